Background: an optimization exercise with open tools, aiming at small area, a short achievable clock period and few clock cycles. Do not read the settings as production practice.
RTL that was checked went through simulation tests only; none was proved equivalent to the original.
Runs are listed by start time; runs that overlapped did not see each other's results, and the first one shown may already differ from the original design.
The series may have gaps, and a smaller design here may also do less where the tests do not look.
The RTL of runs 2 to 9, 14 to 19, 25 and 31 to 33 was laid out without a check of its function.

==> design/flow/run.sh <==
#!/bin/bash
# synth_recipe.tcl (not shown) runs the flow's synth.tcl, then flattens the netlist and writes it again
# the make line also repeats each setting of config.mk as NAME=value (left out here)
make -C /OpenROAD-flow-scripts/flow DESIGN_CONFIG=/design/flow/config.mk WORK_HOME=/design/flow/orfs CLKGATE_MAP_FILE= SYNTH_SCRIPT=/design/flow/synth_recipe.tcl finish
==> design/flow/config.mk <==
export PLATFORM = sky130hd
export DESIGN_NAME = press_aes
export DESIGN_NICKNAME = press_aes
export VERILOG_FILES = /design/flow/design.v
export SDC_FILE = /design/flow/constraint.sdc
export NUM_CORES = 8
export LEC_CHECK = 0
export CAP_MARGIN = 20
export CORE_MARGIN = 2
export CORE_UTILIZATION = 30
export PLACE_DENSITY = 0.4
export SLEW_MARGIN = 20
==> design/flow/constraint.sdc <==
create_clock -name core_clock -period 12.0 [get_ports {clk}]
set_input_delay 2.4000 -clock core_clock [delete_from_list [all_inputs] [get_ports {clk}]]
set_output_delay 2.4000 -clock core_clock [all_outputs]
set_load 0.01 [all_outputs]
==> design/flow/design.v <==
module aes_sbox (
    input  wire [7:0] a,
    output reg  [7:0] y
);
    always @(*) begin
        case (a)
            8'h00: y = 8'h63;
            8'h01: y = 8'h7c;
            8'h02: y = 8'h77;
            8'h03: y = 8'h7b;
            8'h04: y = 8'hf2;
            8'h05: y = 8'h6b;
            8'h06: y = 8'h6f;
            8'h07: y = 8'hc5;
            8'h08: y = 8'h30;
            8'h09: y = 8'h01;
            8'h0a: y = 8'h67;
            8'h0b: y = 8'h2b;
            8'h0c: y = 8'hfe;
            8'h0d: y = 8'hd7;
            8'h0e: y = 8'hab;
            8'h0f: y = 8'h76;
            8'h10: y = 8'hca;
            8'h11: y = 8'h82;
            8'h12: y = 8'hc9;
            8'h13: y = 8'h7d;
            8'h14: y = 8'hfa;
            8'h15: y = 8'h59;
            8'h16: y = 8'h47;
            8'h17: y = 8'hf0;
            8'h18: y = 8'had;
            8'h19: y = 8'hd4;
            8'h1a: y = 8'ha2;
            8'h1b: y = 8'haf;
            8'h1c: y = 8'h9c;
            8'h1d: y = 8'ha4;
            8'h1e: y = 8'h72;
            8'h1f: y = 8'hc0;
            8'h20: y = 8'hb7;
            8'h21: y = 8'hfd;
            8'h22: y = 8'h93;
            8'h23: y = 8'h26;
            8'h24: y = 8'h36;
            8'h25: y = 8'h3f;
            8'h26: y = 8'hf7;
            8'h27: y = 8'hcc;
            8'h28: y = 8'h34;
            8'h29: y = 8'ha5;
            8'h2a: y = 8'he5;
            8'h2b: y = 8'hf1;
            8'h2c: y = 8'h71;
            8'h2d: y = 8'hd8;
            8'h2e: y = 8'h31;
            8'h2f: y = 8'h15;
            8'h30: y = 8'h04;
            8'h31: y = 8'hc7;
            8'h32: y = 8'h23;
            8'h33: y = 8'hc3;
            8'h34: y = 8'h18;
            8'h35: y = 8'h96;
            8'h36: y = 8'h05;
            8'h37: y = 8'h9a;
            8'h38: y = 8'h07;
            8'h39: y = 8'h12;
            8'h3a: y = 8'h80;
            8'h3b: y = 8'he2;
            8'h3c: y = 8'heb;
            8'h3d: y = 8'h27;
            8'h3e: y = 8'hb2;
            8'h3f: y = 8'h75;
            8'h40: y = 8'h09;
            8'h41: y = 8'h83;
            8'h42: y = 8'h2c;
            8'h43: y = 8'h1a;
            8'h44: y = 8'h1b;
            8'h45: y = 8'h6e;
            8'h46: y = 8'h5a;
            8'h47: y = 8'ha0;
            8'h48: y = 8'h52;
            8'h49: y = 8'h3b;
            8'h4a: y = 8'hd6;
            8'h4b: y = 8'hb3;
            8'h4c: y = 8'h29;
            8'h4d: y = 8'he3;
            8'h4e: y = 8'h2f;
            8'h4f: y = 8'h84;
            8'h50: y = 8'h53;
            8'h51: y = 8'hd1;
            8'h52: y = 8'h00;
            8'h53: y = 8'hed;
            8'h54: y = 8'h20;
            8'h55: y = 8'hfc;
            8'h56: y = 8'hb1;
            8'h57: y = 8'h5b;
            8'h58: y = 8'h6a;
            8'h59: y = 8'hcb;
            8'h5a: y = 8'hbe;
            8'h5b: y = 8'h39;
            8'h5c: y = 8'h4a;
            8'h5d: y = 8'h4c;
            8'h5e: y = 8'h58;
            8'h5f: y = 8'hcf;
            8'h60: y = 8'hd0;
            8'h61: y = 8'hef;
            8'h62: y = 8'haa;
            8'h63: y = 8'hfb;
            8'h64: y = 8'h43;
            8'h65: y = 8'h4d;
            8'h66: y = 8'h33;
            8'h67: y = 8'h85;
            8'h68: y = 8'h45;
            8'h69: y = 8'hf9;
            8'h6a: y = 8'h02;
            8'h6b: y = 8'h7f;
            8'h6c: y = 8'h50;
            8'h6d: y = 8'h3c;
            8'h6e: y = 8'h9f;
            8'h6f: y = 8'ha8;
            8'h70: y = 8'h51;
            8'h71: y = 8'ha3;
            8'h72: y = 8'h40;
            8'h73: y = 8'h8f;
            8'h74: y = 8'h92;
            8'h75: y = 8'h9d;
            8'h76: y = 8'h38;
            8'h77: y = 8'hf5;
            8'h78: y = 8'hbc;
            8'h79: y = 8'hb6;
            8'h7a: y = 8'hda;
            8'h7b: y = 8'h21;
            8'h7c: y = 8'h10;
            8'h7d: y = 8'hff;
            8'h7e: y = 8'hf3;
            8'h7f: y = 8'hd2;
            8'h80: y = 8'hcd;
            8'h81: y = 8'h0c;
            8'h82: y = 8'h13;
            8'h83: y = 8'hec;
            8'h84: y = 8'h5f;
            8'h85: y = 8'h97;
            8'h86: y = 8'h44;
            8'h87: y = 8'h17;
            8'h88: y = 8'hc4;
            8'h89: y = 8'ha7;
            8'h8a: y = 8'h7e;
            8'h8b: y = 8'h3d;
            8'h8c: y = 8'h64;
            8'h8d: y = 8'h5d;
            8'h8e: y = 8'h19;
            8'h8f: y = 8'h73;
            8'h90: y = 8'h60;
            8'h91: y = 8'h81;
            8'h92: y = 8'h4f;
            8'h93: y = 8'hdc;
            8'h94: y = 8'h22;
            8'h95: y = 8'h2a;
            8'h96: y = 8'h90;
            8'h97: y = 8'h88;
            8'h98: y = 8'h46;
            8'h99: y = 8'hee;
            8'h9a: y = 8'hb8;
            8'h9b: y = 8'h14;
            8'h9c: y = 8'hde;
            8'h9d: y = 8'h5e;
            8'h9e: y = 8'h0b;
            8'h9f: y = 8'hdb;
            8'ha0: y = 8'he0;
            8'ha1: y = 8'h32;
            8'ha2: y = 8'h3a;
            8'ha3: y = 8'h0a;
            8'ha4: y = 8'h49;
            8'ha5: y = 8'h06;
            8'ha6: y = 8'h24;
            8'ha7: y = 8'h5c;
            8'ha8: y = 8'hc2;
            8'ha9: y = 8'hd3;
            8'haa: y = 8'hac;
            8'hab: y = 8'h62;
            8'hac: y = 8'h91;
            8'had: y = 8'h95;
            8'hae: y = 8'he4;
            8'haf: y = 8'h79;
            8'hb0: y = 8'he7;
            8'hb1: y = 8'hc8;
            8'hb2: y = 8'h37;
            8'hb3: y = 8'h6d;
            8'hb4: y = 8'h8d;
            8'hb5: y = 8'hd5;
            8'hb6: y = 8'h4e;
            8'hb7: y = 8'ha9;
            8'hb8: y = 8'h6c;
            8'hb9: y = 8'h56;
            8'hba: y = 8'hf4;
            8'hbb: y = 8'hea;
            8'hbc: y = 8'h65;
            8'hbd: y = 8'h7a;
            8'hbe: y = 8'hae;
            8'hbf: y = 8'h08;
            8'hc0: y = 8'hba;
            8'hc1: y = 8'h78;
            8'hc2: y = 8'h25;
            8'hc3: y = 8'h2e;
            8'hc4: y = 8'h1c;
            8'hc5: y = 8'ha6;
            8'hc6: y = 8'hb4;
            8'hc7: y = 8'hc6;
            8'hc8: y = 8'he8;
            8'hc9: y = 8'hdd;
            8'hca: y = 8'h74;
            8'hcb: y = 8'h1f;
            8'hcc: y = 8'h4b;
            8'hcd: y = 8'hbd;
            8'hce: y = 8'h8b;
            8'hcf: y = 8'h8a;
            8'hd0: y = 8'h70;
            8'hd1: y = 8'h3e;
            8'hd2: y = 8'hb5;
            8'hd3: y = 8'h66;
            8'hd4: y = 8'h48;
            8'hd5: y = 8'h03;
            8'hd6: y = 8'hf6;
            8'hd7: y = 8'h0e;
            8'hd8: y = 8'h61;
            8'hd9: y = 8'h35;
            8'hda: y = 8'h57;
            8'hdb: y = 8'hb9;
            8'hdc: y = 8'h86;
            8'hdd: y = 8'hc1;
            8'hde: y = 8'h1d;
            8'hdf: y = 8'h9e;
            8'he0: y = 8'he1;
            8'he1: y = 8'hf8;
            8'he2: y = 8'h98;
            8'he3: y = 8'h11;
            8'he4: y = 8'h69;
            8'he5: y = 8'hd9;
            8'he6: y = 8'h8e;
            8'he7: y = 8'h94;
            8'he8: y = 8'h9b;
            8'he9: y = 8'h1e;
            8'hea: y = 8'h87;
            8'heb: y = 8'he9;
            8'hec: y = 8'hce;
            8'hed: y = 8'h55;
            8'hee: y = 8'h28;
            8'hef: y = 8'hdf;
            8'hf0: y = 8'h8c;
            8'hf1: y = 8'ha1;
            8'hf2: y = 8'h89;
            8'hf3: y = 8'h0d;
            8'hf4: y = 8'hbf;
            8'hf5: y = 8'he6;
            8'hf6: y = 8'h42;
            8'hf7: y = 8'h68;
            8'hf8: y = 8'h41;
            8'hf9: y = 8'h99;
            8'hfa: y = 8'h2d;
            8'hfb: y = 8'h0f;
            8'hfc: y = 8'hb0;
            8'hfd: y = 8'h54;
            8'hfe: y = 8'hbb;
            8'hff: y = 8'h16;
            default: y = 8'h00;
        endcase
    end
endmodule
module aes_inv_sbox (
    input  wire [7:0] a,
    output reg  [7:0] y
);
    always @(*) begin
        case (a)
            8'h00: y = 8'h52;
            8'h01: y = 8'h09;
            8'h02: y = 8'h6a;
            8'h03: y = 8'hd5;
            8'h04: y = 8'h30;
            8'h05: y = 8'h36;
            8'h06: y = 8'ha5;
            8'h07: y = 8'h38;
            8'h08: y = 8'hbf;
            8'h09: y = 8'h40;
            8'h0a: y = 8'ha3;
            8'h0b: y = 8'h9e;
            8'h0c: y = 8'h81;
            8'h0d: y = 8'hf3;
            8'h0e: y = 8'hd7;
            8'h0f: y = 8'hfb;
            8'h10: y = 8'h7c;
            8'h11: y = 8'he3;
            8'h12: y = 8'h39;
            8'h13: y = 8'h82;
            8'h14: y = 8'h9b;
            8'h15: y = 8'h2f;
            8'h16: y = 8'hff;
            8'h17: y = 8'h87;
            8'h18: y = 8'h34;
            8'h19: y = 8'h8e;
            8'h1a: y = 8'h43;
            8'h1b: y = 8'h44;
            8'h1c: y = 8'hc4;
            8'h1d: y = 8'hde;
            8'h1e: y = 8'he9;
            8'h1f: y = 8'hcb;
            8'h20: y = 8'h54;
            8'h21: y = 8'h7b;
            8'h22: y = 8'h94;
            8'h23: y = 8'h32;
            8'h24: y = 8'ha6;
            8'h25: y = 8'hc2;
            8'h26: y = 8'h23;
            8'h27: y = 8'h3d;
            8'h28: y = 8'hee;
            8'h29: y = 8'h4c;
            8'h2a: y = 8'h95;
            8'h2b: y = 8'h0b;
            8'h2c: y = 8'h42;
            8'h2d: y = 8'hfa;
            8'h2e: y = 8'hc3;
            8'h2f: y = 8'h4e;
            8'h30: y = 8'h08;
            8'h31: y = 8'h2e;
            8'h32: y = 8'ha1;
            8'h33: y = 8'h66;
            8'h34: y = 8'h28;
            8'h35: y = 8'hd9;
            8'h36: y = 8'h24;
            8'h37: y = 8'hb2;
            8'h38: y = 8'h76;
            8'h39: y = 8'h5b;
            8'h3a: y = 8'ha2;
            8'h3b: y = 8'h49;
            8'h3c: y = 8'h6d;
            8'h3d: y = 8'h8b;
            8'h3e: y = 8'hd1;
            8'h3f: y = 8'h25;
            8'h40: y = 8'h72;
            8'h41: y = 8'hf8;
            8'h42: y = 8'hf6;
            8'h43: y = 8'h64;
            8'h44: y = 8'h86;
            8'h45: y = 8'h68;
            8'h46: y = 8'h98;
            8'h47: y = 8'h16;
            8'h48: y = 8'hd4;
            8'h49: y = 8'ha4;
            8'h4a: y = 8'h5c;
            8'h4b: y = 8'hcc;
            8'h4c: y = 8'h5d;
            8'h4d: y = 8'h65;
            8'h4e: y = 8'hb6;
            8'h4f: y = 8'h92;
            8'h50: y = 8'h6c;
            8'h51: y = 8'h70;
            8'h52: y = 8'h48;
            8'h53: y = 8'h50;
            8'h54: y = 8'hfd;
            8'h55: y = 8'hed;
            8'h56: y = 8'hb9;
            8'h57: y = 8'hda;
            8'h58: y = 8'h5e;
            8'h59: y = 8'h15;
            8'h5a: y = 8'h46;
            8'h5b: y = 8'h57;
            8'h5c: y = 8'ha7;
            8'h5d: y = 8'h8d;
            8'h5e: y = 8'h9d;
            8'h5f: y = 8'h84;
            8'h60: y = 8'h90;
            8'h61: y = 8'hd8;
            8'h62: y = 8'hab;
            8'h63: y = 8'h00;
            8'h64: y = 8'h8c;
            8'h65: y = 8'hbc;
            8'h66: y = 8'hd3;
            8'h67: y = 8'h0a;
            8'h68: y = 8'hf7;
            8'h69: y = 8'he4;
            8'h6a: y = 8'h58;
            8'h6b: y = 8'h05;
            8'h6c: y = 8'hb8;
            8'h6d: y = 8'hb3;
            8'h6e: y = 8'h45;
            8'h6f: y = 8'h06;
            8'h70: y = 8'hd0;
            8'h71: y = 8'h2c;
            8'h72: y = 8'h1e;
            8'h73: y = 8'h8f;
            8'h74: y = 8'hca;
            8'h75: y = 8'h3f;
            8'h76: y = 8'h0f;
            8'h77: y = 8'h02;
            8'h78: y = 8'hc1;
            8'h79: y = 8'haf;
            8'h7a: y = 8'hbd;
            8'h7b: y = 8'h03;
            8'h7c: y = 8'h01;
            8'h7d: y = 8'h13;
            8'h7e: y = 8'h8a;
            8'h7f: y = 8'h6b;
            8'h80: y = 8'h3a;
            8'h81: y = 8'h91;
            8'h82: y = 8'h11;
            8'h83: y = 8'h41;
            8'h84: y = 8'h4f;
            8'h85: y = 8'h67;
            8'h86: y = 8'hdc;
            8'h87: y = 8'hea;
            8'h88: y = 8'h97;
            8'h89: y = 8'hf2;
            8'h8a: y = 8'hcf;
            8'h8b: y = 8'hce;
            8'h8c: y = 8'hf0;
            8'h8d: y = 8'hb4;
            8'h8e: y = 8'he6;
            8'h8f: y = 8'h73;
            8'h90: y = 8'h96;
            8'h91: y = 8'hac;
            8'h92: y = 8'h74;
            8'h93: y = 8'h22;
            8'h94: y = 8'he7;
            8'h95: y = 8'had;
            8'h96: y = 8'h35;
            8'h97: y = 8'h85;
            8'h98: y = 8'he2;
            8'h99: y = 8'hf9;
            8'h9a: y = 8'h37;
            8'h9b: y = 8'he8;
            8'h9c: y = 8'h1c;
            8'h9d: y = 8'h75;
            8'h9e: y = 8'hdf;
            8'h9f: y = 8'h6e;
            8'ha0: y = 8'h47;
            8'ha1: y = 8'hf1;
            8'ha2: y = 8'h1a;
            8'ha3: y = 8'h71;
            8'ha4: y = 8'h1d;
            8'ha5: y = 8'h29;
            8'ha6: y = 8'hc5;
            8'ha7: y = 8'h89;
            8'ha8: y = 8'h6f;
            8'ha9: y = 8'hb7;
            8'haa: y = 8'h62;
            8'hab: y = 8'h0e;
            8'hac: y = 8'haa;
            8'had: y = 8'h18;
            8'hae: y = 8'hbe;
            8'haf: y = 8'h1b;
            8'hb0: y = 8'hfc;
            8'hb1: y = 8'h56;
            8'hb2: y = 8'h3e;
            8'hb3: y = 8'h4b;
            8'hb4: y = 8'hc6;
            8'hb5: y = 8'hd2;
            8'hb6: y = 8'h79;
            8'hb7: y = 8'h20;
            8'hb8: y = 8'h9a;
            8'hb9: y = 8'hdb;
            8'hba: y = 8'hc0;
            8'hbb: y = 8'hfe;
            8'hbc: y = 8'h78;
            8'hbd: y = 8'hcd;
            8'hbe: y = 8'h5a;
            8'hbf: y = 8'hf4;
            8'hc0: y = 8'h1f;
            8'hc1: y = 8'hdd;
            8'hc2: y = 8'ha8;
            8'hc3: y = 8'h33;
            8'hc4: y = 8'h88;
            8'hc5: y = 8'h07;
            8'hc6: y = 8'hc7;
            8'hc7: y = 8'h31;
            8'hc8: y = 8'hb1;
            8'hc9: y = 8'h12;
            8'hca: y = 8'h10;
            8'hcb: y = 8'h59;
            8'hcc: y = 8'h27;
            8'hcd: y = 8'h80;
            8'hce: y = 8'hec;
            8'hcf: y = 8'h5f;
            8'hd0: y = 8'h60;
            8'hd1: y = 8'h51;
            8'hd2: y = 8'h7f;
            8'hd3: y = 8'ha9;
            8'hd4: y = 8'h19;
            8'hd5: y = 8'hb5;
            8'hd6: y = 8'h4a;
            8'hd7: y = 8'h0d;
            8'hd8: y = 8'h2d;
            8'hd9: y = 8'he5;
            8'hda: y = 8'h7a;
            8'hdb: y = 8'h9f;
            8'hdc: y = 8'h93;
            8'hdd: y = 8'hc9;
            8'hde: y = 8'h9c;
            8'hdf: y = 8'hef;
            8'he0: y = 8'ha0;
            8'he1: y = 8'he0;
            8'he2: y = 8'h3b;
            8'he3: y = 8'h4d;
            8'he4: y = 8'hae;
            8'he5: y = 8'h2a;
            8'he6: y = 8'hf5;
            8'he7: y = 8'hb0;
            8'he8: y = 8'hc8;
            8'he9: y = 8'heb;
            8'hea: y = 8'hbb;
            8'heb: y = 8'h3c;
            8'hec: y = 8'h83;
            8'hed: y = 8'h53;
            8'hee: y = 8'h99;
            8'hef: y = 8'h61;
            8'hf0: y = 8'h17;
            8'hf1: y = 8'h2b;
            8'hf2: y = 8'h04;
            8'hf3: y = 8'h7e;
            8'hf4: y = 8'hba;
            8'hf5: y = 8'h77;
            8'hf6: y = 8'hd6;
            8'hf7: y = 8'h26;
            8'hf8: y = 8'he1;
            8'hf9: y = 8'h69;
            8'hfa: y = 8'h14;
            8'hfb: y = 8'h63;
            8'hfc: y = 8'h55;
            8'hfd: y = 8'h21;
            8'hfe: y = 8'h0c;
            8'hff: y = 8'h7d;
            default: y = 8'h00;
        endcase
    end
endmodule
module aes_mixcol (
    input  wire [31:0] a,
    output wire [31:0] y
);
    function [7:0] xt;
        input [7:0] b;
        xt = {b[6:0], 1'b0} ^ (b[7] ? 8'h1b : 8'h00);
    endfunction
    wire [7:0] a0 = a[7:0];
    wire [7:0] a1 = a[15:8];
    wire [7:0] a2 = a[23:16];
    wire [7:0] a3 = a[31:24];
    assign y[7:0]   = xt(a0) ^ (xt(a1) ^ a1) ^ a2 ^ a3;
    assign y[15:8]  = a0 ^ xt(a1) ^ (xt(a2) ^ a2) ^ a3;
    assign y[23:16] = a0 ^ a1 ^ xt(a2) ^ (xt(a3) ^ a3);
    assign y[31:24] = (xt(a0) ^ a0) ^ a1 ^ a2 ^ xt(a3);
endmodule
module aes_inv_mixcol (
    input  wire [31:0] a,
    output wire [31:0] y
);
    function [7:0] xt;
        input [7:0] b;
        xt = {b[6:0], 1'b0} ^ (b[7] ? 8'h1b : 8'h00);
    endfunction
    function [7:0] m9;
        input [7:0] b;
        m9 = xt(xt(xt(b))) ^ b;
    endfunction
    function [7:0] mb;
        input [7:0] b;
        mb = xt(xt(xt(b))) ^ xt(b) ^ b;
    endfunction
    function [7:0] md;
        input [7:0] b;
        md = xt(xt(xt(b))) ^ xt(xt(b)) ^ b;
    endfunction
    function [7:0] me;
        input [7:0] b;
        me = xt(xt(xt(b))) ^ xt(xt(b)) ^ xt(b);
    endfunction
    wire [7:0] a0 = a[7:0];
    wire [7:0] a1 = a[15:8];
    wire [7:0] a2 = a[23:16];
    wire [7:0] a3 = a[31:24];
    assign y[7:0]   = me(a0) ^ mb(a1) ^ md(a2) ^ m9(a3);
    assign y[15:8]  = m9(a0) ^ me(a1) ^ mb(a2) ^ md(a3);
    assign y[23:16] = md(a0) ^ m9(a1) ^ me(a2) ^ mb(a3);
    assign y[31:24] = mb(a0) ^ md(a1) ^ m9(a2) ^ me(a3);
endmodule
module press_aes (
    input  wire         clk,
    input  wire         rst,         
    input  wire         key_valid,
    output wire         key_ready,
    input  wire [1:0]   key_len,     
    input  wire [255:0] key,
    input  wire         in_valid,
    output wire         in_ready,
    input  wire         in_dec,      
    input  wire [127:0] in_data,
    output wire         out_valid,
    input  wire         out_ready,
    output wire [127:0] out_data
);
    reg        key_ok;       
    reg        kexp;         
    reg        busy;         
    reg        done;         
    reg [3:0]  nr;           
    reg [3:0]  rnd;          
    reg        dec;          
    reg [127:0] state;
    wire idle = !kexp && !busy && !done;
    assign key_ready = idle;
    assign in_ready  = idle && key_ok;
    assign out_valid = done;
    assign out_data  = state;
    wire key_go = key_valid && key_ready;
    wire blk_go = in_valid && in_ready;
    reg [1919:0] rk;         
    reg [31:0]   kw [0:7];   
    reg [5:0]    ki;         
    reg [5:0]    kend;       
    reg [2:0]    kc;         
    reg [3:0]    nk;         
    reg [7:0]    rcon;
    wire [31:0] prev = kw[0];
    wire [31:0] back = kw[nk[2:0] - 3'd1];
    wire [31:0] sw_in = (kc == 3'd0) ? {prev[7:0], prev[31:8]} : prev;
    wire [31:0] sw_out;
    aes_sbox u_ks0 (.a(sw_in[7:0]),   .y(sw_out[7:0]));
    aes_sbox u_ks1 (.a(sw_in[15:8]),  .y(sw_out[15:8]));
    aes_sbox u_ks2 (.a(sw_in[23:16]), .y(sw_out[23:16]));
    aes_sbox u_ks3 (.a(sw_in[31:24]), .y(sw_out[31:24]));
    reg [31:0] temp;
    always @(*) begin
        if (kc == 3'd0)
            temp = sw_out ^ {24'd0, rcon};
        else if (nk == 4'd8 && kc == 3'd4)
            temp = sw_out;
        else
            temp = prev;
    end
    wire [31:0] wnew = back ^ temp;
    wire [3:0] nk_in = (key_len == 2'd0) ? 4'd4 : (key_len == 2'd1) ? 4'd6 : 4'd8;
    wire [3:0] nr_in = (key_len == 2'd0) ? 4'd10 : (key_len == 2'd1) ? 4'd12 : 4'd14;
    integer j;
    always @(posedge clk) begin
        if (key_go) begin
            nk   <= nk_in;
            nr   <= nr_in;
            ki   <= {2'b00, nk_in};
            kend <= {nr_in, 2'b00} + 6'd4;
            kc   <= 3'd0;
            rcon <= 8'h01;
            for (j = 0; j < 8; j = j + 1) begin
                if (j < nk_in)
                    kw[j] <= key[32*(nk_in-1-j) +: 32];
                else
                    kw[j] <= 32'd0;
                if (j < nk_in)
                    rk[32*j +: 32] <= key[32*j +: 32];
            end
        end else if (kexp) begin
            for (j = 0; j < 60; j = j + 1)
                if (ki == j)
                    rk[32*j +: 32] <= wnew;
            kw[0] <= wnew;
            for (j = 1; j < 8; j = j + 1)
                kw[j] <= kw[j-1];
            ki <= ki + 6'd1;
            if (kc == nk[2:0] - 3'd1 || (nk == 4'd8 && kc == 3'd7)) begin
                kc <= 3'd0;
            end else begin
                kc <= kc + 3'd1;
            end
            if (kc == 3'd0)
                rcon <= {rcon[6:0], 1'b0} ^ (rcon[7] ? 8'h1b : 8'h00);
        end
    end
    always @(posedge clk) begin
        if (rst)
            kexp <= 1'b0;
        else if (key_go)
            kexp <= 1'b1;
        else if (kexp && ki == kend - 6'd1)
            kexp <= 1'b0;
    end
    always @(posedge clk) begin
        if (rst)
            key_ok <= 1'b0;
        else if (key_go)
            key_ok <= 1'b1;
    end
    reg [3:0] rsel;
    always @(*) begin
        if (!busy)
            rsel = in_dec ? nr : 4'd0;
        else
            rsel = dec ? (nr - rnd) : rnd;
    end
    wire [127:0] rkey = rk[128*rsel +: 128];
    wire last = (rnd == nr);
    wire [127:0] e_sb, e_sr, e_mc;
    wire [127:0] d_sr, d_sb, d_ak, d_mc;
    genvar g;
    generate
        for (g = 0; g < 16; g = g + 1) begin : g_sbox
            aes_sbox     u_sb  (.a(state[8*g +: 8]), .y(e_sb[8*g +: 8]));
            aes_inv_sbox u_isb (.a(d_sr[8*g +: 8]),  .y(d_sb[8*g +: 8]));
        end
        for (g = 0; g < 16; g = g + 1) begin : g_shift
            assign e_sr[8*g +: 8] = e_sb[8*((4*(((g/4) + (g%4)) % 4) + (g%4))) +: 8];
            assign d_sr[8*g +: 8] = state[8*((4*(((g/4) + 4 - (g%4)) % 4) + (g%4))) +: 8];
        end
        for (g = 0; g < 4; g = g + 1) begin : g_mix
            aes_mixcol     u_mc  (.a(e_sr[32*g +: 32]), .y(e_mc[32*g +: 32]));
            aes_inv_mixcol u_imc (.a(d_ak[32*g +: 32]), .y(d_mc[32*g +: 32]));
        end
    endgenerate
    assign d_ak = d_sb ^ rkey;
    wire [127:0] enc_next = (last ? e_sr : e_mc) ^ rkey;
    wire [127:0] dec_next = last ? d_ak : d_mc;
    always @(posedge clk) begin
        if (blk_go) begin
            state <= in_data ^ rkey;
            dec   <= in_dec;
        end else if (busy) begin
            state <= dec ? dec_next : enc_next;
        end
    end
    always @(posedge clk) begin
        if (rst) begin
            busy <= 1'b0;
            done <= 1'b0;
            rnd  <= 4'd0;
        end else if (blk_go) begin
            busy <= 1'b1;
            rnd  <= 4'd1;
        end else if (busy) begin
            rnd <= rnd + 4'd1;
            if (last) begin
                busy <= 1'b0;
                done <= 1'b1;
            end
        end else if (done && out_ready) begin
            done <= 1'b0;
        end
    end
endmodule
==> results by group, run 1 <==
GRT
  – First-pass GRT wire length: approximately 2400000 microns
  – Grt met2 use: a little over three fifths
  – Gr ovfl total: 0
  – M1 GR Usage: 56.72%
  – Pin count of the biggest net entering global routing: 180
  – Global route hottest layer: met2
  – Initial antenna violation count: ~160
  – GR met3 Demand/Resource: ~15%
  – Overall routing resource usage: between 40% and 50%
  – Vias in the first global route: around 260k

Die
  – Die area: roughly 800000 sq um
  – Initial core utilization: 30.08%
  – Die height: between 800 and 900 microns
  – I/O pins: about 520
  – FP Rows: between 300 and 400
  – Width of the chip: 895.2 microns
  – Core area: roughly 800000 sq um

Synthesis
  – Async SR Flop Fraction: 0%
  – Synthesized area: 238300 sq um
  – Syn Inst Count: between 20000 and 30000
  – Synth Area per Inst: 8.223 sq um
  – Yosys Warn Count: 7
  – Top post-synthesis cells by area: edfxtp_1 29%, nand2_1 5.9%, o21ai_0 5.4%
  – Post-synth EDFFs: approximately 2300
  – Post-synth top area cell: edfxtp_1
  – Synth unique cells: approximately 160
  – Register area share after synthesis: a little under a third
  – Share of the synthesized area in the top cell type: between 20% and 30%
  – Yosys reg bits: between 2000 and 3000
  – Post-Syn Nets: roughly 30000
  – Dominant synthesized flop cell: edfxtp_1

Drt
  – WL final: between 1500000 and 2000000 microns
  – Vias/cell: approximately 7.0
  – Drc violations: 0
  – Drt first-iter violations: just over 50000
  – DRT Pass-1 Iters: 10
  – Vias: around 280k
  – Wire per inst: roughly 47 microns
  – ANT nets after route: 0

STA
  – Max transition margin: 6.350%
  – Post-layout minimum cycle time: 10930 ps
  – Worst-Margin Slew: about 1400 ps
  – Worst Skew: around 230 ps
  – RSZ-0062 raised after global routing: no
  – Final setup viols: 0
  – Setup TNS Final: 0 ps
  – Max Clock Freq: 91.47 MHz
  – Slew Limit Fails: 0
  – Hold Vio Cnt, Final: 0
  – Fin crit share: 91.10%

Clock network
  – Post-CTS setup buffers: 0
  – CTS tree: done
  – H-tree Lvls: 5
  – Clock transition at the registers of the reported paths: about 70 ps
  – Post_cts resized: 0
  – Worst-Skew Late Latency: 1180 ps
  – CTS Root Buffer Type: clkbuf_16
  – Clock sink total: ~2600
  – CTS Hold Bufs: 0
  – Number of buffers created by CTS: around 340
  – CTS Buffer Depth: 4

Finish
  – Leading cell types in the layout, fill and taps excluded: 3699 x nand2_1, 2716 x nor2_1, 2526 x o21ai_0, 2526 x a21oi_1, 2314 x edfxtp_1
  – Post-route cell area: around 280000 sq um
  – Post-Layout Cell Count: 40030
  – Nets@finish: 29930
  – P&R area growth vs syn: 15.50%
  – Share of cells above drive strength 1: 12.84%
  – Most common cell after layout, fill and taps aside: nand2_1
  – Fin util: a little over a third

Worst hold path
  – Min-Delay Path Class: flip-flop to flip-flop

Place
  – Placer congestion estimate: between 1 and 1.5
  – Port Buf Inserts: between 500 and 600
  – HPWL Detailed: approximately 1400000 microns
  – Placed cell area: approximately 260000 sq um
  – Placed insts: 39280

Setup path
  – CP required: around 13000 ps
  – Setup crit end kind: flip-flop
  – Slowest cell on the critical path: xor2_2
  – CP Max Fanout: 32
  – Worst path max stage delay: roughly 910 ps
  – CP Cell Sequence: buf_4 -> ha_1 -> nor2b_1 -> o211ai_1 -> o211ai_4 -> buf_12 -> buf_4 -> a31oi_1 -> nand3_1 -> xor2_2 -> xor3_1 -> xnor3_1 -> o21ai_0 -> o221ai_2 -> buf_4 -> ha_1 -> nand2_1 -> a21oi_1 -> a211oi_1 -> a31oi_1 -> o22ai_1 -> a21oi_1 -> and3_1
  – Setup crit start kind: flip-flop
  – WP data arrival: between 10000 and 15000 ps
  – Setup CP Type: flip-flop to flip-flop
  – Crit path top cell by count: buf_4

Job
  – Max Cap Viol: 0

Run status
  – Status: no timing/DRC/antenna violations
worst paths after layout:
| check | cells past startpoint | slack, ps | from | end |
|---|---|---|---|---|
| max reg2reg | 23 | 1070 | kend[3] | g_mix[1].u_mc.a1[5] |
| min | 2 | 470 | key_ok | key_ok |
| max | 23 | 1070 | kend[3] | g_mix[1].u_mc.a1[5] |
| min reg2reg | 2 | 470 | key_ok | key_ok |
cells in the mapped netlist, types with 200 or more instances:
cell type,count
a211oi_1,584
a21o_1,201
a21oi_1,2544
a221oi_1,428
a311oi_1,353
a31oi_1,717
and3_1,200
buf_1,261
buf_2,891
clkbuf_1,1402
dfxtp_1,277
edfxtp_1,2314
ha_1,434
mux2i_1,478
mux4_2,232
nand2_1,3717
nand3_1,942
nor2_1,2800
nor3_1,874
o211ai_1,509
o21ai_0,2549
o221ai_1,250
o22ai_1,337
o311ai_0,316
o31ai_1,211
xnor2_1,944
xor2_1,373
cell type report:
cell class | count | area (sq um)
Inverter | 175 | 704.4
Sequential cell | 2591 | 75050
Multi-Input combinational cell | 23330 | 152000
Timing Repair Buffer | 2663 | 22810
Clock buffer | 414 | 8876
Antenna cell | 136 | 340.3
Clock inverter | 193 | 2257
Tap cell | 10530 | 13170
Fill cell | 83630 | 516900
registers in the layout, summed over array words and instances, names as in the netlist, 6 cells and up:
register / flops
kw: 256
g_mix.u_mc.a3: 32
rcon: 8
rk: 1920
g_mix.u_mc.a1: 32
ki: 6
g_mix.u_mc.a2: 32
state: 128
g_mix.u_mc.a0: 32
g_sbox.u_isb.y: 128
critical path: cells and delay by family (launching register included):
family	cells	cell delay (ps)
simple gates	4	1830
xor+xnor	3	1880
buf+inv	4	1640
compound gates	10	3770
fa+ha+maj	2	1090
flops	1	440
routing by layer:
metal | vias to the layer above | part of all wire, %
li1 | 111000 | -
met1 | 140500 | 39
met2 | 23300 | 41
met3 | 4997 | 13
met4 | 98 | 8.1
met5 | - | 0.036
cells by family (layout without fill, tap and decap cells):
logic type | count (synthesis) | in the layout | synth area share, %
xor+xnor | 1615 | 1615 | 7.490
compound gates | 10680 | 10680 | 29.55
buf+inv | 3050 | 3445 | 6.065
flops | 2591 | 2591 | 31.49
simple gates | 9744 | 9744 | 18.04
mux | 862 | 862 | 5.077
other cells | 0 | 136 | 0
fa+ha+maj | 435 | 435 | 2.288
through the flow:
step,hold slack (ps),worst slack (ps)
after global routing,518.3,1102
after detailed placement,462.0,502.7
after CTS,477.4,1493
after floorplan,431.7,3016
final,466.9,1068
after global placement,443.5,246.3
Testbench counts, summed over its fixed seeds: cycles 35,878.
Power of run 1 is left out: the tool's default activity adds up to more than one toggle a clock period on the data nets, which glitch-free logic cannot reach.
==> run 2, diff against run 1 <==
==> design/flow/design.v (replaced) <==
module aes_sbox (input wire [7:0] a, output wire [7:0] y);
    wire U0=a[7],U1=a[6],U2=a[5],U3=a[4],U4=a[3],U5=a[2],U6=a[1],U7=a[0];
    wire T1, T2, T3, T4, T5, T6, T7, T8, T9, T10, T11, T12, T13, T14, T15, T16, T17, T18, T19, T20, T21, T22, T23, T24, T25, T26, T27, D, M1, M2, M3, M4, M5, M6, M7, M8, M9, M10, M11, M12, M13, M14, M15, M16, M17, M18, M19, M20, M21, M22, M23, M24, M25, M26, M27, M28, M29, M30, M31, M32, M33, M34, M35, M36, M37, M38, M39, M40, M41, M42, M43, M44, M45, M46, M47, M48, M49, M50, M51, M52, M53, M54, M55, M56, M57, M58, M59, M60, M61, M62, M63, L0, L1, L2, L3, L4, L5, L6, L7, L8, L9, L10, L11, L12, L13, L14, L15, L16, L17, L18, L19, L20, L21, L22, L23, L24, L25, L26, L27, L28, L29;
    wire S0,S1,S2,S3,S4,S5,S6,S7;
    assign T1 = U0 ^ U3;
    assign T2 = U0 ^ U5;
    assign T3 = U0 ^ U6;
    assign T4 = U3 ^ U5;
    assign T5 = U4 ^ U6;
    assign T6 = T1 ^ T5;
    assign T7 = U1 ^ U2;
    assign T8 = U7 ^ T6;
    assign T9 = U7 ^ T7;
    assign T10 = T6 ^ T7;
    assign T11 = U1 ^ U5;
    assign T12 = U2 ^ U5;
    assign T13 = T3 ^ T4;
    assign T14 = T6 ^ T11;
    assign T15 = T5 ^ T11;
    assign T16 = T5 ^ T12;
    assign T17 = T9 ^ T16;
    assign T18 = U3 ^ U7;
    assign T19 = T7 ^ T18;
    assign T20 = T1 ^ T19;
    assign T21 = U6 ^ U7;
    assign T22 = T7 ^ T21;
    assign T23 = T2 ^ T22;
    assign T24 = T2 ^ T10;
    assign T25 = T20 ^ T17;
    assign T26 = T3 ^ T16;
    assign T27 = T1 ^ T12;
    assign D = U7;
    assign M1 = T13 & T6;
    assign M2 = T23 & T8;
    assign M3 = T14 ^ M1;
    assign M4 = T19 & D;
    assign M5 = M4 ^ M1;
    assign M6 = T3 & T16;
    assign M7 = T22 & T9;
    assign M8 = T26 ^ M6;
    assign M9 = T20 & T17;
    assign M10 = M9 ^ M6;
    assign M11 = T1 & T15;
    assign M12 = T4 & T27;
    assign M13 = M12 ^ M11;
    assign M14 = T2 & T10;
    assign M15 = M14 ^ M11;
    assign M16 = M3 ^ M2;
    assign M17 = M5 ^ T24;
    assign M18 = M8 ^ M7;
    assign M19 = M10 ^ M15;
    assign M20 = M16 ^ M13;
    assign M21 = M17 ^ M15;
    assign M22 = M18 ^ M13;
    assign M23 = M19 ^ T25;
    assign M24 = M22 ^ M23;
    assign M25 = M22 & M20;
    assign M26 = M21 ^ M25;
    assign M27 = M20 ^ M21;
    assign M28 = M23 ^ M25;
    assign M29 = M28 & M27;
    assign M30 = M26 & M24;
    assign M31 = M20 & M23;
    assign M32 = M27 & M31;
    assign M33 = M27 ^ M25;
    assign M34 = M21 & M22;
    assign M35 = M24 & M34;
    assign M36 = M24 ^ M25;
    assign M37 = M21 ^ M29;
    assign M38 = M32 ^ M33;
    assign M39 = M23 ^ M30;
    assign M40 = M35 ^ M36;
    assign M41 = M38 ^ M40;
    assign M42 = M37 ^ M39;
    assign M43 = M37 ^ M38;
    assign M44 = M39 ^ M40;
    assign M45 = M42 ^ M41;
    assign M46 = M44 & T6;
    assign M47 = M40 & T8;
    assign M48 = M39 & D;
    assign M49 = M43 & T16;
    assign M50 = M38 & T9;
    assign M51 = M37 & T17;
    assign M52 = M42 & T15;
    assign M53 = M45 & T27;
    assign M54 = M41 & T10;
    assign M55 = M44 & T13;
    assign M56 = M40 & T23;
    assign M57 = M39 & T19;
    assign M58 = M43 & T3;
    assign M59 = M38 & T22;
    assign M60 = M37 & T20;
    assign M61 = M42 & T1;
    assign M62 = M45 & T4;
    assign M63 = M41 & T2;
    assign L0 = M61 ^ M62;
    assign L1 = M50 ^ M56;
    assign L2 = M46 ^ M48;
    assign L3 = M47 ^ M55;
    assign L4 = M54 ^ M58;
    assign L5 = M49 ^ M61;
    assign L6 = M62 ^ L5;
    assign L7 = M46 ^ L3;
    assign L8 = M51 ^ M59;
    assign L9 = M52 ^ M53;
    assign L10 = M53 ^ L4;
    assign L11 = M60 ^ L2;
    assign L12 = M48 ^ M51;
    assign L13 = M50 ^ L0;
    assign L14 = M52 ^ M61;
    assign L15 = M55 ^ L1;
    assign L16 = M56 ^ L0;
    assign L17 = M57 ^ L1;
    assign L18 = M58 ^ L8;
    assign L19 = M63 ^ L4;
    assign L20 = L0 ^ L1;
    assign L21 = L1 ^ L7;
    assign L22 = L3 ^ L12;
    assign L23 = L18 ^ L2;
    assign L24 = L15 ^ L9;
    assign L25 = L6 ^ L10;
    assign L26 = L7 ^ L9;
    assign L27 = L8 ^ L10;
    assign L28 = L11 ^ L14;
    assign L29 = L11 ^ L17;
    assign S0 = L6 ^ L24;
    assign S1 = ~(L16 ^ L26);
    assign S2 = ~(L19 ^ L28);
    assign S3 = L6 ^ L21;
    assign S4 = L20 ^ L22;
    assign S5 = L25 ^ L29;
    assign S6 = ~(L13 ^ L27);
    assign S7 = ~(L6 ^ L23);
    assign y = {S0,S1,S2,S3,S4,S5,S6,S7};
endmodule
module aes_gf16_mul (input wire [3:0] a, input wire [3:0] b, output wire [3:0] y);
    wire [6:0] p = ({7{b[0]}} & {3'b000, a}) ^ ({7{b[1]}} & {2'b00, a, 1'b0}) ^
                   ({7{b[2]}} & {1'b0, a, 2'b00}) ^ ({7{b[3]}} & {a, 3'b000});
    assign y = {p[3] ^ p[4] ^ p[5] ^ p[6], p[2] ^ p[6], p[1] ^ p[5] ^ p[6], p[0] ^ p[4] ^ p[5] ^ p[6]};
endmodule
module aes_sb_front (input wire [7:0] a, input wire dec, output wire [7:0] y);
    wire [7:0] te, td, t;
    assign te[0] = a[0] ^ a[1] ^ a[2] ^ a[6] ^ a[7];
    assign te[1] = a[1] ^ a[2] ^ a[5] ^ a[6] ^ a[7];
    assign te[2] = a[2] ^ a[5];
    assign te[3] = a[3];
    assign te[4] = a[4] ^ a[6] ^ a[7];
    assign te[5] = a[2] ^ a[3];
    assign te[6] = a[1] ^ a[2] ^ a[3] ^ a[4] ^ a[5] ^ a[6];
    assign te[7] = a[1] ^ a[4] ^ a[6] ^ a[7];
    assign td[0] = a[2];
    assign td[1] = ~(a[2] ^ a[4] ^ a[5]);
    assign td[2] = ~(a[1] ^ a[2]);
    assign td[3] = a[0] ^ a[2] ^ a[5];
    assign td[4] = a[0] ^ a[4] ^ a[5];
    assign td[5] = ~(a[0] ^ a[1] ^ a[2] ^ a[4] ^ a[5] ^ a[7]);
    assign td[6] = ~(a[0] ^ a[3]);
    assign td[7] = a[3] ^ a[4] ^ a[5] ^ a[6];
    assign t = dec ? td : te;
    wire [3:0] ah = t[7:4], al = t[3:0];
    wire [3:0] sl = {ah[0] ^ ah[1], ah[2] ^ ah[3], ah[1] ^ ah[2], ah[1] ^ ah[2] ^ ah[3]};    
    wire [3:0] sq = {al[2] ^ al[3], al[1] ^ al[3], al[3], al[0] ^ al[2] ^ al[3]};    
    wire [3:0] m, d, ih, il;
    aes_gf16_mul u_m (.a(ah), .b(al), .y(m));
    assign d = sl ^ m ^ sq;
    reg [3:0] di;
    always @(*) begin
        case (d)
            4'd0: di = 4'd0;
            4'd1: di = 4'd1;
            4'd2: di = 4'd12;
            4'd3: di = 4'd8;
            4'd4: di = 4'd6;
            4'd5: di = 4'd15;
            4'd6: di = 4'd4;
            4'd7: di = 4'd14;
            4'd8: di = 4'd3;
            4'd9: di = 4'd13;
            4'd10: di = 4'd11;
            4'd11: di = 4'd10;
            4'd12: di = 4'd2;
            4'd13: di = 4'd9;
            4'd14: di = 4'd7;
            4'd15: di = 4'd5;
        endcase
    end
    aes_gf16_mul u_h (.a(ah), .b(di), .y(ih));
    aes_gf16_mul u_l (.a(ah ^ al), .b(di), .y(il));
    assign y = {ih, il};
endmodule
module aes_sb_back (input wire [7:0] a, input wire dec, output wire [7:0] y);
    wire [7:0] ye, yd;
    assign ye[0] = ~(a[0] ^ a[1] ^ a[4]);
    assign ye[1] = ~(a[0] ^ a[2]);
    assign ye[2] = a[0];
    assign ye[3] = a[0] ^ a[1] ^ a[4] ^ a[6];
    assign ye[4] = a[0] ^ a[3] ^ a[4];
    assign ye[5] = ~(a[1] ^ a[3] ^ a[4]);
    assign ye[6] = ~(a[4] ^ a[6] ^ a[7]);
    assign ye[7] = a[2] ^ a[4] ^ a[5];
    assign yd[0] = a[0] ^ a[1] ^ a[2] ^ a[3] ^ a[5];
    assign yd[1] = a[4] ^ a[7];
    assign yd[2] = a[3] ^ a[5];
    assign yd[3] = a[3];
    assign yd[4] = a[1] ^ a[2] ^ a[7];
    assign yd[5] = a[2] ^ a[3] ^ a[5];
    assign yd[6] = a[1] ^ a[3] ^ a[4] ^ a[6];
    assign yd[7] = a[2] ^ a[3] ^ a[6] ^ a[7];
    assign y = dec ? yd : ye;
endmodule
module aes_mixcol (
    input  wire [31:0] a,
    output wire [31:0] y
);
    function [7:0] xt;
        input [7:0] b;
        xt = {b[6:0], 1'b0} ^ (b[7] ? 8'h1b : 8'h00);
    endfunction
    wire [7:0] a0 = a[7:0];
    wire [7:0] a1 = a[15:8];
    wire [7:0] a2 = a[23:16];
    wire [7:0] a3 = a[31:24];
    assign y[7:0]   = xt(a0) ^ (xt(a1) ^ a1) ^ a2 ^ a3;
    assign y[15:8]  = a0 ^ xt(a1) ^ (xt(a2) ^ a2) ^ a3;
    assign y[23:16] = a0 ^ a1 ^ xt(a2) ^ (xt(a3) ^ a3);
    assign y[31:24] = (xt(a0) ^ a0) ^ a1 ^ a2 ^ xt(a3);
endmodule
module aes_inv_mixcol (
    input  wire [31:0] a,
    output wire [31:0] y
);
    function [7:0] xt;
        input [7:0] b;
        xt = {b[6:0], 1'b0} ^ (b[7] ? 8'h1b : 8'h00);
    endfunction
    function [7:0] m9;
        input [7:0] b;
        m9 = xt(xt(xt(b))) ^ b;
    endfunction
    function [7:0] mb;
        input [7:0] b;
        mb = xt(xt(xt(b))) ^ xt(b) ^ b;
    endfunction
    function [7:0] md;
        input [7:0] b;
        md = xt(xt(xt(b))) ^ xt(xt(b)) ^ b;
    endfunction
    function [7:0] me;
        input [7:0] b;
        me = xt(xt(xt(b))) ^ xt(xt(b)) ^ xt(b);
    endfunction
    wire [7:0] a0 = a[7:0];
    wire [7:0] a1 = a[15:8];
    wire [7:0] a2 = a[23:16];
    wire [7:0] a3 = a[31:24];
    assign y[7:0]   = me(a0) ^ mb(a1) ^ md(a2) ^ m9(a3);
    assign y[15:8]  = m9(a0) ^ me(a1) ^ mb(a2) ^ md(a3);
    assign y[23:16] = md(a0) ^ m9(a1) ^ me(a2) ^ mb(a3);
    assign y[31:24] = mb(a0) ^ md(a1) ^ m9(a2) ^ me(a3);
endmodule
module press_aes (
    input  wire         clk,
    input  wire         rst,         
    input  wire         key_valid,
    output wire         key_ready,
    input  wire [1:0]   key_len,     
    input  wire [255:0] key,
    input  wire         in_valid,
    output wire         in_ready,
    input  wire         in_dec,      
    input  wire [127:0] in_data,
    output wire         out_valid,
    input  wire         out_ready,
    output wire [127:0] out_data
);
    reg         key_ok;      
    reg [1:0]   klen;        
    reg         f_raw;       
    reg         f_end;       
    reg [255:0] kst;
    reg         ib_v;        
    reg         ib_dec;
    reg [127:0] ib;
    reg         st_v, st_dec;
    reg [127:0] st;          
    reg         pr_v, pr_dec, pr_last;
    reg [127:0] pr;          
    reg         ovalid;
    reg [127:0] obuf;
    reg         eact;        
    reg         econv;       
    reg [4:0]   ecyc;
    reg         edir;        
    reg [1:0]   elen;        
    reg [3:0]   q;           
    reg [255:0] kw;
    reg [31:0]  tw;          
    wire [4:0] e_end = (elen == 2'd0) ? 5'd20 : (elen == 2'd1) ? 5'd24 : 5'd28;
    wire       e_lst = (ecyc == e_end) || (ecyc == e_end - 5'd1);
    wire stall = pr_v && pr_last && ovalid && !out_ready;
    wire e_free  = !eact ? !(pr_v && pr_last && ovalid) : (ecyc == e_end && !ovalid);
    wire admit_x = ib_v && (ib_dec == f_end) && e_free;
    wire conv_go = ib_v && (ib_dec != f_end) && !eact && !stall;
    wire admit_y = ib_v && eact && !econv && (ecyc == 5'd1) && (ib_dec == edir) && !stall;
    wire e_load  = eact && (ecyc == 5'd1) && !stall;
    wire e_step  = eact && ecyc[0] && (ecyc != 5'd1) && (ecyc != e_end + 5'd1) && !stall;
    wire e_cend  = econv && (ecyc == e_end - 5'd1) && !stall;
    assign in_ready  = key_ok && (!ib_v || admit_x);
    assign key_ready = !ib_v && !(eact && ecyc == 5'd1);
    assign out_valid = ovalid;
    assign out_data  = obuf;
    wire key_go = key_valid && key_ready;
    wire blk_go = in_valid && in_ready;
    wire [31:0] L0 = kw[31:0],    L1 = kw[63:32],   L2 = kw[95:64],   L3 = kw[127:96];
    wire [31:0] H0 = kw[159:128], H1 = kw[191:160], H2 = kw[223:192], H3 = kw[255:224];
    reg [2:0] tpos;
    reg       trot;
    reg [3:0] rci;       
    reg [1:0] q3;        
    wire [5:0] q6  = {2'b00, q};
    wire [5:0] f6a = (q6 * 6'd2 + 6'd4) / 6'd3;
    wire [5:0] f6b = (q6 * 6'd2 + 6'd5) / 6'd3;
    wire [5:0] b6a = (q6 * 6'd2 + 6'd1) / 6'd3;
    wire [5:0] b6b = (q6 * 6'd2 + 6'd2) / 6'd3;
    always @(*) begin
        case (q)
            4'd0, 4'd3, 4'd6, 4'd9, 4'd12: q3 = 2'd0;
            4'd1, 4'd4, 4'd7, 4'd10, 4'd13: q3 = 2'd1;
            default: q3 = 2'd2;
        endcase
        tpos = 3'd4;
        trot = 1'b1;
        rci  = 4'd0;
        if (!edir) begin
            case (elen)
                2'd0: begin tpos = 3'd0; rci = q + 4'd2; end
                2'd1: begin
                    if (q3 == 2'd1) begin tpos = 3'd0; rci = f6a[3:0]; end
                    else if (q3 == 2'd2) begin tpos = 3'd2; rci = f6b[3:0]; end
                end
                default: begin tpos = 3'd0; trot = !q[0]; rci = q[3:1] + 4'd1; end
            endcase
        end else begin
            case (elen)
                2'd0: begin tpos = 3'd3; rci = q; end
                2'd1: begin
                    if (q3 == 2'd1) begin tpos = 3'd3; rci = b6a[3:0]; end
                    else if (q3 == 2'd2) begin tpos = 3'd1; rci = b6b[3:0]; end
                end
                default: begin tpos = 3'd3; trot = q[0]; rci = (q + 4'd1) >> 1; end
            endcase
        end
    end
    reg [7:0] rcon;
    always @(*) begin
        case (rci)
            4'd1: rcon = 8'h01;  4'd2: rcon = 8'h02;  4'd3: rcon = 8'h04;
            4'd4: rcon = 8'h08;  4'd5: rcon = 8'h10;  4'd6: rcon = 8'h20;
            4'd7: rcon = 8'h40;  4'd8: rcon = 8'h80;  4'd9: rcon = 8'h1b;
            4'd10: rcon = 8'h36;
            default: rcon = 8'h00;
        endcase
    end
    wire [31:0] K0 = kst[31:0], K1 = kst[63:32], K2 = kst[95:64], K3 = kst[127:96];
    wire [31:0] K5 = kst[191:160];
    reg  [31:0] fin, bin;
    always @(*) begin
        if (elen == 2'd1 && tpos == 3'd2) fin = L2 ^ L3 ^ H3;
        else fin = H3;
        if (elen == 2'd0) bin = H3 ^ H2;
        else if (elen == 2'd1 && tpos == 3'd1) bin = H3;
        else if (elen == 2'd1) bin = H1;
        else bin = H3;
    end
    wire        s_init = !eact || (ecyc == 5'd1) || (ecyc == e_end);
    wire [31:0] sin  = s_init ? ((klen == 2'd0) ? K3 : K5) : (edir ? bin : fin);
    wire        srot = s_init || trot;
    wire [31:0] sw_in = srot ? {sin[7:0], sin[31:8]} : sin;
    wire [31:0] sw_out;
    aes_sbox u_ks0 (.a(sw_in[7:0]),   .y(sw_out[7:0]));
    aes_sbox u_ks1 (.a(sw_in[15:8]),  .y(sw_out[15:8]));
    aes_sbox u_ks2 (.a(sw_in[23:16]), .y(sw_out[23:16]));
    aes_sbox u_ks3 (.a(sw_in[31:24]), .y(sw_out[31:24]));
    always @(posedge clk)
        tw <= sw_out ^ {24'd0, (s_init ? 8'h01 : (trot ? rcon : 8'h00))};
    reg [31:0] fn0, fn1, fn2, fn3;
    always @(*) begin
        case (elen)
            2'd0: begin
                fn0 = H0 ^ tw;
                fn1 = H1 ^ fn0;
                fn2 = H2 ^ fn1;
                fn3 = H3 ^ fn2;
            end
            2'd1: begin
                fn0 = L2 ^ ((tpos == 3'd0) ? tw : H3);
                fn1 = L3 ^ fn0;
                fn2 = H0 ^ ((tpos == 3'd2) ? tw : fn1);
                fn3 = H1 ^ fn2;
            end
            default: begin
                fn0 = L0 ^ tw;
                fn1 = L1 ^ fn0;
                fn2 = L2 ^ fn1;
                fn3 = L3 ^ fn2;
            end
        endcase
    end
    reg [31:0] bo0, bo1, bo2, bo3;
    always @(*) begin
        case (elen)
            2'd0: begin
                bo0 = H3 ^ H2;
                bo1 = H2 ^ H1;
                bo2 = H1 ^ H0;
                bo3 = H0 ^ tw;
            end
            2'd1: begin
                bo0 = L1 ^ L0;
                bo1 = L0 ^ ((tpos == 3'd1) ? tw : H3);
                bo2 = H3 ^ H2;
                bo3 = H2 ^ ((tpos == 3'd3) ? tw : H1);
            end
            default: begin
                bo0 = L3 ^ L2;
                bo1 = L2 ^ L1;
                bo2 = L1 ^ L0;
                bo3 = L0 ^ tw;
            end
        endcase
    end
    wire [127:0] nw = edir ? {bo0, bo1, bo2, bo3} : {fn3, fn2, fn1, fn0};
    wire [31:0] a0 = K0 ^ tw;
    wire [31:0] a1 = K1 ^ a0;
    wire [31:0] a2 = K2 ^ a1;
    wire [31:0] a3 = K3 ^ a2;
    wire [255:0] kst_ld = !f_raw ? kst :
                          (klen == 2'd0) ? {a3, a2, a1, a0, kst[127:0]} :
                                           {a1, a0, kst[191:0]};
    always @(posedge clk) begin
        if (key_go) begin
            kst   <= key;
            klen  <= key_len;
            f_raw <= (key_len != 2'd2);
            f_end <= 1'b0;
        end else if (e_load) begin
            kst   <= kst_ld;
            f_raw <= 1'b0;
        end else if (e_cend) begin
            kst   <= {kw[255:128], nw};
            f_end <= !f_end;
        end
    end
    always @(posedge clk) begin
        if (e_load) begin
            kw <= kst_ld;
            q  <= f_end ? ((klen == 2'd0) ? 4'd9 : (klen == 2'd1) ? 4'd11 : 4'd13) : 4'd0;
        end else if (e_step) begin
            kw <= {nw, kw[255:128]};
            q  <= edir ? q - 4'd1 : q + 4'd1;
        end
    end
    always @(posedge clk) begin
        if (rst) begin
            eact <= 1'b0;
        end else if (admit_x || conv_go) begin
            eact  <= 1'b1;
            econv <= conv_go;
            ecyc  <= 5'd1;
            edir  <= f_end;
            elen  <= klen;
        end else if (eact && !stall) begin
            if (ecyc == e_end)
                eact <= 1'b0;
            ecyc <= ecyc + 5'd1;
        end
    end
    always @(posedge clk) begin
        if (rst)
            key_ok <= 1'b0;
        else if (key_go)
            key_ok <= 1'b1;
    end
    wire [127:0] s1_out, y;
    wire [127:0] e_sr, e_mc, d_sr, d_ak, d_mc;
    wire [127:0] rk = kw[255:128];
    genvar g;
    generate
        for (g = 0; g < 16; g = g + 1) begin : g_sbox
            aes_sb_front u_f (.a(st[8*g +: 8]), .dec(st_dec), .y(s1_out[8*g +: 8]));
            aes_sb_back  u_b (.a(pr[8*g +: 8]), .dec(pr_dec), .y(y[8*g +: 8]));
        end
        for (g = 0; g < 16; g = g + 1) begin : g_shift
            assign e_sr[8*g +: 8] = y[8*((4*(((g/4) + (g%4)) % 4) + (g%4))) +: 8];
            assign d_sr[8*g +: 8] = y[8*((4*(((g/4) + 4 - (g%4)) % 4) + (g%4))) +: 8];
        end
        for (g = 0; g < 4; g = g + 1) begin : g_mix
            aes_mixcol     u_mc  (.a(e_sr[32*g +: 32]), .y(e_mc[32*g +: 32]));
            aes_inv_mixcol u_imc (.a(d_ak[32*g +: 32]), .y(d_mc[32*g +: 32]));
        end
    endgenerate
    assign d_ak = d_sr ^ rk;
    wire [127:0] rnd_out = pr_dec ? d_mc : (e_mc ^ rk);
    wire [127:0] fin_out = pr_dec ? d_ak : (e_sr ^ rk);
    always @(posedge clk) begin
        if (!stall) begin
            if (admit_x || admit_y) begin
                st     <= ib ^ kst[127:0];
                st_dec <= ib_dec;
            end else if (pr_v && !pr_last) begin
                st     <= rnd_out;
                st_dec <= pr_dec;
            end
            pr      <= s1_out;
            pr_dec  <= st_dec;
            pr_last <= eact && e_lst;
        end
        if (pr_v && pr_last && !stall)
            obuf <= fin_out;
        if (blk_go) begin
            ib     <= in_data;
            ib_dec <= in_dec;
        end
    end
    always @(posedge clk) begin
        if (rst) begin
            ib_v   <= 1'b0;
            st_v   <= 1'b0;
            pr_v   <= 1'b0;
            ovalid <= 1'b0;
        end else begin
            if (blk_go)
                ib_v <= 1'b1;
            else if (admit_x || admit_y)
                ib_v <= 1'b0;
            if (!stall) begin
                st_v <= admit_x || admit_y || (pr_v && !pr_last);
                pr_v <= st_v;
            end
            if (pr_v && pr_last && !stall)
                ovalid <= 1'b1;
            else if (out_ready)
                ovalid <= 1'b0;
        end
    end
endmodule
==> design/flow/config.mk (replaced) <==
export PLATFORM = sky130hd
export DESIGN_NAME = press_aes
export DESIGN_NICKNAME = press_aes
export VERILOG_FILES = /design/flow/design.v
export SDC_FILE = /design/flow/constraint.sdc
export NUM_CORES = 8
export LEC_CHECK = 0
export ABC_CLOCK_PERIOD_IN_PS = 3500
export CAP_MARGIN = 20
export CORE_MARGIN = 2
export CORE_UTILIZATION = 45
export PLACE_DENSITY = 0.6
export SETUP_SLACK_MARGIN = 5
export SLEW_MARGIN = 20
==> results by group, run 2 <==
STA
  – Worst-Margin Slew: 1172 ps
  – Fin crit share: 56.66%
  – Max Clock Freq: about 150 MHz
  – Setup TNS Final: 0 ps
  – Post-layout minimum cycle time: 6799 ps
  – Hold Vio Cnt, Final: 0
  – Max transition margin: about a fifth
  – RSZ-0062 raised after global routing: no
  – Worst Skew: 47.80 ps
  – Slew Limit Fails: 0
  – Final setup viols: 0

Synthesis
  – Syn Inst Count: 12850
  – Top post-synthesis cells by area: edfxtp_1 28%, xnor2_1 22%, xor2_1 9.1%
  – Synth cell count leaders: 2821 x xnor2_1, 1898 x nand2_1, 1143 x xor2_1
  – Yosys reg bits: 1085
  – Share of the synthesized area in the top cell type: between 20% and 30%
  – Post-synth EDFFs: roughly 1000
  – Count leader, synth: xnor2_1
  – Dominant synthesized flop cell: edfxtp_1
  – Register area share after synthesis: between 20 and 30%
  – Yosys Warn Count: 4
  – Post-synth top area cell: edfxtp_1
  – Async SR Flop Fraction: 0%
  – Synth Area per Inst: around 8.6 sq um
  – Post-Syn Nets: ~13000
  – Synth unique cells: between 100 and 150
  – Synthesized area: roughly 110000 sq um

Clock network
  – CTS Buffer Depth: 3
  – Worst-Skew Late Latency: about 860 ps
  – Clock sink total: roughly 1100
  – Clock transition at the registers of the reported paths: ~60 ps
  – Number of buffers created by CTS: ~140
  – CTS tree: done
  – CTS Hold Bufs: 0
  – CTS Root Buffer Type: clkbuf_16
  – H-tree Lvls: 4

Finish
  – Reg area: 32170 sq um
  – Layout filler cell count: 22500
  – Leading cell types in the layout, fill and taps excluded: 2779 x xnor2_1, 1890 x nand2_1, 1128 x xor2_1, 1044 x edfxtp_1, 1029 x nor2_1
  – P&R area growth vs syn: 14.04%
  – Share of cells above drive strength 1: under 10%
  – Nets@finish: about 14000
  – Most common cell after layout, fill and taps aside: xnor2_1
  – Multi-input gate area: around 76000 sq um
  – Top Registers: kst (256), kw (256)

Place
  – Placer congestion estimate: between 1 and 1.5
  – Port Buf Inserts: 522
  – HPWL Detailed: a little under 400000 microns

Setup path
  – Slowest cell on the critical path: o221ai_4
  – CP required: 12720 ps
  – Delay-heaviest family, CP: XOR/XNOR gates
  – Setup crit end kind: flip-flop
  – Buffers plus inverters on the worst setup path: 4
  – CP Cell Sequence: buf_8 -> buf_16 -> nand4bb_2 -> buf_12 -> nor3_1 -> xor2_1 -> o22ai_4 -> o221ai_4 -> xor2_4 -> nand2_1 -> and2_2 -> xnor2_2 -> ha_1 -> xor2_1 -> xnor2_2 -> xor2_2 -> buf_6 -> xnor3_1 -> nand2b_1 -> a31o_2 -> a32oi_2 -> xnor2_1 -> xnor3_1
  – Setup CP Type: flip-flop to flip-flop
  – Setup crit start kind: flip-flop
  – WP data arrival: 7520 ps
  – CP Max Fanout: 53
  – Worst path max stage delay: around 500 ps

GRT
  – Overall routing resource usage: 40.06%
  – First-pass GRT wire length: 715600 microns
  – Initial antenna violation count: 32
  – Vias in the first global route: approximately 94000
  – Gr ovfl total: 0
  – Pin count of the biggest net entering global routing: 148

Drt
  – Vias/cell: just over 6
  – WL final: ~520000 microns
  – Drt first-iter violations: 13580
  – ANT nets after route: 0
  – Met2 WL: approximately 220000 microns
  – Wire per inst: 31.64 microns
  – Vias: ~100k
  – Met3 WL: about 52000 microns
  – Top layer in use: met5
  – Drc violations: 0
  – Met1 WL: approximately 200000 microns
  – DRT Pass-1 Iters: 9

Die
  – Die area: between 200000 and 250000 sq um
  – FP Rows: between 150 and 200
  – Width of the chip: ~500 microns
  – Die height: 498.9 microns
  – Initial core utilization: between 40% and 50%
  – Core area: ~240000 sq um
  – I/O pins: between 500 and 600

Run status
  – Status: no timing/DRC/antenna violations

Job
  – Max Cap Viol: 0

Worst hold path
  – Min-Delay Path Class: flip-flop to flip-flop
## run 2: timing repair
| item | 4_1_cts | 5_1_grt |
|---|---|---|
| setup buffers | 30 | 27 |
| resized for setup | 114 | 101 |
| pin swaps | 17 | 24 |
| gates cloned | 4 | 3 |
| setup endpoints to repair | 33 | 29 |
| endpoints found under the hold margin | 0 | 0 |
## run 2: stage by stage
stage          util [%]  setup slack, ps  cell area (sq um)  cells  hold slack (ps)
2_1_floorplan         -             2422             110400  12850            433.7
3_3_place_gp      48.92             3090             119100  16040            442.1
3_5_place_dp      48.94             3072             119100  16040            465.1
4_1_cts           51.21             4866             124700  16320            477.5
5_1_grt           51.62             4958             125700  16360            505.7
6_report          51.63             5201             125700  16360            481.6
## run 2: worst paths after layout
path,cells past startpoint,to,slack [ps],from
hold / removal,2,pr_v,480,st_v
setup reg to reg,23,tw[2],5200,elen[1]
hold reg to reg,2,pr_v,480,st_v
setup / recovery,23,tw[2],5200,elen[1]
## run 2: layout make-up
type	count	share of cell area (%)
multi-input combinational	10730	60.14
sequential	1085	25.59
timing repair buffer	939	6.964
tap	3202	3.187
clock buffer	158	2.840
clock inverter	90	0.7645
inverter	158	0.4917
antenna	7	0.01394
## run 2: tightest hold or removal path, stage by stage (launching register included)
cell     delay, ps
dfxtp_1        320
nor2_1          50
nor2_1          70
## run 2: kinds of logic (layout without fill, tap and decap cells)
group                    count (synthesis)  in the layout  synth area share [%]
AO/OA/AOI/OAI                         2469           2470                 14.47
AND/OR/NAND/NOR                       3753           3756                 14.54
XOR/XNOR                              4080           4080                 33.74
other                                    0              7                     0
adder cells (fa/ha/maj)                105            105                 1.190
multiplexers                           314            314                 3.191
flip-flops                            1085           1085                 29.19
buffers and inverters                 1045           1345                 3.685
## run 2: per-layer routing
metal | vias up | track usage, %
met5 | - | 0
met4 | 30 | 30.03
met3 | 1277 | 9.468
met2 | 5727 | 59.67
met1 | 49130 | 50.32
li1 | 44200 | -
Power of run 2 is left out for the same reason.
==> run 3, diff against run 2 <==
--- a/design/flow/config.mk
+++ b/design/flow/config.mk
@@ -6,9 +6,9 @@
 export NUM_CORES = 8
 export LEC_CHECK = 0
 export ABC_CLOCK_PERIOD_IN_PS = 3500
-export CAP_MARGIN = 20
+export CAP_MARGIN = 85
 export CORE_MARGIN = 2
 export CORE_UTILIZATION = 45
 export PLACE_DENSITY = 0.6
 export SETUP_SLACK_MARGIN = 5
-export SLEW_MARGIN = 20
+export SLEW_MARGIN = 85
==> results by group, run 3 <==
GRT
  – Gr ovfl total: 510
  – Overall routing resource usage: 78.11%
  – Pin count of the biggest net entering global routing: 29

Synthesis
  – Synthesized area: 110200 sq um
  – Register area share after synthesis: between 20% and 30%
  – Share of the synthesized area in the top cell type: around 28%
  – Async SR Flop Fraction: 0%
  – Synth cell count leaders: 2821 x xnor2_1, 1898 x nand2_1, 1143 x xor2_1
  – Post-Syn Nets: between 10000 and 15000
  – Dominant synthesized flop cell: edfxtp_1
  – Post-synth top area cell: edfxtp_1
  – Yosys reg bits: between 1000 and 1500
  – Top post-synthesis cells by area: edfxtp_1 28%, xnor2_1 22%, xor2_1 9.1%
  – Synth Area per Inst: 8.577 sq um
  – Post-synth EDFFs: roughly 1000
  – Syn Inst Count: 12850
  – Count leader, synth: xnor2_1
  – Synth unique cells: approximately 120
  – Yosys Warn Count: 4

Clock network
  – CTS Root Buffer Type: clkbuf_16
  – CTS Buffer Depth: 3
  – Number of buffers created by CTS: roughly 140
  – H-tree Lvls: 4
  – Clock sink total: approximately 1100

Die
  – Width of the chip: 498.9 microns
  – FP Rows: between 150 and 200
  – Die height: roughly 500 microns
  – Initial core utilization: between 40 and 50%
  – I/O pins: between 500 and 600

Run status
  – Failed at: global routing (5_1_grt)
  – Status: did not finish
  – Stop err: [ERROR GRT-0232] Routing congestion too high. Check the congestion heatmap in the GUI.

Place
  – Port Buf Inserts: between 500 and 600
  – Placer congestion estimate: about 1.0
  – HPWL Detailed: roughly 500000 microns
## run 3: cell counts after synthesis
Identical to the previous run, type by type.
## run 3: worst max path at each step
stage / endpoint / cells after the start
2_1_floorplan: q3[0] / 9
3_3_place_gp: tw[18] / 21
3_5_place_dp: tw[18] / 42
4_1_cts: tw[15] / 38
## run 3: kinds of logic after synthesis
logic type / synth area share, %
AND/OR/NAND/NOR: 14.54
buffers and inverters: 3.685
flip-flops: 29.19
multiplexers: 3.191
XOR/XNOR: 33.74
adder cells (fa/ha/maj): 1.190
AO/OA/AOI/OAI: 14.47
## run 3: repair_timing
| action | in CTS |
|---|---|
| endpoints found under the setup margin | 51 |
| resized for setup | 614 |
| cloned | 11 |
| hold buffers | 0 |
| setup buffers | 203 |
| pin swaps | 131 |
## run 3: through the flow
stage               util (%)  setup slack (ps)  area [sq um]  cells  hold WS, ps
floorplan                  -              2422        110400  12850        433.7
global placement       48.92              3090        119100  16040        442.1
detailed placement     74.24              1332        180700  20420        476.5
CTS                    77.33              4845        188300  20880        493.4
## run 3: per-layer routing
metal / GRT overflow / track usage [%]
met5: 3 / 49.68
met2: 241 / 91.24
met3: 52 / 67.75
met1: 36 / 76.85
met4: 178 / 76.12
==> run 4, diff against run 3 <==
--- a/design/flow/config.mk
+++ b/design/flow/config.mk
@@ -6,9 +6,9 @@
 export NUM_CORES = 8
 export LEC_CHECK = 0
 export ABC_CLOCK_PERIOD_IN_PS = 3500
-export CAP_MARGIN = 85
+export CAP_MARGIN = 70
 export CORE_MARGIN = 2
 export CORE_UTILIZATION = 45
 export PLACE_DENSITY = 0.6
 export SETUP_SLACK_MARGIN = 5
-export SLEW_MARGIN = 85
+export SLEW_MARGIN = 70
==> results by group, run 4 <==
Finish
  – Share of cells above drive strength 1: between 15 and 20%
  – P&R area growth vs syn: 25.40%
  – Nets@finish: between 10000 and 15000
  – Top Registers: kst (256), kw (256)
  – Leading cell types in the layout, fill and taps excluded: 2354 x xnor2_1, 1876 x nand2_1, 1044 x edfxtp_1, 997 x nor2_1, 948 x xor2_1
  – Most common cell after layout, fill and taps aside: xnor2_1

Setup path
  – WP data arrival: 7560 ps
  – Worst path max stage delay: around 510 ps
  – CP required: 12740 ps
  – Setup crit start kind: flip-flop
  – CP Max Fanout: 29
  – Slowest cell on the critical path: edfxtp_1
  – Setup CP Type: flip-flop to flip-flop
  – CP Cell Sequence: buf_6 -> buf_8 -> and3_1 -> a211o_1 -> nor2_2 -> buf_8 -> a21oi_1 -> or3_1 -> o211a_2 -> xnor2_4 -> buf_4 -> xnor2_4 -> ha_1 -> xor2_1 -> xnor2_2 -> xnor2_1 -> buf_4 -> nand2_2 -> o22ai_1 -> a311o_1 -> a211oi_4 -> xor2_2 -> xor2_2 -> xnor3_1
  – Setup crit end kind: flip-flop

Clock network
  – H-tree Lvls: 4
  – CTS Root Buffer Type: clkbuf_16
  – CTS tree: done
  – CTS Hold Bufs: 0
  – Clock sink total: about 1100
  – Number of buffers created by CTS: between 100 and 150
  – Clock transition at the registers of the reported paths: 60 ps
  – CTS Buffer Depth: 3
  – Worst-Skew Late Latency: about 880 ps

Synthesis
  – Synth cell count leaders: 2821 x xnor2_1, 1898 x nand2_1, 1143 x xor2_1
  – Syn Inst Count: ~13000
  – Post-synth top area cell: edfxtp_1
  – Share of the synthesized area in the top cell type: between 20% and 30%
  – Synthesized area: around 110000 sq um
  – Yosys reg bits: about 1100
  – Top post-synthesis cells by area: edfxtp_1 28%, xnor2_1 22%, xor2_1 9.1%
  – Post-synth EDFFs: between 1000 and 1500
  – Synth Area per Inst: around 8.6 sq um
  – Register area share after synthesis: 29.19%
  – Dominant synthesized flop cell: edfxtp_1
  – Async SR Flop Fraction: 0%
  – Count leader, synth: xnor2_1
  – Post-Syn Nets: about 13000
  – Yosys Warn Count: 4
  – Synth unique cells: about 120

GRT
  – Initial antenna violation count: 36
  – Vias in the first global route: 96660
  – Gr ovfl total: 0
  – First-pass GRT wire length: 725200 microns
  – Pin count of the biggest net entering global routing: 77
  – Overall routing resource usage: roughly 41%

Drt
  – WL final: around 520000 microns
  – Wire per inst: 30.98 microns
  – Vias: around 100k
  – Vias/cell: between 6 and 7
  – Drc violations: 0
  – ANT nets after route: 0
  – DRT Pass-1 Iters: 7
  – Drt first-iter violations: 12940

Place
  – Port Buf Inserts: 522
  – Placer congestion estimate: 1.033
  – HPWL Detailed: 412800 microns

STA
  – Slew Limit Fails: 0
  – Final setup viols: 0
  – Max transition margin: approximately 64%
  – Max Clock Freq: between 100 and 150 MHz
  – Post-layout minimum cycle time: between 6000 and 7000 ps
  – RSZ-0062 raised after global routing: yes
  – Hold Vio Cnt, Final: 0
  – Worst-Margin Slew: approximately 540 ps
  – Worst Skew: 41.81 ps
  – Fin crit share: roughly 57%
  – Setup TNS Final: 0 ps

Run status
  – Status: no timing/DRC/antenna violations

Die
  – Core area: about 240000 sq um
  – Width of the chip: between 400 and 500 microns
  – I/O pins: between 500 and 600
  – FP Rows: 181
  – Initial core utilization: between 40% and 50%
  – Die area: between 200000 and 250000 sq um
  – Die height: 498.9 microns

Job
  – Max Cap Viol: 0

Worst hold path
  – Min-Delay Path Class: flip-flop to flip-flop
==> run 4: final cells by class <==
type | instances | area (sq um)
Antenna cell | 14 | 35.03
Clock buffer | 157 | 3513
Clock inverter | 88 | 1056
Fill cell | 21320 | 105200
Inverter | 158 | 644.4
Multi-Input combinational cell | 10720 | 83330
Sequential cell | 1085 | 32230
Tap cell | 3202 | 4006
Timing Repair Buffer | 1425 | 13410
==> run 4: metrics by stage <==
stage | area [sq um] | utilization (%) | setup slack [ps] | hold WS (ps) | std cells
after floorplan | 110400 | - | 2422 | 433.7 | 12850
after global placement | 119100 | 48.92 | 3090 | 442.1 | 16040
after detailed placement | 130100 | 53.44 | 3932 | 467.6 | 16470
after CTS | 135100 | 55.48 | 4952 | 480.8 | 16730
after global routing | 138200 | 56.76 | 4971 | 519.2 | 16840
final | 138200 | 56.77 | 5185 | 483.1 | 16850
==> run 4: kinds of logic (layout without fill, tap and decap cells) <==
family          after synthesis  in the layout  synth area share [%]
mux                         314            314                 3.191
fa+ha+maj                   105            105                 1.190
simple gates               3753           3754                 14.54
buf+inv                    1045           1828                 3.685
flops                      1085           1085                 29.19
xor+xnor                   4080           4081                 33.74
compound gates             2469           2469                 14.47
other cells                   0             14                     0
==> run 4: final timing paths <==
| path | startpoint | end | slack, ps | cells after the start |
|---|---|---|---|---|
| worst max-delay path | elen[1] | tw[7] | 5190 | 24 |
| worst min-delay path | st_v | pr_v | 480 | 2 |
| worst max register to register | elen[1] | tw[7] | 5190 | 24 |
| worst min register to register | st_v | pr_v | 480 | 2 |
==> run 4: worst max-delay path: cells and delay by family (launching register included) <==
kind	cells	cell delay [ps]
AO/OA/AOI/OAI	6	1740
buffers and inverters	5	1190
XOR/XNOR	8	1940
adder cells (fa/ha/maj)	1	290
AND/OR/NAND/NOR	4	940
flip-flops	1	510
==> run 4: repair_timing <==
item | 4_1_cts | 5_1_grt
setup buffers | 16 | 41
resized for setup | 43 | 56
pin swaps | 8 | 22
gates cloned | 1 | 4
setup endpoints to repair | 32 | 23
==> run 4: routing by layer <==
metal  up-vias  global-route usage, %  share of wire, %
met5         -                 0.4631             0.073
met4        36                  30.87               9.4
met1     50220                  50.56                37
met2      5944                  60.26                43
met3      1437                  9.903                11
li1      45050                      -                 -
Power of run 4 is left out for the same reason.
==> run 5, diff against run 4 <==
--- a/design/flow/design.v
+++ b/design/flow/design.v
@@ -138,7 +138,7 @@
                    ({7{b[2]}} & {1'b0, a, 2'b00}) ^ ({7{b[3]}} & {a, 3'b000});
     assign y = {p[3] ^ p[4] ^ p[5] ^ p[6], p[2] ^ p[6], p[1] ^ p[5] ^ p[6], p[0] ^ p[4] ^ p[5] ^ p[6]};
 endmodule
-module aes_sb_front (input wire [7:0] a, input wire dec, output wire [7:0] y);
+module aes_sb_f1 (input wire [7:0] a, input wire dec, output wire [11:0] y);
     wire [7:0] te, td, t;
     assign te[0] = a[0] ^ a[1] ^ a[2] ^ a[6] ^ a[7];
     assign te[1] = a[1] ^ a[2] ^ a[5] ^ a[6] ^ a[7];
@@ -160,9 +160,12 @@
     wire [3:0] ah = t[7:4], al = t[3:0];
     wire [3:0] sl = {ah[0] ^ ah[1], ah[2] ^ ah[3], ah[1] ^ ah[2], ah[1] ^ ah[2] ^ ah[3]};    
     wire [3:0] sq = {al[2] ^ al[3], al[1] ^ al[3], al[3], al[0] ^ al[2] ^ al[3]};    
-    wire [3:0] m, d, ih, il;
+    wire [3:0] m;
     aes_gf16_mul u_m (.a(ah), .b(al), .y(m));
-    assign d = sl ^ m ^ sq;
+    assign y = {ah, ah ^ al, sl ^ m ^ sq};
+endmodule
+module aes_sb_f2 (input wire [11:0] a, output wire [7:0] y);
+    wire [3:0] d = a[3:0];
     reg [3:0] di;
     always @(*) begin
         case (d)
@@ -184,8 +187,9 @@
             4'd15: di = 4'd5;
         endcase
     end
-    aes_gf16_mul u_h (.a(ah), .b(di), .y(ih));
-    aes_gf16_mul u_l (.a(ah ^ al), .b(di), .y(il));
+    wire [3:0] ih, il;
+    aes_gf16_mul u_h (.a(a[11:8]), .b(di), .y(ih));
+    aes_gf16_mul u_l (.a(a[7:4]), .b(di), .y(il));
     assign y = {ih, il};
 endmodule
 module aes_sb_back (input wire [7:0] a, input wire dec, output wire [7:0] y);
@@ -278,111 +282,124 @@
     reg         f_raw;       
     reg         f_end;       
     reg [255:0] kst;
-    reg         ib_v;        
-    reg         ib_dec;
-    reg [127:0] ib;
+    reg [1:0]   ib_n;        
+    reg         ib0_dec, ib1_dec;
+    reg [127:0] ib0, ib1;    
     reg         st_v, st_dec;
     reg [127:0] st;          
-    reg         pr_v, pr_dec, pr_last;
-    reg [127:0] pr;          
+    reg         r1_v, r1_dec, r1_last;
+    reg [191:0] r1;          
+    reg         r2_v, r2_dec, r2_last;
+    reg [127:0] r2;          
     reg         ovalid;
     reg [127:0] obuf;
+    reg         in_rdy, key_rdy;
     reg         eact;        
     reg         econv;       
-    reg [4:0]   ecyc;
+    reg [5:0]   ecyc;
+    reg [1:0]   eph;         
     reg         edir;        
     reg [1:0]   elen;        
     reg [3:0]   q;           
     reg [255:0] kw;
+    reg         kpend;       
+    reg [31:0]  sreg;        
+    reg         srot;        
+    reg [7:0]   srcon;
     reg [31:0]  tw;          
-    wire [4:0] e_end = (elen == 2'd0) ? 5'd20 : (elen == 2'd1) ? 5'd24 : 5'd28;
-    wire       e_lst = (ecyc == e_end) || (ecyc == e_end - 5'd1);
-    wire stall = pr_v && pr_last && ovalid && !out_ready;
-    wire e_free  = !eact ? !(pr_v && pr_last && ovalid) : (ecyc == e_end && !ovalid);
-    wire admit_x = ib_v && (ib_dec == f_end) && e_free;
-    wire conv_go = ib_v && (ib_dec != f_end) && !eact && !stall;
-    wire admit_y = ib_v && eact && !econv && (ecyc == 5'd1) && (ib_dec == edir) && !stall;
-    wire e_load  = eact && (ecyc == 5'd1) && !stall;
-    wire e_step  = eact && ecyc[0] && (ecyc != 5'd1) && (ecyc != e_end + 5'd1) && !stall;
-    wire e_cend  = econv && (ecyc == e_end - 5'd1) && !stall;
-    assign in_ready  = key_ok && (!ib_v || admit_x);
-    assign key_ready = !ib_v && !(eact && ecyc == 5'd1);
+    wire [3:0] enr  = (elen == 2'd0) ? 4'd10 : (elen == 2'd1) ? 4'd12 : 4'd14;
+    wire [5:0] e3nr = (elen == 2'd0) ? 6'd30 : (elen == 2'd1) ? 6'd36 : 6'd42;
+    wire [5:0] e2nr = {1'b0, enr, 1'b0};
+    wire [5:0] eend = econv ? e2nr : e3nr;
+    wire stall = r2_v && r2_last && ovalid && !out_ready;
+    wire e_free  = !eact ? !(r2_v && r2_last && ovalid) :
+                           (!econv && ecyc == e3nr && !ovalid);
+    wire ib_any  = (ib_n != 2'd0);
+    wire admit_x = ib_any && (ib0_dec == f_end) && e_free;
+    wire conv_go = ib_any && (ib0_dec != f_end) && !eact && !stall;
+    wire admit_n = ib_any && eact && !econv && (ecyc == 6'd1 || ecyc == 6'd2) &&
+                   (ib0_dec == edir) && !stall;
+    wire pop     = admit_x || admit_n;
+    wire start   = admit_x || conv_go;
+    wire e_load  = eact && (ecyc == 6'd2) && !stall;
+    wire e_step  = eact && !stall &&
+                   (econv ? (!ecyc[0] && ecyc >= 6'd4) : (eph == 2'd2 && ecyc >= 6'd5 && ecyc < e3nr));
+    wire e_lstep = econv ? (ecyc == e2nr) : (ecyc == e3nr - 6'd1);
+    wire e_cend  = econv && e_step && e_lstep;
+    assign in_ready  = in_rdy;
+    assign key_ready = key_rdy;
     assign out_valid = ovalid;
     assign out_data  = obuf;
     wire key_go = key_valid && key_ready;
     wire blk_go = in_valid && in_ready;
-    wire [31:0] L0 = kw[31:0],    L1 = kw[63:32],   L2 = kw[95:64],   L3 = kw[127:96];
-    wire [31:0] H0 = kw[159:128], H1 = kw[191:160], H2 = kw[223:192], H3 = kw[255:224];
-    reg [2:0] tpos;
-    reg       trot;
-    reg [3:0] rci;       
-    reg [1:0] q3;        
-    wire [5:0] q6  = {2'b00, q};
-    wire [5:0] f6a = (q6 * 6'd2 + 6'd4) / 6'd3;
-    wire [5:0] f6b = (q6 * 6'd2 + 6'd5) / 6'd3;
-    wire [5:0] b6a = (q6 * 6'd2 + 6'd1) / 6'd3;
-    wire [5:0] b6b = (q6 * 6'd2 + 6'd2) / 6'd3;
-    always @(*) begin
-        case (q)
-            4'd0, 4'd3, 4'd6, 4'd9, 4'd12: q3 = 2'd0;
-            4'd1, 4'd4, 4'd7, 4'd10, 4'd13: q3 = 2'd1;
-            default: q3 = 2'd2;
-        endcase
-        tpos = 3'd4;
-        trot = 1'b1;
-        rci  = 4'd0;
-        if (!edir) begin
-            case (elen)
-                2'd0: begin tpos = 3'd0; rci = q + 4'd2; end
-                2'd1: begin
-                    if (q3 == 2'd1) begin tpos = 3'd0; rci = f6a[3:0]; end
-                    else if (q3 == 2'd2) begin tpos = 3'd2; rci = f6b[3:0]; end
-                end
-                default: begin tpos = 3'd0; trot = !q[0]; rci = q[3:1] + 4'd1; end
+    function [2:0] f_tpos;
+        input [3:0] qq;
+        input [1:0] len;
+        input       dir;
+        reg   [3:0] q3;
+        begin
+            q3 = qq % 4'd3;
+            if (len == 2'd1)
+                f_tpos = (q3 == 4'd1) ? (dir ? 3'd3 : 3'd0) :
+                         (q3 == 4'd2) ? (dir ? 3'd1 : 3'd2) : 3'd4;
+            else
+                f_tpos = dir ? 3'd3 : 3'd0;
+        end
+    endfunction
+    function f_trot;
+        input [3:0] qq;
+        input [1:0] len;
+        input       dir;
+        begin
+            f_trot = (len == 2'd2) ? (dir ? qq[0] : !qq[0]) : 1'b1;
+        end
+    endfunction
+    function [7:0] f_rcon;
+        input [3:0] qq;
+        input [1:0] len;
+        input       dir;
+        reg   [5:0] i;       
+        reg   [5:0] q6;
+        begin
+            q6 = {2'b00, qq};
+            case (len)
+                2'd0: i = dir ? q6 : q6 + 6'd2;
+                2'd1: i = dir ? ((q6 % 6'd3 == 6'd1) ? (q6 * 6'd2 + 6'd1) / 6'd3 : (q6 * 6'd2 + 6'd2) / 6'd3)
+                              : ((q6 % 6'd3 == 6'd1) ? (q6 * 6'd2 + 6'd4) / 6'd3 : (q6 * 6'd2 + 6'd5) / 6'd3);
+                default: i = dir ? (q6 + 6'd1) >> 1 : (q6 >> 1) + 6'd1;
             endcase
-        end else begin
-            case (elen)
-                2'd0: begin tpos = 3'd3; rci = q; end
-                2'd1: begin
-                    if (q3 == 2'd1) begin tpos = 3'd3; rci = b6a[3:0]; end
-                    else if (q3 == 2'd2) begin tpos = 3'd1; rci = b6b[3:0]; end
-                end
-                default: begin tpos = 3'd3; trot = q[0]; rci = (q + 4'd1) >> 1; end
+            if (!f_trot(qq, len, dir)) i = 6'd0;
+            case (i)
+                6'd1: f_rcon = 8'h01;  6'd2: f_rcon = 8'h02;  6'd3: f_rcon = 8'h04;
+                6'd4: f_rcon = 8'h08;  6'd5: f_rcon = 8'h10;  6'd6: f_rcon = 8'h20;
+                6'd7: f_rcon = 8'h40;  6'd8: f_rcon = 8'h80;  6'd9: f_rcon = 8'h1b;
+                6'd10: f_rcon = 8'h36;
+                default: f_rcon = 8'h00;
             endcase
         end
-    end
-    reg [7:0] rcon;
-    always @(*) begin
-        case (rci)
-            4'd1: rcon = 8'h01;  4'd2: rcon = 8'h02;  4'd3: rcon = 8'h04;
-            4'd4: rcon = 8'h08;  4'd5: rcon = 8'h10;  4'd6: rcon = 8'h20;
-            4'd7: rcon = 8'h40;  4'd8: rcon = 8'h80;  4'd9: rcon = 8'h1b;
-            4'd10: rcon = 8'h36;
-            default: rcon = 8'h00;
-        endcase
-    end
-    wire [31:0] K0 = kst[31:0], K1 = kst[63:32], K2 = kst[95:64], K3 = kst[127:96];
-    wire [31:0] K5 = kst[191:160];
-    reg  [31:0] fin, bin;
-    always @(*) begin
-        if (elen == 2'd1 && tpos == 3'd2) fin = L2 ^ L3 ^ H3;
-        else fin = H3;
-        if (elen == 2'd0) bin = H3 ^ H2;
-        else if (elen == 2'd1 && tpos == 3'd1) bin = H3;
-        else if (elen == 2'd1) bin = H1;
-        else bin = H3;
-    end
-    wire        s_init = !eact || (ecyc == 5'd1) || (ecyc == e_end);
-    wire [31:0] sin  = s_init ? ((klen == 2'd0) ? K3 : K5) : (edir ? bin : fin);
-    wire        srot = s_init || trot;
-    wire [31:0] sw_in = srot ? {sin[7:0], sin[31:8]} : sin;
-    wire [31:0] sw_out;
-    aes_sbox u_ks0 (.a(sw_in[7:0]),   .y(sw_out[7:0]));
-    aes_sbox u_ks1 (.a(sw_in[15:8]),  .y(sw_out[15:8]));
-    aes_sbox u_ks2 (.a(sw_in[23:16]), .y(sw_out[23:16]));
-    aes_sbox u_ks3 (.a(sw_in[31:24]), .y(sw_out[31:24]));
-    always @(posedge clk)
-        tw <= sw_out ^ {24'd0, (s_init ? 8'h01 : (trot ? rcon : 8'h00))};
+    endfunction
+    function [31:0] f_src;
+        input [255:0] w;
+        input [3:0]   qq;
+        input [1:0]   len;
+        input         dir;
+        reg   [2:0]   tp;
+        begin
+            tp = f_tpos(qq, len, dir);
+            if (!dir) begin
+                if (len == 2'd1 && tp == 3'd2) f_src = w[95:64] ^ w[127:96] ^ w[255:224];
+                else f_src = w[255:224];
+            end else begin
+                if (len == 2'd0) f_src = w[255:224] ^ w[223:192];
+                else if (len == 2'd1 && tp == 3'd1) f_src = w[255:224];
+                else if (len == 2'd1) f_src = w[191:160];
+                else f_src = w[255:224];
+            end
+        end
+    endfunction
+    wire [31:0] L0 = kw[31:0],    L1 = kw[63:32],   L2 = kw[95:64],   L3 = kw[127:96];
+    wire [31:0] H0 = kw[159:128], H1 = kw[191:160], H2 = kw[223:192], H3 = kw[255:224];
+    wire [2:0]  tpos = f_tpos(q, elen, edir);
     reg [31:0] fn0, fn1, fn2, fn3;
     always @(*) begin
         case (elen)
@@ -429,7 +446,11 @@
             end
         endcase
     end
-    wire [127:0] nw = edir ? {bo0, bo1, bo2, bo3} : {fn3, fn2, fn1, fn0};
+    wire [127:0] nw   = edir ? {bo0, bo1, bo2, bo3} : {fn3, fn2, fn1, fn0};
+    wire [255:0] kw_n = {nw, kw[255:128]};
+    wire [3:0]   q_n  = edir ? q - 4'd1 : q + 4'd1;
+    wire [31:0] K0 = kst[31:0], K1 = kst[63:32], K2 = kst[95:64], K3 = kst[127:96];
+    wire [31:0] K5 = kst[191:160];
     wire [31:0] a0 = K0 ^ tw;
     wire [31:0] a1 = K1 ^ a0;
     wire [31:0] a2 = K2 ^ a1;
@@ -437,6 +458,15 @@
     wire [255:0] kst_ld = !f_raw ? kst :
                           (klen == 2'd0) ? {a3, a2, a1, a0, kst[127:0]} :
                                            {a1, a0, kst[191:0]};
+    wire [3:0]   q_0    = f_end ? (enr - 4'd1) : 4'd0;
+    wire [31:0] sw_in = srot ? {sreg[7:0], sreg[31:8]} : sreg;
+    wire [31:0] sw_out;
+    aes_sbox u_ks0 (.a(sw_in[7:0]),   .y(sw_out[7:0]));
+    aes_sbox u_ks1 (.a(sw_in[15:8]),  .y(sw_out[15:8]));
+    aes_sbox u_ks2 (.a(sw_in[23:16]), .y(sw_out[23:16]));
+    aes_sbox u_ks3 (.a(sw_in[31:24]), .y(sw_out[31:24]));
+    always @(posedge clk)
+        tw <= sw_out ^ {24'd0, srcon};
     always @(posedge clk) begin
         if (key_go) begin
             kst   <= key;
@@ -454,41 +484,58 @@
     always @(posedge clk) begin
         if (e_load) begin
             kw <= kst_ld;
-            q  <= f_end ? ((klen == 2'd0) ? 4'd9 : (klen == 2'd1) ? 4'd11 : 4'd13) : 4'd0;
+            q  <= q_0;
         end else if (e_step) begin
-            kw <= {nw, kw[255:128]};
-            q  <= edir ? q - 4'd1 : q + 4'd1;
+            kw <= kw_n;
+            q  <= q_n;
+        end
+    end
+    always @(posedge clk) begin
+        if (rst) begin
+            kpend <= 1'b0;
+        end else if (e_load) begin
+            kpend <= 1'b1;
+            sreg  <= f_src(kst_ld, q_0, elen, edir);
+            srot  <= f_trot(q_0, elen, edir);
+            srcon <= f_rcon(q_0, elen, edir);
+        end else if (e_step && !e_lstep) begin
+            sreg  <= f_src(kw_n, q_n, elen, edir);
+            srot  <= f_trot(q_n, elen, edir);
+            srcon <= f_rcon(q_n, elen, edir);
+        end else if (!stall && !(kpend && !e_step)) begin
+            kpend <= 1'b0;
+            sreg  <= (klen == 2'd0) ? K3 : K5;
+            srot  <= 1'b1;
+            srcon <= 8'h01;
         end
     end
     always @(posedge clk) begin
         if (rst) begin
             eact <= 1'b0;
-        end else if (admit_x || conv_go) begin
+        end else if (start) begin
             eact  <= 1'b1;
             econv <= conv_go;
-            ecyc  <= 5'd1;
+            ecyc  <= 6'd1;
+            eph   <= 2'd1;
             edir  <= f_end;
             elen  <= klen;
         end else if (eact && !stall) begin
-            if (ecyc == e_end)
+            if (ecyc == eend)
                 eact <= 1'b0;
-            ecyc <= ecyc + 5'd1;
+            ecyc <= ecyc + 6'd1;
+            eph  <= (eph == 2'd2) ? 2'd0 : eph + 2'd1;
         end
     end
-    always @(posedge clk) begin
-        if (rst)
-            key_ok <= 1'b0;
-        else if (key_go)
-            key_ok <= 1'b1;
-    end
-    wire [127:0] s1_out, y;
+    wire [191:0] f1_out;
+    wire [127:0] f2_out, y;
     wire [127:0] e_sr, e_mc, d_sr, d_ak, d_mc;
     wire [127:0] rk = kw[255:128];
     genvar g;
     generate
         for (g = 0; g < 16; g = g + 1) begin : g_sbox
-            aes_sb_front u_f (.a(st[8*g +: 8]), .dec(st_dec), .y(s1_out[8*g +: 8]));
-            aes_sb_back  u_b (.a(pr[8*g +: 8]), .dec(pr_dec), .y(y[8*g +: 8]));
+            aes_sb_f1   u_f1 (.a(st[8*g +: 8]),   .dec(st_dec), .y(f1_out[12*g +: 12]));
+            aes_sb_f2   u_f2 (.a(r1[12*g +: 12]), .y(f2_out[8*g +: 8]));
+            aes_sb_back u_b  (.a(r2[8*g +: 8]),   .dec(r2_dec), .y(y[8*g +: 8]));
         end
         for (g = 0; g < 16; g = g + 1) begin : g_shift
             assign e_sr[8*g +: 8] = y[8*((4*(((g/4) + (g%4)) % 4) + (g%4))) +: 8];
@@ -500,47 +547,73 @@
         end
     endgenerate
     assign d_ak = d_sr ^ rk;
-    wire [127:0] rnd_out = pr_dec ? d_mc : (e_mc ^ rk);
-    wire [127:0] fin_out = pr_dec ? d_ak : (e_sr ^ rk);
+    wire [127:0] f3_out  = r2_dec ? d_mc : (e_mc ^ rk);
+    wire [127:0] fin_out = r2_dec ? d_ak : (e_sr ^ rk);
     always @(posedge clk) begin
         if (!stall) begin
-            if (admit_x || admit_y) begin
-                st     <= ib ^ kst[127:0];
-                st_dec <= ib_dec;
-            end else if (pr_v && !pr_last) begin
-                st     <= rnd_out;
-                st_dec <= pr_dec;
-            end
-            pr      <= s1_out;
-            pr_dec  <= st_dec;
-            pr_last <= eact && e_lst;
+            if (pop) begin
+                st     <= ib0 ^ kst[127:0];
+                st_dec <= ib0_dec;
+            end else if (r2_v && !r2_last) begin
+                st     <= f3_out;
+                st_dec <= r2_dec;
+            end
+            r1      <= f1_out;
+            r1_dec  <= st_dec;
+            r1_last <= eact && !econv && (ecyc >= e3nr - 6'd2);
+            r2      <= f2_out;
+            r2_dec  <= r1_dec;
+            r2_last <= r1_last;
         end
-        if (pr_v && pr_last && !stall)
+        if (r2_v && r2_last && !stall)
             obuf <= fin_out;
-        if (blk_go) begin
-            ib     <= in_data;
-            ib_dec <= in_dec;
+    end
+    wire [1:0] ib_nn = ib_n + {1'b0, blk_go} - {1'b0, pop};
+    always @(posedge clk) begin
+        if (pop) begin
+            ib0     <= (ib_n == 2'd2) ? ib1 : in_data;
+            ib0_dec <= (ib_n == 2'd2) ? ib1_dec : in_dec;
+            if (ib_n == 2'd2) begin
+                ib1     <= in_data;
+                ib1_dec <= in_dec;
+            end
+        end else if (blk_go) begin
+            if (ib_n == 2'd0) begin
+                ib0     <= in_data;
+                ib0_dec <= in_dec;
+            end else begin
+                ib1     <= in_data;
+                ib1_dec <= in_dec;
+            end
         end
     end
+    wire       n_key_ok = !rst && (key_ok || key_go);
+    wire [1:0] n_ib_n   = rst ? 2'd0 : ib_nn;
+    wire       n_eact   = !rst && (start || (eact && !(ecyc == eend && !stall)));
+    wire [5:0] n_ecyc   = start ? 6'd1 : (eact && !stall) ? ecyc + 6'd1 : ecyc;
     always @(posedge clk) begin
         if (rst) begin
-            ib_v   <= 1'b0;
+            key_ok <= 1'b0;
+            ib_n   <= 2'd0;
             st_v   <= 1'b0;
-            pr_v   <= 1'b0;
+            r1_v   <= 1'b0;
+            r2_v   <= 1'b0;
             ovalid <= 1'b0;
         end else begin
-            if (blk_go)
-                ib_v <= 1'b1;
-            else if (admit_x || admit_y)
-                ib_v <= 1'b0;
+            if (key_go)
+                key_ok <= 1'b1;
+            ib_n <= ib_nn;
             if (!stall) begin
-                st_v <= admit_x || admit_y || (pr_v && !pr_last);
-                pr_v <= st_v;
+                st_v <= pop || (r2_v && !r2_last);
+                r1_v <= st_v;
+                r2_v <= r1_v;
             end
-            if (pr_v && pr_last && !stall)
+            if (r2_v && r2_last && !stall)
                 ovalid <= 1'b1;
             else if (out_ready)
                 ovalid <= 1'b0;
         end
+        in_rdy  <= n_key_ok && (n_ib_n != 2'd2);
+        key_rdy <= (n_ib_n == 2'd0) && !(n_eact && (n_ecyc == 6'd1 || n_ecyc == 6'd2));
     end
 endmodule
--- a/design/flow/config.mk
+++ b/design/flow/config.mk
@@ -6,9 +6,9 @@
 export NUM_CORES = 8
 export LEC_CHECK = 0
 export ABC_CLOCK_PERIOD_IN_PS = 3500
-export CAP_MARGIN = 70
+export CAP_MARGIN = 20
 export CORE_MARGIN = 2
 export CORE_UTILIZATION = 45
 export PLACE_DENSITY = 0.6
 export SETUP_SLACK_MARGIN = 5
-export SLEW_MARGIN = 70
+export SLEW_MARGIN = 20
==> results by group, run 5 <==
Run status
  – Status: finished with violations
  – Layout violations: max-capacitance violations, max-slew violations

STA
  – Post-layout minimum cycle time: ~7100 ps
  – Hold Vio Cnt, Final: 0
  – Final setup viols: 0
  – Slew Limit Fails: 11
  – Worst-Margin Slew: about 2500 ps
  – Fin crit share: between 50 and 60%
  – Setup ws final: 4856 ps
  – RSZ-0062 raised after global routing: yes
  – Max transition margin: -70.87%
  – Setup TNS Final: 0 ps
  – Worst Skew: about 75 ps
  – Max Clock Freq: approximately 140 MHz

Synthesis
  – Syn Inst Count: between 10000 and 15000
  – Dominant synthesized flop cell: edfxtp_1
  – Yosys Warn Count: 4
  – Register area share after synthesis: between 30% and 40%
  – Synthesized area: roughly 130000 sq um
  – Async SR Flop Fraction: 0%
  – Synth cell count leaders: 2897 x xnor2_1, 1963 x nand2_1, 1411 x edfxtp_1
  – Top post-synthesis cells by area: edfxtp_1 34%, xnor2_1 20%, xor2_1 9.5%
  – Count leader, synth: xnor2_1
  – Post-synth EDFFs: 1411
  – Post-Syn Nets: roughly 14000
  – Share of the synthesized area in the top cell type: 33.68%
  – Synth unique cells: 109
  – Synth Area per Inst: 9.024 sq um
  – Post-synth top area cell: edfxtp_1
  – Yosys reg bits: approximately 1500

Clock network
  – CTS Hold Bufs: 0
  – Number of buffers created by CTS: approximately 180
  – Clock sink total: ~1500
  – Worst-Skew Late Latency: 930 ps
  – CTS Buffer Depth: 4
  – CTS Root Buffer Type: clkbuf_16
  – Clock transition at the registers of the reported paths: about 60 ps
  – H-tree Lvls: 4
  – CTS tree: done

Finish
  – Share of cells above drive strength 1: under 10%
  – Nets@finish: between 10000 and 15000
  – Leading cell types in the layout, fill and taps excluded: 2878 x xnor2_1, 1953 x nand2_1, 1411 x edfxtp_1, 1349 x xor2_1, 958 x nor2_1
  – Fin util: slightly above 50%
  – P&R area growth vs syn: 13.39%
  – Most common cell after layout, fill and taps aside: xnor2_1
  – Top Registers: kst (256), kw (256), r1 (192)

GRT
  – Gr ovfl total: 0
  – First-pass GRT wire length: 772900 microns
  – Vias in the first global route: between 90000 and 100k
  – Initial antenna violation count: 62
  – Overall routing resource usage: about two fifths
  – Pin count of the biggest net entering global routing: 197

Drt
  – Drc violations: 0
  – ANT nets after route: 0
  – WL final: roughly 570000 microns
  – Vias: between 100k and 150k
  – DRT Pass-1 Iters: 9
  – Wire per inst: ~31 microns
  – Vias/cell: a little over 6
  – Drt first-iter violations: 15640

Die
  – FP Rows: a little under 200
  – Initial core utilization: between 40% and 50%
  – Die area: 283800 sq um
  – I/O pins: about 520
  – Core area: 278700 sq um
  – Width of the chip: between 500 and 600 microns
  – Die height: about 530 microns

Setup path
  – Slowest cell on the critical path: edfxtp_1
  – Setup CP Type: flip-flop to flip-flop
  – Setup crit start kind: flip-flop
  – Reg-to-reg setup timing slack: a little under 5000 ps
  – Worst R2R End: srcon[4]
  – Crit. Startpoint: edir
  – R2R Path Start: edir
  – Cell depth of the worst flop-to-flop path: a little over 40
  – Setup crit end kind: flip-flop
  – CP Max Fanout: 6
  – CP required: roughly 13000 ps
  – Worst path max stage delay: 430 ps
  – WP data arrival: around 7700 ps
  – Crit path top cell by count: ha_4
  – Crit path to: srcon[4]

Place
  – HPWL Detailed: approximately 430000 microns
  – Placer congestion estimate: 1.057
  – Port Buf Inserts: around 520
  – Post-Place Worst Slack: roughly 3400 ps

Job
  – Max Cap Viol: 3

Worst hold path
  – Min-Delay Path Class: flip-flop to flip-flop
[run 5: worst max-delay path, delay by kind of cell, from the launching register on]
kind,cells,cell delay [ps]
xor gates and xnor gates,4,510
adders and majority gates,8,1790
DFF,1,430
and+or+nand+nor,15,1750
buffers and inverters,2,230
AOI/OAI and AO/OA,12,2130
[run 5: cell type report]
class	instances	area (sq um)
diodes	34	85.08
clock buffers	228	4840
fillers	26440	136000
well taps	3724	4659
clock inverters	104	1295
inverters	268	1037
repair buffers	945	8677
flip-flops and latches	1519	44530
multi-input cells	11190	77520
[run 5: metrics by stage]
stage / cells / hold WS (ps) / instance area [sq um]
2_1_floorplan: 13940 / 400.3 / 125900
5_1_grt: 17990 / 438.4 / 142600
4_1_cts: 17950 / 424.2 / 141900
6_report: 18010 / 422.5 / 142600
3_3_place_gp: 17590 / 401.0 / 135300
3_5_place_dp: 17590 / 410.2 / 135300
[run 5: cell families (layout without fill, tap and decap cells)]
kind of cell | count (synthesis) | after routing | share of synthesized area (%)
fa+ha+maj | 139 | 139 | 1.389
buf+inv | 1233 | 1545 | 3.743
mux | 542 | 542 | 4.535
compound gates | 2678 | 2680 | 13.09
simple gates | 3536 | 3536 | 11.65
flops | 1519 | 1519 | 35.40
xor+xnor | 4293 | 4293 | 30.20
other cells | 0 | 34 | 0
[run 5: repair_timing]
action	in CTS	in global routing
gates cloned	2	1
setup buffers	24	19
gates resized for setup	45	52
pin swaps	18	33
setup endpoints to repair	170	182
[run 5: worst min-delay path by stage]
stage | startpoint | end | slack [ps] | cells past startpoint
after floorplan | r1_dec | r2_dec | 400 | 0
after global placement | r1_dec | r2_dec | 400 | 0
after detailed placement | r1_dec | r2_dec | 410 | 0
after CTS | r1_dec | r2_dec | 420 | 0
after global routing | r1_dec | r2_dec | 440 | 0
final | r1_dec | r2_dec | 420 | 0
[run 5: metal layers]
layer	up-vias	share of wire [%]	global-route usage (%)
li1	47890	-	-
met1	52300	37	46.92
met2	6902	41	54.99
met3	1862	12	11.69
met4	34	10	31.42
met5	-	0.10	0.8266
Power of run 5 is left out for the same reason.
==> run 6, diff against run 5 <==
--- a/design/flow/design.v
+++ b/design/flow/design.v
@@ -285,11 +285,14 @@
     reg [1:0]   ib_n;        
     reg         ib0_dec, ib1_dec;
     reg [127:0] ib0, ib1;    
-    reg         st_v, st_dec;
+    reg         st_v;
+    reg [15:0]  st_dec;
     reg [127:0] st;          
-    reg         r1_v, r1_dec, r1_last;
+    reg         r1_v, r1_last;
+    reg [15:0]  r1_dec;
     reg [191:0] r1;          
-    reg         r2_v, r2_dec, r2_last;
+    reg         r2_v, r2_last;
+    reg [15:0]  r2_dec;
     reg [127:0] r2;          
     reg         ovalid;
     reg [127:0] obuf;
@@ -297,34 +300,36 @@
     reg         eact;        
     reg         econv;       
     reg [5:0]   ecyc;
-    reg [1:0]   eph;         
     reg         edir;        
     reg [1:0]   elen;        
-    reg [3:0]   q;           
-    reg [255:0] kw;
-    reg         kpend;       
+    reg [255:0] kw;          
+    reg [3:0]   srem;        
+    reg [1:0]   sdly;        
+    reg [1:0]   q3;          
+    reg         qodd;        
+    reg [7:0]   rc;          
+    reg [2:0]   tpos;        
     reg [31:0]  sreg;        
     reg         srot;        
     reg [7:0]   srcon;
     reg [31:0]  tw;          
     wire [3:0] enr  = (elen == 2'd0) ? 4'd10 : (elen == 2'd1) ? 4'd12 : 4'd14;
     wire [5:0] e3nr = (elen == 2'd0) ? 6'd30 : (elen == 2'd1) ? 6'd36 : 6'd42;
-    wire [5:0] e2nr = {1'b0, enr, 1'b0};
-    wire [5:0] eend = econv ? e2nr : e3nr;
-    wire stall = r2_v && r2_last && ovalid && !out_ready;
-    wire e_free  = !eact ? !(r2_v && r2_last && ovalid) :
-                           (!econv && ecyc == e3nr && !ovalid);
+    wire stall_arm = r2_v && r2_last && ovalid;
+    wire stall     = stall_arm && !out_ready;
+    wire e_free  = !eact ? !stall_arm : (!econv && ecyc == e3nr && !ovalid);
     wire ib_any  = (ib_n != 2'd0);
     wire admit_x = ib_any && (ib0_dec == f_end) && e_free;
     wire conv_go = ib_any && (ib0_dec != f_end) && !eact && !stall;
     wire admit_n = ib_any && eact && !econv && (ecyc == 6'd1 || ecyc == 6'd2) &&
-                   (ib0_dec == edir) && !stall;
-    wire pop     = admit_x || admit_n;
+                   (ib0_dec == edir);
+    wire pop_ns  = admit_x || admit_n;
+    wire pop     = admit_x || (admit_n && !stall);
     wire start   = admit_x || conv_go;
+    wire kpend   = (srem != 4'd0);
     wire e_load  = eact && (ecyc == 6'd2) && !stall;
-    wire e_step  = eact && !stall &&
-                   (econv ? (!ecyc[0] && ecyc >= 6'd4) : (eph == 2'd2 && ecyc >= 6'd5 && ecyc < e3nr));
-    wire e_lstep = econv ? (ecyc == e2nr) : (ecyc == e3nr - 6'd1);
+    wire e_step  = eact && kpend && (sdly == 2'd0) && !stall;
+    wire e_lstep = (srem == 4'd1);
     wire e_cend  = econv && e_step && e_lstep;
     assign in_ready  = in_rdy;
     assign key_ready = key_rdy;
@@ -333,59 +338,39 @@
     wire key_go = key_valid && key_ready;
     wire blk_go = in_valid && in_ready;
     function [2:0] f_tpos;
-        input [3:0] qq;
+        input [1:0] qq3;
         input [1:0] len;
         input       dir;
-        reg   [3:0] q3;
         begin
-            q3 = qq % 4'd3;
             if (len == 2'd1)
-                f_tpos = (q3 == 4'd1) ? (dir ? 3'd3 : 3'd0) :
-                         (q3 == 4'd2) ? (dir ? 3'd1 : 3'd2) : 3'd4;
+                f_tpos = (qq3 == 2'd1) ? (dir ? 3'd3 : 3'd0) :
+                         (qq3 == 2'd2) ? (dir ? 3'd1 : 3'd2) : 3'd4;
             else
                 f_tpos = dir ? 3'd3 : 3'd0;
         end
     endfunction
     function f_trot;
-        input [3:0] qq;
+        input       qq1;
         input [1:0] len;
         input       dir;
         begin
-            f_trot = (len == 2'd2) ? (dir ? qq[0] : !qq[0]) : 1'b1;
+            f_trot = (len == 2'd2) ? (dir ? qq1 : !qq1) : 1'b1;
         end
     endfunction
-    function [7:0] f_rcon;
-        input [3:0] qq;
-        input [1:0] len;
+    function [7:0] f_rcmul;
+        input [7:0] r;
         input       dir;
-        reg   [5:0] i;       
-        reg   [5:0] q6;
         begin
-            q6 = {2'b00, qq};
-            case (len)
-                2'd0: i = dir ? q6 : q6 + 6'd2;
-                2'd1: i = dir ? ((q6 % 6'd3 == 6'd1) ? (q6 * 6'd2 + 6'd1) / 6'd3 : (q6 * 6'd2 + 6'd2) / 6'd3)
-                              : ((q6 % 6'd3 == 6'd1) ? (q6 * 6'd2 + 6'd4) / 6'd3 : (q6 * 6'd2 + 6'd5) / 6'd3);
-                default: i = dir ? (q6 + 6'd1) >> 1 : (q6 >> 1) + 6'd1;
-            endcase
-            if (!f_trot(qq, len, dir)) i = 6'd0;
-            case (i)
-                6'd1: f_rcon = 8'h01;  6'd2: f_rcon = 8'h02;  6'd3: f_rcon = 8'h04;
-                6'd4: f_rcon = 8'h08;  6'd5: f_rcon = 8'h10;  6'd6: f_rcon = 8'h20;
-                6'd7: f_rcon = 8'h40;  6'd8: f_rcon = 8'h80;  6'd9: f_rcon = 8'h1b;
-                6'd10: f_rcon = 8'h36;
-                default: f_rcon = 8'h00;
-            endcase
+            f_rcmul = dir ? ({1'b0, r[7:1]} ^ (r[0] ? 8'h8d : 8'h00)) :
+                            ({r[6:0], 1'b0} ^ (r[7] ? 8'h1b : 8'h00));
         end
     endfunction
     function [31:0] f_src;
         input [255:0] w;
-        input [3:0]   qq;
+        input [2:0]   tp;
         input [1:0]   len;
         input         dir;
-        reg   [2:0]   tp;
         begin
-            tp = f_tpos(qq, len, dir);
             if (!dir) begin
                 if (len == 2'd1 && tp == 3'd2) f_src = w[95:64] ^ w[127:96] ^ w[255:224];
                 else f_src = w[255:224];
@@ -399,7 +384,6 @@
     endfunction
     wire [31:0] L0 = kw[31:0],    L1 = kw[63:32],   L2 = kw[95:64],   L3 = kw[127:96];
     wire [31:0] H0 = kw[159:128], H1 = kw[191:160], H2 = kw[223:192], H3 = kw[255:224];
-    wire [2:0]  tpos = f_tpos(q, elen, edir);
     reg [31:0] fn0, fn1, fn2, fn3;
     always @(*) begin
         case (elen)
@@ -448,7 +432,11 @@
     end
     wire [127:0] nw   = edir ? {bo0, bo1, bo2, bo3} : {fn3, fn2, fn1, fn0};
     wire [255:0] kw_n = {nw, kw[255:128]};
-    wire [3:0]   q_n  = edir ? q - 4'd1 : q + 4'd1;
+    wire [1:0]   q3_n   = edir ? ((q3 == 2'd0) ? 2'd2 : q3 - 2'd1) : ((q3 == 2'd2) ? 2'd0 : q3 + 2'd1);
+    wire         qodd_n = !qodd;
+    wire [7:0]   rc_n   = (srot && tpos != 3'd4) ? f_rcmul(rc, edir) : rc;
+    wire [2:0]   tpos_n = f_tpos(q3_n, elen, edir);
+    wire         trot_n = f_trot(qodd_n, elen, edir);
     wire [31:0] K0 = kst[31:0], K1 = kst[63:32], K2 = kst[95:64], K3 = kst[127:96];
     wire [31:0] K5 = kst[191:160];
     wire [31:0] a0 = K0 ^ tw;
@@ -458,7 +446,12 @@
     wire [255:0] kst_ld = !f_raw ? kst :
                           (klen == 2'd0) ? {a3, a2, a1, a0, kst[127:0]} :
                                            {a1, a0, kst[191:0]};
-    wire [3:0]   q_0    = f_end ? (enr - 4'd1) : 4'd0;
+    wire [1:0]   q3_0   = !f_end ? 2'd0 : (elen == 2'd1) ? 2'd2 : (elen == 2'd2) ? 2'd1 : 2'd0;
+    wire         qodd_0 = f_end;
+    wire [7:0]   rc_0   = !f_end ? ((elen == 2'd2) ? 8'h01 : 8'h02) :
+                          (elen == 2'd0) ? 8'h1b : (elen == 2'd1) ? 8'h80 : 8'h40;
+    wire [2:0]   tpos_0 = f_tpos(q3_0, elen, f_end);
+    wire         trot_0 = f_trot(qodd_0, elen, f_end);
     wire [31:0] sw_in = srot ? {sreg[7:0], sreg[31:8]} : sreg;
     wire [31:0] sw_out;
     aes_sbox u_ks0 (.a(sw_in[7:0]),   .y(sw_out[7:0]));
@@ -482,31 +475,48 @@
         end
     end
     always @(posedge clk) begin
-        if (e_load) begin
+        if (e_load)
             kw <= kst_ld;
-            q  <= q_0;
-        end else if (e_step) begin
+        else if (e_step)
             kw <= kw_n;
-            q  <= q_n;
-        end
     end
     always @(posedge clk) begin
         if (rst) begin
-            kpend <= 1'b0;
+            srem <= 4'd0;
         end else if (e_load) begin
-            kpend <= 1'b1;
-            sreg  <= f_src(kst_ld, q_0, elen, edir);
-            srot  <= f_trot(q_0, elen, edir);
-            srcon <= f_rcon(q_0, elen, edir);
-        end else if (e_step && !e_lstep) begin
-            sreg  <= f_src(kw_n, q_n, elen, edir);
-            srot  <= f_trot(q_n, elen, edir);
-            srcon <= f_rcon(q_n, elen, edir);
-        end else if (!stall && !(kpend && !e_step)) begin
-            kpend <= 1'b0;
-            sreg  <= (klen == 2'd0) ? K3 : K5;
-            srot  <= 1'b1;
-            srcon <= 8'h01;
+            srem  <= enr - 4'd1;
+            sdly  <= econv ? 2'd1 : 2'd2;
+            q3    <= q3_0;
+            qodd  <= qodd_0;
+            rc    <= rc_0;
+            tpos  <= tpos_0;
+            sreg  <= f_src(kst_ld, tpos_0, elen, f_end);
+            srot  <= trot_0;
+            srcon <= trot_0 ? rc_0 : 8'h00;
+        end else if (e_step) begin
+            srem  <= srem - 4'd1;
+            sdly  <= econv ? 2'd1 : 2'd2;
+            q3    <= q3_n;
+            qodd  <= qodd_n;
+            rc    <= rc_n;
+            tpos  <= tpos_n;
+            if (!e_lstep) begin
+                sreg  <= f_src(kw_n, tpos_n, elen, edir);
+                srot  <= trot_n;
+                srcon <= trot_n ? rc_n : 8'h00;
+            end else begin
+                sreg  <= (klen == 2'd0) ? K3 : K5;
+                srot  <= 1'b1;
+                srcon <= 8'h01;
+            end
+        end else if (!stall) begin
+            if (kpend) begin
+                sdly <= sdly - 2'd1;
+            end else begin
+                sreg  <= (klen == 2'd0) ? K3 : K5;
+                srot  <= 1'b1;
+                srcon <= 8'h01;
+            end
         end
     end
     always @(posedge clk) begin
@@ -516,14 +526,12 @@
             eact  <= 1'b1;
             econv <= conv_go;
             ecyc  <= 6'd1;
-            eph   <= 2'd1;
             edir  <= f_end;
             elen  <= klen;
         end else if (eact && !stall) begin
-            if (ecyc == eend)
+            if (econv ? e_cend : (ecyc == e3nr))
                 eact <= 1'b0;
             ecyc <= ecyc + 6'd1;
-            eph  <= (eph == 2'd2) ? 2'd0 : eph + 2'd1;
         end
     end
     wire [191:0] f1_out;
@@ -533,9 +541,9 @@
     genvar g;
     generate
         for (g = 0; g < 16; g = g + 1) begin : g_sbox
-            aes_sb_f1   u_f1 (.a(st[8*g +: 8]),   .dec(st_dec), .y(f1_out[12*g +: 12]));
+            aes_sb_f1   u_f1 (.a(st[8*g +: 8]),   .dec(st_dec[g]), .y(f1_out[12*g +: 12]));
             aes_sb_f2   u_f2 (.a(r1[12*g +: 12]), .y(f2_out[8*g +: 8]));
-            aes_sb_back u_b  (.a(r2[8*g +: 8]),   .dec(r2_dec), .y(y[8*g +: 8]));
+            aes_sb_back u_b  (.a(r2[8*g +: 8]),   .dec(r2_dec[g]), .y(y[8*g +: 8]));
         end
         for (g = 0; g < 16; g = g + 1) begin : g_shift
             assign e_sr[8*g +: 8] = y[8*((4*(((g/4) + (g%4)) % 4) + (g%4))) +: 8];
@@ -547,14 +555,19 @@
         end
     endgenerate
     assign d_ak = d_sr ^ rk;
-    wire [127:0] f3_out  = r2_dec ? d_mc : (e_mc ^ rk);
-    wire [127:0] fin_out = r2_dec ? d_ak : (e_sr ^ rk);
+    wire [127:0] f3_out, fin_out;
+    generate
+        for (g = 0; g < 16; g = g + 1) begin : g_out
+            assign f3_out[8*g +: 8]  = r2_dec[g] ? d_mc[8*g +: 8] : (e_mc[8*g +: 8] ^ rk[8*g +: 8]);
+            assign fin_out[8*g +: 8] = r2_dec[g] ? d_ak[8*g +: 8] : (e_sr[8*g +: 8] ^ rk[8*g +: 8]);
+        end
+    endgenerate
     always @(posedge clk) begin
         if (!stall) begin
-            if (pop) begin
+            if (pop_ns) begin
                 st     <= ib0 ^ kst[127:0];
-                st_dec <= ib0_dec;
-            end else if (r2_v && !r2_last) begin
+                st_dec <= {16{ib0_dec}};
+            end else begin
                 st     <= f3_out;
                 st_dec <= r2_dec;
             end
@@ -589,7 +602,7 @@
     end
     wire       n_key_ok = !rst && (key_ok || key_go);
     wire [1:0] n_ib_n   = rst ? 2'd0 : ib_nn;
-    wire       n_eact   = !rst && (start || (eact && !(ecyc == eend && !stall)));
+    wire       n_eact   = !rst && (start || (eact && !(!stall && (econv ? e_cend : (ecyc == e3nr)))));
     wire [5:0] n_ecyc   = start ? 6'd1 : (eact && !stall) ? ecyc + 6'd1 : ecyc;
     always @(posedge clk) begin
         if (rst) begin
==> design/flow/flow/run.sh (new file) <==
#!/bin/bash
set -euo pipefail
bash standard.sh SETUP_SLACK_MARGIN=7 finish > flow.log 2>&1
==> design/flow/standard.sh (new file) <==
#!/bin/bash
# synth_recipe.tcl (not shown) runs the flow's synth.tcl, then flattens the netlist and writes it again
# the make line also repeats each setting of config.mk as NAME=value (left out here)
make -C /OpenROAD-flow-scripts/flow DESIGN_CONFIG=/design/flow/config.mk WORK_HOME=/design/flow/orfs CLKGATE_MAP_FILE= SYNTH_SCRIPT=/design/flow/synth_recipe.tcl "${@:-finish}"
removed: design/flow/run.sh
==> results by group, run 6 <==
Drt
  – WL final: ~530000 microns
  – Wire per inst: 29.65 microns
  – Drc violations: 0
  – Vias/cell: between 5 and 6
  – Drt first-iter violations: 14870
  – Vias: around 100k
  – ANT nets after route: 0
  – DRT Pass-1 Iters: 7

Finish
  – Reg area: 46240 sq um
  – Nets@finish: around 14000
  – P&R area growth vs syn: 13.74%
  – Most common cell after layout, fill and taps aside: xnor2_1
  – Post-route cell area: 143400 sq um
  – Multi-input gate area: about 76000 sq um
  – Layout filler cell count: 25720
  – Share of cells above drive strength 1: about 8.4%
  – Top Registers: kst (256), kw (256), r1 (192)
  – Leading cell types in the layout, fill and taps excluded: 2846 x xnor2_1, 1900 x nand2_1, 1466 x edfxtp_1, 1313 x xor2_1, 1040 x nor2_1

Setup path
  – Delay-heaviest family, CP: simple AND/OR/NAND/NOR gates
  – Cell depth of the worst flop-to-flop path: 16
  – CP required: about 13000 ps
  – Setup crit start kind: flip-flop
  – Buffers plus inverters on the worst setup path: 6
  – Worst R2R End: st[20]
  – WP data arrival: between 5000 and 6000 ps
  – Setup crit end kind: flip-flop
  – Slowest cell on the critical path: nor2_1
  – Reg-to-reg setup timing slack: roughly 7000 ps
  – CP Max Fanout: about 160
  – Crit. Startpoint: elen[0]
  – Crit path depth: 16
  – Setup CP Type: flip-flop to flip-flop
  – R2R Path Start: elen[0]
  – Worst path max stage delay: 1150 ps
  – Crit path to: st[20]
  – CP Cell Sequence: clkbuf_16 -> inv_4 -> nand2_4 -> inv_4 -> ha_1 -> nand2_1 -> nor4_1 -> nand3_1 -> nor2_1 -> o221ai_1 -> inv_1 -> a31oi_4 -> buf_6 -> buf_12 -> nor2_1 -> a21oi_1

Synthesis
  – Dominant synthesized flop cell: edfxtp_1
  – Share of the synthesized area in the top cell type: 34.92%
  – Top post-synthesis cells by area: edfxtp_1 35%, xnor2_1 20%, xor2_1 9.3%
  – Post-synthesis compound-gate area fraction: 11.50%
  – Post-Syn Nets: between 10000 and 15000
  – Mux share of post-synthesis cell area: about 5.5%
  – Synthesized area: 126100 sq um
  – Post-synth top area cell: edfxtp_1
  – Adder-Cell Fraction of Synth Area: 0.9211%
  – Synth unique cells: 99
  – Post-synth EDFFs: around 1500
  – Yosys reg bits: around 1600
  – Async SR Flop Fraction: 0%
  – Largest family of logic cells by synthesized area: XOR/XNOR gates
  – Synth cell count leaders: 2900 x xnor2_1, 1909 x nand2_1, 1466 x edfxtp_1
  – XOR/XNOR share of the synthesized area: roughly 30%
  – Yosys Warn Count: 4
  – Syn Inst Count: ~14000
  – Simple-Gate Fraction of Synth Area: between 10% and 20%
  – Register area share after synthesis: 36.68%
  – Count leader, synth: xnor2_1
  – Synth Area per Inst: around 9 sq um

GRT
  – Pin count of the biggest net entering global routing: between 150 and 200
  – Initial antenna violation count: 42
  – Vias in the first global route: about 96000
  – Overall routing resource usage: between 30% and 40%
  – Gr ovfl total: 0
  – First-pass GRT wire length: a little over 700000 microns

STA
  – Fin Hold WS: between 400 and 500 ps
  – Worst Skew: between 90 and 100 ps
  – Fin crit share: 43.14%
  – Final setup viols: 0
  – Setup TNS Final: 0 ps
  – RSZ-0062 raised after global routing: yes
  – Max Clock Freq: slightly below 200 MHz
  – Hold Vio Cnt, Final: 0
  – Worst-Margin Slew: 1226 ps
  – Max transition margin: between 10% and 20%
  – Setup ws final: between 6000 and 7000 ps
  – Slew Limit Fails: 0
  – Post-layout minimum cycle time: a little over 5000 ps

Die
  – I/O pins: approximately 520
  – Core area: 278900 sq um
  – Width of the chip: around 530 microns
  – Die height: 533.3 microns
  – Die area: ~280000 sq um
  – Initial core utilization: a little under half
  – FP Rows: ~190

Place
  – Post-Place Worst Slack: 4988 ps
  – Placer congestion estimate: about 1.1
  – HPWL Detailed: between 300000 and 400000 microns
  – Port Buf Inserts: between 500 and 600
  – Placed cell area: about 140000 sq um

Worst hold path
  – Min-Delay Path Class: flip-flop to flip-flop
  – Hold path depth: 0

Clock network
  – CTS Root Buffer Type: clkbuf_16
  – CTS Buffer Depth: 4
  – Number of buffers created by CTS: about 190
  – Worst-Skew Late Latency: approximately 940 ps
  – H-tree Lvls: 4
  – Clock sink total: 1577
  – CTS tree: done
  – CTS Hold Bufs: 0
  – Clock transition at the registers of the reported paths: ~60 ps

Job
  – Max Cap Viol: 0

Run status
  – Status: no timing/DRC/antenna violations
run 6: cell count changes after synthesis, moves of 32 or more:
cell,change
nor2_1,+75
edfxtp_1,+55
nand3_1,-40
nand2_1,-54
a21oi_1,-97
a21boi_0,-32
ha_1,-46
clkbuf_1,-68
nor3_1,+39
o21ai_0,-69
mux2i_1,+66
buf_1,+32
run 6: layer usage:
| metal | GRT usage, % | vias up | part of all wire [%] |
|---|---|---|---|
| met4 | 26.83 | 42 | 9.3 |
| li1 | - | 46830 | - |
| met3 | 10.27 | 1427 | 13 |
| met1 | 46.08 | 50210 | 38 |
| met5 | 0 | - | 0.056 |
| met2 | 49.88 | 6321 | 40 |
run 6: repair_timing:
| action | CTS | global route |
|---|---|---|
| endpoints found under the setup margin | 917 | 578 |
| setup buffers | 32 | 24 |
| gates cloned | 6 | 5 |
| pin swaps | 14 | 17 |
| gates resized for setup | 98 | 84 |
run 6: area by class of cell:
class / count / share of cell area [%]
Inverter: 249 / 0.6894
Multi-Input combinational cell: 10910 / 53.26
Clock inverter: 110 / 0.7252
Tap cell: 3724 / 3.250
Clock buffer: 233 / 3.456
Timing Repair inverter: 2 / 0.009599
Antenna cell: 16 / 0.02793
Timing Repair Buffer: 951 / 6.329
Sequential cell: 1577 / 32.25
run 6: cell families (layout without fill, tap and decap cells):
| family | after synthesis | in the layout |
|---|---|---|
| flops | 1577 | 1577 |
| simple gates | 3507 | 3509 |
| compound gates | 2384 | 2384 |
| xor+xnor | 4292 | 4292 |
| buf+inv | 1204 | 1545 |
| other cells | 0 | 16 |
| fa+ha+maj | 93 | 93 |
| mux | 636 | 636 |
run 6: stage by stage:
step | util, % | std cells
3_3_place_gp | 48.59 | 17350
2_1_floorplan | - | 13690
5_1_grt | 51.40 | 17760
6_report | 51.41 | 17780
4_1_cts | 51.11 | 17730
3_5_place_dp | 48.59 | 17350
run 6: how the worst min path moves through the flow:
stage | startpoint | to | slack, ps
after detailed placement | r1_dec[11] | r2_dec[11] | 400
final | r1_dec[10] | r2_dec[10] | 400
after CTS | r1_dec[11] | r2_dec[11] | 420
after floorplan | r1_dec[0] | r2_dec[0] | 400
after global routing | r1_dec[6] | r2_dec[6] | 420
after global placement | r1_dec[1] | r2_dec[1] | 400
run 6: worst reg2reg max path: stages (launching register included):
cell,delay (ps)
edfxtp_1,380
clkbuf_16,340
inv_4,310
nand2_4,280
inv_4,100
ha_1,290
nand2_1,60
nor4_1,220
nand3_1,200
nor2_1,130
o221ai_1,100
inv_1,140
a31oi_4,40
buf_6,240
buf_12,320
nor2_1,1600
a21oi_1,70
Power of run 6 is left out for the same reason.
==> run 7, diff against run 6 <==
==> design/flow/flow/run.sh (replaced) <==
#!/bin/bash
set -euo pipefail
bash standard.sh SETUP_SLACK_MARGIN=8 finish > flow.log 2>&1
==> results by group, run 7 <==
Setup path
  – CP required: 12780 ps
  – Setup CP Type: flip-flop to flip-flop
  – Slowest cell on the critical path: edfxtp_1
  – WP data arrival: roughly 5300 ps
  – Setup crit start kind: flip-flop
  – Cell depth of the worst flop-to-flop path: 19
  – Setup crit end kind: flip-flop
  – Crit path top cell by count: xnor2_2
  – CP Cell Sequence: xor2_4 -> mux2_4 -> xnor2_2 -> xor2_1 -> inv_1 -> ha_4 -> xor2_2 -> xnor2_1 -> buf_4 -> xnor2_2 -> buf_6 -> xnor3_1 -> buf_4 -> buf_6 -> o31ai_4 -> a21oi_2 -> xnor2_2 -> xnor2_2 -> xnor2_2
  – Worst path max stage delay: between 700 and 800 ps
  – CP Max Fanout: 7

Drt
  – Drc violations: 0
  – Wire per inst: 31.03 microns
  – ANT nets after route: 0
  – Drt first-iter violations: 15460
  – Vias: 109500
  – DRT Pass-1 Iters: 7
  – WL final: approximately 570000 microns
  – Vias/cell: about 6

Finish
  – Nets@finish: between 10000 and 15000
  – P&R area growth vs syn: 22.03%
  – Top Registers: kst (256), kw (256), r1 (192)
  – Post-Layout Cell Count: between 15000 and 20000
  – Most common cell after layout, fill and taps aside: xnor2_1
  – Layout filler cell count: between 20000 and 25000
  – Leading cell types in the layout, fill and taps excluded: 2662 x xnor2_1, 1875 x nand2_1, 1466 x edfxtp_1, 1225 x xor2_1, 1018 x nor2_1
  – Share of cells above drive strength 1: between 10% and 20%

STA
  – Slew Limit Fails: 0
  – Worst Skew: about 140 ps
  – RSZ-0062 raised after global routing: yes
  – Hold Vio Cnt, Final: 0
  – Post-layout minimum cycle time: about 4500 ps
  – Fin crit share: ~38%
  – Worst-Margin Slew: roughly 1400 ps
  – Max Clock Freq: around 220 MHz
  – Max transition margin: 5.007%
  – Setup TNS Final: 0 ps
  – Final setup viols: 0

Synthesis
  – Yosys Warn Count: 4
  – Async SR Flop Fraction: 0%
  – Dominant synthesized flop cell: edfxtp_1
  – Yosys reg bits: 1577
  – Synth Area per Inst: ~9 sq um
  – Synth unique cells: 99
  – Syn Inst Count: ~14000
  – Register area share after synthesis: 36.68%
  – Top post-synthesis cells by area: edfxtp_1 35%, xnor2_1 20%, xor2_1 9.3%
  – Post-Syn Nets: 14180
  – Share of the synthesized area in the top cell type: between 30% and 40%
  – Post-synth EDFFs: ~1500
  – Count leader, synth: xnor2_1
  – Post-synth top area cell: edfxtp_1
  – Synth cell count leaders: 2900 x xnor2_1, 1909 x nand2_1, 1466 x edfxtp_1
  – Synthesized area: roughly 130000 sq um

Place
  – Placed insts: between 15000 and 20000
  – Port Buf Inserts: approximately 520
  – Placer congestion estimate: between 1 and 1.5
  – HPWL Detailed: 392400 microns

Die
  – Core area: about 280000 sq um
  – Die area: approximately 280000 sq um
  – FP Rows: around 190
  – Width of the chip: approximately 530 microns
  – Initial core utilization: 45.20%
  – Die height: between 500 and 600 microns
  – I/O pins: around 520

Clock network
  – Worst-Skew Late Latency: ~1000 ps
  – CTS tree: done
  – Clock transition at the registers of the reported paths: around 70 ps
  – Number of buffers created by CTS: roughly 190
  – H-tree Lvls: 4
  – CTS Hold Bufs: 0
  – CTS Root Buffer Type: clkbuf_16
  – Clock sink total: roughly 1600
  – CTS Buffer Depth: 4

Job
  – Max Cap Viol: 0

GRT
  – Pin count of the biggest net entering global routing: around 140
  – First-pass GRT wire length: between 700000 and 800000 microns
  – Initial antenna violation count: 50
  – Overall routing resource usage: 37.83%
  – Vias in the first global route: ~99000
  – Gr ovfl total: 0

Run status
  – Status: no timing/DRC/antenna violations

Worst hold path
  – Hold path depth: 0
  – Min-Delay Path Class: flip-flop to flip-flop
## run 7: path summary, 6_finish.rpt
kind,to,startpoint,slack [ps]
max reg2reg,tw[14],sreg[11],7460
min,r2_dec[14],r1_dec[14],420
min reg2reg,r2_dec[14],r1_dec[14],420
max,tw[14],sreg[11],7460
## run 7: stage by stage
stage / hold WS [ps] / setup WS, ps / util [%] / area (sq um)
after global routing: 417.9 / 7443 / 55.14 / 153800
after detailed placement: 404.5 / 4596 / 48.59 / 135500
after floorplan: 400.3 / 4450 / - / 126200
after global placement: 400.8 / 4627 / 48.58 / 135500
after CTS: 410.9 / 7682 / 53.79 / 150000
final: 418.7 / 7464 / 55.16 / 153800
## run 7: layout make-up
| type | count | area [sq um] | area share (%) |
|---|---|---|---|
| multi-input combinational | 10920 | 80980 | 52.64 |
| timing repair buffer | 1423 | 14210 | 9.236 |
| inverter | 249 | 1085 | 0.7052 |
| clock buffer | 228 | 4996 | 3.248 |
| clock inverter | 120 | 1496 | 0.9728 |
| timing repair inverter | 11 | 97.59 | 0.06344 |
| antenna | 24 | 60.06 | 0.03904 |
| tap | 3724 | 4659 | 3.029 |
| sequential | 1577 | 46250 | 30.06 |
## run 7: layer usage
layer / vias up / share of wire (%) / global-route usage [%]
met5: - / 0.033 / 0
met4: 22 / 10 / 31.21
met3: 1813 / 13 / 12.09
met2: 7265 / 40 / 52.56
met1: 52620 / 37 / 47.73
li1: 47820 / - / -
## run 7: kinds of logic (layout without fill, tap and decap cells)
group | after synthesis | in the layout | share of synthesized area, %
other cells | 0 | 24 | 0
buf+inv | 1204 | 2031 | 3.664
xor+xnor | 4292 | 4294 | 30.35
fa+ha+maj | 93 | 93 | 0.9211
mux | 636 | 636 | 5.490
compound gates | 2384 | 2384 | 11.50
simple gates | 3507 | 3516 | 11.40
flops | 1577 | 1577 | 36.68
## run 7: worst max-delay path: cells and delay by family, from the launching register on
family,cells,cell delay [ps]
compound gates,2,290
fa+ha+maj,1,230
buf+inv,5,680
mux,1,350
flops,1,750
xor+xnor,10,2060
## run 7: repair_timing
action,in CTS,in global routing
pin swaps,197,144
setup buffers,338,149
cloned,59,19
endpoints found under the setup margin,2422,892
gates resized for setup,932,371
Power of run 7 is left out for the same reason.
==> run 8, diff against run 7 <==
--- a/design/flow/design.v
+++ b/design/flow/design.v
@@ -1,138 +1,3 @@
-module aes_sbox (input wire [7:0] a, output wire [7:0] y);
-    wire U0=a[7],U1=a[6],U2=a[5],U3=a[4],U4=a[3],U5=a[2],U6=a[1],U7=a[0];
-    wire T1, T2, T3, T4, T5, T6, T7, T8, T9, T10, T11, T12, T13, T14, T15, T16, T17, T18, T19, T20, T21, T22, T23, T24, T25, T26, T27, D, M1, M2, M3, M4, M5, M6, M7, M8, M9, M10, M11, M12, M13, M14, M15, M16, M17, M18, M19, M20, M21, M22, M23, M24, M25, M26, M27, M28, M29, M30, M31, M32, M33, M34, M35, M36, M37, M38, M39, M40, M41, M42, M43, M44, M45, M46, M47, M48, M49, M50, M51, M52, M53, M54, M55, M56, M57, M58, M59, M60, M61, M62, M63, L0, L1, L2, L3, L4, L5, L6, L7, L8, L9, L10, L11, L12, L13, L14, L15, L16, L17, L18, L19, L20, L21, L22, L23, L24, L25, L26, L27, L28, L29;
-    wire S0,S1,S2,S3,S4,S5,S6,S7;
-    assign T1 = U0 ^ U3;
-    assign T2 = U0 ^ U5;
-    assign T3 = U0 ^ U6;
-    assign T4 = U3 ^ U5;
-    assign T5 = U4 ^ U6;
-    assign T6 = T1 ^ T5;
-    assign T7 = U1 ^ U2;
-    assign T8 = U7 ^ T6;
-    assign T9 = U7 ^ T7;
-    assign T10 = T6 ^ T7;
-    assign T11 = U1 ^ U5;
-    assign T12 = U2 ^ U5;
-    assign T13 = T3 ^ T4;
-    assign T14 = T6 ^ T11;
-    assign T15 = T5 ^ T11;
-    assign T16 = T5 ^ T12;
-    assign T17 = T9 ^ T16;
-    assign T18 = U3 ^ U7;
-    assign T19 = T7 ^ T18;
-    assign T20 = T1 ^ T19;
-    assign T21 = U6 ^ U7;
-    assign T22 = T7 ^ T21;
-    assign T23 = T2 ^ T22;
-    assign T24 = T2 ^ T10;
-    assign T25 = T20 ^ T17;
-    assign T26 = T3 ^ T16;
-    assign T27 = T1 ^ T12;
-    assign D = U7;
-    assign M1 = T13 & T6;
-    assign M2 = T23 & T8;
-    assign M3 = T14 ^ M1;
-    assign M4 = T19 & D;
-    assign M5 = M4 ^ M1;
-    assign M6 = T3 & T16;
-    assign M7 = T22 & T9;
-    assign M8 = T26 ^ M6;
-    assign M9 = T20 & T17;
-    assign M10 = M9 ^ M6;
-    assign M11 = T1 & T15;
-    assign M12 = T4 & T27;
-    assign M13 = M12 ^ M11;
-    assign M14 = T2 & T10;
-    assign M15 = M14 ^ M11;
-    assign M16 = M3 ^ M2;
-    assign M17 = M5 ^ T24;
-    assign M18 = M8 ^ M7;
-    assign M19 = M10 ^ M15;
-    assign M20 = M16 ^ M13;
-    assign M21 = M17 ^ M15;
-    assign M22 = M18 ^ M13;
-    assign M23 = M19 ^ T25;
-    assign M24 = M22 ^ M23;
-    assign M25 = M22 & M20;
-    assign M26 = M21 ^ M25;
-    assign M27 = M20 ^ M21;
-    assign M28 = M23 ^ M25;
-    assign M29 = M28 & M27;
-    assign M30 = M26 & M24;
-    assign M31 = M20 & M23;
-    assign M32 = M27 & M31;
-    assign M33 = M27 ^ M25;
-    assign M34 = M21 & M22;
-    assign M35 = M24 & M34;
-    assign M36 = M24 ^ M25;
-    assign M37 = M21 ^ M29;
-    assign M38 = M32 ^ M33;
-    assign M39 = M23 ^ M30;
-    assign M40 = M35 ^ M36;
-    assign M41 = M38 ^ M40;
-    assign M42 = M37 ^ M39;
-    assign M43 = M37 ^ M38;
-    assign M44 = M39 ^ M40;
-    assign M45 = M42 ^ M41;
-    assign M46 = M44 & T6;
-    assign M47 = M40 & T8;
-    assign M48 = M39 & D;
-    assign M49 = M43 & T16;
-    assign M50 = M38 & T9;
-    assign M51 = M37 & T17;
-    assign M52 = M42 & T15;
-    assign M53 = M45 & T27;
-    assign M54 = M41 & T10;
-    assign M55 = M44 & T13;
-    assign M56 = M40 & T23;
-    assign M57 = M39 & T19;
-    assign M58 = M43 & T3;
-    assign M59 = M38 & T22;
-    assign M60 = M37 & T20;
-    assign M61 = M42 & T1;
-    assign M62 = M45 & T4;
-    assign M63 = M41 & T2;
-    assign L0 = M61 ^ M62;
-    assign L1 = M50 ^ M56;
-    assign L2 = M46 ^ M48;
-    assign L3 = M47 ^ M55;
-    assign L4 = M54 ^ M58;
-    assign L5 = M49 ^ M61;
-    assign L6 = M62 ^ L5;
-    assign L7 = M46 ^ L3;
-    assign L8 = M51 ^ M59;
-    assign L9 = M52 ^ M53;
-    assign L10 = M53 ^ L4;
-    assign L11 = M60 ^ L2;
-    assign L12 = M48 ^ M51;
-    assign L13 = M50 ^ L0;
-    assign L14 = M52 ^ M61;
-    assign L15 = M55 ^ L1;
-    assign L16 = M56 ^ L0;
-    assign L17 = M57 ^ L1;
-    assign L18 = M58 ^ L8;
-    assign L19 = M63 ^ L4;
-    assign L20 = L0 ^ L1;
-    assign L21 = L1 ^ L7;
-    assign L22 = L3 ^ L12;
-    assign L23 = L18 ^ L2;
-    assign L24 = L15 ^ L9;
-    assign L25 = L6 ^ L10;
-    assign L26 = L7 ^ L9;
-    assign L27 = L8 ^ L10;
-    assign L28 = L11 ^ L14;
-    assign L29 = L11 ^ L17;
-    assign S0 = L6 ^ L24;
-    assign S1 = ~(L16 ^ L26);
-    assign S2 = ~(L19 ^ L28);
-    assign S3 = L6 ^ L21;
-    assign S4 = L20 ^ L22;
-    assign S5 = L25 ^ L29;
-    assign S6 = ~(L13 ^ L27);
-    assign S7 = ~(L6 ^ L23);
-    assign y = {S0,S1,S2,S3,S4,S5,S6,S7};
-endmodule
 module aes_gf16_mul (input wire [3:0] a, input wire [3:0] b, output wire [3:0] y);
     wire [6:0] p = ({7{b[0]}} & {3'b000, a}) ^ ({7{b[1]}} & {2'b00, a, 1'b0}) ^
                    ({7{b[2]}} & {1'b0, a, 2'b00}) ^ ({7{b[3]}} & {a, 3'b000});
@@ -212,6 +77,14 @@
     assign yd[7] = a[2] ^ a[3] ^ a[6] ^ a[7];
     assign y = dec ? yd : ye;
 endmodule
+module aes_ks_f1 (input wire [7:0] a, output wire [11:0] y);
+    aes_sb_f1 u (.a(a), .dec(1'b0), .y(y));
+endmodule
+module aes_ks_f2 (input wire [11:0] a, output wire [7:0] y);
+    wire [7:0] i;
+    aes_sb_f2   u_i (.a(a), .y(i));
+    aes_sb_back u_b (.a(i), .dec(1'b0), .y(y));
+endmodule
 module aes_mixcol (
     input  wire [31:0] a,
     output wire [31:0] y
@@ -311,13 +184,14 @@
     reg [2:0]   tpos;        
     reg [31:0]  sreg;        
     reg         srot;        
-    reg [7:0]   srcon;
+    reg [7:0]   srcon;       
+    reg [47:0]  kmid;        
     reg [31:0]  tw;          
+    reg [5:0]   erem;        
     wire [3:0] enr  = (elen == 2'd0) ? 4'd10 : (elen == 2'd1) ? 4'd12 : 4'd14;
-    wire [5:0] e3nr = (elen == 2'd0) ? 6'd30 : (elen == 2'd1) ? 6'd36 : 6'd42;
     wire stall_arm = r2_v && r2_last && ovalid;
     wire stall     = stall_arm && !out_ready;
-    wire e_free  = !eact ? !stall_arm : (!econv && ecyc == e3nr && !ovalid);
+    wire e_free  = !eact ? !stall_arm : (!econv && erem == 6'd0 && !ovalid);
     wire ib_any  = (ib_n != 2'd0);
     wire admit_x = ib_any && (ib0_dec == f_end) && e_free;
     wire conv_go = ib_any && (ib0_dec != f_end) && !eact && !stall;
@@ -329,6 +203,7 @@
     wire kpend   = (srem != 4'd0);
     wire e_load  = eact && (ecyc == 6'd2) && !stall;
     wire e_step  = eact && kpend && (sdly == 2'd0) && !stall;
+    wire [31:0] twr = tw ^ {24'd0, srcon};
     wire e_lstep = (srem == 4'd1);
     wire e_cend  = econv && e_step && e_lstep;
     assign in_ready  = in_rdy;
@@ -388,19 +263,19 @@
     always @(*) begin
         case (elen)
             2'd0: begin
-                fn0 = H0 ^ tw;
+                fn0 = H0 ^ twr;
                 fn1 = H1 ^ fn0;
                 fn2 = H2 ^ fn1;
                 fn3 = H3 ^ fn2;
             end
             2'd1: begin
-                fn0 = L2 ^ ((tpos == 3'd0) ? tw : H3);
+                fn0 = L2 ^ ((tpos == 3'd0) ? twr : H3);
                 fn1 = L3 ^ fn0;
-                fn2 = H0 ^ ((tpos == 3'd2) ? tw : fn1);
+                fn2 = H0 ^ ((tpos == 3'd2) ? twr : fn1);
                 fn3 = H1 ^ fn2;
             end
             default: begin
-                fn0 = L0 ^ tw;
+                fn0 = L0 ^ twr;
                 fn1 = L1 ^ fn0;
                 fn2 = L2 ^ fn1;
                 fn3 = L3 ^ fn2;
@@ -414,19 +289,19 @@
                 bo0 = H3 ^ H2;
                 bo1 = H2 ^ H1;
                 bo2 = H1 ^ H0;
-                bo3 = H0 ^ tw;
+                bo3 = H0 ^ twr;
             end
             2'd1: begin
                 bo0 = L1 ^ L0;
-                bo1 = L0 ^ ((tpos == 3'd1) ? tw : H3);
+                bo1 = L0 ^ ((tpos == 3'd1) ? twr : H3);
                 bo2 = H3 ^ H2;
-                bo3 = H2 ^ ((tpos == 3'd3) ? tw : H1);
+                bo3 = H2 ^ ((tpos == 3'd3) ? twr : H1);
             end
             default: begin
                 bo0 = L3 ^ L2;
                 bo1 = L2 ^ L1;
                 bo2 = L1 ^ L0;
-                bo3 = L0 ^ tw;
+                bo3 = L0 ^ twr;
             end
         endcase
     end
@@ -439,7 +314,7 @@
     wire         trot_n = f_trot(qodd_n, elen, edir);
     wire [31:0] K0 = kst[31:0], K1 = kst[63:32], K2 = kst[95:64], K3 = kst[127:96];
     wire [31:0] K5 = kst[191:160];
-    wire [31:0] a0 = K0 ^ tw;
+    wire [31:0] a0 = K0 ^ twr;
     wire [31:0] a1 = K1 ^ a0;
     wire [31:0] a2 = K2 ^ a1;
     wire [31:0] a3 = K3 ^ a2;
@@ -452,14 +327,27 @@
                           (elen == 2'd0) ? 8'h1b : (elen == 2'd1) ? 8'h80 : 8'h40;
     wire [2:0]   tpos_0 = f_tpos(q3_0, elen, f_end);
     wire         trot_0 = f_trot(qodd_0, elen, f_end);
-    wire [31:0] sw_in = srot ? {sreg[7:0], sreg[31:8]} : sreg;
-    wire [31:0] sw_out;
-    aes_sbox u_ks0 (.a(sw_in[7:0]),   .y(sw_out[7:0]));
-    aes_sbox u_ks1 (.a(sw_in[15:8]),  .y(sw_out[15:8]));
-    aes_sbox u_ks2 (.a(sw_in[23:16]), .y(sw_out[23:16]));
-    aes_sbox u_ks3 (.a(sw_in[31:24]), .y(sw_out[31:24]));
-    always @(posedge clk)
-        tw <= sw_out ^ {24'd0, srcon};
+    wire [47:0] ks1;
+    wire [31:0] ks2;
+    genvar g;
+    generate
+        for (g = 0; g < 4; g = g + 1) begin : g_ks
+            aes_ks_f1 u_1 (.a(sreg[8*g +: 8]),   .y(ks1[12*g +: 12]));
+            aes_ks_f2 u_2 (.a(kmid[12*g +: 12]), .y(ks2[8*g +: 8]));
+        end
+    endgenerate
+    always @(posedge clk) begin
+        kmid <= ks1;
+        tw   <= ks2;
+    end
+    function [31:0] f_rot;
+        input [31:0] w;
+        input        rot;
+        begin
+            f_rot = rot ? {w[7:0], w[31:8]} : w;
+        end
+    endfunction
+    wire [31:0] sinit = (klen == 2'd0) ? {K3[7:0], K3[31:8]} : {K5[7:0], K5[31:8]};
     always @(posedge clk) begin
         if (key_go) begin
             kst   <= key;
@@ -485,27 +373,27 @@
             srem <= 4'd0;
         end else if (e_load) begin
             srem  <= enr - 4'd1;
-            sdly  <= econv ? 2'd1 : 2'd2;
+            sdly  <= 2'd2;
             q3    <= q3_0;
             qodd  <= qodd_0;
             rc    <= rc_0;
             tpos  <= tpos_0;
-            sreg  <= f_src(kst_ld, tpos_0, elen, f_end);
+            sreg  <= f_rot(f_src(kst_ld, tpos_0, elen, f_end), trot_0);
             srot  <= trot_0;
             srcon <= trot_0 ? rc_0 : 8'h00;
         end else if (e_step) begin
             srem  <= srem - 4'd1;
-            sdly  <= econv ? 2'd1 : 2'd2;
+            sdly  <= 2'd2;
             q3    <= q3_n;
             qodd  <= qodd_n;
             rc    <= rc_n;
             tpos  <= tpos_n;
             if (!e_lstep) begin
-                sreg  <= f_src(kw_n, tpos_n, elen, edir);
+                sreg  <= f_rot(f_src(kw_n, tpos_n, elen, edir), trot_n);
                 srot  <= trot_n;
                 srcon <= trot_n ? rc_n : 8'h00;
             end else begin
-                sreg  <= (klen == 2'd0) ? K3 : K5;
+                sreg  <= sinit;
                 srot  <= 1'b1;
                 srcon <= 8'h01;
             end
@@ -513,7 +401,7 @@
             if (kpend) begin
                 sdly <= sdly - 2'd1;
             end else begin
-                sreg  <= (klen == 2'd0) ? K3 : K5;
+                sreg  <= sinit;
                 srot  <= 1'b1;
                 srcon <= 8'h01;
             end
@@ -526,19 +414,20 @@
             eact  <= 1'b1;
             econv <= conv_go;
             ecyc  <= 6'd1;
+            erem  <= ((klen == 2'd0) ? 6'd30 : (klen == 2'd1) ? 6'd36 : 6'd42) - 6'd1;
             edir  <= f_end;
             elen  <= klen;
         end else if (eact && !stall) begin
-            if (econv ? e_cend : (ecyc == e3nr))
+            if (econv ? e_cend : (erem == 6'd0))
                 eact <= 1'b0;
             ecyc <= ecyc + 6'd1;
+            erem <= erem - 6'd1;
         end
     end
     wire [191:0] f1_out;
     wire [127:0] f2_out, y;
     wire [127:0] e_sr, e_mc, d_sr, d_ak, d_mc;
     wire [127:0] rk = kw[255:128];
-    genvar g;
     generate
         for (g = 0; g < 16; g = g + 1) begin : g_sbox
             aes_sb_f1   u_f1 (.a(st[8*g +: 8]),   .dec(st_dec[g]), .y(f1_out[12*g +: 12]));
@@ -573,7 +462,7 @@
             end
             r1      <= f1_out;
             r1_dec  <= st_dec;
-            r1_last <= eact && !econv && (ecyc >= e3nr - 6'd2);
+            r1_last <= eact && !econv && (erem <= 6'd2);
             r2      <= f2_out;
             r2_dec  <= r1_dec;
             r2_last <= r1_last;
@@ -602,7 +491,7 @@
     end
     wire       n_key_ok = !rst && (key_ok || key_go);
     wire [1:0] n_ib_n   = rst ? 2'd0 : ib_nn;
-    wire       n_eact   = !rst && (start || (eact && !(!stall && (econv ? e_cend : (ecyc == e3nr)))));
+    wire       n_eact   = !rst && (start || (eact && !(!stall && (econv ? e_cend : (erem == 6'd0)))));
     wire [5:0] n_ecyc   = start ? 6'd1 : (eact && !stall) ? ecyc + 6'd1 : ecyc;
     always @(posedge clk) begin
         if (rst) begin
==> results by group, run 8 <==
Finish
  – Post-route cell area: 154500 sq um
  – Layout filler cell count: 25370
  – P&R area growth vs syn: 18.67%
  – Most common cell after layout, fill and taps aside: xnor2_1
  – Nets@finish: between 10000 and 15000
  – Share of cells above drive strength 1: about 14%
  – Top Registers: kst (256), kw (256), r1 (192)
  – Leading cell types in the layout, fill and taps excluded: 2470 x xnor2_1, 1876 x nand2_1, 1472 x edfxtp_1, 1051 x xor2_1, 869 x nor2_1
  – Post-Layout Cell Count: roughly 18000
  – Fin util: a little over half

Synthesis
  – Synth cell count leaders: 2575 x xnor2_1, 1887 x nand2_1, 1472 x edfxtp_1
  – Synthesized area: about 130000 sq um
  – Yosys Warn Count: 4
  – Count leader, synth: xnor2_1
  – Top post-synthesis cells by area: edfxtp_1 34%, xnor2_1 17%, xor2_1 7.5%
  – Post-synth EDFFs: approximately 1500
  – Post-synth top area cell: edfxtp_1
  – Async SR Flop Fraction: 0%
  – Syn Inst Count: between 10000 and 15000
  – Synth Area per Inst: about 9.8 sq um
  – Yosys reg bits: approximately 1600
  – Dominant synthesized flop cell: edfxtp_1
  – Synth unique cells: between 90 and 100
  – Register area share after synthesis: between 30% and 40%
  – Post-Syn Nets: 13840
  – Share of the synthesized area in the top cell type: about a third

Die
  – Die height: around 540 microns
  – FP Rows: between 150 and 200
  – Initial core utilization: between 40% and 50%
  – Width of the chip: between 500 and 600 microns
  – I/O pins: around 520
  – Core area: 287900 sq um
  – Die area: approximately 290000 sq um

GRT
  – First-pass GRT wire length: 813800 microns
  – Pin count of the biggest net entering global routing: between 100 and 150
  – Overall routing resource usage: roughly 40%
  – Vias in the first global route: around 100k
  – Gr ovfl total: 0
  – Initial antenna violation count: 58

Place
  – Placed cell area: approximately 140000 sq um
  – HPWL Detailed: about 440000 microns
  – Port Buf Inserts: around 520
  – Placed insts: roughly 17000
  – Placer congestion estimate: between 1 and 1.5

Setup path
  – CP Cell Sequence: buf_4 -> buf_12 -> inv_4 -> nand2_8 -> buf_6 -> o21ai_0 -> nand2_1 -> o21ai_2 -> mux2i_1 -> o21ai_2 -> o22ai_1 -> a21oi_1 -> a21oi_1
  – Delay-heaviest family, CP: compound AO/OA/AOI/OAI gates
  – Worst path max stage delay: roughly 630 ps
  – Cell depth of the worst flop-to-flop path: 13
  – Setup crit end kind: flip-flop
  – Setup CP Type: flip-flop to flip-flop
  – CP required: 12770 ps
  – WP data arrival: 4920 ps
  – Worst R2R End: sreg[10]
  – Setup crit start kind: flip-flop
  – Buffers plus inverters on the worst setup path: 4
  – Reg-to-reg setup timing slack: between 7000 and 8000 ps
  – R2R Path Start: elen[1]
  – CP Max Fanout: 50
  – Slowest cell on the critical path: o22ai_1

STA
  – Post-layout minimum cycle time: between 4000 and 5000 ps
  – RSZ-0062 raised after global routing: yes
  – Worst Skew: ~88 ps
  – Worst-Margin Slew: about 1300 ps
  – Fin crit share: between 30% and 40%
  – Setup TNS Final: 0 ps
  – Max Clock Freq: ~240 MHz
  – Max transition margin: approximately 7.7%
  – Hold Vio Cnt, Final: 0
  – Slew Limit Fails: 0
  – Final setup viols: 0

Job
  – Max Cap Viol: 0

Clock network
  – Number of buffers created by CTS: 199
  – Clock sink total: roughly 1600
  – CTS Hold Bufs: 0
  – CTS Root Buffer Type: clkbuf_16
  – Worst-Skew Late Latency: ~1000 ps
  – CTS tree: done
  – H-tree Lvls: 4
  – Clock transition at the registers of the reported paths: 70 ps
  – CTS Buffer Depth: 4

Worst hold path
  – Worst hold path startpoint: r1_dec[2]
  – WHS Endpoint: r2_dec[2]
  – Hold path depth: 0
  – Min-Delay Path Class: flip-flop to flip-flop

Drt
  – Vias/cell: between 6 and 7
  – Drt first-iter violations: around 17000
  – DRT Pass-1 Iters: 9
  – Vias: approximately 110k
  – Wire per inst: about 34 microns
  – Drc violations: 0
  – ANT nets after route: 0
  – WL final: ~600000 microns

Run status
  – Status: no timing/DRC/antenna violations
==> run 8: cell types whose count changed after synthesis, moves of 98 or more <==
| cell | before | now |
|---|---|---|
| xnor2_1 | 2900 | 2575 |
| o21ai_0 | 734 | 636 |
| a21oi_1 | 668 | 532 |
| nor2_1 | 1053 | 891 |
| xnor3_1 | 31 | 265 |
| xor2_1 | 1334 | 1121 |
==> run 8: through the flow <==
| stage | hold slack (ps) | worst slack [ps] |
|---|---|---|
| CTS | 420.1 | 7891 |
| detailed placement | 406.1 | 5052 |
| global placement | 403.9 | 5091 |
| finish | 419.8 | 7849 |
| global route | 420.9 | 7834 |
| floorplan | 400.3 | 4212 |
==> run 8: timing repair <==
item | in CTS | in global routing
cloned | 39 | 21
setup buffers | 189 | 147
endpoints found under the setup margin | 2086 | 698
pin swaps | 40 | 34
gates resized for setup | 860 | 258
==> run 8: cells by family after synthesis <==
logic type / after synthesis / share of synthesized area (%)
AOI/OAI and AO/OA: 2230 / 10.91
and+or+nand+nor: 3385 / 10.87
adders and majority gates: 99 / 0.9513
DFF: 1631 / 36.39
buffers and inverters: 1193 / 3.538
muxes: 731 / 5.972
xor gates and xnor gates: 4077 / 31.37
==> run 8: worst max path at each step <==
stage                           to      start  depth (start not counted)  slack (ps)
after global placement     ib0[58]  out_ready                          9        5090
final                     sreg[10]    elen[1]                         13        7850
after floorplan              kw[0]  out_ready                          9        4210
after global routing        st[34]     r2[11]                         12        7830
after CTS                  st[125]     r2[75]                         13        7890
after detailed placement   ib0[57]  out_ready                          9        5050
==> run 8: area by class of cell <==
type                    count  area (sq um)  share of cell area (%)
diodes                     31         77.57                 0.05020
clock buffers             244          5385                   3.485
clock inverters           128          1690                   1.094
inverters                 230         979.7                  0.6340
multi-input cells       10530         81620                   52.82
flip-flops and latches   1631         47390                   30.67
well taps                3781          4731                   3.062
repair buffers           1213         12580                   8.143
repair inverters            5         65.06                 0.04211
==> run 8: layer usage <==
| metal | vias to the layer above | routed length (microns) | global-route usage (%) |
|---|---|---|---|
| met1 | 53890 | 229800 | 51.83 |
| li1 | 46840 | - | - |
| met2 | 7386 | 245500 | 55.63 |
| met3 | 1518 | 81320 | 11.73 |
| met5 | - | 397 | 0.1315 |
| met4 | 32 | 52890 | 27.87 |
Power of run 8 is left out for the same reason.
==> run 9, diff against run 8 <==
==> design/flow/flow/run.sh (replaced) <==
#!/bin/bash
set -euo pipefail
bash standard.sh SETUP_SLACK_MARGIN=8 RECOVER_POWER=100 finish > flow.log 2>&1
==> results by group, run 9 <==
Synthesis
  – Register area share after synthesis: a little over a third
  – Dominant synthesized flop cell: edfxtp_1
  – Count leader, synth: xnor2_1
  – Synth Area per Inst: between 9 and 10 sq um
  – Async SR Flop Fraction: 0%
  – Top post-synthesis cells by area: edfxtp_1 34%, xnor2_1 17%, xor2_1 7.5%
  – Yosys reg bits: roughly 1600
  – Share of the synthesized area in the top cell type: between 30% and 40%
  – Synth cell count leaders: 2575 x xnor2_1, 1887 x nand2_1, 1472 x edfxtp_1
  – Post-synth top area cell: edfxtp_1
  – Syn Inst Count: 13350
  – Yosys Warn Count: 4
  – Post-Syn Nets: approximately 14000
  – Synth unique cells: just under 100
  – Synthesized area: 130200 sq um
  – Post-synth EDFFs: 1472

Drt
  – Vias: 109900
  – Vias/cell: about 6
  – WL final: between 600000 and 700000 microns
  – ANT nets after route: 0
  – DRT Pass-1 Iters: 8
  – Drc violations: 0
  – Drt first-iter violations: about 17000
  – Wire per inst: between 30 and 40 microns

Clock network
  – CTS Buffer Depth: 4
  – Worst-Skew Late Latency: 980 ps
  – Clock transition at the registers of the reported paths: around 60 ps
  – Number of buffers created by CTS: ~200
  – CTS Root Buffer Type: clkbuf_16
  – Clock sink total: between 1500 and 2000
  – CTS tree: done
  – CTS Hold Bufs: 0
  – H-tree Lvls: 4

STA
  – Fin Hold WS: between 400 and 500 ps
  – Max Clock Freq: 120.8 MHz
  – Post-layout minimum cycle time: 8278 ps
  – Fin crit share: 68.98%
  – Hold Vio Cnt, Final: 0
  – Slew Limit Fails: about 1700
  – RSZ-0062 raised after global routing: yes
  – Worst-Margin Slew: around 4000 ps
  – Setup TNS Final: 0 ps
  – Worst Skew: between 80 and 90 ps
  – Final setup viols: 0
  – Max transition margin: -160.2%

Setup path
  – Buffers plus inverters on the worst setup path: 5
  – R2R Path Start: r2_last
  – Worst R2R End: kw[242]
  – Setup crit end kind: flip-flop
  – Cell depth of the worst flop-to-flop path: 9
  – Crit path top cell by count: clkbuf_1
  – Delay-heaviest family, CP: buffers and inverters
  – CP Max Fanout: 38
  – Slowest cell on the critical path: clkbuf_1
  – Worst path max stage delay: between 2000 and 2500 ps
  – Setup CP Type: input port to flip-flop
  – CP required: between 10000 and 15000 ps
  – Setup crit start kind: input port
  – WP data arrival: ~8800 ps
  – Reg-to-reg setup timing slack: 4640 ps
  – CP Cell Sequence: clkbuf_2 -> nand2b_1 -> nor2_4 -> clkbuf_1 -> clkinvlp_2 -> and2_0 -> and3_1 -> clkbuf_1 -> clkbuf_1 -> o21ai_0

Die
  – Core area: 287900 sq um
  – FP Rows: roughly 200
  – Initial core utilization: between 40% and 50%
  – Die area: 293700 sq um
  – Die height: 541.9 microns
  – Width of the chip: roughly 540 microns
  – I/O pins: between 500 and 600

GRT
  – Vias in the first global route: around 100k
  – Overall routing resource usage: a little under 40%
  – Initial antenna violation count: between 60 and 70
  – Pin count of the biggest net entering global routing: between 100 and 150
  – Gr ovfl total: 0
  – First-pass GRT wire length: 813800 microns

Worst hold path
  – Worst hold path startpoint: r1_dec[6]
  – Hold path depth: 0
  – WHS Endpoint: r2_dec[6]
  – Min-Delay Path Class: flip-flop to flip-flop

Run status
  – Layout violations: max-capacitance violations, max-slew violations
  – Status: finished with violations

Place
  – HPWL Detailed: between 400000 and 500000 microns
  – Port Buf Inserts: between 500 and 600
  – Placer congestion estimate: roughly 1.0

Finish
  – Layout filler cell count: between 20000 and 30000
  – Top Registers: kst (256), kw (256), r1 (192)
  – P&R area growth vs syn: 15.88%
  – Leading cell types in the layout, fill and taps excluded: 2520 x xnor2_1, 1882 x nand2_1, 1472 x edfxtp_1, 1078 x xor2_1, 879 x nor2_1
  – Nets@finish: 14300
  – Most common cell after layout, fill and taps aside: xnor2_1
  – Share of cells above drive strength 1: about a tenth

Job
  – Max Cap Viol: 56
-- run 9: layer usage --
layer,part of all wire (%),track usage [%],vias up,routed length [microns]
li1,-,-,46840,-
met1,38,51.83,53930,229900
met2,40,55.63,7541,244000
met3,13,11.73,1595,82340
met4,8.9,27.87,34,54320
met5,0.090,0.1315,-,548
-- run 9: final cells by class --
class,count,area (sq um),share of cell area (%)
diodes,38,95.09,0.06302
clock buffers,244,5385,3.569
clock inverters,128,1690,1.120
inverters,230,949.7,0.6294
multi-input cells,10530,80060,53.06
flip-flops and latches,1631,47390,31.41
well taps,3781,4731,3.135
repair buffers,1213,10550,6.993
repair inverters,5,36.28,0.02405
-- run 9: timing repair --
item                        CTS  global route
setup endpoints to repair  2086           698
setup buffers               189           147
gates cloned                 39            21
resized for setup           860           258
pin swaps                    40            34
-- run 9: through the flow --
stage	cell area [sq um]	worst slack, ps	std cells	utilization, %
CTS	151300	7891	17600	52.57
finish	150900	3722	17800	52.41
global route	150800	4106	17780	52.39
detailed placement	139300	5052	17000	48.38
floorplan	130400	4212	13350	-
global placement	139200	5091	16990	48.37
-- run 9: worst register-to-register path, stage by stage, from the launching register on --
cell and delay (ps):
edfxtp_1 450, nand2_1 330, nor2_4 40, clkbuf_1 140
clkinvlp_2 600, and2_0 400, and3_1 530, clkbuf_1 2050
clkbuf_1 2090, o21ai_0 320
-- run 9: logic make-up (layout without fill, tap and decap cells) --
family | Yosys count | in the layout | synth area share [%]
and+or+nand+nor | 3385 | 3394 | 10.87
adders and majority gates | 99 | 99 | 0.9513
buffers and inverters | 1193 | 1820 | 3.538
AOI/OAI and AO/OA | 2230 | 2232 | 10.91
DFF | 1631 | 1631 | 36.39
other | 0 | 38 | 0
muxes | 731 | 731 | 5.972
xor gates and xnor gates | 4077 | 4077 | 31.37
-- run 9: worst max path at each step --
stage	start	to	slack, ps	cells after the start
final	out_ready	kw[242]	3720	10
after global routing	out_ready	kw[242]	4110	10
after CTS	r2[75]	st[125]	7890	13
after detailed placement	out_ready	ib0[57]	5050	9
after global placement	out_ready	ib0[58]	5090	9
after floorplan	out_ready	kw[0]	4210	9
Power of run 9 is left out for the same reason.
==> run 10, diff against run 9 <==
--- a/design/flow/design.v
+++ b/design/flow/design.v
@@ -102,38 +102,21 @@
     assign y[23:16] = a0 ^ a1 ^ xt(a2) ^ (xt(a3) ^ a3);
     assign y[31:24] = (xt(a0) ^ a0) ^ a1 ^ a2 ^ xt(a3);
 endmodule
-module aes_inv_mixcol (
+module aes_invmix_pre (
     input  wire [31:0] a,
     output wire [31:0] y
 );
-    function [7:0] xt;
+    function [7:0] x4;       
         input [7:0] b;
-        xt = {b[6:0], 1'b0} ^ (b[7] ? 8'h1b : 8'h00);
-    endfunction
-    function [7:0] m9;
-        input [7:0] b;
-        m9 = xt(xt(xt(b))) ^ b;
-    endfunction
-    function [7:0] mb;
-        input [7:0] b;
-        mb = xt(xt(xt(b))) ^ xt(b) ^ b;
-    endfunction
-    function [7:0] md;
-        input [7:0] b;
-        md = xt(xt(xt(b))) ^ xt(xt(b)) ^ b;
-    endfunction
-    function [7:0] me;
-        input [7:0] b;
-        me = xt(xt(xt(b))) ^ xt(xt(b)) ^ xt(b);
+        x4 = {b[5:0], 2'b00} ^ (b[6] ? 8'h1b : 8'h00) ^ (b[7] ? 8'h36 : 8'h00);
     endfunction
     wire [7:0] a0 = a[7:0];
     wire [7:0] a1 = a[15:8];
     wire [7:0] a2 = a[23:16];
     wire [7:0] a3 = a[31:24];
-    assign y[7:0]   = me(a0) ^ mb(a1) ^ md(a2) ^ m9(a3);
-    assign y[15:8]  = m9(a0) ^ me(a1) ^ mb(a2) ^ md(a3);
-    assign y[23:16] = md(a0) ^ m9(a1) ^ me(a2) ^ mb(a3);
-    assign y[31:24] = mb(a0) ^ md(a1) ^ m9(a2) ^ me(a3);
+    wire [7:0] u  = x4(a0 ^ a2);
+    wire [7:0] v  = x4(a1 ^ a3);
+    assign y = {a3 ^ v, a2 ^ u, a1 ^ v, a0 ^ u};
 endmodule
 module press_aes (
     input  wire         clk,
@@ -425,32 +408,36 @@
         end
     end
     wire [191:0] f1_out;
-    wire [127:0] f2_out, y;
-    wire [127:0] e_sr, e_mc, d_sr, d_ak, d_mc;
+    wire [127:0] f2_out;
+    wire [127:0] e_sr, d_sr, t, p, v, m;
     wire [127:0] rk = kw[255:128];
     generate
         for (g = 0; g < 16; g = g + 1) begin : g_sbox
+            wire [7:0] inv;
             aes_sb_f1   u_f1 (.a(st[8*g +: 8]),   .dec(st_dec[g]), .y(f1_out[12*g +: 12]));
-            aes_sb_f2   u_f2 (.a(r1[12*g +: 12]), .y(f2_out[8*g +: 8]));
-            aes_sb_back u_b  (.a(r2[8*g +: 8]),   .dec(r2_dec[g]), .y(y[8*g +: 8]));
+            aes_sb_f2   u_f2 (.a(r1[12*g +: 12]), .y(inv));
+            aes_sb_back u_b  (.a(inv),            .dec(r1_dec[g]), .y(f2_out[8*g +: 8]));
         end
         for (g = 0; g < 16; g = g + 1) begin : g_shift
-            assign e_sr[8*g +: 8] = y[8*((4*(((g/4) + (g%4)) % 4) + (g%4))) +: 8];
-            assign d_sr[8*g +: 8] = y[8*((4*(((g/4) + 4 - (g%4)) % 4) + (g%4))) +: 8];
+            assign e_sr[8*g +: 8] = r2[8*((4*(((g/4) + (g%4)) % 4) + (g%4))) +: 8];
+            assign d_sr[8*g +: 8] = r2[8*((4*(((g/4) + 4 - (g%4)) % 4) + (g%4))) +: 8];
+        end
+        for (g = 0; g < 16; g = g + 1) begin : g_key
+            assign t[8*g +: 8] = (r2_dec[g] ? d_sr[8*g +: 8] : e_sr[8*g +: 8]) ^ rk[8*g +: 8];
+            assign v[8*g +: 8] = r2_dec[g] ? p[8*g +: 8] : e_sr[8*g +: 8];
         end
         for (g = 0; g < 4; g = g + 1) begin : g_mix
-            aes_mixcol     u_mc  (.a(e_sr[32*g +: 32]), .y(e_mc[32*g +: 32]));
-            aes_inv_mixcol u_imc (.a(d_ak[32*g +: 32]), .y(d_mc[32*g +: 32]));
+            aes_invmix_pre u_p  (.a(t[32*g +: 32]), .y(p[32*g +: 32]));
+            aes_mixcol     u_mc (.a(v[32*g +: 32]), .y(m[32*g +: 32]));
         end
     endgenerate
-    assign d_ak = d_sr ^ rk;
     wire [127:0] f3_out, fin_out;
     generate
         for (g = 0; g < 16; g = g + 1) begin : g_out
-            assign f3_out[8*g +: 8]  = r2_dec[g] ? d_mc[8*g +: 8] : (e_mc[8*g +: 8] ^ rk[8*g +: 8]);
-            assign fin_out[8*g +: 8] = r2_dec[g] ? d_ak[8*g +: 8] : (e_sr[8*g +: 8] ^ rk[8*g +: 8]);
+            assign f3_out[8*g +: 8]  = m[8*g +: 8] ^ (r2_dec[g] ? 8'h00 : rk[8*g +: 8]);
         end
     endgenerate
+    assign fin_out = t;
     always @(posedge clk) begin
         if (!stall) begin
             if (pop_ns) begin
==> design/flow/flow/run.sh (replaced) <==
#!/bin/bash
set -euo pipefail
bash standard.sh SETUP_SLACK_MARGIN=8 "BUFFER_PORTS_ARGS=-buffer_cell sky130_fd_sc_hd__buf_1" finish > flow.log 2>&1
==> results by group, run 10 <==
Synthesis
  – Synth unique cells: roughly 110
  – Register area share after synthesis: between 30% and 40%
  – Syn Inst Count: roughly 13000
  – Post-Syn Nets: 13660
  – Yosys Warn Count: 4
  – Share of the synthesized area in the top cell type: around a third
  – Yosys reg bits: 1631
  – Async SR Flop Fraction: 0%
  – Top post-synthesis cells by area: edfxtp_1 35%, xnor2_1 16%, xor2_1 7.3%
  – Synth Area per Inst: roughly 9.5 sq um
  – Count leader, synth: xnor2_1
  – Synthesized area: 125400 sq um
  – Dominant synthesized flop cell: edfxtp_1
  – Post-synth top area cell: edfxtp_1
  – Synth cell count leaders: 2240 x xnor2_1, 2061 x nand2_1, 1472 x edfxtp_1
  – Post-synth EDFFs: approximately 1500

Finish
  – Most common cell after layout, fill and taps aside: xnor2_1
  – Leading cell types in the layout, fill and taps excluded: 2145 x xnor2_1, 2047 x nand2_1, 1472 x edfxtp_1, 1010 x xor2_1, 897 x nor2_1
  – Nets@finish: between 10000 and 15000
  – Top Registers: kst (256), kw (256), r1 (192)
  – Post-route cell area: 142800 sq um
  – P&R area growth vs syn: 13.88%
  – Share of cells above drive strength 1: 10.62%

Drt
  – Vias: approximately 110k
  – Drc violations: 0
  – Wire per inst: roughly 33 microns
  – ANT nets after route: 0
  – Vias/cell: 6.163
  – WL final: 581400 microns
  – Drt first-iter violations: ~15000
  – DRT Pass-1 Iters: 9

STA
  – Worst-Margin Slew: approximately 1400 ps
  – Setup ws final: about 7800 ps
  – RSZ-0062 raised after global routing: yes
  – Fin crit share: between 30% and 40%
  – Post-layout minimum cycle time: approximately 4200 ps
  – Max transition margin: under 10%
  – Hold Vio Cnt, Final: 0
  – Slew Limit Fails: 0
  – Worst Skew: around 82 ps
  – Setup TNS Final: 0 ps
  – Final setup viols: 0
  – Max Clock Freq: approximately 240 MHz

GRT
  – Initial antenna violation count: 76
  – Pin count of the biggest net entering global routing: about 150
  – Overall routing resource usage: between 30% and 40%
  – Vias in the first global route: 99140
  – Gr ovfl total: 0
  – First-pass GRT wire length: 783100 microns

Setup path
  – Setup crit end kind: flip-flop
  – CP required: ~13000 ps
  – WP data arrival: 4870 ps
  – R2R Path Start: tpos[2]
  – Setup crit start kind: flip-flop
  – Setup CP Type: flip-flop to flip-flop
  – CP Max Fanout: 19
  – Crit. Startpoint: tpos[2]

Job
  – Max Cap Viol: 0

Clock network
  – CTS Root Buffer Type: clkbuf_16
  – Worst-Skew Late Latency: between 900 and 1000 ps
  – Clock transition at the registers of the reported paths: about 60 ps
  – CTS tree: done
  – Clock sink total: around 1600
  – Number of buffers created by CTS: about 200
  – CTS Buffer Depth: 4
  – H-tree Lvls: 4

Place
  – Port Buf Inserts: ~520
  – Placer congestion estimate: between 1 and 1.5
  – Placed cell area: 130900 sq um
  – Post-Place Worst Slack: 4761 ps
  – HPWL Detailed: between 400000 and 500000 microns

Worst hold path
  – Min-Delay Path Class: flip-flop to flip-flop
  – Worst hold path startpoint: r1_last

Die
  – Die area: around 280000 sq um
  – Width of the chip: 531.8 microns
  – I/O pins: ~520
  – FP Rows: slightly below 200
  – Die height: around 530 microns
  – Initial core utilization: a little under half
  – Core area: 276700 sq um

Run status
  – Status: no timing/DRC/antenna violations
## run 10: cell families after synthesis
logic type                 synth area share (%)
AOI/OAI and AO/OA                         11.49
xor gates and xnor gates                  27.54
adders and majority gates                 1.004
buffers and inverters                     3.572
DFF                                       37.80
muxes                                     5.566
and+or+nand+nor                           13.03
## run 10: stage by stage
step	hold WS, ps	cells	utilization (%)
2_1_floorplan	400.3	13170	-
3_3_place_gp	419.5	16750	47.30
3_5_place_dp	408.2	16750	47.30
4_1_cts	432.1	17200	50.76
5_1_grt	448.2	17350	51.56
6_report	426.0	17380	51.59
## run 10: cell type report
type                    instances  area [sq um]
diodes                         50         125.1
clock buffers                 250          5379
clock inverters               114          1305
fillers                     25200        134000
inverters                     239         955.9
multi-input cells           10380         75820
flip-flops and latches       1631         47390
well taps                    3705          4636
repair buffers               1008          7111
repair inverters                4         51.30
## run 10: worst paths after layout
path                   end  slack, ps  cells after the start
setup / recovery  sreg[15]       7820                     10
hold / removal     r2_last        430                      0
setup reg to reg  sreg[15]       7820                     10
hold reg to reg    r2_last        430                      0
## run 10: routing by layer
| layer | up-vias | global-route usage [%] | wire length [microns] |
|---|---|---|---|
| met4 | 22 | 30.50 | 55980 |
| met2 | 6878 | 58.46 | 246600 |
| met3 | 1734 | 9.656 | 65840 |
| li1 | 45900 | - | - |
| met5 | - | 0 | 137 |
| met1 | 52580 | 48.64 | 212800 |
## run 10: what timing repair did
action                                  4_1_cts  5_1_grt
endpoints found under the setup margin     1784      564
gates resized for setup                     344      176
setup buffers                                61      118
pin swaps                                    23       33
hold buffers                                  0        0
gates cloned                                 25       10
## run 10: worst max-delay path, cell delays in order (launching register included)
cell	delay, ps
edfxtp_1	580
or2_2	360
buf_4	300
nor2_1	580
a221oi_1	180
xnor2_1	200
a221oi_1	450
mux2i_1	610
nand3_1	250
o211ai_1	240
a21oi_1	120
Testbench counts for the RTL of run 10, summed over its fixed seeds: cycles 29,406.
Power of run 10 is left out for the same reason.
==> run 11, diff against run 10 <==
--- a/design/flow/config.mk
+++ b/design/flow/config.mk
@@ -9,6 +9,8 @@
 export CAP_MARGIN = 20
 export CORE_MARGIN = 2
 export CORE_UTILIZATION = 45
+export CTS_CLUSTER_DIAMETER = 200
+export CTS_CLUSTER_SIZE = 20
 export PLACE_DENSITY = 0.6
 export SETUP_SLACK_MARGIN = 5
 export SLEW_MARGIN = 20
==> results by group, run 11 <==
GRT
  – Initial antenna violation count: 81
  – First-pass GRT wire length: roughly 800000 microns
  – Gr ovfl total: 0
  – Pin count of the biggest net entering global routing: 149
  – Overall routing resource usage: about 39%
  – Vias in the first global route: slightly below 100k

Place
  – Post-Place Worst Slack: roughly 4800 ps
  – Placed insts: 16750
  – HPWL Detailed: 430300 microns
  – Port Buf Inserts: about 520
  – Placer congestion estimate: around 1.1

Synthesis
  – Top post-synthesis cells by area: edfxtp_1 35%, xnor2_1 16%, xor2_1 7.3%
  – Share of the synthesized area in the top cell type: around a third
  – Synth unique cells: 106
  – Count leader, synth: xnor2_1
  – Synthesized area: about 130000 sq um
  – Register area share after synthesis: 37.80%
  – Yosys reg bits: 1631
  – Synth cell count leaders: 2240 x xnor2_1, 2061 x nand2_1, 1472 x edfxtp_1
  – Post-Syn Nets: ~14000
  – Dominant synthesized flop cell: edfxtp_1
  – Synth Area per Inst: 9.520 sq um
  – Post-synth top area cell: edfxtp_1
  – Syn Inst Count: roughly 13000
  – Yosys Warn Count: 4
  – Async SR Flop Fraction: 0%
  – Post-synth EDFFs: approximately 1500

Setup path
  – Cell depth of the worst flop-to-flop path: 11
  – Worst R2R End: kw[223]
  – Crit path depth: 11
  – Setup crit start kind: flip-flop
  – Worst path max stage delay: 710 ps
  – CP required: approximately 13000 ps
  – WP data arrival: approximately 4700 ps
  – Slowest cell on the critical path: a21oi_1
  – Reg-to-reg setup timing slack: ~7900 ps
  – Crit path top cell by count: a21oi_1
  – Setup crit end kind: flip-flop
  – R2R Path Start: tpos[2]
  – Buffers plus inverters on the worst setup path: 1
  – CP Max Fanout: 19
  – Setup CP Type: flip-flop to flip-flop
  – Delay-heaviest family, CP: compound AO/OA/AOI/OAI gates
  – CP Cell Sequence: or2_2 -> buf_4 -> nor2_1 -> o21ai_0 -> a21boi_0 -> o211ai_1 -> xnor2_1 -> nor2_1 -> a21oi_1 -> a21oi_1 -> a21oi_1

Finish
  – Post-Layout Cell Count: 17220
  – Share of cells above drive strength 1: about a tenth
  – Layout filler cell count: 25460
  – Top Registers: kst (256), kw (256), r1 (192)
  – Nets@finish: about 14000
  – Most common cell after layout, fill and taps aside: xnor2_1
  – P&R area growth vs syn: 11.43%
  – Leading cell types in the layout, fill and taps excluded: 2146 x xnor2_1, 2047 x nand2_1, 1472 x edfxtp_1, 1009 x xor2_1, 900 x nor2_1

Clock network
  – CTS tree: done
  – H-tree Lvls: 3
  – Clock transition at the registers of the reported paths: roughly 100 ps
  – Clock sink total: 1631
  – CTS Root Buffer Type: clkbuf_16
  – Number of buffers created by CTS: ~90
  – Worst-Skew Late Latency: between 800 and 900 ps
  – CTS Buffer Depth: 3

Run status
  – Status: no timing/DRC/antenna violations

Drt
  – DRT Pass-1 Iters: 9
  – Vias/cell: slightly above 6
  – Vias: approximately 110k
  – ANT nets after route: 0
  – WL final: 583900 microns
  – Drc violations: 0
  – Wire per inst: between 30 and 40 microns
  – Drt first-iter violations: approximately 15000

Job
  – Max Cap Viol: 0

Worst hold path
  – Worst hold path startpoint: r1_last
  – Min-Delay Path Class: flip-flop to flip-flop
  – Hold path depth: 0
  – WHS Endpoint: r2_last

STA
  – Max transition margin: between 5 and 6%
  – Hold Vio Cnt, Final: 0
  – RSZ-0062 raised after global routing: yes
  – Final setup viols: 0
  – Worst-Margin Slew: approximately 1400 ps
  – Max Clock Freq: 243.6 MHz
  – Setup TNS Final: 0 ps
  – Worst Skew: 99.14 ps
  – Fin crit share: 34.21%
  – Setup ws final: roughly 7900 ps
  – Slew Limit Fails: 0
  – Post-layout minimum cycle time: 4105 ps

Die
  – Initial core utilization: 45.30%
  – Die area: roughly 280000 sq um
  – FP Rows: 193
  – I/O pins: between 500 and 600
  – Core area: ~280000 sq um
  – Die height: about 530 microns
  – Width of the chip: ~530 microns
-- run 11: cell counts after synthesis --
Identical to the previous run, type by type.
-- run 11: how the worst max path moves through the flow --
stage / slack (ps) / endpoint / startpoint
6_report: 7890 / kw[223] / tpos[2]
4_1_cts: 7800 / st[17] / r2_dec[1]
3_3_place_gp: 4820 / kst[152] / out_ready
5_1_grt: 7910 / g_sbox[13].u_f2.u_h.b[2] / st[109]
2_1_floorplan: 4150 / kw[0] / out_ready
3_5_place_dp: 4760 / kst[150] / out_ready
-- run 11: stage by stage --
step	hold WS, ps	cell area [sq um]	util [%]
after floorplan	400.3	125500	-
after global placement	419.5	130900	47.30
after detailed placement	408.2	130900	47.30
after CTS	442.2	136900	49.48
after global routing	457.1	139600	50.46
final	438.1	139700	50.48
-- run 11: cells by family (layout without fill, tap and decap cells) --
logic type                 count (synthesis)  in the layout  share of synthesized area [%]
and+or+nand+nor                         3790           3797                          13.03
muxes                                    667            667                          5.566
buffers and inverters                   1164           1475                          3.572
xor gates and xnor gates                3542           3542                          27.54
AOI/OAI and AO/OA                       2273           2273                          11.49
DFF                                     1631           1631                          37.80
other                                      0             32                              0
adders and majority gates                101            101                          1.004
-- run 11: repair_timing --
item	4_1_cts	5_1_grt
hold buffers	0	0
pin swaps	24	31
setup buffers	84	138
gates cloned	32	13
endpoints found under the setup margin	1974	679
resized for setup	344	213
-- run 11: final cells by class --
cell class	count	area, sq um	area share, %
clock buffer	164	2572	1.842
timing repair inverter	3	40.04	0.02866
timing repair buffer	1063	7938	5.682
inverter	239	969.7	0.6942
tap	3705	4636	3.318
sequential	1631	47390	33.92
antenna	32	80.08	0.05732
clock inverter	6	73.82	0.05285
multi-input combinational	10380	76000	54.40
-- run 11: layer usage --
| layer | track usage, % | wire [microns] | vias to the layer above |
|---|---|---|---|
| met5 | 0 | 163 | - |
| met4 | 30.39 | 56670 | 26 |
| met3 | 10.21 | 65990 | 1677 |
| met2 | 58.67 | 247300 | 6831 |
| li1 | - | - | 45650 |
| met1 | 48.39 | 213800 | 52460 |
Power of run 11 is left out for the same reason.
==> run 12, diff against run 11 <==
--- a/design/flow/design.v
+++ b/design/flow/design.v
@@ -242,52 +242,24 @@
     endfunction
     wire [31:0] L0 = kw[31:0],    L1 = kw[63:32],   L2 = kw[95:64],   L3 = kw[127:96];
     wire [31:0] H0 = kw[159:128], H1 = kw[191:160], H2 = kw[223:192], H3 = kw[255:224];
-    reg [31:0] fn0, fn1, fn2, fn3;
-    always @(*) begin
-        case (elen)
-            2'd0: begin
-                fn0 = H0 ^ twr;
-                fn1 = H1 ^ fn0;
-                fn2 = H2 ^ fn1;
-                fn3 = H3 ^ fn2;
-            end
-            2'd1: begin
-                fn0 = L2 ^ ((tpos == 3'd0) ? twr : H3);
-                fn1 = L3 ^ fn0;
-                fn2 = H0 ^ ((tpos == 3'd2) ? twr : fn1);
-                fn3 = H1 ^ fn2;
-            end
-            default: begin
-                fn0 = L0 ^ twr;
-                fn1 = L1 ^ fn0;
-                fn2 = L2 ^ fn1;
-                fn3 = L3 ^ fn2;
-            end
-        endcase
-    end
-    reg [31:0] bo0, bo1, bo2, bo3;
-    always @(*) begin
-        case (elen)
-            2'd0: begin
-                bo0 = H3 ^ H2;
-                bo1 = H2 ^ H1;
-                bo2 = H1 ^ H0;
-                bo3 = H0 ^ twr;
-            end
-            2'd1: begin
-                bo0 = L1 ^ L0;
-                bo1 = L0 ^ ((tpos == 3'd1) ? twr : H3);
-                bo2 = H3 ^ H2;
-                bo3 = H2 ^ ((tpos == 3'd3) ? twr : H1);
-            end
-            default: begin
-                bo0 = L3 ^ L2;
-                bo1 = L2 ^ L1;
-                bo2 = L1 ^ L0;
-                bo3 = L0 ^ twr;
-            end
-        endcase
-    end
+    wire k6 = (elen == 2'd1);
+    wire k8 = (elen == 2'd2);
+    wire [31:0] fb0 = k6 ? L2 : k8 ? L0 : H0;
+    wire [31:0] fb1 = k6 ? L3 : k8 ? L1 : H1;
+    wire [31:0] fb2 = k6 ? H0 : k8 ? L2 : H2;
+    wire [31:0] fb3 = k6 ? H1 : k8 ? L3 : H3;
+    wire [31:0] fn0 = fb0 ^ ((k6 && tpos != 3'd0) ? H3 : twr);
+    wire [31:0] fn1 = fb1 ^ fn0;
+    wire [31:0] fn2 = fb2 ^ ((k6 && tpos == 3'd2) ? twr : fn1);
+    wire [31:0] fn3 = fb3 ^ fn2;
+    wire [31:0] bu0 = k6 ? L1 : k8 ? L3 : H3;
+    wire [31:0] bu1 = k6 ? L0 : k8 ? L2 : H2;
+    wire [31:0] bu2 = k6 ? H3 : k8 ? L1 : H1;
+    wire [31:0] bu3 = k6 ? H2 : k8 ? L0 : H0;
+    wire [31:0] bo0 = bu0 ^ bu1;
+    wire [31:0] bo1 = bu1 ^ ((k6 && tpos == 3'd1) ? twr : bu2);
+    wire [31:0] bo2 = bu2 ^ bu3;
+    wire [31:0] bo3 = bu3 ^ ((k6 && tpos != 3'd3) ? H1 : twr);
     wire [127:0] nw   = edir ? {bo0, bo1, bo2, bo3} : {fn3, fn2, fn1, fn0};
     wire [255:0] kw_n = {nw, kw[255:128]};
     wire [1:0]   q3_n   = edir ? ((q3 == 2'd0) ? 2'd2 : q3 - 2'd1) : ((q3 == 2'd2) ? 2'd0 : q3 + 2'd1);
==> design/flow/flow/run.sh (replaced) <==
#!/bin/bash
set -euo pipefail
bash standard.sh SETUP_SLACK_MARGIN=8.25 "BUFFER_PORTS_ARGS=-buffer_cell sky130_fd_sc_hd__buf_1" finish > flow.log 2>&1
==> results by group, run 12 <==
Synthesis
  – Top post-synthesis cells by area: edfxtp_1 37%, xnor2_1 15%, xor2_1 7.2%
  – Adder-Cell Fraction of Synth Area: under 10%
  – Synth Area per Inst: 9.761 sq um
  – Post-synth top area cell: edfxtp_1
  – Yosys Warn Count: 4
  – Post-Syn Nets: between 10000 and 15000
  – Post-synthesis compound-gate area fraction: a little under an eighth
  – Simple-Gate Fraction of Synth Area: about an eighth
  – Yosys reg bits: between 1500 and 2000
  – Syn Inst Count: ~12000
  – Synth cell count leaders: 2005 x xnor2_1, 1771 x nand2_1, 1472 x edfxtp_1
  – Share of the synthesized area in the top cell type: 36.88%
  – Async SR Flop Fraction: 0%
  – Post-synth EDFFs: about 1500
  – Synthesized area: 119800 sq um
  – Largest family of logic cells by synthesized area: XOR/XNOR gates
  – Synth unique cells: roughly 110
  – Count leader, synth: xnor2_1
  – Dominant synthesized flop cell: edfxtp_1
  – Mux share of post-synthesis cell area: around 6.0%
  – Register area share after synthesis: between 30% and 40%
  – XOR/XNOR share of the synthesized area: 26.21%

Clock network
  – CTS tree: done
  – H-tree Lvls: 3
  – Clock sink total: roughly 1600
  – CTS Buffer Depth: 3
  – Clock transition at the registers of the reported paths: 100 ps
  – Number of buffers created by CTS: between 90 and 100
  – CTS Root Buffer Type: clkbuf_16
  – Worst-Skew Late Latency: 870 ps

Setup path
  – Setup CP Type: flip-flop to flip-flop
  – Reg-to-reg setup timing slack: 8010 ps
  – Setup crit start kind: flip-flop
  – CP required: 12580 ps
  – WP data arrival: about 4600 ps
  – Setup crit end kind: flip-flop
  – R2R Path Start: elen[1]
  – Worst R2R End: kst[118]
  – CP Max Fanout: 7
  – Cell depth of the worst flop-to-flop path: 16

GRT
  – Initial antenna violation count: 60
  – Gr ovfl total: 0
  – Overall routing resource usage: between 30 and 40%
  – First-pass GRT wire length: between 700000 and 800000 microns
  – Vias in the first global route: about 92000
  – Pin count of the biggest net entering global routing: 129

STA
  – Setup TNS Final: 0 ps
  – Setup ws final: 8009 ps
  – Slew Limit Fails: 0
  – RSZ-0062 raised after global routing: yes
  – Fin crit share: between 30% and 40%
  – Final setup viols: 0
  – Worst-Margin Slew: 1418 ps
  – Max transition margin: under 10%
  – Max Clock Freq: about 250 MHz
  – Hold Vio Cnt, Final: 0
  – Fin Hold WS: approximately 440 ps
  – Worst Skew: between 70 and 80 ps
  – Post-layout minimum cycle time: 3991 ps

Worst hold path
  – Hold path depth: 0
  – WHS Endpoint: r2_last
  – Min-Delay Path Class: flip-flop to flip-flop
  – Worst hold path startpoint: r1_last

Drt
  – Vias/cell: between 6 and 7
  – Drc violations: 0
  – ANT nets after route: 0
  – Vias: between 100k and 150k
  – WL final: 566700 microns
  – Drt first-iter violations: approximately 16000
  – Wire per inst: 34.03 microns
  – DRT Pass-1 Iters: 28

Place
  – HPWL Detailed: between 300000 and 400000 microns
  – Placed cell area: 125200 sq um
  – Post-Place Worst Slack: roughly 5000 ps
  – Placer congestion estimate: about 1.0
  – Port Buf Inserts: ~520

Run status
  – Status: no timing/DRC/antenna violations

Finish
  – Most common cell after layout, fill and taps aside: xnor2_1
  – Nets@finish: between 10000 and 15000
  – Share of cells above drive strength 1: roughly 17%
  – Post-route cell area: between 100000 and 150000 sq um
  – Layout filler cell count: ~23000
  – Leading cell types in the layout, fill and taps excluded: 1783 x xnor2_1, 1756 x nand2_1, 1472 x edfxtp_1, 896 x xor2_1, 821 x nor2_1
  – P&R area growth vs syn: 18.94%
  – Top Registers: kst (256), kw (256), r1 (192)

Die
  – Die height: around 520 microns
  – FP Rows: ~190
  – Initial core utilization: 45.21%
  – Width of the chip: approximately 520 microns
  – Die area: between 200000 and 300000 sq um
  – I/O pins: around 520
  – Core area: around 270000 sq um

Job
  – Max Cap Viol: 0
[run 12: routing by layer]
metal	up-vias	routed length (microns)	GRT usage, %
met4	42	47250	26.10
met3	1239	74390	11.48
met1	50470	217800	52.55
li1	43750	-	-
met5	-	763	0
met2	6734	226500	54.38
[run 12: cell families (layout without fill, tap and decap cells)]
group	after synthesis	in the layout
other cells	0	25
mux	676	676
compound gates	2216	2217
flops	1631	1631
simple gates	3397	3407
buf+inv	1035	1841
fa+ha+maj	99	99
xor+xnor	3224	3225
[run 12: final cells by class]
class | count | area, sq um | share of cell area (%)
inverters | 244 | 964.7 | 0.6768
flip-flops and latches | 1631 | 47390 | 33.25
repair inverters | 5 | 42.54 | 0.02984
clock inverters | 8 | 125.1 | 0.08778
multi-input cells | 9624 | 73870 | 51.82
diodes | 25 | 62.56 | 0.04389
repair buffers | 1430 | 13150 | 9.226
well taps | 3533 | 4420 | 3.101
clock buffers | 154 | 2514 | 1.763
[run 12: how the worst max path moves through the flow]
stage,start,to,slack [ps],cells after the start
detailed placement,out_ready,kw[158],5000,11
CTS,obuf[61],out_data[61],8030,1
finish,elen[1],kst[118],8010,16
global route,obuf[61],out_data[61],8060,1
floorplan,out_ready,kw[0],4430,8
global placement,out_ready,kw[214],5080,11
[run 12: worst max-delay path, stage by stage, from the launching register on]
cell and delay [ps]:
edfxtp_1 440, buf_12 180, buf_16 160, xor2_4 190, buf_4 150, buf_8 150, buf_16 160, buf_12 150
o22ai_1 170, nor2_1 110, xnor2_2 440, xnor2_1 170, mux2i_1 270, xor2_1 300, xnor2_1 170, a21oi_4 350
o21ai_0 130
[run 12: through the flow]
step	instances	util [%]
after floorplan	12280	-
after global placement	15770	47.20
after detailed placement	15770	47.21
after CTS	16270	51.12
after global routing	16640	53.75
final	16650	53.77
[run 12: what timing repair did]
action                                  4_1_cts  5_1_grt
pin swaps                                    86      185
endpoints found under the setup margin     2134     1281
gates resized for setup                     666      670
setup buffers                               269      296
hold buffers                                  0        0
cloned                                       71       65
Testbench counts for the RTL of run 12, summed over its fixed seeds: cycles 29,406.
Power of run 12 is left out for the same reason.
==> run 13, diff against run 12 <==
==> design/flow/flow/run.sh (replaced) <==
#!/bin/bash
set -euo pipefail
bash standard.sh SETUP_SLACK_MARGIN=8 "BUFFER_PORTS_ARGS=-buffer_cell sky130_fd_sc_hd__buf_1" finish > flow.log 2>&1
==> results by group, run 13 <==
Clock network
  – Clock transition at the registers of the reported paths: about 100 ps
  – Number of buffers created by CTS: 91
  – CTS Root Buffer Type: clkbuf_16
  – Worst-Skew Late Latency: 850 ps
  – Clock sink total: ~1600
  – CTS tree: done
  – H-tree Lvls: 3
  – CTS Buffer Depth: 3
  – CTS Hold Bufs: 0

Setup path
  – CP Cell Sequence: xnor2_4 -> xor2_1 -> xnor3_1 -> mux2i_2 -> xnor2_1 -> xor2_1 -> xnor2_1 -> a21oi_1
  – WP data arrival: 4710 ps
  – Setup crit end kind: flip-flop
  – Setup CP Type: flip-flop to flip-flop
  – Worst path max stage delay: 810 ps
  – Setup crit start kind: flip-flop
  – Slowest cell on the critical path: edfxtp_1
  – CP Max Fanout: 8
  – Delay-heaviest family, CP: XOR/XNOR gates
  – CP required: around 13000 ps
  – Buffers plus inverters on the worst setup path: 0

Place
  – Placer congestion estimate: 1.025
  – Port Buf Inserts: 522
  – Placed insts: about 16000
  – HPWL Detailed: 394300 microns
  – Post-Place Worst Slack: 5003 ps

Synthesis
  – Count leader, synth: xnor2_1
  – Post-synth top area cell: edfxtp_1
  – Synth Area per Inst: around 9.8 sq um
  – Post-synth EDFFs: between 1000 and 1500
  – Async SR Flop Fraction: 0%
  – Share of the synthesized area in the top cell type: between 30% and 40%
  – Synth unique cells: 106
  – Yosys Warn Count: 4
  – Dominant synthesized flop cell: edfxtp_1
  – Yosys reg bits: roughly 1600
  – Synth cell count leaders: 2005 x xnor2_1, 1771 x nand2_1, 1472 x edfxtp_1
  – Syn Inst Count: approximately 12000
  – Top post-synthesis cells by area: edfxtp_1 37%, xnor2_1 15%, xor2_1 7.2%
  – Post-Syn Nets: roughly 13000
  – Synthesized area: between 100000 and 150000 sq um
  – Register area share after synthesis: 39.54%

Finish
  – Share of cells above drive strength 1: a little over a tenth
  – P&R area growth vs syn: 12.18%
  – Most common cell after layout, fill and taps aside: xnor2_1
  – Nets@finish: around 13000
  – Top Registers: kst (256), kw (256), r1 (192)
  – Post-Layout Cell Count: about 16000
  – Leading cell types in the layout, fill and taps excluded: 1892 x xnor2_1, 1764 x nand2_1, 1472 x edfxtp_1, 937 x xor2_1, 831 x nor2_1

Die
  – I/O pins: 523
  – Initial core utilization: a little under half
  – Die height: around 520 microns
  – Width of the chip: about 520 microns
  – FP Rows: between 150 and 200
  – Core area: approximately 270000 sq um
  – Die area: between 200000 and 300000 sq um

STA
  – Worst Skew: around 57 ps
  – Worst-Margin Slew: 1352 ps
  – Max transition margin: between 9 and 10%
  – Post-layout minimum cycle time: between 4000 and 5000 ps
  – Final setup viols: 0
  – Hold Vio Cnt, Final: 0
  – Slew Limit Fails: 0
  – Setup ws final: roughly 8000 ps
  – Setup TNS Final: 0 ps
  – Fin crit share: approximately a third
  – Fin Hold WS: 433.1 ps
  – RSZ-0062 raised after global routing: yes
  – Max Clock Freq: approximately 240 MHz

GRT
  – Initial antenna violation count: 66
  – Gr ovfl total: 0
  – First-pass GRT wire length: approximately 700000 microns
  – Vias in the first global route: 90030
  – Overall routing resource usage: 37.98%
  – Pin count of the biggest net entering global routing: ~130

Drt
  – Vias: around 99000
  – WL final: approximately 540000 microns
  – Wire per inst: around 33 microns
  – DRT Pass-1 Iters: 27
  – Vias/cell: 6.072
  – Drt first-iter violations: 13790
  – Drc violations: 0
  – ANT nets after route: 0

Job
  – Max Cap Viol: 0

Worst hold path
  – Min-Delay Path Class: flip-flop to flip-flop

Run status
  – Status: no timing/DRC/antenna violations
-- run 13: changes by cell type in the layout (fill, tap and decap cells not counted), sizes merged --
cell,before,now
buf,1273,998
diode,25,41
clkbuf,285,169
nor2,852,851
bufbuf,26,23
clkinv,9,7
clkinvlp,2,3
nand2,1773,1772
-- run 13: cell type report --
class                           instances  area (sq um)
Sequential cell                      1631         47390
Inverter                              244         952.2
Timing Repair Buffer                 1036          7752
Clock inverter                          8         125.1
Multi-Input combinational cell       9622         71150
Clock buffer                          154          2514
Antenna cell                           41         102.6
Tap cell                             3533          4420
Timing Repair inverter                  4         33.78
Fill cell                           24210        130700
-- run 13: repair_timing --
item | CTS | global route
gates cloned | 41 | 11
endpoints found under the hold margin | 0 | 0
setup buffers | 73 | 179
pin swaps | 23 | 46
endpoints found under the setup margin | 1941 | 799
resized for setup | 327 | 263
-- run 13: cells by family (layout without fill, tap and decap cells) --
logic type,count (synthesis),after routing,synth area share [%]
fa+ha+maj,99,99,1.034
xor+xnor,3224,3225,26.21
flops,1631,1631,39.54
compound gates,2216,2217,11.42
mux,676,676,6.025
simple gates,3397,3405,12.38
other cells,0,41,0
buf+inv,1035,1446,3.390
-- run 13: worst paths after layout --
check	startpoint	end	slack, ps	cells past startpoint
setup / recovery	kw[239]	st[117]	7840	8
hold / removal	r1_last	r2_last	430	0
setup reg to reg	kw[239]	st[117]	7840	8
hold reg to reg	r1_last	r2_last	430	0
-- run 13: worst reg2reg max path, cell delays in order, from the launching register on --
cell and delay, ps:
edfxtp_1 810, xnor2_4 550, xor2_1 310, xnor3_1 470, mux2i_2 510, xnor2_1 230
xor2_1 210, xnor2_1 610, a21oi_1 150
-- run 13: through the flow --
step                      instance area, sq um  util [%]
after floorplan                         120000         -
after global placement                  125100     47.20
after detailed placement                125200     47.21
after CTS                               131200     49.48
after global routing                    134300     50.68
final                                   134400     50.71
-- run 13: metal layers --
layer,GRT usage (%),part of all wire [%],vias up
li1,-,-,42940
met2,53.25,40,5989
met3,10.70,12,940
met5,0,0.038,-
met1,51.46,40,48920
met4,23.81,7.7,30
Power of run 13 is left out for the same reason.
==> run 14, diff against run 13 <==
--- a/design/flow/design.v
+++ b/design/flow/design.v
@@ -158,6 +158,7 @@
     reg [5:0]   ecyc;
     reg         edir;        
     reg [1:0]   elen;        
+    reg         k6, k8;      
     reg [255:0] kw;          
     reg [3:0]   srem;        
     reg [1:0]   sdly;        
@@ -177,7 +178,7 @@
     wire e_free  = !eact ? !stall_arm : (!econv && erem == 6'd0 && !ovalid);
     wire ib_any  = (ib_n != 2'd0);
     wire admit_x = ib_any && (ib0_dec == f_end) && e_free;
-    wire conv_go = ib_any && (ib0_dec != f_end) && !eact && !stall;
+    wire conv_go = ib_any && (ib0_dec != f_end) && e_free;
     wire admit_n = ib_any && eact && !econv && (ecyc == 6'd1 || ecyc == 6'd2) &&
                    (ib0_dec == edir);
     wire pop_ns  = admit_x || admit_n;
@@ -242,8 +243,6 @@
     endfunction
     wire [31:0] L0 = kw[31:0],    L1 = kw[63:32],   L2 = kw[95:64],   L3 = kw[127:96];
     wire [31:0] H0 = kw[159:128], H1 = kw[191:160], H2 = kw[223:192], H3 = kw[255:224];
-    wire k6 = (elen == 2'd1);
-    wire k8 = (elen == 2'd2);
     wire [31:0] fb0 = k6 ? L2 : k8 ? L0 : H0;
     wire [31:0] fb1 = k6 ? L3 : k8 ? L1 : H1;
     wire [31:0] fb2 = k6 ? H0 : k8 ? L2 : H2;
@@ -372,6 +371,8 @@
             erem  <= ((klen == 2'd0) ? 6'd30 : (klen == 2'd1) ? 6'd36 : 6'd42) - 6'd1;
             edir  <= f_end;
             elen  <= klen;
+            k6    <= (klen == 2'd1);
+            k8    <= (klen == 2'd2);
         end else if (eact && !stall) begin
             if (econv ? e_cend : (erem == 6'd0))
                 eact <= 1'b0;
==> results by group, run 14 <==
Run status
  – Status: no timing/DRC/antenna violations

Synthesis
  – Synth unique cells: slightly above 100
  – Share of the synthesized area in the top cell type: ~36%
  – Top post-synthesis cells by area: edfxtp_1 36%, xnor2_1 14%, xor2_1 7.4%
  – Post-Syn Nets: around 13000
  – Async SR Flop Fraction: 0%
  – Synth cell count leaders: 1939 x nand2_1, 1939 x xnor2_1, 1474 x edfxtp_1
  – Register area share after synthesis: between 30% and 40%
  – Dominant synthesized flop cell: edfxtp_1
  – Yosys reg bits: around 1600
  – Synth Area per Inst: a little under 10 sq um
  – Post-synth top area cell: edfxtp_1
  – Post-synth EDFFs: 1474
  – Synthesized area: between 100000 and 150000 sq um
  – Syn Inst Count: between 10000 and 15000
  – Yosys Warn Count: 4

Worst hold path
  – Worst hold path startpoint: r1_last
  – Min-Delay Path Class: flip-flop to flip-flop

Setup path
  – Slowest cell on the critical path: xnor2_2
  – CP Cell Sequence: buf_8 -> inv_4 -> buf_12 -> nor2_1 -> a21oi_2 -> inv_1 -> ha_1 -> nor3_4 -> buf_4 -> nand2_1 -> xnor2_2 -> a22oi_1 -> o21ai_0 -> o22ai_1
  – Setup CP Type: flip-flop to flip-flop
  – Reg-to-reg setup timing slack: between 7000 and 8000 ps
  – WP data arrival: roughly 4700 ps
  – Setup crit end kind: flip-flop
  – Setup crit start kind: flip-flop
  – CP required: 12580 ps
  – CP Max Fanout: 27
  – Crit. Startpoint: edir
  – Worst path max stage delay: ~600 ps
  – R2R Path Start: edir

GRT
  – Global route hottest layer: met2
  – Initial antenna violation count: 63
  – Pin count of the biggest net entering global routing: between 100 and 150
  – M1 GR Usage: about half
  – Overall routing resource usage: between 30 and 40%
  – Grt met2 use: between 50% and 60%
  – Gr ovfl total: 0
  – GR met3 Demand/Resource: about 9.7%
  – First-pass GRT wire length: roughly 700000 microns
  – Vias in the first global route: between 90000 and 100k

Finish
  – Top Registers: kst (256), kw (256), r1 (192)
  – Post-Layout Cell Count: 16430
  – Leading cell types in the layout, fill and taps excluded: 1928 x nand2_1, 1823 x xnor2_1, 1474 x edfxtp_1, 975 x xor2_1, 800 x o21ai_0
  – Most common cell after layout, fill and taps aside: nand2_1
  – P&R area growth vs syn: 12.07%
  – Nets@finish: approximately 13000
  – Layout filler cell count: 24180
  – Share of cells above drive strength 1: 10.89%

Drt
  – Drt first-iter violations: about 14000
  – Wire per inst: ~33 microns
  – Vias/cell: approximately 6.1
  – Vias: 100500
  – ANT nets after route: 0
  – Drc violations: 0
  – WL final: 534500 microns
  – DRT Pass-1 Iters: 7

Die
  – Width of the chip: roughly 520 microns
  – Initial core utilization: 45.31%
  – Die height: 523.9 microns
  – I/O pins: 523
  – Core area: roughly 270000 sq um
  – Die area: about 270000 sq um
  – FP Rows: 190

STA
  – Max Clock Freq: 241.8 MHz
  – RSZ-0062 raised after global routing: yes
  – Fin Hold WS: 444.1 ps
  – Hold Vio Cnt, Final: 0
  – Setup TNS Final: 0 ps
  – Post-layout minimum cycle time: roughly 4100 ps
  – Fin crit share: between 30% and 40%
  – Max transition margin: 15.71%
  – Final setup viols: 0
  – Worst-Margin Slew: 1255 ps
  – Worst Skew: 78.82 ps
  – Slew Limit Fails: 0

Clock network
  – Number of buffers created by CTS: ~90
  – CTS tree: done
  – CTS Hold Bufs: 0
  – Worst-Skew Late Latency: 850 ps
  – CTS Root Buffer Type: clkbuf_16
  – CTS Buffer Depth: 3
  – Clock transition at the registers of the reported paths: approximately 100 ps
  – Clock sink total: between 1500 and 2000
  – H-tree Lvls: 3

Place
  – Placed insts: ~16000
  – HPWL Detailed: around 390000 microns
  – Placer congestion estimate: around 1.1
  – Port Buf Inserts: 522

Job
  – Max Cap Viol: 0
==> run 14: changes by cell type after synthesis, sizes merged, moves of 49 or more <==
cell and change:
mux2i +200, nand2 +168, o21ai +109, mux2 +84
nor2 -84, o21bai -82, a21oi -77, xnor2 -68
o221ai -55, o22ai -55, nand2b -51, xor2 +49
==> run 14: cells by family after synthesis <==
logic type | count (synthesis) | synth area share (%)
compound gates | 2106 | 10.50
xor+xnor | 3196 | 25.56
fa+ha+maj | 100 | 1.027
buf+inv | 1028 | 3.404
flops | 1633 | 39.01
mux | 961 | 8.372
simple gates | 3435 | 12.12
==> run 14: repair_timing <==
item / CTS / global route
gates cloned: 45 / 17
resized for setup: 391 / 234
endpoints found under the setup margin: 2003 / 901
setup buffers: 92 / 111
pin swaps: 37 / 58
==> run 14: per-layer routing <==
metal,routed length [microns],part of all wire [%],up-vias
li1,-,-,43430
met1,205300,38,49350
met2,220800,41,6324
met3,63260,12,1324
met4,44830,8.4,30
met5,186,0.035,-
==> run 14: area by class of cell <==
| class | count | area, sq um | share of cell area (%) |
|---|---|---|---|
| clock buffers | 163 | 2590 | 1.900 |
| repair inverters | 6 | 61.31 | 0.04498 |
| diodes | 27 | 67.56 | 0.04957 |
| well taps | 3552 | 4444 | 3.261 |
| inverters | 245 | 998.5 | 0.7326 |
| clock inverters | 6 | 67.56 | 0.04957 |
| flip-flops and latches | 1633 | 47450 | 34.81 |
| multi-input cells | 9805 | 73060 | 53.61 |
| repair buffers | 990 | 7553 | 5.542 |
==> run 14: final timing paths <==
kind,to,depth (start not counted)
worst max-delay path,sreg[6],14
worst min-delay path,r2_last,0
worst max register to register,sreg[6],14
worst min register to register,r2_last,0
==> run 14: through the flow <==
stage / worst slack (ps) / instance area, sq um / utilization [%]
6_report: 7864 / 136300 / 50.78
3_3_place_gp: 5483 / 126800 / 47.26
5_1_grt: 7906 / 136200 / 50.76
3_5_place_dp: 5419 / 126800 / 47.26
2_1_floorplan: 4262 / 121700 / -
4_1_cts: 7937 / 133600 / 49.78
==> run 14: critical path: cells and delay by family, from the launching register on <==
kind	cells	cell delay (ps)
XOR/XNOR	1	600
buffers and inverters	5	1050
AO/OA/AOI/OAI	4	650
flip-flops	1	400
AND/OR/NAND/NOR	3	760
adder cells (fa/ha/maj)	1	390
Power of run 14 is left out for the same reason.
==> run 15, diff against run 14 <==
==> design/flow/flow/run.sh (replaced) <==
#!/bin/bash
set -euo pipefail
W=$PWD
export OWN_ABC_SCRIPT=$W/flow/abc_map.script
{
  cat <<'TCL'
# ORFS's synthesis calls abc with its own -script; use ours instead.
proc abc {args} {
  set i [lsearch -exact $args -script]
  if {$i >= 0} { lset args [expr {$i + 1}] $::env(OWN_ABC_SCRIPT) }
  puts "abc with own script: $args"
  yosys abc {*}$args
}
TCL
  cat synth_recipe.tcl
} > own_synth.tcl
bash standard.sh SYNTH_SCRIPT=$W/own_synth.tcl SETUP_SLACK_MARGIN=8 \
  "BUFFER_PORTS_ARGS=-buffer_cell sky130_fd_sc_hd__buf_1" finish > flow.log 2>&1
==> design/flow/flow/abc_map.script (new file) <==
&get -n
&st
&syn2
&dch
&nf -R 1000
&put
==> results by group, run 15 <==
Worst hold path
  – Worst hold path startpoint: r1_last
  – Hold path depth: 0
  – WHS Endpoint: r2_last
  – Min-Delay Path Class: flip-flop to flip-flop

GRT
  – Initial antenna violation count: 44
  – Gr ovfl total: 0
  – Overall routing resource usage: about two fifths
  – Pin count of the biggest net entering global routing: around 160
  – Vias in the first global route: 86610
  – First-pass GRT wire length: between 600000 and 700000 microns

Drt
  – Drt first-iter violations: between 10000 and 15000
  – Wire per inst: 31.60 microns
  – DRT Pass-1 Iters: 9
  – Drc violations: 0
  – WL final: ~500000 microns
  – Vias/cell: between 6 and 7
  – ANT nets after route: 0
  – Vias: between 90000 and 100k

Place
  – Port Buf Inserts: approximately 520
  – Placer congestion estimate: between 1 and 1.5
  – HPWL Detailed: between 300000 and 400000 microns

Synthesis
  – Register area share after synthesis: 43.67%
  – Yosys Warn Count: 4
  – Post-synth top area cell: edfxtp_1
  – Synth cell count leaders: 2287 x xnor2_1, 1800 x nand2_1, 1474 x edfxtp_1
  – Share of the synthesized area in the top cell type: around two fifths
  – Async SR Flop Fraction: 0%
  – Top post-synthesis cells by area: edfxtp_1 41%, xnor2_1 18%, xor2_1 7.4%
  – Yosys reg bits: 1633
  – Synthesized area: roughly 110000 sq um
  – Post-Syn Nets: around 12000
  – Dominant synthesized flop cell: edfxtp_1
  – Syn Inst Count: between 10000 and 15000
  – Count leader, synth: xnor2_1
  – Synth Area per Inst: between 9 and 10 sq um
  – Post-synth EDFFs: around 1500
  – Synth unique cells: 55

Setup path
  – Setup crit start kind: flip-flop
  – Slowest cell on the critical path: o211ai_1
  – CP required: about 13000 ps
  – Cell depth of the worst flop-to-flop path: 13
  – Setup CP Type: flip-flop to flip-flop
  – CP Max Fanout: 4
  – R2R Path Start: r2[63]
  – Reg-to-reg setup timing slack: roughly 7700 ps
  – Worst path max stage delay: around 910 ps
  – Setup crit end kind: flip-flop
  – CP Cell Sequence: nor2b_2 -> a21oi_1 -> xnor2_2 -> buf_4 -> xor2_4 -> xor2_4 -> buf_4 -> xor2_2 -> a21oi_4 -> xnor2_2 -> xor2_2 -> o211ai_1 -> o21ai_2
  – Worst R2R End: st[89]
  – WP data arrival: roughly 4800 ps

STA
  – Worst-Margin Slew: between 1000 and 1500 ps
  – Final setup viols: 0
  – Post-layout minimum cycle time: about 4300 ps
  – Fin crit share: a little over a third
  – Hold Vio Cnt, Final: 0
  – Worst Skew: 65.32 ps
  – Slew Limit Fails: 0
  – Setup TNS Final: 0 ps
  – Max Clock Freq: roughly 230 MHz
  – Max transition margin: about 14%
  – RSZ-0062 raised after global routing: yes

Die
  – Core area: around 240000 sq um
  – I/O pins: ~520
  – Die area: between 200000 and 250000 sq um
  – Width of the chip: 495.4 microns
  – FP Rows: between 150 and 200
  – Initial core utilization: between 40% and 50%
  – Die height: just under 500 microns

Clock network
  – CTS Root Buffer Type: clkbuf_16
  – CTS tree: done
  – Clock sink total: roughly 1600
  – H-tree Lvls: 3
  – CTS Hold Bufs: 0
  – Worst-Skew Late Latency: 850 ps
  – CTS Buffer Depth: 3
  – Clock transition at the registers of the reported paths: about 100 ps
  – Number of buffers created by CTS: 91

Run status
  – Status: no timing/DRC/antenna violations

Finish
  – Layout filler cell count: approximately 22000
  – Leading cell types in the layout, fill and taps excluded: 2078 x xnor2_1, 1789 x nand2_1, 1474 x edfxtp_1, 969 x nor2_1, 899 x o21ai_0
  – Most common cell after layout, fill and taps aside: xnor2_1
  – Top Registers: kst (256), kw (256), r1 (192)
  – P&R area growth vs syn: 18.56%
  – Nets@finish: approximately 13000
  – Share of cells above drive strength 1: just over 10%

Job
  – Max Cap Viol: 0
-- run 15: cell type report --
class	count	area, sq um	share of cell area [%]
sequential	1633	47450	36.83
clock inverter	3	43.79	0.03399
clock buffer	166	2644	2.052
timing repair inverter	5	71.32	0.05536
multi-input combinational	9462	65160	50.58
tap	3185	3985	3.093
inverter	297	1212	0.9411
timing repair buffer	1060	8209	6.372
antenna	21	52.55	0.04079
-- run 15: per-stage QoR --
step	worst slack, ps	hold slack (ps)	instances	cell area (sq um)	utilization [%]
after floorplan	544.2	400.3	11380	108800	-
after global placement	4841	413.0	15300	116600	48.53
after detailed placement	4781	418.0	15310	116600	48.54
after CTS	7820	449.6	15630	124500	51.81
after global routing	7802	471.5	15810	128800	53.59
final	7675	443.3	15830	128800	53.61
-- run 15: timing repair --
action,4_1_cts,5_1_grt
resized for setup,636,524
gates cloned,32,23
pin swaps,73,198
setup buffers,123,159
endpoints found under the setup margin,2253,1019
-- run 15: worst max path at each step --
stage | slack, ps | to | start
2_1_floorplan | 540 | kst[128] | out_ready
3_3_place_gp | 4840 | kst[112] | out_ready
3_5_place_dp | 4780 | kw[80] | out_ready
4_1_cts | 7820 | g_sbox[14].u_f2.u_h.b[3] | out_ready
5_1_grt | 7800 | st[89] | r2[63]
6_report | 7680 | st[89] | r2[63]
-- run 15: critical path, delay by kind of cell, from the launching register on --
family / cells / cell delay, ps
XOR/XNOR: 6 / 1320
buffers and inverters: 2 / 350
flip-flops: 1 / 560
AO/OA/AOI/OAI: 4 / 1500
AND/OR/NAND/NOR: 1 / 260
-- run 15: logic make-up after synthesis --
group / Yosys count / share of synthesized area (%)
adders and majority gates: 103 / 1.177
xor gates and xnor gates: 3200 / 25.81
muxes: 314 / 3.049
buffers and inverters: 297 / 1.026
AOI/OAI and AO/OA: 2503 / 12.56
DFF: 1633 / 43.67
and+or+nand+nor: 3330 / 12.72
-- run 15: metal layers --
layer / wire length (microns) / GRT usage (%)
met1: 189700 / 50.72
met2: 204000 / 54.63
met3: 64750 / 10.97
met4: 41710 / 25.82
met5: 118 / 0
Power of run 15 is left out for the same reason.
==> run 16, diff against run 15 <==
--- a/design/flow/design.v
+++ b/design/flow/design.v
@@ -308,11 +308,9 @@
             klen  <= key_len;
             f_raw <= (key_len != 2'd2);
             f_end <= 1'b0;
-        end else if (e_load) begin
-            kst   <= kst_ld;
-            f_raw <= 1'b0;
         end else if (e_cend) begin
             kst   <= {kw[255:128], nw};
+            f_raw <= 1'b0;
             f_end <= !f_end;
         end
     end
==> design/flow/flow/run.sh (replaced) <==
#!/bin/bash
set -euo pipefail
bash standard.sh SETUP_SLACK_MARGIN=8 "BUFFER_PORTS_ARGS=-buffer_cell sky130_fd_sc_hd__buf_1" finish > flow.log 2>&1
removed: design/flow/flow/abc_map.script
==> results by group, run 16 <==
Run status
  – Status: no timing/DRC/antenna violations

Die
  – Initial core utilization: about 45%
  – I/O pins: 523
  – Width of the chip: 522.8 microns
  – Core area: 267900 sq um
  – Die height: about 520 microns
  – Die area: around 270000 sq um
  – FP Rows: 190

Clock network
  – Worst-Skew Late Latency: 820 ps
  – CTS Root Buffer Type: clkbuf_16
  – Clock transition at the registers of the reported paths: around 90 ps
  – CTS tree: done
  – Number of buffers created by CTS: 91
  – CTS Buffer Depth: 3
  – H-tree Lvls: 3
  – Clock sink total: ~1600

Finish
  – Multi-input gate area: about 72000 sq um
  – Leading cell types in the layout, fill and taps excluded: 2128 x nand2_1, 1870 x xnor2_1, 1474 x edfxtp_1, 819 x xor2_1, 685 x o21ai_0
  – Layout filler cell count: 24350
  – Reg area: roughly 47000 sq um
  – P&R area growth vs syn: 11.87%
  – Most common cell after layout, fill and taps aside: nand2_1
  – Top Registers: kst (256), kw (256), r1 (192)
  – Fin util: just over 50%
  – Nets@finish: 13200
  – Share of cells above drive strength 1: around a tenth

Drt
  – Vias/cell: ~6.0
  – Wire per inst: around 31 microns
  – ANT nets after route: 0
  – Drt first-iter violations: 13540
  – DRT Pass-1 Iters: 7
  – Drc violations: 0
  – WL final: 503200 microns
  – Vias: between 90000 and 100k

Setup path
  – Cell depth of the worst flop-to-flop path: 10
  – CP required: about 13000 ps
  – CP Max Fanout: 23
  – Setup crit end kind: flip-flop
  – Worst R2R End: kw[247]
  – Reg-to-reg setup timing slack: between 7000 and 8000 ps
  – R2R Path Start: k8
  – Setup CP Type: flip-flop to flip-flop
  – WP data arrival: 4610 ps
  – Setup crit start kind: flip-flop

Worst hold path
  – WHS Endpoint: r2_last
  – Hold path depth: 0
  – Min-Delay Path Class: flip-flop to flip-flop
  – Worst hold path startpoint: r1_last

STA
  – Setup ws final: between 7000 and 8000 ps
  – Worst-Margin Slew: roughly 1300 ps
  – RSZ-0062 raised after global routing: yes
  – Max Clock Freq: approximately 240 MHz
  – Slew Limit Fails: 0
  – Setup TNS Final: 0 ps
  – Max transition margin: approximately 13%
  – Worst Skew: between 50 and 60 ps
  – Final setup viols: 0
  – Hold Vio Cnt, Final: 0
  – Fin crit share: 34.04%
  – Post-layout minimum cycle time: around 4100 ps

GRT
  – First-pass GRT wire length: ~700000 microns
  – Overall routing resource usage: between 30% and 40%
  – Gr ovfl total: 0
  – Vias in the first global route: a little under 90000
  – Initial antenna violation count: slightly above 40
  – Pin count of the biggest net entering global routing: between 100 and 150

Synthesis
  – Count leader, synth: nand2_1
  – Synth unique cells: 94
  – Synth Area per Inst: approximately 9.8 sq um
  – Post-synth top area cell: edfxtp_1
  – Synth cell count leaders: 2135 x nand2_1, 1987 x xnor2_1, 1474 x edfxtp_1
  – Post-Syn Nets: 12830
  – Top post-synthesis cells by area: edfxtp_1 37%, xnor2_1 14%, nand2_1 6.6%
  – Register area share after synthesis: about two fifths
  – Share of the synthesized area in the top cell type: 36.54%
  – Async SR Flop Fraction: 0%
  – Syn Inst Count: around 12000
  – Yosys Warn Count: 4
  – Post-synth EDFFs: roughly 1500
  – Dominant synthesized flop cell: edfxtp_1
  – Yosys reg bits: about 1600
  – Synthesized area: 121100 sq um

Job
  – Max Cap Viol: 0

Place
  – Post-Place Worst Slack: about 5200 ps
  – Port Buf Inserts: 522
  – Placer congestion estimate: ~0.97
  – HPWL Detailed: about 370000 microns
run 16: cell types whose count changed after synthesis, sizes merged, moves of 211 or more:
cell / before / now
inv: 0 / 240
nor2: 994 / 698
a21oi: 936 / 488
clkbuf: 0 / 611
clkinv: 297 / 6
xnor3: 1 / 212
o21ai: 1075 / 714
nand2: 1800 / 2135
mux2i: 178 / 639
xnor2: 2287 / 2011
run 16: critical path: stages (launching register included):
cell and delay [ps]:
edfxtp_1 440, buf_12 290, buf_16 250, mux2_2 370
mux2i_1 230, xnor3_1 460, mux2i_1 190, xnor2_1 200
xor2_1 160, o21ai_0 890, o21ai_0 240
run 16: logic make-up (layout without fill, tap and decap cells):
| kind of cell | count (synthesis) | after routing | share of synthesized area, % |
|---|---|---|---|
| buffers and inverters | 1028 | 1461 | 3.306 |
| XOR/XNOR | 3154 | 3154 | 26.17 |
| flip-flops | 1633 | 1633 | 39.17 |
| AO/OA/AOI/OAI | 1845 | 1845 | 9.127 |
| adder cells (fa/ha/maj) | 99 | 99 | 1.023 |
| other | 0 | 15 | 0 |
| multiplexers | 951 | 951 | 8.227 |
| AND/OR/NAND/NOR | 3633 | 3637 | 12.98 |
run 16: final cells by class:
type | instances | share of cell area (%)
Clock inverter | 8 | 0.07571
Clock buffer | 161 | 1.874
Sequential cell | 1633 | 35.01
Tap cell | 3552 | 3.280
Timing Repair Buffer | 1043 | 5.586
Inverter | 246 | 0.7525
Multi-Input combinational cell | 9686 | 53.37
Timing Repair inverter | 3 | 0.01939
Antenna cell | 15 | 0.02770
run 16: worst max path at each step:
| stage | cells after the start | endpoint | startpoint |
|---|---|---|---|
| detailed placement | 11 | kw[77] | out_ready |
| finish | 10 | kw[247] | k8 |
| floorplan | 10 | kw[0] | out_ready |
| CTS | 10 | st[72] | r2_dec[11] |
| global route | 9 | g_sbox[7].u_f2.u_h.b[2] | out_ready |
| global placement | 11 | kw[102] | out_ready |
run 16: through the flow:
stage          cells  cell area (sq um)  hold WS [ps]
2_1_floorplan  12340             121200         400.3
6_report       16350             135500         427.6
3_3_place_gp   15830             126300         405.4
5_1_grt        16330             135500         440.9
4_1_cts        16130             132400         426.6
3_5_place_dp   15840             126300         405.6
run 16: what timing repair did:
item,4_1_cts,5_1_grt
endpoints found under the setup margin,1716,962
resized for setup,313,231
gates cloned,33,10
hold buffers,0,0
pin swaps,23,55
setup buffers,92,193
run 16: metal layers:
layer / vias up / wire, microns / global-route usage (%) / share of wire (%)
li1: 42860 / - / - / -
met1: 48230 / 203100 / 48.55 / 40
met2: 5409 / 211700 / 51.73 / 42
met3: 915 / 53770 / 7.126 / 11
met4: 22 / 34480 / 19.10 / 6.9
met5: - / 151 / 0 / 0.030
Power of run 16 is left out for the same reason.
==> run 17, diff against run 16 <==
==> design/flow/flow/run.sh (replaced) <==
#!/bin/bash
set -euo pipefail
W=$PWD
export OWN_ABC_SCRIPT=$W/flow/abc_map.script
{
  cat <<'TCL'
# ORFS's synthesis calls abc with its own -script; use ours instead.
proc abc {args} {
  set i [lsearch -exact $args -script]
  if {$i >= 0} { lset args [expr {$i + 1}] $::env(OWN_ABC_SCRIPT) }
  puts "abc with own script: $args"
  yosys abc {*}$args
}
TCL
  cat synth_recipe.tcl
} > own_synth.tcl
bash standard.sh SYNTH_SCRIPT=$W/own_synth.tcl SETUP_SLACK_MARGIN=8 \
  "BUFFER_PORTS_ARGS=-buffer_cell sky130_fd_sc_hd__buf_1" finish > flow.log 2>&1
==> design/flow/flow/abc_map.script (new file) <==
&get -n
&st
&syn2
&dch
&nf -R 1000
&put
==> results by group, run 17 <==
Run status
  – Status: no timing/DRC/antenna violations

Drt
  – ANT nets after route: 0
  – WL final: around 480000 microns
  – Wire per inst: 30.34 microns
  – Drc violations: 0
  – DRT Pass-1 Iters: 6
  – Vias: ~94000
  – Vias/cell: roughly 6.0
  – Drt first-iter violations: 13460

STA
  – Hold Vio Cnt, Final: 0
  – Final setup viols: 0
  – Fin crit share: about a third
  – Max transition margin: 16.20%
  – Max Clock Freq: roughly 240 MHz
  – Worst Skew: just over 70 ps
  – Setup TNS Final: 0 ps
  – Setup ws final: 7827 ps
  – Worst-Margin Slew: approximately 1200 ps
  – RSZ-0062 raised after global routing: yes
  – Post-layout minimum cycle time: roughly 4200 ps
  – Fin Hold WS: 481.3 ps
  – Slew Limit Fails: 0

Clock network
  – Clock transition at the registers of the reported paths: around 90 ps
  – CTS tree: done
  – CTS Root Buffer Type: clkbuf_16
  – Clock sink total: between 1500 and 2000
  – Number of buffers created by CTS: ~90
  – CTS Buffer Depth: 3
  – CTS Hold Bufs: 0
  – Worst-Skew Late Latency: roughly 860 ps
  – H-tree Lvls: 3

Die
  – FP Rows: 179
  – Die area: about 240000 sq um
  – Die height: between 400 and 500 microns
  – Initial core utilization: a little under half
  – Core area: ~240000 sq um
  – Width of the chip: around 490 microns
  – I/O pins: between 500 and 600

Setup path
  – R2R Path Start: r2[37]
  – CP Max Fanout: 5
  – WP data arrival: 4600 ps
  – Setup crit end kind: flip-flop
  – Setup CP Type: flip-flop to flip-flop
  – CP required: 12430 ps
  – Setup crit start kind: flip-flop
  – Crit. Startpoint: r2[37]

GRT
  – First-pass GRT wire length: between 600000 and 700000 microns
  – Pin count of the biggest net entering global routing: 92
  – Gr ovfl total: 0
  – Initial antenna violation count: 33
  – Overall routing resource usage: ~37%
  – Vias in the first global route: roughly 85000

Place
  – Placer congestion estimate: ~1.0
  – Post-Place Worst Slack: approximately 4600 ps
  – Port Buf Inserts: about 520
  – HPWL Detailed: approximately 340000 microns

Synthesis
  – Count leader, synth: xnor2_1
  – Register area share after synthesis: 43.93%
  – Yosys Warn Count: 4
  – Synth Area per Inst: between 9 and 10 sq um
  – Synthesized area: approximately 110000 sq um
  – Post-synth top area cell: edfxtp_1
  – Syn Inst Count: between 10000 and 15000
  – Yosys reg bits: around 1600
  – Post-synth EDFFs: 1474
  – Top post-synthesis cells by area: edfxtp_1 41%, xnor2_1 18%, xor2_1 8.0%
  – Share of the synthesized area in the top cell type: about two fifths
  – Post-Syn Nets: ~12000
  – Synth cell count leaders: 2219 x xnor2_1, 1639 x nand2_1, 1474 x edfxtp_1
  – Synth unique cells: 50
  – Async SR Flop Fraction: 0%
  – Dominant synthesized flop cell: edfxtp_1

Finish
  – Leading cell types in the layout, fill and taps excluded: 2063 x xnor2_1, 1631 x nand2_1, 1474 x edfxtp_1, 1100 x o21ai_0, 1025 x nor2_1
  – Fin util: 53.32%
  – P&R area growth vs syn: 17.63%
  – Share of cells above drive strength 1: under 10%
  – Most common cell after layout, fill and taps aside: xnor2_1
  – Nets@finish: 12900
  – Top Registers: kst (256), kw (256), r1 (192)
  – Layout filler cell count: 21810

Worst hold path
  – Min-Delay Path Class: flip-flop to flip-flop
  – Worst hold path startpoint: r1_last

Job
  – Max Cap Viol: 0
run 17: through the flow:
| stage | cells | cell area (sq um) |
|---|---|---|
| floorplan | 11310 | 108100 |
| global placement | 15160 | 115500 |
| detailed placement | 15160 | 115500 |
| CTS | 15460 | 122900 |
| global route | 15650 | 127000 |
| finish | 15660 | 127100 |
run 17: per-layer routing:
layer,vias to the layer above,share of wire [%],global-route usage [%]
li1,41210,-,-
met1,46010,38,48.95
met2,5886,42,53.54
met3,1168,11,7.557
met4,12,8.3,23.96
met5,-,0.031,0
run 17: worst paths after layout:
| check | endpoint | slack, ps | depth (start not counted) |
|---|---|---|---|
| worst min register to register | r2_last | 480 | 0 |
| worst min-delay path | r2_last | 480 | 0 |
| worst max register to register | st[39] | 7830 | 10 |
| worst max-delay path | st[39] | 7830 | 10 |
run 17: final cells by class:
class,instances,area [sq um],area share (%)
antenna,15,37.54,0.02954
clock buffer,164,2615,2.058
clock inverter,5,66.31,0.05219
inverter,310,1271,1.001
multi-input combinational,9378,63880,50.28
sequential,1633,47450,37.34
tap,3167,3963,3.119
timing repair buffer,983,7676,6.042
timing repair inverter,8,100.1,0.07878
run 17: cell families after synthesis:
group,count (synthesis),share of synthesized area [%]
buf+inv,310,1.077
xor+xnor,3204,25.98
simple gates,3182,12.21
mux,293,2.875
flops,1633,43.93
fa+ha+maj,102,1.175
compound gates,2588,12.76
run 17: what timing repair did:
action | in CTS | in global routing
cloned | 36 | 29
setup buffers | 96 | 154
hold endpoints to repair | 0 | 0
pin swaps | 52 | 118
endpoints found under the setup margin | 1937 | 1028
gates resized for setup | 550 | 437
run 17: worst max-delay path: stages (launching register included):
cell	delay, ps
edfxtp_1	620
xor2_2	580
xnor2_1	280
xnor2_1	200
nand2_1	100
xor2_2	480
xnor2_2	240
xnor2_2	440
nand2_1	100
o211ai_1	250
o21ai_0	480
Power of run 17 is left out for the same reason.
==> run 18, diff against run 17 <==
--- a/design/flow/flow/run.sh
+++ b/design/flow/flow/run.sh
@@ -14,5 +14,5 @@
 TCL
   cat synth_recipe.tcl
 } > own_synth.tcl
-bash standard.sh SYNTH_SCRIPT=$W/own_synth.tcl SETUP_SLACK_MARGIN=8 \
+bash standard.sh SYNTH_SCRIPT=$W/own_synth.tcl SETUP_SLACK_MARGIN=8.15 \
   "BUFFER_PORTS_ARGS=-buffer_cell sky130_fd_sc_hd__buf_1" finish > flow.log 2>&1
==> results by group, run 18 <==
Finish
  – Layout filler cell count: about 21000
  – P&R area growth vs syn: 20.57%
  – Top Registers: kst (256), kw (256), r1 (192)
  – Share of cells above drive strength 1: a little under an eighth
  – Nets@finish: about 13000
  – Leading cell types in the layout, fill and taps excluded: 1995 x xnor2_1, 1631 x nand2_1, 1474 x edfxtp_1, 1065 x o21ai_0, 1017 x nor2_1
  – Most common cell after layout, fill and taps aside: xnor2_1

Drt
  – Vias/cell: about 6
  – WL final: between 400000 and 500000 microns
  – Wire per inst: 30.40 microns
  – Drt first-iter violations: between 10000 and 15000
  – Drc violations: 0
  – Vias: approximately 95000
  – ANT nets after route: 0
  – DRT Pass-1 Iters: 9

Clock network
  – CTS Root Buffer Type: clkbuf_16
  – CTS tree: done
  – CTS Buffer Depth: 3
  – H-tree Lvls: 3
  – Clock transition at the registers of the reported paths: between 100 and 150 ps
  – CTS Hold Bufs: 0
  – Worst-Skew Late Latency: 860 ps
  – Clock sink total: about 1600
  – Number of buffers created by CTS: about 90

GRT
  – Vias in the first global route: around 86000
  – Overall routing resource usage: 37.23%
  – Gr ovfl total: 0
  – Pin count of the biggest net entering global routing: 92
  – Initial antenna violation count: between 40 and 50
  – First-pass GRT wire length: about 650000 microns

Place
  – Placer congestion estimate: between 1 and 1.5
  – Post-Place Worst Slack: ~4600 ps
  – HPWL Detailed: between 300000 and 400000 microns
  – Port Buf Inserts: roughly 520

Synthesis
  – Post-synth top area cell: edfxtp_1
  – Top post-synthesis cells by area: edfxtp_1 41%, xnor2_1 18%, xor2_1 8.0%
  – Syn Inst Count: 11310
  – Dominant synthesized flop cell: edfxtp_1
  – Async SR Flop Fraction: 0%
  – Synth cell count leaders: 2219 x xnor2_1, 1639 x nand2_1, 1474 x edfxtp_1
  – Post-Syn Nets: 11800
  – Yosys Warn Count: 4
  – Register area share after synthesis: between 40% and 50%
  – Count leader, synth: xnor2_1
  – Synth unique cells: 50
  – Post-synth EDFFs: between 1000 and 1500
  – Synth Area per Inst: 9.549 sq um
  – Synthesized area: ~110000 sq um
  – Yosys reg bits: 1633
  – Share of the synthesized area in the top cell type: between 40% and 50%

Worst hold path
  – Hold path depth: 0
  – Min-Delay Path Class: flip-flop to flip-flop
  – WHS Endpoint: r2_last
  – Worst hold path startpoint: r1_last

Setup path
  – CP Max Fanout: 7
  – R2R Path Start: tpos[0]
  – Cell depth of the worst flop-to-flop path: 19
  – Reg-to-reg setup timing slack: 8010 ps
  – Setup CP Type: flip-flop to flip-flop
  – Setup crit start kind: flip-flop
  – Worst R2R End: sreg[7]
  – WP data arrival: about 4600 ps
  – Setup crit end kind: flip-flop
  – CP required: 12610 ps

Die
  – Width of the chip: ~500 microns
  – Core area: around 240000 sq um
  – I/O pins: between 500 and 600
  – Die height: between 400 and 500 microns
  – Initial core utilization: a little under half
  – FP Rows: around 180
  – Die area: 244000 sq um

STA
  – Worst-Margin Slew: approximately 1300 ps
  – Max transition margin: about a tenth
  – Post-layout minimum cycle time: about 4000 ps
  – Fin crit share: 33.21%
  – Worst Skew: roughly 70 ps
  – Setup ws final: roughly 8000 ps
  – Hold Vio Cnt, Final: 0
  – Setup TNS Final: 0 ps
  – Final setup viols: 0
  – Slew Limit Fails: 0
  – RSZ-0062 raised after global routing: yes
  – Max Clock Freq: 250.9 MHz

Run status
  – Status: no timing/DRC/antenna violations

Job
  – Max Cap Viol: 0
run 18: cell families after synthesis:
logic type	after synthesis	share of synthesized area (%)
multiplexers	293	2.875
flip-flops	1633	43.93
AO/OA/AOI/OAI	2588	12.76
AND/OR/NAND/NOR	3182	12.21
adder cells (fa/ha/maj)	102	1.175
buffers and inverters	310	1.077
XOR/XNOR	3204	25.98
run 18: per-layer routing:
layer  track usage [%]  part of all wire (%)  vias up
li1                  -                     -    41460
met1             49.22                    38    46160
met2             54.10                    41     5991
met3             8.550                    12     1319
met4             25.46                   9.0       20
met5                 0                 0.044        -
run 18: final cells by class:
class	count	area, sq um	area share [%]
Timing Repair Buffer	1118	9234	7.090
Clock inverter	5	66.31	0.05092
Antenna cell	16	40.04	0.03074
Inverter	310	1264	0.9704
Timing Repair inverter	9	111.4	0.08551
Sequential cell	1633	47450	36.43
Clock buffer	164	2615	2.008
Multi-Input combinational cell	9379	65490	50.29
Tap cell	3167	3963	3.043
run 18: worst max-delay path by stage:
stage	start	endpoint	slack, ps	cells after the start
after floorplan	out_ready	f_raw	400	7
after global placement	out_ready	kw[14]	4640	9
after global routing	k8	sreg[16]	7840	21
after CTS	obuf[54]	out_data[54]	8010	1
after detailed placement	out_ready	kw[78]	4580	9
final	tpos[0]	sreg[7]	8010	19
run 18: worst max-delay path: stages, from the launching register on:
cell,delay [ps]
edfxtp_1,450
nor3_4,220
nand2b_4,180
buf_12,170
buf_12,150
mux2i_1,210
xnor2_1,190
xnor2_1,180
nand2_1,70
o21ai_0,110
xor2_1,260
nor2_1,90
a21oi_2,260
nand2_1,140
o2bb2ai_1,300
o22ai_4,170
o21ai_0,320
o32ai_1,120
nor2_1,100
a21oi_1,50
run 18: metrics by stage:
step	instances	hold WS (ps)	util [%]	instance area, sq um
after floorplan	11310	400.3	-	108100
after global placement	15160	414.0	48.47	115500
after detailed placement	15160	420.4	48.47	115500
after CTS	15550	468.9	52.41	124900
after global routing	15790	487.0	54.64	130200
final	15800	492.8	54.65	130200
run 18: timing repair:
action,CTS,global route
endpoints found under the setup margin,2139,836
resized for setup,732,568
setup buffers,172,208
pin swaps,93,156
gates cloned,49,23
Power of run 18 is left out for the same reason.
==> run 19, diff against run 18 <==
--- a/design/flow/flow/run.sh
+++ b/design/flow/flow/run.sh
@@ -14,5 +14,5 @@
 TCL
   cat synth_recipe.tcl
 } > own_synth.tcl
-bash standard.sh SYNTH_SCRIPT=$W/own_synth.tcl SETUP_SLACK_MARGIN=8.15 \
+bash standard.sh SYNTH_SCRIPT=$W/own_synth.tcl SETUP_SLACK_MARGIN=8 \
   "BUFFER_PORTS_ARGS=-buffer_cell sky130_fd_sc_hd__buf_1" finish > flow.log 2>&1
==> design/flow/flow/abc_map.script (replaced) <==
&get -n
&st
&syn2
&dch
&if -g -K 6
&synch2
&nf -R 1000
&put
==> results by group, run 19 <==
Synthesis
  – Yosys Warn Count: 4
  – Largest family of logic cells by synthesized area: XOR/XNOR gates
  – Share of the synthesized area in the top cell type: around two fifths
  – Count leader, synth: xnor2_1
  – Adder-Cell Fraction of Synth Area: approximately 1.1%
  – Syn Inst Count: 11420
  – Register area share after synthesis: between 40% and 50%
  – Top post-synthesis cells by area: edfxtp_1 40%, xnor2_1 18%, xor2_1 8.3%
  – Synth Area per Inst: between 9 and 10 sq um
  – Mux share of post-synthesis cell area: 4.626%
  – Synth unique cells: between 50 and 60
  – Simple-Gate Fraction of Synth Area: 13.87%
  – Yosys reg bits: ~1600
  – Post-synth EDFFs: between 1000 and 1500
  – Post-synth top area cell: edfxtp_1
  – Post-Syn Nets: 11910
  – Async SR Flop Fraction: 0%
  – Synth cell count leaders: 2283 x xnor2_1, 2251 x nand2_1, 1474 x edfxtp_1
  – Dominant synthesized flop cell: edfxtp_1
  – XOR/XNOR share of the synthesized area: 26.61%
  – Synthesized area: between 100000 and 150000 sq um
  – Post-synthesis compound-gate area fraction: about a tenth

GRT
  – Initial antenna violation count: 52
  – Gr ovfl total: 0
  – Vias in the first global route: 85320
  – Overall routing resource usage: between 30% and 40%
  – First-pass GRT wire length: about 630000 microns
  – Pin count of the biggest net entering global routing: around 120

Clock network
  – CTS Buffer Depth: 3
  – CTS Hold Bufs: 0
  – Clock transition at the registers of the reported paths: 90 ps
  – CTS tree: done
  – CTS Root Buffer Type: clkbuf_16
  – Clock sink total: approximately 1600
  – Number of buffers created by CTS: slightly above 90
  – Worst-Skew Late Latency: 820 ps
  – H-tree Lvls: 3

Setup path
  – Setup crit start kind: flip-flop
  – CP Max Fanout: 5
  – Worst R2R End: sreg[21]
  – Buffers plus inverters on the worst setup path: 4
  – Worst path max stage delay: about 450 ps
  – Cell depth of the worst flop-to-flop path: 19
  – Setup crit end kind: flip-flop
  – Setup CP Type: flip-flop to flip-flop
  – CP Cell Sequence: nor3_4 -> buf_12 -> nand2b_4 -> buf_12 -> buf_16 -> mux2i_2 -> xor2_1 -> xor2_1 -> o21ai_2 -> xnor2_2 -> xor2_1 -> nor2_1 -> a21oi_2 -> buf_4 -> o211a_4 -> o21ai_4 -> a21oi_2 -> nor3_1 -> a21oi_1
  – Crit path top cell by count: xor2_1
  – Reg-to-reg setup timing slack: around 7900 ps
  – R2R Path Start: tpos[1]
  – Slowest cell on the critical path: edfxtp_1
  – Delay-heaviest family, CP: compound AO/OA/AOI/OAI gates
  – WP data arrival: ~4600 ps
  – CP required: approximately 13000 ps

Finish
  – Fin util: 52.19%
  – Share of cells above drive strength 1: approximately 8%
  – Layout filler cell count: around 22000
  – P&R area growth vs syn: 15.52%
  – Nets@finish: 12960
  – Post-Layout Cell Count: 15780
  – Most common cell after layout, fill and taps aside: nand2_1
  – Top Registers: kst (256), kw (256), r1 (192)
  – Leading cell types in the layout, fill and taps excluded: 2242 x nand2_1, 2148 x xnor2_1, 1474 x edfxtp_1, 993 x xor2_1, 857 x nor2_1

Place
  – Placed insts: between 15000 and 20000
  – HPWL Detailed: between 300000 and 400000 microns
  – Port Buf Inserts: about 520
  – Placer congestion estimate: around 1

Die
  – I/O pins: roughly 520
  – Width of the chip: approximately 500 microns
  – Core area: about 240000 sq um
  – Initial core utilization: between 40% and 50%
  – Die height: approximately 500 microns
  – Die area: roughly 250000 sq um
  – FP Rows: approximately 180

STA
  – Final setup viols: 0
  – Fin crit share: 34.01%
  – Worst-Margin Slew: ~1200 ps
  – Hold Vio Cnt, Final: 0
  – Setup TNS Final: 0 ps
  – Worst Skew: between 60 and 70 ps
  – Max transition margin: 18.16%
  – Slew Limit Fails: 0
  – Post-layout minimum cycle time: between 4000 and 5000 ps
  – Fin Hold WS: 428.5 ps
  – Max Clock Freq: 245.0 MHz
  – RSZ-0062 raised after global routing: yes

Drt
  – Vias/cell: roughly 5.9
  – WL final: 462700 microns
  – DRT Pass-1 Iters: 6
  – ANT nets after route: 0
  – Drt first-iter violations: 12850
  – Wire per inst: just under 30 microns
  – Vias: 92810
  – Drc violations: 0

Run status
  – Status: no timing/DRC/antenna violations

Worst hold path
  – Worst hold path startpoint: r1_last
  – WHS Endpoint: r2_last
  – Hold path depth: 0
  – Min-Delay Path Class: flip-flop to flip-flop

Job
  – Max Cap Viol: 0
[run 19: metrics by stage]
step / worst slack (ps) / instance area (sq um)
6_report: 7919 / 126800
5_1_grt: 7804 / 126800
4_1_cts: 7871 / 124000
3_5_place_dp: 5062 / 117700
3_3_place_gp: 5145 / 117700
2_1_floorplan: 117.9 / 109900
[run 19: what timing repair did]
action / in CTS / in global routing
setup buffers: 78 / 97
endpoints found under the setup margin: 1769 / 448
pin swaps: 30 / 98
gates resized for setup: 376 / 377
endpoints found under the hold margin: 0 / 0
gates cloned: 41 / 8
[run 19: worst max path at each step]
stage | slack [ps] | from | depth (start not counted) | endpoint
after detailed placement | 5060 | out_ready | 9 | kw[95]
after CTS | 7870 | key_rdy | 1 | key_ready
after floorplan | 120 | out_ready | 7 | f_raw
after global routing | 7800 | tpos[1] | 19 | sreg[19]
after global placement | 5150 | out_ready | 9 | kw[31]
final | 7920 | tpos[1] | 19 | sreg[21]
[run 19: cell type report]
type	instances	area (sq um)	share of cell area, %
Sequential cell	1633	47450	37.41
Inverter	200	845.8	0.6669
Timing Repair Buffer	936	6948	5.478
Tap cell	3202	4006	3.159
Multi-Input combinational cell	9596	64770	51.07
Timing Repair inverter	7	76.32	0.06018
Clock inverter	6	75.07	0.05919
Antenna cell	31	77.57	0.06117
Clock buffer	165	2576	2.031
[run 19: worst reg2reg max path, stage by stage, from the launching register on]
cell      delay (ps)
edfxtp_1         450
nor3_4           280
buf_12           170
nand2b_4         180
buf_12           140
buf_16           160
mux2i_2          240
xor2_1           230
xor2_1           260
o21ai_2          110
xnor2_2          160
xor2_1           190
nor2_1           150
a21oi_2           50
buf_4            160
o211a_4          250
o21ai_4          360
a21oi_2           60
nor3_1           150
a21oi_1           60
[run 19: kinds of logic (layout without fill, tap and decap cells)]
group | count (synthesis) | after routing
mux | 491 | 491
other cells | 0 | 31
fa+ha+maj | 101 | 101
flops | 1633 | 1633
compound gates | 1961 | 1962
buf+inv | 200 | 1314
xor+xnor | 3327 | 3327
simple gates | 3707 | 3715
[run 19: metal layers]
layer | wire [microns] | track usage, %
met2 | 193900 | 52.10
met3 | 49340 | 7.163
met1 | 181400 | 47.53
met5 | 193 | 0
met4 | 37810 | 23.62
Power of run 19 is left out for the same reason.
==> run 20, diff against run 19 <==
--- a/design/flow/design.v
+++ b/design/flow/design.v
@@ -449,6 +449,9 @@
     end
     wire       n_key_ok = !rst && (key_ok || key_go);
     wire [1:0] n_ib_n   = rst ? 2'd0 : ib_nn;
+    wire       n_ib0_dec = pop ? ((ib_n == 2'd2) ? ib1_dec : in_dec) :
+                           (blk_go && ib_n == 2'd0) ? in_dec : ib0_dec;
+    wire       n_f_end  = key_go ? 1'b0 : e_cend ? !f_end : f_end;
     wire       n_eact   = !rst && (start || (eact && !(!stall && (econv ? e_cend : (erem == 6'd0)))));
     wire [5:0] n_ecyc   = start ? 6'd1 : (eact && !stall) ? ecyc + 6'd1 : ecyc;
     always @(posedge clk) begin
@@ -473,7 +476,7 @@
             else if (out_ready)
                 ovalid <= 1'b0;
         end
-        in_rdy  <= n_key_ok && (n_ib_n != 2'd2);
+        in_rdy  <= n_key_ok && (n_ib_n == 2'd0 || (n_ib_n == 2'd1 && n_ib0_dec == n_f_end));
         key_rdy <= (n_ib_n == 2'd0) && !(n_eact && (n_ecyc == 6'd1 || n_ecyc == 6'd2));
     end
 endmodule
==> results by group, run 20 <==
Run status
  – Status: no timing/DRC/antenna violations

GRT
  – Initial antenna violation count: 49
  – First-pass GRT wire length: 635300 microns
  – M1 GR Usage: 47.83%
  – Gr ovfl total: 0
  – GR met3 Demand/Resource: slightly above 8%
  – Pin count of the biggest net entering global routing: approximately 140
  – Vias in the first global route: about 86000
  – Global route hottest layer: met2
  – Overall routing resource usage: 35.79%
  – Grt met2 use: between 50% and 60%

Die
  – FP Rows: around 180
  – Initial core utilization: 45.17%
  – Die height: approximately 500 microns
  – Die area: around 250000 sq um
  – I/O pins: 523
  – Width of the chip: between 400 and 500 microns
  – Core area: around 240000 sq um

Drt
  – Vias: a little over 90000
  – Wire per inst: approximately 30 microns
  – WL final: roughly 470000 microns
  – Drt first-iter violations: 13280
  – ANT nets after route: 0
  – Vias/cell: about 5.9
  – DRT Pass-1 Iters: 6
  – Drc violations: 0

Clock network
  – CTS Buffer Depth: 3
  – Clock sink total: roughly 1600
  – Clock transition at the registers of the reported paths: approximately 100 ps
  – CTS Root Buffer Type: clkbuf_16
  – Number of buffers created by CTS: 91
  – Worst-Skew Late Latency: 860 ps
  – H-tree Lvls: 3
  – CTS tree: done
  – CTS Hold Bufs: 0

Setup path
  – Crit. Startpoint: kw[208]
  – R2R Path Start: kw[208]
  – CP Max Fanout: 5
  – Setup CP Type: flip-flop to flip-flop
  – Worst R2R End: st[67]
  – Cell depth of the worst flop-to-flop path: 11
  – WP data arrival: between 4000 and 5000 ps
  – Reg-to-reg setup timing slack: around 7900 ps
  – CP required: around 13000 ps
  – Setup crit end kind: flip-flop
  – Setup crit start kind: flip-flop

Synthesis
  – Async SR Flop Fraction: 0%
  – Top post-synthesis cells by area: edfxtp_1 40%, xnor2_1 18%, xor2_1 8.4%
  – Share of the synthesized area in the top cell type: between 40 and 50%
  – Dominant synthesized flop cell: edfxtp_1
  – Synth Area per Inst: a little under 10 sq um
  – Register area share after synthesis: roughly 43%
  – Synth cell count leaders: 2265 x xnor2_1, 2250 x nand2_1, 1474 x edfxtp_1
  – Post-Syn Nets: about 12000
  – Post-synth EDFFs: around 1500
  – Post-synth top area cell: edfxtp_1
  – Yosys reg bits: roughly 1600
  – Yosys Warn Count: 4
  – Syn Inst Count: 11380
  – Synthesized area: about 110000 sq um
  – Count leader, synth: xnor2_1
  – Synth unique cells: 58

STA
  – Worst-Margin Slew: between 1000 and 1500 ps
  – Post-layout minimum cycle time: 4128 ps
  – Final setup viols: 0
  – Worst Skew: roughly 87 ps
  – Slew Limit Fails: 0
  – Fin Hold WS: 466.9 ps
  – RSZ-0062 raised after global routing: yes
  – Fin crit share: 34.40%
  – Max transition margin: 6.795%
  – Hold Vio Cnt, Final: 0
  – Setup TNS Final: 0 ps
  – Max Clock Freq: 242.2 MHz

Worst hold path
  – WHS Endpoint: r1_v
  – Min-Delay Path Class: flip-flop to flip-flop
  – Worst hold path startpoint: r1_v
  – Hold path depth: 2

Job
  – Max Cap Viol: 0

Place
  – Port Buf Inserts: 522
  – Placed cell area: about 120000 sq um
  – Placer congestion estimate: around 1.0
  – HPWL Detailed: approximately 330000 microns

Finish
  – P&R area growth vs syn: 15.94%
  – Most common cell after layout, fill and taps aside: nand2_1
  – Post-route cell area: ~130000 sq um
  – Fin util: ~52%
  – Leading cell types in the layout, fill and taps excluded: 2235 x nand2_1, 2105 x xnor2_1, 1474 x edfxtp_1, 1022 x xor2_1, 835 x nor2_1
  – Layout filler cell count: about 22000
  – Nets@finish: around 13000
  – Top Registers: kst (256), kw (256), r1 (192)
  – Share of cells above drive strength 1: under 10%
run 20: logic make-up (layout without fill, tap and decap cells):
kind of cell,count (synthesis),after routing,share of synthesized area [%]
AO/OA/AOI/OAI,1952,1952,9.786
XOR/XNOR,3329,3329,26.67
adder cells (fa/ha/maj),103,103,1.166
buffers and inverters,201,1349,0.6880
flip-flops,1633,1633,43.27
multiplexers,507,507,4.783
other,0,14,0
AND/OR/NAND/NOR,3650,3655,13.64
run 20: per-stage QoR:
| stage | std cells | worst slack [ps] |
|---|---|---|
| after floorplan | 11380 | -740.3 |
| after global placement | 15300 | 5304 |
| after detailed placement | 15300 | 5120 |
| after CTS | 15580 | 7932 |
| after global routing | 15730 | 7763 |
| final | 15740 | 7872 |
run 20: area by class of cell:
class                      instances  area [sq um]  area share, %
antenna                           14         35.03        0.02756
timing repair buffer             975          7333          5.768
inverter                         201         854.6         0.6722
tap                             3202          4006          3.151
sequential                      1633         47450          37.32
clock inverter                     4         35.03        0.02756
multi-input combinational       9546         64790          50.96
timing repair inverter             8         93.84        0.07381
clock buffer                     161          2540          1.998
run 20: worst max path at each step:
stage,slack [ps],end,depth (start not counted)
3_3_place_gp,5300,sreg[25],10
3_5_place_dp,5120,sreg[25],10
6_report,7870,st[67],11
4_1_cts,7930,g_sbox[15].u_f2.u_h.b[0],13
5_1_grt,7760,sreg[22],18
2_1_floorplan,-740,in_rdy,10
run 20: critical path: stages, from the launching register on:
cell	delay (ps)
edfxtp_1	430
buf_4	300
xor2_1	590
xor3_1	500
xnor2_1	160
nand2_1	90
o21ai_0	270
xnor2_1	440
xnor2_1	200
xnor2_1	100
xnor2_1	490
a21oi_1	230
run 20: timing repair:
item / CTS / global route
gates cloned: 30 / 21
setup endpoints to repair: 1642 / 856
pin swaps: 31 / 110
gates resized for setup: 423 / 387
setup buffers: 88 / 128
run 20: routing by layer:
metal	wire length, microns	vias to the layer above
li1	-	41110
met1	180900	45060
met2	193900	5405
met3	54420	1140
met4	38180	32
met5	358	-
Testbench counts for the RTL of run 20, summed over its fixed seeds: cycles 29,355.
Power of run 20 is left out for the same reason.
==> run 21, diff against run 20 <==
--- a/design/flow/config.mk
+++ b/design/flow/config.mk
@@ -9,8 +9,8 @@
 export CAP_MARGIN = 20
 export CORE_MARGIN = 2
 export CORE_UTILIZATION = 45
-export CTS_CLUSTER_DIAMETER = 200
-export CTS_CLUSTER_SIZE = 20
+export CTS_CLUSTER_DIAMETER = 150
+export CTS_CLUSTER_SIZE = 16
 export PLACE_DENSITY = 0.6
 export SETUP_SLACK_MARGIN = 5
 export SLEW_MARGIN = 20
==> results by group, run 21 <==
Drt
  – Drc violations: 0
  – Vias/cell: 5.866
  – ANT nets after route: 0
  – WL final: 465400 microns
  – Wire per inst: slightly below 30 microns
  – Vias: around 93000
  – DRT Pass-1 Iters: 6
  – Drt first-iter violations: 12780

Synthesis
  – Post-synth EDFFs: around 1500
  – Synth unique cells: 58
  – Yosys reg bits: 1633
  – Yosys Warn Count: 4
  – Synthesized area: 109700 sq um
  – Post-synth top area cell: edfxtp_1
  – Synth cell count leaders: 2265 x xnor2_1, 2250 x nand2_1, 1474 x edfxtp_1
  – Dominant synthesized flop cell: edfxtp_1
  – Synth Area per Inst: approximately 9.6 sq um
  – Register area share after synthesis: 43.27%
  – Share of the synthesized area in the top cell type: roughly 40%
  – Post-Syn Nets: roughly 12000
  – Top post-synthesis cells by area: edfxtp_1 40%, xnor2_1 18%, xor2_1 8.4%
  – Async SR Flop Fraction: 0%
  – Count leader, synth: xnor2_1
  – Syn Inst Count: around 11000

GRT
  – Initial antenna violation count: between 40 and 50
  – M1 GR Usage: between 40% and 50%
  – GR met3 Demand/Resource: between 8 and 9%
  – Global route hottest layer: met2
  – Overall routing resource usage: a little over a third
  – Vias in the first global route: ~86000
  – Gr ovfl total: 0
  – Pin count of the biggest net entering global routing: 136
  – Grt met2 use: a little over half
  – First-pass GRT wire length: ~640000 microns

Place
  – HPWL Detailed: 331400 microns
  – Placed insts: 15300
  – Placer congestion estimate: a little over 1
  – Port Buf Inserts: between 500 and 600
  – Post-Place Worst Slack: 5120 ps

Finish
  – Post-Layout Cell Count: 15800
  – P&R area growth vs syn: 16.32%
  – Layout filler cell count: about 22000
  – Reg area: approximately 47000 sq um
  – Share of cells above drive strength 1: between 8 and 9%
  – Most common cell after layout, fill and taps aside: nand2_1
  – Nets@finish: approximately 13000
  – Top Registers: kst (256), kw (256), r1 (192)
  – Multi-input gate area: between 60000 and 70000 sq um
  – Leading cell types in the layout, fill and taps excluded: 2234 x nand2_1, 2113 x xnor2_1, 1474 x edfxtp_1, 1023 x xor2_1, 833 x nor2_1

Die
  – Die height: around 500 microns
  – I/O pins: around 520
  – FP Rows: roughly 180
  – Core area: between 200000 and 250000 sq um
  – Initial core utilization: a little under half
  – Width of the chip: between 400 and 500 microns
  – Die area: approximately 250000 sq um

Clock network
  – Clock transition at the registers of the reported paths: approximately 90 ps
  – CTS Hold Bufs: 0
  – Number of buffers created by CTS: 112
  – Clock sink total: roughly 1600
  – CTS Buffer Depth: 3
  – CTS tree: done
  – H-tree Lvls: 3
  – Worst-Skew Late Latency: around 860 ps
  – CTS Root Buffer Type: clkbuf_16

Worst hold path
  – Min-Delay Path Class: flip-flop to flip-flop
  – Worst hold path startpoint: r1_v
  – WHS Endpoint: r1_v
  – Hold path depth: 2

STA
  – Hold Vio Cnt, Final: 0
  – Max Clock Freq: ~240 MHz
  – Post-layout minimum cycle time: 4216 ps
  – Final setup viols: 0
  – Fin crit share: 35.13%
  – Worst-Margin Slew: about 1300 ps
  – Setup ws final: approximately 7800 ps
  – Worst Skew: approximately 75 ps
  – Max transition margin: a little under an eighth
  – RSZ-0062 raised after global routing: yes
  – Slew Limit Fails: 0

Setup path
  – R2R Path Start: r2_dec[3]
  – CP Max Fanout: 33
  – Setup crit start kind: flip-flop
  – Cell depth of the worst flop-to-flop path: 13
  – WP data arrival: slightly below 5000 ps
  – Setup CP Type: flip-flop to flip-flop
  – CP required: around 13000 ps
  – Setup crit end kind: flip-flop
  – Crit. Startpoint: r2_dec[3]
  – Worst R2R End: st[26]
  – Reg-to-reg setup timing slack: just under 8000 ps

Run status
  – Status: no timing/DRC/antenna violations

Job
  – Max Cap Viol: 0
[run 21: cell types whose count changed in the layout (fill, tap and decap cells not counted), moves of 7 or more]
cell	delta
buf_4	+23
a21oi_2	-7
xnor2_1	+8
xnor2_2	-7
clkbuf_1	+22
clkbuf_16	+17
[run 21: repair_timing]
action | in CTS | in global routing
gates cloned | 30 | 10
gates resized for setup | 426 | 336
setup endpoints to repair | 1608 | 732
setup buffers | 97 | 139
pin swaps | 29 | 92
[run 21: worst max-delay path, cell delays in order, from the launching register on]
cell and delay [ps]:
edfxtp_1 390, clkbuf_8 250, nor2b_1 360, a21oi_1 100, xnor2_1 460, xnor2_1 200, xnor2_2 350, xnor2_1 170
a21oi_4 350, xnor2_1 180, xnor2_1 400, xnor2_1 170, nor2_1 70, a21oi_2 380
[run 21: how the worst max path moves through the flow]
stage          endpoint  slack, ps  cells after the start
2_1_floorplan    in_rdy       -740                     10
3_3_place_gp   sreg[25]       5300                     10
3_5_place_dp   sreg[25]       5120                     10
4_1_cts        sreg[16]       7920                     16
5_1_grt        sreg[27]       7740                     16
6_report         st[26]       7780                     13
[run 21: cell type report]
type	instances	share of cell area [%]
clock inverters	7	0.07455
diodes	13	0.02550
multi-input cells	9546	50.71
inverters	201	0.6591
flip-flops and latches	1633	37.19
well taps	3202	3.141
clock buffers	206	2.507
repair buffers	984	5.621
repair inverters	8	0.07062
[run 21: metrics by stage]
stage | hold WS (ps) | setup TNS (ps) | cell area, sq um | util [%]
after detailed placement | 441.3 | 0 | 117500 | 48.40
after global placement | 440.6 | 0 | 117500 | 48.40
after CTS | 466.4 | 0 | 124400 | 51.26
after global routing | 474.7 | 0 | 127500 | 52.54
after floorplan | 400.3 | -305770 | 109800 | -
final | 463.9 | 0 | 127600 | 52.54
[run 21: layer usage]
layer	up-vias	part of all wire [%]
met5	-	0.029
met4	20	8.2
met3	1170	11
met2	5314	42
met1	44990	39
li1	41180	-
[run 21: cells by family (layout without fill, tap and decap cells)]
logic type	after synthesis	after routing	synth area share [%]
flops	1633	1633	43.27
compound gates	1952	1952	9.786
other cells	0	13	0
mux	507	507	4.783
simple gates	3650	3655	13.64
fa+ha+maj	103	103	1.166
xor+xnor	3329	3329	26.67
buf+inv	201	1406	0.6880
Power of run 21 is left out for the same reason.
==> run 22, diff against run 21 <==
==> design/flow/flow/abc_map.script (replaced) <==
&get -n
&st
&syn2
&dch
&if -g -K 6
&synch2
&nf -R 1000
&st
&syn2
&dch
&if -g -K 6
&synch2
&nf -R 1000
&put
==> results by group, run 22 <==
Finish
  – Multi-input gate area: 65080 sq um
  – Most common cell after layout, fill and taps aside: nand2_1
  – P&R area growth vs syn: 15.81%
  – Nets@finish: roughly 13000
  – Top Registers: kst (256), kw (256), r1 (192)
  – Reg area: ~47000 sq um
  – Post-Layout Cell Count: 15780
  – Layout filler cell count: about 22000
  – Share of cells above drive strength 1: under 10%
  – Leading cell types in the layout, fill and taps excluded: 2294 x nand2_1, 2034 x xnor2_1, 1474 x edfxtp_1, 1073 x xor2_1, 772 x o21ai_0

Synthesis
  – Synth unique cells: between 60 and 70
  – Synthesized area: 110400 sq um
  – Count leader, synth: nand2_1
  – Syn Inst Count: roughly 11000
  – Post-Syn Nets: around 12000
  – Synth Area per Inst: about 9.7 sq um
  – Post-synth EDFFs: about 1500
  – Share of the synthesized area in the top cell type: about 40%
  – Post-synth top area cell: edfxtp_1
  – Register area share after synthesis: between 40% and 50%
  – Yosys Warn Count: 4
  – Yosys reg bits: roughly 1600
  – Async SR Flop Fraction: 0%
  – Synth cell count leaders: 2305 x nand2_1, 2155 x xnor2_1, 1474 x edfxtp_1
  – Dominant synthesized flop cell: edfxtp_1
  – Top post-synthesis cells by area: edfxtp_1 40%, xnor2_1 17%, xor2_1 9.0%

Die
  – Core area: 243500 sq um
  – Initial core utilization: 45.34%
  – FP Rows: 181
  – Width of the chip: around 500 microns
  – I/O pins: about 520
  – Die height: roughly 500 microns
  – Die area: between 200000 and 250000 sq um

STA
  – Setup TNS Final: 0 ps
  – Final setup viols: 0
  – Max Clock Freq: roughly 240 MHz
  – Max transition margin: under 10%
  – Worst Skew: about 38 ps
  – Hold Vio Cnt, Final: 0
  – Post-layout minimum cycle time: about 4000 ps
  – RSZ-0062 raised after global routing: yes
  – Slew Limit Fails: 0
  – Worst-Margin Slew: 1395 ps
  – Fin crit share: around a third

Clock network
  – CTS Buffer Depth: 3
  – H-tree Lvls: 3
  – CTS tree: done
  – Clock sink total: between 1500 and 2000
  – Number of buffers created by CTS: about 110
  – Worst-Skew Late Latency: between 800 and 900 ps
  – CTS Root Buffer Type: clkbuf_16
  – Clock transition at the registers of the reported paths: 80 ps
  – CTS Hold Bufs: 0

Setup path
  – CP Max Fanout: between 150 and 200
  – Setup crit end kind: flip-flop
  – Setup CP Type: input port to flip-flop
  – Cell depth of the worst flop-to-flop path: 10
  – Setup crit start kind: input port
  – CP required: between 10000 and 15000 ps
  – WP data arrival: 4670 ps

Drt
  – Drc violations: 0
  – ANT nets after route: 0
  – Vias/cell: roughly 6
  – Vias: between 90000 and 100k
  – WL final: approximately 470000 microns
  – Wire per inst: 29.82 microns
  – DRT Pass-1 Iters: 7
  – Drt first-iter violations: 12780

Place
  – Port Buf Inserts: 522
  – HPWL Detailed: between 300000 and 400000 microns
  – Placer congestion estimate: 0.9854
  – Placed insts: ~15000

Worst hold path
  – Hold path depth: 0
  – Min-Delay Path Class: flip-flop to flip-flop

Job
  – Max Cap Viol: 0

GRT
  – Gr ovfl total: 0
  – Initial antenna violation count: 43
  – Vias in the first global route: ~86000
  – First-pass GRT wire length: between 600000 and 700000 microns
  – Pin count of the biggest net entering global routing: 169
  – Overall routing resource usage: between 30% and 40%

Run status
  – Status: no timing/DRC/antenna violations
## run 22: changes by cell type in the layout (fill, tap and decap cells not counted), sizes merged, moves of 17 or more
cell    change
buf        -52
xor2       +78
nand2      +53
nor2       -98
xnor2     -110
nand3      +30
o211ai     +24
a211oi     +17
nor2b      -24
mux2i      +23
a21oi      -86
clkinv     -27
## run 22: area by class of cell
| class | instances | share of cell area, % |
|---|---|---|
| multi-input cells | 9585 | 50.92 |
| flip-flops and latches | 1633 | 37.12 |
| repair buffers | 949 | 5.534 |
| well taps | 3202 | 3.134 |
| clock buffers | 207 | 2.505 |
| inverters | 173 | 0.6001 |
| repair inverters | 8 | 0.08712 |
| clock inverters | 6 | 0.07342 |
| diodes | 16 | 0.03132 |
## run 22: per-stage QoR
stage | hold slack (ps) | area, sq um | setup slack [ps] | utilization, %
6_report | 432.6 | 127800 | 7894 | 52.50
2_1_floorplan | 400.3 | 110600 | -1046 | -
3_5_place_dp | 416.4 | 118200 | 4945 | 48.56
4_1_cts | 434.3 | 125200 | 7976 | 51.42
5_1_grt | 435.0 | 127800 | 7837 | 52.49
3_3_place_gp | 424.9 | 118200 | 5010 | 48.56
## run 22: critical path: stages
cell and delay, ps:
buf_1 270, nand2_8 330, buf_12 350, nor2_1 810, a21oi_1 90
## run 22: what timing repair did
item | in CTS | in global routing
setup buffers | 82 | 107
gates cloned | 34 | 17
pin swaps | 27 | 68
setup endpoints to repair | 1894 | 524
gates resized for setup | 390 | 260
## run 22: final timing paths
path,from,to,slack (ps)
worst min register to register,r1_last,r2_last,430
worst min-delay path,r1_last,r2_last,430
worst max register to register,erem[3],st[26],7950
worst max-delay path,key_valid,kst[27],7890
## run 22: logic make-up after synthesis
group	Yosys count	synth area share, %
AND/OR/NAND/NOR	3684	13.83
XOR/XNOR	3309	26.50
AO/OA/AOI/OAI	1961	10.01
flip-flops	1633	42.99
buffers and inverters	173	0.5884
adder cells (fa/ha/maj)	102	1.150
multiplexers	527	4.930
## run 22: metal layers
layer  share of wire [%]  global-route usage, %
met5               0.058                      0
met4                 7.7                  22.75
met3                  11                  7.797
met2                  42                  52.01
met1                  39                  48.53
Power of run 22 is left out for the same reason.
==> run 23, diff against run 22 <==
--- a/design/flow/flow/run.sh
+++ b/design/flow/flow/run.sh
@@ -14,5 +14,5 @@
 TCL
   cat synth_recipe.tcl
 } > own_synth.tcl
-bash standard.sh SYNTH_SCRIPT=$W/own_synth.tcl SETUP_SLACK_MARGIN=8 \
+bash standard.sh SYNTH_SCRIPT=$W/own_synth.tcl SETUP_SLACK_MARGIN=8.2 \
   "BUFFER_PORTS_ARGS=-buffer_cell sky130_fd_sc_hd__buf_1" finish > flow.log 2>&1
==> results by group, run 23 <==
Clock network
  – CTS Hold Bufs: 0
  – CTS Buffer Depth: 3
  – Clock transition at the registers of the reported paths: 90 ps
  – Number of buffers created by CTS: around 110
  – Clock sink total: around 1600
  – CTS Root Buffer Type: clkbuf_16
  – H-tree Lvls: 3
  – CTS tree: done
  – Worst-Skew Late Latency: roughly 850 ps

STA
  – RSZ-0062 raised after global routing: yes
  – Final setup viols: 0
  – Worst Skew: approximately 47 ps
  – Max Clock Freq: about 250 MHz
  – Setup TNS Final: 0 ps
  – Fin crit share: 33.17%
  – Max transition margin: ~15%
  – Worst-Margin Slew: around 1300 ps
  – Post-layout minimum cycle time: 3981 ps
  – Slew Limit Fails: 0
  – Hold Vio Cnt, Final: 0

Finish
  – Share of cells above drive strength 1: around 11%
  – Top Registers: kst (256), kw (256), r1 (192)
  – Nets@finish: approximately 13000
  – Leading cell types in the layout, fill and taps excluded: 2293 x nand2_1, 1954 x xnor2_1, 1474 x edfxtp_1, 1050 x xor2_1, 748 x o21ai_0
  – Post-route cell area: 131700 sq um
  – Most common cell after layout, fill and taps aside: nand2_1
  – P&R area growth vs syn: 19.29%

Setup path
  – CP Cell Sequence: clkbuf_2
  – Setup CP Type: flip-flop to primary output
  – WP data arrival: about 1600 ps
  – CP Max Fanout: 1
  – Buffers plus inverters on the worst setup path: 1
  – Slowest cell on the critical path: edfxtp_1
  – Setup crit end kind: primary output
  – Setup crit start kind: flip-flop
  – CP required: ~9600 ps
  – Delay-heaviest family, CP: flip-flops
  – Worst path max stage delay: 540 ps

Synthesis
  – Post-synth EDFFs: between 1000 and 1500
  – Dominant synthesized flop cell: edfxtp_1
  – Top post-synthesis cells by area: edfxtp_1 40%, xnor2_1 17%, xor2_1 9.0%
  – Count leader, synth: nand2_1
  – Yosys reg bits: between 1500 and 2000
  – Post-synth top area cell: edfxtp_1
  – Post-Syn Nets: about 12000
  – Synthesized area: roughly 110000 sq um
  – Synth Area per Inst: just under 10 sq um
  – Syn Inst Count: between 10000 and 15000
  – Synth unique cells: between 60 and 70
  – Synth cell count leaders: 2305 x nand2_1, 2155 x xnor2_1, 1474 x edfxtp_1
  – Async SR Flop Fraction: 0%
  – Register area share after synthesis: between 40 and 50%
  – Share of the synthesized area in the top cell type: between 40 and 50%
  – Yosys Warn Count: 4

Place
  – HPWL Detailed: 337800 microns
  – Placed cell area: roughly 120000 sq um
  – Port Buf Inserts: around 520
  – Placer congestion estimate: between 0.9 and 1

Run status
  – Status: no timing/DRC/antenna violations

Drt
  – Met1 WL: 187500 microns
  – Met3 WL: approximately 55000 microns
  – Vias/cell: approximately 5.9
  – Met2 WL: between 150000 and 200000 microns
  – ANT nets after route: 0
  – Drt first-iter violations: around 13000
  – Top layer in use: met5
  – Wire per inst: approximately 30 microns
  – Vias: roughly 95000
  – Drc violations: 0
  – DRT Pass-1 Iters: 7
  – WL final: around 480000 microns

GRT
  – Vias in the first global route: slightly below 90000
  – First-pass GRT wire length: about 650000 microns
  – Initial antenna violation count: 45
  – Pin count of the biggest net entering global routing: roughly 170
  – Gr ovfl total: 0
  – Overall routing resource usage: a little over a third

Die
  – Width of the chip: between 400 and 500 microns
  – I/O pins: about 520
  – Die height: roughly 500 microns
  – Core area: 243500 sq um
  – FP Rows: between 150 and 200
  – Die area: 249200 sq um
  – Initial core utilization: about 45%

Job
  – Max Cap Viol: 0

Worst hold path
  – Min-Delay Path Class: flip-flop to flip-flop
run 23: kinds of logic after synthesis:
kind of cell             after synthesis  synth area share, %
AO/OA/AOI/OAI                       1961                10.01
adder cells (fa/ha/maj)              102                1.150
AND/OR/NAND/NOR                     3684                13.83
buffers and inverters                173               0.5884
multiplexers                         527                4.930
XOR/XNOR                            3309                26.50
flip-flops                          1633                42.99
run 23: layout make-up:
type	count	area, sq um
antenna	21	52.55
clock buffer	207	3202
clock inverter	6	93.84
fill	21770	111800
inverter	173	757.0
multi-input combinational	9585	66720
sequential	1633	47450
tap	3202	4006
timing repair buffer	1136	9239
timing repair inverter	9	130.1
run 23: path summary, 6_finish.rpt:
kind | start | endpoint | slack, ps | cells after the start
worst max-delay path | obuf[98] | out_data[98] | 8020 | 1
worst min register to register | r1_last | r2_last | 430 | 0
worst max register to register | k6 | sreg[30] | 8030 | 16
worst min-delay path | r1_last | r2_last | 430 | 0
run 23: timing repair:
action / 4_1_cts / 5_1_grt
gates resized for setup: 604 / 433
cloned: 53 / 12
pin swaps: 75 / 143
endpoints found under the setup margin: 2025 / 825
setup buffers: 181 / 182
run 23: metal layers:
metal,up-vias,global-route usage (%)
li1,41790,-
met1,46250,49.72
met2,5622,52.56
met3,1167,7.848
met4,12,24.41
met5,-,0
run 23: stage by stage:
| stage | cells | worst slack, ps | utilization (%) | hold WS [ps] |
|---|---|---|---|---|
| after floorplan | 11390 | -1046 | - | 400.3 |
| after global placement | 15310 | 5010 | 48.56 | 424.9 |
| after detailed placement | 15310 | 4945 | 48.56 | 416.4 |
| after CTS | 15760 | 7987 | 52.41 | 434.3 |
| after global routing | 15960 | 7939 | 54.06 | 434.9 |
| final | 15970 | 8019 | 54.08 | 433.6 |
Power of run 23 is left out for the same reason.
==> run 24, diff against run 23 <==
--- a/design/flow/flow/run.sh
+++ b/design/flow/flow/run.sh
@@ -14,5 +14,5 @@
 TCL
   cat synth_recipe.tcl
 } > own_synth.tcl
-bash standard.sh SYNTH_SCRIPT=$W/own_synth.tcl SETUP_SLACK_MARGIN=8.2 \
+bash standard.sh SYNTH_SCRIPT=$W/own_synth.tcl SETUP_SLACK_MARGIN=8 \
   "BUFFER_PORTS_ARGS=-buffer_cell sky130_fd_sc_hd__buf_1" finish > flow.log 2>&1
--- a/design/flow/config.mk
+++ b/design/flow/config.mk
@@ -11,6 +11,6 @@
 export CORE_UTILIZATION = 45
 export CTS_CLUSTER_DIAMETER = 150
 export CTS_CLUSTER_SIZE = 16
-export PLACE_DENSITY = 0.6
+export PLACE_DENSITY = 0.65
 export SETUP_SLACK_MARGIN = 5
 export SLEW_MARGIN = 20
==> results by group, run 24 <==
Clock network
  – Worst-Skew Late Latency: 850 ps
  – CTS Buffer Depth: 3
  – CTS Root Buffer Type: clkbuf_16
  – Clock transition at the registers of the reported paths: 80 ps
  – Number of buffers created by CTS: between 100 and 150
  – CTS tree: done
  – Clock sink total: between 1500 and 2000
  – CTS Hold Bufs: 0
  – H-tree Lvls: 3

Die
  – FP Rows: around 180
  – Initial core utilization: a little under half
  – Width of the chip: between 400 and 500 microns
  – Die area: 249200 sq um
  – Core area: 243500 sq um
  – Die height: 499.2 microns
  – I/O pins: 523

STA
  – Slew Limit Fails: 0
  – Worst Skew: around 55 ps
  – Fin Hold WS: 430.2 ps
  – Worst-Margin Slew: 1179 ps
  – Hold Vio Cnt, Final: 0
  – Max transition margin: 21.11%
  – RSZ-0062 raised after global routing: yes
  – Post-layout minimum cycle time: 4096 ps
  – Max Clock Freq: ~240 MHz
  – Fin crit share: around a third
  – Final setup viols: 0

GRT
  – Gr ovfl total: 0
  – Overall routing resource usage: a little over a third
  – Pin count of the biggest net entering global routing: ~140
  – First-pass GRT wire length: approximately 640000 microns
  – Vias in the first global route: between 80000 and 90000
  – Initial antenna violation count: 36

Synthesis
  – Yosys Warn Count: 4
  – Share of the synthesized area in the top cell type: 40.10%
  – Post-synth EDFFs: about 1500
  – Post-Syn Nets: between 10000 and 15000
  – Top post-synthesis cells by area: edfxtp_1 40%, xnor2_1 17%, xor2_1 9.0%
  – Post-synth top area cell: edfxtp_1
  – Synth cell count leaders: 2305 x nand2_1, 2155 x xnor2_1, 1474 x edfxtp_1
  – Synth unique cells: just under 70
  – Count leader, synth: nand2_1
  – Dominant synthesized flop cell: edfxtp_1
  – Yosys reg bits: ~1600
  – Synthesized area: between 100000 and 150000 sq um
  – Register area share after synthesis: 42.99%
  – Simple-Gate Fraction of Synth Area: 13.83%
  – Adder-Cell Fraction of Synth Area: 1.150%
  – Synth Area per Inst: just under 10 sq um
  – Post-synthesis compound-gate area fraction: between 10% and 20%
  – Syn Inst Count: between 10000 and 15000
  – Async SR Flop Fraction: 0%
  – Largest family of logic cells by synthesized area: XOR/XNOR gates
  – XOR/XNOR share of the synthesized area: 26.50%
  – Mux share of post-synthesis cell area: slightly below 5%

Setup path
  – WP data arrival: between 4000 and 5000 ps
  – Worst path max stage delay: approximately 500 ps
  – CP Max Fanout: 5
  – Crit path to: sreg[11]
  – CP required: 12700 ps
  – Reg-to-reg setup timing slack: a little under 8000 ps
  – R2R Path Start: tpos[2]
  – Crit path top cell by count: xor2_1
  – CP Cell Sequence: nor2_4 -> nor2_4 -> a21oi_4 -> buf_12 -> buf_6 -> buf_16 -> mux2i_2 -> xor2_1 -> xor2_1 -> o21ai_1 -> xor2_1 -> xnor2_1 -> nor2_2 -> a21o_1 -> a32oi_1 -> o21ai_1 -> o21ai_2 -> buf_6 -> nor2_2 -> a21oi_2 -> a21oi_1 -> a21oi_1
  – Crit. Startpoint: tpos[2]
  – Setup CP Type: flip-flop to flip-flop
  – Setup crit end kind: flip-flop
  – Slowest cell on the critical path: edfxtp_1
  – Worst R2R End: sreg[11]
  – Setup crit start kind: flip-flop
  – Cell depth of the worst flop-to-flop path: 22

Drt
  – ANT nets after route: 0
  – Wire per inst: between 20 and 30 microns
  – WL final: 471500 microns
  – Drc violations: 0
  – DRT Pass-1 Iters: 10
  – Drt first-iter violations: approximately 13000
  – Vias/cell: 5.958
  – Vias: approximately 94000

Finish
  – Leading cell types in the layout, fill and taps excluded: 2293 x nand2_1, 2025 x xnor2_1, 1474 x edfxtp_1, 1064 x xor2_1, 758 x o21ai_0
  – Most common cell after layout, fill and taps aside: nand2_1
  – Share of cells above drive strength 1: between 8 and 9%
  – Top Registers: kst (256), kw (256), r1 (192)
  – Nets@finish: approximately 13000
  – Layout filler cell count: approximately 22000
  – P&R area growth vs syn: 16.28%
  – Fin util: 52.71%

Job
  – Max Cap Viol: 0

Place
  – HPWL Detailed: around 340000 microns
  – Port Buf Inserts: ~520
  – Placer congestion estimate: approximately 1

Run status
  – Status: no timing/DRC/antenna violations

Worst hold path
  – Min-Delay Path Class: flip-flop to flip-flop
-- run 24: how the worst min path moves through the flow --
stage,from,endpoint,slack (ps),cells after the start
2_1_floorplan,r1_last,r2_last,400,0
3_3_place_gp,r1_last,r2_last,400,0
3_5_place_dp,r1_last,r2_last,410,0
4_1_cts,r1_last,r2_last,420,0
5_1_grt,r1_last,r2_last,430,0
6_report,r1_last,r2_last,430,0
-- run 24: worst max-delay path, delay by kind of cell, from the launching register on --
kind / cells / cell delay (ps)
XOR/XNOR: 4 / 940
buffers and inverters: 4 / 600
AND/OR/NAND/NOR: 4 / 420
flip-flops: 1 / 500
AO/OA/AOI/OAI: 9 / 1260
multiplexers: 1 / 230
-- run 24: layout make-up --
cell class / count / area [sq um] / share of cell area (%)
diodes: 26 / 65.06 / 0.05070
clock buffers: 203 / 3187 / 2.483
clock inverters: 7 / 92.59 / 0.07215
inverters: 173 / 760.7 / 0.5928
multi-input cells: 9591 / 65470 / 51.01
flip-flops and latches: 1633 / 47450 / 36.97
well taps: 3202 / 4006 / 3.122
repair buffers: 974 / 7193 / 5.605
repair inverters: 9 / 116.4 / 0.09067
-- run 24: through the flow --
| stage | worst slack, ps | cells | area (sq um) | TNS (ps) |
|---|---|---|---|---|
| floorplan | -1046 | 11390 | 110600 | -233440 |
| global placement | 4956 | 15290 | 118100 | 0 |
| detailed placement | 4791 | 15290 | 118100 | 0 |
| CTS | 7907 | 15640 | 125200 | 0 |
| global route | 7765 | 15800 | 128300 | 0 |
| finish | 7904 | 15820 | 128300 | 0 |
-- run 24: timing repair --
action / CTS / global route
pin swaps: 40 / 102
setup endpoints to repair: 1887 / 796
gates cloned: 37 / 17
gates resized for setup: 388 / 314
setup buffers: 97 / 139
-- run 24: cells by family (layout without fill, tap and decap cells) --
logic type,Yosys count,in the layout
compound gates,1961,1962
xor+xnor,3309,3309
fa+ha+maj,102,102
buf+inv,173,1366
flops,1633,1633
mux,527,527
other cells,0,26
simple gates,3684,3691
-- run 24: per-layer routing --
layer  global-route usage (%)  wire length (microns)
met1                    48.71                 182900
met2                    51.62                 194300
met3                    7.237                  53920
met4                    25.08                  40170
met5                        0                    230
Power of run 24 is left out for the same reason.
==> run 25, diff against run 24 <==
--- a/design/flow/design.v
+++ b/design/flow/design.v
@@ -1,80 +1,74 @@
+module aes_gf4_mul (input wire [1:0] a, input wire [1:0] b, output wire [1:0] y);
+    wire e = (a[1] ^ a[0]) & (b[1] ^ b[0]);
+    assign y = {e ^ (a[1] & b[1]), e ^ (a[0] & b[0])};
+endmodule
 module aes_gf16_mul (input wire [3:0] a, input wire [3:0] b, output wire [3:0] y);
-    wire [6:0] p = ({7{b[0]}} & {3'b000, a}) ^ ({7{b[1]}} & {2'b00, a, 1'b0}) ^
-                   ({7{b[2]}} & {1'b0, a, 2'b00}) ^ ({7{b[3]}} & {a, 3'b000});
-    assign y = {p[3] ^ p[4] ^ p[5] ^ p[6], p[2] ^ p[6], p[1] ^ p[5] ^ p[6], p[0] ^ p[4] ^ p[5] ^ p[6]};
+    wire [1:0] hh, ll, ee;
+    aes_gf4_mul u_h (.a(a[3:2]), .b(b[3:2]), .y(hh));
+    aes_gf4_mul u_l (.a(a[1:0]), .b(b[1:0]), .y(ll));
+    aes_gf4_mul u_e (.a(a[3:2] ^ a[1:0]), .b(b[3:2] ^ b[1:0]), .y(ee));
+    wire [1:0] en = {ee[0] ^ ee[1], ee[1]};    
+    assign y = {hh ^ en, ll ^ en};
 endmodule
 module aes_sb_f1 (input wire [7:0] a, input wire dec, output wire [11:0] y);
     wire [7:0] te, td, t;
-    assign te[0] = a[0] ^ a[1] ^ a[2] ^ a[6] ^ a[7];
-    assign te[1] = a[1] ^ a[2] ^ a[5] ^ a[6] ^ a[7];
-    assign te[2] = a[2] ^ a[5];
-    assign te[3] = a[3];
-    assign te[4] = a[4] ^ a[6] ^ a[7];
-    assign te[5] = a[2] ^ a[3];
-    assign te[6] = a[1] ^ a[2] ^ a[3] ^ a[4] ^ a[5] ^ a[6];
-    assign te[7] = a[1] ^ a[4] ^ a[6] ^ a[7];
-    assign td[0] = a[2];
-    assign td[1] = ~(a[2] ^ a[4] ^ a[5]);
-    assign td[2] = ~(a[1] ^ a[2]);
-    assign td[3] = a[0] ^ a[2] ^ a[5];
-    assign td[4] = a[0] ^ a[4] ^ a[5];
-    assign td[5] = ~(a[0] ^ a[1] ^ a[2] ^ a[4] ^ a[5] ^ a[7]);
-    assign td[6] = ~(a[0] ^ a[3]);
-    assign td[7] = a[3] ^ a[4] ^ a[5] ^ a[6];
+    assign te[0] = a[0] ^ a[5] ^ a[6];
+    assign te[1] = a[0] ^ a[1] ^ a[2] ^ a[3] ^ a[6];
+    assign te[2] = a[0] ^ a[1] ^ a[3] ^ a[4] ^ a[7];
+    assign te[3] = a[0];
+    assign te[4] = a[0] ^ a[1] ^ a[5] ^ a[6];
+    assign te[5] = a[0] ^ a[5] ^ a[6] ^ a[7];
+    assign te[6] = a[0] ^ a[1] ^ a[2] ^ a[5] ^ a[6] ^ a[7];
+    assign te[7] = a[0] ^ a[4] ^ a[5] ^ a[6];
+    assign td[0] = ~(a[0] ^ a[3] ^ a[4]);
+    assign td[1] = a[0] ^ a[1] ^ a[4] ^ a[5] ^ a[6];
+    assign td[2] = ~(a[4] ^ a[6] ^ a[7]);
+    assign td[3] = ~(a[2] ^ a[5] ^ a[7]);
+    assign td[4] = ~(a[4] ^ a[6]);
+    assign td[5] = ~(a[0] ^ a[1] ^ a[3] ^ a[6]);
+    assign td[6] = a[4] ^ a[7];
+    assign td[7] = ~(a[0] ^ a[1] ^ a[4] ^ a[6]);
     assign t = dec ? td : te;
-    wire [3:0] ah = t[7:4], al = t[3:0];
-    wire [3:0] sl = {ah[0] ^ ah[1], ah[2] ^ ah[3], ah[1] ^ ah[2], ah[1] ^ ah[2] ^ ah[3]};    
-    wire [3:0] sq = {al[2] ^ al[3], al[1] ^ al[3], al[3], al[0] ^ al[2] ^ al[3]};    
-    wire [3:0] m;
-    aes_gf16_mul u_m (.a(ah), .b(al), .y(m));
-    assign y = {ah, ah ^ al, sl ^ m ^ sq};
+    wire [3:0] g1 = t[7:4], g0 = t[3:0], s = g1 ^ g0;
+    wire [3:0] p;
+    wire [3:0] sn = {s[0] ^ s[2], s[1] ^ s[3], s[1], s[0] ^ s[1]};    
+    aes_gf16_mul u_m (.a(g1), .b(g0), .y(p));
+    assign y = {g1, g0, sn ^ p};
 endmodule
 module aes_sb_f2 (input wire [11:0] a, output wire [7:0] y);
-    wire [3:0] d = a[3:0];
-    reg [3:0] di;
-    always @(*) begin
-        case (d)
-            4'd0: di = 4'd0;
-            4'd1: di = 4'd1;
-            4'd2: di = 4'd12;
-            4'd3: di = 4'd8;
-            4'd4: di = 4'd6;
-            4'd5: di = 4'd15;
-            4'd6: di = 4'd4;
-            4'd7: di = 4'd14;
-            4'd8: di = 4'd3;
-            4'd9: di = 4'd13;
-            4'd10: di = 4'd11;
-            4'd11: di = 4'd10;
-            4'd12: di = 4'd2;
-            4'd13: di = 4'd9;
-            4'd14: di = 4'd7;
-            4'd15: di = 4'd5;
-        endcase
-    end
+    wire [3:0] g1 = a[11:8], g0 = a[7:4], th = a[3:0];
+    wire [1:0] t1 = th[3:2], t0 = th[1:0], ts = t1 ^ t0;
+    wire [1:0] tp, ni0, ni1;
+    wire [1:0] tsn = {ts[0] ^ ts[1], ts[0]};    
+    aes_gf4_mul u_p (.a(t1), .b(t0), .y(tp));
+    wire [1:0] n = tsn ^ tp;
+    wire [1:0] nin = {n[0], n[1]};
+    aes_gf4_mul u_a (.a(t0), .b(nin), .y(ni1));
+    aes_gf4_mul u_b (.a(t1), .b(nin), .y(ni0));
+    wire [3:0] thi = {ni1, ni0};
     wire [3:0] ih, il;
-    aes_gf16_mul u_h (.a(a[11:8]), .b(di), .y(ih));
-    aes_gf16_mul u_l (.a(a[7:4]), .b(di), .y(il));
+    aes_gf16_mul u_h (.a(g0), .b(thi), .y(ih));
+    aes_gf16_mul u_l (.a(g1), .b(thi), .y(il));
     assign y = {ih, il};
 endmodule
 module aes_sb_back (input wire [7:0] a, input wire dec, output wire [7:0] y);
     wire [7:0] ye, yd;
-    assign ye[0] = ~(a[0] ^ a[1] ^ a[4]);
-    assign ye[1] = ~(a[0] ^ a[2]);
-    assign ye[2] = a[0];
-    assign ye[3] = a[0] ^ a[1] ^ a[4] ^ a[6];
-    assign ye[4] = a[0] ^ a[3] ^ a[4];
-    assign ye[5] = ~(a[1] ^ a[3] ^ a[4]);
-    assign ye[6] = ~(a[4] ^ a[6] ^ a[7]);
-    assign ye[7] = a[2] ^ a[4] ^ a[5];
-    assign yd[0] = a[0] ^ a[1] ^ a[2] ^ a[3] ^ a[5];
-    assign yd[1] = a[4] ^ a[7];
-    assign yd[2] = a[3] ^ a[5];
-    assign yd[3] = a[3];
-    assign yd[4] = a[1] ^ a[2] ^ a[7];
-    assign yd[5] = a[2] ^ a[3] ^ a[5];
-    assign yd[6] = a[1] ^ a[3] ^ a[4] ^ a[6];
-    assign yd[7] = a[2] ^ a[3] ^ a[6] ^ a[7];
+    assign ye[0] = ~(a[0] ^ a[5] ^ a[7]);
+    assign ye[1] = ~(a[0] ^ a[4] ^ a[5]);
+    assign ye[2] = a[1] ^ a[2] ^ a[3] ^ a[4] ^ a[7];
+    assign ye[3] = a[2] ^ a[4] ^ a[5] ^ a[6] ^ a[7];
+    assign ye[4] = a[2] ^ a[4] ^ a[6];
+    assign ye[5] = ~(a[1] ^ a[7]);
+    assign ye[6] = ~(a[2] ^ a[6]);
+    assign ye[7] = a[2] ^ a[4];
+    assign yd[0] = a[3];
+    assign yd[1] = a[0] ^ a[4];
+    assign yd[2] = a[0] ^ a[4] ^ a[5] ^ a[6];
+    assign yd[3] = a[0] ^ a[2] ^ a[3] ^ a[4] ^ a[5] ^ a[7];
+    assign yd[4] = a[0] ^ a[7];
+    assign yd[5] = a[1] ^ a[2] ^ a[3] ^ a[4] ^ a[6] ^ a[7];
+    assign yd[6] = a[0] ^ a[1] ^ a[2] ^ a[4] ^ a[6] ^ a[7];
+    assign yd[7] = a[0] ^ a[5];
     assign y = dec ? yd : ye;
 endmodule
 module aes_ks_f1 (input wire [7:0] a, output wire [11:0] y);
--- a/design/flow/config.mk
+++ b/design/flow/config.mk
@@ -11,6 +11,6 @@
 export CORE_UTILIZATION = 45
 export CTS_CLUSTER_DIAMETER = 150
 export CTS_CLUSTER_SIZE = 16
-export PLACE_DENSITY = 0.65
+export PLACE_DENSITY = 0.6
 export SETUP_SLACK_MARGIN = 5
 export SLEW_MARGIN = 20
==> results by group, run 25 <==
Run status
  – Status: no timing/DRC/antenna violations

Drt
  – DRT Pass-1 Iters: 6
  – Top layer in use: met5
  – Met2 WL: slightly below 200000 microns
  – Drt first-iter violations: 12580
  – Wire per inst: 30.34 microns
  – WL final: approximately 470000 microns
  – Vias: ~93000
  – ANT nets after route: 0
  – Drc violations: 0
  – Met3 WL: 56480 microns
  – Met1 WL: between 150000 and 200000 microns
  – Vias/cell: about 6.0

Die
  – Die area: around 250000 sq um
  – Core area: 240500 sq um
  – Initial core utilization: 45.25%
  – FP Rows: 180
  – Width of the chip: around 500 microns
  – I/O pins: between 500 and 600
  – Die height: around 500 microns

Setup path
  – Setup crit end kind: flip-flop
  – WP data arrival: between 4000 and 5000 ps
  – Slowest cell on the critical path: ha_2
  – Setup CP Type: flip-flop to flip-flop
  – Setup crit start kind: flip-flop
  – CP Max Fanout: 7
  – Delay-heaviest family, CP: XOR/XNOR gates
  – CP required: between 10000 and 15000 ps
  – CP Cell Sequence: ha_2 -> xor2_2 -> xor2_1 -> nor3b_1 -> a21oi_2 -> xnor2_2 -> buf_4 -> nor4b_4 -> a311oi_2 -> buf_4 -> xnor2_4 -> xor2_4 -> xor2_2 -> xnor2_1 -> nand2_2 -> xnor2_4
  – Buffers plus inverters on the worst setup path: 2
  – Worst path max stage delay: roughly 440 ps

Finish
  – Top Registers: kst (256), kw (256), r1 (192)
  – Post-Layout Cell Count: 15560
  – P&R area growth vs syn: 20.82%
  – Share of cells above drive strength 1: a little over an eighth
  – Leading cell types in the layout, fill and taps excluded: 1921 x xnor2_1, 1786 x nand2_1, 1474 x edfxtp_1, 1024 x xor2_1, 785 x nor2_1
  – Layout filler cell count: between 20000 and 25000
  – Nets@finish: between 10000 and 15000
  – Most common cell after layout, fill and taps aside: xnor2_1

Clock network
  – Clock sink total: 1569
  – Worst-Skew Late Latency: between 800 and 900 ps
  – Clock transition at the registers of the reported paths: roughly 80 ps
  – Number of buffers created by CTS: approximately 110
  – H-tree Lvls: 3
  – CTS tree: done
  – CTS Root Buffer Type: clkbuf_16
  – CTS Buffer Depth: 3

STA
  – Max transition margin: a little over an eighth
  – Fin Hold WS: 425.2 ps
  – Worst Skew: roughly 89 ps
  – Worst-Margin Slew: about 1300 ps
  – Hold Vio Cnt, Final: 0
  – Final setup viols: 0
  – Slew Limit Fails: 0
  – Post-layout minimum cycle time: 4159 ps
  – Fin crit share: roughly 35%
  – Max Clock Freq: about 240 MHz
  – RSZ-0062 raised after global routing: yes

Synthesis
  – Top post-synthesis cells by area: edfxtp_1 41%, xnor2_1 18%, xor2_1 9.2%
  – Register area share after synthesis: a little over two fifths
  – Yosys reg bits: roughly 1600
  – Count leader, synth: xnor2_1
  – Synthesized area: around 110000 sq um
  – Post-Syn Nets: 11520
  – Dominant synthesized flop cell: edfxtp_1
  – Post-synth top area cell: edfxtp_1
  – Post-synth EDFFs: between 1000 and 1500
  – Synth Area per Inst: 9.899 sq um
  – Synth cell count leaders: 2238 x xnor2_1, 1804 x nand2_1, 1474 x edfxtp_1
  – Syn Inst Count: between 10000 and 15000
  – Share of the synthesized area in the top cell type: 40.67%
  – Synth unique cells: 61
  – Async SR Flop Fraction: 0%
  – Yosys Warn Count: 3

Place
  – Port Buf Inserts: about 520
  – Placer congestion estimate: between 1 and 1.5
  – HPWL Detailed: ~330000 microns
  – Placed insts: 14900

GRT
  – First-pass GRT wire length: 631000 microns
  – Gr ovfl total: 0
  – Vias in the first global route: roughly 85000
  – Initial antenna violation count: 39
  – Pin count of the biggest net entering global routing: 140
  – Overall routing resource usage: around 36%

Job
  – Max Cap Viol: 0

Worst hold path
  – Min-Delay Path Class: flip-flop to flip-flop
run 25: cell count changes in the layout (fill, tap and decap cells not counted), sizes merged, moves of 62 or more:
cell / before / now
a21oi: 642 / 740
buf: 944 / 1143
clkinv: 176 / 99
dfxtp: 159 / 95
mux2: 133 / 231
nand2: 2309 / 1806
nor2: 757 / 819
xnor2: 2155 / 2238
run 25: final cells by class:
cell class              count  area (sq um)  share of cell area [%]
diodes                     19         47.55                 0.03616
clock buffers             170          2999                   2.281
clock inverters            10         137.6                  0.1047
inverters                  95         452.9                  0.3444
multi-input cells        9336         69000                   52.47
flip-flops and latches   1569         46160                   35.11
well taps                3185          3985                   3.031
repair buffers           1176          8647                   6.576
repair inverters            4         63.81                 0.04853
run 25: through the flow:
stage / utilization (%) / setup WS [ps] / setup TNS [ps] / area [sq um]
after global placement: 48.48 / 5289 / 0 / 116600
after CTS: 52.38 / 7840 / 0 / 126000
after floorplan: - / -709.4 / -97100 / 108900
after global routing: 54.65 / 7764 / 0 / 131500
final: 54.67 / 7841 / 0 / 131500
after detailed placement: 48.48 / 5203 / 0 / 116600
run 25: path summary, 6_finish.rpt:
kind,from,slack [ps],end,cells after the start
min,r1_last,430,r2_last,0
max reg2reg,r1[86],7840,r2[61],16
max,r1[86],7840,r2[61],16
min reg2reg,r1_last,430,r2_last,0
run 25: cells by family (layout without fill, tap and decap cells):
family	count (synthesis)	count (layout)	synth area share, %
flip-flops	1569	1569	42.42
AND/OR/NAND/NOR	3253	3257	12.56
adder cells (fa/ha/maj)	135	135	1.552
buffers and inverters	95	1455	0.3276
other	0	19	0
XOR/XNOR	3404	3404	27.64
multiplexers	574	574	5.545
AO/OA/AOI/OAI	1964	1966	9.957
run 25: per-layer routing:
layer / vias up / global-route usage, %
met3: 1232 / 9.752
li1: 40690 / -
met1: 45200 / 46.72
met4: 16 / 23.97
met5: - / 0
met2: 5679 / 53.02
run 25: timing repair:
action	CTS	global route
gates cloned	26	24
hold buffers	0	0
endpoints found under the setup margin	1856	951
resized for setup	661	527
setup buffers	187	228
pin swaps	113	225
Power of run 25 is left out for the same reason.
==> run 26, diff against run 25 <==
==> design/flow/design.v: back to that of run 20 <==
--- a/design/flow/flow/run.sh
+++ b/design/flow/flow/run.sh
@@ -14,5 +14,5 @@
 TCL
   cat synth_recipe.tcl
 } > own_synth.tcl
-bash standard.sh SYNTH_SCRIPT=$W/own_synth.tcl SETUP_SLACK_MARGIN=8 \
+bash standard.sh SYNTH_SCRIPT=$W/own_synth.tcl SETUP_SLACK_MARGIN=7.8 \
   "BUFFER_PORTS_ARGS=-buffer_cell sky130_fd_sc_hd__buf_1" finish > flow.log 2>&1
==> results by group, run 26 <==
Synthesis
  – Post-synth EDFFs: between 1000 and 1500
  – Yosys Warn Count: 4
  – Post-Syn Nets: approximately 12000
  – Post-synth top area cell: edfxtp_1
  – Synthesized area: between 100000 and 150000 sq um
  – Yosys reg bits: around 1600
  – Async SR Flop Fraction: 0%
  – Count leader, synth: nand2_1
  – Top post-synthesis cells by area: edfxtp_1 40%, xnor2_1 17%, xor2_1 9.0%
  – Syn Inst Count: between 10000 and 15000
  – Register area share after synthesis: between 40% and 50%
  – Share of the synthesized area in the top cell type: around two fifths
  – Dominant synthesized flop cell: edfxtp_1
  – Synth cell count leaders: 2305 x nand2_1, 2155 x xnor2_1, 1474 x edfxtp_1
  – Synth Area per Inst: around 9.7 sq um
  – Synth unique cells: slightly below 70

Drt
  – Vias: between 90000 and 100k
  – Drt first-iter violations: approximately 13000
  – Vias/cell: around 6
  – Drc violations: 0
  – WL final: between 400000 and 500000 microns
  – Wire per inst: slightly below 30 microns
  – ANT nets after route: 0
  – DRT Pass-1 Iters: 7

Setup path
  – R2R Path Start: r2_dec[13]
  – WP data arrival: about 4700 ps
  – Setup crit end kind: flip-flop
  – CP required: 12490 ps
  – CP Max Fanout: 33
  – Crit. Startpoint: r2_dec[13]
  – Setup CP Type: flip-flop to flip-flop
  – Setup crit start kind: flip-flop

Clock network
  – H-tree Lvls: 3
  – CTS Buffer Depth: 3
  – CTS tree: done
  – CTS Root Buffer Type: clkbuf_16
  – Number of buffers created by CTS: ~110
  – CTS Hold Bufs: 0
  – Clock sink total: ~1600
  – Clock transition at the registers of the reported paths: ~80 ps
  – Worst-Skew Late Latency: 840 ps

Die
  – Core area: about 240000 sq um
  – Width of the chip: around 500 microns
  – I/O pins: 523
  – Die height: around 500 microns
  – Initial core utilization: a little under half
  – FP Rows: 181
  – Die area: about 250000 sq um

STA
  – Setup TNS Final: 0 ps
  – Max Clock Freq: between 200 and 250 MHz
  – Slew Limit Fails: 0
  – Post-layout minimum cycle time: around 4200 ps
  – Final setup viols: 0
  – Worst-Margin Slew: 1320 ps
  – Hold Vio Cnt, Final: 0
  – Fin crit share: 35.12%
  – Max transition margin: approximately an eighth
  – RSZ-0062 raised after global routing: yes
  – Worst Skew: roughly 38 ps

Worst hold path
  – Min-Delay Path Class: flip-flop to flip-flop
  – Worst hold path startpoint: r1_last

GRT
  – Pin count of the biggest net entering global routing: 169
  – Overall routing resource usage: a little over a third
  – Initial antenna violation count: 40
  – Gr ovfl total: 0
  – First-pass GRT wire length: around 630000 microns
  – Vias in the first global route: 85280

Finish
  – P&R area growth vs syn: 13.56%
  – Share of cells above drive strength 1: about 5.7%
  – Layout filler cell count: about 22000
  – Multi-input gate area: roughly 64000 sq um
  – Reg area: ~47000 sq um
  – Top Registers: kst (256), kw (256), r1 (192)
  – Most common cell after layout, fill and taps aside: nand2_1
  – Nets@finish: ~13000
  – Leading cell types in the layout, fill and taps excluded: 2294 x nand2_1, 2073 x xnor2_1, 1474 x edfxtp_1, 1096 x xor2_1, 795 x o21ai_0

Job
  – Max Cap Viol: 0

Run status
  – Status: no timing/DRC/antenna violations

Place
  – Port Buf Inserts: approximately 520
  – HPWL Detailed: between 300000 and 400000 microns
  – Placer congestion estimate: 0.9854
[run 26: cell count changes after synthesis, sizes merged, moves of 41 or more]
cell	previous run	this run
a21oi	740	642
clkinv	95	173
mux2i	343	394
nand2	1804	2305
mux2	231	133
dfxtp	95	159
nor2	818	757
nor3	110	59
xnor2	2238	2155
a211oi	114	73
[run 26: cells by family (layout without fill, tap and decap cells)]
| logic type | after synthesis | after routing | synth area share [%] |
|---|---|---|---|
| AOI/OAI and AO/OA | 1961 | 1961 | 10.01 |
| xor gates and xnor gates | 3309 | 3309 | 26.50 |
| adders and majority gates | 102 | 102 | 1.150 |
| buffers and inverters | 173 | 1224 | 0.5884 |
| DFF | 1633 | 1633 | 42.99 |
| muxes | 527 | 527 | 4.930 |
| other | 0 | 24 | 0 |
| and+or+nand+nor | 3684 | 3686 | 13.83 |
[run 26: through the flow]
stage / util (%) / worst slack (ps) / hold slack, ps / cell area, sq um / instances
floorplan: - / -1046 / 400.3 / 110600 / 11390
detailed placement: 48.56 / 4945 / 416.4 / 118200 / 15310
finish: 51.49 / 7786 / 436.1 / 125300 / 15670
CTS: 50.86 / 7554 / 434.3 / 123800 / 15590
global placement: 48.56 / 5010 / 424.9 / 118200 / 15310
global route: 51.46 / 7737 / 435.0 / 125300 / 15650
[run 26: worst paths after layout]
kind	to	slack, ps	depth (start not counted)
max	st[105]	7790	11
min	r2_last	440	0
max reg2reg	st[105]	7790	11
min reg2reg	r2_last	440	0
[run 26: critical path, stage by stage (launching register included)]
cell	delay, ps
edfxtp_1	330
buf_4	390
nor2b_1	150
a21oi_1	230
xnor2_2	190
xnor2_2	410
xor2_2	310
xor2_1	140
a21oi_2	410
xnor2_1	240
xnor2_2	630
o21ai_0	370
[run 26: timing repair]
action	4_1_cts	5_1_grt
setup endpoints to repair	1570	442
resized for setup	266	159
pin swaps	13	19
gates cloned	23	14
setup buffers	44	41
[run 26: layer usage]
metal	vias up	track usage, %	routed length [microns]
met5	-	0	101
met4	16	22.06	34930
met3	978	7.424	49440
met2	5289	51.32	192500
met1	45240	48.20	185000
li1	41180	-	-
[run 26: area by class of cell]
| cell class | count | area share (%) |
|---|---|---|
| diodes | 24 | 0.04792 |
| clock buffers | 207 | 2.554 |
| clock inverters | 6 | 0.07487 |
| inverters | 173 | 0.5999 |
| multi-input cells | 9585 | 51.11 |
| flip-flops and latches | 1633 | 37.85 |
| well taps | 3202 | 3.196 |
| repair buffers | 832 | 4.500 |
| repair inverters | 6 | 0.05989 |
Testbench counts for the RTL of run 26, summed over its fixed seeds: cycles 29,355.
Power of run 26 is left out for the same reason.
==> run 27, diff against run 26 <==
--- a/design/flow/flow/run.sh
+++ b/design/flow/flow/run.sh
@@ -14,5 +14,5 @@
 TCL
   cat synth_recipe.tcl
 } > own_synth.tcl
-bash standard.sh SYNTH_SCRIPT=$W/own_synth.tcl SETUP_SLACK_MARGIN=7.8 \
+bash standard.sh SYNTH_SCRIPT=$W/own_synth.tcl SETUP_SLACK_MARGIN=8 \
   "BUFFER_PORTS_ARGS=-buffer_cell sky130_fd_sc_hd__buf_1" finish > flow.log 2>&1
==> design/flow/flow/abc_map.script (replaced) <==
&get -n
&st
&syn2
&dch
&if -g -K 6
&synch2
&nf -R 1000
&st
&syn2
&dch
&if -g -K 6
&synch2
&nf -R 1000
&st
&syn2
&dch
&if -g -K 6
&synch2
&nf -R 1000
&put
==> results by group, run 27 <==
Clock network
  – CTS Hold Bufs: 0
  – Clock transition at the registers of the reported paths: 80 ps
  – Number of buffers created by CTS: 113
  – CTS Buffer Depth: 3
  – Worst-Skew Late Latency: about 910 ps
  – CTS tree: done
  – Clock sink total: approximately 1600
  – CTS Root Buffer Type: clkbuf_16
  – H-tree Lvls: 3

STA
  – Max Clock Freq: ~240 MHz
  – Worst-Margin Slew: between 1000 and 1500 ps
  – Setup ws final: ~7900 ps
  – Final setup viols: 0
  – Hold Vio Cnt, Final: 0
  – Worst Skew: roughly 86 ps
  – Slew Limit Fails: 0
  – Setup TNS Final: 0 ps
  – Fin crit share: about a third
  – Max transition margin: 17.18%
  – RSZ-0062 raised after global routing: yes
  – Post-layout minimum cycle time: approximately 4100 ps

Die
  – Core area: roughly 250000 sq um
  – Die area: 250100 sq um
  – I/O pins: 523
  – Width of the chip: between 500 and 600 microns
  – FP Rows: about 180
  – Die height: around 500 microns
  – Initial core utilization: between 40 and 50%

Setup path
  – Setup crit start kind: flip-flop
  – Setup CP Type: flip-flop to flip-flop
  – CP required: between 10000 and 15000 ps
  – R2R Path Start: r2[4]
  – CP Max Fanout: 3
  – Reg-to-reg setup timing slack: between 7000 and 8000 ps
  – Worst R2R End: st[6]
  – Setup crit end kind: flip-flop
  – WP data arrival: 4710 ps
  – Cell depth of the worst flop-to-flop path: 9

Worst hold path
  – WHS Endpoint: r2_last
  – Worst hold path startpoint: r1_last
  – Min-Delay Path Class: flip-flop to flip-flop
  – Hold path depth: 0

Drt
  – DRT Pass-1 Iters: 7
  – ANT nets after route: 0
  – Drc violations: 0
  – WL final: around 480000 microns
  – Drt first-iter violations: around 13000
  – Vias/cell: between 5 and 6
  – Vias: ~95000
  – Wire per inst: about 30 microns

Synthesis
  – Synth cell count leaders: 2299 x nand2_1, 2179 x xnor2_1, 1474 x edfxtp_1
  – XOR/XNOR share of the synthesized area: a little over a quarter
  – Synth Area per Inst: around 9.7 sq um
  – Adder-Cell Fraction of Synth Area: under 10%
  – Post-synthesis compound-gate area fraction: about 10%
  – Synthesized area: 110800 sq um
  – Largest family of logic cells by synthesized area: XOR/XNOR gates
  – Post-synth EDFFs: approximately 1500
  – Post-synth top area cell: edfxtp_1
  – Async SR Flop Fraction: 0%
  – Simple-Gate Fraction of Synth Area: around 14%
  – Top post-synthesis cells by area: edfxtp_1 40%, xnor2_1 17%, xor2_1 8.7%
  – Share of the synthesized area in the top cell type: around two fifths
  – Mux share of post-synthesis cell area: 5.005%
  – Yosys Warn Count: 4
  – Syn Inst Count: between 10000 and 15000
  – Post-Syn Nets: 11970
  – Yosys reg bits: approximately 1600
  – Register area share after synthesis: around 43%
  – Count leader, synth: nand2_1
  – Synth unique cells: between 60 and 70
  – Dominant synthesized flop cell: edfxtp_1

Job
  – Max Cap Viol: 0

GRT
  – Gr ovfl total: 0
  – First-pass GRT wire length: 654400 microns
  – Overall routing resource usage: 36.70%
  – Initial antenna violation count: 65
  – Pin count of the biggest net entering global routing: 132
  – Vias in the first global route: a little under 90000

Finish
  – Post-route cell area: between 100000 and 150000 sq um
  – Nets@finish: between 10000 and 15000
  – P&R area growth vs syn: 16.22%
  – Post-Layout Cell Count: around 16000
  – Reg area: between 40000 and 50000 sq um
  – Top Registers: kst (256), kw (256), r1 (192)
  – Most common cell after layout, fill and taps aside: nand2_1
  – Share of cells above drive strength 1: 8.151%
  – Layout filler cell count: between 20000 and 25000
  – Leading cell types in the layout, fill and taps excluded: 2285 x nand2_1, 2017 x xnor2_1, 1474 x edfxtp_1, 1018 x xor2_1, 766 x o21ai_0
  – Multi-input gate area: ~66000 sq um

Run status
  – Status: no timing/DRC/antenna violations

Place
  – Port Buf Inserts: around 520
  – Placed insts: between 15000 and 20000
  – HPWL Detailed: between 300000 and 400000 microns
  – Placer congestion estimate: roughly 1.0
  – Placed cell area: 118700 sq um
  – Post-Place Worst Slack: just over 5000 ps
run 27: cell type report:
class                   count  area share, %
repair buffers            947          5.343
repair inverters            6        0.07193
clock inverters             9         0.1477
flip-flops and latches   1633          36.86
inverters                 183         0.6279
multi-input cells        9666          51.28
clock buffers             205          2.498
well taps                3220          3.130
diodes                     22        0.04277
run 27: worst max-delay path by stage:
stage                          from                       to
after floorplan                edir                   ib0[0]
after global placement    out_ready                  kw[214]
after detailed placement  out_ready                  kw[150]
after CTS                 out_ready  g_sbox[2].u_f2.u_h.b[2]
after global routing             k6                  sreg[8]
final                         r2[4]                    st[6]
run 27: cell families (layout without fill, tap and decap cells):
family | after synthesis | in the layout
and+or+nand+nor | 3706 | 3711
xor gates and xnor gates | 3293 | 3293
AOI/OAI and AO/OA | 2021 | 2023
DFF | 1633 | 1633
muxes | 537 | 537
buffers and inverters | 183 | 1350
adders and majority gates | 102 | 102
other | 0 | 22
run 27: worst max-delay path, stage by stage, from the launching register on:
cell      delay, ps
edfxtp_1        690
xor2_1          570
xor2_1          370
xor2_1          180
nand2_1          80
xor2_1          610
xnor2_1         340
xnor2_1         250
xnor2_2         490
o21ai_0         240
run 27: repair_timing:
action / 4_1_cts / 5_1_grt
endpoints found under the setup margin: 1930 / 447
setup buffers: 76 / 108
endpoints found under the hold margin: 0 / 0
pin swaps: 31 / 65
gates resized for setup: 426 / 297
cloned: 40 / 9
run 27: stage by stage:
| step | util, % | hold WS (ps) |
|---|---|---|
| 6_report | 52.49 | 430.2 |
| 5_1_grt | 52.47 | 445.9 |
| 4_1_cts | 51.41 | 427.2 |
| 3_5_place_dp | 48.40 | 414.9 |
| 3_3_place_gp | 48.39 | 434.7 |
| 2_1_floorplan | - | 400.3 |
run 27: layer usage:
layer  global-route usage [%]  up-vias  share of wire [%]
met3                    10.12     1311                 12
met4                    25.66       36                8.7
li1                         -    41720                  -
met5                        0        -               0.11
met2                    52.89     5722                 41
met1                    47.58    46000                 38
Power of run 27 is left out for the same reason.
==> run 28, diff against run 27 <==
==> design/flow/flow/abc_map.script (replaced) <==
&get -n
&st
&dch
&if -g -K 6
&synch2
&nf -R 1000
&st
&dch
&if -g -K 6
&synch2
&nf -R 1000
&put
==> results by group, run 28 <==
Run status
  – Status: no timing/DRC/antenna violations

Setup path
  – Setup crit end kind: flip-flop
  – CP Max Fanout: 9
  – R2R Path Start: kw[228]
  – Cell depth of the worst flop-to-flop path: 10
  – Reg-to-reg setup timing slack: about 7900 ps
  – Setup crit start kind: flip-flop
  – Setup CP Type: flip-flop to flip-flop
  – WP data arrival: about 4700 ps
  – Crit path to: st[111]
  – Worst R2R End: st[111]
  – Crit. Startpoint: kw[228]
  – CP required: about 13000 ps

Die
  – Core area: roughly 240000 sq um
  – Die area: 248600 sq um
  – FP Rows: 181
  – I/O pins: roughly 520
  – Initial core utilization: between 40% and 50%
  – Die height: approximately 500 microns
  – Width of the chip: between 400 and 500 microns

Drt
  – Vias/cell: ~5.9
  – Vias: ~93000
  – DRT Pass-1 Iters: 7
  – Wire per inst: 30.50 microns
  – ANT nets after route: 0
  – Drc violations: 0
  – Drt first-iter violations: between 10000 and 15000
  – WL final: roughly 480000 microns

Clock network
  – Worst-Skew Late Latency: between 800 and 900 ps
  – Clock sink total: 1633
  – H-tree Lvls: 3
  – Clock transition at the registers of the reported paths: roughly 90 ps
  – CTS Buffer Depth: 3
  – Number of buffers created by CTS: 112
  – CTS tree: done
  – CTS Root Buffer Type: clkbuf_16
  – CTS Hold Bufs: 0

Synthesis
  – Syn Inst Count: 11380
  – Register area share after synthesis: 43.09%
  – Count leader, synth: nand2_1
  – Yosys reg bits: 1633
  – Post-Syn Nets: between 10000 and 15000
  – Dominant synthesized flop cell: edfxtp_1
  – Synth Area per Inst: roughly 9.7 sq um
  – Yosys Warn Count: 4
  – Async SR Flop Fraction: 0%
  – Post-synth EDFFs: about 1500
  – Share of the synthesized area in the top cell type: around two fifths
  – Synth unique cells: 62
  – Post-synth top area cell: edfxtp_1
  – Synth cell count leaders: 2360 x nand2_1, 2128 x xnor2_1, 1474 x edfxtp_1
  – Top post-synthesis cells by area: edfxtp_1 40%, xnor2_1 17%, xor2_1 9.4%
  – Synthesized area: 110100 sq um

Job
  – Max Cap Viol: 0

GRT
  – Pin count of the biggest net entering global routing: 139
  – Initial antenna violation count: 55
  – Gr ovfl total: 0
  – Overall routing resource usage: 37.07%
  – First-pass GRT wire length: roughly 650000 microns
  – Vias in the first global route: around 86000

Place
  – HPWL Detailed: ~340000 microns
  – Placer congestion estimate: 1.017
  – Placed insts: between 15000 and 20000
  – Port Buf Inserts: between 500 and 600
  – Placed cell area: between 100000 and 150000 sq um
  – Post-Place Worst Slack: ~5000 ps

STA
  – Slew Limit Fails: 0
  – Setup ws final: about 8000 ps
  – Worst Skew: roughly 61 ps
  – Fin crit share: about a third
  – Final setup viols: 0
  – Max transition margin: approximately a quarter
  – Hold Vio Cnt, Final: 0
  – Worst-Margin Slew: 1146 ps
  – Post-layout minimum cycle time: between 4000 and 5000 ps
  – Setup TNS Final: 0 ps
  – Max Clock Freq: 241.5 MHz
  – RSZ-0062 raised after global routing: yes

Finish
  – Post-Layout Cell Count: between 15000 and 20000
  – P&R area growth vs syn: 16.87%
  – Share of cells above drive strength 1: 8.542%
  – Most common cell after layout, fill and taps aside: nand2_1
  – Nets@finish: between 10000 and 15000
  – Top Registers: kst (256), kw (256), r1 (192)
  – Leading cell types in the layout, fill and taps excluded: 2348 x nand2_1, 1930 x xnor2_1, 1474 x edfxtp_1, 1085 x xor2_1, 776 x o21ai_0
  – Post-route cell area: 128700 sq um

Worst hold path
  – Min-Delay Path Class: flip-flop to flip-flop
  – Worst hold path startpoint: r1_last
## run 28: cell types whose count changed in the layout (fill, tap and decap cells not counted), moves of 16 or more
| cell | before | now |
|---|---|---|
| a21oi_1 | 605 | 527 |
| a21oi_2 | 80 | 50 |
| clkinv_1 | 177 | 208 |
| mux2i_1 | 392 | 340 |
| nand2_1 | 2285 | 2348 |
| nand2b_1 | 176 | 126 |
| nand3_1 | 63 | 47 |
| o21ai_2 | 25 | 47 |
| xnor2_1 | 2017 | 1930 |
| xnor2_2 | 153 | 180 |
| xor2_1 | 1018 | 1085 |
## run 28: worst min path at each step
stage	end	slack [ps]	depth (start not counted)
floorplan	r2_last	400	0
global placement	r2_last	420	0
detailed placement	r2_last	420	0
CTS	r2_last	430	0
global route	r2_last	450	0
finish	r2_last	440	0
## run 28: cells by family (layout without fill, tap and decap cells)
logic type,Yosys count,count (layout),synth area share [%]
XOR/XNOR,3331,3331,26.76
other,0,24,0
buffers and inverters,215,1396,0.7330
AO/OA/AOI/OAI,1941,1942,10.00
multiplexers,497,497,4.680
AND/OR/NAND/NOR,3662,3664,13.60
adder cells (fa/ha/maj),99,99,1.125
flip-flops,1633,1633,43.09
## run 28: cell type report
type	instances	area [sq um]
Fill cell	22040	114600
Multi-Input combinational cell	9533	65730
Sequential cell	1633	47450
Timing Repair Buffer	961	7137
Tap cell	3202	4006
Clock buffer	207	3202
Inverter	215	918.4
Clock inverter	7	93.84
Timing Repair inverter	6	72.57
Antenna cell	24	60.06
## run 28: per-layer routing
metal	wire length [microns]	global-route usage, %	vias to the layer above
li1	-	-	41270
met1	186200	48.98	45490
met2	204400	54.83	5459
met3	52430	8.367	1123
met4	38380	23.58	16
met5	107	0	-
## run 28: metrics by stage
stage | utilization (%) | hold WS [ps]
finish | 52.90 | 438.1
global route | 52.88 | 445.7
CTS | 51.63 | 432.3
detailed placement | 48.51 | 420.7
global placement | 48.51 | 417.3
floorplan | - | 400.3
## run 28: what timing repair did
item,in CTS,in global routing
cloned,31,12
pin swaps,40,63
gates resized for setup,471,327
hold endpoints to repair,0,0
setup buffers,87,125
setup endpoints to repair,1761,954
## run 28: worst max-delay path, cell delays in order, from the launching register on
cell and delay (ps):
edfxtp_1 780, xor2_1 660, xor2_1 320, xor2_1 170, nand2_1 80, xor2_1 520, xnor2_1 290, xnor2_1 190
xnor2_1 170, xnor2_2 400, a21oi_1 240
Power of run 28 is left out for the same reason.
==> run 29, diff against run 28 <==
==> design/flow/flow/abc_map.script (replaced) <==
&get -n
&st
&syn2
&dch
&if -g -K 6
&synch2
&nf -R 1000
&st
&syn2
&dch
&if -g -K 6
&synch2
&nf -R 1000
&put
--- a/design/flow/config.mk
+++ b/design/flow/config.mk
@@ -11,6 +11,7 @@
 export CORE_UTILIZATION = 45
 export CTS_CLUSTER_DIAMETER = 150
 export CTS_CLUSTER_SIZE = 16
+export GPL_ROUTABILITY_DRIVEN = 0
 export PLACE_DENSITY = 0.6
 export SETUP_SLACK_MARGIN = 5
 export SLEW_MARGIN = 20
==> results by group, run 29 <==
Synthesis
  – Post-synth EDFFs: 1474
  – Synth cell count leaders: 2305 x nand2_1, 2155 x xnor2_1, 1474 x edfxtp_1
  – Dominant synthesized flop cell: edfxtp_1
  – Count leader, synth: nand2_1
  – Synth unique cells: around 70
  – Post-Syn Nets: 11880
  – Share of the synthesized area in the top cell type: ~40%
  – Yosys Warn Count: 4
  – Register area share after synthesis: around 43%
  – Top post-synthesis cells by area: edfxtp_1 40%, xnor2_1 17%, xor2_1 9.0%
  – Synthesized area: 110400 sq um
  – Async SR Flop Fraction: 0%
  – Synth Area per Inst: between 9 and 10 sq um
  – Post-synth top area cell: edfxtp_1
  – Yosys reg bits: approximately 1600
  – Syn Inst Count: approximately 11000

Finish
  – Most common cell after layout, fill and taps aside: nand2_1
  – Top Registers: kst (256), kw (256), r1 (192)
  – Fin util: a little over half
  – P&R area growth vs syn: 16.00%
  – Layout filler cell count: between 20000 and 25000
  – Nets@finish: around 13000
  – Share of cells above drive strength 1: under 10%
  – Post-route cell area: roughly 130000 sq um
  – Leading cell types in the layout, fill and taps excluded: 2293 x nand2_1, 2021 x xnor2_1, 1474 x edfxtp_1, 1063 x xor2_1, 770 x o21ai_0

Clock network
  – Number of buffers created by CTS: approximately 110
  – Clock transition at the registers of the reported paths: roughly 80 ps
  – CTS tree: done
  – Worst-Skew Late Latency: 870 ps
  – CTS Buffer Depth: 3
  – CTS Root Buffer Type: clkbuf_16
  – H-tree Lvls: 3
  – Clock sink total: 1633

Worst hold path
  – Hold path depth: 0
  – Min-Delay Path Class: flip-flop to flip-flop
  – WHS Endpoint: r2_last
  – Worst hold path startpoint: r1_last

Place
  – HPWL Detailed: between 300000 and 400000 microns
  – Port Buf Inserts: between 500 and 600
  – Placed cell area: between 100000 and 150000 sq um
  – Post-Place Worst Slack: 4970 ps

Setup path
  – R2R Path Start: kw[231]
  – CP required: 12600 ps
  – CP Max Fanout: 3
  – WP data arrival: ~4700 ps
  – Reg-to-reg setup timing slack: between 7000 and 8000 ps
  – Setup crit start kind: flip-flop
  – Cell depth of the worst flop-to-flop path: 12
  – Setup CP Type: flip-flop to flip-flop
  – Setup crit end kind: flip-flop
  – Worst R2R End: st[108]

Die
  – Core area: roughly 240000 sq um
  – I/O pins: around 520
  – FP Rows: approximately 180
  – Initial core utilization: 45.34%
  – Die height: 499.2 microns
  – Width of the chip: roughly 500 microns
  – Die area: about 250000 sq um

Drt
  – Drt first-iter violations: 13910
  – DRT Pass-1 Iters: 7
  – Vias: approximately 95000
  – Wire per inst: 29.28 microns
  – Vias/cell: 6.017
  – ANT nets after route: 0
  – WL final: approximately 460000 microns
  – Drc violations: 0

STA
  – Final setup viols: 0
  – Fin crit share: ~34%
  – Worst-Margin Slew: 1301 ps
  – Max transition margin: approximately an eighth
  – Worst Skew: roughly 60 ps
  – Post-layout minimum cycle time: 4138 ps
  – RSZ-0062 raised after global routing: yes
  – Slew Limit Fails: 0
  – Setup ws final: 7862 ps
  – Max Clock Freq: about 240 MHz
  – Hold Vio Cnt, Final: 0
  – Setup TNS Final: 0 ps

GRT
  – Vias in the first global route: 86770
  – Initial antenna violation count: 48
  – Gr ovfl total: 0
  – Overall routing resource usage: between 30% and 40%
  – Pin count of the biggest net entering global routing: roughly 130
  – First-pass GRT wire length: between 600000 and 700000 microns

Job
  – Max Cap Viol: 0

Run status
  – Status: no timing/DRC/antenna violations
## run 29: cell types whose count changed after synthesis, moves of 14 or more
cell      before   now
a211o_1        2    20
a21oi_1      590   642
a221oi_1      29    13
clkinv_1     215   173
mux2i_1      355   394
nand2_1     2360  2305
nand2b_1     130   183
nand3_1       48    74
nand4_1        8    22
nor2b_1      192   169
o21ai_0      867   842
xnor2_1     2128  2155
xor2_1      1183  1136
## run 29: critical path: stages (launching register included)
cell and delay, ps:
edfxtp_1 430, buf_12 180, xor2_1 460, xor2_2 290
xor2_2 280, xor3_1 550, xor2_1 170, nand2_1 120
xor2_2 300, xnor2_1 140, xnor2_1 380, xnor2_4 220
o21ai_0 370
## run 29: through the flow
step / instances / hold slack, ps
global placement: 15290 / 404.6
detailed placement: 15290 / 426.5
floorplan: 11390 / 400.3
finish: 15780 / 426.3
CTS: 15630 / 430.7
global route: 15760 / 457.5
## run 29: area by class of cell
| class | instances | area, sq um | area share [%] |
|---|---|---|---|
| clock inverters | 9 | 102.6 | 0.08014 |
| clock buffers | 200 | 3133 | 2.447 |
| repair buffers | 941 | 6912 | 5.398 |
| diodes | 21 | 52.55 | 0.04105 |
| flip-flops and latches | 1633 | 47450 | 37.06 |
| well taps | 3202 | 4006 | 3.129 |
| repair inverters | 10 | 120.1 | 0.09382 |
| inverters | 173 | 757.0 | 0.5912 |
| multi-input cells | 9590 | 65500 | 51.16 |
## run 29: cell families (layout without fill, tap and decap cells)
kind of cell,Yosys count,count (layout),synth area share (%)
and+or+nand+nor,3684,3690,13.83
xor gates and xnor gates,3309,3309,26.50
AOI/OAI and AO/OA,1961,1962,10.01
DFF,1633,1633,42.99
muxes,527,527,4.930
buffers and inverters,173,1333,0.5884
adders and majority gates,102,102,1.150
other,0,21,0
## run 29: how the worst max path moves through the flow
stage                          from  cells past startpoint  slack [ps]      end
after floorplan                edir                      6       -1050   ib0[0]
after global placement    out_ready                     10        5040  kw[251]
after detailed placement  out_ready                     10        4970  kw[251]
after CTS                   kw[230]                     12        7780  st[108]
after global routing        kw[230]                     12        7750  st[108]
final                       kw[231]                     12        7860  st[108]
## run 29: what timing repair did
action	CTS	global route
endpoints found under the setup margin	1743	807
gates resized for setup	391	329
cloned	34	18
pin swaps	31	99
setup buffers	96	106
hold buffers	0	0
## run 29: per-layer routing
layer | vias up | GRT usage, % | part of all wire (%)
li1 | 41410 | - | -
met5 | - | 0.1351 | 0.026
met3 | 1318 | 10.52 | 14
met4 | 16 | 26.59 | 9.2
met1 | 45840 | 45.56 | 37
met2 | 6371 | 48.81 | 40
Power of run 29 is left out for the same reason.
==> run 30, diff against run 29 <==
--- a/design/flow/config.mk
+++ b/design/flow/config.mk
@@ -8,10 +8,9 @@
 export ABC_CLOCK_PERIOD_IN_PS = 3500
 export CAP_MARGIN = 20
 export CORE_MARGIN = 2
-export CORE_UTILIZATION = 45
+export CORE_UTILIZATION = 40
 export CTS_CLUSTER_DIAMETER = 150
 export CTS_CLUSTER_SIZE = 16
-export GPL_ROUTABILITY_DRIVEN = 0
 export PLACE_DENSITY = 0.6
 export SETUP_SLACK_MARGIN = 5
 export SLEW_MARGIN = 20
==> results by group, run 30 <==
Clock network
  – CTS Buffer Depth: 3
  – Worst-Skew Late Latency: around 860 ps
  – Clock transition at the registers of the reported paths: 80 ps
  – CTS tree: done
  – CTS Hold Bufs: 0
  – Number of buffers created by CTS: approximately 110
  – H-tree Lvls: 3
  – Clock sink total: 1633
  – CTS Root Buffer Type: clkbuf_16

Setup path
  – Setup crit end kind: primary output
  – Buffers plus inverters on the worst setup path: 1
  – Worst path max stage delay: 770 ps
  – Reg-to-reg setup timing slack: slightly below 8000 ps
  – Cell depth of the worst flop-to-flop path: 7
  – CP required: ~9600 ps
  – Setup CP Type: flip-flop to primary output
  – CP Max Fanout: 2
  – Worst R2R End: sreg[9]
  – R2R Path Start: f_raw
  – Setup crit start kind: flip-flop
  – CP Cell Sequence: buf_1
  – Slowest cell on the critical path: edfxtp_1
  – Delay-heaviest family, CP: flip-flops
  – WP data arrival: between 1500 and 2000 ps

Synthesis
  – Share of the synthesized area in the top cell type: between 40% and 50%
  – Adder-Cell Fraction of Synth Area: around 1.1%
  – Async SR Flop Fraction: 0%
  – Register area share after synthesis: ~43%
  – Post-Syn Nets: ~12000
  – Yosys reg bits: approximately 1600
  – Synth Area per Inst: just under 10 sq um
  – Post-synth EDFFs: approximately 1500
  – Post-synth top area cell: edfxtp_1
  – Largest family of logic cells by synthesized area: XOR/XNOR gates
  – Synthesized area: between 100000 and 150000 sq um
  – Synth cell count leaders: 2305 x nand2_1, 2155 x xnor2_1, 1474 x edfxtp_1
  – Yosys Warn Count: 4
  – Syn Inst Count: around 11000
  – Simple-Gate Fraction of Synth Area: between 10% and 20%
  – Dominant synthesized flop cell: edfxtp_1
  – Synth unique cells: 68
  – XOR/XNOR share of the synthesized area: between 20% and 30%
  – Count leader, synth: nand2_1
  – Top post-synthesis cells by area: edfxtp_1 40%, xnor2_1 17%, xor2_1 9.0%
  – Post-synthesis compound-gate area fraction: approximately a tenth
  – Mux share of post-synthesis cell area: approximately 5%

Worst hold path
  – Min-Delay Path Class: flip-flop to flip-flop
  – WHS Endpoint: r2_last
  – Worst hold path startpoint: r1_last
  – Hold path depth: 0

GRT
  – Vias in the first global route: between 80000 and 90000
  – First-pass GRT wire length: roughly 630000 microns
  – Pin count of the biggest net entering global routing: between 100 and 150
  – M1 GR Usage: a little over two fifths
  – Global route hottest layer: met2
  – GR met3 Demand/Resource: ~7%
  – Overall routing resource usage: 31.26%
  – Gr ovfl total: 0
  – Grt met2 use: between 40% and 50%
  – Initial antenna violation count: 39

Die
  – I/O pins: roughly 520
  – Initial core utilization: 40.27%
  – Die height: between 500 and 600 microns
  – Die area: 280100 sq um
  – FP Rows: roughly 190
  – Width of the chip: between 500 and 600 microns
  – Core area: 274100 sq um

Place
  – Placer congestion estimate: ~1.0
  – Port Buf Inserts: 522
  – HPWL Detailed: 330700 microns

STA
  – Final setup viols: 0
  – Max transition margin: about 8.7%
  – Fin crit share: a little over a third
  – Slew Limit Fails: 0
  – Hold Vio Cnt, Final: 0
  – Worst Skew: approximately 76 ps
  – RSZ-0062 raised after global routing: yes
  – Worst-Margin Slew: 1364 ps
  – Post-layout minimum cycle time: approximately 4200 ps
  – Max Clock Freq: between 200 and 250 MHz

Finish
  – P&R area growth vs syn: 16.24%
  – Nets@finish: 12940
  – Share of cells above drive strength 1: approximately 7.6%
  – Fin util: roughly 47%
  – Most common cell after layout, fill and taps aside: nand2_1
  – Leading cell types in the layout, fill and taps excluded: 2290 x nand2_1, 2035 x xnor2_1, 1474 x edfxtp_1, 1067 x xor2_1, 766 x o21ai_0
  – Top Registers: kst (256), kw (256), r1 (192)

Job
  – Max Cap Viol: 0

Run status
  – Status: no timing/DRC/antenna violations

Drt
  – Drc violations: 0
  – DRT Pass-1 Iters: 8
  – Vias: about 92000
  – WL final: ~460000 microns
  – ANT nets after route: 0
  – Drt first-iter violations: around 13000
  – Vias/cell: ~5.7
  – Wire per inst: 28.40 microns
[run 30: cell counts after synthesis]
Identical to the previous run, type by type.
[run 30: final cells by class]
type | count | area, sq um
clock inverter | 9 | 192.7
timing repair buffer | 928 | 6683
clock buffer | 203 | 3208
multi-input combinational | 9589 | 65250
tap | 3686 | 4612
timing repair inverter | 8 | 100.1
fill | 26280 | 145800
antenna | 23 | 57.56
sequential | 1633 | 47450
inverter | 173 | 747.0
[run 30: kinds of logic (layout without fill, tap and decap cells)]
family	count (synthesis)	after routing
AO/OA/AOI/OAI	1961	1961
XOR/XNOR	3309	3309
adder cells (fa/ha/maj)	102	102
buffers and inverters	173	1321
flip-flops	1633	1633
multiplexers	527	527
other	0	23
AND/OR/NAND/NOR	3684	3690
[run 30: timing repair]
action                     in CTS  in global routing
gates cloned                   28                 16
setup buffers                  81                 98
gates resized for setup       379                291
setup endpoints to repair    1691                875
pin swaps                      27                 64
[run 30: how the worst max path moves through the flow]
stage / from / end / slack (ps) / depth (start not counted)
after CTS: obuf[80] / out_data[80] / 7780 / 1
after detailed placement: out_ready / kw[169] / 5040 / 9
after global routing: k6 / sreg[30] / 7760 / 18
final: obuf[80] / out_data[80] / 7770 / 1
after floorplan: edir / ib0[0] / -1050 / 6
after global placement: out_ready / kw[141] / 5130 / 9
[run 30: metrics by stage]
stage | setup TNS (ps) | instances | setup slack, ps | hold WS, ps | area (sq um)
after global placement | 0 | 15790 | 5127 | 407.6 | 118800
final | 0 | 16250 | 7769 | 444.8 | 128300
after floorplan | -233440 | 11390 | -1046 | 400.3 | 110600
after global routing | 0 | 16240 | 7762 | 462.7 | 128300
after detailed placement | 0 | 15790 | 5042 | 430.1 | 118800
after CTS | 0 | 16120 | 7785 | 446.9 | 125500
[run 30: metal layers]
metal	wire length [microns]	part of all wire [%]
met1	181900	39
met2	188000	41
met3	54330	12
met4	37120	8.0
met5	98	0.021
Power of run 30 is left out for the same reason.
==> run 31, diff against run 30 <==
--- a/design/flow/design.v
+++ b/design/flow/design.v
@@ -1,30 +1,30 @@
 module aes_gf16_mul (input wire [3:0] a, input wire [3:0] b, output wire [3:0] y);
     wire [6:0] p = ({7{b[0]}} & {3'b000, a}) ^ ({7{b[1]}} & {2'b00, a, 1'b0}) ^
                    ({7{b[2]}} & {1'b0, a, 2'b00}) ^ ({7{b[3]}} & {a, 3'b000});
-    assign y = {p[3] ^ p[4] ^ p[5] ^ p[6], p[2] ^ p[6], p[1] ^ p[5] ^ p[6], p[0] ^ p[4] ^ p[5] ^ p[6]};
+    assign y = {p[3] ^ p[6], p[2] ^ p[5] ^ p[6], p[1] ^ p[4] ^ p[5], p[0] ^ p[4]};
 endmodule
 module aes_sb_f1 (input wire [7:0] a, input wire dec, output wire [11:0] y);
     wire [7:0] te, td, t;
-    assign te[0] = a[0] ^ a[1] ^ a[2] ^ a[6] ^ a[7];
-    assign te[1] = a[1] ^ a[2] ^ a[5] ^ a[6] ^ a[7];
-    assign te[2] = a[2] ^ a[5];
-    assign te[3] = a[3];
-    assign te[4] = a[4] ^ a[6] ^ a[7];
-    assign te[5] = a[2] ^ a[3];
-    assign te[6] = a[1] ^ a[2] ^ a[3] ^ a[4] ^ a[5] ^ a[6];
-    assign te[7] = a[1] ^ a[4] ^ a[6] ^ a[7];
-    assign td[0] = a[2];
-    assign td[1] = ~(a[2] ^ a[4] ^ a[5]);
-    assign td[2] = ~(a[1] ^ a[2]);
-    assign td[3] = a[0] ^ a[2] ^ a[5];
-    assign td[4] = a[0] ^ a[4] ^ a[5];
-    assign td[5] = ~(a[0] ^ a[1] ^ a[2] ^ a[4] ^ a[5] ^ a[7]);
-    assign td[6] = ~(a[0] ^ a[3]);
-    assign td[7] = a[3] ^ a[4] ^ a[5] ^ a[6];
+    assign te[0] = a[0] ^ a[1] ^ a[2] ^ a[3] ^ a[7];
+    assign te[1] = a[1] ^ a[4] ^ a[6];
+    assign te[2] = a[2] ^ a[3] ^ a[6] ^ a[7];
+    assign te[3] = a[1] ^ a[2] ^ a[6] ^ a[7];
+    assign te[4] = a[2] ^ a[3] ^ a[4] ^ a[6] ^ a[7];
+    assign te[5] = a[2] ^ a[3] ^ a[5] ^ a[7];
+    assign te[6] = a[1] ^ a[4] ^ a[5] ^ a[6];
+    assign te[7] = a[5] ^ a[7];
+    assign td[0] = a[3];
+    assign td[1] = a[1] ^ a[3] ^ a[5];
+    assign td[2] = ~(a[2] ^ a[3] ^ a[6] ^ a[7]);
+    assign td[3] = ~(a[5] ^ a[7]);
+    assign td[4] = ~(a[1] ^ a[2] ^ a[7]);
+    assign td[5] = ~(a[0] ^ a[4] ^ a[5] ^ a[6]);
+    assign td[6] = a[1] ^ a[2] ^ a[3] ^ a[4] ^ a[5] ^ a[7];
+    assign td[7] = a[1] ^ a[2] ^ a[6] ^ a[7];
     assign t = dec ? td : te;
     wire [3:0] ah = t[7:4], al = t[3:0];
-    wire [3:0] sl = {ah[0] ^ ah[1], ah[2] ^ ah[3], ah[1] ^ ah[2], ah[1] ^ ah[2] ^ ah[3]};    
-    wire [3:0] sq = {al[2] ^ al[3], al[1] ^ al[3], al[3], al[0] ^ al[2] ^ al[3]};    
+    wire [3:0] sl = {ah[0], ah[0] ^ ah[2], ah[3], ah[0] ^ ah[1] ^ ah[3]};    
+    wire [3:0] sq = {al[3], al[1] ^ al[3], al[2], al[0] ^ al[2]};    
     wire [3:0] m;
     aes_gf16_mul u_m (.a(ah), .b(al), .y(m));
     assign y = {ah, ah ^ al, sl ^ m ^ sq};
@@ -36,20 +36,20 @@
         case (d)
             4'd0: di = 4'd0;
             4'd1: di = 4'd1;
-            4'd2: di = 4'd12;
-            4'd3: di = 4'd8;
-            4'd4: di = 4'd6;
-            4'd5: di = 4'd15;
-            4'd6: di = 4'd4;
-            4'd7: di = 4'd14;
-            4'd8: di = 4'd3;
-            4'd9: di = 4'd13;
-            4'd10: di = 4'd11;
-            4'd11: di = 4'd10;
-            4'd12: di = 4'd2;
-            4'd13: di = 4'd9;
-            4'd14: di = 4'd7;
-            4'd15: di = 4'd5;
+            4'd2: di = 4'd9;
+            4'd3: di = 4'd14;
+            4'd4: di = 4'd13;
+            4'd5: di = 4'd11;
+            4'd6: di = 4'd7;
+            4'd7: di = 4'd6;
+            4'd8: di = 4'd15;
+            4'd9: di = 4'd2;
+            4'd10: di = 4'd12;
+            4'd11: di = 4'd5;
+            4'd12: di = 4'd10;
+            4'd13: di = 4'd4;
+            4'd14: di = 4'd3;
+            4'd15: di = 4'd8;
         endcase
     end
     wire [3:0] ih, il;
@@ -59,22 +59,22 @@
 endmodule
 module aes_sb_back (input wire [7:0] a, input wire dec, output wire [7:0] y);
     wire [7:0] ye, yd;
-    assign ye[0] = ~(a[0] ^ a[1] ^ a[4]);
-    assign ye[1] = ~(a[0] ^ a[2]);
-    assign ye[2] = a[0];
-    assign ye[3] = a[0] ^ a[1] ^ a[4] ^ a[6];
-    assign ye[4] = a[0] ^ a[3] ^ a[4];
-    assign ye[5] = ~(a[1] ^ a[3] ^ a[4]);
-    assign ye[6] = ~(a[4] ^ a[6] ^ a[7]);
-    assign ye[7] = a[2] ^ a[4] ^ a[5];
-    assign yd[0] = a[0] ^ a[1] ^ a[2] ^ a[3] ^ a[5];
-    assign yd[1] = a[4] ^ a[7];
-    assign yd[2] = a[3] ^ a[5];
-    assign yd[3] = a[3];
-    assign yd[4] = a[1] ^ a[2] ^ a[7];
-    assign yd[5] = a[2] ^ a[3] ^ a[5];
-    assign yd[6] = a[1] ^ a[3] ^ a[4] ^ a[6];
-    assign yd[7] = a[2] ^ a[3] ^ a[6] ^ a[7];
+    assign ye[0] = ~(a[0] ^ a[5] ^ a[6] ^ a[7]);
+    assign ye[1] = ~(a[0] ^ a[2] ^ a[7]);
+    assign ye[2] = a[0] ^ a[1] ^ a[3] ^ a[4];
+    assign ye[3] = a[0];
+    assign ye[4] = a[0] ^ a[1] ^ a[2] ^ a[4] ^ a[6] ^ a[7];
+    assign ye[5] = ~(a[1] ^ a[2] ^ a[7]);
+    assign ye[6] = ~(a[4] ^ a[7]);
+    assign ye[7] = a[1] ^ a[2] ^ a[3] ^ a[7];
+    assign yd[0] = a[0] ^ a[1] ^ a[4];
+    assign yd[1] = a[4] ^ a[5] ^ a[6];
+    assign yd[2] = a[2] ^ a[3] ^ a[4] ^ a[6] ^ a[7];
+    assign yd[3] = a[2] ^ a[3] ^ a[4] ^ a[5] ^ a[6];
+    assign yd[4] = a[2] ^ a[4];
+    assign yd[5] = a[1] ^ a[6];
+    assign yd[6] = a[1] ^ a[2] ^ a[5] ^ a[6];
+    assign yd[7] = a[1] ^ a[6] ^ a[7];
     assign y = dec ? yd : ye;
 endmodule
 module aes_ks_f1 (input wire [7:0] a, output wire [11:0] y);
--- a/design/flow/config.mk
+++ b/design/flow/config.mk
@@ -8,7 +8,7 @@
 export ABC_CLOCK_PERIOD_IN_PS = 3500
 export CAP_MARGIN = 20
 export CORE_MARGIN = 2
-export CORE_UTILIZATION = 40
+export CORE_UTILIZATION = 45
 export CTS_CLUSTER_DIAMETER = 150
 export CTS_CLUSTER_SIZE = 16
 export PLACE_DENSITY = 0.6
==> results by group, run 31 <==
Clock network
  – Clock sink total: approximately 1600
  – CTS Hold Bufs: 0
  – CTS tree: done
  – Worst-Skew Late Latency: approximately 830 ps
  – H-tree Lvls: 3
  – Number of buffers created by CTS: 112
  – Clock transition at the registers of the reported paths: ~90 ps
  – CTS Buffer Depth: 3
  – CTS Root Buffer Type: clkbuf_16

Setup path
  – Worst path max stage delay: approximately 900 ps
  – Setup crit start kind: flip-flop
  – Cell depth of the worst flop-to-flop path: 10
  – Setup CP Type: flip-flop to flip-flop
  – CP Max Fanout: 6
  – WP data arrival: between 4000 and 5000 ps
  – Slowest cell on the critical path: xor2_1
  – CP required: 12520 ps
  – CP Cell Sequence: buf_4 -> xor2_1 -> xor2_1 -> xnor2_1 -> nand2_1 -> xor2_1 -> xnor2_1 -> xnor2_1 -> xnor2_1 -> a21oi_1
  – Crit path top cell by count: xnor2_1
  – Setup crit end kind: flip-flop

Die
  – Die height: 501.0 microns
  – FP Rows: 182
  – I/O pins: between 500 and 600
  – Core area: 245700 sq um
  – Die area: between 200000 and 300000 sq um
  – Width of the chip: approximately 500 microns
  – Initial core utilization: a little under half

GRT
  – Gr ovfl total: 0
  – First-pass GRT wire length: approximately 650000 microns
  – Overall routing resource usage: a little over a third
  – Initial antenna violation count: 49
  – Vias in the first global route: between 80000 and 90000
  – Pin count of the biggest net entering global routing: between 70 and 80

STA
  – Post-layout minimum cycle time: around 4300 ps
  – Final setup viols: 0
  – Fin crit share: 35.66%
  – Hold Vio Cnt, Final: 0
  – Max transition margin: around 18%
  – Slew Limit Fails: 0
  – Worst Skew: roughly 57 ps
  – Max Clock Freq: roughly 230 MHz
  – RSZ-0062 raised after global routing: yes
  – Worst-Margin Slew: between 1000 and 1500 ps

Drt
  – ANT nets after route: 0
  – Vias: roughly 94000
  – Drt first-iter violations: 12770
  – DRT Pass-1 Iters: 7
  – Drc violations: 0
  – Vias/cell: between 5 and 6
  – WL final: around 480000 microns
  – Wire per inst: around 30 microns

Finish
  – Reg area: 47450 sq um
  – Most common cell after layout, fill and taps aside: nand2_1
  – Layout filler cell count: about 22000
  – P&R area growth vs syn: 18.01%
  – Nets@finish: between 10000 and 15000
  – Fin util: 53.38%
  – Multi-input gate area: 67500 sq um
  – Leading cell types in the layout, fill and taps excluded: 2714 x nand2_1, 2025 x xnor2_1, 1474 x edfxtp_1, 1154 x xor2_1, 720 x nor2_1
  – Share of cells above drive strength 1: ~10%
  – Post-Layout Cell Count: 16160
  – Top Registers: kst (256), kw (256), r1 (192)

Synthesis
  – Syn Inst Count: roughly 12000
  – Synth cell count leaders: 2728 x nand2_1, 2236 x xnor2_1, 1474 x edfxtp_1
  – Count leader, synth: nand2_1
  – Top post-synthesis cells by area: edfxtp_1 40%, xnor2_1 18%, xor2_1 9.8%
  – Register area share after synthesis: around 43%
  – Synth unique cells: 58
  – Post-synth top area cell: edfxtp_1
  – Yosys Warn Count: 4
  – Synth Area per Inst: ~9.6 sq um
  – Async SR Flop Fraction: 0%
  – Yosys reg bits: ~1600
  – Post-synth EDFFs: ~1500
  – Post-Syn Nets: 12220
  – Synthesized area: between 100000 and 150000 sq um
  – Dominant synthesized flop cell: edfxtp_1
  – Share of the synthesized area in the top cell type: approximately two fifths

Worst hold path
  – Min-Delay Path Class: flip-flop to flip-flop
  – Hold path depth: 0

Place
  – Placed insts: 15580
  – Port Buf Inserts: about 520
  – Placer congestion estimate: between 1 and 1.5
  – HPWL Detailed: between 300000 and 400000 microns

Run status
  – Status: no timing/DRC/antenna violations

Job
  – Max Cap Viol: 0
[run 31: cell types whose count changed in the layout (fill, tap and decap cells not counted), sizes merged, moves of 30 or more]
| cell | change |
|---|---|
| nand2 | +423 |
| nand3 | -34 |
| o21ai | -147 |
| xnor2 | +81 |
| o211ai | -41 |
| ha | +104 |
| a21oi | +73 |
| mux2 | -114 |
| xor2 | +112 |
| a31oi | -30 |
| o22ai | -35 |
| buf | +147 |
| nand2b | -84 |
[run 31: final cells by class]
cell class | instances | area share, %
Antenna cell | 17 | 0.03244
Clock buffer | 207 | 2.481
Clock inverter | 4 | 0.04865
Inverter | 202 | 0.6688
Multi-Input combinational cell | 9792 | 51.47
Sequential cell | 1633 | 36.18
Tap cell | 3220 | 3.072
Timing Repair Buffer | 1075 | 5.996
Timing Repair inverter | 8 | 0.05533
[run 31: cells by family (layout without fill, tap and decap cells)]
group                      count (synthesis)  after routing  share of synthesized area [%]
and+or+nand+nor                         3944           3951                          14.25
xor gates and xnor gates                3499           3499                          27.78
AOI/OAI and AO/OA                       1723           1723                          8.508
DFF                                     1633           1633                          42.69
muxes                                    416            416                          3.802
adders and majority gates                203            203                          2.285
buffers and inverters                    202           1496                         0.6823
other                                      0             17                              0
[run 31: metrics by stage]
stage / area [sq um] / TNS, ps / worst slack (ps) / hold WS (ps)
2_1_floorplan: 111200 / -4719830 / -7981 / 400.3
3_3_place_gp: 119100 / 0 / 5125 / 408.3
3_5_place_dp: 119100 / 0 / 5039 / 420.7
4_1_cts: 127000 / 0 / 7855 / 432.7
5_1_grt: 131100 / 0 / 7800 / 462.6
6_report: 131200 / 0 / 7721 / 447.1
[run 31: path summary, 6_finish.rpt]
| kind | to | slack (ps) | startpoint |
|---|---|---|---|
| worst max-delay path | st[62] | 7720 | kw[164] |
| worst min-delay path | r2_last | 450 | r1_last |
| worst max register to register | st[62] | 7720 | kw[164] |
| worst min register to register | r2_last | 450 | r1_last |
[run 31: layer usage]
layer / vias up / share of wire (%) / routed length (microns) / global-route usage (%)
li1: 41740 / - / - / -
met1: 45580 / 39 / 186400 / 48.38
met3: 1149 / 12 / 56850 / 9.394
met4: 24 / 7.3 / 34680 / 21.81
met2: 5496 / 42 / 199500 / 52.85
met5: - / 0.032 / 155 / 0
[run 31: what timing repair did]
action / in CTS / in global routing
pin swaps: 53 / 118
gates resized for setup: 539 / 395
gates cloned: 34 / 14
hold endpoints to repair: 0 / 0
setup buffers: 105 / 197
endpoints found under the setup margin: 1909 / 654
[run 31: critical path: cells and delay by family, from the launching register on]
kind                      cells  cell delay, ps
and+or+nand+nor               1              90
xor gates and xnor gates      7            2620
DFF                           1             440
buffers and inverters         1             230
AOI/OAI and AO/OA             1             570
Power of run 31 is left out for the same reason.
==> run 32, diff against run 31 <==
--- a/design/flow/design.v
+++ b/design/flow/design.v
@@ -5,25 +5,25 @@
 endmodule
 module aes_sb_f1 (input wire [7:0] a, input wire dec, output wire [11:0] y);
     wire [7:0] te, td, t;
-    assign te[0] = a[0] ^ a[1] ^ a[2] ^ a[3] ^ a[7];
-    assign te[1] = a[1] ^ a[4] ^ a[6];
-    assign te[2] = a[2] ^ a[3] ^ a[6] ^ a[7];
-    assign te[3] = a[1] ^ a[2] ^ a[6] ^ a[7];
+    assign te[0] = a[0] ^ a[1] ^ a[2] ^ a[3] ^ a[4] ^ a[5] ^ a[6] ^ a[7];
+    assign te[1] = a[5];
+    assign te[2] = a[2] ^ a[3] ^ a[5] ^ a[6];
+    assign te[3] = a[1] ^ a[3] ^ a[4];
     assign te[4] = a[2] ^ a[3] ^ a[4] ^ a[6] ^ a[7];
     assign te[5] = a[2] ^ a[3] ^ a[5] ^ a[7];
     assign te[6] = a[1] ^ a[4] ^ a[5] ^ a[6];
     assign te[7] = a[5] ^ a[7];
-    assign td[0] = a[3];
-    assign td[1] = a[1] ^ a[3] ^ a[5];
-    assign td[2] = ~(a[2] ^ a[3] ^ a[6] ^ a[7]);
-    assign td[3] = ~(a[5] ^ a[7]);
+    assign td[0] = a[0] ^ a[1] ^ a[2] ^ a[3] ^ a[4] ^ a[5] ^ a[6] ^ a[7];
+    assign td[1] = a[2] ^ a[4] ^ a[7];
+    assign td[2] = ~(a[1] ^ a[3]);
+    assign td[3] = a[1] ^ a[2] ^ a[5];
     assign td[4] = ~(a[1] ^ a[2] ^ a[7]);
     assign td[5] = ~(a[0] ^ a[4] ^ a[5] ^ a[6]);
     assign td[6] = a[1] ^ a[2] ^ a[3] ^ a[4] ^ a[5] ^ a[7];
     assign td[7] = a[1] ^ a[2] ^ a[6] ^ a[7];
     assign t = dec ? td : te;
     wire [3:0] ah = t[7:4], al = t[3:0];
-    wire [3:0] sl = {ah[0], ah[0] ^ ah[2], ah[3], ah[0] ^ ah[1] ^ ah[3]};    
+    wire [3:0] sl = {ah[0] ^ ah[2], ah[3], ah[1] ^ ah[3], ah[0]};    
     wire [3:0] sq = {al[3], al[1] ^ al[3], al[2], al[0] ^ al[2]};    
     wire [3:0] m;
     aes_gf16_mul u_m (.a(ah), .b(al), .y(m));
@@ -59,22 +59,22 @@
 endmodule
 module aes_sb_back (input wire [7:0] a, input wire dec, output wire [7:0] y);
     wire [7:0] ye, yd;
-    assign ye[0] = ~(a[0] ^ a[5] ^ a[6] ^ a[7]);
-    assign ye[1] = ~(a[0] ^ a[2] ^ a[7]);
-    assign ye[2] = a[0] ^ a[1] ^ a[3] ^ a[4];
-    assign ye[3] = a[0];
-    assign ye[4] = a[0] ^ a[1] ^ a[2] ^ a[4] ^ a[6] ^ a[7];
-    assign ye[5] = ~(a[1] ^ a[2] ^ a[7]);
+    assign ye[0] = ~(a[0] ^ a[4] ^ a[6] ^ a[7]);
+    assign ye[1] = ~(a[0] ^ a[2] ^ a[4] ^ a[5]);
+    assign ye[2] = a[0] ^ a[1] ^ a[3] ^ a[4] ^ a[5] ^ a[6];
+    assign ye[3] = a[0] ^ a[4] ^ a[5];
+    assign ye[4] = a[0] ^ a[1] ^ a[2] ^ a[5];
+    assign ye[5] = ~(a[1] ^ a[2] ^ a[6]);
     assign ye[6] = ~(a[4] ^ a[7]);
-    assign ye[7] = a[1] ^ a[2] ^ a[3] ^ a[7];
-    assign yd[0] = a[0] ^ a[1] ^ a[4];
+    assign ye[7] = a[1] ^ a[2] ^ a[3] ^ a[4] ^ a[6];
+    assign yd[0] = a[0] ^ a[1] ^ a[5] ^ a[6];
     assign yd[1] = a[4] ^ a[5] ^ a[6];
-    assign yd[2] = a[2] ^ a[3] ^ a[4] ^ a[6] ^ a[7];
-    assign yd[3] = a[2] ^ a[3] ^ a[4] ^ a[5] ^ a[6];
-    assign yd[4] = a[2] ^ a[4];
-    assign yd[5] = a[1] ^ a[6];
-    assign yd[6] = a[1] ^ a[2] ^ a[5] ^ a[6];
-    assign yd[7] = a[1] ^ a[6] ^ a[7];
+    assign yd[2] = a[2] ^ a[3] ^ a[6];
+    assign yd[3] = a[2] ^ a[3] ^ a[5] ^ a[6] ^ a[7];
+    assign yd[4] = a[2] ^ a[4] ^ a[7];
+    assign yd[5] = a[1];
+    assign yd[6] = a[1] ^ a[2] ^ a[5] ^ a[7];
+    assign yd[7] = a[1] ^ a[7];
     assign y = dec ? yd : ye;
 endmodule
 module aes_ks_f1 (input wire [7:0] a, output wire [11:0] y);
==> results by group, run 32 <==
Run status
  – Status: no timing/DRC/antenna violations

GRT
  – Initial antenna violation count: 46
  – Global route hottest layer: met2
  – Gr ovfl total: 0
  – GR met3 Demand/Resource: 10.00%
  – First-pass GRT wire length: approximately 640000 microns
  – Vias in the first global route: approximately 87000
  – Pin count of the biggest net entering global routing: about 110
  – M1 GR Usage: between 40% and 50%
  – Grt met2 use: between 50 and 60%
  – Overall routing resource usage: between 30 and 40%

Die
  – Core area: between 200000 and 250000 sq um
  – Die height: between 500 and 600 microns
  – I/O pins: 523
  – Initial core utilization: 45.19%
  – Width of the chip: about 500 microns
  – FP Rows: ~180
  – Die area: 250700 sq um

Drt
  – Drc violations: 0
  – WL final: 470100 microns
  – DRT Pass-1 Iters: 8
  – ANT nets after route: 0
  – Vias/cell: 5.892
  – Vias: roughly 94000
  – Drt first-iter violations: 13370
  – Wire per inst: around 30 microns

Synthesis
  – Async SR Flop Fraction: 0%
  – Post-synth top area cell: edfxtp_1
  – Synth unique cells: 58
  – Yosys Warn Count: 4
  – Share of the synthesized area in the top cell type: around two fifths
  – Count leader, synth: nand2_1
  – Syn Inst Count: around 11000
  – Synth cell count leaders: 2287 x nand2_1, 2250 x xnor2_1, 1474 x edfxtp_1
  – Dominant synthesized flop cell: edfxtp_1
  – Post-synth EDFFs: 1474
  – Top post-synthesis cells by area: edfxtp_1 40%, xnor2_1 18%, xor2_1 9.8%
  – Register area share after synthesis: 42.73%
  – Synthesized area: roughly 110000 sq um
  – Yosys reg bits: between 1500 and 2000
  – Synth Area per Inst: just under 10 sq um
  – Post-Syn Nets: between 10000 and 15000

Setup path
  – CP required: about 13000 ps
  – Setup crit start kind: flip-flop
  – CP Cell Sequence: buf_6 -> nor2b_1 -> a21oi_1 -> xnor2_2 -> xnor2_1 -> xnor2_1 -> a21oi_4 -> xnor2_1 -> xnor2_1 -> xnor2_4 -> xnor2_1 -> a21oi_1
  – CP Max Fanout: 33
  – WP data arrival: about 4700 ps
  – Buffers plus inverters on the worst setup path: 1
  – Setup CP Type: flip-flop to flip-flop
  – Worst path max stage delay: roughly 580 ps
  – Setup crit end kind: flip-flop
  – Slowest cell on the critical path: xnor2_1
  – Delay-heaviest family, CP: XOR/XNOR gates
  – Crit path top cell by count: xnor2_1

Clock network
  – Clock transition at the registers of the reported paths: 80 ps
  – Clock sink total: 1633
  – Number of buffers created by CTS: roughly 110
  – CTS Root Buffer Type: clkbuf_16
  – CTS tree: done
  – Worst-Skew Late Latency: 860 ps
  – CTS Hold Bufs: 0
  – CTS Buffer Depth: 3
  – H-tree Lvls: 3

Job
  – Max Cap Viol: 0

STA
  – Worst Skew: approximately 65 ps
  – Hold Vio Cnt, Final: 0
  – Post-layout minimum cycle time: approximately 4200 ps
  – RSZ-0062 raised after global routing: yes
  – Max Clock Freq: ~240 MHz
  – Max transition margin: between 10% and 20%
  – Setup TNS Final: 0 ps
  – Fin crit share: about a third
  – Worst-Margin Slew: about 1300 ps
  – Final setup viols: 0
  – Slew Limit Fails: 0

Finish
  – Most common cell after layout, fill and taps aside: nand2_1
  – Top Registers: kst (256), kw (256), r1 (192)
  – Nets@finish: between 10000 and 15000
  – Leading cell types in the layout, fill and taps excluded: 2264 x nand2_1, 2062 x xnor2_1, 1474 x edfxtp_1, 1165 x xor2_1, 818 x nor2_1
  – P&R area growth vs syn: 19.26%
  – Layout filler cell count: ~22000
  – Share of cells above drive strength 1: approximately 11%

Place
  – Port Buf Inserts: roughly 520
  – Placer congestion estimate: between 1 and 1.5
  – HPWL Detailed: between 300000 and 400000 microns

Worst hold path
  – Min-Delay Path Class: flip-flop to flip-flop
==> run 32: path summary, 6_finish.rpt <==
path	startpoint	endpoint	slack [ps]	depth (start not counted)
worst min-delay path	r1_last	r2_last	460	0
worst min register to register	r1_last	r2_last	460	0
worst max-delay path	r2_dec[7]	st[49]	7830	12
worst max register to register	r2_dec[7]	st[49]	7830	12
==> run 32: per-stage QoR <==
step	setup slack [ps]	area [sq um]	utilization [%]	hold WS [ps]	instances
after floorplan	-2192	112100	-	400.3	11380
after global placement	4466	119800	48.74	428.5	15320
after detailed placement	4322	119800	48.75	428.1	15320
after CTS	7898	127800	52.03	448.6	15660
after global routing	7848	132400	53.87	456.9	15890
final	7829	132400	53.89	456.4	15910
==> run 32: final cells by class <==
type                    instances  area, sq um  area share [%]
repair buffers               1063         8446           6.378
diodes                         19        47.55         0.03591
clock inverters                 5        55.05         0.04158
flip-flops and latches       1633        47450           35.83
inverters                     205        918.4          0.6936
repair inverters                8        110.1         0.08315
multi-input cells            9550        68170           51.48
clock buffers                 205         3198           2.415
well taps                    3220         4029           3.043
==> run 32: kinds of logic after synthesis <==
logic type	Yosys count	synth area share (%)
flip-flops	1633	42.73
buffers and inverters	205	0.6930
AO/OA/AOI/OAI	1777	8.772
XOR/XNOR	3512	27.89
adder cells (fa/ha/maj)	207	2.333
AND/OR/NAND/NOR	3556	12.91
multiplexers	493	4.670
==> run 32: layer usage <==
metal | wire length (microns) | share of wire, % | up-vias
li1 | - | - | 41110
met1 | 174600 | 37 | 45290
met2 | 196700 | 42 | 5894
met3 | 58090 | 12 | 1402
met4 | 40300 | 8.6 | 34
met5 | 404 | 0.086 | -
==> run 32: timing repair <==
item | in CTS | in global routing
gates cloned | 42 | 21
setup endpoints to repair | 2208 | 955
setup buffers | 94 | 206
pin swaps | 42 | 121
resized for setup | 511 | 408
==> run 32: worst reg2reg max path: cells and delay by family (launching register included) <==
family | cells | cell delay, ps
xor gates and xnor gates | 7 | 2400
and+or+nand+nor | 1 | 400
DFF | 1 | 420
AOI/OAI and AO/OA | 3 | 430
buffers and inverters | 1 | 220
Power of run 32 is left out for the same reason.
==> run 33, diff against run 32 <==
--- a/design/flow/design.v
+++ b/design/flow/design.v
@@ -1,30 +1,30 @@
 module aes_gf16_mul (input wire [3:0] a, input wire [3:0] b, output wire [3:0] y);
     wire [6:0] p = ({7{b[0]}} & {3'b000, a}) ^ ({7{b[1]}} & {2'b00, a, 1'b0}) ^
                    ({7{b[2]}} & {1'b0, a, 2'b00}) ^ ({7{b[3]}} & {a, 3'b000});
-    assign y = {p[3] ^ p[6], p[2] ^ p[5] ^ p[6], p[1] ^ p[4] ^ p[5], p[0] ^ p[4]};
+    assign y = {p[3] ^ p[4] ^ p[5] ^ p[6], p[2] ^ p[6], p[1] ^ p[5] ^ p[6], p[0] ^ p[4] ^ p[5] ^ p[6]};
 endmodule
 module aes_sb_f1 (input wire [7:0] a, input wire dec, output wire [11:0] y);
     wire [7:0] te, td, t;
-    assign te[0] = a[0] ^ a[1] ^ a[2] ^ a[3] ^ a[4] ^ a[5] ^ a[6] ^ a[7];
-    assign te[1] = a[5];
-    assign te[2] = a[2] ^ a[3] ^ a[5] ^ a[6];
-    assign te[3] = a[1] ^ a[3] ^ a[4];
-    assign te[4] = a[2] ^ a[3] ^ a[4] ^ a[6] ^ a[7];
-    assign te[5] = a[2] ^ a[3] ^ a[5] ^ a[7];
-    assign te[6] = a[1] ^ a[4] ^ a[5] ^ a[6];
-    assign te[7] = a[5] ^ a[7];
-    assign td[0] = a[0] ^ a[1] ^ a[2] ^ a[3] ^ a[4] ^ a[5] ^ a[6] ^ a[7];
-    assign td[1] = a[2] ^ a[4] ^ a[7];
-    assign td[2] = ~(a[1] ^ a[3]);
-    assign td[3] = a[1] ^ a[2] ^ a[5];
-    assign td[4] = ~(a[1] ^ a[2] ^ a[7]);
-    assign td[5] = ~(a[0] ^ a[4] ^ a[5] ^ a[6]);
-    assign td[6] = a[1] ^ a[2] ^ a[3] ^ a[4] ^ a[5] ^ a[7];
-    assign td[7] = a[1] ^ a[2] ^ a[6] ^ a[7];
+    assign te[0] = a[0] ^ a[1] ^ a[2] ^ a[6] ^ a[7];
+    assign te[1] = a[1] ^ a[2] ^ a[5] ^ a[6] ^ a[7];
+    assign te[2] = a[2] ^ a[5];
+    assign te[3] = a[3];
+    assign te[4] = a[4] ^ a[6] ^ a[7];
+    assign te[5] = a[2] ^ a[3];
+    assign te[6] = a[1] ^ a[2] ^ a[3] ^ a[4] ^ a[5] ^ a[6];
+    assign te[7] = a[1] ^ a[4] ^ a[6] ^ a[7];
+    assign td[0] = a[2];
+    assign td[1] = ~(a[2] ^ a[4] ^ a[5]);
+    assign td[2] = ~(a[1] ^ a[2]);
+    assign td[3] = a[0] ^ a[2] ^ a[5];
+    assign td[4] = a[0] ^ a[4] ^ a[5];
+    assign td[5] = ~(a[0] ^ a[1] ^ a[2] ^ a[4] ^ a[5] ^ a[7]);
+    assign td[6] = ~(a[0] ^ a[3]);
+    assign td[7] = a[3] ^ a[4] ^ a[5] ^ a[6];
     assign t = dec ? td : te;
     wire [3:0] ah = t[7:4], al = t[3:0];
-    wire [3:0] sl = {ah[0] ^ ah[2], ah[3], ah[1] ^ ah[3], ah[0]};    
-    wire [3:0] sq = {al[3], al[1] ^ al[3], al[2], al[0] ^ al[2]};    
+    wire [3:0] sl = {ah[0] ^ ah[1], ah[2] ^ ah[3], ah[1] ^ ah[2], ah[1] ^ ah[2] ^ ah[3]};    
+    wire [3:0] sq = {al[2] ^ al[3], al[1] ^ al[3], al[3], al[0] ^ al[2] ^ al[3]};    
     wire [3:0] m;
     aes_gf16_mul u_m (.a(ah), .b(al), .y(m));
     assign y = {ah, ah ^ al, sl ^ m ^ sq};
@@ -36,20 +36,20 @@
         case (d)
             4'd0: di = 4'd0;
             4'd1: di = 4'd1;
-            4'd2: di = 4'd9;
-            4'd3: di = 4'd14;
-            4'd4: di = 4'd13;
-            4'd5: di = 4'd11;
-            4'd6: di = 4'd7;
-            4'd7: di = 4'd6;
-            4'd8: di = 4'd15;
-            4'd9: di = 4'd2;
-            4'd10: di = 4'd12;
-            4'd11: di = 4'd5;
-            4'd12: di = 4'd10;
-            4'd13: di = 4'd4;
-            4'd14: di = 4'd3;
-            4'd15: di = 4'd8;
+            4'd2: di = 4'd12;
+            4'd3: di = 4'd8;
+            4'd4: di = 4'd6;
+            4'd5: di = 4'd15;
+            4'd6: di = 4'd4;
+            4'd7: di = 4'd14;
+            4'd8: di = 4'd3;
+            4'd9: di = 4'd13;
+            4'd10: di = 4'd11;
+            4'd11: di = 4'd10;
+            4'd12: di = 4'd2;
+            4'd13: di = 4'd9;
+            4'd14: di = 4'd7;
+            4'd15: di = 4'd5;
         endcase
     end
     wire [3:0] ih, il;
@@ -59,22 +59,22 @@
 endmodule
 module aes_sb_back (input wire [7:0] a, input wire dec, output wire [7:0] y);
     wire [7:0] ye, yd;
-    assign ye[0] = ~(a[0] ^ a[4] ^ a[6] ^ a[7]);
-    assign ye[1] = ~(a[0] ^ a[2] ^ a[4] ^ a[5]);
-    assign ye[2] = a[0] ^ a[1] ^ a[3] ^ a[4] ^ a[5] ^ a[6];
-    assign ye[3] = a[0] ^ a[4] ^ a[5];
-    assign ye[4] = a[0] ^ a[1] ^ a[2] ^ a[5];
-    assign ye[5] = ~(a[1] ^ a[2] ^ a[6]);
-    assign ye[6] = ~(a[4] ^ a[7]);
-    assign ye[7] = a[1] ^ a[2] ^ a[3] ^ a[4] ^ a[6];
-    assign yd[0] = a[0] ^ a[1] ^ a[5] ^ a[6];
-    assign yd[1] = a[4] ^ a[5] ^ a[6];
-    assign yd[2] = a[2] ^ a[3] ^ a[6];
-    assign yd[3] = a[2] ^ a[3] ^ a[5] ^ a[6] ^ a[7];
-    assign yd[4] = a[2] ^ a[4] ^ a[7];
-    assign yd[5] = a[1];
-    assign yd[6] = a[1] ^ a[2] ^ a[5] ^ a[7];
-    assign yd[7] = a[1] ^ a[7];
+    assign ye[0] = ~(a[0] ^ a[1] ^ a[4]);
+    assign ye[1] = ~(a[0] ^ a[2]);
+    assign ye[2] = a[0];
+    assign ye[3] = a[0] ^ a[1] ^ a[4] ^ a[6];
+    assign ye[4] = a[0] ^ a[3] ^ a[4];
+    assign ye[5] = ~(a[1] ^ a[3] ^ a[4]);
+    assign ye[6] = ~(a[4] ^ a[6] ^ a[7]);
+    assign ye[7] = a[2] ^ a[4] ^ a[5];
+    assign yd[0] = a[0] ^ a[1] ^ a[2] ^ a[3] ^ a[5];
+    assign yd[1] = a[4] ^ a[7];
+    assign yd[2] = a[3] ^ a[5];
+    assign yd[3] = a[3];
+    assign yd[4] = a[1] ^ a[2] ^ a[7];
+    assign yd[5] = a[2] ^ a[3] ^ a[5];
+    assign yd[6] = a[1] ^ a[3] ^ a[4] ^ a[6];
+    assign yd[7] = a[2] ^ a[3] ^ a[6] ^ a[7];
     assign y = dec ? yd : ye;
 endmodule
 module aes_ks_f1 (input wire [7:0] a, output wire [11:0] y);
@@ -172,20 +172,23 @@
     reg [47:0]  kmid;        
     reg [31:0]  tw;          
     reg [5:0]   erem;        
+    reg         at1, at2;    
+    reg         atend;       
+    reg         near;        
     wire [3:0] enr  = (elen == 2'd0) ? 4'd10 : (elen == 2'd1) ? 4'd12 : 4'd14;
     wire stall_arm = r2_v && r2_last && ovalid;
     wire stall     = stall_arm && !out_ready;
-    wire e_free  = !eact ? !stall_arm : (!econv && erem == 6'd0 && !ovalid);
+    wire e_free  = !eact ? !stall_arm : (!econv && atend && !ovalid);
     wire ib_any  = (ib_n != 2'd0);
     wire admit_x = ib_any && (ib0_dec == f_end) && e_free;
     wire conv_go = ib_any && (ib0_dec != f_end) && e_free;
-    wire admit_n = ib_any && eact && !econv && (ecyc == 6'd1 || ecyc == 6'd2) &&
+    wire admit_n = ib_any && eact && !econv && (at1 || at2) &&
                    (ib0_dec == edir);
     wire pop_ns  = admit_x || admit_n;
     wire pop     = admit_x || (admit_n && !stall);
     wire start   = admit_x || conv_go;
     wire kpend   = (srem != 4'd0);
-    wire e_load  = eact && (ecyc == 6'd2) && !stall;
+    wire e_load  = eact && at2 && !stall;
     wire e_step  = eact && kpend && (sdly == 2'd0) && !stall;
     wire [31:0] twr = tw ^ {24'd0, srcon};
     wire e_lstep = (srem == 4'd1);
@@ -367,15 +370,23 @@
             econv <= conv_go;
             ecyc  <= 6'd1;
             erem  <= ((klen == 2'd0) ? 6'd30 : (klen == 2'd1) ? 6'd36 : 6'd42) - 6'd1;
+            at1   <= 1'b1;
+            at2   <= 1'b0;
+            atend <= 1'b0;
+            near  <= 1'b0;
             edir  <= f_end;
             elen  <= klen;
             k6    <= (klen == 2'd1);
             k8    <= (klen == 2'd2);
         end else if (eact && !stall) begin
-            if (econv ? e_cend : (erem == 6'd0))
+            if (econv ? e_cend : atend)
                 eact <= 1'b0;
-            ecyc <= ecyc + 6'd1;
-            erem <= erem - 6'd1;
+            ecyc  <= ecyc + 6'd1;
+            erem  <= erem - 6'd1;
+            at1   <= 1'b0;
+            at2   <= at1;
+            atend <= (erem == 6'd1);
+            near  <= (erem <= 6'd3);
         end
     end
     wire [191:0] f1_out;
@@ -420,7 +431,7 @@
             end
             r1      <= f1_out;
             r1_dec  <= st_dec;
-            r1_last <= eact && !econv && (erem <= 6'd2);
+            r1_last <= eact && !econv && near;
             r2      <= f2_out;
             r2_dec  <= r1_dec;
             r2_last <= r1_last;
@@ -452,7 +463,7 @@
     wire       n_ib0_dec = pop ? ((ib_n == 2'd2) ? ib1_dec : in_dec) :
                            (blk_go && ib_n == 2'd0) ? in_dec : ib0_dec;
     wire       n_f_end  = key_go ? 1'b0 : e_cend ? !f_end : f_end;
-    wire       n_eact   = !rst && (start || (eact && !(!stall && (econv ? e_cend : (erem == 6'd0)))));
+    wire       n_eact   = !rst && (start || (eact && !(!stall && (econv ? e_cend : atend))));
     wire [5:0] n_ecyc   = start ? 6'd1 : (eact && !stall) ? ecyc + 6'd1 : ecyc;
     always @(posedge clk) begin
         if (rst) begin
==> results by group, run 33 <==
Die
  – Die area: ~250000 sq um
  – Die height: roughly 500 microns
  – I/O pins: 523
  – Width of the chip: ~500 microns
  – FP Rows: 181
  – Core area: 243700 sq um
  – Initial core utilization: ~45%

Setup path
  – CP required: 12520 ps
  – Setup crit end kind: flip-flop
  – Worst path max stage delay: around 570 ps
  – Crit. Startpoint: r2[70]
  – CP Max Fanout: 4
  – Cell depth of the worst flop-to-flop path: 12
  – Setup CP Type: flip-flop to flip-flop
  – Buffers plus inverters on the worst setup path: 1
  – Worst R2R End: st[85]
  – R2R Path Start: r2[70]
  – Reg-to-reg setup timing slack: around 7800 ps
  – Crit path to: st[85]
  – Delay-heaviest family, CP: XOR/XNOR gates
  – Crit path depth: 12
  – CP Cell Sequence: xor2_2 -> xor2_2 -> xor2_1 -> buf_4 -> xor3_1 -> xor2_1 -> nand2_1 -> xor2_4 -> xnor2_1 -> xnor2_1 -> xnor2_2 -> o21ai_0
  – Slowest cell on the critical path: edfxtp_1
  – WP data arrival: 4700 ps
  – Setup crit start kind: flip-flop

Drt
  – Wire per inst: around 30 microns
  – DRT Pass-1 Iters: 7
  – Drc violations: 0
  – WL final: roughly 480000 microns
  – Vias: between 90000 and 100k
  – ANT nets after route: 0
  – Vias/cell: between 5 and 6
  – Drt first-iter violations: between 10000 and 15000

STA
  – Worst Skew: roughly 57 ps
  – Worst-Margin Slew: about 1200 ps
  – Max Clock Freq: between 200 and 250 MHz
  – Fin crit share: between 30% and 40%
  – Final setup viols: 0
  – Hold Vio Cnt, Final: 0
  – Post-layout minimum cycle time: about 4200 ps
  – RSZ-0062 raised after global routing: yes
  – Fin Hold WS: 459.6 ps
  – Slew Limit Fails: 0
  – Max transition margin: a little under a fifth
  – Setup TNS Final: 0 ps
  – Setup ws final: 7818 ps

Synthesis
  – Syn Inst Count: between 10000 and 15000
  – Post-synth EDFFs: between 1000 and 1500
  – Synthesized area: roughly 110000 sq um
  – Dominant synthesized flop cell: edfxtp_1
  – Yosys reg bits: ~1600
  – Yosys Warn Count: 4
  – Synth unique cells: 59
  – Top post-synthesis cells by area: edfxtp_1 40%, xnor2_1 18%, xor2_1 8.3%
  – Share of the synthesized area in the top cell type: around two fifths
  – Register area share after synthesis: a little over two fifths
  – Post-Syn Nets: 11910
  – Post-synth top area cell: edfxtp_1
  – Synth cell count leaders: 2257 x xnor2_1, 2240 x nand2_1, 1478 x edfxtp_1
  – Synth Area per Inst: between 9 and 10 sq um
  – Count leader, synth: xnor2_1
  – Async SR Flop Fraction: 0%

Finish
  – P&R area growth vs syn: 17.76%
  – Share of cells above drive strength 1: under 10%
  – Post-route cell area: around 130000 sq um
  – Most common cell after layout, fill and taps aside: nand2_1
  – Nets@finish: roughly 13000
  – Leading cell types in the layout, fill and taps excluded: 2225 x nand2_1, 2071 x xnor2_1, 1478 x edfxtp_1, 959 x xor2_1, 786 x nor2_1
  – Top Registers: kst (256), kw (256), r1 (192)
  – Layout filler cell count: between 20000 and 25000

GRT
  – First-pass GRT wire length: 646500 microns
  – Global route hottest layer: met2
  – Overall routing resource usage: between 30% and 40%
  – Pin count of the biggest net entering global routing: between 100 and 150
  – Grt met2 use: between 50% and 60%
  – M1 GR Usage: between 40% and 50%
  – Initial antenna violation count: 48
  – Vias in the first global route: about 86000
  – Gr ovfl total: 0
  – GR met3 Demand/Resource: 8.809%

Job
  – Max Cap Viol: 0

Worst hold path
  – Min-Delay Path Class: flip-flop to flip-flop

Place
  – Post-Place Worst Slack: between 4000 and 5000 ps
  – Port Buf Inserts: 522
  – Placed cell area: ~120000 sq um
  – Placer congestion estimate: around 1.1
  – HPWL Detailed: between 300000 and 400000 microns

Clock network
  – Clock transition at the registers of the reported paths: roughly 80 ps
  – Clock sink total: 1637
  – Number of buffers created by CTS: between 100 and 150
  – CTS Root Buffer Type: clkbuf_16
  – Worst-Skew Late Latency: 870 ps
  – CTS Buffer Depth: 3
  – CTS tree: done
  – H-tree Lvls: 3

Run status
  – Status: no timing/DRC/antenna violations
[run 33: cell count changes after synthesis, sizes merged, moves of 37 or more]
| cell | previous run | this run |
|---|---|---|
| nor2 | 854 | 814 |
| mux2i | 338 | 385 |
| nor2b | 136 | 173 |
| ha | 207 | 98 |
| o21ai | 702 | 841 |
| nand2 | 2287 | 2240 |
| nand2b | 111 | 176 |
| nand3 | 28 | 87 |
| xor2 | 1248 | 1050 |
| a21oi | 744 | 679 |
[run 33: worst min path at each step]
stage / startpoint / to / depth (start not counted)
3_3_place_gp: r1_last / r2_last / 0
3_5_place_dp: r1_last / r2_last / 0
5_1_grt: r1_last / r2_last / 0
4_1_cts: r1_last / r2_last / 0
2_1_floorplan: r1_last / r2_last / 0
6_report: key_ok / key_ok / 2
[run 33: layer usage]
layer	vias to the layer above	part of all wire [%]
met4	18	7.7
li1	41580	-
met3	1088	12
met5	-	0.025
met2	6071	41
met1	46380	39
[run 33: area by class of cell]
type	instances	area, sq um	area share, %
timing repair buffer	1009	7307	5.614
sequential	1637	47570	36.54
clock buffer	206	3229	2.481
inverter	177	792.0	0.6085
antenna	29	72.57	0.05576
timing repair inverter	8	95.09	0.07306
tap	3202	4006	3.078
multi-input combinational	9608	66990	51.47
clock inverter	8	101.3	0.07787
[run 33: kinds of logic (layout without fill, tap and decap cells)]
logic type	after synthesis	after routing	synth area share [%]
simple gates	3693	3697	13.86
xor+xnor	3322	3322	26.53
compound gates	1960	1962	9.915
flops	1637	1637	43.03
mux	527	527	4.933
buf+inv	177	1408	0.6011
fa+ha+maj	100	100	1.127
other cells	0	29	0
[run 33: worst min-delay path: stages (launching register included)]
cell and delay [ps]:
dfxtp_1 310, nor2_1 50, nor2_1 70
[run 33: what timing repair did]
action	4_1_cts	5_1_grt
cloned	35	15
pin swaps	38	139
setup endpoints to repair	2133	646
hold buffers	0	0
setup buffers	69	179
resized for setup	537	444
[run 33: metrics by stage]
stage | std cells | utilization (%)
3_5_place_dp | 15340 | 48.61
5_1_grt | 15870 | 53.40
6_report | 15880 | 53.41
3_3_place_gp | 15340 | 48.60
4_1_cts | 15660 | 51.72
2_1_floorplan | 11420 | -
Power of run 33 is left out for the same reason.

[static timing again, ports no longer ideal]
No port has a modelled driver above. Below, the same layouts with a new extraction and two added sets of constraints.
Step 1 assumes that a clkbuf_16 drives the clock port and a buf_2 every other input.
Step 2 moves the port delays by t, midway between the first and last clock arrival at a register: inputs arrive t later, outputs are due t later. That takes back most of the time a late clock gives input paths.
a / b / c = no drivers / after step 1 / after step 2; a / b = the first two.
run	t (ns)	slack for setup (ns)	latest minus earliest clock arrival (ns)	cell pins on the clock port's net
run 1	1.225	1.068 / 1.026 / -0.199	0.233 / 0.232	1
run 2	0.945	5.201 / 5.201 / 4.961	0.049 / 0.049	1
run 4	0.955	5.185 / 5.185 / 5.185	0.044 / 0.044	1
run 5	1.006	4.856 / 4.856 / 4.182	0.076 / 0.076	1
run 6	1.010	6.823 / 6.823 / 6.070	0.100 / 0.099	1
run 7	1.032	7.464 / 7.464 / 7.042	0.138 / 0.137	1
run 8	1.044	7.849 / 7.761 / 7.090	0.091 / 0.091	1
run 9	1.047	3.722 / 3.800 / 2.753	0.088 / 0.088	1
run 10	1.032	7.820 / 7.820 / 6.988	0.090 / 0.089	1
run 11	0.912	7.895 / 7.895 / 7.070	0.102 / 0.103	1
run 12	0.939	8.009 / 7.918 / 7.262	0.077 / 0.077	1
run 13	0.928	7.837 / 7.837 / 7.090	0.061 / 0.061	1
run 14	0.912	7.864 / 7.864 / 7.045	0.081 / 0.080	1
run 15	0.924	7.675 / 7.675 / 7.001	0.073 / 0.073	1
run 16	0.899	7.915 / 7.896 / 7.151	0.062 / 0.061	1
run 17	0.926	7.827 / 7.827 / 7.142	0.077 / 0.078	1
run 18	0.923	8.015 / 7.924 / 7.248	0.076 / 0.076	1
run 19	0.897	7.919 / 7.871 / 7.164	0.069 / 0.070	1
run 20	0.924	7.872 / 7.872 / 7.101	0.094 / 0.094	1
run 21	0.936	7.784 / 7.784 / 7.144	0.084 / 0.083	1
run 22	0.932	7.894 / 7.922 / 7.043	0.045 / 0.045	1
run 23	0.931	8.019 / 7.916 / 7.182	0.047 / 0.047	1
run 24	0.932	7.904 / 7.900 / 7.116	0.056 / 0.056	1
run 25	0.946	7.841 / 7.841 / 7.068	0.092 / 0.092	1
run 26	0.928	7.786 / 7.786 / 6.929	0.042 / 0.041	1
run 27	0.970	7.862 / 7.862 / 7.110	0.097 / 0.097	1
run 28	0.948	7.859 / 7.859 / 7.167	0.070 / 0.070	1
run 29	0.954	7.862 / 7.862 / 7.151	0.062 / 0.061	1
run 30	0.929	7.769 / 7.658 / 7.116	0.086 / 0.086	1
run 31	0.909	7.721 / 7.721 / 7.093	0.067 / 0.067	1
run 32	0.930	7.829 / 7.829 / 7.004	0.070 / 0.070	1
run 33	0.944	7.818 / 7.744 / 7.004	0.066 / 0.066	1
With both steps, setup timing fails in run 1, where it was met with ideal ports. The setup slack of run 1, which loses most, moves by -0.042 ns with the drivers and by -1.267 ns with both steps.
